What follows belongs to an exercise in optimizing a design on an open flow for small area and a short achievable clock period; a production flow would make more cautious choices. RTL that was checked went through simulation tests only; none was proved equivalent to the original. Runs are listed by start time; runs that overlapped did not see each other's results, and the first one shown may already differ from the original design. Not every run is shown, and edits may drop behaviour that the tests do not exercise. The RTL of runs 2, 5, 8, 10, 12, 13, 20 and 21 was laid out without a check of its function. Power figures rest on the tool's default switching activity, not on a simulated workload.

`flow/run.sh`:
```
#!/bin/bash
# synth_recipe.tcl (not shown) runs the flow's synth.tcl, then flattens the netlist and writes it again
# the make line also repeats each setting of config.mk as NAME=value (left out here)
make -C /OpenROAD-flow-scripts/flow DESIGN_CONFIG=/design/flow/config.mk WORK_HOME=/design/flow/orfs CLKGATE_MAP_FILE= SYNTH_SCRIPT=/design/flow/synth_recipe.tcl finish
```
`flow/design.v`:
```
module fc_unpack_float #(
    parameter EB        = 8,
    parameter FB        = 23,
    parameter BIAS      = 127,
    parameter KIND      = 0,
    parameter FLUSHABLE = 1
) (
    input  wire [EB+FB:0]    code,
    input  wire              flush_eff,    
    output wire              sign,
    output wire              is_zero,
    output wire              is_inf,
    output wire              is_nan,
    output wire              is_snan,
    output wire [21:0]       pay,          
    output wire [31:0]       m_raw,        
    output wire signed [9:0] e_raw,        
    output wire              flushed       
);
    wire [EB-1:0] ec = code[EB+FB-1:FB];
    wire [FB-1:0] fc = code[FB-1:0];
    wire ec_zero = (ec == {EB{1'b0}});
    wire ec_ones = (ec == {EB{1'b1}});
    wire f8a_nan = (KIND == 1) && (code == {1'b1, {(EB+FB){1'b0}}});
    wire top_special = (KIND == 0) && ec_ones;
    wire subnormal = ec_zero && (fc != {FB{1'b0}});
    wire do_flush  = (FLUSHABLE != 0) && flush_eff && subnormal;
    assign sign    = f8a_nan ? 1'b0 : code[EB+FB];
    assign is_nan  = f8a_nan || (top_special && (fc != {FB{1'b0}}));
    assign is_inf  = top_special && (fc == {FB{1'b0}});
    assign is_snan = (KIND == 0) && top_special && (fc != {FB{1'b0}}) && !fc[FB-1];
    assign is_zero = !f8a_nan && ec_zero && ((fc == {FB{1'b0}}) || do_flush);
    assign flushed = do_flush;
    generate
        if (FB >= 2) begin : g_pay
            assign pay = {fc[FB-2:0], {(23-FB){1'b0}}};
        end else begin : g_nopay
            assign pay = 22'd0;
        end
    endgenerate
    assign m_raw = {!ec_zero, fc, {(31-FB){1'b0}}};
    assign e_raw = ec_zero ? (10'sd1 - BIAS) : ($signed({2'b00, ec}) - BIAS);
endmodule
module fc_decode (
    input  wire [3:0]        src_fmt,
    input  wire [31:0]       data,
    input  wire              flush_eff,
    output reg               sign,
    output reg               is_zero,
    output reg               is_inf,
    output reg               is_nan,
    output reg               is_snan,
    output reg  [21:0]       pay,
    output wire [31:0]       m,
    output wire signed [9:0] e,
    output reg               flushed,
    output reg               is_int
);
    wire        s_f32, z_f32, i_f32, n_f32, sn_f32, fl_f32;
    wire        s_f16, z_f16, i_f16, n_f16, sn_f16, fl_f16;
    wire        s_b16, z_b16, i_b16, n_b16, sn_b16, fl_b16;
    wire        s_f8a, z_f8a, i_f8a, n_f8a, sn_f8a, fl_f8a;
    wire        s_f8b, z_f8b, i_f8b, n_f8b, sn_f8b, fl_f8b;
    wire        s_f6,  z_f6,  i_f6,  n_f6,  sn_f6,  fl_f6;
    wire        s_f4,  z_f4,  i_f4,  n_f4,  sn_f4,  fl_f4;
    wire [21:0] p_f32, p_f16, p_b16, p_f8a, p_f8b, p_f6, p_f4;
    wire [31:0] m_f32, m_f16, m_b16, m_f8a, m_f8b, m_f6, m_f4;
    wire signed [9:0] e_f32, e_f16, e_b16, e_f8a, e_f8b, e_f6, e_f4;
    fc_unpack_float #(.EB(8), .FB(23), .BIAS(127), .KIND(0), .FLUSHABLE(1)) u_f32 (
        .code(data[31:0]), .flush_eff(flush_eff), .sign(s_f32), .is_zero(z_f32),
        .is_inf(i_f32), .is_nan(n_f32), .is_snan(sn_f32), .pay(p_f32),
        .m_raw(m_f32), .e_raw(e_f32), .flushed(fl_f32));
    fc_unpack_float #(.EB(5), .FB(10), .BIAS(15), .KIND(0), .FLUSHABLE(1)) u_f16 (
        .code(data[15:0]), .flush_eff(flush_eff), .sign(s_f16), .is_zero(z_f16),
        .is_inf(i_f16), .is_nan(n_f16), .is_snan(sn_f16), .pay(p_f16),
        .m_raw(m_f16), .e_raw(e_f16), .flushed(fl_f16));
    fc_unpack_float #(.EB(8), .FB(7), .BIAS(127), .KIND(0), .FLUSHABLE(1)) u_b16 (
        .code(data[15:0]), .flush_eff(flush_eff), .sign(s_b16), .is_zero(z_b16),
        .is_inf(i_b16), .is_nan(n_b16), .is_snan(sn_b16), .pay(p_b16),
        .m_raw(m_b16), .e_raw(e_b16), .flushed(fl_b16));
    fc_unpack_float #(.EB(4), .FB(3), .BIAS(7), .KIND(1), .FLUSHABLE(0)) u_f8a (
        .code(data[7:0]), .flush_eff(flush_eff), .sign(s_f8a), .is_zero(z_f8a),
        .is_inf(i_f8a), .is_nan(n_f8a), .is_snan(sn_f8a), .pay(p_f8a),
        .m_raw(m_f8a), .e_raw(e_f8a), .flushed(fl_f8a));
    fc_unpack_float #(.EB(5), .FB(2), .BIAS(15), .KIND(0), .FLUSHABLE(0)) u_f8b (
        .code(data[7:0]), .flush_eff(flush_eff), .sign(s_f8b), .is_zero(z_f8b),
        .is_inf(i_f8b), .is_nan(n_f8b), .is_snan(sn_f8b), .pay(p_f8b),
        .m_raw(m_f8b), .e_raw(e_f8b), .flushed(fl_f8b));
    fc_unpack_float #(.EB(3), .FB(2), .BIAS(3), .KIND(2), .FLUSHABLE(0)) u_f6 (
        .code(data[5:0]), .flush_eff(flush_eff), .sign(s_f6), .is_zero(z_f6),
        .is_inf(i_f6), .is_nan(n_f6), .is_snan(sn_f6), .pay(p_f6),
        .m_raw(m_f6), .e_raw(e_f6), .flushed(fl_f6));
    fc_unpack_float #(.EB(2), .FB(1), .BIAS(1), .KIND(2), .FLUSHABLE(0)) u_f4 (
        .code(data[3:0]), .flush_eff(flush_eff), .sign(s_f4), .is_zero(z_f4),
        .is_inf(i_f4), .is_nan(n_f4), .is_snan(sn_f4), .pay(p_f4),
        .m_raw(m_f4), .e_raw(e_f4), .flushed(fl_f4));
    reg [31:0] int_mag;
    reg        int_neg;
    always @(*) begin
        int_neg = 1'b0;
        int_mag = 32'd0;
        case (src_fmt)
            4'h7: begin int_neg = data[31]; int_mag = data[31] ? (~data + 32'd1) : data; end
            4'h8: begin int_neg = data[7];  int_mag = data[7] ? {24'd0, ~data[7:0] + 8'd1} : {24'd0, data[7:0]}; end
            4'h9: begin int_neg = 1'b0;     int_mag = {24'd0, data[7:0]}; end
            4'hA: begin int_neg = data[3];  int_mag = data[3] ? {28'd0, ~data[3:0] + 4'd1} : {28'd0, data[3:0]}; end
            4'hB: begin int_neg = 1'b0;     int_mag = {28'd0, data[3:0]}; end
            default: ;
        endcase
    end
    reg [31:0]       m_raw;
    reg signed [9:0] e_raw;
    always @(*) begin
        sign = 1'b0; is_zero = 1'b1; is_inf = 1'b0; is_nan = 1'b0; is_snan = 1'b0;
        pay = 22'd0; m_raw = 32'd0; e_raw = 10'sd0; flushed = 1'b0; is_int = 1'b0;
        case (src_fmt)
            4'h0: begin sign = s_f32; is_zero = z_f32; is_inf = i_f32; is_nan = n_f32; is_snan = sn_f32;
                        pay = p_f32; m_raw = m_f32; e_raw = e_f32; flushed = fl_f32; end
            4'h1: begin sign = s_f16; is_zero = z_f16; is_inf = i_f16; is_nan = n_f16; is_snan = sn_f16;
                        pay = p_f16; m_raw = m_f16; e_raw = e_f16; flushed = fl_f16; end
            4'h2: begin sign = s_b16; is_zero = z_b16; is_inf = i_b16; is_nan = n_b16; is_snan = sn_b16;
                        pay = p_b16; m_raw = m_b16; e_raw = e_b16; flushed = fl_b16; end
            4'h3: begin sign = s_f8a; is_zero = z_f8a; is_inf = i_f8a; is_nan = n_f8a; is_snan = sn_f8a;
                        pay = p_f8a; m_raw = m_f8a; e_raw = e_f8a; flushed = fl_f8a; end
            4'h4: begin sign = s_f8b; is_zero = z_f8b; is_inf = i_f8b; is_nan = n_f8b; is_snan = sn_f8b;
                        pay = p_f8b; m_raw = m_f8b; e_raw = e_f8b; flushed = fl_f8b; end
            4'h5: begin sign = s_f6;  is_zero = z_f6;  is_inf = i_f6;  is_nan = n_f6;  is_snan = sn_f6;
                        pay = p_f6;  m_raw = m_f6;  e_raw = e_f6;  flushed = fl_f6;  end
            4'h6: begin sign = s_f4;  is_zero = z_f4;  is_inf = i_f4;  is_nan = n_f4;  is_snan = sn_f4;
                        pay = p_f4;  m_raw = m_f4;  e_raw = e_f4;  flushed = fl_f4;  end
            4'h7, 4'h8, 4'h9, 4'hA, 4'hB: begin
                sign = int_neg; is_zero = (int_mag == 32'd0); m_raw = int_mag;
                e_raw = 10'sd31; is_int = 1'b1;
            end
            default: ;
        endcase
    end
    reg [5:0] lz;
    integer i;
    always @(*) begin
        lz = 6'd0;
        for (i = 0; i < 32; i = i + 1)
            if (m_raw[i]) lz = 6'd31 - i[5:0];
    end
    assign m = m_raw << lz;
    assign e = e_raw - $signed({4'd0, lz});
endmodule
module fc_enc_float #(
    parameter EB        = 8,
    parameter FB        = 23,
    parameter BIAS      = 127,
    parameter KIND      = 0,
    parameter FLUSHABLE = 1
) (
    input  wire              sign,
    input  wire              is_zero,
    input  wire              is_inf,
    input  wire              is_nan,
    input  wire              is_snan,
    input  wire [21:0]       pay,
    input  wire [31:0]       m,         
    input  wire signed [9:0] e,
    input  wire [1:0]        rnd,
    input  wire              sat,
    input  wire              strict,
    input  wire              flush_eff,
    output reg  [EB+FB:0]    code,
    output reg  [6:0]        flags      
);
    localparam integer EMIN = 1 - BIAS;
    localparam integer EMAX = (1 << EB) - ((KIND == 0) ? 2 : 1) - BIAS;
    localparam F_INVALID = 0, F_OVERFLOW = 2, F_UNDERFLOW = 3,
               F_INEXACT = 4, F_FLUSHED = 5, F_CLIPPED = 6;
    wire        sub_path = (e < EMIN);
    wire signed [11:0] sh_full = 12'sd31 - FB + (sub_path ? (EMIN - e) : 12'sd0);
    wire [5:0]  sh = (sh_full > 12'sd33) ? 6'd33 : sh_full[5:0];
    wire [64:0] wide = {m, 33'd0} >> sh;
    wire [FB:0] q  = wide[33+FB:33];
    wire        g  = wide[32];
    wire        st = |wide[31:0];
    reg inc;
    always @(*) begin
        case (rnd)
            2'd0: inc = g & (st | q[0]);        
            2'd1: inc = 1'b0;                   
            2'd2: inc = ~sign & (g | st);       
            default: inc = sign & (g | st);     
        endcase
    end
    wire [FB+1:0] qr = {1'b0, q} + {{(FB+1){1'b0}}, inc};
    wire inexact = g | st;
    wire               carry = qr[FB+1];
    wire signed [10:0] e2    = e + $signed({10'd0, carry});
    wire               ovf   = !sub_path && (e2 > EMAX);
    wire [EB-1:0]      ef_norm = e2 + BIAS;
    wire          rzero  = sub_path && (qr == {(FB+2){1'b0}});
    wire          subres = sub_path && !qr[FB] && !rzero;
    wire g_u  = m[30-FB];
    wire st_u = |m[29-FB:0];
    reg  inc_u;
    always @(*) begin
        case (rnd)
            2'd0: inc_u = g_u & (st_u | m[31-FB]);
            2'd1: inc_u = 1'b0;
            2'd2: inc_u = ~sign & (g_u | st_u);
            default: inc_u = sign & (g_u | st_u);
        endcase
    end
    wire carry_u = (&m[31:31-FB]) & inc_u;
    wire tiny    = sub_path && !((e == EMIN - 1) && carry_u);
    wire [EB+FB:0] max_code  = {sign, EMAX[EB-1:0] + BIAS[EB-1:0], {FB{1'b1}}};
    wire [EB+FB:0] inf_code  = {sign, {EB{1'b1}}, {FB{1'b0}}};
    wire [EB+FB:0] zero_code = (KIND == 1) ? {(EB+FB+1){1'b0}} : {sign, {(EB+FB){1'b0}}};
    wire [EB+FB:0] fin_code  = sub_path ? {sign, {(EB-1){1'b0}}, qr[FB], qr[FB-1:0]}
                                        : {sign, ef_norm, qr[FB-1:0]};
    wire [EB+FB:0] nan_code;
    generate
        if (KIND == 0) begin : g_nan_ieee
            wire [EB+FB:0] nan_keep  = {sign, {EB{1'b1}}, 1'b1, pay[21:23-FB]};
            wire [EB+FB:0] nan_canon = {1'b0, {EB{1'b1}}, 1'b1, {(FB-1){1'b0}}};
            assign nan_code = strict ? nan_keep : nan_canon;
        end else begin : g_nan_other
            assign nan_code = {1'b1, {(EB+FB){1'b0}}};
        end
    endgenerate
    reg big;
    always @(*) begin
        case (rnd)
            2'd0: big = 1'b1;
            2'd1: big = 1'b0;
            2'd2: big = ~sign;
            default: big = sign;
        endcase
    end
    always @(*) begin
        flags = 7'd0;
        if (is_nan) begin
            if (KIND == 2) begin
                code = {(EB+FB+1){1'b0}};
                flags[F_CLIPPED] = 1'b1;
                flags[F_INVALID] = 1'b1;
            end else begin
                code = nan_code;
                flags[F_INVALID] = is_snan;
            end
        end else if (is_inf) begin
            if (KIND == 0 && !sat) begin
                code = inf_code;
            end else begin
                code = max_code;
                flags[F_CLIPPED] = 1'b1;
            end
        end else if (is_zero) begin
            code = zero_code;
        end else if (ovf) begin
            flags[F_INEXACT] = 1'b1;
            if (KIND == 0 && !sat) begin
                code = big ? inf_code : max_code;
                flags[F_OVERFLOW] = 1'b1;
            end else begin
                code = max_code;
                flags[F_CLIPPED] = 1'b1;
            end
        end else if (rzero) begin
            code = zero_code;
            flags[F_UNDERFLOW] = 1'b1;
            flags[F_INEXACT]   = 1'b1;
        end else if (FLUSHABLE != 0 && flush_eff && subres) begin
            code = zero_code;
            flags[F_FLUSHED]   = 1'b1;
            flags[F_UNDERFLOW] = 1'b1;
            flags[F_INEXACT]   = 1'b1;
        end else begin
            code = fin_code;
            flags[F_INEXACT]   = inexact;
            flags[F_UNDERFLOW] = inexact & tiny;
        end
        if (!strict) begin
            flags[F_UNDERFLOW] = 1'b0;
            flags[F_INEXACT]   = 1'b0;
            if (KIND != 2) flags[F_INVALID] = 1'b0;
        end
    end
endmodule
module fc_enc_int #(
    parameter WIDTH  = 8,
    parameter SIGNED = 1
) (
    input  wire              sign,
    input  wire              is_zero,
    input  wire              is_inf,
    input  wire              is_nan,
    input  wire [31:0]       m,
    input  wire signed [9:0] e,
    input  wire [1:0]        rnd,
    input  wire              strict,
    input  wire              src_int,    
    output reg  [WIDTH-1:0]  code,
    output reg  [6:0]        flags
);
    localparam F_INVALID = 0, F_INEXACT = 4, F_CLIPPED = 6;
    localparam [32:0] HI     = SIGNED ? ((33'd1 << (WIDTH-1)) - 33'd1) : ((33'd1 << WIDTH) - 33'd1);
    localparam [32:0] LO_MAG = SIGNED ? (33'd1 << (WIDTH-1)) : 33'd0;
    localparam [WIDTH-1:0] HI_CODE = HI[WIDTH-1:0];
    localparam [WIDTH-1:0] LO_CODE = SIGNED ? {1'b1, {(WIDTH-1){1'b0}}} : {WIDTH{1'b0}};
    wire        huge = (e > 10'sd31);
    wire signed [11:0] sh_full = 12'sd31 - e;
    wire [5:0]  sh = huge ? 6'd0 : ((sh_full > 12'sd33) ? 6'd33 : sh_full[5:0]);
    wire [64:0] wide = {m, 33'd0} >> sh;
    wire [31:0] q  = wide[64:33];
    wire        g  = wide[32];
    wire        st = |wide[31:0];
    reg inc;
    always @(*) begin
        case (rnd)
            2'd0: inc = g & (st | q[0]);
            2'd1: inc = 1'b0;
            2'd2: inc = ~sign & (g | st);
            default: inc = sign & (g | st);
        endcase
    end
    wire [32:0] qr = {1'b0, q} + {32'd0, inc};
    wire [32:0] neg_qr = ~qr + 33'd1;
    wire clamp_hi = !sign && (huge || (qr > HI));
    wire clamp_lo =  sign && (huge || (qr > LO_MAG));
    always @(*) begin
        flags = 7'd0;
        if (is_nan) begin
            code = {WIDTH{1'b0}};
            flags[F_CLIPPED] = 1'b1;
            flags[F_INVALID] = 1'b1;
        end else if (is_inf) begin
            code = sign ? LO_CODE : HI_CODE;
            flags[F_CLIPPED] = 1'b1;
            flags[F_INVALID] = 1'b1;
        end else if (is_zero) begin
            code = {WIDTH{1'b0}};
        end else begin
            flags[F_INEXACT] = strict & (g | st);
            if (clamp_hi || clamp_lo) begin
                code = clamp_hi ? HI_CODE : LO_CODE;
                flags[F_CLIPPED] = 1'b1;
                if (!src_int) flags[F_INEXACT] = strict;
            end else begin
                code = sign ? neg_qr[WIDTH-1:0] : qr[WIDTH-1:0];
            end
        end
    end
endmodule
module fmtconv (
    input  wire        clk,
    input  wire        rst,           
    input  wire        in_valid,
    input  wire [3:0]  src_fmt,
    input  wire [3:0]  dst_fmt,
    input  wire [1:0]  rnd,           
    input  wire        sat,
    input  wire        strict,
    input  wire        flush,
    input  wire [31:0] in_data,
    output reg         out_valid,
    output reg  [31:0] out_data,
    output reg  [6:0]  out_flags,     
    output reg         out_range      
);
    reg        r_valid;
    reg [3:0]  r_src, r_dst;
    reg [1:0]  r_rnd;
    reg        r_sat, r_strict, r_flush;
    reg [31:0] r_data;
    always @(posedge clk) begin
        if (rst) r_valid <= 1'b0;
        else     r_valid <= in_valid;
        r_src    <= src_fmt;
        r_dst    <= dst_fmt;
        r_rnd    <= rnd;
        r_sat    <= sat;
        r_strict <= strict;
        r_flush  <= flush;
        r_data   <= in_data;
    end
    wire flush_eff = r_flush | ~r_strict;
    wire        d_sign, d_zero, d_inf, d_nan, d_snan, d_flushed, d_int;
    wire [21:0] d_pay;
    wire [31:0] d_m;
    wire signed [9:0] d_e;
    fc_decode u_dec (
        .src_fmt(r_src), .data(r_data), .flush_eff(flush_eff),
        .sign(d_sign), .is_zero(d_zero), .is_inf(d_inf), .is_nan(d_nan),
        .is_snan(d_snan), .pay(d_pay), .m(d_m), .e(d_e),
        .flushed(d_flushed), .is_int(d_int));
    wire [31:0] c_f32;  wire [6:0] fl_f32;
    wire [15:0] c_f16;  wire [6:0] fl_f16;
    wire [15:0] c_b16;  wire [6:0] fl_b16;
    wire [7:0]  c_f8a;  wire [6:0] fl_f8a;
    wire [7:0]  c_f8b;  wire [6:0] fl_f8b;
    wire [5:0]  c_f6;   wire [6:0] fl_f6;
    wire [3:0]  c_f4;   wire [6:0] fl_f4;
    wire [31:0] c_i32;  wire [6:0] fl_i32;
    wire [7:0]  c_i8;   wire [6:0] fl_i8;
    wire [7:0]  c_u8;   wire [6:0] fl_u8;
    wire [3:0]  c_i4;   wire [6:0] fl_i4;
    wire [3:0]  c_u4;   wire [6:0] fl_u4;
    fc_enc_float #(.EB(8), .FB(23), .BIAS(127), .KIND(0), .FLUSHABLE(1)) u_e_f32 (
        .sign(d_sign), .is_zero(d_zero), .is_inf(d_inf), .is_nan(d_nan), .is_snan(d_snan),
        .pay(d_pay), .m(d_m), .e(d_e), .rnd(r_rnd), .sat(r_sat), .strict(r_strict),
        .flush_eff(flush_eff), .code(c_f32), .flags(fl_f32));
    fc_enc_float #(.EB(5), .FB(10), .BIAS(15), .KIND(0), .FLUSHABLE(1)) u_e_f16 (
        .sign(d_sign), .is_zero(d_zero), .is_inf(d_inf), .is_nan(d_nan), .is_snan(d_snan),
        .pay(d_pay), .m(d_m), .e(d_e), .rnd(r_rnd), .sat(r_sat), .strict(r_strict),
        .flush_eff(flush_eff), .code(c_f16), .flags(fl_f16));
    fc_enc_float #(.EB(8), .FB(7), .BIAS(127), .KIND(0), .FLUSHABLE(1)) u_e_b16 (
        .sign(d_sign), .is_zero(d_zero), .is_inf(d_inf), .is_nan(d_nan), .is_snan(d_snan),
        .pay(d_pay), .m(d_m), .e(d_e), .rnd(r_rnd), .sat(r_sat), .strict(r_strict),
        .flush_eff(flush_eff), .code(c_b16), .flags(fl_b16));
    fc_enc_float #(.EB(4), .FB(3), .BIAS(7), .KIND(1), .FLUSHABLE(0)) u_e_f8a (
        .sign(d_sign), .is_zero(d_zero), .is_inf(d_inf), .is_nan(d_nan), .is_snan(d_snan),
        .pay(d_pay), .m(d_m), .e(d_e), .rnd(r_rnd), .sat(r_sat), .strict(r_strict),
        .flush_eff(flush_eff), .code(c_f8a), .flags(fl_f8a));
    fc_enc_float #(.EB(5), .FB(2), .BIAS(15), .KIND(0), .FLUSHABLE(0)) u_e_f8b (
        .sign(d_sign), .is_zero(d_zero), .is_inf(d_inf), .is_nan(d_nan), .is_snan(d_snan),
        .pay(d_pay), .m(d_m), .e(d_e), .rnd(r_rnd), .sat(r_sat), .strict(r_strict),
        .flush_eff(flush_eff), .code(c_f8b), .flags(fl_f8b));
    fc_enc_float #(.EB(3), .FB(2), .BIAS(3), .KIND(2), .FLUSHABLE(0)) u_e_f6 (
        .sign(d_sign), .is_zero(d_zero), .is_inf(d_inf), .is_nan(d_nan), .is_snan(d_snan),
        .pay(d_pay), .m(d_m), .e(d_e), .rnd(r_rnd), .sat(r_sat), .strict(r_strict),
        .flush_eff(flush_eff), .code(c_f6), .flags(fl_f6));
    fc_enc_float #(.EB(2), .FB(1), .BIAS(1), .KIND(2), .FLUSHABLE(0)) u_e_f4 (
        .sign(d_sign), .is_zero(d_zero), .is_inf(d_inf), .is_nan(d_nan), .is_snan(d_snan),
        .pay(d_pay), .m(d_m), .e(d_e), .rnd(r_rnd), .sat(r_sat), .strict(r_strict),
        .flush_eff(flush_eff), .code(c_f4), .flags(fl_f4));
    fc_enc_int #(.WIDTH(32), .SIGNED(1)) u_e_i32 (
        .sign(d_sign), .is_zero(d_zero), .is_inf(d_inf), .is_nan(d_nan), .m(d_m), .e(d_e),
        .rnd(r_rnd), .strict(r_strict), .src_int(d_int), .code(c_i32), .flags(fl_i32));
    fc_enc_int #(.WIDTH(8), .SIGNED(1)) u_e_i8 (
        .sign(d_sign), .is_zero(d_zero), .is_inf(d_inf), .is_nan(d_nan), .m(d_m), .e(d_e),
        .rnd(r_rnd), .strict(r_strict), .src_int(d_int), .code(c_i8), .flags(fl_i8));
    fc_enc_int #(.WIDTH(8), .SIGNED(0)) u_e_u8 (
        .sign(d_sign), .is_zero(d_zero), .is_inf(d_inf), .is_nan(d_nan), .m(d_m), .e(d_e),
        .rnd(r_rnd), .strict(r_strict), .src_int(d_int), .code(c_u8), .flags(fl_u8));
    fc_enc_int #(.WIDTH(4), .SIGNED(1)) u_e_i4 (
        .sign(d_sign), .is_zero(d_zero), .is_inf(d_inf), .is_nan(d_nan), .m(d_m), .e(d_e),
        .rnd(r_rnd), .strict(r_strict), .src_int(d_int), .code(c_i4), .flags(fl_i4));
    fc_enc_int #(.WIDTH(4), .SIGNED(0)) u_e_u4 (
        .sign(d_sign), .is_zero(d_zero), .is_inf(d_inf), .is_nan(d_nan), .m(d_m), .e(d_e),
        .rnd(r_rnd), .strict(r_strict), .src_int(d_int), .code(c_u4), .flags(fl_u4));
    reg [31:0] res_data;
    reg [6:0]  res_flags;
    always @(*) begin
        res_data  = 32'd0;
        res_flags = 7'd0;
        case (r_dst)
            4'h0: begin res_data = c_f32;           res_flags = fl_f32; end
            4'h1: begin res_data = {16'd0, c_f16};  res_flags = fl_f16; end
            4'h2: begin res_data = {16'd0, c_b16};  res_flags = fl_b16; end
            4'h3: begin res_data = {24'd0, c_f8a};  res_flags = fl_f8a; end
            4'h4: begin res_data = {24'd0, c_f8b};  res_flags = fl_f8b; end
            4'h5: begin res_data = {26'd0, c_f6};   res_flags = fl_f6;  end
            4'h6: begin res_data = {28'd0, c_f4};   res_flags = fl_f4;  end
            4'h7: begin res_data = c_i32;           res_flags = fl_i32; end
            4'h8: begin res_data = {24'd0, c_i8};   res_flags = fl_i8;  end
            4'h9: begin res_data = {24'd0, c_u8};   res_flags = fl_u8;  end
            4'hA: begin res_data = {28'd0, c_i4};   res_flags = fl_i4;  end
            4'hB: begin res_data = {28'd0, c_u4};   res_flags = fl_u4;  end
            default: ;
        endcase
        res_flags[5] = res_flags[5] | d_flushed;
    end
    wire bad_fmt = (r_src > 4'hB) || (r_dst > 4'hB);
    always @(posedge clk) begin
        if (rst) out_valid <= 1'b0;
        else     out_valid <= r_valid;
        out_data  <= bad_fmt ? 32'd0 : res_data;
        out_flags <= bad_fmt ? 7'd0  : res_flags;
        out_range <= bad_fmt;
    end
endmodule
```
`flow/config.mk`:
```
export PLATFORM = sky130hd
export DESIGN_NAME = fmtconv
export DESIGN_NICKNAME = fmtconv
export VERILOG_FILES = /design/flow/design.v
export SDC_FILE = /design/flow/constraint.sdc
export NUM_CORES = 4
export LEC_CHECK = 0
export CAP_MARGIN = 20
export CORE_MARGIN = 2
export CORE_UTILIZATION = 30
export SLEW_MARGIN = 20
```
`flow/constraint.sdc`:
```
create_clock -name core_clock -period 18.0 [get_ports {clk}]
set_input_delay 3.6000 -clock core_clock [delete_from_list [all_inputs] [get_ports {clk}]]
set_output_delay 3.6000 -clock core_clock [all_outputs]
set_load 0.01 [all_outputs]
```
==> impl_metrics.tcl, run 1 <==
set metrics [dict create \
    run_status "no timing/DRC/antenna violations" \
    final.fill_count 14400 \
    synth-edff-count 0 \
    areaGrowthSynthToFinish_pct 13.0 \
    ctsHoldBuffers 0 \
    timing.slew.headroom 0.103 \
    startpoint_type "register" \
    proportion_of_synthesized_chip_area_in_sequential_cells 0.0443 \
    largest_net_degree_at_the_start_of_global_routing 55 \
    finalCriticalPeriod_ps 17470 \
    layout_common_cells "772 x nand2_1, 717 x nor2_1, 519 x o21ai_0, 470 x a21oi_1, 424 x buf_4" \
    grt_first_pass_wirelength_um 396000 \
    grt.overflow.total 0 \
    dr_total_vias 57100 \
    crit_fanout 46 \
    setup-violations-final 0 \
    synth.yosys.warnings 14 \
    critPathRequiredTime_ps 18280 \
    place_congestion 1.09 \
    clock-root-buffer "clkbuf_16" \
    layout.cells.most_common "nand2_1" \
    wl_per_cell_um 35.2 \
    worst-slew-pin-transition_ps 1330 \
    clockBufferDepth 2 \
    ys_ff_latch 86 \
    final_antenna_net_count 0 \
    dp.final_hpwl_um 220000 \
    synthesis.area_per_instance_sq_um 6.13 \
    synth_flop_cell "dfxtp_1" \
    arrival_ps 17750 \
    worst_path_most_repeated_cell "ha_1" \
    drt_first_pass_iters 7 \
    core_sq_um 129000 \
    cts_max_level 3 \
    remaining_drc_errors 0 \
    asr_flop_ratio_synth 0 \
    path_clk_slew_ps 80 \
    worstSetupEndpointType "register" \
    number_of_buffers_created_by_cts 9 \
    holdCritPathClass "reg -> reg" \
    boundaryPins 89 \
    period_share 0.971 \
    fp.dieArea_sq_um 133000 \
    final-max-slew-violation-count 0 \
    tritoncts "built" \
    vias_in_the_first_global_route 51200 \
    fin_worst_skew_ps 25.5 \
    rsz0062_at_grt "false" \
    post_synth_num_cell_types 124 \
    global_route.usage.total 0.409 \
    post_route_cells_drive_above_1_share 0.117 \
    num-nets-final 6450 \
    critical_path.max_stage_delay_ps 720 \
    clk_lat_worst_skew_ps 400 \
    grt_antenna_before_repair 19 \
    mappedNetlistNets 6480 \
    number_of_standard_cells_after_synthesis 6347 \
    mappedNetlistArea_sq_um 38900 \
    wl_um 285000 \
    worst_setup_path_category "reg -> reg" \
    rows 132 \
    drv_cap 0 \
    drt_iter0_drc 9830 \
    finalHoldWorstSlack_ps 461 \
    hold_viol_final 0 \
    initial_utilization 0.301 \
    max_freq_ghz 0.0572 \
    die_x_um 364 \
    chipHeight_um 364 \
    buffer_ports.inserted 87 \
    timing.critical_path.slowest_stage_cell "or4b_2" \
    cts_sinks 86 \
    number_of_vias_per_cell_after_detailed_routing 7.07 \
]
-- timing repair --
item / CTS / global route
setup buffers: 0 / 3
setup endpoints to repair: 0 / 36
gates resized for setup: 0 / 26
-- path summary, 6_finish.rpt --
path                                start  slack, ps  cells past startpoint          end
worst max-delay path            r_data[4]        530                     65  out_data[0]
worst min-delay path              r_valid        460                      1    out_valid
worst max register to register  r_data[4]        530                     65  out_data[0]
worst min register to register    r_valid        460                      1    out_valid
-- through the flow --
step / util / cell area [sq um] / setup WS (ps) / TNS, ps / instances
2_1_floorplan: - / 38900 / 1380 / 0 / 6347
3_3_place_gp: 0.336 / 43400 / -517 / -4540 / 8040
3_5_place_dp: 0.336 / 43400 / 148 / 0 / 8045
4_1_cts: 0.339 / 43800 / 90.6 / 0 / 8061
5_1_grt: 0.340 / 43900 / 2.90 / 0 / 8065
6_report: 0.340 / 44000 / 526 / 0 / 8083
-- synthesized netlist by cell type, drive strengths merged, types with 75 or more instances --
cell,instances,area share
a211oi,155,0.031
a21oi,482,0.062
a22oi,75,0.014
a31oi,135,0.022
buf,132,0.016
clkbuf,428,0.041
dfxtp,86,0.044
ha,84,0.027
inv,87,0.0085
mux2i,186,0.048
nand2,780,0.075
nand3,296,0.038
nand4,85,0.014
nor2,731,0.071
nor3,234,0.030
nor4,89,0.016
o211ai,144,0.028
o21ai,575,0.074
o22ai,121,0.021
o31ai,86,0.017
xnor2,138,0.031
-- critical path: cells and delay by family, from the launching register on --
kind            cells  cell delay, ps
compound gates     26            5910
flops               1             560
mux                 1             210
fa+ha+maj           9            2630
xor+xnor            1             120
buf+inv             8            1920
simple gates       20            5910
-- registers in the layout (all words and copies together) (netlist names) --
signal	flops
r_flush	1
r_rnd	2
out_valid	1
r_data	32
out_range	1
r_dst	4
r_sat	1
out_data	32
r_strict	1
r_src	4
r_valid	1
out_flags	6
-- metal layers --
layer	share of wire	wire length (um)	global-route usage	vias to the layer above
met2	0.40	114000	0.591	4509
li1	-	-	-	24200
met5	0.000077	22	0	-
met1	0.41	116000	0.543	27400
met3	0.12	32900	0.0949	978
met4	0.079	22400	0.259	4
-- layout make-up --
| class | count | area (sq um) | area share |
|---|---|---|---|
| multi-input cells | 5610 | 35100 | 0.799 |
| repair buffers | 519 | 4180 | 0.0951 |
| well taps | 1742 | 2180 | 0.0496 |
| flip-flops and latches | 86 | 1720 | 0.0392 |
| inverters | 91 | 344 | 0.00783 |
| clock buffers | 11 | 243 | 0.00552 |
| clock inverters | 5 | 104 | 0.00236 |
| diodes | 19 | 47.5 | 0.00108 |
-- logic make-up after synthesis --
kind of cell,count (synthesis),synth area share
AOI/OAI and AO/OA,2412,0.416
muxes,246,0.0722
other,1,0.0000964
DFF,86,0.0443
xor gates and xnor gates,213,0.0496
adders and majority gates,87,0.0280
buffers and inverters,651,0.0658
and+or+nand+nor,2651,0.325
Power of run 1 is not shown: the default activity estimate is doubtful for this run.
==> run 2: changes to the inputs <==
==> flow/design.v (replaced) <==
module fc_align (
    input  wire [3:0]        dst,
    input  wire [31:0]       m_raw,
    input  wire signed [9:0] eb0,
    output wire [31:0]       q,
    output wire              g,
    output wire              g2,
    output wire              st2,
    output wire signed [9:0] eb
);
    reg [4:0] lz;
    integer i;
    always @(*) begin
        lz = 5'd0;
        for (i = 0; i < 32; i = i + 1)
            if (m_raw[i]) lz = 5'd31 - i[4:0];
    end
    wire [31:0] m = m_raw << lz;
    assign eb = eb0 - $signed({5'd0, lz});
    reg signed [9:0] K, M;
    always @(*) begin
        case (dst)
            4'h0:    begin K = 10'sd9;  M = 10'sd1;  end
            4'h1:    begin K = 10'sd22; M = 10'sd1;  end
            4'h2:    begin K = 10'sd25; M = 10'sd1;  end
            4'h3:    begin K = 10'sd29; M = 10'sd1;  end
            4'h4:    begin K = 10'sd30; M = 10'sd1;  end
            4'h5:    begin K = 10'sd30; M = 10'sd1;  end
            4'h6:    begin K = 10'sd31; M = 10'sd1;  end
            default: begin K = 10'sd31; M = 10'sd31; end
        endcase
    end
    wire signed [9:0] emin = (eb < M) ? eb : M;
    wire signed [10:0] sh_full = K - emin;
    wire [5:0] sh = (sh_full > 11'sd33) ? 6'd33 : sh_full[5:0];
    wire [64:0] wide = {m, 33'd0} >> sh;
    assign q   = wide[64:33];
    assign g   = wide[32];
    assign g2  = wide[31];
    assign st2 = |wide[30:0];
endmodule
module fc_decode (
    input  wire [3:0]        src,
    input  wire [3:0]        dst,
    input  wire [31:0]       d,
    input  wire              flush_eff,
    output reg               sign,
    output reg               is_zero,
    output reg               is_inf,
    output reg               is_nan,
    output reg               is_snan,
    output reg               flushed,
    output wire              is_int,
    output reg  [31:0]       m_raw,
    output wire signed [9:0] eb0
);
    assign is_int = (src >= 4'h7);
    reg        ineg;
    reg [31:0] ix;
    always @(*) begin
        case (src)
            4'h7:    begin ineg = d[31]; ix = d; end
            4'h8:    begin ineg = d[7];  ix = {{24{d[7]}}, d[7:0]}; end
            4'hA:    begin ineg = d[3];  ix = {{28{d[3]}}, d[3:0]}; end
            4'h9:    begin ineg = 1'b0;  ix = {24'd0, d[7:0]}; end
            default: begin ineg = 1'b0;  ix = {28'd0, d[3:0]}; end
        endcase
    end
    wire [31:0] imag = (ix ^ {32{ineg}}) + {31'd0, ineg};
    reg        fs;       
    reg        ecz;      
    reg        eco;      
    reg        fnz;      
    reg        fq;       
    reg [22:0] fm;       
    reg [7:0]  ec;       
    reg        flushable;
    always @(*) begin
        fs = 1'b0; ecz = 1'b0; eco = 1'b0; fnz = 1'b0; fq = 1'b0;
        fm = 23'd0; ec = 8'd0; flushable = 1'b0;
        case (src)
            4'h0: begin fs = d[31]; ec = d[30:23];        fm = d[22:0];          eco = &d[30:23]; flushable = 1'b1; end
            4'h1: begin fs = d[15]; ec = {3'd0, d[14:10]}; fm = {d[9:0], 13'd0};  eco = &d[14:10]; flushable = 1'b1; end
            4'h2: begin fs = d[15]; ec = d[14:7];         fm = {d[6:0], 16'd0};  eco = &d[14:7];  flushable = 1'b1; end
            4'h3: begin fs = d[7];  ec = {4'd0, d[6:3]};  fm = {d[2:0], 20'd0};  end
            4'h4: begin fs = d[7];  ec = {3'd0, d[6:2]};  fm = {d[1:0], 21'd0};  eco = &d[6:2]; end
            4'h5: begin fs = d[5];  ec = {5'd0, d[4:2]};  fm = {d[1:0], 21'd0};  end
            4'h6: begin fs = d[3];  ec = {6'd0, d[2:1]};  fm = {d[0], 22'd0};    end
            default: ;
        endcase
        ecz = (ec == 8'd0);
        fnz = (fm != 23'd0);
        fq  = fm[22];
    end
    wire f8a_nan = (src == 4'h3) && (d[7:0] == 8'h80);
    wire do_flush = flushable && flush_eff && ecz && fnz;
    reg izero;
    always @(*) begin
        case (src)
            4'h7:       izero = (d == 32'd0);
            4'h8, 4'h9: izero = (d[7:0] == 8'd0);
            default:    izero = (d[3:0] == 4'd0);
        endcase
    end
    always @(*) begin
        if (is_int) begin
            sign = ineg; is_zero = izero; is_inf = 1'b0; is_nan = 1'b0; is_snan = 1'b0;
            flushed = 1'b0; m_raw = imag;
        end else begin
            sign    = fs & ~f8a_nan;
            is_nan  = f8a_nan | (eco & fnz);
            is_inf  = eco & ~fnz;
            is_snan = eco & fnz & ~fq;
            is_zero = ~f8a_nan & ecz & (~fnz | do_flush);
            flushed = do_flush;
            m_raw   = {~ecz, fm, 8'd0};
        end
    end
    reg signed [9:0] bsrc, bdst;
    always @(*) begin
        case (src)
            4'h0, 4'h2: bsrc = 10'sd127;
            4'h1, 4'h4: bsrc = 10'sd15;
            4'h3:       bsrc = 10'sd7;
            4'h5:       bsrc = 10'sd3;
            4'h6:       bsrc = 10'sd1;
            default:    bsrc = -10'sd31;
        endcase
        case (dst)
            4'h0, 4'h2: bdst = 10'sd127;
            4'h1, 4'h4: bdst = 10'sd15;
            4'h3:       bdst = 10'sd7;
            4'h5:       bdst = 10'sd3;
            4'h6:       bdst = 10'sd1;
            default:    bdst = 10'sd0;
        endcase
    end
    wire [7:0] ecx = is_int ? 8'd0 : (ec | {7'd0, ecz});
    assign eb0 = $signed({2'b00, ecx}) - bsrc + bdst;
endmodule
module fc_round_pack (
    input  wire [3:0]        dst,
    input  wire [1:0]        rnd,
    input  wire              sat,
    input  wire              strict,
    input  wire              flush_eff,
    input  wire              sign,
    input  wire              is_zero,
    input  wire              is_inf,
    input  wire              is_nan,
    input  wire              is_snan,
    input  wire              flushed,
    input  wire              src_int,
    input  wire [31:0]       q,
    input  wire              g,
    input  wire              g2,
    input  wire              st2,
    input  wire signed [9:0] eb,
    output reg  [31:0]       data,
    output reg  [6:0]        flags
);
    localparam F_INVALID = 0, F_OVERFLOW = 2, F_UNDERFLOW = 3,
               F_INEXACT = 4, F_FLUSHED = 5, F_CLIPPED = 6;
    reg        t_int, t_kind0, t_kind1, t_kind2, t_flushable;
    reg [22:0] fmask;       
    reg [7:0]  emaxb;       
    always @(*) begin
        t_int = 1'b0; t_kind0 = 1'b0; t_kind1 = 1'b0; t_kind2 = 1'b0; t_flushable = 1'b0;
        fmask = 23'd0; emaxb = 8'd0;
        case (dst)
            4'h0: begin t_kind0 = 1'b1; t_flushable = 1'b1; fmask = 23'h7fffff; emaxb = 8'd254; end
            4'h1: begin t_kind0 = 1'b1; t_flushable = 1'b1; fmask = 23'h0003ff; emaxb = 8'd30;  end
            4'h2: begin t_kind0 = 1'b1; t_flushable = 1'b1; fmask = 23'h00007f; emaxb = 8'd254; end
            4'h3: begin t_kind1 = 1'b1; fmask = 23'h000007; emaxb = 8'd15; end
            4'h4: begin t_kind0 = 1'b1; fmask = 23'h000003; emaxb = 8'd30; end
            4'h5: begin t_kind2 = 1'b1; fmask = 23'h000003; emaxb = 8'd7;  end
            4'h6: begin t_kind2 = 1'b1; fmask = 23'h000001; emaxb = 8'd3;  end
            default: t_int = 1'b1;
        endcase
    end
    wire st  = g2 | st2;
    wire inx = g | st;
    reg inc;
    always @(*) begin
        case (rnd)
            2'd0:    inc = g & (st | q[0]);
            2'd1:    inc = 1'b0;
            2'd2:    inc = ~sign & inx;
            default: inc = sign & inx;
        endcase
    end
    wire ao = &(q[22:0] | ~fmask);
    wire cy = inc & ao;
    wire sub = (eb < 10'sd1);
    wire [22:0] fr = (q[22:0] + {22'd0, inc}) & fmask;
    wire [7:0]  ef = (sub ? 8'd0 : eb[7:0]) + {7'd0, cy};
    wire ovf   = ~sub & ((eb > $signed({2'b00, emaxb})) | ((eb == $signed({2'b00, emaxb})) & cy));
    wire rzero = sub & ~(|q[22:0]) & ~inc;
    wire subres = sub & ~cy & ~rzero;
    wire tiny  = sub & ~(cy & g & ((rnd == 2'd0) ? g2 : st));
    reg big;
    always @(*) begin
        case (rnd)
            2'd0:    big = 1'b1;
            2'd1:    big = 1'b0;
            2'd2:    big = ~sign;
            default: big = sign;
        endcase
    end
    reg        fsgn;
    reg [7:0]  fexp;
    reg [22:0] ffr;
    reg [6:0]  fflg;
    always @(*) begin
        fsgn = sign; fexp = 8'd0; ffr = 23'd0; fflg = 7'd0;
        if (is_nan) begin
            if (t_kind2) begin
                fsgn = 1'b0;
                fflg[F_CLIPPED] = 1'b1; fflg[F_INVALID] = 1'b1;
            end else if (t_kind1) begin
                fsgn = 1'b1;
                fflg[F_INVALID] = is_snan;
            end else begin
                fsgn = strict & sign;
                fexp = 8'hff;
                ffr  = ((strict ? q[22:0] : 23'd0) | (fmask ^ (fmask >> 1))) & fmask;
                fflg[F_INVALID] = is_snan;
            end
        end else if (is_inf) begin
            if (t_kind0 && !sat) begin
                fexp = 8'hff;
            end else begin
                fexp = emaxb; ffr = fmask;
                fflg[F_CLIPPED] = 1'b1;
            end
        end else if (is_zero) begin
            fsgn = sign & ~t_kind1;
        end else if (ovf) begin
            fflg[F_INEXACT] = 1'b1;
            if (t_kind0 && !sat) begin
                fflg[F_OVERFLOW] = 1'b1;
                if (big) fexp = 8'hff;
                else begin fexp = emaxb; ffr = fmask; end
            end else begin
                fexp = emaxb; ffr = fmask;
                fflg[F_CLIPPED] = 1'b1;
            end
        end else if (rzero) begin
            fsgn = sign & ~t_kind1;
            fflg[F_UNDERFLOW] = 1'b1; fflg[F_INEXACT] = 1'b1;
        end else if (t_flushable && flush_eff && subres) begin
            fflg[F_FLUSHED] = 1'b1; fflg[F_UNDERFLOW] = 1'b1; fflg[F_INEXACT] = 1'b1;
        end else begin
            fexp = ef; ffr = fr;
            fflg[F_INEXACT] = inx;
            fflg[F_UNDERFLOW] = inx & tiny;
        end
        if (!strict) begin
            fflg[F_UNDERFLOW] = 1'b0;
            fflg[F_INEXACT]   = 1'b0;
            if (!t_kind2) fflg[F_INVALID] = 1'b0;
        end
    end
    wire huge = (eb > 10'sd31);
    wire [31:0] ir = (q ^ {32{sign}}) + {31'd0, sign ^ inc};
    wire ge31 = q[31] | ((&q[30:0]) & inc);
    wire ge8  = (|q[31:8]) | ((&q[7:0]) & inc);
    wire ge7  = (|q[31:7]) | ((&q[6:0]) & inc);
    wire ge4  = (|q[31:4]) | ((&q[3:0]) & inc);
    wire ge3  = (|q[31:3]) | ((&q[2:0]) & inc);
    wire gt31 = q[31] & ((|q[30:0]) | inc);
    wire gt7  = (|q[31:8]) | (q[7] & ((|q[6:0]) | inc));
    wire gt3  = (|q[31:4]) | (q[3] & ((|q[2:0]) | inc));
    wire gt0  = (|q) | inc;
    reg [31:0] ihi, ilo;
    reg        over_hi, over_lo;
    always @(*) begin
        case (dst)
            4'h7:    begin ihi = 32'h7fffffff; ilo = 32'h80000000; over_hi = ge31; over_lo = gt31; end
            4'h8:    begin ihi = 32'h0000007f; ilo = 32'h00000080; over_hi = ge7;  over_lo = gt7;  end
            4'h9:    begin ihi = 32'h000000ff; ilo = 32'h00000000; over_hi = ge8;  over_lo = gt0;  end
            4'hA:    begin ihi = 32'h00000007; ilo = 32'h00000008; over_hi = ge3;  over_lo = gt3;  end
            default: begin ihi = 32'h0000000f; ilo = 32'h00000000; over_hi = ge4;  over_lo = gt0;  end
        endcase
    end
    reg [31:0] imsk;
    always @(*) begin
        case (dst)
            4'h7:       imsk = 32'hffffffff;
            4'h8, 4'h9: imsk = 32'h000000ff;
            default:    imsk = 32'h0000000f;
        endcase
    end
    wire clamp_hi = ~sign & (huge | over_hi);
    wire clamp_lo =  sign & (huge | over_lo);
    reg [31:0] idata;
    reg [6:0]  iflg;
    always @(*) begin
        idata = 32'd0; iflg = 7'd0;
        if (is_nan) begin
            iflg[F_CLIPPED] = 1'b1; iflg[F_INVALID] = 1'b1;
        end else if (is_inf) begin
            idata = sign ? ilo : ihi;
            iflg[F_CLIPPED] = 1'b1; iflg[F_INVALID] = 1'b1;
        end else if (is_zero) begin
            idata = 32'd0;
        end else begin
            iflg[F_INEXACT] = strict & inx;
            if (clamp_hi || clamp_lo) begin
                idata = clamp_hi ? ihi : ilo;
                iflg[F_CLIPPED] = 1'b1;
                if (!src_int) iflg[F_INEXACT] = strict;
            end else begin
                idata = ir & imsk;
            end
        end
    end
    always @(*) begin
        case (dst)
            4'h0:    data = {fsgn, fexp, ffr};
            4'h1:    data = {16'd0, fsgn, fexp[4:0], ffr[9:0]};
            4'h2:    data = {16'd0, fsgn, fexp, ffr[6:0]};
            4'h3:    data = {24'd0, fsgn, fexp[3:0], ffr[2:0]};
            4'h4:    data = {24'd0, fsgn, fexp[4:0], ffr[1:0]};
            4'h5:    data = {26'd0, fsgn, fexp[2:0], ffr[1:0]};
            4'h6:    data = {28'd0, fsgn, fexp[1:0], ffr[0]};
            default: data = idata;
        endcase
        flags = t_int ? iflg : fflg;
        flags[F_FLUSHED] = flags[F_FLUSHED] | flushed;
    end
endmodule
module fmtconv (
    input  wire        clk,
    input  wire        rst,           
    input  wire        in_valid,
    input  wire [3:0]  src_fmt,
    input  wire [3:0]  dst_fmt,
    input  wire [1:0]  rnd,           
    input  wire        sat,
    input  wire        strict,
    input  wire        flush,
    input  wire [31:0] in_data,
    output reg         out_valid,
    output reg  [31:0] out_data,
    output reg  [6:0]  out_flags,     
    output reg         out_range      
);
    reg        r_valid;
    reg [3:0]  r_src, r_dst;
    reg [1:0]  r_rnd;
    reg        r_sat, r_strict, r_flush;
    reg [31:0] r_data;
    always @(posedge clk) begin
        if (rst) r_valid <= 1'b0;
        else     r_valid <= in_valid;
        r_src    <= src_fmt;
        r_dst    <= dst_fmt;
        r_rnd    <= rnd;
        r_sat    <= sat;
        r_strict <= strict;
        r_flush  <= flush;
        r_data   <= in_data;
    end
    wire flush_eff = r_flush | ~r_strict;
    wire        d_sign, d_zero, d_inf, d_nan, d_snan, d_flushed, d_int;
    wire [31:0] d_m;
    wire signed [9:0] d_eb0;
    fc_decode u_dec (
        .src(r_src), .dst(r_dst), .d(r_data), .flush_eff(flush_eff),
        .sign(d_sign), .is_zero(d_zero), .is_inf(d_inf), .is_nan(d_nan), .is_snan(d_snan),
        .flushed(d_flushed), .is_int(d_int), .m_raw(d_m), .eb0(d_eb0));
    wire [31:0] a_q;
    wire        a_g, a_g2, a_st2;
    wire signed [9:0] a_eb;
    fc_align u_al (
        .dst(r_dst), .m_raw(d_m), .eb0(d_eb0),
        .q(a_q), .g(a_g), .g2(a_g2), .st2(a_st2), .eb(a_eb));
    wire [31:0] res_data;
    wire [6:0]  res_flags;
    fc_round_pack u_rp (
        .dst(r_dst), .rnd(r_rnd), .sat(r_sat), .strict(r_strict), .flush_eff(flush_eff),
        .sign(d_sign), .is_zero(d_zero), .is_inf(d_inf), .is_nan(d_nan), .is_snan(d_snan),
        .flushed(d_flushed), .src_int(d_int),
        .q(a_q), .g(a_g), .g2(a_g2), .st2(a_st2), .eb(a_eb),
        .data(res_data), .flags(res_flags));
    wire bad_fmt = (r_src > 4'hB) || (r_dst > 4'hB);
    always @(posedge clk) begin
        if (rst) out_valid <= 1'b0;
        else     out_valid <= r_valid;
        out_data  <= bad_fmt ? 32'd0 : res_data;
        out_flags <= bad_fmt ? 7'd0  : res_flags;
        out_range <= bad_fmt;
    end
endmodule
==> impl_metrics.tcl, run 2 <==
set metrics [dict create \
    fp.dieArea_sq_um 63200 \
    proportion_of_synthesized_chip_area_in_sequential_cells 0.0938 \
    mappedNetlistNets 2844 \
    ctsHoldBuffers 0 \
    ys_top_cells_by_count "286 x nand2_1, 266 x nor2_1, 176 x o21ai_0" \
    critPathRequiredTime_ps 18260 \
    synth.yosys.warnings 4 \
    final_antenna_net_count 0 \
    buffer_ports.inserted 87 \
    number_of_buffers_created_by_cts 9 \
    max_freq_ghz 0.0579 \
    synth_flop_cell "dfxtp_1" \
    asr_flop_ratio_synth 0 \
    dp.final_hpwl_um 75200 \
    core_sq_um 60500 \
    ys_ff_latch 86 \
    die_x_um 251 \
    post_synth_num_cell_types 123 \
    clock-root-buffer "clkbuf_16" \
    yosysTopAreaCellShare 0.0938 \
    layout.cells.most_common "nand2_1" \
    place_congestion 1.06 \
    synth-edff-count 0 \
    clockBufferDepth 2 \
    dpl.cell_count 3509 \
    synthMostInstantiatedCell "nand2_1" \
    cts_sinks 86 \
    crit_fanout 21 \
    final.fill_count 6643 \
    hold_viol_final 0 \
    drt_first_pass_iters 9 \
    clk_lat_worst_skew_ps 380 \
    mappedNetlistArea_sq_um 18400 \
    startpoint_type "register" \
    synthTopCellsByArea "dfxtp_1 9.4%, nand2_1 5.8%, nor2_1 5.4%, o21ai_0 4.8%, xnor2_1 4.1%" \
    period_share 0.960 \
    boundaryPins 89 \
    largest_net_degree_at_the_start_of_global_routing 45 \
    worst-r2r-cell-count 58 \
    chipHeight_um 251 \
    number_of_standard_cells_after_synthesis 2742 \
    dr_total_vias 24200 \
    finalCriticalPeriod_ps 17280 \
    timing.critical_path.slowest_stage_cell "a31oi_1" \
    worst-slew-pin-transition_ps 1160 \
    initial_utilization 0.304 \
    final-max-slew-violation-count 0 \
    wl_um 97200 \
    path_clk_slew_ps 70 \
    hold_path_depth 1 \
    layout_common_cells "285 x nand2_1, 263 x nor2_1, 175 x o21ai_0, 147 x a21oi_1, 128 x nor3_1" \
    run_status "no timing/DRC/antenna violations" \
    grt_antenna_before_repair 1 \
    rows 90 \
    timing.slew.headroom 0.219 \
    finalHoldWorstSlack_ps 441 \
    tritoncts "built" \
    largestRegisters "out_data: 32 flops, r_data: 32 flops, out_flags: 6 flops" \
    synth_area_leader_cell "dfxtp_1" \
    holdCritPathClass "reg -> reg" \
    fin_tns_setup_ps 0 \
    synthesis.area_per_instance_sq_um 6.70 \
    drv_cap 0 \
    critical_path.max_stage_delay_ps 760 \
    num-nets-final 2845 \
    global_route.usage.total 0.294 \
    cts_max_level 3 \
    post_route_cells_drive_above_1_share 0.0954 \
    drt_iter0_drc 4161 \
    grt_first_pass_wirelength_um 144000 \
    worstSetupEndpointType "register" \
    vias_in_the_first_global_route 22000 \
    grt.overflow.total 0 \
    worst_setup_path_category "reg -> reg" \
    number_of_vias_per_cell_after_detailed_routing 6.86 \
    remaining_drc_errors 0 \
    setup-violations-final 0 \
    wl_per_cell_um 27.5 \
    areaGrowthSynthToFinish_pct 12.0 \
    arrival_ps 17530 \
    fin_worst_skew_ps 17.9 \
    finalNonFillerCells 3530 \
]
==> run 2: routing by layer <==
metal  global-route usage  vias up  wire, um
li1                     -    10600         -
met1                0.383    11300     38100
met2                0.459     1864     42000
met3               0.0511      414     10500
met4                0.164        0      6600
met5                    0        -         0
==> run 2: repair_timing <==
| action | 4_1_cts | 5_1_grt |
|---|---|---|
| setup buffers | 0 | 4 |
| resized for setup | 0 | 25 |
| endpoints found under the setup margin | 0 | 34 |
==> run 2: cells by family (layout without fill, tap and decap cells) <==
kind of cell / Yosys count / count (layout) / share of synthesized area
AOI/OAI and AO/OA: 959 / 960 / 0.376
xor gates and xnor gates: 114 / 114 / 0.0544
adders and majority gates: 54 / 54 / 0.0421
buffers and inverters: 254 / 258 / 0.0585
DFF: 86 / 86 / 0.0938
muxes: 57 / 57 / 0.0365
other: 1 / 2 / 0.000204
and+or+nand+nor: 1217 / 1217 / 0.339
==> run 2: final timing paths <==
check                           startpoint           end  slack (ps)
worst max-delay path              r_src[1]  out_data[31]         720
worst min-delay path               r_valid     out_valid         440
worst max register to register    r_src[1]  out_data[31]         720
worst min register to register     r_valid     out_valid         440
==> run 2: through the flow <==
stage                util  cell area, sq um  setup WS [ps]
floorplan               -             18400           1750
global placement    0.333             20100            811
detailed placement  0.333             20100            399
CTS                 0.337             20400            331
global route        0.340             20600          -19.1
finish              0.340             20600            723
==> run 2: layout make-up <==
class,count,area (sq um),share of cell area
Inverter,58,218,0.0106
Tap cell,782,978,0.0476
Sequential cell,86,1720,0.0838
Multi-Input combinational cell,2403,15700,0.766
Clock inverter,5,58.8,0.00286
Clock buffer,10,229,0.0111
Antenna cell,1,2.50,0.000122
Timing Repair Buffer,185,1610,0.0781
==> run 2: worst max-delay path, delay by kind of cell (launching register included) <==
kind                       cells  cell delay, ps
adders and majority gates      8            2790
muxes                          2             800
AOI/OAI and AO/OA             24            7550
DFF                            1             360
xor gates and xnor gates       4             890
buffers and inverters          3             480
and+or+nand+nor               17            4260
Power of run 2 is not shown: default switching activity piles up to over one toggle a cycle in this logic, so the estimate is an artifact.
==> run 3: changes to the inputs <==
--- a/flow/design.v
+++ b/flow/design.v
@@ -2,12 +2,16 @@
     input  wire [3:0]        dst,
     input  wire [31:0]       m_raw,
     input  wire signed [9:0] eb0,
+    input  wire signed [9:0] ash,
     output wire [31:0]       q,
     output wire              g,
     output wire              g2,
     output wire              st2,
-    output wire signed [9:0] eb
+    output wire signed [9:0] eb,
+    output wire              sub,
+    output wire              huge
 );
+    wire t_int = (dst >= 4'h7);
     reg [4:0] lz;
     integer i;
     always @(*) begin
@@ -17,27 +21,27 @@
     end
     wire [31:0] m = m_raw << lz;
     assign eb = eb0 - $signed({5'd0, lz});
-    reg signed [9:0] K, M;
+    reg [23:0] qn;
+    reg        gn, g2n, stn;
     always @(*) begin
         case (dst)
-            4'h0:    begin K = 10'sd9;  M = 10'sd1;  end
-            4'h1:    begin K = 10'sd22; M = 10'sd1;  end
-            4'h2:    begin K = 10'sd25; M = 10'sd1;  end
-            4'h3:    begin K = 10'sd29; M = 10'sd1;  end
-            4'h4:    begin K = 10'sd30; M = 10'sd1;  end
-            4'h5:    begin K = 10'sd30; M = 10'sd1;  end
-            4'h6:    begin K = 10'sd31; M = 10'sd1;  end
-            default: begin K = 10'sd31; M = 10'sd31; end
-        endcase
-    end
-    wire signed [9:0] emin = (eb < M) ? eb : M;
-    wire signed [10:0] sh_full = K - emin;
-    wire [5:0] sh = (sh_full > 11'sd33) ? 6'd33 : sh_full[5:0];
-    wire [64:0] wide = {m, 33'd0} >> sh;
-    assign q   = wide[64:33];
-    assign g   = wide[32];
-    assign g2  = wide[31];
-    assign st2 = |wide[30:0];
+            4'h0:       begin qn = m[31:8];           gn = m[7];  g2n = m[6];  stn = |m[5:0];  end
+            4'h1:       begin qn = {13'd0, m[31:21]}; gn = m[20]; g2n = m[19]; stn = |m[18:0]; end
+            4'h2:       begin qn = {16'd0, m[31:24]}; gn = m[23]; g2n = m[22]; stn = |m[21:0]; end
+            4'h3:       begin qn = {20'd0, m[31:28]}; gn = m[27]; g2n = m[26]; stn = |m[25:0]; end
+            4'h4, 4'h5: begin qn = {21'd0, m[31:29]}; gn = m[28]; g2n = m[27]; stn = |m[26:0]; end
+            default:    begin qn = {22'd0, m[31:30]}; gn = m[29]; g2n = m[28]; stn = |m[27:0]; end
+        endcase
+    end
+    assign huge = ash[9];
+    wire [5:0] sa = huge ? 6'd0 : ((ash > 10'sd33) ? 6'd33 : ash[5:0]);
+    wire [65:0] wide = {m_raw, 34'd0} >> sa;
+    assign sub = ~t_int & (eb0 <= $signed({5'd0, lz}));
+    wire use_a = t_int | sub;
+    assign q   = use_a ? wide[65:34] : {8'd0, qn};
+    assign g   = use_a ? wide[33] : gn;
+    assign g2  = use_a ? wide[32] : g2n;
+    assign st2 = use_a ? (|wide[31:0]) : stn;
 endmodule
 module fc_decode (
     input  wire [3:0]        src,
@@ -52,7 +56,8 @@
     output reg               flushed,
     output wire              is_int,
     output reg  [31:0]       m_raw,
-    output wire signed [9:0] eb0
+    output wire signed [9:0] eb0,
+    output wire signed [9:0] ash
 );
     assign is_int = (src >= 4'h7);
     reg        ineg;
@@ -116,27 +121,32 @@
             m_raw   = {~ecz, fm, 8'd0};
         end
     end
-    reg signed [9:0] bsrc, bdst;
+    reg signed [9:0] bs, bd, kb;
     always @(*) begin
         case (src)
-            4'h0, 4'h2: bsrc = 10'sd127;
-            4'h1, 4'h4: bsrc = 10'sd15;
-            4'h3:       bsrc = 10'sd7;
-            4'h5:       bsrc = 10'sd3;
-            4'h6:       bsrc = 10'sd1;
-            default:    bsrc = -10'sd31;
+            4'h0, 4'h2: bs = 10'sd127;
+            4'h1, 4'h4: bs = 10'sd15;
+            4'h3:       bs = 10'sd7;
+            4'h5:       bs = 10'sd3;
+            4'h6:       bs = 10'sd1;
+            default:    bs = -10'sd31;
         endcase
         case (dst)
-            4'h0, 4'h2: bdst = 10'sd127;
-            4'h1, 4'h4: bdst = 10'sd15;
-            4'h3:       bdst = 10'sd7;
-            4'h5:       bdst = 10'sd3;
-            4'h6:       bdst = 10'sd1;
-            default:    bdst = 10'sd0;
+            4'h0:    begin bd = 10'sd127; kb = -10'sd118; end
+            4'h1:    begin bd = 10'sd15;  kb = 10'sd7;    end
+            4'h2:    begin bd = 10'sd127; kb = -10'sd102; end
+            4'h3:    begin bd = 10'sd7;   kb = 10'sd22;   end
+            4'h4:    begin bd = 10'sd15;  kb = 10'sd15;   end
+            4'h5:    begin bd = 10'sd3;   kb = 10'sd27;   end
+            4'h6:    begin bd = 10'sd1;   kb = 10'sd30;   end
+            default: begin bd = 10'sd0;   kb = 10'sd31;   end
         endcase
     end
+    wire signed [9:0] t1 = bd - bs;
+    wire signed [9:0] t2 = kb + bs;
     wire [7:0] ecx = is_int ? 8'd0 : (ec | {7'd0, ecz});
-    assign eb0 = $signed({2'b00, ecx}) - bsrc + bdst;
+    assign eb0 = $signed({2'b00, ecx}) + t1;
+    assign ash = t2 - $signed({2'b00, ecx});
 endmodule
 module fc_round_pack (
     input  wire [3:0]        dst,
@@ -156,6 +166,8 @@
     input  wire              g2,
     input  wire              st2,
     input  wire signed [9:0] eb,
+    input  wire              sub,
+    input  wire              huge,
     output reg  [31:0]       data,
     output reg  [6:0]        flags
 );
@@ -191,8 +203,9 @@
     end
     wire ao = &(q[22:0] | ~fmask);
     wire cy = inc & ao;
-    wire sub = (eb < 10'sd1);
-    wire [22:0] fr = (q[22:0] + {22'd0, inc}) & fmask;
+    wire        sx = sign & t_int;
+    wire [31:0] ir = (q ^ {32{sx}}) + {31'd0, sx ^ inc};
+    wire [22:0] fr = ir[22:0] & fmask;
     wire [7:0]  ef = (sub ? 8'd0 : eb[7:0]) + {7'd0, cy};
     wire ovf   = ~sub & ((eb > $signed({2'b00, emaxb})) | ((eb == $signed({2'b00, emaxb})) & cy));
     wire rzero = sub & ~(|q[22:0]) & ~inc;
@@ -261,8 +274,6 @@
             if (!t_kind2) fflg[F_INVALID] = 1'b0;
         end
     end
-    wire huge = (eb > 10'sd31);
-    wire [31:0] ir = (q ^ {32{sign}}) + {31'd0, sign ^ inc};
     wire ge31 = q[31] | ((&q[30:0]) & inc);
     wire ge8  = (|q[31:8]) | ((&q[7:0]) & inc);
     wire ge7  = (|q[31:7]) | ((&q[6:0]) & inc);
@@ -362,34 +373,92 @@
         r_flush  <= flush;
         r_data   <= in_data;
     end
-    wire flush_eff = r_flush | ~r_strict;
     wire        d_sign, d_zero, d_inf, d_nan, d_snan, d_flushed, d_int;
     wire [31:0] d_m;
-    wire signed [9:0] d_eb0;
+    wire signed [9:0] d_eb0, d_ash;
     fc_decode u_dec (
-        .src(r_src), .dst(r_dst), .d(r_data), .flush_eff(flush_eff),
+        .src(r_src), .dst(r_dst), .d(r_data), .flush_eff(r_flush | ~r_strict),
         .sign(d_sign), .is_zero(d_zero), .is_inf(d_inf), .is_nan(d_nan), .is_snan(d_snan),
-        .flushed(d_flushed), .is_int(d_int), .m_raw(d_m), .eb0(d_eb0));
+        .flushed(d_flushed), .is_int(d_int), .m_raw(d_m), .eb0(d_eb0), .ash(d_ash));
+    reg        s1_valid, s1_bad;
+    reg [3:0]  s1_dst;
+    reg [1:0]  s1_rnd;
+    reg        s1_sat, s1_strict, s1_flush;
+    reg        s1_sign, s1_zero, s1_inf, s1_nan, s1_snan, s1_flushed, s1_int;
+    reg [31:0] s1_m;
+    reg signed [9:0] s1_eb0, s1_ash;
+    always @(posedge clk) begin
+        if (rst) s1_valid <= 1'b0;
+        else     s1_valid <= r_valid;
+        s1_bad     <= (r_src > 4'hB) || (r_dst > 4'hB);
+        s1_dst     <= r_dst;
+        s1_rnd     <= r_rnd;
+        s1_sat     <= r_sat;
+        s1_strict  <= r_strict;
+        s1_flush   <= r_flush;
+        s1_sign    <= d_sign;
+        s1_zero    <= d_zero;
+        s1_inf     <= d_inf;
+        s1_nan     <= d_nan;
+        s1_snan    <= d_snan;
+        s1_flushed <= d_flushed;
+        s1_int     <= d_int;
+        s1_m       <= d_m;
+        s1_eb0     <= d_eb0;
+        s1_ash     <= d_ash;
+    end
     wire [31:0] a_q;
-    wire        a_g, a_g2, a_st2;
+    wire        a_g, a_g2, a_st2, a_sub, a_huge;
     wire signed [9:0] a_eb;
     fc_align u_al (
-        .dst(r_dst), .m_raw(d_m), .eb0(d_eb0),
-        .q(a_q), .g(a_g), .g2(a_g2), .st2(a_st2), .eb(a_eb));
+        .dst(s1_dst), .m_raw(s1_m), .eb0(s1_eb0), .ash(s1_ash),
+        .q(a_q), .g(a_g), .g2(a_g2), .st2(a_st2), .eb(a_eb), .sub(a_sub), .huge(a_huge));
+    reg        s2_valid, s2_bad;
+    reg [3:0]  s2_dst;
+    reg [1:0]  s2_rnd;
+    reg        s2_sat, s2_strict, s2_flush;
+    reg        s2_sign, s2_zero, s2_inf, s2_nan, s2_snan, s2_flushed, s2_int;
+    reg [31:0] s2_q;
+    reg        s2_g, s2_g2, s2_st2, s2_sub, s2_huge;
+    reg signed [9:0] s2_eb;
+    always @(posedge clk) begin
+        if (rst) s2_valid <= 1'b0;
+        else     s2_valid <= s1_valid;
+        s2_bad     <= s1_bad;
+        s2_dst     <= s1_dst;
+        s2_rnd     <= s1_rnd;
+        s2_sat     <= s1_sat;
+        s2_strict  <= s1_strict;
+        s2_flush   <= s1_flush;
+        s2_sign    <= s1_sign;
+        s2_zero    <= s1_zero;
+        s2_inf     <= s1_inf;
+        s2_nan     <= s1_nan;
+        s2_snan    <= s1_snan;
+        s2_flushed <= s1_flushed;
+        s2_int     <= s1_int;
+        s2_q       <= a_q;
+        s2_g       <= a_g;
+        s2_g2      <= a_g2;
+        s2_st2     <= a_st2;
+        s2_sub     <= a_sub;
+        s2_huge    <= a_huge;
+        s2_eb      <= a_eb;
+    end
     wire [31:0] res_data;
     wire [6:0]  res_flags;
     fc_round_pack u_rp (
-        .dst(r_dst), .rnd(r_rnd), .sat(r_sat), .strict(r_strict), .flush_eff(flush_eff),
-        .sign(d_sign), .is_zero(d_zero), .is_inf(d_inf), .is_nan(d_nan), .is_snan(d_snan),
-        .flushed(d_flushed), .src_int(d_int),
-        .q(a_q), .g(a_g), .g2(a_g2), .st2(a_st2), .eb(a_eb),
+        .dst(s2_dst), .rnd(s2_rnd), .sat(s2_sat), .strict(s2_strict),
+        .flush_eff(s2_flush | ~s2_strict),
+        .sign(s2_sign), .is_zero(s2_zero), .is_inf(s2_inf), .is_nan(s2_nan), .is_snan(s2_snan),
+        .flushed(s2_flushed), .src_int(s2_int),
+        .q(s2_q), .g(s2_g), .g2(s2_g2), .st2(s2_st2), .eb(s2_eb), .sub(s2_sub), .huge(s2_huge),
         .data(res_data), .flags(res_flags));
-    wire bad_fmt = (r_src > 4'hB) || (r_dst > 4'hB);
     always @(posedge clk) begin
         if (rst) out_valid <= 1'b0;
-        else     out_valid <= r_valid;
-        out_data  <= bad_fmt ? 32'd0 : res_data;
-        out_flags <= bad_fmt ? 7'd0  : res_flags;
-        out_range <= bad_fmt;
+        else     out_valid <= s2_valid;
+        out_data  <= s2_bad ? 32'd0 : res_data;
+        out_flags <= s2_bad ? 7'd0  : res_flags;
+        out_range <= s2_bad;
     end
 endmodule
==> impl_metrics.tcl, run 3 <==
set metrics [dict create \
    grt_antenna_before_repair 0 \
    synthMostInstantiatedCell "nand2_1" \
    drt_first_pass_iters 6 \
    num-nets-final 2452 \
    ys_top_cells_by_count "250 x nand2_1, 232 x nor2_1, 226 x a21oi_1" \
    pwr_total_uw 2150 \
    worst-slew-pin-transition_ps 1070 \
    seq_power_share 0.313 \
    ys_ff_latch 221 \
    cts_setup_buffers 0 \
    gr-max-usage-layer "met2" \
    dr_total_vias 18600 \
    path_clk_slew_ps 70 \
    layout_common_cells "250 x nand2_1, 230 x nor2_1, 225 x a21oi_1, 221 x dfxtp_1, 147 x o21ai_0" \
    boundaryPins 89 \
    proportion_of_synthesized_chip_area_in_sequential_cells 0.250 \
    holdCritPathClass "reg -> reg" \
    met2_track_utilization_from_global_routing 0.356 \
    grt_util_met3 0.0251 \
    power.leakage_uw 0.00777 \
    num_antenna_cells 0 \
    rsz0062_at_grt "false" \
    switching_share 0.411 \
    core_sq_um 57900 \
    synth_area_leader_cell "dfxtp_1" \
    fin_tns_setup_ps 0 \
    layout.cells.most_common "nand2_1" \
    startpoint_type "register" \
    synthesis.area_per_instance_sq_um 7.41 \
    cts_resized 0 \
    tritoncts "built" \
    ctsHoldBuffers 0 \
    clock-root-buffer "clkbuf_16" \
    worst_setup_path_category "reg -> reg" \
    finalCriticalPeriod_ps 5150 \
    share_clk_of_total_power 0.279 \
    mappedNetlistNets 2496 \
    arrival_ps 5660 \
    cts_max_level 1 \
    wl_per_cell_um 21.8 \
    largest_net_degree_at_the_start_of_global_routing 51 \
    global_route.usage.total 0.216 \
    mappedNetlistArea_sq_um 17700 \
    synth-edff-count 0 \
    final-max-slew-violation-count 0 \
    cts_sinks 221 \
    net_load_switching_power_uw 886 \
    final_antenna_net_count 0 \
    crit_fanout 28 \
    clockBufferDepth 3 \
    fin_worst_skew_ps 27.3 \
    hold_viol_final 0 \
    place_congestion 1.00 \
    chipHeight_um 247 \
    initial_utilization 0.305 \
    vias_in_the_first_global_route 17500 \
    number_of_vias_per_cell_after_detailed_routing 5.95 \
    critPathRequiredTime_ps 18510 \
    post_route_cells_drive_above_1_share 0.0640 \
    wl_um 68300 \
    max_freq_ghz 0.194 \
    synth_flop_cell "dfxtp_1" \
    grt.overflow.total 0 \
    rows 88 \
    fp.dieArea_sq_um 60900 \
    worstSetupEndpointType "register" \
    grt_first_pass_wirelength_um 104000 \
    clk_lat_worst_skew_ps 570 \
    setup-violations-final 0 \
    yosysTopAreaCellShare 0.250 \
    post_synth_num_cell_types 104 \
    cell_internal_pwr_uw 1270 \
    buffer_ports.inserted 87 \
    groute.layer.met1.usage 0.279 \
    remaining_drc_errors 0 \
    drv_cap 0 \
    number_of_standard_cells_after_synthesis 2385 \
    post-place-ws_ps 12910 \
    asr_flop_ratio_synth 0 \
    areaGrowthSynthToFinish_pct 13.0 \
    setup_slack_ps 12850 \
    worst_voltage_drop_across_the_vdd_grid_v 0.0000843 \
    run_status "no timing/DRC/antenna violations" \
    utilization 0.345 \
    timing.slew.headroom 0.282 \
    power_density_nw_per_um2 108 \
    synth.yosys.warnings 4 \
    drt_iter0_drc 2446 \
    dp.final_hpwl_um 52100 \
    number_of_buffers_created_by_cts 26 \
    combinational_power_share 0.408 \
    die_x_um 247 \
    period_share 0.286 \
    synthTopCellsByArea "dfxtp_1 25%, mux2i_1 7.5%, a21oi_1 6.4%, nand2_1 5.3%, nor2_1 4.9%" \
]
## run 3: cell families after synthesis
logic type / count (synthesis) / synth area share
mux: 154 / 0.0920
buf+inv: 295 / 0.0664
flops: 221 / 0.250
compound gates: 730 / 0.266
simple gates: 807 / 0.218
other cells: 1 / 0.000212
fa+ha+maj: 64 / 0.0511
xor+xnor: 113 / 0.0560
## run 3: power groups by stage
stage,Combinational (uW),Sequential [uW],Clock [uW]
2_1_floorplan,630,614,0
6_report,879,675,600
4_1_cts,858,671,615
5_1_grt,944,683,631
3_5_place_dp,854,682,0
3_3_place_gp,855,680,0
## run 3: critical path: stages, from the launching register on
cell      delay, ps
dfxtp_1         810
a31oi_1         180
buf_4           210
inv_1           340
nand2_1         100
buf_4           250
xnor2_1         190
ha_1            270
ha_1            220
inv_1            90
a221oi_1        470
and3_1          330
and2_1          260
nand2_1         110
o21ai_0         200
a21oi_1         120
xnor2_1         400
a21oi_1         150
o21ai_0         170
a21oi_1          90
nor2_1           90
## run 3: layer usage
metal | share of wire | vias to the layer above | wire length [um]
li1 | - | 8527 | -
met1 | 0.42 | 8891 | 28600
met2 | 0.46 | 954 | 31100
met3 | 0.070 | 213 | 4790
met4 | 0.055 | 0 | 3750
met5 | 0 | - | 0
## run 3: worst paths after layout
kind                   from            to  slack, ps  cells after the start
setup / recovery  s2_dst[1]  out_data[30]      12850                     20
hold reg to reg      s1_inf        s2_inf        320                      0
setup reg to reg  s2_dst[1]  out_data[30]      12850                     20
hold / removal       s1_inf        s2_inf        320                      0
## run 3: final cells by class
type / instances / area, sq um
Clock buffer: 28 / 679
Clock inverter: 20 / 312
Fill cell: 6210 / 38000
Inverter: 104 / 393
Multi-Input combinational cell: 1869 / 12100
Sequential cell: 221 / 4420
Tap cell: 765 / 957
Timing Repair Buffer: 119 / 1110
## run 3: metrics by stage
| step | cell area [sq um] | std cells | hold slack [ps] |
|---|---|---|---|
| after floorplan | 17700 | 2385 | 310 |
| after global placement | 19000 | 3078 | 311 |
| after detailed placement | 19000 | 3078 | 314 |
| after CTS | 20000 | 3126 | 317 |
| after global routing | 20000 | 3126 | 324 |
| final | 20000 | 3126 | 319 |
==> run 4: changes to the inputs <==
--- a/flow/design.v
+++ b/flow/design.v
@@ -1,47 +1,80 @@
 module fc_align (
-    input  wire [3:0]        dst,
-    input  wire [31:0]       m_raw,
-    input  wire signed [9:0] eb0,
+    input  wire [3:0]  dst,
+    input  wire [31:0] m_raw,
+    input  wire [4:0]  lz,
     input  wire signed [9:0] ash,
-    output wire [31:0]       q,
-    output wire              g,
-    output wire              g2,
-    output wire              st2,
-    output wire signed [9:0] eb,
-    output wire              sub,
-    output wire              huge
+    input  wire        use_a,
+    output wire        huge,
+    output wire [31:0] q,
+    output wire        g,
+    output wire        g2,
+    output wire        st2
 );
-    wire t_int = (dst >= 4'h7);
-    reg [4:0] lz;
-    integer i;
+    reg [5:0] kn;
     always @(*) begin
-        lz = 5'd0;
-        for (i = 0; i < 32; i = i + 1)
-            if (m_raw[i]) lz = 5'd31 - i[4:0];
+        case (dst)
+            4'h0:       kn = 6'd31;
+            4'h1:       kn = 6'd44;
+            4'h2:       kn = 6'd47;
+            4'h3:       kn = 6'd51;
+            4'h4, 4'h5: kn = 6'd52;
+            default:    kn = 6'd53;
+        endcase
     end
-    wire [31:0] m = m_raw << lz;
-    assign eb = eb0 - $signed({5'd0, lz});
-    reg [23:0] qn;
-    reg        gn, g2n, stn;
+    assign huge = ash[9];
+    wire [5:0] ta = huge ? 6'd23 : ((ash > 10'sd33) ? 6'd56 : (ash[5:0] + 6'd23));
+    wire [5:0] t = use_a ? ta : (kn - {1'b0, lz});
+    wire [88:0] wide = {m_raw, 57'd0} >> t;
+    assign q  = wide[65:34];
+    assign g  = wide[33];
+    assign g2 = wide[32];
+    reg [31:0] smask;
+    integer i;
+    always @(*)
+        for (i = 0; i < 32; i = i + 1)
+            smask[i] = ({1'b0, t} >= i + 26);
+    assign st2 = |(m_raw & smask);
+endmodule
+module fc_round (
+    input  wire [3:0]  dst,
+    input  wire [1:0]  rnd,
+    input  wire        sign,
+    input  wire        sub,
+    input  wire [31:0] q,
+    input  wire        g,
+    input  wire        g2,
+    input  wire        st2,
+    output reg         inc,
+    output wire        inx,
+    output wire        cy,
+    output wire        gt
+);
+    wire t_int = (dst >= 4'h7);
+    reg [22:0] fmask;       
     always @(*) begin
         case (dst)
-            4'h0:       begin qn = m[31:8];           gn = m[7];  g2n = m[6];  stn = |m[5:0];  end
-            4'h1:       begin qn = {13'd0, m[31:21]}; gn = m[20]; g2n = m[19]; stn = |m[18:0]; end
-            4'h2:       begin qn = {16'd0, m[31:24]}; gn = m[23]; g2n = m[22]; stn = |m[21:0]; end
-            4'h3:       begin qn = {20'd0, m[31:28]}; gn = m[27]; g2n = m[26]; stn = |m[25:0]; end
-            4'h4, 4'h5: begin qn = {21'd0, m[31:29]}; gn = m[28]; g2n = m[27]; stn = |m[26:0]; end
-            default:    begin qn = {22'd0, m[31:30]}; gn = m[29]; g2n = m[28]; stn = |m[27:0]; end
+            4'h0:       fmask = 23'h7fffff;
+            4'h1:       fmask = 23'h0003ff;
+            4'h2:       fmask = 23'h00007f;
+            4'h3:       fmask = 23'h000007;
+            4'h4, 4'h5: fmask = 23'h000003;
+            default:    fmask = 23'h000001;
         endcase
     end
-    assign huge = ash[9];
-    wire [5:0] sa = huge ? 6'd0 : ((ash > 10'sd33) ? 6'd33 : ash[5:0]);
-    wire [65:0] wide = {m_raw, 34'd0} >> sa;
-    assign sub = ~t_int & (eb0 <= $signed({5'd0, lz}));
-    wire use_a = t_int | sub;
-    assign q   = use_a ? wide[65:34] : {8'd0, qn};
-    assign g   = use_a ? wide[33] : gn;
-    assign g2  = use_a ? wide[32] : g2n;
-    assign st2 = use_a ? (|wide[31:0]) : stn;
+    wire st = g2 | st2;
+    assign inx = g | st;
+    always @(*) begin
+        case (rnd)
+            2'd0:    inc = g & (st | q[0]);
+            2'd1:    inc = 1'b0;
+            2'd2:    inc = ~sign & inx;
+            default: inc = sign & inx;
+        endcase
+    end
+    wire ao = &(q[22:0] | ~fmask);
+    wire p2 = ~sub & ~t_int & (|(q[24:2] & (fmask ^ (fmask >> 1))));
+    assign cy = (inc & ao) | p2;
+    assign gt = g & ((rnd == 2'd0) ? g2 : st);
 endmodule
 module fc_decode (
     input  wire [3:0]        src,
@@ -56,8 +89,10 @@
     output reg               flushed,
     output wire              is_int,
     output reg  [31:0]       m_raw,
-    output wire signed [9:0] eb0,
-    output wire signed [9:0] ash
+    output wire [4:0]        lz,       
+    output wire signed [9:0] ash,      
+    output wire signed [9:0] eb0,      
+    output wire              ecz       
 );
     assign is_int = (src >= 4'h7);
     reg        ineg;
@@ -73,7 +108,8 @@
     end
     wire [31:0] imag = (ix ^ {32{ineg}}) + {31'd0, ineg};
     reg        fs;       
-    reg        ecz;      
+    reg        ecz_f;    
+    assign ecz = ecz_f;
     reg        eco;      
     reg        fnz;      
     reg        fq;       
@@ -81,7 +117,7 @@
     reg [7:0]  ec;       
     reg        flushable;
     always @(*) begin
-        fs = 1'b0; ecz = 1'b0; eco = 1'b0; fnz = 1'b0; fq = 1'b0;
+        fs = 1'b0; ecz_f = 1'b0; eco = 1'b0; fnz = 1'b0; fq = 1'b0;
         fm = 23'd0; ec = 8'd0; flushable = 1'b0;
         case (src)
             4'h0: begin fs = d[31]; ec = d[30:23];        fm = d[22:0];          eco = &d[30:23]; flushable = 1'b1; end
@@ -93,12 +129,12 @@
             4'h6: begin fs = d[3];  ec = {6'd0, d[2:1]};  fm = {d[0], 22'd0};    end
             default: ;
         endcase
-        ecz = (ec == 8'd0);
+        ecz_f = (ec == 8'd0);
         fnz = (fm != 23'd0);
         fq  = fm[22];
     end
     wire f8a_nan = (src == 4'h3) && (d[7:0] == 8'h80);
-    wire do_flush = flushable && flush_eff && ecz && fnz;
+    wire do_flush = flushable && flush_eff && ecz_f && fnz;
     reg izero;
     always @(*) begin
         case (src)
@@ -116,9 +152,9 @@
             is_nan  = f8a_nan | (eco & fnz);
             is_inf  = eco & ~fnz;
             is_snan = eco & fnz & ~fq;
-            is_zero = ~f8a_nan & ecz & (~fnz | do_flush);
+            is_zero = ~f8a_nan & ecz_f & (~fnz | do_flush);
             flushed = do_flush;
-            m_raw   = {~ecz, fm, 8'd0};
+            m_raw   = {~ecz_f, fm, 8'd0};
         end
     end
     reg signed [9:0] bs, bd, kb;
@@ -144,9 +180,10 @@
     end
     wire signed [9:0] t1 = bd - bs;
     wire signed [9:0] t2 = kb + bs;
-    wire [7:0] ecx = is_int ? 8'd0 : (ec | {7'd0, ecz});
+    wire [7:0] ecx = is_int ? 8'd0 : (ec | {7'd0, ecz_f});
     assign eb0 = $signed({2'b00, ecx}) + t1;
     assign ash = t2 - $signed({2'b00, ecx});
+    fc_lzc u_lzc (.x(is_int ? (ix ^ {32{ineg}}) : {~ecz_f, fm, 8'd0}), .lz(lz));
 endmodule
 module fc_round_pack (
     input  wire [3:0]        dst,
@@ -162,10 +199,11 @@
     input  wire              flushed,
     input  wire              src_int,
     input  wire [31:0]       q,
-    input  wire              g,
-    input  wire              g2,
-    input  wire              st2,
-    input  wire signed [9:0] eb,
+    input  wire              inc,
+    input  wire              inx,
+    input  wire              cy,
+    input  wire              gt,
+    input  wire [7:0]        eb,
     input  wire              sub,
     input  wire              huge,
     output reg  [31:0]       data,
@@ -190,27 +228,14 @@
             default: t_int = 1'b1;
         endcase
     end
-    wire st  = g2 | st2;
-    wire inx = g | st;
-    reg inc;
-    always @(*) begin
-        case (rnd)
-            2'd0:    inc = g & (st | q[0]);
-            2'd1:    inc = 1'b0;
-            2'd2:    inc = ~sign & inx;
-            default: inc = sign & inx;
-        endcase
-    end
-    wire ao = &(q[22:0] | ~fmask);
-    wire cy = inc & ao;
     wire        sx = sign & t_int;
     wire [31:0] ir = (q ^ {32{sx}}) + {31'd0, sx ^ inc};
     wire [22:0] fr = ir[22:0] & fmask;
-    wire [7:0]  ef = (sub ? 8'd0 : eb[7:0]) + {7'd0, cy};
-    wire ovf   = ~sub & ((eb > $signed({2'b00, emaxb})) | ((eb == $signed({2'b00, emaxb})) & cy));
+    wire [7:0]  ef = (sub ? 8'd0 : eb) + {7'd0, cy};
+    wire ovf   = ~sub & ((eb > emaxb) | ((eb == emaxb) & cy));
     wire rzero = sub & ~(|q[22:0]) & ~inc;
     wire subres = sub & ~cy & ~rzero;
-    wire tiny  = sub & ~(cy & g & ((rnd == 2'd0) ? g2 : st));
+    wire tiny  = sub & ~(cy & gt);
     reg big;
     always @(*) begin
         case (rnd)
@@ -341,6 +366,35 @@
         flags[F_FLUSHED] = flags[F_FLUSHED] | flushed;
     end
 endmodule
+module fc_lzc (
+    input  wire [31:0] x,
+    output wire [4:0]  lz
+);
+    wire [15:0] v1;  wire [15:0] c1;
+    wire [7:0]  v2;  wire [15:0] c2;
+    wire [3:0]  v3;  wire [11:0] c3;
+    wire [1:0]  v4;  wire [7:0]  c4;
+    genvar k;
+    generate
+        for (k = 0; k < 16; k = k + 1) begin : g_l1
+            assign v1[k] = x[2*k+1] | x[2*k];
+            assign c1[k] = ~x[2*k+1];
+        end
+        for (k = 0; k < 8; k = k + 1) begin : g_l2
+            assign v2[k] = v1[2*k+1] | v1[2*k];
+            assign c2[2*k+1:2*k] = v1[2*k+1] ? {1'b0, c1[2*k+1]} : {1'b1, c1[2*k]};
+        end
+        for (k = 0; k < 4; k = k + 1) begin : g_l3
+            assign v3[k] = v2[2*k+1] | v2[2*k];
+            assign c3[3*k+2:3*k] = v2[2*k+1] ? {1'b0, c2[4*k+3:4*k+2]} : {1'b1, c2[4*k+1:4*k]};
+        end
+        for (k = 0; k < 2; k = k + 1) begin : g_l4
+            assign v4[k] = v3[2*k+1] | v3[2*k];
+            assign c4[4*k+3:4*k] = v3[2*k+1] ? {1'b0, c3[6*k+5:6*k+3]} : {1'b1, c3[6*k+2:6*k]};
+        end
+    endgenerate
+    assign lz = v4[1] ? {1'b0, c4[7:4]} : {1'b1, c4[3:0]};
+endmodule
 module fmtconv (
     input  wire        clk,
     input  wire        rst,           
@@ -375,18 +429,24 @@
     end
     wire        d_sign, d_zero, d_inf, d_nan, d_snan, d_flushed, d_int;
     wire [31:0] d_m;
-    wire signed [9:0] d_eb0, d_ash;
+    wire [4:0]  d_lz;
+    wire signed [9:0] d_ash;
+    wire signed [9:0] d_eb0;
+    wire        d_ecz;
     fc_decode u_dec (
         .src(r_src), .dst(r_dst), .d(r_data), .flush_eff(r_flush | ~r_strict),
         .sign(d_sign), .is_zero(d_zero), .is_inf(d_inf), .is_nan(d_nan), .is_snan(d_snan),
-        .flushed(d_flushed), .is_int(d_int), .m_raw(d_m), .eb0(d_eb0), .ash(d_ash));
+        .flushed(d_flushed), .is_int(d_int), .m_raw(d_m), .lz(d_lz), .ash(d_ash), .eb0(d_eb0), .ecz(d_ecz));
     reg        s1_valid, s1_bad;
     reg [3:0]  s1_dst;
     reg [1:0]  s1_rnd;
     reg        s1_sat, s1_strict, s1_flush;
     reg        s1_sign, s1_zero, s1_inf, s1_nan, s1_snan, s1_flushed, s1_int;
     reg [31:0] s1_m;
-    reg signed [9:0] s1_eb0, s1_ash;
+    reg [4:0]  s1_lz;
+    reg signed [9:0] s1_ash;
+    reg signed [9:0] s1_eb0;
+    reg        s1_ecz;
     always @(posedge clk) begin
         if (rst) s1_valid <= 1'b0;
         else     s1_valid <= r_valid;
@@ -404,23 +464,33 @@
         s1_flushed <= d_flushed;
         s1_int     <= d_int;
         s1_m       <= d_m;
-        s1_eb0     <= d_eb0;
+        s1_lz      <= d_lz;
         s1_ash     <= d_ash;
+        s1_eb0     <= d_eb0;
+        s1_ecz     <= d_ecz;
     end
+    wire s1_int_dst = (s1_dst >= 4'h7);
+    wire s1_sub = ~s1_int_dst & ((s1_eb0 < 10'sd1) | ((s1_eb0 == 10'sd1) & s1_ecz));
+    wire signed [9:0] s1_ebl = s1_eb0 - $signed({5'd0, s1_lz});
     wire [31:0] a_q;
-    wire        a_g, a_g2, a_st2, a_sub, a_huge;
-    wire signed [9:0] a_eb;
+    wire        a_g, a_g2, a_st2, a_huge;
     fc_align u_al (
-        .dst(s1_dst), .m_raw(s1_m), .eb0(s1_eb0), .ash(s1_ash),
-        .q(a_q), .g(a_g), .g2(a_g2), .st2(a_st2), .eb(a_eb), .sub(a_sub), .huge(a_huge));
+        .dst(s1_dst), .m_raw(s1_m), .lz(s1_lz), .ash(s1_ash), .use_a(s1_int_dst | s1_sub),
+        .huge(a_huge),
+        .q(a_q), .g(a_g), .g2(a_g2), .st2(a_st2));
+    wire        a_inc, a_inx, a_cy, a_gt;
+    fc_round u_rd (
+        .dst(s1_dst), .rnd(s1_rnd), .sign(s1_sign), .sub(s1_sub),
+        .q(a_q), .g(a_g), .g2(a_g2), .st2(a_st2),
+        .inc(a_inc), .inx(a_inx), .cy(a_cy), .gt(a_gt));
     reg        s2_valid, s2_bad;
     reg [3:0]  s2_dst;
     reg [1:0]  s2_rnd;
     reg        s2_sat, s2_strict, s2_flush;
     reg        s2_sign, s2_zero, s2_inf, s2_nan, s2_snan, s2_flushed, s2_int;
     reg [31:0] s2_q;
-    reg        s2_g, s2_g2, s2_st2, s2_sub, s2_huge;
-    reg signed [9:0] s2_eb;
+    reg        s2_inc, s2_inx, s2_cy, s2_gt, s2_sub, s2_huge;
+    reg [7:0]  s2_eb;
     always @(posedge clk) begin
         if (rst) s2_valid <= 1'b0;
         else     s2_valid <= s1_valid;
@@ -438,12 +508,13 @@
         s2_flushed <= s1_flushed;
         s2_int     <= s1_int;
         s2_q       <= a_q;
-        s2_g       <= a_g;
-        s2_g2      <= a_g2;
-        s2_st2     <= a_st2;
-        s2_sub     <= a_sub;
+        s2_inc     <= a_inc;
+        s2_inx     <= a_inx;
+        s2_cy      <= a_cy;
+        s2_gt      <= a_gt;
+        s2_sub     <= s1_sub;
+        s2_eb      <= s1_ebl[7:0];
         s2_huge    <= a_huge;
-        s2_eb      <= a_eb;
     end
     wire [31:0] res_data;
     wire [6:0]  res_flags;
@@ -452,7 +523,7 @@
         .flush_eff(s2_flush | ~s2_strict),
         .sign(s2_sign), .is_zero(s2_zero), .is_inf(s2_inf), .is_nan(s2_nan), .is_snan(s2_snan),
         .flushed(s2_flushed), .src_int(s2_int),
-        .q(s2_q), .g(s2_g), .g2(s2_g2), .st2(s2_st2), .eb(s2_eb), .sub(s2_sub), .huge(s2_huge),
+        .q(s2_q), .inc(s2_inc), .inx(s2_inx), .cy(s2_cy), .gt(s2_gt), .eb(s2_eb), .sub(s2_sub), .huge(s2_huge),
         .data(res_data), .flags(res_flags));
     always @(posedge clk) begin
         if (rst) out_valid <= 1'b0;
==> impl_metrics.tcl, run 4 <==
set metrics [dict create \
    run_status "no timing/DRC/antenna violations" \
    finalNonFillerCells 2990 \
    holdCritPathClass "reg -> reg" \
    final-max-slew-violation-count 0 \
    arrival_ps 5810 \
    synth_area_leader_cell "dfxtp_1" \
    yosysTopAreaCellShare 0.269 \
    post_synth_num_cell_types 95 \
    dp.final_hpwl_um 47700 \
    worst_voltage_drop_across_the_vdd_grid_v 0.0000741 \
    cp_num_buf_inv 1 \
    dpl_cell_area_sq_um 18300 \
    vias_in_the_first_global_route 16300 \
    drv_cap 0 \
    grt.overflow.total 0 \
    areaGrowthSynthToFinish_pct 13.9 \
    layout.cells.most_common "dfxtp_1" \
    grt_first_pass_wirelength_um 96300 \
    layout_common_cells "225 x dfxtp_1, 219 x nand2_1, 210 x a21oi_1, 184 x nor2_1, 133 x o21ai_0" \
    num-nets-final 2341 \
    mappedNetlistNets 2347 \
    wl_um 63300 \
    path_cells "and4b_1 > a32oi_2 > inv_2 > ha_1 > ha_1 > or3b_1 > or4_4 > nor4_4 > and2_1 > nand2_4 > nor3_4 > nand3_1 > mux2i_1" \
    chipHeight_um 241 \
    worst-slew-pin-transition_ps 1140 \
    die_x_um 241 \
    wl_per_cell_um 21.2 \
    synthesis.area_per_instance_sq_um 7.56 \
    drt_iter0_drc 1908 \
    worstSetupEndpointType "register" \
    synthMostInstantiatedCell "dfxtp_1" \
    ctsHoldBuffers 0 \
    timing.critical_path.slowest_stage_cell "and4b_1" \
    power.leakage_uw 0.00748 \
    boundaryPins 89 \
    max_freq_ghz 0.187 \
    critPathRequiredTime_ps 18450 \
    period_share 0.298 \
    buffer_ports.inserted 87 \
    tritoncts "built" \
    cts_max_level 1 \
    drt_first_pass_iters 8 \
    rows 86 \
    worst_setup_path_category "reg -> reg" \
    final.fill_count 5943 \
    setup-violations-final 0 \
    final_antenna_net_count 0 \
    fin_worst_skew_ps 22.0 \
    cts_setup_buffers 0 \
    grt_antenna_before_repair 1 \
    synth-edff-count 0 \
    synth.yosys.warnings 5 \
    worst_path_most_repeated_cell "ha_1" \
    timing.slew.headroom 0.236 \
    cts_sinks 226 \
    number_of_vias_per_cell_after_detailed_routing 5.80 \
    clockBufferDepth 3 \
    power_density_nw_per_um2 131 \
    synthTopCellsByArea "dfxtp_1 27%, a21oi_1 6.2%, nand2_1 4.9%, mux2i_1 4.6%, ha_1 4.2%" \
    dr_total_vias 17400 \
    finalCriticalPeriod_ps 5360 \
    rsz0062_at_grt "false" \
    largest_net_degree_at_the_start_of_global_routing 58 \
    clk_lat_worst_skew_ps 580 \
    post_route_cells_drive_above_1_share 0.0607 \
    mappedNetlistArea_sq_um 16800 \
    synth_flop_cell "dfxtp_1" \
    crit_fanout 22 \
    number_of_buffers_created_by_cts 27 \
    startpoint_type "register" \
    area_of_the_multi_input_gates_sq_um 11300 \
    ys_ff_latch 226 \
    global_route.usage.total 0.212 \
    ys_top_cells_by_count "226 x dfxtp_1, 219 x nand2_1, 210 x a21oi_1" \
    core_sq_um 55300 \
    initial_utilization 0.304 \
    final-seq-area_sq_um 4530 \
    asr_flop_ratio_synth 0 \
    cts_resized 0 \
    remaining_drc_errors 0 \
    final_area_sq_um 19200 \
    fp.dieArea_sq_um 58000 \
    path_clk_slew_ps 60 \
    proportion_of_synthesized_chip_area_in_sequential_cells 0.269 \
    cpLargestDelayFamily "simple AND/OR/NAND/NOR gates" \
    place_congestion 1.01 \
    number_of_standard_cells_after_synthesis 2227 \
    fin_tns_setup_ps 0 \
    clock-root-buffer "clkbuf_16" \
    dpl.cell_count 2940 \
    critical_path.max_stage_delay_ps 800 \
    hold_viol_final 0 \
]
==> run 4: final timing paths <==
kind	slack [ps]	cells after the start	from	end
worst max register to register	12640	13	r_src[2]	s1_m[30]
worst max-delay path	12640	13	r_src[2]	s1_m[30]
worst min-delay path	320	0	s1_flushed	s2_flushed
worst min register to register	320	0	s1_flushed	s2_flushed
==> run 4: logic make-up (layout without fill, tap and decap cells) <==
group / Yosys count / after routing / share of synthesized area
AND/OR/NAND/NOR: 759 / 759 / 0.220
AO/OA/AOI/OAI: 706 / 706 / 0.272
buffers and inverters: 262 / 276 / 0.0643
flip-flops: 226 / 226 / 0.269
XOR/XNOR: 107 / 107 / 0.0556
multiplexers: 93 / 93 / 0.0582
adder cells (fa/ha/maj): 73 / 73 / 0.0608
other: 1 / 2 / 0.000223
==> run 4: area by class of cell <==
type | count | share of cell area
Multi-Input combinational cell | 1739 | 0.588
Sequential cell | 226 | 0.236
Timing Repair Buffer | 119 | 0.0579
Tap cell | 748 | 0.0488
Clock buffer | 33 | 0.0390
Inverter | 108 | 0.0211
Clock inverter | 16 | 0.00894
Antenna cell | 1 | 0.000130
==> run 4: report_power, final <==
group	switching, uW	leakage (uW)	total (uW)	internal (uW)
clock network	223	0.000449	550	327
registers	118	0.00188	709	591
logic	802	0.00515	1250	447
total	1140	0.00748	2510	1360
==> run 4: per-layer routing <==
layer  global-route usage  up-vias  part of all wire  wire length [um]
met3               0.0273      134             0.082              5160
met5                    0        -                 0                 0
met1                0.298     8256              0.44             27800
li1                     -     8070                 -                 -
met2                0.332      890              0.44             28000
met4               0.0743        0             0.037              2350
==> run 4: metrics by stage <==
stage	setup slack [ps]	total power, uW	hold WS [ps]	util
floorplan	13790	1530	310	-
global placement	12850	1920	311	0.330
detailed placement	12740	1930	312	0.330
CTS	12710	2490	326	0.347
global route	12290	2660	330	0.347
finish	12640	2510	324	0.347
==> run 5: changes to the inputs <==
--- a/flow/design.v
+++ b/flow/design.v
@@ -1,6 +1,7 @@
 module fc_align (
     input  wire [3:0]  dst,
     input  wire [31:0] m_raw,
+    input  wire        pad,
     input  wire [4:0]  lz,
     input  wire signed [9:0] ash,
     input  wire        use_a,
@@ -8,7 +9,8 @@
     output wire [31:0] q,
     output wire        g,
     output wire        g2,
-    output wire        st2
+    output wire        st2,
+    output wire        carry
 );
     reg [5:0] kn;
     always @(*) begin
@@ -24,16 +26,34 @@
     assign huge = ash[9];
     wire [5:0] ta = huge ? 6'd23 : ((ash > 10'sd33) ? 6'd56 : (ash[5:0] + 6'd23));
     wire [5:0] t = use_a ? ta : (kn - {1'b0, lz});
-    wire [88:0] wide = {m_raw, 57'd0} >> t;
-    assign q  = wide[65:34];
-    assign g  = wide[33];
-    assign g2 = wide[32];
-    reg [31:0] smask;
-    integer i;
+    wire [88:0] wsh = {m_raw, 57'd0} >> t;
+    reg  [65:0] fill;
+    integer j;
     always @(*)
-        for (i = 0; i < 32; i = i + 1)
-            smask[i] = ({1'b0, t} >= i + 26);
-    assign st2 = |(m_raw & smask);
+        for (j = 0; j < 66; j = j + 1)
+            fill[j] = pad & ({1'b0, t} + j <= 56);
+    wire [65:0] wide = wsh[65:0] | fill;
+    assign q = wide[65:34];
+    wire   gc  = wide[33];
+    wire   g2c = wide[32];
+    wire [31:0] por, pand;
+    assign por[0]  = m_raw[0];
+    assign pand[0] = m_raw[0];
+    genvar k;
+    generate
+        for (k = 1; k < 32; k = k + 1) begin : g_pre
+            assign por[k]  = por[k-1] | m_raw[k];
+            assign pand[k] = pand[k-1] & m_raw[k];
+        end
+    endgenerate
+    wire [5:0] ts = t - 6'd26;
+    wire   none = (t < 6'd26);
+    wire   stc  = ~none & por[ts[4:0]];
+    wire   a1   = none | pand[ts[4:0]];      
+    assign carry = pad & gc & g2c & a1;
+    assign g     = pad ? (gc ^ (g2c & a1)) : gc;
+    assign g2    = pad ? (g2c ^ a1) : g2c;
+    assign st2   = pad ? ~a1 : stc;
 endmodule
 module fc_round (
     input  wire [3:0]  dst,
@@ -44,7 +64,8 @@
     input  wire        g,
     input  wire        g2,
     input  wire        st2,
-    output reg         inc,
+    input  wire        carry,
+    output wire        inc,
     output wire        inx,
     output wire        cy,
     output wire        gt
@@ -63,17 +84,19 @@
     end
     wire st = g2 | st2;
     assign inx = g | st;
+    reg rinc;
     always @(*) begin
         case (rnd)
-            2'd0:    inc = g & (st | q[0]);
-            2'd1:    inc = 1'b0;
-            2'd2:    inc = ~sign & inx;
-            default: inc = sign & inx;
+            2'd0:    rinc = g & (st | q[0]);
+            2'd1:    rinc = 1'b0;
+            2'd2:    rinc = ~sign & inx;
+            default: rinc = sign & inx;
         endcase
     end
+    assign inc = rinc | carry;
     wire ao = &(q[22:0] | ~fmask);
-    wire p2 = ~sub & ~t_int & (|(q[24:2] & (fmask ^ (fmask >> 1))));
-    assign cy = (inc & ao) | p2;
+    wire hb = |(q[23:1] & (fmask ^ (fmask >> 1)));
+    assign cy = inc & ao & (sub | hb);
     assign gt = g & ((rnd == 2'd0) ? g2 : st);
 endmodule
 module fc_decode (
@@ -106,7 +129,7 @@
             default: begin ineg = 1'b0;  ix = {28'd0, d[3:0]}; end
         endcase
     end
-    wire [31:0] imag = (ix ^ {32{ineg}}) + {31'd0, ineg};
+    wire [31:0] imag = ix ^ {32{ineg}};
     reg        fs;       
     reg        ecz_f;    
     assign ecz = ecz_f;
@@ -183,7 +206,7 @@
     wire [7:0] ecx = is_int ? 8'd0 : (ec | {7'd0, ecz_f});
     assign eb0 = $signed({2'b00, ecx}) + t1;
     assign ash = t2 - $signed({2'b00, ecx});
-    fc_lzc u_lzc (.x(is_int ? (ix ^ {32{ineg}}) : {~ecz_f, fm, 8'd0}), .lz(lz));
+    fc_lzc u_lzc (.x(m_raw), .lz(lz));
 endmodule
 module fc_round_pack (
     input  wire [3:0]        dst,
@@ -473,15 +496,15 @@
     wire s1_sub = ~s1_int_dst & ((s1_eb0 < 10'sd1) | ((s1_eb0 == 10'sd1) & s1_ecz));
     wire signed [9:0] s1_ebl = s1_eb0 - $signed({5'd0, s1_lz});
     wire [31:0] a_q;
-    wire        a_g, a_g2, a_st2, a_huge;
+    wire        a_g, a_g2, a_st2, a_huge, a_carry;
     fc_align u_al (
-        .dst(s1_dst), .m_raw(s1_m), .lz(s1_lz), .ash(s1_ash), .use_a(s1_int_dst | s1_sub),
+        .dst(s1_dst), .m_raw(s1_m), .pad(s1_int & s1_sign), .lz(s1_lz), .ash(s1_ash), .use_a(s1_int_dst | s1_sub),
         .huge(a_huge),
-        .q(a_q), .g(a_g), .g2(a_g2), .st2(a_st2));
+        .q(a_q), .g(a_g), .g2(a_g2), .st2(a_st2), .carry(a_carry));
     wire        a_inc, a_inx, a_cy, a_gt;
     fc_round u_rd (
         .dst(s1_dst), .rnd(s1_rnd), .sign(s1_sign), .sub(s1_sub),
-        .q(a_q), .g(a_g), .g2(a_g2), .st2(a_st2),
+        .q(a_q), .g(a_g), .g2(a_g2), .st2(a_st2), .carry(a_carry),
         .inc(a_inc), .inx(a_inx), .cy(a_cy), .gt(a_gt));
     reg        s2_valid, s2_bad;
     reg [3:0]  s2_dst;
==> impl_metrics.tcl, run 5 <==
set metrics [dict create \
    run_status "no timing/DRC/antenna violations" \
    startpoint_type "register" \
    num-nets-final 2493 \
    synth_area_leader_cell "dfxtp_1" \
    holdCritStartpoint "s1_inf" \
    synth.yosys.warnings 5 \
    period_share 0.358 \
    clockBufferDepth 3 \
    yosysTopAreaCellShare 0.251 \
    rows 89 \
    number_of_vias_per_cell_after_detailed_routing 5.97 \
    place_congestion 0.996 \
    mappedNetlistNets 2515 \
    mappedNetlistArea_sq_um 18000 \
    wl_per_cell_um 22.9 \
    worst_setup_path_category "reg -> reg" \
    grt_antenna_before_repair 1 \
    areaGrowthSynthToFinish_pct 11.8 \
    fp.dieArea_sq_um 62100 \
    max_freq_ghz 0.155 \
    fin_tns_setup_ps 0 \
    die_x_um 249 \
    ys_top_cells_by_count "226 x a21oi_1, 226 x dfxtp_1, 225 x nand2_1" \
    cts_sinks 226 \
    synth-edff-count 0 \
    power_density_nw_per_um2 141 \
    vias_in_the_first_global_route 18000 \
    final-seq-area_sq_um 4520 \
    clk_lat_worst_skew_ps 560 \
    global_route.usage.total 0.224 \
    cpLargestDelayFamily "simple AND/OR/NAND/NOR gates" \
    largest_net_degree_at_the_start_of_global_routing 65 \
    cts_max_level 1 \
    synthesis.area_per_instance_sq_um 7.59 \
    cts_setup_buffers 0 \
    worst-r2r-cell-count 21 \
    critPathRequiredTime_ps 18440 \
    final_antenna_net_count 0 \
    synthTopCellsByArea "dfxtp_1 25%, a21oi_1 6.3%, ha_1 5.1%, nand2_1 4.7%, xnor2_1 4.3%" \
    regToRegSetupSlack_ps 11550 \
    buffer_ports.inserted 87 \
    core_sq_um 59200 \
    path_clk_slew_ps 60 \
    rsz0062_at_grt "false" \
    ys_ff_latch 226 \
    path_cells "nor2b_1 > nor3_1 > fa_1 > inv_1 > mux2i_4 > buf_4 > inv_4 > ha_1 > inv_1 > a2111oi_0 > a31oi_1 > and2_1 > nor4_1 > nand3_1 > a41oi_1 > ha_1 > nor2_1 > o2bb2ai_1 > nand2b_1 > a31o_1 > and4_1" \
    final_area_sq_um 20200 \
    switching_share 0.501 \
    chipHeight_um 249 \
    number_of_buffers_created_by_cts 25 \
    arrival_ps 6890 \
    grt.overflow.total 0 \
    drt_first_pass_iters 6 \
    proportion_of_synthesized_chip_area_in_sequential_cells 0.251 \
    net_load_switching_power_uw 1420 \
    cell_internal_pwr_uw 1420 \
    holdCritPathClass "reg -> reg" \
    post_synth_num_cell_types 103 \
    boundaryPins 89 \
    r2r_end "s2_cy" \
    drt_iter0_drc 2473 \
    wl_um 72200 \
    asr_flop_ratio_synth 0 \
    layout_common_cells "226 x a21oi_1, 226 x dfxtp_1, 225 x nand2_1, 191 x nor2_1, 151 x o21ai_0" \
    setup-violations-final 0 \
    worst-slew-pin-transition_ps 1160 \
    ctsHoldBuffers 0 \
    drv_cap 0 \
    cp_num_buf_inv 4 \
    reg2reg_from "s1_dst[1]" \
    post_route_cells_drive_above_1_share 0.0640 \
    crit_fanout 56 \
    tritoncts "built" \
    remaining_drc_errors 0 \
    initial_utilization 0.305 \
    timing.critical_path.slowest_stage_cell "dfxtp_1" \
    share_clk_of_total_power 0.172 \
    seq_power_share 0.256 \
    timing.slew.headroom 0.225 \
    dr_total_vias 18800 \
    hold_path_depth 0 \
    synth_flop_cell "dfxtp_1" \
    area_of_the_multi_input_gates_sq_um 12300 \
    dpl_cell_area_sq_um 19400 \
    finalCriticalPeriod_ps 6450 \
    power.leakage_uw 0.00757 \
    hold_end "s2_inf" \
    clock-root-buffer "clkbuf_16" \
    fin_worst_skew_ps 22.1 \
    number_of_standard_cells_after_synthesis 2378 \
    worstSetupEndpointType "register" \
    hold_viol_final 0 \
    dp.final_hpwl_um 54800 \
    final.fill_count 6315 \
    critical_path.max_stage_delay_ps 640 \
    combinational_power_share 0.572 \
    final-max-slew-violation-count 0 \
    grt_first_pass_wirelength_um 110000 \
    cts_resized 0 \
    worst_voltage_drop_across_the_vdd_grid_v 0.0000705 \
]
==> run 5: changes by cell type in the layout (fill, tap and decap cells not counted), sizes merged, moves of 15 or more <==
cell | previous run | this run
a31oi | 20 | 38
a211oi | 25 | 50
a22oi | 65 | 27
a21oi | 210 | 231
a21o | 21 | 36
ha | 57 | 74
==> run 5: per-stage QoR <==
stage | utilization | cells | hold WS [ps] | power (uW) | setup WS [ps]
floorplan | - | 2378 | 310 | 1820 | 12460
global placement | 0.327 | 3102 | 313 | 2310 | 11980
detailed placement | 0.327 | 3102 | 312 | 2310 | 11730
CTS | 0.341 | 3148 | 327 | 2810 | 11710
global route | 0.341 | 3148 | 331 | 3010 | 11140
finish | 0.341 | 3149 | 326 | 2850 | 11550
==> run 5: power groups by stage <==
| stage | registers (uW) | clock network, uW | logic (uW) |
|---|---|---|---|
| finish | 729 | 489 | 1630 |
| global route | 741 | 522 | 1750 |
| CTS | 726 | 502 | 1580 |
| detailed placement | 737 | 0 | 1580 |
| global placement | 732 | 0 | 1580 |
| floorplan | 666 | 0 | 1150 |
==> run 5: cell families (layout without fill, tap and decap cells) <==
| logic type | after synthesis | in the layout | share of synthesized area |
|---|---|---|---|
| other | 1 | 2 | 0.000208 |
| AO/OA/AOI/OAI | 795 | 795 | 0.292 |
| flip-flops | 226 | 226 | 0.251 |
| XOR/XNOR | 114 | 114 | 0.0553 |
| AND/OR/NAND/NOR | 763 | 763 | 0.202 |
| multiplexers | 98 | 98 | 0.0623 |
| buffers and inverters | 287 | 284 | 0.0668 |
| adder cells (fa/ha/maj) | 94 | 94 | 0.0708 |
==> run 5: cell type report <==
class / count / share of cell area
Clock inverter: 12 / 0.00484
Antenna cell: 1 / 0.000124
Clock buffer: 34 / 0.0342
Timing Repair Buffer: 118 / 0.0547
Tap cell: 773 / 0.0479
Inverter: 120 / 0.0224
Multi-Input combinational cell: 1865 / 0.612
Sequential cell: 226 / 0.224
==> run 5: worst max-delay path by stage <==
stage / from / to / slack (ps) / cells past startpoint
2_1_floorplan: s1_dst[0] / s2_cy / 12460 / 27
3_3_place_gp: s1_dst[0] / s2_cy / 11980 / 23
3_5_place_dp: s1_dst[1] / s2_cy / 11730 / 21
4_1_cts: s1_dst[1] / s2_cy / 11710 / 21
5_1_grt: s1_dst[1] / s2_cy / 11140 / 21
6_report: s1_dst[1] / s2_cy / 11550 / 21
==> run 5: routing by layer <==
layer / vias up / track usage / part of all wire
met4: 0 / 0.0883 / 0.042
met1: 8910 / 0.292 / 0.43
met3: 182 / 0.0329 / 0.076
li1: 8672 / - / -
met5: - / 0 / 0
met2: 1035 / 0.370 / 0.46
==> run 5: worst reg2reg max path, delay by kind of cell (launching register included) <==
| family | cells | cell delay (ps) |
|---|---|---|
| multiplexers | 1 | 70 |
| AND/OR/NAND/NOR | 8 | 1560 |
| buffers and inverters | 4 | 1220 |
| adder cells (fa/ha/maj) | 3 | 1340 |
| flip-flops | 1 | 640 |
| AO/OA/AOI/OAI | 5 | 1500 |
==> run 6: changes to the inputs <==
==> flow/design.v: back to that of run 4 <==
--- a/flow/config.mk
+++ b/flow/config.mk
@@ -7,5 +7,5 @@
 export LEC_CHECK = 0
 export CAP_MARGIN = 20
 export CORE_MARGIN = 2
-export CORE_UTILIZATION = 30
+export CORE_UTILIZATION = 55
 export SLEW_MARGIN = 20
==> impl_metrics.tcl, run 6 <==
set metrics [dict create \
    run_status "no timing/DRC/antenna violations" \
    dp.final_hpwl_um 44000 \
    clock-root-buffer "clkbuf_16" \
    number_of_vias_per_cell_after_detailed_routing 6.74 \
    cts_setup_buffers 0 \
    remaining_drc_errors 0 \
    yosysTopAreaCellShare 0.269 \
    critical_path.max_stage_delay_ps 810 \
    number_of_standard_cells_after_synthesis 2227 \
    asr_flop_ratio_synth 0 \
    synthTopCellsByArea "dfxtp_1 27%, a21oi_1 6.2%, nand2_1 4.9%, mux2i_1 4.6%, ha_1 4.2%" \
    cts_max_level 1 \
    synth-edff-count 0 \
    synthMostInstantiatedCell "dfxtp_1" \
    synth_area_leader_cell "dfxtp_1" \
    drt_iter0_drc 2480 \
    tritoncts "built" \
    largest_net_degree_at_the_start_of_global_routing 58 \
    r2r_end "s1_m[30]" \
    layout_common_cells "225 x dfxtp_1, 219 x nand2_1, 210 x a21oi_1, 184 x nor2_1, 133 x o21ai_0" \
    worst_path_most_repeated_cell "ha_1" \
    ys_ff_latch 226 \
    holdCritStartpoint "s1_bad" \
    fin_worst_skew_ps 16.5 \
    wl_um 58600 \
    post-place-ws_ps 12750 \
    worst-r2r-cell-count 13 \
    clockBufferDepth 3 \
    critPathRequiredTime_ps 18420 \
    vias_in_the_first_global_route 16400 \
    timing.slew.headroom 0.284 \
    cts_resized 0 \
    period_share 0.299 \
    num_antenna_cells 0 \
    wl_per_cell_um 22.3 \
    grt_first_pass_wirelength_um 91200 \
    drv_cap 0 \
    met2WireLength_um 26200 \
    max_freq_ghz 0.186 \
    areaGrowthSynthToFinish_pct 11.0 \
    worst_setup_path_category "reg -> reg" \
    arrival_ps 5800 \
    hold_end "s2_bad" \
    regToRegSetupSlack_ps 12620 \
    switching_share 0.449 \
    ys_top_cells_by_count "226 x dfxtp_1, 219 x nand2_1, 210 x a21oi_1" \
    synth.yosys.warnings 5 \
    holdCritPathClass "reg -> reg" \
    grt.overflow.total 0 \
    setup_slack_ps 12620 \
    worstSetupEndpointType "register" \
    mappedNetlistArea_sq_um 16800 \
    initial_utilization 0.555 \
    post_route_cells_drive_above_1_share 0.0581 \
    proportion_of_synthesized_chip_area_in_sequential_cells 0.269 \
    synthesis.area_per_instance_sq_um 7.56 \
    dr_total_vias 17700 \
    share_clk_of_total_power 0.218 \
    layout.cells.most_common "dfxtp_1" \
    place_congestion 0.995 \
    power_density_nw_per_um2 132 \
    drt-met1-wl_um 23900 \
    hold_viol_final 0 \
    dpl_cell_area_sq_um 17800 \
    die_x_um 179 \
    drt_first_pass_iters 9 \
    timing.critical_path.slowest_stage_cell "and4b_1" \
    path_cells "and4b_1 > a32oi_2 > inv_2 > ha_1 > ha_1 > or3b_1 > or4_4 > nor4_4 > and2_1 > nand2_4 > nor3_4 > nand3_1 > mux2i_1" \
    boundaryPins 89 \
    final_antenna_net_count 0 \
    core_sq_um 30300 \
    global_route.usage.total 0.362 \
    fin_tns_setup_ps 0 \
    finalCriticalPeriod_ps 5380 \
    fp.dieArea_sq_um 32000 \
    cts_sinks 226 \
    worst_voltage_drop_across_the_vdd_grid_v 0.0000934 \
    cell_internal_pwr_uw 1360 \
    setup-violations-final 0 \
    cpLargestDelayFamily "simple AND/OR/NAND/NOR gates" \
    clk_lat_worst_skew_ps 550 \
    finalNonFillerCells 2634 \
    hold_path_depth 0 \
    rsz0062_at_grt "false" \
    post_synth_num_cell_types 95 \
    rows 64 \
    worst-slew-pin-transition_ps 1070 \
    combinational_power_share 0.495 \
    final_area_sq_um 18700 \
    path_clk_slew_ps 60 \
    num-nets-final 2340 \
    power.leakage_uw 0.00747 \
    buffer_ports.inserted 87 \
    startpoint_type "register" \
    seq_power_share 0.287 \
    chipHeight_um 179 \
    routed-wl-met3_um 5530 \
    number_of_buffers_created_by_cts 25 \
    grt_antenna_before_repair 0 \
    ctsHoldBuffers 0 \
    synth_flop_cell "dfxtp_1" \
    reg2reg_from "r_src[2]" \
    net_load_switching_power_uw 1110 \
    final-max-slew-violation-count 0 \
    dpl.cell_count 2589 \
    crit_fanout 22 \
    cp_num_buf_inv 1 \
    mappedNetlistNets 2347 \
    top_layer_reached_by_signal_wires "met4" \
]
[run 6: cell types whose count changed after synthesis, sizes merged, moves of 13 or more]
cell    before  now
ha          74   57
a21o        36   21
a211oi      50   25
a31oi       38   20
a22oi       27   65
inv        119  106
a21oi      231  210
[run 6: cell families (layout without fill, tap and decap cells)]
family                   Yosys count  after routing  share of synthesized area
other                              1              1                   0.000223
adder cells (fa/ha/maj)           73             73                     0.0608
AND/OR/NAND/NOR                  759            759                      0.220
AO/OA/AOI/OAI                    706            706                      0.272
multiplexers                      93             93                     0.0582
XOR/XNOR                         107            107                     0.0556
buffers and inverters            262            273                     0.0643
flip-flops                       226            226                      0.269
[run 6: power groups by stage]
stage | combinational [uW] | sequential [uW] | clock, uW
6_report | 1220 | 708 | 538
2_1_floorplan | 874 | 660 | 0
4_1_cts | 1190 | 704 | 545
3_5_place_dp | 1180 | 715 | 0
3_3_place_gp | 1170 | 713 | 0
5_1_grt | 1320 | 718 | 568
[run 6: cell type report]
| class | count | area (sq um) |
|---|---|---|
| clock buffer | 32 | 702 |
| timing repair buffer | 120 | 1120 |
| multi-input combinational | 1739 | 11300 |
| tap | 396 | 495 |
| fill | 2818 | 11700 |
| clock inverter | 13 | 179 |
| inverter | 108 | 405 |
| sequential | 226 | 4530 |
[run 6: how the worst max path moves through the flow]
stage | start | to | slack [ps] | depth (start not counted)
final | r_src[2] | s1_m[30] | 12620 | 13
after floorplan | s2_dst[1] | out_data[28] | 13790 | 19
after CTS | r_src[2] | s1_m[30] | 12710 | 13
after global routing | r_src[2] | s1_m[30] | 12330 | 13
after global placement | r_src[2] | s1_m[30] | 12850 | 13
after detailed placement | r_src[2] | s1_m[30] | 12750 | 13
[run 6: layer usage]
metal | up-vias | global-route usage
li1 | 8108 | -
met1 | 8318 | 0.486
met2 | 1102 | 0.576
met3 | 219 | 0.0433
met4 | 0 | 0.171
met5 | - | 0
[run 6: metrics by stage]
step	hold WS [ps]	power (uW)	util
2_1_floorplan	310	1530	-
3_3_place_gp	312	1880	0.587
3_5_place_dp	313	1890	0.587
4_1_cts	327	2440	0.616
5_1_grt	332	2610	0.616
6_report	324	2470	0.616
==> run 7: changes to the inputs <==
--- a/flow/config.mk
+++ b/flow/config.mk
@@ -8,4 +8,6 @@
 export CAP_MARGIN = 20
 export CORE_MARGIN = 2
 export CORE_UTILIZATION = 55
+export CTS_BUF_LIST = sky130_fd_sc_hd__clkbuf_8
+export CTS_CLUSTER_SIZE = 30
 export SLEW_MARGIN = 20
==> impl_metrics.tcl, run 7 <==
set metrics [dict create \
    run_status "no timing/DRC/antenna violations" \
    reg2reg_from "r_src[2]" \
    core_sq_um 30300 \
    cell_internal_pwr_uw 1320 \
    switching_share 0.459 \
    wl_per_cell_um 22.1 \
    crit_fanout 22 \
    dp.final_hpwl_um 44000 \
    mappedNetlistArea_sq_um 16800 \
    synth.yosys.warnings 5 \
    cts_sinks 226 \
    proportion_of_synthesized_chip_area_in_sequential_cells 0.269 \
    mappedNetlistNets 2347 \
    final_antenna_net_count 0 \
    share_clk_of_total_power 0.208 \
    max_freq_ghz 0.185 \
    power_density_nw_per_um2 131 \
    cts_setup_buffers 0 \
    worst_voltage_drop_across_the_vdd_grid_v 0.0000799 \
    dr_total_vias 17800 \
    cts_resized 0 \
    global_route.usage.total 0.366 \
    post_route_cells_drive_above_1_share 0.0671 \
    post_synth_num_cell_types 95 \
    yosysTopAreaCellShare 0.269 \
    worst-r2r-cell-count 13 \
    final-max-slew-violation-count 0 \
    areaGrowthSynthToFinish_pct 10.9 \
    fp.dieArea_sq_um 32000 \
    synthTopCellsByArea "dfxtp_1 27%, a21oi_1 6.2%, nand2_1 4.9%, mux2i_1 4.6%, ha_1 4.2%" \
    worst-slew-pin-transition_ps 1080 \
    worst_setup_path_category "reg -> reg" \
    path_clk_slew_ps 70 \
    routed-wl-met3_um 5290 \
    top_layer_reached_by_signal_wires "met4" \
    rows 64 \
    setup-violations-final 0 \
    finalCriticalPeriod_ps 5400 \
    net_load_switching_power_uw 1120 \
    clock-root-buffer "clkbuf_8" \
    number_of_buffers_created_by_cts 39 \
    grt_first_pass_wirelength_um 91600 \
    critPathRequiredTime_ps 18450 \
    largest_net_degree_at_the_start_of_global_routing 58 \
    chipHeight_um 179 \
    hold_path_depth 0 \
    synth_flop_cell "dfxtp_1" \
    synth-edff-count 0 \
    number_of_standard_cells_after_synthesis 2227 \
    met2WireLength_um 26400 \
    grt.overflow.total 0 \
    post-place-ws_ps 12750 \
    area_of_the_multi_input_gates_sq_um 11300 \
    fin_worst_skew_ps 38.4 \
    holdCritStartpoint "s1_nan" \
    r2r_end "s1_m[30]" \
    remaining_drc_errors 0 \
    clk_lat_worst_skew_ps 600 \
    number_of_vias_per_cell_after_detailed_routing 6.69 \
    hold_end "s2_nan" \
    initial_utilization 0.555 \
    timing.slew.headroom 0.279 \
    setup_slack_ps 12600 \
    ys_ff_latch 226 \
    boundaryPins 89 \
    layout_common_cells "225 x dfxtp_1, 219 x nand2_1, 210 x a21oi_1, 184 x nor2_1, 133 x o21ai_0" \
    grt_antenna_before_repair 0 \
    ctsHoldBuffers 0 \
    tritoncts "built" \
    synth_area_leader_cell "dfxtp_1" \
    rsz0062_at_grt "false" \
    buffer_ports.inserted 87 \
    regToRegSetupSlack_ps 12600 \
    arrival_ps 5850 \
    drt-met1-wl_um 24000 \
    die_x_um 179 \
    final.fill_count 2813 \
    synthesis.area_per_instance_sq_um 7.56 \
    worstSetupEndpointType "register" \
    power.leakage_uw 0.00752 \
    hold_viol_final 0 \
    asr_flop_ratio_synth 0 \
    ys_top_cells_by_count "226 x dfxtp_1, 219 x nand2_1, 210 x a21oi_1" \
    fin_tns_setup_ps 0 \
    synthMostInstantiatedCell "dfxtp_1" \
    drt_iter0_drc 2354 \
    drv_cap 0 \
    layout.cells.most_common "dfxtp_1" \
    cts_max_level 2 \
    seq_power_share 0.290 \
    clockBufferDepth 3 \
    holdCritPathClass "reg -> reg" \
    place_congestion 0.995 \
    vias_in_the_first_global_route 16500 \
    period_share 0.300 \
    wl_um 58800 \
    combinational_power_share 0.502 \
    num-nets-final 2354 \
    drt_first_pass_iters 8 \
    num_antenna_cells 0 \
    final-seq-area_sq_um 4530 \
    startpoint_type "register" \
]
==> run 7: power by group through the flow <==
stage	sequential, uW	combinational (uW)	clock (uW)
5_1_grt	718	1320	541
3_5_place_dp	715	1180	0
4_1_cts	704	1190	515
2_1_floorplan	660	874	0
6_report	709	1220	507
3_3_place_gp	713	1170	0
==> run 7: per-layer routing <==
layer,track usage,vias to the layer above
li1,-,8120
met1,0.483,8377
met2,0.579,1071
met3,0.0626,237
met4,0.174,0
met5,0,-
==> run 7: cell type report <==
| cell class | instances | area share |
|---|---|---|
| Clock inverter | 26 | 0.0125 |
| Timing Repair Buffer | 120 | 0.0599 |
| Sequential cell | 226 | 0.242 |
| Inverter | 108 | 0.0217 |
| Tap cell | 396 | 0.0265 |
| Clock buffer | 46 | 0.0339 |
| Multi-Input combinational cell | 1739 | 0.603 |
==> run 7: worst max path at each step <==
| stage | slack [ps] | startpoint | endpoint | cells after the start |
|---|---|---|---|---|
| 3_3_place_gp | 12850 | r_src[2] | s1_m[30] | 13 |
| 4_1_cts | 12710 | r_src[2] | s1_m[30] | 13 |
| 5_1_grt | 12330 | r_src[2] | s1_m[30] | 13 |
| 6_report | 12600 | r_src[2] | s1_m[30] | 13 |
| 3_5_place_dp | 12750 | r_src[2] | s1_m[30] | 13 |
| 2_1_floorplan | 13790 | s2_dst[1] | out_data[28] | 19 |
==> run 7: logic make-up (layout without fill, tap and decap cells) <==
group,after synthesis,in the layout,share of synthesized area
fa+ha+maj,73,73,0.0608
buf+inv,262,300,0.0643
mux,93,93,0.0582
simple gates,759,759,0.220
other cells,1,1,0.000223
flops,226,226,0.269
xor+xnor,107,107,0.0556
compound gates,706,706,0.272
==> run 7: per-stage QoR <==
step           power, uW  hold slack, ps  cells  utilization  cell area [sq um]
6_report            2440             324   2661        0.616              18700
5_1_grt             2580             330   2661        0.616              18700
4_1_cts             2400             325   2661        0.616              18700
3_5_place_dp        1890             313   2589        0.587              17800
3_3_place_gp        1880             312   2589        0.587              17800
2_1_floorplan       1530             310   2227            -              16800
==> run 7: critical path: stages (launching register included) <==
cell	delay, ps
dfxtp_1	760
and4b_1	830
a32oi_2	460
inv_2	330
ha_1	290
ha_1	270
or3b_1	380
or4_4	540
nor4_4	440
and2_1	360
nand2_4	100
nor3_4	210
nand3_1	120
mux2i_1	160
==> run 8: changes to the inputs <==
--- a/flow/design.v
+++ b/flow/design.v
@@ -1,5 +1,5 @@
 module fc_align (
-    input  wire [3:0]  dst,
+    input  wire [5:0]  kn,       
     input  wire [31:0] m_raw,
     input  wire [4:0]  lz,
     input  wire signed [9:0] ash,
@@ -10,17 +10,6 @@
     output wire        g2,
     output wire        st2
 );
-    reg [5:0] kn;
-    always @(*) begin
-        case (dst)
-            4'h0:       kn = 6'd31;
-            4'h1:       kn = 6'd44;
-            4'h2:       kn = 6'd47;
-            4'h3:       kn = 6'd51;
-            4'h4, 4'h5: kn = 6'd52;
-            default:    kn = 6'd53;
-        endcase
-    end
     assign huge = ash[9];
     wire [5:0] ta = huge ? 6'd23 : ((ash > 10'sd33) ? 6'd56 : (ash[5:0] + 6'd23));
     wire [5:0] t = use_a ? ta : (kn - {1'b0, lz});
@@ -77,7 +66,8 @@
     assign gt = g & ((rnd == 2'd0) ? g2 : st);
 endmodule
 module fc_decode (
-    input  wire [3:0]        src,
+    input  wire [11:0]       soh,      
+    input  wire              ineg,     
     input  wire [3:0]        dst,
     input  wire [31:0]       d,
     input  wire              flush_eff,
@@ -94,55 +84,39 @@
     output wire signed [9:0] eb0,      
     output wire              ecz       
 );
-    assign is_int = (src >= 4'h7);
-    reg        ineg;
-    reg [31:0] ix;
-    always @(*) begin
-        case (src)
-            4'h7:    begin ineg = d[31]; ix = d; end
-            4'h8:    begin ineg = d[7];  ix = {{24{d[7]}}, d[7:0]}; end
-            4'hA:    begin ineg = d[3];  ix = {{28{d[3]}}, d[3:0]}; end
-            4'h9:    begin ineg = 1'b0;  ix = {24'd0, d[7:0]}; end
-            default: begin ineg = 1'b0;  ix = {28'd0, d[3:0]}; end
-        endcase
-    end
-    wire [31:0] imag = (ix ^ {32{ineg}}) + {31'd0, ineg};
-    reg        fs;       
-    reg        ecz_f;    
+    assign is_int = |soh[11:7];
+    wire [31:0] ix = ({32{soh[7]}} & d)
+                   | ({32{soh[8]}} & {{24{d[7]}}, d[7:0]})
+                   | ({32{soh[9]}} & {24'd0, d[7:0]})
+                   | ({32{soh[10]}} & {{28{d[3]}}, d[3:0]})
+                   | ({32{soh[11]}} & {28'd0, d[3:0]});
+    wire [31:0] ixc  = ix ^ {32{ineg}};
+    wire [31:0] imag = ixc + {31'd0, ineg};
+    wire        fs = (soh[0] & d[31]) | ((soh[1] | soh[2]) & d[15])
+                   | ((soh[3] | soh[4]) & d[7]) | (soh[5] & d[5]) | (soh[6] & d[3]);
+    wire [7:0]  ec = ({8{soh[0]}} & d[30:23])
+                   | ({8{soh[1]}} & {3'd0, d[14:10]})
+                   | ({8{soh[2]}} & d[14:7])
+                   | ({8{soh[3]}} & {4'd0, d[6:3]})
+                   | ({8{soh[4]}} & {3'd0, d[6:2]})
+                   | ({8{soh[5]}} & {5'd0, d[4:2]})
+                   | ({8{soh[6]}} & {6'd0, d[2:1]});
+    wire [22:0] fm = ({23{soh[0]}} & d[22:0])
+                   | ({23{soh[1]}} & {d[9:0], 13'd0})
+                   | ({23{soh[2]}} & {d[6:0], 16'd0})
+                   | ({23{soh[3]}} & {d[2:0], 20'd0})
+                   | ({23{soh[4] | soh[5]}} & {d[1:0], 21'd0})
+                   | ({23{soh[6]}} & {d[0], 22'd0});
+    wire        eco = (soh[0] & (&d[30:23])) | (soh[1] & (&d[14:10]))
+                    | (soh[2] & (&d[14:7])) | (soh[4] & (&d[6:2]));
+    wire        flushable = soh[0] | soh[1] | soh[2];
+    wire        ecz_f = (ec == 8'd0);
     assign ecz = ecz_f;
-    reg        eco;      
-    reg        fnz;      
-    reg        fq;       
-    reg [22:0] fm;       
-    reg [7:0]  ec;       
-    reg        flushable;
-    always @(*) begin
-        fs = 1'b0; ecz_f = 1'b0; eco = 1'b0; fnz = 1'b0; fq = 1'b0;
-        fm = 23'd0; ec = 8'd0; flushable = 1'b0;
-        case (src)
-            4'h0: begin fs = d[31]; ec = d[30:23];        fm = d[22:0];          eco = &d[30:23]; flushable = 1'b1; end
-            4'h1: begin fs = d[15]; ec = {3'd0, d[14:10]}; fm = {d[9:0], 13'd0};  eco = &d[14:10]; flushable = 1'b1; end
-            4'h2: begin fs = d[15]; ec = d[14:7];         fm = {d[6:0], 16'd0};  eco = &d[14:7];  flushable = 1'b1; end
-            4'h3: begin fs = d[7];  ec = {4'd0, d[6:3]};  fm = {d[2:0], 20'd0};  end
-            4'h4: begin fs = d[7];  ec = {3'd0, d[6:2]};  fm = {d[1:0], 21'd0};  eco = &d[6:2]; end
-            4'h5: begin fs = d[5];  ec = {5'd0, d[4:2]};  fm = {d[1:0], 21'd0};  end
-            4'h6: begin fs = d[3];  ec = {6'd0, d[2:1]};  fm = {d[0], 22'd0};    end
-            default: ;
-        endcase
-        ecz_f = (ec == 8'd0);
-        fnz = (fm != 23'd0);
-        fq  = fm[22];
-    end
-    wire f8a_nan = (src == 4'h3) && (d[7:0] == 8'h80);
+    wire        fnz = (fm != 23'd0);
+    wire        fq  = fm[22];
+    wire f8a_nan = soh[3] && (d[7:0] == 8'h80);
     wire do_flush = flushable && flush_eff && ecz_f && fnz;
-    reg izero;
-    always @(*) begin
-        case (src)
-            4'h7:       izero = (d == 32'd0);
-            4'h8, 4'h9: izero = (d[7:0] == 8'd0);
-            default:    izero = (d[3:0] == 4'd0);
-        endcase
-    end
+    wire izero = (ix == 32'd0);
     always @(*) begin
         if (is_int) begin
             sign = ineg; is_zero = izero; is_inf = 1'b0; is_nan = 1'b0; is_snan = 1'b0;
@@ -159,14 +133,9 @@
     end
     reg signed [9:0] bs, bd, kb;
     always @(*) begin
-        case (src)
-            4'h0, 4'h2: bs = 10'sd127;
-            4'h1, 4'h4: bs = 10'sd15;
-            4'h3:       bs = 10'sd7;
-            4'h5:       bs = 10'sd3;
-            4'h6:       bs = 10'sd1;
-            default:    bs = -10'sd31;
-        endcase
+        bs = ({10{soh[0] | soh[2]}} & 10'sd127) | ({10{soh[1] | soh[4]}} & 10'sd15)
+           | ({10{soh[3]}} & 10'sd7) | ({10{soh[5]}} & 10'sd3) | ({10{soh[6]}} & 10'sd1)
+           | ({10{is_int}} & -10'sd31);
         case (dst)
             4'h0:    begin bd = 10'sd127; kb = -10'sd118; end
             4'h1:    begin bd = 10'sd15;  kb = 10'sd7;    end
@@ -183,10 +152,10 @@
     wire [7:0] ecx = is_int ? 8'd0 : (ec | {7'd0, ecz_f});
     assign eb0 = $signed({2'b00, ecx}) + t1;
     assign ash = t2 - $signed({2'b00, ecx});
-    fc_lzc u_lzc (.x(is_int ? (ix ^ {32{ineg}}) : {~ecz_f, fm, 8'd0}), .lz(lz));
+    fc_lzc u_lzc (.x(is_int ? ixc : {~ecz_f, fm, 8'd0}), .lz(lz));
 endmodule
 module fc_round_pack (
-    input  wire [3:0]        dst,
+    input  wire [11:0]       doh,      
     input  wire [1:0]        rnd,
     input  wire              sat,
     input  wire              strict,
@@ -211,23 +180,17 @@
 );
     localparam F_INVALID = 0, F_OVERFLOW = 2, F_UNDERFLOW = 3,
                F_INEXACT = 4, F_FLUSHED = 5, F_CLIPPED = 6;
-    reg        t_int, t_kind0, t_kind1, t_kind2, t_flushable;
-    reg [22:0] fmask;       
-    reg [7:0]  emaxb;       
-    always @(*) begin
-        t_int = 1'b0; t_kind0 = 1'b0; t_kind1 = 1'b0; t_kind2 = 1'b0; t_flushable = 1'b0;
-        fmask = 23'd0; emaxb = 8'd0;
-        case (dst)
-            4'h0: begin t_kind0 = 1'b1; t_flushable = 1'b1; fmask = 23'h7fffff; emaxb = 8'd254; end
-            4'h1: begin t_kind0 = 1'b1; t_flushable = 1'b1; fmask = 23'h0003ff; emaxb = 8'd30;  end
-            4'h2: begin t_kind0 = 1'b1; t_flushable = 1'b1; fmask = 23'h00007f; emaxb = 8'd254; end
-            4'h3: begin t_kind1 = 1'b1; fmask = 23'h000007; emaxb = 8'd15; end
-            4'h4: begin t_kind0 = 1'b1; fmask = 23'h000003; emaxb = 8'd30; end
-            4'h5: begin t_kind2 = 1'b1; fmask = 23'h000003; emaxb = 8'd7;  end
-            4'h6: begin t_kind2 = 1'b1; fmask = 23'h000001; emaxb = 8'd3;  end
-            default: t_int = 1'b1;
-        endcase
-    end
+    wire        t_int       = |doh[11:7];
+    wire        t_kind0     = doh[0] | doh[1] | doh[2] | doh[4];
+    wire        t_kind1     = doh[3];
+    wire        t_kind2     = doh[5] | doh[6];
+    wire        t_flushable = doh[0] | doh[1] | doh[2];
+    wire [22:0] fmask = {{13{doh[0]}}, {3{doh[0] | doh[1]}}, {4{doh[0] | doh[1] | doh[2]}},
+                         doh[0] | doh[1] | doh[2] | doh[3],
+                         doh[0] | doh[1] | doh[2] | doh[3] | doh[4] | doh[5],
+                         doh[0] | doh[1] | doh[2] | doh[3] | doh[4] | doh[5] | doh[6]};
+    wire [7:0]  emaxb = ({8{doh[0] | doh[2]}} & 8'd254) | ({8{doh[1] | doh[4]}} & 8'd30)
+                      | ({8{doh[3]}} & 8'd15) | ({8{doh[5]}} & 8'd7) | ({8{doh[6]}} & 8'd3);
     wire        sx = sign & t_int;
     wire [31:0] ir = (q ^ {32{sx}}) + {31'd0, sx ^ inc};
     wire [22:0] fr = ir[22:0] & fmask;
@@ -308,25 +271,14 @@
     wire gt7  = (|q[31:8]) | (q[7] & ((|q[6:0]) | inc));
     wire gt3  = (|q[31:4]) | (q[3] & ((|q[2:0]) | inc));
     wire gt0  = (|q) | inc;
-    reg [31:0] ihi, ilo;
-    reg        over_hi, over_lo;
-    always @(*) begin
-        case (dst)
-            4'h7:    begin ihi = 32'h7fffffff; ilo = 32'h80000000; over_hi = ge31; over_lo = gt31; end
-            4'h8:    begin ihi = 32'h0000007f; ilo = 32'h00000080; over_hi = ge7;  over_lo = gt7;  end
-            4'h9:    begin ihi = 32'h000000ff; ilo = 32'h00000000; over_hi = ge8;  over_lo = gt0;  end
-            4'hA:    begin ihi = 32'h00000007; ilo = 32'h00000008; over_hi = ge3;  over_lo = gt3;  end
-            default: begin ihi = 32'h0000000f; ilo = 32'h00000000; over_hi = ge4;  over_lo = gt0;  end
-        endcase
-    end
-    reg [31:0] imsk;
-    always @(*) begin
-        case (dst)
-            4'h7:       imsk = 32'hffffffff;
-            4'h8, 4'h9: imsk = 32'h000000ff;
-            default:    imsk = 32'h0000000f;
-        endcase
-    end
+    wire [31:0] ihi = ({32{doh[7]}} & 32'h7fffffff) | ({32{doh[8]}} & 32'h0000007f)
+                    | ({32{doh[9]}} & 32'h000000ff) | ({32{doh[10]}} & 32'h00000007)
+                    | ({32{doh[11]}} & 32'h0000000f);
+    wire [31:0] ilo = ({32{doh[7]}} & 32'h80000000) | ({32{doh[8]}} & 32'h00000080)
+                    | ({32{doh[10]}} & 32'h00000008);
+    wire over_hi = (doh[7] & ge31) | (doh[8] & ge7) | (doh[9] & ge8) | (doh[10] & ge3) | (doh[11] & ge4);
+    wire over_lo = (doh[7] & gt31) | (doh[8] & gt7) | (doh[10] & gt3) | ((doh[9] | doh[11]) & gt0);
+    wire [31:0] imsk = {{24{doh[7]}}, {4{doh[7] | doh[8] | doh[9]}}, 4'hf};
     wire clamp_hi = ~sign & (huge | over_hi);
     wire clamp_lo =  sign & (huge | over_lo);
     reg [31:0] idata;
@@ -352,16 +304,14 @@
         end
     end
     always @(*) begin
-        case (dst)
-            4'h0:    data = {fsgn, fexp, ffr};
-            4'h1:    data = {16'd0, fsgn, fexp[4:0], ffr[9:0]};
-            4'h2:    data = {16'd0, fsgn, fexp, ffr[6:0]};
-            4'h3:    data = {24'd0, fsgn, fexp[3:0], ffr[2:0]};
-            4'h4:    data = {24'd0, fsgn, fexp[4:0], ffr[1:0]};
-            4'h5:    data = {26'd0, fsgn, fexp[2:0], ffr[1:0]};
-            4'h6:    data = {28'd0, fsgn, fexp[1:0], ffr[0]};
-            default: data = idata;
-        endcase
+        data = ({32{doh[0]}} & {fsgn, fexp, ffr})
+             | ({32{doh[1]}} & {16'd0, fsgn, fexp[4:0], ffr[9:0]})
+             | ({32{doh[2]}} & {16'd0, fsgn, fexp, ffr[6:0]})
+             | ({32{doh[3]}} & {24'd0, fsgn, fexp[3:0], ffr[2:0]})
+             | ({32{doh[4]}} & {24'd0, fsgn, fexp[4:0], ffr[1:0]})
+             | ({32{doh[5]}} & {26'd0, fsgn, fexp[2:0], ffr[1:0]})
+             | ({32{doh[6]}} & {28'd0, fsgn, fexp[1:0], ffr[0]})
+             | ({32{t_int}} & idata);
         flags = t_int ? iflg : fflg;
         flags[F_FLUSHED] = flags[F_FLUSHED] | flushed;
     end
@@ -412,14 +362,20 @@
     output reg         out_range      
 );
     reg        r_valid;
-    reg [3:0]  r_src, r_dst;
+    reg [11:0] r_soh;         
+    reg        r_ineg;        
+    reg        r_bad;
+    reg [3:0]  r_dst;
     reg [1:0]  r_rnd;
     reg        r_sat, r_strict, r_flush;
     reg [31:0] r_data;
     always @(posedge clk) begin
         if (rst) r_valid <= 1'b0;
         else     r_valid <= in_valid;
-        r_src    <= src_fmt;
+        r_soh    <= 12'd1 << src_fmt;
+        r_ineg   <= ((src_fmt == 4'h7) & in_data[31]) | ((src_fmt == 4'h8) & in_data[7])
+                  | ((src_fmt == 4'hA) & in_data[3]);
+        r_bad    <= (src_fmt > 4'hB) || (dst_fmt > 4'hB);
         r_dst    <= dst_fmt;
         r_rnd    <= rnd;
         r_sat    <= sat;
@@ -434,10 +390,16 @@
     wire signed [9:0] d_eb0;
     wire        d_ecz;
     fc_decode u_dec (
-        .src(r_src), .dst(r_dst), .d(r_data), .flush_eff(r_flush | ~r_strict),
+        .soh(r_soh), .ineg(r_ineg), .dst(r_dst), .d(r_data), .flush_eff(r_flush | ~r_strict),
         .sign(d_sign), .is_zero(d_zero), .is_inf(d_inf), .is_nan(d_nan), .is_snan(d_snan),
         .flushed(d_flushed), .is_int(d_int), .m_raw(d_m), .lz(d_lz), .ash(d_ash), .eb0(d_eb0), .ecz(d_ecz));
-    reg        s1_valid, s1_bad;
+    wire [5:0] r_kn = (r_dst == 4'h0) ? 6'd31 :
+                      (r_dst == 4'h1) ? 6'd44 :
+                      (r_dst == 4'h2) ? 6'd47 :
+                      (r_dst == 4'h3) ? 6'd51 :
+                      (r_dst == 4'h4 || r_dst == 4'h5) ? 6'd52 : 6'd53;
+    reg        s1_valid, s1_bad, s1_tint;
+    reg [5:0]  s1_kn;
     reg [3:0]  s1_dst;
     reg [1:0]  s1_rnd;
     reg        s1_sat, s1_strict, s1_flush;
@@ -450,7 +412,9 @@
     always @(posedge clk) begin
         if (rst) s1_valid <= 1'b0;
         else     s1_valid <= r_valid;
-        s1_bad     <= (r_src > 4'hB) || (r_dst > 4'hB);
+        s1_bad     <= r_bad;
+        s1_kn      <= r_kn;
+        s1_tint    <= (r_dst >= 4'h7);
         s1_dst     <= r_dst;
         s1_rnd     <= r_rnd;
         s1_sat     <= r_sat;
@@ -469,13 +433,13 @@
         s1_eb0     <= d_eb0;
         s1_ecz     <= d_ecz;
     end
-    wire s1_int_dst = (s1_dst >= 4'h7);
+    wire s1_int_dst = s1_tint;
     wire s1_sub = ~s1_int_dst & ((s1_eb0 < 10'sd1) | ((s1_eb0 == 10'sd1) & s1_ecz));
     wire signed [9:0] s1_ebl = s1_eb0 - $signed({5'd0, s1_lz});
     wire [31:0] a_q;
     wire        a_g, a_g2, a_st2, a_huge;
     fc_align u_al (
-        .dst(s1_dst), .m_raw(s1_m), .lz(s1_lz), .ash(s1_ash), .use_a(s1_int_dst | s1_sub),
+        .kn(s1_kn), .m_raw(s1_m), .lz(s1_lz), .ash(s1_ash), .use_a(s1_int_dst | s1_sub),
         .huge(a_huge),
         .q(a_q), .g(a_g), .g2(a_g2), .st2(a_st2));
     wire        a_inc, a_inx, a_cy, a_gt;
@@ -484,7 +448,7 @@
         .q(a_q), .g(a_g), .g2(a_g2), .st2(a_st2),
         .inc(a_inc), .inx(a_inx), .cy(a_cy), .gt(a_gt));
     reg        s2_valid, s2_bad;
-    reg [3:0]  s2_dst;
+    reg [11:0] s2_doh;        
     reg [1:0]  s2_rnd;
     reg        s2_sat, s2_strict, s2_flush;
     reg        s2_sign, s2_zero, s2_inf, s2_nan, s2_snan, s2_flushed, s2_int;
@@ -495,7 +459,7 @@
         if (rst) s2_valid <= 1'b0;
         else     s2_valid <= s1_valid;
         s2_bad     <= s1_bad;
-        s2_dst     <= s1_dst;
+        s2_doh     <= 12'd1 << s1_dst;
         s2_rnd     <= s1_rnd;
         s2_sat     <= s1_sat;
         s2_strict  <= s1_strict;
@@ -519,7 +483,7 @@
     wire [31:0] res_data;
     wire [6:0]  res_flags;
     fc_round_pack u_rp (
-        .dst(s2_dst), .rnd(s2_rnd), .sat(s2_sat), .strict(s2_strict),
+        .doh(s2_doh), .rnd(s2_rnd), .sat(s2_sat), .strict(s2_strict),
         .flush_eff(s2_flush | ~s2_strict),
         .sign(s2_sign), .is_zero(s2_zero), .is_inf(s2_inf), .is_nan(s2_nan), .is_snan(s2_snan),
         .flushed(s2_flushed), .src_int(s2_int),
--- a/flow/config.mk
+++ b/flow/config.mk
@@ -7,7 +7,5 @@
 export LEC_CHECK = 0
 export CAP_MARGIN = 20
 export CORE_MARGIN = 2
-export CORE_UTILIZATION = 55
-export CTS_BUF_LIST = sky130_fd_sc_hd__clkbuf_8
-export CTS_CLUSTER_SIZE = 30
+export CORE_UTILIZATION = 30
 export SLEW_MARGIN = 20
==> impl_metrics.tcl, run 8 <==
set metrics [dict create \
    drt_iter0_drc 1815 \
    cts_setup_buffers 0 \
    synth-edff-count 0 \
    critPathRequiredTime_ps 14400 \
    timing.critical_path.slowest_stage_cell "clkdlybuf4s50_1" \
    path_clk_slew_ps 60 \
    run_status "no timing/DRC/antenna violations" \
    place_congestion 0.942 \
    mappedNetlistArea_sq_um 17300 \
    worst_setup_path_startpoint "out_data[13]" \
    remaining_drc_errors 0 \
    startpoint_type "register" \
    synthMostInstantiatedCell "nand2_1" \
    critical_path.max_stage_delay_ps 550 \
    cts_resized 0 \
    final_area_sq_um 19700 \
    mappedNetlistNets 2380 \
    largest_net_degree_at_the_start_of_global_routing 76 \
    areaGrowthSynthToFinish_pct 13.7 \
    layout.cells.most_common "nand2_1" \
    rows 88 \
    power.leakage_uw 0.00738 \
    post_synth_num_cell_types 108 \
    dr_total_vias 17400 \
    setup-violations-final 0 \
    groute.layer.met1.usage 0.289 \
    power_density_nw_per_um2 138 \
    grt_util_met3 0.0270 \
    initial_utilization 0.302 \
    drv_cap 0 \
    worstSetupEndpointType "output pin" \
    boundaryPins 89 \
    ys_ff_latch 251 \
    global_route.usage.total 0.207 \
    worst-slew-pin-transition_ps 1060 \
    fin_worst_skew_ps 34.0 \
    clockBufferDepth 3 \
    cts_max_level 1 \
    worst_setup_path_category "reg -> out" \
    max_freq_ghz 0.195 \
    crit_fanout 1 \
    core_sq_um 57400 \
    grt_first_pass_wirelength_um 98700 \
    finalHoldWorstSlack_ps 327 \
    final_antenna_net_count 0 \
    post-place-ws_ps 13040 \
    dpl_cell_area_sq_um 18600 \
    cp_num_buf_inv 1 \
    tritoncts "built" \
    num-nets-final 2367 \
    holdCritPathClass "reg -> reg" \
    regToRegSetupSlack_ps 12870 \
    worst_voltage_drop_across_the_vdd_grid_v 0.0000893 \
    synth_area_leader_cell "dfxtp_1" \
    layout_common_cells "258 x nand2_1, 250 x dfxtp_1, 235 x a21oi_1, 175 x nor2_1, 117 x o21ai_0" \
    grt_antenna_before_repair 0 \
    path_cells "clkdlybuf4s50_1" \
    synth.yosys.warnings 5 \
    gr-max-usage-layer "met2" \
    met2_track_utilization_from_global_routing 0.324 \
    final-max-slew-violation-count 0 \
    number_of_standard_cells_after_synthesis 2267 \
    num_antenna_cells 0 \
    reg2reg_from "s2_doh[0]" \
    number_of_buffers_created_by_cts 31 \
    synthesis.area_per_instance_sq_um 7.63 \
    finalCriticalPeriod_ps 5140 \
    synthTopCellsByArea "dfxtp_1 29%, a21oi_1 6.8%, nand2_1 5.6%, xnor2_1 5.3%, nor2_1 3.8%" \
    arrival_ps 1540 \
    clk_lat_worst_skew_ps 610 \
    yosysTopAreaCellShare 0.290 \
    vias_in_the_first_global_route 16600 \
    timing.slew.headroom 0.294 \
    proportion_of_synthesized_chip_area_in_sequential_cells 0.290 \
    synth_flop_cell "dfxtp_1" \
    wl_per_cell_um 20.9 \
    clock-root-buffer "clkbuf_16" \
    final.fill_count 6031 \
    cts_sinks 251 \
    post_route_cells_drive_above_1_share 0.0658 \
    ctsHoldBuffers 0 \
    period_share 0.285 \
    dp.final_hpwl_um 48500 \
    setup_slack_ps 12860 \
    die_x_um 244 \
    ys_top_cells_by_count "258 x nand2_1, 251 x dfxtp_1, 235 x a21oi_1" \
    holdCritStartpoint "s1_flushed" \
    wl_um 63600 \
    grt.overflow.total 0 \
    rsz0062_at_grt "false" \
    chipHeight_um 244 \
    pwr_total_uw 2720 \
    drt_first_pass_iters 6 \
    fin_tns_setup_ps 0 \
    hold_viol_final 0 \
    cpLargestDelayFamily "buffers and inverters" \
    asr_flop_ratio_synth 0 \
    fp.dieArea_sq_um 59600 \
    number_of_vias_per_cell_after_detailed_routing 5.72 \
    buffer_ports.inserted 87 \
]
[run 8: power breakdown]
| group | switching (uW) | internal (uW) |
|---|---|---|
| clock network | 258 | 381 |
| logic | 818 | 456 |
| registers | 153 | 652 |
[run 8: layer usage]
layer / part of all wire / vias to the layer above
li1: - / 8167
met1: 0.45 / 8276
met4: 0.042 / 0
met2: 0.44 / 808
met3: 0.068 / 142
met5: 0 / -
[run 8: cell type report]
type,count,area [sq um],share of cell area
multi-input cells,1757,11200,0.569
flip-flops and latches,251,5030,0.255
repair buffers,112,1060,0.0538
well taps,765,957,0.0486
clock buffers,37,808,0.0411
inverters,101,379,0.0193
clock inverters,20,246,0.0125
[run 8: final timing paths]
path / endpoint / cells past startpoint
worst max-delay path: out_data[13] / 1
worst min-delay path: s2_flushed / 0
worst max register to register: out_data[10] / 17
worst min register to register: s2_flushed / 0
[run 8: worst reg2reg max path: cells and delay by family, from the launching register on]
family                   cells  cell delay (ps)
AO/OA/AOI/OAI                8             1750
AND/OR/NAND/NOR              5             1570
buffers and inverters        3              930
flip-flops                   1              510
adder cells (fa/ha/maj)      1              260
[run 8: logic make-up (layout without fill, tap and decap cells)]
family / count (synthesis) / count (layout) / synth area share
compound gates: 718 / 718 / 0.271
xor+xnor: 129 / 129 / 0.0653
fa+ha+maj: 66 / 66 / 0.0532
buf+inv: 259 / 270 / 0.0633
flops: 251 / 251 / 0.290
mux: 65 / 65 / 0.0387
other cells: 1 / 1 / 0.000217
simple gates: 778 / 778 / 0.217
[run 8: stage by stage]
step / cells / util
after detailed placement: 2986 / 0.325
after floorplan: 2267 / -
after CTS: 3043 / 0.343
final: 3043 / 0.343
after global routing: 3043 / 0.343
after global placement: 2986 / 0.325
==> run 9: changes to the inputs <==
--- a/flow/design.v
+++ b/flow/design.v
@@ -68,6 +68,7 @@
 module fc_decode (
     input  wire [11:0]       soh,      
     input  wire              ineg,     
+    input  wire              sint,     
     input  wire [3:0]        dst,
     input  wire [31:0]       d,
     input  wire              flush_eff,
@@ -84,7 +85,7 @@
     output wire signed [9:0] eb0,      
     output wire              ecz       
 );
-    assign is_int = |soh[11:7];
+    assign is_int = sint;
     wire [31:0] ix = ({32{soh[7]}} & d)
                    | ({32{soh[8]}} & {{24{d[7]}}, d[7:0]})
                    | ({32{soh[9]}} & {24'd0, d[7:0]})
@@ -173,6 +174,9 @@
     input  wire              cy,
     input  wire              gt,
     input  wire [7:0]        eb,
+    input  wire              ebgt,     
+    input  wire              ebeq,     
+    input  wire              qz,       
     input  wire              sub,
     input  wire              huge,
     output reg  [31:0]       data,
@@ -195,8 +199,8 @@
     wire [31:0] ir = (q ^ {32{sx}}) + {31'd0, sx ^ inc};
     wire [22:0] fr = ir[22:0] & fmask;
     wire [7:0]  ef = (sub ? 8'd0 : eb) + {7'd0, cy};
-    wire ovf   = ~sub & ((eb > emaxb) | ((eb == emaxb) & cy));
-    wire rzero = sub & ~(|q[22:0]) & ~inc;
+    wire ovf   = ~sub & (ebgt | (ebeq & cy));
+    wire rzero = sub & qz & ~inc;
     wire subres = sub & ~cy & ~rzero;
     wire tiny  = sub & ~(cy & gt);
     reg big;
@@ -365,6 +369,7 @@
     reg [11:0] r_soh;         
     reg        r_ineg;        
     reg        r_bad;
+    reg        r_sint;        
     reg [3:0]  r_dst;
     reg [1:0]  r_rnd;
     reg        r_sat, r_strict, r_flush;
@@ -376,6 +381,7 @@
         r_ineg   <= ((src_fmt == 4'h7) & in_data[31]) | ((src_fmt == 4'h8) & in_data[7])
                   | ((src_fmt == 4'hA) & in_data[3]);
         r_bad    <= (src_fmt > 4'hB) || (dst_fmt > 4'hB);
+        r_sint   <= (src_fmt >= 4'h7) && (src_fmt <= 4'hB);
         r_dst    <= dst_fmt;
         r_rnd    <= rnd;
         r_sat    <= sat;
@@ -390,7 +396,7 @@
     wire signed [9:0] d_eb0;
     wire        d_ecz;
     fc_decode u_dec (
-        .soh(r_soh), .ineg(r_ineg), .dst(r_dst), .d(r_data), .flush_eff(r_flush | ~r_strict),
+        .soh(r_soh), .ineg(r_ineg), .sint(r_sint), .dst(r_dst), .d(r_data), .flush_eff(r_flush | ~r_strict),
         .sign(d_sign), .is_zero(d_zero), .is_inf(d_inf), .is_nan(d_nan), .is_snan(d_snan),
         .flushed(d_flushed), .is_int(d_int), .m_raw(d_m), .lz(d_lz), .ash(d_ash), .eb0(d_eb0), .ecz(d_ecz));
     wire [5:0] r_kn = (r_dst == 4'h0) ? 6'd31 :
@@ -436,6 +442,10 @@
     wire s1_int_dst = s1_tint;
     wire s1_sub = ~s1_int_dst & ((s1_eb0 < 10'sd1) | ((s1_eb0 == 10'sd1) & s1_ecz));
     wire signed [9:0] s1_ebl = s1_eb0 - $signed({5'd0, s1_lz});
+    wire [7:0] s1_emaxb = (s1_dst == 4'h0 || s1_dst == 4'h2) ? 8'd254 :
+                          (s1_dst == 4'h1 || s1_dst == 4'h4) ? 8'd30 :
+                          (s1_dst == 4'h3) ? 8'd15 :
+                          (s1_dst == 4'h5) ? 8'd7 : 8'd3;
     wire [31:0] a_q;
     wire        a_g, a_g2, a_st2, a_huge;
     fc_align u_al (
@@ -455,6 +465,7 @@
     reg [31:0] s2_q;
     reg        s2_inc, s2_inx, s2_cy, s2_gt, s2_sub, s2_huge;
     reg [7:0]  s2_eb;
+    reg        s2_ebgt, s2_ebeq, s2_qz;
     always @(posedge clk) begin
         if (rst) s2_valid <= 1'b0;
         else     s2_valid <= s1_valid;
@@ -478,6 +489,9 @@
         s2_gt      <= a_gt;
         s2_sub     <= s1_sub;
         s2_eb      <= s1_ebl[7:0];
+        s2_ebgt    <= s1_ebl[7:0] > s1_emaxb;
+        s2_ebeq    <= s1_ebl[7:0] == s1_emaxb;
+        s2_qz      <= ~(|a_q[22:0]);
         s2_huge    <= a_huge;
     end
     wire [31:0] res_data;
@@ -487,7 +501,7 @@
         .flush_eff(s2_flush | ~s2_strict),
         .sign(s2_sign), .is_zero(s2_zero), .is_inf(s2_inf), .is_nan(s2_nan), .is_snan(s2_snan),
         .flushed(s2_flushed), .src_int(s2_int),
-        .q(s2_q), .inc(s2_inc), .inx(s2_inx), .cy(s2_cy), .gt(s2_gt), .eb(s2_eb), .sub(s2_sub), .huge(s2_huge),
+        .q(s2_q), .inc(s2_inc), .inx(s2_inx), .cy(s2_cy), .gt(s2_gt), .eb(s2_eb), .ebgt(s2_ebgt), .ebeq(s2_ebeq), .qz(s2_qz), .sub(s2_sub), .huge(s2_huge),
         .data(res_data), .flags(res_flags));
     always @(posedge clk) begin
         if (rst) out_valid <= 1'b0;
==> impl_metrics.tcl, run 9 <==
set metrics [dict create \
    grt_antenna_before_repair 0 \
    worst_setup_path_category "reg -> reg" \
    layout.cells.most_common "nand2_1" \
    synthMostInstantiatedCell "nand2_1" \
    worstSetupEndpointType "register" \
    wl_per_cell_um 20.4 \
    critical_path.max_stage_delay_ps 870 \
    timing.critical_path.slowest_stage_cell "nor2_1" \
    cts_setup_buffers 0 \
    ctsHoldBuffers 0 \
    critPathRequiredTime_ps 18440 \
    drt_first_pass_iters 9 \
    finalCriticalPeriod_ps 5100 \
    chipHeight_um 246 \
    areaGrowthSynthToFinish_pct 13.5 \
    run_status "no timing/DRC/antenna violations" \
    num-nets-final 2389 \
    largest_net_degree_at_the_start_of_global_routing 74 \
    holdCritStartpoint "r_sat" \
    drt_iter0_drc 1897 \
    final.fill_count 6167 \
    max_freq_ghz 0.196 \
    dp.final_hpwl_um 47800 \
    synthTopCellsByArea "dfxtp_1 29%, nand2_1 5.8%, a21oi_1 4.9%, nor2_1 4.2%, xnor2_1 4.0%" \
    fin_tns_setup_ps 0 \
    worst_setup_path_startpoint "s1_eb0[5]" \
    clk_lat_worst_skew_ps 550 \
    path_cells "or4_4 > o31a_1 > o31a_1 > buf_4 > nor2_1 > o21ai_0 > o31ai_1 > o211ai_1 > a2111oi_2 > nand2_1 > o21bai_2 > a221oi_2 > a32o_1" \
    reg2reg_from "s1_eb0[5]" \
    cp_num_buf_inv 1 \
    synth_area_leader_cell "dfxtp_1" \
    synth_flop_cell "dfxtp_1" \
    clockBufferDepth 3 \
    wl_um 62400 \
    buffer_ports.inserted 87 \
    worst-slew-pin-transition_ps 1070 \
    crit_fanout 41 \
    parity_gate_share_of_the_synthesized_area_counting_xor_and_xnor_cells 0.0681 \
    final-max-slew-violation-count 0 \
    synth_comb_area_leader "compound AO/OA/AOI/OAI gates" \
    cts_max_level 1 \
    mappedNetlistNets 2399 \
    setup-violations-final 0 \
    remaining_drc_errors 0 \
    mappedNetlistArea_sq_um 17600 \
    worst_voltage_drop_across_the_vdd_grid_v 0.0000815 \
    die_x_um 246 \
    asr_flop_ratio_synth 0 \
    path_clk_slew_ps 60 \
    timing.slew.headroom 0.283 \
    worst_path_most_repeated_cell "o31a_1" \
    cts_sinks 255 \
    cpLargestDelayFamily "compound AO/OA/AOI/OAI gates" \
    place_congestion 0.933 \
    boundaryPins 89 \
    number_of_vias_per_cell_after_detailed_routing 5.74 \
    grt.overflow.total 0 \
    synth.yosys.warnings 5 \
    core_sq_um 57900 \
    rows 88 \
    ys_ff_latch 255 \
    layout_common_cells "274 x nand2_1, 253 x dfxtp_1, 198 x nor2_1, 171 x a21oi_1, 132 x o21ai_0" \
    yosys.area_share.adder 0.0541 \
    cts_resized 0 \
    ys_top_cells_by_count "274 x nand2_1, 255 x dfxtp_1, 198 x nor2_1" \
    yosysTopAreaCellShare 0.290 \
    post_synth_and_or_nand_nor_area_fraction 0.215 \
    synthesis.area_per_instance_sq_um 7.71 \
    hold_viol_final 0 \
    num_antenna_cells 0 \
    vias_in_the_first_global_route 16600 \
    initial_utilization 0.304 \
    clock-root-buffer "clkbuf_16" \
    post_synth_num_cell_types 96 \
    grt_first_pass_wirelength_um 96800 \
    startpoint_type "register" \
    global_route.usage.total 0.200 \
    number_of_standard_cells_after_synthesis 2285 \
    synth.mux.area_fraction 0.0473 \
    arrival_ps 5550 \
    rsz0062_at_grt "false" \
    finalNonFillerCells 3059 \
    synth-edff-count 0 \
    fp.dieArea_sq_um 60700 \
    tritoncts "built" \
    proportion_of_synthesized_chip_area_in_sequential_cells 0.290 \
    post_route_cells_drive_above_1_share 0.0606 \
    synth_compound_area_frac 0.268 \
    period_share 0.284 \
    final_antenna_net_count 0 \
    fin_worst_skew_ps 9.67 \
    number_of_buffers_created_by_cts 28 \
    dr_total_vias 17600 \
    dpl.cell_count 3009 \
    power_density_nw_per_um2 128 \
    drv_cap 0 \
    power.leakage_uw 0.00756 \
    holdCritPathClass "reg -> reg" \
]
[run 9: worst paths after layout]
check,cells past startpoint,slack (ps),endpoint
setup / recovery,13,12900,s2_cy
hold / removal,0,320,s1_sat
setup reg to reg,13,12900,s2_cy
hold reg to reg,0,320,s1_sat
[run 9: report_power, final]
group	total [uW]	switching, uW	internal [uW]
registers	779	120	658
clock network	583	224	360
logic	1190	758	436
total	2560	1100	1450
[run 9: final cells by class]
type                            instances  area, sq um  area share
Inverter                               81          304      0.0152
Tap cell                              765          957      0.0479
Multi-Input combinational cell       1790        11600       0.578
Clock inverter                         10          135     0.00676
Timing Repair Buffer                  119         1110      0.0554
Sequential cell                       255         5110       0.255
Clock buffer                           39          823      0.0412
[run 9: per-stage QoR]
| stage | setup WS (ps) | power [uW] | hold WS [ps] | utilization | area (sq um) |
|---|---|---|---|---|---|
| detailed placement | 12900 | 1950 | 313 | 0.329 | 19000 |
| floorplan | 13760 | 1590 | 310 | - | 17600 |
| finish | 12900 | 2560 | 322 | 0.345 | 20000 |
| global placement | 13030 | 1950 | 311 | 0.329 | 19000 |
| global route | 12570 | 2710 | 332 | 0.345 | 20000 |
| CTS | 12900 | 2550 | 322 | 0.345 | 20000 |
[run 9: cells by family after synthesis]
| group | Yosys count |
|---|---|
| fa+ha+maj | 69 |
| simple gates | 807 |
| flops | 255 |
| other cells | 1 |
| compound gates | 697 |
| buf+inv | 240 |
| xor+xnor | 137 |
| mux | 79 |
[run 9: layer usage]
layer | part of all wire | global-route usage | up-vias
met2 | 0.45 | 0.323 | 789
li1 | - | - | 8281
met1 | 0.44 | 0.270 | 8344
met3 | 0.064 | 0.0247 | 159
met4 | 0.044 | 0.0794 | 0
met5 | 0 | 0 | -
==> run 10: changes to the inputs <==
--- a/flow/design.v
+++ b/flow/design.v
@@ -83,7 +83,7 @@
     output wire [4:0]        lz,       
     output wire signed [9:0] ash,      
     output wire signed [9:0] eb0,      
-    output wire              ecz       
+    output wire              sub       
 );
     assign is_int = sint;
     wire [31:0] ix = ({32{soh[7]}} & d)
@@ -112,7 +112,6 @@
                     | (soh[2] & (&d[14:7])) | (soh[4] & (&d[6:2]));
     wire        flushable = soh[0] | soh[1] | soh[2];
     wire        ecz_f = (ec == 8'd0);
-    assign ecz = ecz_f;
     wire        fnz = (fm != 23'd0);
     wire        fq  = fm[22];
     wire f8a_nan = soh[3] && (d[7:0] == 8'h80);
@@ -152,6 +151,7 @@
     wire signed [9:0] t2 = kb + bs;
     wire [7:0] ecx = is_int ? 8'd0 : (ec | {7'd0, ecz_f});
     assign eb0 = $signed({2'b00, ecx}) + t1;
+    assign sub = (dst < 4'h7) & (eb0[9] | (eb0 == 10'sd0) | (ecz_f & ~is_int & (bd == bs)));
     assign ash = t2 - $signed({2'b00, ecx});
     fc_lzc u_lzc (.x(is_int ? ixc : {~ecz_f, fm, 8'd0}), .lz(lz));
 endmodule
@@ -394,11 +394,11 @@
     wire [4:0]  d_lz;
     wire signed [9:0] d_ash;
     wire signed [9:0] d_eb0;
-    wire        d_ecz;
+    wire        d_sub;
     fc_decode u_dec (
         .soh(r_soh), .ineg(r_ineg), .sint(r_sint), .dst(r_dst), .d(r_data), .flush_eff(r_flush | ~r_strict),
         .sign(d_sign), .is_zero(d_zero), .is_inf(d_inf), .is_nan(d_nan), .is_snan(d_snan),
-        .flushed(d_flushed), .is_int(d_int), .m_raw(d_m), .lz(d_lz), .ash(d_ash), .eb0(d_eb0), .ecz(d_ecz));
+        .flushed(d_flushed), .is_int(d_int), .m_raw(d_m), .lz(d_lz), .ash(d_ash), .eb0(d_eb0), .sub(d_sub));
     wire [5:0] r_kn = (r_dst == 4'h0) ? 6'd31 :
                       (r_dst == 4'h1) ? 6'd44 :
                       (r_dst == 4'h2) ? 6'd47 :
@@ -414,7 +414,7 @@
     reg [4:0]  s1_lz;
     reg signed [9:0] s1_ash;
     reg signed [9:0] s1_eb0;
-    reg        s1_ecz;
+    reg        s1_sub;
     always @(posedge clk) begin
         if (rst) s1_valid <= 1'b0;
         else     s1_valid <= r_valid;
@@ -437,10 +437,9 @@
         s1_lz      <= d_lz;
         s1_ash     <= d_ash;
         s1_eb0     <= d_eb0;
-        s1_ecz     <= d_ecz;
+        s1_sub     <= d_sub;
     end
     wire s1_int_dst = s1_tint;
-    wire s1_sub = ~s1_int_dst & ((s1_eb0 < 10'sd1) | ((s1_eb0 == 10'sd1) & s1_ecz));
     wire signed [9:0] s1_ebl = s1_eb0 - $signed({5'd0, s1_lz});
     wire [7:0] s1_emaxb = (s1_dst == 4'h0 || s1_dst == 4'h2) ? 8'd254 :
                           (s1_dst == 4'h1 || s1_dst == 4'h4) ? 8'd30 :
==> flow/flow/run.sh (new file) <==
#!/bin/bash
# The standard layout flow (standard.sh), with the input and output ports
# buffered by buf_2 cells instead of the delay buffers that buffer_ports
# picks by default. standard.sh's full output goes to standard.log.
export BUFFER_PORTS_ARGS="-buffer_cell sky130_fd_sc_hd__buf_2"
bash standard.sh > standard.log 2>&1
==> flow/standard.sh (new file) <==
#!/bin/bash
# synth_recipe.tcl (not shown) runs the flow's synth.tcl, then flattens the netlist and writes it again
# the make line also repeats each setting of config.mk as NAME=value (left out here)
make -C /OpenROAD-flow-scripts/flow DESIGN_CONFIG=/design/flow/config.mk WORK_HOME=/design/flow/orfs CLKGATE_MAP_FILE= SYNTH_SCRIPT=/design/flow/synth_recipe.tcl "${@:-finish}"
removed: flow/run.sh
==> impl_metrics.tcl, run 10 <==
set metrics [dict create \
    run_status "no timing/DRC/antenna violations" \
    synthTopCellsByArea "dfxtp_1 28%, a21oi_1 5.9%, nand2_1 5.7%, o21ai_0 4.3%, xnor2_1 4.2%" \
    rsz0062_at_grt "false" \
    buffer_ports.inserted 87 \
    chipHeight_um 252 \
    worst_voltage_drop_across_the_vdd_grid_v 0.0000706 \
    tritoncts "built" \
    hold_path_depth 0 \
    asr_flop_ratio_synth 0 \
    synthMostInstantiatedCell "nand2_1" \
    met2WireLength_um 26900 \
    path_clk_slew_ps 70 \
    initial_utilization 0.304 \
    proportion_of_synthesized_chip_area_in_sequential_cells 0.275 \
    core_sq_um 60500 \
    vias_in_the_first_global_route 17100 \
    ys_ff_latch 253 \
    r2r_end "s2_cy" \
    worst_setup_path_startpoint "s1_kn[0]" \
    holdCritPathClass "reg -> reg" \
    num-nets-final 2513 \
    worst-slew-pin-transition_ps 956 \
    drt_iter0_drc 1960 \
    finalCriticalPeriod_ps 5200 \
    remaining_drc_errors 0 \
    global_route.usage.total 0.189 \
    rows 90 \
    timing.slew.headroom 0.360 \
    final.fill_count 6472 \
    hold_end "s1_sat" \
    cts_max_level 1 \
    worst-r2r-cell-count 14 \
    post_route_cells_drive_above_1_share 0.0996 \
    fp.dieArea_sq_um 63400 \
    areaGrowthSynthToFinish_pct 9.35 \
    wl_per_cell_um 19.3 \
    post-place-ws_ps 12930 \
    regToRegSetupSlack_ps 12800 \
    fin_worst_skew_ps 16.9 \
    final_area_sq_um 20100 \
    worst_setup_path_category "reg -> reg" \
    cts_sinks 253 \
    max_freq_ghz 0.192 \
    top_layer_reached_by_signal_wires "met4" \
    clock-root-buffer "clkbuf_16" \
    final-max-slew-violation-count 0 \
    number_of_buffers_created_by_cts 27 \
    drt_first_pass_iters 7 \
    synthesis.area_per_instance_sq_um 7.53 \
    setup-violations-final 0 \
    startpoint_type "register" \
    power_density_nw_per_um2 124 \
    die_x_um 252 \
    dp.final_hpwl_um 46300 \
    clk_lat_worst_skew_ps 550 \
    yosysTopAreaCellShare 0.275 \
    critPathRequiredTime_ps 18420 \
    grt_antenna_before_repair 1 \
    ctsHoldBuffers 0 \
    pwr_total_uw 2510 \
    hold_viol_final 0 \
    cts_resized 0 \
    synth.yosys.warnings 5 \
    mappedNetlistArea_sq_um 18400 \
    crit_fanout 35 \
    holdCritStartpoint "r_sat" \
    grt_first_pass_wirelength_um 97500 \
    reg2reg_from "s1_kn[0]" \
    setup_slack_ps 12800 \
    cts_setup_buffers 0 \
    arrival_ps 5630 \
    drt-met1-wl_um 27400 \
    power.leakage_uw 0.00783 \
    dr_total_vias 18400 \
    area_of_the_multi_input_gates_sq_um 12200 \
    mappedNetlistNets 2558 \
    fin_tns_setup_ps 0 \
    num_antenna_cells 0 \
    drv_cap 0 \
    clockBufferDepth 3 \
    ys_top_cells_by_count "282 x nand2_1, 253 x dfxtp_1, 216 x a21oi_1" \
    period_share 0.289 \
    synth_flop_cell "dfxtp_1" \
    number_of_vias_per_cell_after_detailed_routing 5.76 \
    synth_area_leader_cell "dfxtp_1" \
    wl_um 61800 \
    final_antenna_net_count 0 \
    routed-wl-met3_um 5410 \
    synth-edff-count 0 \
    final-seq-area_sq_um 5070 \
    place_congestion 0.973 \
    worstSetupEndpointType "register" \
    boundaryPins 89 \
    layout_common_cells "282 x nand2_1, 251 x dfxtp_1, 216 x a21oi_1, 198 x nor2_1, 158 x o21ai_0" \
    dpl_cell_area_sq_um 19200 \
    largest_net_degree_at_the_start_of_global_routing 78 \
    layout.cells.most_common "nand2_1" \
    post_synth_num_cell_types 119 \
    number_of_standard_cells_after_synthesis 2446 \
    grt.overflow.total 0 \
]
[run 10: cell count changes in the layout (fill, tap and decap cells not counted), moves of 13 or more]
cell             delta
clkdlybuf4s50_1    -87
buf_2              +87
a222oi_1           +13
a21oi_1            +45
mux2i_1            -22
a22o_1             -16
nand3_1            +59
a22oi_1            -16
o21ai_0            +26
[run 10: final cells by class]
type,instances,share of cell area
Sequential cell,253,0.252
Inverter,88,0.0164
Clock buffer,34,0.0369
Tap cell,782,0.0486
Timing Repair Buffer,116,0.0324
Multi-Input combinational cell,1915,0.605
Clock inverter,14,0.00920
[run 10: logic make-up (layout without fill, tap and decap cells)]
| group | count (synthesis) | in the layout | synth area share |
|---|---|---|---|
| adders and majority gates | 64 | 64 | 0.0488 |
| muxes | 59 | 59 | 0.0338 |
| DFF | 253 | 253 | 0.275 |
| xor gates and xnor gates | 140 | 140 | 0.0666 |
| and+or+nand+nor | 892 | 892 | 0.233 |
| AOI/OAI and AO/OA | 759 | 759 | 0.278 |
| other | 1 | 1 | 0.000204 |
| buffers and inverters | 278 | 252 | 0.0637 |
[run 10: report_power, final]
group	switching, uW	internal, uW	total [uW]
Clock	225	349	574
Combinational	737	407	1140
Sequential	133	653	786
[run 10: worst max-delay path, cell delays in order (launching register included)]
cell and delay, ps:
dfxtp_1 310, inv_1 50, ha_1 160, inv_1 50
fa_1 990, or3_1 650, nand2_2 630, nand2_1 370
a2bb2oi_1 270, mux2i_1 150, a222oi_1 650, nor3_1 180
a2111oi_2 350, a2111o_1 210, o41ai_2 70
[run 10: worst max path at each step]
stage / end / slack, ps
floorplan: s1_sub / 12960
global placement: s2_cy / 13070
detailed placement: s2_cy / 12930
CTS: s2_cy / 12900
global route: s2_cy / 12510
finish: s2_cy / 12800
[run 10: through the flow]
step,hold slack (ps),utilization,instances
floorplan,310,-,2446
global placement,310,0.318,3154
detailed placement,312,0.318,3154
CTS,322,0.333,3202
global route,338,0.333,3202
finish,321,0.333,3202
[run 10: layer usage]
| metal | track usage | up-vias |
|---|---|---|
| met5 | 0 | - |
| met4 | 0.0670 | 0 |
| met1 | 0.262 | 8627 |
| met2 | 0.292 | 889 |
| li1 | - | 8790 |
| met3 | 0.0336 | 138 |
==> run 11: changes to the inputs <==
==> flow/design.v: back to that of run 9 <==
==> impl_metrics.tcl, run 11 <==
set metrics [dict create \
    worstSetupEndpointType "register" \
    finalCriticalPeriod_ps 5040 \
    power.leakage_uw 0.00767 \
    dr_total_vias 17400 \
    arrival_ps 5500 \
    met2_track_utilization_from_global_routing 0.335 \
    synthMostInstantiatedCell "nand2_1" \
    run_status "no timing/DRC/antenna violations" \
    clk_lat_worst_skew_ps 570 \
    wl_um 63300 \
    number_of_buffers_created_by_cts 29 \
    ctsHoldBuffers 0 \
    post_route_cells_drive_above_1_share 0.0997 \
    hold_path_depth 0 \
    startpoint_type "register" \
    post_synth_and_or_nand_nor_area_fraction 0.215 \
    wl_per_cell_um 20.7 \
    holdCritPathClass "reg -> reg" \
    period_share 0.280 \
    critPathRequiredTime_ps 18460 \
    final-max-slew-violation-count 0 \
    worst-slew-pin-transition_ps 1210 \
    fp.dieArea_sq_um 60700 \
    critical_path.max_stage_delay_ps 610 \
    timing.critical_path.slowest_stage_cell "o311ai_1" \
    buffer_ports.inserted 87 \
    place_congestion 0.942 \
    hold_viol_final 0 \
    areaGrowthSynthToFinish_pct 11.5 \
    grt_antenna_before_repair 0 \
    fin_tns_setup_ps 0 \
    die_x_um 246 \
    asr_flop_ratio_synth 0 \
    num-nets-final 2389 \
    post_synth_num_cell_types 96 \
    synthesis.area_per_instance_sq_um 7.71 \
    largest_net_degree_at_the_start_of_global_routing 66 \
    setup_slack_ps 12960 \
    initial_utilization 0.304 \
    critical_path_stages 13 \
    rsz0062_at_grt "false" \
    synth_flop_cell "dfxtp_1" \
    boundaryPins 89 \
    mappedNetlistNets 2399 \
    path_cells "or4_4 > o311ai_1 > o31a_2 > buf_4 > mux2i_1 > mux2i_1 > a22o_1 > a21o_1 > a211o_1 > o211ai_1 > a21boi_0 > a41o_1 > a32o_1" \
    synth.yosys.warnings 5 \
    layout.cells.most_common "nand2_1" \
    cts_max_level 1 \
    global_route.usage.total 0.203 \
    gr-max-usage-layer "met2" \
    grt_util_met3 0.0279 \
    ys_ff_latch 255 \
    worst_voltage_drop_across_the_vdd_grid_v 0.0000826 \
    parity_gate_share_of_the_synthesized_area_counting_xor_and_xnor_cells 0.0681 \
    core_sq_um 57900 \
    power_density_nw_per_um2 132 \
    synth-edff-count 0 \
    drt_first_pass_iters 8 \
    grt_first_pass_wirelength_um 97700 \
    chipHeight_um 246 \
    num_antenna_cells 0 \
    cpLargestDelayFamily "compound AO/OA/AOI/OAI gates" \
    synthTopCellsByArea "dfxtp_1 29%, nand2_1 5.8%, a21oi_1 4.9%, nor2_1 4.2%, xnor2_1 4.0%" \
    yosysTopAreaCellShare 0.290 \
    grt.overflow.total 0 \
    layout_common_cells "274 x nand2_1, 253 x dfxtp_1, 198 x nor2_1, 171 x a21oi_1, 132 x o21ai_0" \
    drv_cap 0 \
    crit_fanout 46 \
    worst_setup_path_category "reg -> reg" \
    cts_setup_buffers 0 \
    cts_resized 0 \
    cp_num_buf_inv 1 \
    final_antenna_net_count 0 \
    mappedNetlistArea_sq_um 17600 \
    dp.final_hpwl_um 48200 \
    number_of_vias_per_cell_after_detailed_routing 5.69 \
    number_of_standard_cells_after_synthesis 2285 \
    setup-violations-final 0 \
    tritoncts "built" \
    proportion_of_synthesized_chip_area_in_sequential_cells 0.290 \
    clockBufferDepth 3 \
    drt_iter0_drc 1944 \
    synth_area_leader_cell "dfxtp_1" \
    max_freq_ghz 0.198 \
    ys_top_cells_by_count "274 x nand2_1, 255 x dfxtp_1, 198 x nor2_1" \
    remaining_drc_errors 0 \
    cts_sinks 255 \
    yosys.area_share.adder 0.0541 \
    path_clk_slew_ps 60 \
    timing.slew.headroom 0.189 \
    synth_compound_area_frac 0.268 \
    synth.mux.area_fraction 0.0473 \
    worst_path_most_repeated_cell "mux2i_1" \
    worst-r2r-cell-count 13 \
    synth_comb_area_leader "compound AO/OA/AOI/OAI gates" \
    rows 88 \
    vias_in_the_first_global_route 16400 \
    clock-root-buffer "clkbuf_16" \
    groute.layer.met1.usage 0.275 \
    post-place-ws_ps 13040 \
    final.fill_count 6213 \
    fin_worst_skew_ps 13.0 \
]
run 11: cell types whose count changed in the layout (fill, tap and decap cells not counted), moves of 9 or more:
cell / delta
a22o_1: +16
mux2i_1: +22
a22oi_1: +16
nor3_1: +11
o21ai_0: -26
a21oi_1: -45
nand3_1: -59
a221o_1: +11
a21o_1: +10
o211ai_1: -9
and2_1: -12
and3_1: -11
a222oi_1: -13
run 11: kinds of logic after synthesis:
family	Yosys count
AND/OR/NAND/NOR	807
flip-flops	255
buffers and inverters	240
other	1
multiplexers	79
AO/OA/AOI/OAI	697
XOR/XNOR	137
adder cells (fa/ha/maj)	69
run 11: cell type report:
type,instances,area (sq um),area share
repair buffers,118,668,0.0340
well taps,765,957,0.0487
clock buffers,35,778,0.0396
flip-flops and latches,255,5110,0.260
multi-input cells,1790,11600,0.589
clock inverters,18,265,0.0135
inverters,81,304,0.0155
run 11: per-layer routing:
layer,wire length (um),part of all wire,up-vias
li1,-,-,8271
met1,28000,0.44,8280
met2,29200,0.46,752
met3,4290,0.068,114
met4,1870,0.029,0
met5,0,0,-
run 11: worst paths after layout:
| kind | start | to | slack [ps] |
|---|---|---|---|
| setup / recovery | s1_eb0[5] | s2_cy | 12960 |
| hold / removal | s1_sat | s2_sat | 320 |
| setup reg to reg | s1_eb0[5] | s2_cy | 12960 |
| hold reg to reg | s1_sat | s2_sat | 320 |
run 11: stage by stage:
stage	total power (uW)	hold slack (ps)	instances	util	instance area [sq um]
floorplan	1590	310	2285	-	17600
global placement	1940	311	3009	0.321	18600
detailed placement	1950	313	3009	0.321	18600
CTS	2590	326	3062	0.339	19600
global route	2750	338	3062	0.339	19600
finish	2600	321	3062	0.339	19600
run 11: power breakdown:
| part | internal [uW] | switching (uW) |
|---|---|---|
| logic | 423 | 759 |
| clock network | 394 | 239 |
| registers | 658 | 123 |
| total | 1470 | 1120 |
==> run 12: changes to the inputs <==
--- a/flow/design.v
+++ b/flow/design.v
@@ -1,7 +1,6 @@
 module fc_align (
-    input  wire [5:0]  kn,       
+    input  wire [5:0]  tn,       
     input  wire [31:0] m_raw,
-    input  wire [4:0]  lz,
     input  wire signed [9:0] ash,
     input  wire        use_a,
     output wire        huge,
@@ -12,7 +11,7 @@
 );
     assign huge = ash[9];
     wire [5:0] ta = huge ? 6'd23 : ((ash > 10'sd33) ? 6'd56 : (ash[5:0] + 6'd23));
-    wire [5:0] t = use_a ? ta : (kn - {1'b0, lz});
+    wire [5:0] t = use_a ? ta : tn;
     wire [88:0] wide = {m_raw, 57'd0} >> t;
     assign q  = wide[65:34];
     assign g  = wide[33];
@@ -83,7 +82,7 @@
     output wire [4:0]        lz,       
     output wire signed [9:0] ash,      
     output wire signed [9:0] eb0,      
-    output wire              ecz       
+    output wire              sub       
 );
     assign is_int = sint;
     wire [31:0] ix = ({32{soh[7]}} & d)
@@ -112,7 +111,6 @@
                     | (soh[2] & (&d[14:7])) | (soh[4] & (&d[6:2]));
     wire        flushable = soh[0] | soh[1] | soh[2];
     wire        ecz_f = (ec == 8'd0);
-    assign ecz = ecz_f;
     wire        fnz = (fm != 23'd0);
     wire        fq  = fm[22];
     wire f8a_nan = soh[3] && (d[7:0] == 8'h80);
@@ -132,26 +130,217 @@
             m_raw   = {~ecz_f, fm, 8'd0};
         end
     end
-    reg signed [9:0] bs, bd, kb;
-    always @(*) begin
-        bs = ({10{soh[0] | soh[2]}} & 10'sd127) | ({10{soh[1] | soh[4]}} & 10'sd15)
-           | ({10{soh[3]}} & 10'sd7) | ({10{soh[5]}} & 10'sd3) | ({10{soh[6]}} & 10'sd1)
-           | ({10{is_int}} & -10'sd31);
-        case (dst)
-            4'h0:    begin bd = 10'sd127; kb = -10'sd118; end
-            4'h1:    begin bd = 10'sd15;  kb = 10'sd7;    end
-            4'h2:    begin bd = 10'sd127; kb = -10'sd102; end
-            4'h3:    begin bd = 10'sd7;   kb = 10'sd22;   end
-            4'h4:    begin bd = 10'sd15;  kb = 10'sd15;   end
-            4'h5:    begin bd = 10'sd3;   kb = 10'sd27;   end
-            4'h6:    begin bd = 10'sd1;   kb = 10'sd30;   end
-            default: begin bd = 10'sd0;   kb = 10'sd31;   end
-        endcase
-    end
-    wire signed [9:0] t1 = bd - bs;
-    wire signed [9:0] t2 = kb + bs;
+    wire [11:0] dh = 12'd1 << dst;
+    wire signed [9:0] t1, t2;
+    assign t1[0] = dh[7] |
+        dh[8] |
+        dh[9] |
+        dh[10] |
+        dh[11];
+    assign t1[1] = (dh[0] & (soh[6] | soh[7] | soh[8] | soh[9] | soh[10] | soh[11])) |
+        (dh[1] & (soh[6] | soh[7] | soh[8] | soh[9] | soh[10] | soh[11])) |
+        (dh[2] & (soh[6] | soh[7] | soh[8] | soh[9] | soh[10] | soh[11])) |
+        (dh[3] & (soh[6] | soh[7] | soh[8] | soh[9] | soh[10] | soh[11])) |
+        (dh[4] & (soh[6] | soh[7] | soh[8] | soh[9] | soh[10] | soh[11])) |
+        (dh[5] & (soh[6] | soh[7] | soh[8] | soh[9] | soh[10] | soh[11])) |
+        (dh[6] & (soh[0] | soh[1] | soh[2] | soh[3] | soh[4] | soh[5])) |
+        (dh[7] & (soh[6] | soh[7] | soh[8] | soh[9] | soh[10] | soh[11])) |
+        (dh[8] & (soh[6] | soh[7] | soh[8] | soh[9] | soh[10] | soh[11])) |
+        (dh[9] & (soh[6] | soh[7] | soh[8] | soh[9] | soh[10] | soh[11])) |
+        (dh[10] & (soh[6] | soh[7] | soh[8] | soh[9] | soh[10] | soh[11])) |
+        (dh[11] & (soh[6] | soh[7] | soh[8] | soh[9] | soh[10] | soh[11]));
+    assign t1[2] = (dh[0] & (soh[5] | soh[6] | soh[7] | soh[8] | soh[9] | soh[10] | soh[11])) |
+        (dh[1] & (soh[5] | soh[6] | soh[7] | soh[8] | soh[9] | soh[10] | soh[11])) |
+        (dh[2] & (soh[5] | soh[6] | soh[7] | soh[8] | soh[9] | soh[10] | soh[11])) |
+        (dh[3] & (soh[5] | soh[6] | soh[7] | soh[8] | soh[9] | soh[10] | soh[11])) |
+        (dh[4] & (soh[5] | soh[6] | soh[7] | soh[8] | soh[9] | soh[10] | soh[11])) |
+        (dh[5] & (soh[0] | soh[1] | soh[2] | soh[3] | soh[4])) |
+        (dh[6] & (soh[5])) |
+        (dh[7] & (soh[5] | soh[6] | soh[7] | soh[8] | soh[9] | soh[10] | soh[11])) |
+        (dh[8] & (soh[5] | soh[6] | soh[7] | soh[8] | soh[9] | soh[10] | soh[11])) |
+        (dh[9] & (soh[5] | soh[6] | soh[7] | soh[8] | soh[9] | soh[10] | soh[11])) |
+        (dh[10] & (soh[5] | soh[6] | soh[7] | soh[8] | soh[9] | soh[10] | soh[11])) |
+        (dh[11] & (soh[5] | soh[6] | soh[7] | soh[8] | soh[9] | soh[10] | soh[11]));
+    assign t1[3] = (dh[0] & (soh[3] | soh[5] | soh[6] | soh[7] | soh[8] | soh[9] | soh[10] | soh[11])) |
+        (dh[1] & (soh[3] | soh[5] | soh[6] | soh[7] | soh[8] | soh[9] | soh[10] | soh[11])) |
+        (dh[2] & (soh[3] | soh[5] | soh[6] | soh[7] | soh[8] | soh[9] | soh[10] | soh[11])) |
+        (dh[3] & (soh[0] | soh[1] | soh[2] | soh[4])) |
+        (dh[4] & (soh[3] | soh[5] | soh[6] | soh[7] | soh[8] | soh[9] | soh[10] | soh[11])) |
+        (dh[5] & (soh[3])) |
+        (dh[6] & (soh[3] | soh[5])) |
+        (dh[7] & (soh[3] | soh[5] | soh[6] | soh[7] | soh[8] | soh[9] | soh[10] | soh[11])) |
+        (dh[8] & (soh[3] | soh[5] | soh[6] | soh[7] | soh[8] | soh[9] | soh[10] | soh[11])) |
+        (dh[9] & (soh[3] | soh[5] | soh[6] | soh[7] | soh[8] | soh[9] | soh[10] | soh[11])) |
+        (dh[10] & (soh[3] | soh[5] | soh[6] | soh[7] | soh[8] | soh[9] | soh[10] | soh[11])) |
+        (dh[11] & (soh[3] | soh[5] | soh[6] | soh[7] | soh[8] | soh[9] | soh[10] | soh[11]));
+    assign t1[4] = (dh[0] & (soh[1] | soh[3] | soh[4] | soh[5] | soh[6] | soh[7] | soh[8] | soh[9] | soh[10] | soh[11])) |
+        (dh[1] & (soh[0] | soh[2])) |
+        (dh[2] & (soh[1] | soh[3] | soh[4] | soh[5] | soh[6] | soh[7] | soh[8] | soh[9] | soh[10] | soh[11])) |
+        (dh[3] & (soh[1] | soh[4])) |
+        (dh[4] & (soh[0] | soh[2])) |
+        (dh[5] & (soh[1] | soh[3] | soh[4])) |
+        (dh[6] & (soh[1] | soh[3] | soh[4] | soh[5])) |
+        (dh[7] & (soh[1] | soh[3] | soh[4] | soh[5] | soh[6] | soh[7] | soh[8] | soh[9] | soh[10] | soh[11])) |
+        (dh[8] & (soh[1] | soh[3] | soh[4] | soh[5] | soh[6] | soh[7] | soh[8] | soh[9] | soh[10] | soh[11])) |
+        (dh[9] & (soh[1] | soh[3] | soh[4] | soh[5] | soh[6] | soh[7] | soh[8] | soh[9] | soh[10] | soh[11])) |
+        (dh[10] & (soh[1] | soh[3] | soh[4] | soh[5] | soh[6] | soh[7] | soh[8] | soh[9] | soh[10] | soh[11])) |
+        (dh[11] & (soh[1] | soh[3] | soh[4] | soh[5] | soh[6] | soh[7] | soh[8] | soh[9] | soh[10] | soh[11]));
+    assign t1[5] = (dh[0] & (soh[1] | soh[3] | soh[4] | soh[5] | soh[6])) |
+        (dh[1] & (soh[7] | soh[8] | soh[9] | soh[10] | soh[11])) |
+        (dh[2] & (soh[1] | soh[3] | soh[4] | soh[5] | soh[6])) |
+        (dh[3] & (soh[1] | soh[4] | soh[7] | soh[8] | soh[9] | soh[10] | soh[11])) |
+        (dh[4] & (soh[7] | soh[8] | soh[9] | soh[10] | soh[11])) |
+        (dh[5] & (soh[1] | soh[3] | soh[4] | soh[7] | soh[8] | soh[9] | soh[10] | soh[11])) |
+        (dh[6] & (soh[1] | soh[3] | soh[4] | soh[5] | soh[7] | soh[8] | soh[9] | soh[10] | soh[11])) |
+        (dh[7] & (soh[1] | soh[3] | soh[4] | soh[5] | soh[6])) |
+        (dh[8] & (soh[1] | soh[3] | soh[4] | soh[5] | soh[6])) |
+        (dh[9] & (soh[1] | soh[3] | soh[4] | soh[5] | soh[6])) |
+        (dh[10] & (soh[1] | soh[3] | soh[4] | soh[5] | soh[6])) |
+        (dh[11] & (soh[1] | soh[3] | soh[4] | soh[5] | soh[6]));
+    assign t1[6] = (dh[0] & (soh[1] | soh[3] | soh[4] | soh[5] | soh[6])) |
+        (dh[2] & (soh[1] | soh[3] | soh[4] | soh[5] | soh[6])) |
+        (dh[3] & (soh[1] | soh[4])) |
+        (dh[5] & (soh[1] | soh[3] | soh[4])) |
+        (dh[6] & (soh[1] | soh[3] | soh[4] | soh[5])) |
+        (dh[7] & (soh[1] | soh[3] | soh[4] | soh[5] | soh[6])) |
+        (dh[8] & (soh[1] | soh[3] | soh[4] | soh[5] | soh[6])) |
+        (dh[9] & (soh[1] | soh[3] | soh[4] | soh[5] | soh[6])) |
+        (dh[10] & (soh[1] | soh[3] | soh[4] | soh[5] | soh[6])) |
+        (dh[11] & (soh[1] | soh[3] | soh[4] | soh[5] | soh[6]));
+    assign t1[7] = (dh[0] & (soh[7] | soh[8] | soh[9] | soh[10] | soh[11])) |
+        (dh[1] & (soh[0] | soh[2])) |
+        (dh[2] & (soh[7] | soh[8] | soh[9] | soh[10] | soh[11])) |
+        (dh[3] & (soh[0] | soh[1] | soh[2] | soh[4])) |
+        (dh[4] & (soh[0] | soh[2])) |
+        (dh[5] & (soh[0] | soh[1] | soh[2] | soh[3] | soh[4])) |
+        (dh[6] & (soh[0] | soh[1] | soh[2] | soh[3] | soh[4] | soh[5])) |
+        (dh[7] & (soh[0] | soh[1] | soh[2] | soh[3] | soh[4] | soh[5] | soh[6])) |
+        (dh[8] & (soh[0] | soh[1] | soh[2] | soh[3] | soh[4] | soh[5] | soh[6])) |
+        (dh[9] & (soh[0] | soh[1] | soh[2] | soh[3] | soh[4] | soh[5] | soh[6])) |
+        (dh[10] & (soh[0] | soh[1] | soh[2] | soh[3] | soh[4] | soh[5] | soh[6])) |
+        (dh[11] & (soh[0] | soh[1] | soh[2] | soh[3] | soh[4] | soh[5] | soh[6]));
+    assign t1[8] = (dh[1] & (soh[0] | soh[2])) |
+        (dh[3] & (soh[0] | soh[1] | soh[2] | soh[4])) |
+        (dh[4] & (soh[0] | soh[2])) |
+        (dh[5] & (soh[0] | soh[1] | soh[2] | soh[3] | soh[4])) |
+        (dh[6] & (soh[0] | soh[1] | soh[2] | soh[3] | soh[4] | soh[5])) |
+        (dh[7] & (soh[0] | soh[1] | soh[2] | soh[3] | soh[4] | soh[5] | soh[6])) |
+        (dh[8] & (soh[0] | soh[1] | soh[2] | soh[3] | soh[4] | soh[5] | soh[6])) |
+        (dh[9] & (soh[0] | soh[1] | soh[2] | soh[3] | soh[4] | soh[5] | soh[6])) |
+        (dh[10] & (soh[0] | soh[1] | soh[2] | soh[3] | soh[4] | soh[5] | soh[6])) |
+        (dh[11] & (soh[0] | soh[1] | soh[2] | soh[3] | soh[4] | soh[5] | soh[6]));
+    assign t1[9] = (dh[1] & (soh[0] | soh[2])) |
+        (dh[3] & (soh[0] | soh[1] | soh[2] | soh[4])) |
+        (dh[4] & (soh[0] | soh[2])) |
+        (dh[5] & (soh[0] | soh[1] | soh[2] | soh[3] | soh[4])) |
+        (dh[6] & (soh[0] | soh[1] | soh[2] | soh[3] | soh[4] | soh[5])) |
+        (dh[7] & (soh[0] | soh[1] | soh[2] | soh[3] | soh[4] | soh[5] | soh[6])) |
+        (dh[8] & (soh[0] | soh[1] | soh[2] | soh[3] | soh[4] | soh[5] | soh[6])) |
+        (dh[9] & (soh[0] | soh[1] | soh[2] | soh[3] | soh[4] | soh[5] | soh[6])) |
+        (dh[10] & (soh[0] | soh[1] | soh[2] | soh[3] | soh[4] | soh[5] | soh[6])) |
+        (dh[11] & (soh[0] | soh[1] | soh[2] | soh[3] | soh[4] | soh[5] | soh[6]));
+    assign t2[0] = dh[0] |
+        dh[2] |
+        dh[3] |
+        dh[6];
+    assign t2[1] = (dh[0] & (soh[6] | soh[7] | soh[8] | soh[9] | soh[10] | soh[11])) |
+        (dh[1] & (soh[0] | soh[1] | soh[2] | soh[3] | soh[4] | soh[5])) |
+        (dh[2] & (soh[6] | soh[7] | soh[8] | soh[9] | soh[10] | soh[11])) |
+        (dh[3] & (soh[6] | soh[7] | soh[8] | soh[9] | soh[10] | soh[11])) |
+        (dh[4] & (soh[0] | soh[1] | soh[2] | soh[3] | soh[4] | soh[5])) |
+        (dh[5] & (soh[0] | soh[1] | soh[2] | soh[3] | soh[4] | soh[5])) |
+        (dh[6] & (soh[6] | soh[7] | soh[8] | soh[9] | soh[10] | soh[11])) |
+        (dh[7] & (soh[0] | soh[1] | soh[2] | soh[3] | soh[4] | soh[5])) |
+        (dh[8] & (soh[0] | soh[1] | soh[2] | soh[3] | soh[4] | soh[5])) |
+        (dh[9] & (soh[0] | soh[1] | soh[2] | soh[3] | soh[4] | soh[5])) |
+        (dh[10] & (soh[0] | soh[1] | soh[2] | soh[3] | soh[4] | soh[5])) |
+        (dh[11] & (soh[0] | soh[1] | soh[2] | soh[3] | soh[4] | soh[5]));
+    assign t2[2] = (dh[0] & (soh[5])) |
+        (dh[1] & (soh[0] | soh[1] | soh[2] | soh[3] | soh[4])) |
+        (dh[2] & (soh[5])) |
+        (dh[3] & (soh[0] | soh[1] | soh[2] | soh[3] | soh[4] | soh[6] | soh[7] | soh[8] | soh[9] | soh[10] | soh[11])) |
+        (dh[4] & (soh[0] | soh[1] | soh[2] | soh[3] | soh[4])) |
+        (dh[5] & (soh[5] | soh[6] | soh[7] | soh[8] | soh[9] | soh[10] | soh[11])) |
+        (dh[6] & (soh[0] | soh[1] | soh[2] | soh[3] | soh[4] | soh[6] | soh[7] | soh[8] | soh[9] | soh[10] | soh[11])) |
+        (dh[7] & (soh[0] | soh[1] | soh[2] | soh[3] | soh[4])) |
+        (dh[8] & (soh[0] | soh[1] | soh[2] | soh[3] | soh[4])) |
+        (dh[9] & (soh[0] | soh[1] | soh[2] | soh[3] | soh[4])) |
+        (dh[10] & (soh[0] | soh[1] | soh[2] | soh[3] | soh[4])) |
+        (dh[11] & (soh[0] | soh[1] | soh[2] | soh[3] | soh[4]));
+    assign t2[3] = (dh[0] & (soh[0] | soh[1] | soh[2] | soh[4] | soh[5] | soh[6] | soh[7] | soh[8] | soh[9] | soh[10] | soh[11])) |
+        (dh[1] & (soh[3] | soh[5] | soh[6] | soh[7] | soh[8] | soh[9] | soh[10] | soh[11])) |
+        (dh[2] & (soh[0] | soh[1] | soh[2] | soh[4] | soh[5] | soh[6] | soh[7] | soh[8] | soh[9] | soh[10] | soh[11])) |
+        (dh[3] & (soh[3] | soh[5])) |
+        (dh[4] & (soh[0] | soh[1] | soh[2] | soh[4])) |
+        (dh[5] & (soh[0] | soh[1] | soh[2] | soh[4] | soh[5] | soh[6] | soh[7] | soh[8] | soh[9] | soh[10] | soh[11])) |
+        (dh[6] & (soh[0] | soh[1] | soh[2] | soh[4] | soh[6] | soh[7] | soh[8] | soh[9] | soh[10] | soh[11])) |
+        (dh[7] & (soh[0] | soh[1] | soh[2] | soh[4])) |
+        (dh[8] & (soh[0] | soh[1] | soh[2] | soh[4])) |
+        (dh[9] & (soh[0] | soh[1] | soh[2] | soh[4])) |
+        (dh[10] & (soh[0] | soh[1] | soh[2] | soh[4])) |
+        (dh[11] & (soh[0] | soh[1] | soh[2] | soh[4]));
+    assign t2[4] = (dh[0] & (soh[1] | soh[3] | soh[4])) |
+        (dh[1] & (soh[1] | soh[4])) |
+        (dh[2] & (soh[0] | soh[2] | soh[5] | soh[6] | soh[7] | soh[8] | soh[9] | soh[10] | soh[11])) |
+        (dh[3] & (soh[0] | soh[2] | soh[3] | soh[5] | soh[6] | soh[7] | soh[8] | soh[9] | soh[10] | soh[11])) |
+        (dh[4] & (soh[1] | soh[3] | soh[4] | soh[5] | soh[6] | soh[7] | soh[8] | soh[9] | soh[10] | soh[11])) |
+        (dh[5] & (soh[0] | soh[2] | soh[5] | soh[6] | soh[7] | soh[8] | soh[9] | soh[10] | soh[11])) |
+        (dh[6] & (soh[0] | soh[2] | soh[6] | soh[7] | soh[8] | soh[9] | soh[10] | soh[11])) |
+        (dh[7] & (soh[0] | soh[2])) |
+        (dh[8] & (soh[0] | soh[2])) |
+        (dh[9] & (soh[0] | soh[2])) |
+        (dh[10] & (soh[0] | soh[2])) |
+        (dh[11] & (soh[0] | soh[2]));
+    assign t2[5] = (dh[0] & (soh[7] | soh[8] | soh[9] | soh[10] | soh[11])) |
+        (dh[1] & (soh[7] | soh[8] | soh[9] | soh[10] | soh[11])) |
+        (dh[2] & (soh[1] | soh[3] | soh[4] | soh[7] | soh[8] | soh[9] | soh[10] | soh[11])) |
+        (dh[3] & (soh[1] | soh[4] | soh[7] | soh[8] | soh[9] | soh[10] | soh[11])) |
+        (dh[4] & (soh[7] | soh[8] | soh[9] | soh[10] | soh[11])) |
+        (dh[5] & (soh[1] | soh[3] | soh[4] | soh[7] | soh[8] | soh[9] | soh[10] | soh[11])) |
+        (dh[6] & (soh[1] | soh[3] | soh[4] | soh[5] | soh[7] | soh[8] | soh[9] | soh[10] | soh[11])) |
+        (dh[7] & (soh[1] | soh[3] | soh[4] | soh[5] | soh[6])) |
+        (dh[8] & (soh[1] | soh[3] | soh[4] | soh[5] | soh[6])) |
+        (dh[9] & (soh[1] | soh[3] | soh[4] | soh[5] | soh[6])) |
+        (dh[10] & (soh[1] | soh[3] | soh[4] | soh[5] | soh[6])) |
+        (dh[11] & (soh[1] | soh[3] | soh[4] | soh[5] | soh[6]));
+    assign t2[6] = (dh[0] & (soh[7] | soh[8] | soh[9] | soh[10] | soh[11])) |
+        (dh[1] & (soh[7] | soh[8] | soh[9] | soh[10] | soh[11])) |
+        (dh[2] & (soh[7] | soh[8] | soh[9] | soh[10] | soh[11])) |
+        (dh[3] & (soh[7] | soh[8] | soh[9] | soh[10] | soh[11])) |
+        (dh[4] & (soh[7] | soh[8] | soh[9] | soh[10] | soh[11])) |
+        (dh[5] & (soh[7] | soh[8] | soh[9] | soh[10] | soh[11])) |
+        (dh[6] & (soh[7] | soh[8] | soh[9] | soh[10] | soh[11]));
+    assign t2[7] = (dh[0] & (soh[1] | soh[3] | soh[4] | soh[5] | soh[6])) |
+        (dh[1] & (soh[0] | soh[2] | soh[7] | soh[8] | soh[9] | soh[10] | soh[11])) |
+        (dh[2] & (soh[1] | soh[3] | soh[4] | soh[5] | soh[6])) |
+        (dh[3] & (soh[0] | soh[2] | soh[7] | soh[8] | soh[9] | soh[10] | soh[11])) |
+        (dh[4] & (soh[0] | soh[2] | soh[7] | soh[8] | soh[9] | soh[10] | soh[11])) |
+        (dh[5] & (soh[0] | soh[2] | soh[7] | soh[8] | soh[9] | soh[10] | soh[11])) |
+        (dh[6] & (soh[0] | soh[2] | soh[7] | soh[8] | soh[9] | soh[10] | soh[11])) |
+        (dh[7] & (soh[0] | soh[2])) |
+        (dh[8] & (soh[0] | soh[2])) |
+        (dh[9] & (soh[0] | soh[2])) |
+        (dh[10] & (soh[0] | soh[2])) |
+        (dh[11] & (soh[0] | soh[2]));
+    assign t2[8] = (dh[0] & (soh[1] | soh[3] | soh[4] | soh[5] | soh[6] | soh[7] | soh[8] | soh[9] | soh[10] | soh[11])) |
+        (dh[1] & (soh[7] | soh[8] | soh[9] | soh[10] | soh[11])) |
+        (dh[2] & (soh[1] | soh[3] | soh[4] | soh[5] | soh[6] | soh[7] | soh[8] | soh[9] | soh[10] | soh[11])) |
+        (dh[3] & (soh[7] | soh[8] | soh[9] | soh[10] | soh[11])) |
+        (dh[4] & (soh[7] | soh[8] | soh[9] | soh[10] | soh[11])) |
+        (dh[5] & (soh[7] | soh[8] | soh[9] | soh[10] | soh[11])) |
+        (dh[6] & (soh[7] | soh[8] | soh[9] | soh[10] | soh[11]));
+    assign t2[9] = (dh[0] & (soh[1] | soh[3] | soh[4] | soh[5] | soh[6] | soh[7] | soh[8] | soh[9] | soh[10] | soh[11])) |
+        (dh[1] & (soh[7] | soh[8] | soh[9] | soh[10] | soh[11])) |
+        (dh[2] & (soh[1] | soh[3] | soh[4] | soh[5] | soh[6] | soh[7] | soh[8] | soh[9] | soh[10] | soh[11])) |
+        (dh[3] & (soh[7] | soh[8] | soh[9] | soh[10] | soh[11])) |
+        (dh[4] & (soh[7] | soh[8] | soh[9] | soh[10] | soh[11])) |
+        (dh[5] & (soh[7] | soh[8] | soh[9] | soh[10] | soh[11])) |
+        (dh[6] & (soh[7] | soh[8] | soh[9] | soh[10] | soh[11]));
+    wire same_bias = ((dh[0] | dh[2]) & (soh[0] | soh[2])) | ((dh[1] | dh[4]) & (soh[1] | soh[4]))
+                   | (dh[3] & soh[3]) | (dh[5] & soh[5]) | (dh[6] & soh[6]);
     wire [7:0] ecx = is_int ? 8'd0 : (ec | {7'd0, ecz_f});
     assign eb0 = $signed({2'b00, ecx}) + t1;
+    assign sub = (dst < 4'h7) & (eb0[9] | (eb0 == 10'sd0) | (ecz_f & same_bias));
     assign ash = t2 - $signed({2'b00, ecx});
     fc_lzc u_lzc (.x(is_int ? ixc : {~ecz_f, fm, 8'd0}), .lz(lz));
 endmodule
@@ -394,18 +583,18 @@
     wire [4:0]  d_lz;
     wire signed [9:0] d_ash;
     wire signed [9:0] d_eb0;
-    wire        d_ecz;
+    wire        d_sub;
     fc_decode u_dec (
         .soh(r_soh), .ineg(r_ineg), .sint(r_sint), .dst(r_dst), .d(r_data), .flush_eff(r_flush | ~r_strict),
         .sign(d_sign), .is_zero(d_zero), .is_inf(d_inf), .is_nan(d_nan), .is_snan(d_snan),
-        .flushed(d_flushed), .is_int(d_int), .m_raw(d_m), .lz(d_lz), .ash(d_ash), .eb0(d_eb0), .ecz(d_ecz));
+        .flushed(d_flushed), .is_int(d_int), .m_raw(d_m), .lz(d_lz), .ash(d_ash), .eb0(d_eb0), .sub(d_sub));
     wire [5:0] r_kn = (r_dst == 4'h0) ? 6'd31 :
                       (r_dst == 4'h1) ? 6'd44 :
                       (r_dst == 4'h2) ? 6'd47 :
                       (r_dst == 4'h3) ? 6'd51 :
                       (r_dst == 4'h4 || r_dst == 4'h5) ? 6'd52 : 6'd53;
     reg        s1_valid, s1_bad, s1_tint;
-    reg [5:0]  s1_kn;
+    reg [5:0]  s1_tn;
     reg [3:0]  s1_dst;
     reg [1:0]  s1_rnd;
     reg        s1_sat, s1_strict, s1_flush;
@@ -414,12 +603,12 @@
     reg [4:0]  s1_lz;
     reg signed [9:0] s1_ash;
     reg signed [9:0] s1_eb0;
-    reg        s1_ecz;
+    reg        s1_sub;
     always @(posedge clk) begin
         if (rst) s1_valid <= 1'b0;
         else     s1_valid <= r_valid;
         s1_bad     <= r_bad;
-        s1_kn      <= r_kn;
+        s1_tn      <= r_kn - {1'b0, d_lz};
         s1_tint    <= (r_dst >= 4'h7);
         s1_dst     <= r_dst;
         s1_rnd     <= r_rnd;
@@ -437,10 +626,9 @@
         s1_lz      <= d_lz;
         s1_ash     <= d_ash;
         s1_eb0     <= d_eb0;
-        s1_ecz     <= d_ecz;
+        s1_sub     <= d_sub;
     end
     wire s1_int_dst = s1_tint;
-    wire s1_sub = ~s1_int_dst & ((s1_eb0 < 10'sd1) | ((s1_eb0 == 10'sd1) & s1_ecz));
     wire signed [9:0] s1_ebl = s1_eb0 - $signed({5'd0, s1_lz});
     wire [7:0] s1_emaxb = (s1_dst == 4'h0 || s1_dst == 4'h2) ? 8'd254 :
                           (s1_dst == 4'h1 || s1_dst == 4'h4) ? 8'd30 :
@@ -449,7 +637,7 @@
     wire [31:0] a_q;
     wire        a_g, a_g2, a_st2, a_huge;
     fc_align u_al (
-        .kn(s1_kn), .m_raw(s1_m), .lz(s1_lz), .ash(s1_ash), .use_a(s1_int_dst | s1_sub),
+        .tn(s1_tn), .m_raw(s1_m), .ash(s1_ash), .use_a(s1_int_dst | s1_sub),
         .huge(a_huge),
         .q(a_q), .g(a_g), .g2(a_g2), .st2(a_st2));
     wire        a_inc, a_inx, a_cy, a_gt;
==> impl_metrics.tcl, run 12 <==
set metrics [dict create \
    run_status "no timing/DRC/antenna violations" \
    global_route.usage.total 0.212 \
    num_antenna_cells 0 \
    layout.cells.most_common "dfxtp_1" \
    timing.critical_path.slowest_stage_cell "a221oi_1" \
    number_of_vias_per_cell_after_detailed_routing 5.99 \
    die_x_um 252 \
    holdCritPathClass "reg -> reg" \
    utilization 0.331 \
    path_clk_slew_ps 70 \
    timing.slew.headroom 0.217 \
    wl_per_cell_um 21.2 \
    post-place-ws_ps 13100 \
    post_synth_num_cell_types 96 \
    ctsHoldBuffers 0 \
    setup_slack_ps 12880 \
    worst-r2r-cell-count 13 \
    arrival_ps 5580 \
    period_share 0.285 \
    number_of_buffers_created_by_cts 27 \
    dr_total_vias 19700 \
    rows 91 \
    fin_worst_skew_ps 15.5 \
    synth_area_leader_cell "dfxtp_1" \
    remaining_drc_errors 0 \
    grt_first_pass_wirelength_um 108000 \
    yosysTopAreaCellShare 0.274 \
    chipHeight_um 252 \
    reg2reg_from "s1_ash[0]" \
    clockBufferDepth 3 \
    core_sq_um 61400 \
    proportion_of_synthesized_chip_area_in_sequential_cells 0.274 \
    finalHoldWorstSlack_ps 325 \
    final-max-slew-violation-count 0 \
    num-nets-final 2574 \
    synthesis.area_per_instance_sq_um 7.33 \
    place_congestion 0.949 \
    number_of_standard_cells_after_synthesis 2525 \
    grt.overflow.total 0 \
    vias_in_the_first_global_route 18200 \
    mappedNetlistArea_sq_um 18500 \
    worstSetupEndpointType "register" \
    dp.final_hpwl_um 52300 \
    post_route_cells_drive_above_1_share 0.0928 \
    finalCriticalPeriod_ps 5120 \
    tritoncts "built" \
    cts_max_level 1 \
    rsz0062_at_grt "false" \
    area_of_the_multi_input_gates_sq_um 12400 \
    synth-edff-count 0 \
    worst_setup_path_category "reg -> reg" \
    fp.dieArea_sq_um 63700 \
    final-seq-area_sq_um 5070 \
    fin_tns_setup_ps 0 \
    critPathRequiredTime_ps 18460 \
    areaGrowthSynthToFinish_pct 9.75 \
    final_antenna_net_count 0 \
    synthTopCellsByArea "dfxtp_1 27%, a21oi_1 6.8%, nand2_1 5.0%, o21ai_0 4.7%, xnor2_1 4.4%" \
    worst_voltage_drop_across_the_vdd_grid_v 0.0000819 \
    path_cells "inv_1 > ha_1 > or3b_1 > nand3_1 > nor2_2 > a221oi_1 > a211oi_1 > a21oi_1 > a21oi_1 > a211oi_1 > o32ai_1 > o31ai_1 > o31ai_1" \
    max_freq_ghz 0.195 \
    mappedNetlistNets 2617 \
    largest_net_degree_at_the_start_of_global_routing 61 \
    setup-violations-final 0 \
    power_density_nw_per_um2 125 \
    hold_viol_final 0 \
    wl_um 69800 \
    grt_antenna_before_repair 0 \
    cts_resized 0 \
    critical_path.max_stage_delay_ps 860 \
    layout_common_cells "252 x dfxtp_1, 249 x a21oi_1, 246 x nand2_1, 212 x nor2_1, 173 x o21ai_0" \
    drv_cap 0 \
    cts_sinks 253 \
    synthMostInstantiatedCell "dfxtp_1" \
    worst_setup_path_startpoint "s1_ash[0]" \
    drt_first_pass_iters 7 \
    ys_ff_latch 253 \
    clock-root-buffer "clkbuf_16" \
    synth_flop_cell "dfxtp_1" \
    r2r_end "s2_cy" \
    buffer_ports.inserted 87 \
    final.fill_count 6592 \
    power.leakage_uw 0.00771 \
    regToRegSetupSlack_ps 12880 \
    crit_fanout 15 \
    ys_top_cells_by_count "253 x dfxtp_1, 250 x a21oi_1, 246 x nand2_1" \
    boundaryPins 89 \
    synth.yosys.warnings 5 \
    cts_setup_buffers 0 \
    drt_iter0_drc 2531 \
    worst-slew-pin-transition_ps 1170 \
    initial_utilization 0.302 \
    clk_lat_worst_skew_ps 570 \
    crit_end "s2_cy" \
    asr_flop_ratio_synth 0 \
    startpoint_type "register" \
]
==> run 12: changes by cell type after synthesis, moves of 28 or more <==
cell      change
nand2_1      -28
nor3_1       +32
a21oi_1      +78
mux2i_1      -29
a211oi_1     +36
o21ai_0      +41
==> run 12: worst min-delay path by stage <==
stage / from / endpoint / cells past startpoint
after floorplan: r_bad / s1_bad / 0
after global placement: s1_bad / s2_bad / 0
after detailed placement: s1_sat / s2_sat / 0
after CTS: s1_sat / s2_sat / 0
after global routing: s1_nan / s2_nan / 0
final: s1_bad / s2_bad / 0
==> run 12: final cells by class <==
cell class,instances,share of cell area
flip-flops and latches,253,0.249
clock inverters,14,0.00770
inverters,79,0.0146
multi-input cells,1998,0.609
repair buffers,123,0.0347
clock buffers,34,0.0360
well taps,790,0.0487
==> run 12: kinds of logic (layout without fill, tap and decap cells) <==
family,after synthesis,in the layout,share of synthesized area
flops,253,253,0.274
mux,40,40,0.0218
buf+inv,274,250,0.0600
other cells,1,1,0.000203
compound gates,864,864,0.309
xor+xnor,133,133,0.0629
simple gates,915,915,0.241
fa+ha+maj,45,45,0.0319
==> run 12: metal layers <==
metal	track usage	up-vias	routed length, um
li1	-	9225	-
met1	0.292	9164	30200
met2	0.330	1118	30500
met3	0.0350	218	6070
met4	0.0808	0	3100
met5	0	-	0
==> run 12: worst max-delay path, delay by kind of cell, from the launching register on <==
family | cells | cell delay (ps)
adders and majority gates | 1 | 270
buffers and inverters | 1 | 90
and+or+nand+nor | 3 | 1320
DFF | 1 | 440
AOI/OAI and AO/OA | 8 | 2880
==> run 12: through the flow <==
step / instance area [sq um] / total power (uW) / instances
6_report: 20300 / 2550 / 3291
5_1_grt: 20300 / 2700 / 3291
4_1_cts: 20300 / 2520 / 3291
3_5_place_dp: 19400 / 1960 / 3243
3_3_place_gp: 19400 / 1970 / 3243
2_1_floorplan: 18500 / 1610 / 2525
==> run 12: where the power goes <==
group	total, uW	internal (uW)	switching [uW]
logic	1220	412	811
registers	769	647	122
clock network	557	320	236
==> run 13: changes to the inputs <==
--- a/flow/config.mk
+++ b/flow/config.mk
@@ -5,6 +5,7 @@
 export SDC_FILE = /design/flow/constraint.sdc
 export NUM_CORES = 4
 export LEC_CHECK = 0
+export ABC_AREA = 1
 export CAP_MARGIN = 20
 export CORE_MARGIN = 2
 export CORE_UTILIZATION = 30
==> impl_metrics.tcl, run 13 <==
set metrics [dict create \
    run_status "no timing/DRC/antenna violations" \
    drv_cap 0 \
    power_density_nw_per_um2 128 \
    clockBufferDepth 3 \
    setup-violations-final 0 \
    dp.final_hpwl_um 47500 \
    power.leakage_uw 0.00910 \
    ys_ff_latch 253 \
    vias_in_the_first_global_route 17500 \
    number_of_vias_per_cell_after_detailed_routing 5.17 \
    number_of_standard_cells_after_synthesis 2801 \
    post-place-ws_ps 13150 \
    worst_setup_path_category "reg -> reg" \
    fin_worst_skew_ps 16.9 \
    finalCriticalPeriod_ps 4900 \
    synth_flop_cell "dfxtp_1" \
    grt_first_pass_wirelength_um 95600 \
    proportion_of_synthesized_chip_area_in_sequential_cells 0.286 \
    buffer_ports.inserted 87 \
    dpl_cell_area_sq_um 18800 \
    yosysTopAreaCellShare 0.286 \
    drt_iter0_drc 1928 \
    synth_area_leader_cell "dfxtp_1" \
    post_synth_num_cell_types 67 \
    chipHeight_um 247 \
    synth.yosys.warnings 5 \
    post_route_cells_drive_above_1_share 0.0786 \
    layout.cells.most_common "nand2_1" \
    drt_first_pass_iters 7 \
    worstSetupEndpointType "register" \
    ctsHoldBuffers 0 \
    synth-edff-count 0 \
    cts_resized 0 \
    critPathRequiredTime_ps 18500 \
    fin_tns_setup_ps 0 \
    worst-slew-pin-transition_ps 1080 \
    path_clk_slew_ps 60 \
    crit_fanout 23 \
    wl_per_cell_um 16.6 \
    cts_setup_buffers 0 \
    boundaryPins 89 \
    worst_voltage_drop_across_the_vdd_grid_v 0.0000827 \
    startpoint_type "register" \
    asr_flop_ratio_synth 0 \
    cts_sinks 253 \
    core_sq_um 58700 \
    mappedNetlistNets 2893 \
    worst-r2r-cell-count 15 \
    ys_top_cells_by_count "686 x nand2_1, 403 x nand3_1, 298 x inv_1" \
    place_congestion 0.978 \
    clock-root-buffer "clkbuf_16" \
    global_route.usage.total 0.195 \
    remaining_drc_errors 0 \
    layout_common_cells "685 x nand2_1, 403 x nand3_1, 298 x inv_1, 289 x nor2_1, 253 x dfxtp_1" \
    final_antenna_net_count 0 \
    worst_setup_path_startpoint "r_ineg" \
    largest_net_degree_at_the_start_of_global_routing 49 \
    die_x_um 247 \
    timing.slew.headroom 0.277 \
    regToRegSetupSlack_ps 13100 \
    utilization 0.337 \
    max_freq_ghz 0.204 \
    clk_lat_worst_skew_ps 570 \
    num_antenna_cells 0 \
    grt_antenna_before_repair 0 \
    tritoncts "built" \
    holdCritPathClass "reg -> reg" \
    arrival_ps 5400 \
    crit_end "s1_tn[4]" \
    r2r_end "s1_tn[4]" \
    setup_slack_ps 13100 \
    rows 89 \
    initial_utilization 0.302 \
    num-nets-final 2920 \
    final_area_sq_um 19800 \
    period_share 0.272 \
    grt.overflow.total 0 \
    dr_total_vias 18700 \
    mappedNetlistArea_sq_um 17700 \
    wl_um 60100 \
    synthTopCellsByArea "dfxtp_1 29%, nand2_1 15%, nand3_1 11%, inv_1 6.3%, nor2_1 6.1%" \
    rsz0062_at_grt "false" \
    areaGrowthSynthToFinish_pct 11.5 \
    fp.dieArea_sq_um 61100 \
    reg2reg_from "r_ineg" \
    cts_max_level 1 \
    hold_viol_final 0 \
    final-max-slew-violation-count 0 \
    synthMostInstantiatedCell "nand2_1" \
    number_of_buffers_created_by_cts 28 \
    synthesis.area_per_instance_sq_um 6.33 \
]
-- run 13: metal layers --
metal / GRT usage / vias up / routed length (um)
met3: 0.0226 / 134 / 4120
met1: 0.267 / 8494 / 26900
met4: 0.0672 / 0 / 2160
met5: 0 / - / 0
met2: 0.315 / 774 / 27000
li1: - / 9318 / -
-- run 13: worst min-delay path by stage --
stage	startpoint	end	cells past startpoint
3_5_place_dp	r_rnd[0]	s1_rnd[0]	0
4_1_cts	r_rnd[0]	s1_rnd[0]	0
2_1_floorplan	r_bad	s1_bad	0
5_1_grt	s1_flushed	s2_flushed	0
6_report	r_rnd[0]	s1_rnd[0]	0
3_3_place_gp	s1_sat	s2_sat	0
-- run 13: cell type report --
type | count | area [sq um]
fill | 6449 | 38900
clock buffer | 38 | 828
multi-input combinational | 2135 | 11000
timing repair buffer | 106 | 596
inverter | 304 | 1140
clock inverter | 14 | 159
sequential | 253 | 5060
tap | 773 | 967
-- run 13: power by group --
group / total (uW) / switching (uW) / leakage, uW / internal (uW)
registers: 717 / 64.9 / 0.00209 / 652
logic: 1220 / 853 / 0.00651 / 364
clock network: 589 / 235 / 0.000489 / 354
-- run 13: kinds of logic after synthesis --
logic type | synth area share
compound gates | 0.136
xor+xnor | 0.0644
fa+ha+maj | 0.0328
buf+inv | 0.0941
flops | 0.286
mux | 0.00176
other cells | 0.000212
simple gates | 0.386
-- run 13: worst max-delay path: stages (launching register included) --
cell	delay, ps
dfxtp_1	710
clkinv_1	1040
xor2_1	710
o21ai_0	180
nor2_1	180
nand4_1	180
nor2_1	260
nand2_1	80
o221ai_1	230
nand2_1	80
o2111ai_1	90
inv_1	80
ha_1	210
fa_1	410
o21ai_0	220
xor2_1	150
-- run 13: metrics by stage --
stage               std cells  power (uW)  hold WS [ps]
CTS                      3622        2520           329
global placement         3570        1920           311
finish                   3623        2520           327
global route             3623        2710           331
floorplan                2801        1580           310
detailed placement       3570        1920           316
==> run 14: changes to the inputs <==
==> flow/design.v: back to that of run 9 <==
--- a/flow/config.mk
+++ b/flow/config.mk
@@ -9,4 +9,6 @@
 export CAP_MARGIN = 20
 export CORE_MARGIN = 2
 export CORE_UTILIZATION = 30
+export CTS_CLUSTER_DIAMETER = 100
+export CTS_CLUSTER_SIZE = 25
 export SLEW_MARGIN = 20
==> impl_metrics.tcl, run 14 <==
set metrics [dict create \
    worstSetupEndpointType "output pin" \
    synth_flop_cell "dfxtp_1" \
    layout_common_cells "634 x nand2_1, 397 x nand3_1, 315 x inv_1, 255 x dfxtp_1, 250 x nor2_1" \
    rsz0062_at_grt "false" \
    cts_max_level 1 \
    critical_path.max_stage_delay_ps 320 \
    grt_first_pass_wirelength_um 98500 \
    fin_tns_setup_ps 0 \
    regToRegSetupSlack_ps 13960 \
    dp.final_hpwl_um 49500 \
    drv_cap 0 \
    drt_first_pass_iters 6 \
    worst_voltage_drop_across_the_vdd_grid_v 0.0000787 \
    startpoint_type "register" \
    cp_num_buf_inv 1 \
    max_freq_ghz 0.218 \
    arrival_ps 990 \
    clock-root-buffer "clkbuf_16" \
    hold_viol_final 0 \
    synthMostInstantiatedCell "nand2_1" \
    mappedNetlistArea_sq_um 18000 \
    crit_fanout 1 \
    final-max-slew-violation-count 0 \
    cpLargestDelayFamily "flip-flops" \
    chipHeight_um 249 \
    finalHoldWorstSlack_ps 332 \
    remaining_drc_errors 0 \
    buffer_ports.inserted 87 \
    die_x_um 249 \
    path_cells "buf_2" \
    initial_utilization 0.304 \
    drt_iter0_drc 2040 \
    rows 89 \
    ys_top_cells_by_count "634 x nand2_1, 397 x nand3_1, 315 x inv_1" \
    synth_area_leader_cell "dfxtp_1" \
    mappedNetlistNets 2883 \
    synthesis.area_per_instance_sq_um 6.51 \
    clk_lat_worst_skew_ps 560 \
    critPathRequiredTime_ps 14400 \
    cts_setup_buffers 0 \
    worst-slew-pin-transition_ps 1080 \
    tritoncts "built" \
    areaGrowthSynthToFinish_pct 9.86 \
    timing.critical_path.slowest_stage_cell "dfxtp_1" \
    path_clk_slew_ps 90 \
    clockBufferDepth 3 \
    synthTopCellsByArea "dfxtp_1 28%, nand2_1 13%, nand3_1 11%, inv_1 6.6%, nor2_1 5.2%" \
    wl_um 62800 \
    setup-violations-final 0 \
    final.fill_count 6569 \
    ys_ff_latch 255 \
    proportion_of_synthesized_chip_area_in_sequential_cells 0.283 \
    yosysTopAreaCellShare 0.283 \
    boundaryPins 89 \
    dpl.cell_count 3542 \
    wl_per_cell_um 17.6 \
    ctsHoldBuffers 0 \
    vias_in_the_first_global_route 17200 \
    cts_sinks 255 \
    post_synth_num_cell_types 69 \
    num_antenna_cells 0 \
    synth-edff-count 0 \
    global_route.usage.total 0.197 \
    number_of_vias_per_cell_after_detailed_routing 5.21 \
    final_antenna_net_count 0 \
    worst_setup_path_category "reg -> out" \
    place_congestion 0.972 \
    power.leakage_uw 0.00902 \
    number_of_standard_cells_after_synthesis 2769 \
    run_status "no timing/DRC/antenna violations" \
    largest_net_degree_at_the_start_of_global_routing 50 \
    grt_antenna_before_repair 2 \
    finalCriticalPeriod_ps 4590 \
    grt.overflow.total 0 \
    timing.slew.headroom 0.283 \
    layout.cells.most_common "nand2_1" \
    dr_total_vias 18600 \
    power_density_nw_per_um2 130 \
    fin_worst_skew_ps 28.2 \
    period_share 0.255 \
    core_sq_um 59200 \
    fp.dieArea_sq_um 62000 \
    finalNonFillerCells 3577 \
    number_of_buffers_created_by_cts 20 \
    pwr_total_uw 2580 \
    asr_flop_ratio_synth 0 \
    holdCritPathClass "reg -> reg" \
    synth.yosys.warnings 5 \
    post_route_cells_drive_above_1_share 0.0852 \
    cts_resized 0 \
    utilization 0.334 \
    num-nets-final 2905 \
]
## run 14: area by class of cell
type | count | area (sq um) | area share
inverter | 334 | 1250 | 0.0633
sequential | 255 | 5100 | 0.258
multi-input combinational | 2069 | 11100 | 0.562
clock inverter | 13 | 206 | 0.0104
timing repair buffer | 111 | 616 | 0.0311
clock buffer | 22 | 529 | 0.0267
tap | 773 | 967 | 0.0489
## run 14: final timing paths
kind / cells after the start / startpoint / endpoint
setup / recovery: 1 / out_data[10] / out_data[10]
hold / removal: 0 / s1_sat / s2_sat
hold reg to reg: 0 / s1_sat / s2_sat
setup reg to reg: 24 / s1_ash[0] / s2_cy
## run 14: cells by family after synthesis
family / count (synthesis) / synth area share
AO/OA/AOI/OAI: 422 / 0.133
other: 1 / 0.000208
AND/OR/NAND/NOR: 1473 / 0.370
flip-flops: 255 / 0.283
XOR/XNOR: 107 / 0.0622
buffers and inverters: 445 / 0.100
adder cells (fa/ha/maj): 66 / 0.0513
## run 14: stage by stage
stage | setup slack, ps | instance area, sq um
after global placement | 13730 | 19100
after floorplan | 13930 | 18000
after detailed placement | 13720 | 19100
after global routing | 13360 | 19800
final | 13410 | 19800
after CTS | 13380 | 19800
## run 14: where the power goes
group / switching (uW) / internal, uW / total [uW] / leakage (uW)
Clock: 254 / 235 / 488 / 0.000350
Sequential: 77.0 / 662 / 739 / 0.00211
Combinational: 950 / 403 / 1350 / 0.00655
Total: 1280 / 1300 / 2580 / 0.00902
## run 14: routing by layer
| layer | vias up | part of all wire | global-route usage | wire (um) |
|---|---|---|---|---|
| met5 | - | 0 | 0 | 0 |
| met4 | 0 | 0.049 | 0.0792 | 3050 |
| met3 | 178 | 0.069 | 0.0211 | 4330 |
| met2 | 877 | 0.45 | 0.322 | 28000 |
| met1 | 8392 | 0.44 | 0.265 | 27500 |
| li1 | 9193 | - | - | - |
==> run 15: changes to the inputs <==
--- a/flow/config.mk
+++ b/flow/config.mk
@@ -9,6 +9,6 @@
 export CAP_MARGIN = 20
 export CORE_MARGIN = 2
 export CORE_UTILIZATION = 30
-export CTS_CLUSTER_DIAMETER = 100
-export CTS_CLUSTER_SIZE = 25
+export CTS_CLUSTER_DIAMETER = 80
+export CTS_CLUSTER_SIZE = 20
 export SLEW_MARGIN = 20
==> impl_metrics.tcl, run 15 <==
set metrics [dict create \
    critPathRequiredTime_ps 14400 \
    finalCriticalPeriod_ps 4570 \
    finalHoldWorstSlack_ps 329 \
    setup-violations-final 0 \
    layout.cells.most_common "nand2_1" \
    fp.dieArea_sq_um 62000 \
    buffer_ports.inserted 87 \
    fin_tns_setup_ps 0 \
    drv_cap 0 \
    clock-root-buffer "clkbuf_16" \
    grt.overflow.total 0 \
    grt_first_pass_wirelength_um 98500 \
    post_route_cells_drive_above_1_share 0.0862 \
    max_freq_ghz 0.219 \
    synth.yosys.warnings 5 \
    startpoint_type "register" \
    remaining_drc_errors 0 \
    cts_sinks 255 \
    worst-slew-pin-transition_ps 1060 \
    clk_lat_worst_skew_ps 560 \
    wl_per_cell_um 17.5 \
    tritoncts "built" \
    ys_top_cells_by_count "634 x nand2_1, 397 x nand3_1, 315 x inv_1" \
    path_cells "buf_2" \
    proportion_of_synthesized_chip_area_in_sequential_cells 0.283 \
    reg2reg_from "s1_ash[0]" \
    place_congestion 0.972 \
    yosysTopAreaCellShare 0.283 \
    period_share 0.254 \
    worst_setup_path_category "reg -> out" \
    die_x_um 249 \
    drt_first_pass_iters 8 \
    timing.slew.headroom 0.293 \
    final-max-slew-violation-count 0 \
    cp_num_buf_inv 1 \
    vias_in_the_first_global_route 17300 \
    rsz0062_at_grt "false" \
    layout_common_cells "634 x nand2_1, 397 x nand3_1, 315 x inv_1, 255 x dfxtp_1, 250 x nor2_1" \
    hold_viol_final 0 \
    run_status "no timing/DRC/antenna violations" \
    cts_setup_buffers 0 \
    holdCritStartpoint "r_rnd[0]" \
    worst_voltage_drop_across_the_vdd_grid_v 0.0000731 \
    dp.final_hpwl_um 49500 \
    num_antenna_cells 0 \
    number_of_standard_cells_after_synthesis 2769 \
    mappedNetlistNets 2883 \
    rows 89 \
    timing.critical_path.slowest_stage_cell "dfxtp_1" \
    synthTopCellsByArea "dfxtp_1 28%, nand2_1 13%, nand3_1 11%, inv_1 6.6%, nor2_1 5.2%" \
    post_synth_num_cell_types 69 \
    areaGrowthSynthToFinish_pct 10.0 \
    regToRegSetupSlack_ps 13960 \
    num-nets-final 2908 \
    power_density_nw_per_um2 131 \
    synth_flop_cell "dfxtp_1" \
    cpLargestDelayFamily "flip-flops" \
    finalNonFillerCells 3581 \
    asr_flop_ratio_synth 0 \
    dr_total_vias 18700 \
    clockBufferDepth 3 \
    fin_worst_skew_ps 29.7 \
    synthesis.area_per_instance_sq_um 6.51 \
    cts_resized 0 \
    critical_path.max_stage_delay_ps 320 \
    mappedNetlistArea_sq_um 18000 \
    hold_end "s1_rnd[0]" \
    initial_utilization 0.304 \
    drt_iter0_drc 1893 \
    synth-edff-count 0 \
    worst-r2r-cell-count 24 \
    largest_net_degree_at_the_start_of_global_routing 50 \
    dpl.cell_count 3542 \
    core_sq_um 59200 \
    holdCritPathClass "reg -> reg" \
    power.leakage_uw 0.00904 \
    synthMostInstantiatedCell "nand2_1" \
    grt_antenna_before_repair 1 \
    ys_ff_latch 255 \
    ctsHoldBuffers 0 \
    crit_fanout 1 \
    cts_max_level 1 \
    path_clk_slew_ps 70 \
    hold_path_depth 0 \
    wl_um 62700 \
    number_of_vias_per_cell_after_detailed_routing 5.21 \
    chipHeight_um 249 \
    worstSetupEndpointType "output pin" \
    global_route.usage.total 0.197 \
    boundaryPins 89 \
    synth_area_leader_cell "dfxtp_1" \
    final_antenna_net_count 0 \
    r2r_end "s2_cy" \
    number_of_buffers_created_by_cts 23 \
    arrival_ps 970 \
]
[run 15: changes by cell type in the layout (fill, tap and decap cells not counted), sizes merged]
cell and delta:
clkbuf +3, clkinvlp -1, clkinv +3, inv -1
[run 15: logic make-up after synthesis]
group	after synthesis	synth area share
xor+xnor	107	0.0622
flops	255	0.283
fa+ha+maj	66	0.0513
simple gates	1473	0.370
buf+inv	445	0.100
other cells	1	0.000208
compound gates	422	0.133
[run 15: metal layers]
metal | wire length [um] | share of wire | up-vias | global-route usage
li1 | - | - | 9213 | -
met1 | 27200 | 0.43 | 8410 | 0.264
met2 | 28000 | 0.45 | 865 | 0.320
met3 | 4460 | 0.071 | 167 | 0.0233
met4 | 3050 | 0.049 | 0 | 0.0826
met5 | 0 | 0 | - | 0
[run 15: layout make-up]
| class | count | area, sq um |
|---|---|---|
| multi-input cells | 2069 | 11100 |
| flip-flops and latches | 255 | 5100 |
| well taps | 773 | 967 |
| inverters | 334 | 1250 |
| clock inverters | 14 | 181 |
| repair buffers | 111 | 616 |
| fillers | 6584 | 39400 |
| clock buffers | 25 | 583 |
[run 15: through the flow]
step | worst slack (ps) | power, uW | cell area, sq um | util
global route | 13360 | 2800 | 19800 | 0.335
global placement | 13730 | 2070 | 19100 | 0.322
detailed placement | 13720 | 2080 | 19100 | 0.322
floorplan | 13930 | 1690 | 18000 | -
finish | 13430 | 2590 | 19800 | 0.335
CTS | 13390 | 2590 | 19800 | 0.335
[run 15: worst max path at each step]
stage	depth (start not counted)	endpoint	slack [ps]	from
after floorplan	6	r_ineg	13930	src_fmt[3]
after detailed placement	7	r_ineg	13720	src_fmt[3]
final	1	out_flags[2]	13430	out_flags[2]
after CTS	1	out_flags[2]	13390	out_flags[2]
after global placement	7	r_ineg	13730	src_fmt[3]
after global routing	1	out_flags[2]	13360	out_flags[2]
[run 15: where the power goes]
part	internal (uW)	total (uW)	leakage [uW]	switching, uW
combinational	403	1350	0.00655	949
clock	252	503	0.000376	251
sequential	663	740	0.00211	77.3
total	1320	2590	0.00904	1280
==> run 16: changes to the inputs <==
--- a/flow/config.mk
+++ b/flow/config.mk
@@ -9,6 +9,4 @@
 export CAP_MARGIN = 20
 export CORE_MARGIN = 2
 export CORE_UTILIZATION = 30
-export CTS_CLUSTER_DIAMETER = 80
-export CTS_CLUSTER_SIZE = 20
 export SLEW_MARGIN = 20
==> impl_metrics.tcl, run 16 <==
set metrics [dict create \
    run_status "no timing/DRC/antenna violations" \
    place_congestion 0.972 \
    dp.final_hpwl_um 49500 \
    synth-edff-count 0 \
    number_of_standard_cells_after_synthesis 2769 \
    drv_cap 0 \
    vias_in_the_first_global_route 17300 \
    cts_max_level 1 \
    mappedNetlistArea_sq_um 18000 \
    synthesis.area_per_instance_sq_um 6.51 \
    dr_total_vias 18700 \
    path_clk_slew_ps 70 \
    clockBufferDepth 3 \
    worst_voltage_drop_across_the_vdd_grid_v 0.0000772 \
    hold_viol_final 0 \
    asr_flop_ratio_synth 0 \
    mappedNetlistNets 2883 \
    worstSetupEndpointType "output pin" \
    power.leakage_uw 0.00920 \
    timing.slew.headroom 0.291 \
    drt_first_pass_iters 7 \
    synthTopCellsByArea "dfxtp_1 28%, nand2_1 13%, nand3_1 11%, inv_1 6.6%, nor2_1 5.2%" \
    startpoint_type "register" \
    layout.cells.most_common "nand2_1" \
    proportion_of_synthesized_chip_area_in_sequential_cells 0.283 \
    post_synth_num_cell_types 69 \
    power_density_nw_per_um2 136 \
    cts_resized 0 \
    worst_setup_path_category "reg -> out" \
    cts_setup_buffers 0 \
    synth_area_leader_cell "dfxtp_1" \
    utilization 0.340 \
    timing.critical_path.slowest_stage_cell "dfxtp_1" \
    chipHeight_um 249 \
    initial_utilization 0.304 \
    grt_antenna_before_repair 1 \
    number_of_vias_per_cell_after_detailed_routing 5.20 \
    die_x_um 249 \
    worst-slew-pin-transition_ps 1060 \
    finalCriticalPeriod_ps 4610 \
    number_of_buffers_created_by_cts 30 \
    final-max-slew-violation-count 0 \
    areaGrowthSynthToFinish_pct 11.8 \
    boundaryPins 89 \
    clock-root-buffer "clkbuf_16" \
    ys_ff_latch 255 \
    fp.dieArea_sq_um 62000 \
    synth_flop_cell "dfxtp_1" \
    num-nets-final 2915 \
    critPathRequiredTime_ps 14400 \
    grt_first_pass_wirelength_um 98900 \
    yosysTopAreaCellShare 0.283 \
    setup-violations-final 0 \
    remaining_drc_errors 0 \
    grt.overflow.total 0 \
    ctsHoldBuffers 0 \
    drt_iter0_drc 1849 \
    tritoncts "built" \
    fin_tns_setup_ps 0 \
    path_cells "buf_2" \
    largest_net_degree_at_the_start_of_global_routing 50 \
    buffer_ports.inserted 87 \
    wl_per_cell_um 17.5 \
    cp_num_buf_inv 1 \
    wl_um 63100 \
    period_share 0.256 \
    final_antenna_net_count 0 \
    cpLargestDelayFamily "flip-flops" \
    ys_top_cells_by_count "634 x nand2_1, 397 x nand3_1, 315 x inv_1" \
    holdCritPathClass "reg -> reg" \
    synth.yosys.warnings 5 \
    fin_worst_skew_ps 23.8 \
    crit_fanout 1 \
    layout_common_cells "634 x nand2_1, 397 x nand3_1, 315 x inv_1, 255 x dfxtp_1, 250 x nor2_1" \
    rows 89 \
    max_freq_ghz 0.217 \
    rsz0062_at_grt "false" \
    arrival_ps 1010 \
    synthMostInstantiatedCell "nand2_1" \
    global_route.usage.total 0.198 \
    critical_path.max_stage_delay_ps 310 \
    clk_lat_worst_skew_ps 600 \
    final.fill_count 6546 \
    cts_sinks 255 \
    post_route_cells_drive_above_1_share 0.0921 \
    core_sq_um 59200 \
]
==> run 16: power breakdown <==
group | total, uW | switching, uW | leakage, uW | internal (uW)
clock network | 657 | 263 | 0.000532 | 395
logic | 1350 | 949 | 0.00655 | 403
registers | 741 | 77.4 | 0.00211 | 663
==> run 16: worst paths after layout <==
kind	startpoint	end	slack, ps	cells after the start
hold / removal	s1_bad	s2_bad	310	0
setup / recovery	out_data[27]	out_data[27]	13390	1
hold reg to reg	s1_bad	s2_bad	310	0
setup reg to reg	s1_ash[0]	s2_cy	13950	24
==> run 16: layout make-up <==
cell class,instances,area [sq um],share of cell area
Multi-Input combinational cell,2069,11100,0.552
Clock buffer,33,792,0.0393
Antenna cell,1,2.50,0.000124
Timing Repair Buffer,111,616,0.0306
Clock inverter,22,299,0.0148
Sequential cell,255,5100,0.253
Inverter,334,1250,0.0622
Tap cell,773,967,0.0480
==> run 16: cell families (layout without fill, tap and decap cells) <==
kind of cell,Yosys count,after routing,synth area share
XOR/XNOR,107,107,0.0622
other,1,2,0.000208
adder cells (fa/ha/maj),66,66,0.0513
flip-flops,255,255,0.283
AO/OA/AOI/OAI,422,422,0.133
buffers and inverters,445,500,0.100
AND/OR/NAND/NOR,1473,1473,0.370
==> run 16: per-layer routing <==
metal	vias to the layer above	wire length, um	track usage
li1	9226	-	-
met1	8463	27300	0.264
met2	842	28200	0.322
met3	170	4530	0.0249
met4	0	3090	0.0842
met5	-	0	0
==> run 16: metrics by stage <==
stage | worst slack [ps] | std cells | hold slack [ps] | instance area [sq um] | power [uW]
global route | 13340 | 3597 | 323 | 20100 | 2950
CTS | 13350 | 3597 | 306 | 20100 | 2750
floorplan | 13930 | 2769 | 310 | 18000 | 1690
detailed placement | 13720 | 3542 | 312 | 19100 | 2080
global placement | 13730 | 3542 | 311 | 19100 | 2070
finish | 13390 | 3598 | 315 | 20100 | 2750
==> run 17: changes to the inputs <==
==> flow/design.v: back to that of run 4 <==
==> impl_metrics.tcl, run 17 <==
set metrics [dict create \
    synthTopCellsByArea "dfxtp_1 27%, nand2_1 13%, nand3_1 12%, inv_1 7.1%, nor2_1 5.2%" \
    rows 87 \
    gr-max-usage-layer "met2" \
    synthesis.area_per_instance_sq_um 6.37 \
    crit_fanout 1 \
    startpoint_type "register" \
    cts_sinks 226 \
    synth_flop_cell "dfxtp_1" \
    yosysTopAreaCellShare 0.266 \
    post_route_cells_drive_above_1_share 0.0840 \
    mappedNetlistArea_sq_um 17000 \
    number_of_vias_per_cell_after_detailed_routing 5.20 \
    cts_max_level 1 \
    holdCritStartpoint "s1_inf" \
    finalNonFillerCells 3481 \
    yosys.area_share.adder 0.0597 \
    drv_cap 0 \
    ctsHoldBuffers 0 \
    run_status "no timing/DRC/antenna violations" \
    dr_total_vias 18100 \
    dp.final_hpwl_um 48600 \
    rsz0062_at_grt "false" \
    met2_track_utilization_from_global_routing 0.326 \
    asr_flop_ratio_synth 0 \
    global_route.usage.total 0.203 \
    drt_iter0_drc 2093 \
    layout.cells.most_common "nand2_1" \
    clockBufferDepth 3 \
    seq_power_share 0.266 \
    post_synth_num_cell_types 70 \
    synthMostInstantiatedCell "nand2_1" \
    synth_comb_area_leader "simple AND/OR/NAND/NOR gates" \
    period_share 0.255 \
    groute.layer.met1.usage 0.272 \
    critical_path.max_stage_delay_ps 320 \
    path_cells "buf_2" \
    timing.critical_path.slowest_stage_cell "dfxtp_1" \
    drt_first_pass_iters 6 \
    boundaryPins 89 \
    worst-slew-pin-transition_ps 1050 \
    worst_setup_path_category "reg -> out" \
    grt_util_met3 0.0289 \
    hold_viol_final 0 \
    cts_resized 0 \
    post_synth_and_or_nand_nor_area_fraction 0.376 \
    place_congestion 1.02 \
    core_sq_um 56200 \
    synth.yosys.warnings 5 \
    final-max-slew-violation-count 0 \
    num_antenna_cells 0 \
    wl_per_cell_um 17.7 \
    share_clk_of_total_power 0.200 \
    wl_um 61600 \
    holdCritPathClass "reg -> reg" \
    setup-violations-final 0 \
    tritoncts "built" \
    power.leakage_uw 0.00901 \
    clk_lat_worst_skew_ps 550 \
    pwr_total_uw 2570 \
    path_clk_slew_ps 60 \
    grt_first_pass_wirelength_um 96000 \
    arrival_ps 1000 \
    number_of_buffers_created_by_cts 25 \
    timing.slew.headroom 0.301 \
    net_load_switching_power_uw 1260 \
    remaining_drc_errors 0 \
    chipHeight_um 242 \
    switching_share 0.492 \
    synth_compound_area_frac 0.130 \
    proportion_of_synthesized_chip_area_in_sequential_cells 0.266 \
    worst_voltage_drop_across_the_vdd_grid_v 0.0000662 \
    setup_slack_ps 13400 \
    max_freq_ghz 0.217 \
    cp_num_buf_inv 1 \
    combinational_power_share 0.534 \
    largest_net_degree_at_the_start_of_global_routing 49 \
    die_x_um 242 \
    parity_gate_share_of_the_synthesized_area_counting_xor_and_xnor_cells 0.0570 \
    reg2reg_from "s2_dst[1]" \
    final.fill_count 6234 \
    synth-edff-count 0 \
    ys_ff_latch 226 \
    fin_tns_setup_ps 0 \
    cell_internal_pwr_uw 1310 \
    cpLargestDelayFamily "flip-flops" \
    synth.mux.area_fraction 0.00575 \
    vias_in_the_first_global_route 17100 \
    mappedNetlistNets 2786 \
    synth_area_leader_cell "dfxtp_1" \
    grt_antenna_before_repair 1 \
    finalCriticalPeriod_ps 4600 \
    areaGrowthSynthToFinish_pct 11.2 \
    layout_common_cells "594 x nand2_1, 414 x nand3_1, 323 x inv_1, 236 x nor2_1, 226 x dfxtp_1" \
    power_density_nw_per_um2 136 \
    fp.dieArea_sq_um 58500 \
    worstSetupEndpointType "output pin" \
    worst_setup_path_startpoint "out_data[3]" \
    cts_setup_buffers 0 \
    number_of_standard_cells_after_synthesis 2666 \
    dpl.cell_count 3435 \
    post-place-ws_ps 13690 \
    grt.overflow.total 0 \
    clock-root-buffer "clkbuf_16" \
    fin_worst_skew_ps 25.3 \
    initial_utilization 0.302 \
    critPathRequiredTime_ps 14400 \
    num-nets-final 2826 \
    buffer_ports.inserted 87 \
    final_antenna_net_count 0 \
    ys_top_cells_by_count "594 x nand2_1, 414 x nand3_1, 323 x inv_1" \
]
-- run 17: final cells by class --
| cell class | instances | area, sq um | share of cell area |
|---|---|---|---|
| clock buffer | 28 | 657 | 0.0348 |
| clock inverter | 18 | 184 | 0.00974 |
| inverter | 346 | 1300 | 0.0690 |
| multi-input combinational | 2001 | 10700 | 0.566 |
| sequential | 226 | 4520 | 0.240 |
| tap | 756 | 946 | 0.0501 |
| timing repair buffer | 106 | 578 | 0.0306 |
-- run 17: cell families (layout without fill, tap and decap cells) --
kind of cell	after synthesis	after routing
buffers and inverters	439	498
other	1	1
multiplexers	9	9
AND/OR/NAND/NOR	1423	1423
AO/OA/AOI/OAI	394	394
flip-flops	226	226
adder cells (fa/ha/maj)	72	72
XOR/XNOR	102	102
-- run 17: worst paths after layout --
| kind | cells after the start | to | slack (ps) |
|---|---|---|---|
| setup / recovery | 1 | out_data[3] | 13400 |
| hold / removal | 0 | s2_inf | 330 |
| setup reg to reg | 20 | out_data[11] | 13590 |
| hold reg to reg | 0 | s2_inf | 330 |
-- run 17: metrics by stage --
step / hold WS [ps] / area [sq um] / utilization
after floorplan: 310 / 17000 / -
after global placement: 311 / 18000 / 0.321
after detailed placement: 312 / 18000 / 0.321
after CTS: 327 / 18900 / 0.336
after global routing: 337 / 18900 / 0.336
final: 327 / 18900 / 0.336
-- run 17: routing by layer --
| layer | part of all wire | vias to the layer above | wire length (um) |
|---|---|---|---|
| met5 | 0 | - | 0 |
| met1 | 0.43 | 8132 | 26600 |
| li1 | - | 8880 | - |
| met2 | 0.44 | 899 | 27300 |
| met4 | 0.045 | 0 | 2800 |
| met3 | 0.080 | 187 | 4950 |
-- run 17: power by group through the flow --
| stage | logic (uW) | clock network [uW] | registers [uW] |
|---|---|---|---|
| CTS | 1340 | 526 | 684 |
| global route | 1520 | 547 | 695 |
| floorplan | 979 | 0 | 663 |
| global placement | 1340 | 0 | 693 |
| finish | 1370 | 513 | 684 |
| detailed placement | 1330 | 0 | 695 |
==> run 18: changes to the inputs <==
--- a/flow/config.mk
+++ b/flow/config.mk
@@ -8,5 +8,5 @@
 export ABC_AREA = 1
 export CAP_MARGIN = 20
 export CORE_MARGIN = 2
-export CORE_UTILIZATION = 30
+export CORE_UTILIZATION = 50
 export SLEW_MARGIN = 20
==> impl_metrics.tcl, run 18 <==
set metrics [dict create \
    post_synth_num_cell_types 70 \
    num_antenna_cells 0 \
    clockBufferDepth 3 \
    tritoncts "built" \
    final.fill_count 3415 \
    fp.dieArea_sq_um 35500 \
    clock-root-buffer "clkbuf_16" \
    number_of_vias_per_cell_after_detailed_routing 5.90 \
    ctsHoldBuffers 0 \
    hold_viol_final 0 \
    largest_net_degree_at_the_start_of_global_routing 49 \
    synthMostInstantiatedCell "nand2_1" \
    drt_first_pass_iters 6 \
    boundaryPins 89 \
    timing.slew.headroom 0.283 \
    num-nets-final 2824 \
    layout_common_cells "594 x nand2_1, 414 x nand3_1, 323 x inv_1, 234 x nor2_1, 226 x dfxtp_1" \
    worstSetupEndpointType "output pin" \
    rows 67 \
    final-max-slew-violation-count 0 \
    worst_voltage_drop_across_the_vdd_grid_v 0.000149 \
    startpoint_type "register" \
    initial_utilization 0.506 \
    wl_um 61800 \
    rsz0062_at_grt "false" \
    cpLargestDelayFamily "flip-flops" \
    max_freq_ghz 0.216 \
    number_of_standard_cells_after_synthesis 2666 \
    post_route_cells_drive_above_1_share 0.0841 \
    core_sq_um 33500 \
    path_cells "buf_2" \
    ys_ff_latch 226 \
    synth-edff-count 0 \
    cts_max_level 1 \
    worst_setup_path_startpoint "out_data[3]" \
    ys_top_cells_by_count "594 x nand2_1, 414 x nand3_1, 323 x inv_1" \
    number_of_buffers_created_by_cts 26 \
    critical_path.max_stage_delay_ps 330 \
    final-seq-area_sq_um 4520 \
    worst-slew-pin-transition_ps 1080 \
    buffer_ports.inserted 87 \
    yosysTopAreaCellShare 0.266 \
    reg2reg_from "r_src[2]" \
    path_clk_slew_ps 70 \
    run_status "no timing/DRC/antenna violations" \
    grt_antenna_before_repair 0 \
    utilization 0.553 \
    synthTopCellsByArea "dfxtp_1 27%, nand2_1 13%, nand3_1 12%, inv_1 7.1%, nor2_1 5.2%" \
    cp_num_buf_inv 1 \
    layout.cells.most_common "nand2_1" \
    cts_sinks 226 \
    grt_first_pass_wirelength_um 96900 \
    proportion_of_synthesized_chip_area_in_sequential_cells 0.266 \
    areaGrowthSynthToFinish_pct 9.14 \
    final_antenna_net_count 0 \
    drv_cap 0 \
    area_of_the_multi_input_gates_sq_um 10700 \
    fin_tns_setup_ps 0 \
    dp.final_hpwl_um 48500 \
    dr_total_vias 18700 \
    drt_iter0_drc 2372 \
    timing.critical_path.slowest_stage_cell "dfxtp_1" \
    mappedNetlistNets 2786 \
    power.leakage_uw 0.00902 \
    synth_flop_cell "dfxtp_1" \
    synth.yosys.warnings 5 \
    cts_resized 0 \
    holdCritPathClass "reg -> reg" \
    synthesis.area_per_instance_sq_um 6.37 \
    setup-violations-final 0 \
    asr_flop_ratio_synth 0 \
    die_x_um 188 \
    synth_area_leader_cell "dfxtp_1" \
    mappedNetlistArea_sq_um 17000 \
    power_density_nw_per_um2 141 \
    arrival_ps 1030 \
    worst_setup_path_category "reg -> out" \
    finalCriticalPeriod_ps 4630 \
    grt.overflow.total 0 \
    remaining_drc_errors 0 \
    fin_worst_skew_ps 18.3 \
    critPathRequiredTime_ps 14400 \
    clk_lat_worst_skew_ps 570 \
    crit_fanout 1 \
    wl_per_cell_um 19.5 \
    period_share 0.257 \
    vias_in_the_first_global_route 17600 \
    holdCritStartpoint "s1_int" \
    cts_setup_buffers 0 \
    chipHeight_um 188 \
    place_congestion 1.05 \
    global_route.usage.total 0.344 \
]
## run 18: path summary, 6_finish.rpt
kind | depth (start not counted) | to | slack (ps)
max | 1 | out_data[3] | 13370
min | 0 | s2_int | 320
min reg2reg | 0 | s2_int | 320
max reg2reg | 24 | s1_eb0[8] | 13590
## run 18: routing by layer
metal | part of all wire | GRT usage | up-vias
met5 | 0 | 0 | -
met4 | 0.052 | 0.154 | 0
met2 | 0.45 | 0.572 | 1101
met1 | 0.40 | 0.442 | 8506
met3 | 0.090 | 0.0497 | 218
li1 | - | - | 8879
## run 18: stage by stage
step                cells  setup WS, ps  total power [uW]  instance area [sq um]  hold slack, ps
floorplan            2666         14070              1640                  17000             310
global route         3172         13080              2800                  18500             333
CTS                  3172         13360              2590                  18500             323
global placement     3124         13860              2020                  17600             310
detailed placement   3124         13730              2030                  17600             312
finish               3172         13370              2620                  18500             321
## run 18: logic make-up after synthesis
family | share of synthesized area
xor gates and xnor gates | 0.0570
DFF | 0.266
AOI/OAI and AO/OA | 0.130
and+or+nand+nor | 0.376
muxes | 0.00575
adders and majority gates | 0.0597
other | 0.000221
buffers and inverters | 0.104
## run 18: where the power goes
group | internal [uW] | switching [uW] | total [uW] | leakage (uW)
combinational | 408 | 978 | 1390 | 0.00671
sequential | 601 | 82.6 | 683 | 0.00188
clock | 321 | 228 | 549 | 0.000427
## run 18: area by class of cell
class	instances	area share
Clock buffer	30	0.0370
Clock inverter	18	0.0113
Inverter	346	0.0703
Multi-Input combinational cell	2001	0.577
Sequential cell	226	0.244
Tap cell	448	0.0302
Timing Repair Buffer	103	0.0300
==> run 19: changes to the inputs <==
--- a/flow/config.mk
+++ b/flow/config.mk
@@ -8,5 +8,7 @@
 export ABC_AREA = 1
 export CAP_MARGIN = 20
 export CORE_MARGIN = 2
-export CORE_UTILIZATION = 50
+export CORE_UTILIZATION = 30
+export CTS_CLUSTER_DIAMETER = 100
+export CTS_CLUSTER_SIZE = 25
 export SLEW_MARGIN = 20
==> impl_metrics.tcl, run 19 <==
set metrics [dict create \
    drv_cap 0 \
    place_congestion 1.02 \
    die_x_um 242 \
    mappedNetlistNets 2786 \
    layout.cells.most_common "nand2_1" \
    clockBufferDepth 3 \
    synth_area_leader_cell "dfxtp_1" \
    yosys.area_share.adder 0.0597 \
    post_synth_and_or_nand_nor_area_fraction 0.376 \
    clock-root-buffer "clkbuf_16" \
    ys_top_cells_by_count "594 x nand2_1, 414 x nand3_1, 323 x inv_1" \
    synthesis.area_per_instance_sq_um 6.37 \
    startpoint_type "register" \
    worst_setup_path_category "reg -> out" \
    post_synth_num_cell_types 70 \
    ys_ff_latch 226 \
    worstSetupEndpointType "output pin" \
    cts_sinks 226 \
    remaining_drc_errors 0 \
    critPathRequiredTime_ps 14400 \
    max_freq_ghz 0.218 \
    met2WireLength_um 27200 \
    dr_total_vias 18100 \
    layout_common_cells "594 x nand2_1, 414 x nand3_1, 323 x inv_1, 236 x nor2_1, 226 x dfxtp_1" \
    path_cells "buf_2" \
    synth_flop_cell "dfxtp_1" \
    drt-met1-wl_um 26900 \
    cpLargestDelayFamily "flip-flops" \
    finalNonFillerCells 3458 \
    post_route_cells_drive_above_1_share 0.0762 \
    final_antenna_net_count 0 \
    power.leakage_uw 0.00884 \
    ctsHoldBuffers 0 \
    power_density_nw_per_um2 131 \
    arrival_ps 990 \
    clk_lat_worst_skew_ps 530 \
    boundaryPins 89 \
    buffer_ports.inserted 87 \
    number_of_vias_per_cell_after_detailed_routing 5.25 \
    cts_max_level 1 \
    number_of_buffers_created_by_cts 15 \
    rows 87 \
    fin_worst_skew_ps 30.1 \
    dp.final_hpwl_um 48600 \
    setup-violations-final 0 \
    number_of_standard_cells_after_synthesis 2666 \
    initial_utilization 0.302 \
    routed-wl-met3_um 4720 \
    grt_first_pass_wirelength_um 96200 \
    largest_net_degree_at_the_start_of_global_routing 49 \
    synth-edff-count 0 \
    synthTopCellsByArea "dfxtp_1 27%, nand2_1 13%, nand3_1 12%, inv_1 7.1%, nor2_1 5.2%" \
    core_sq_um 56200 \
    grt_antenna_before_repair 1 \
    mappedNetlistArea_sq_um 17000 \
    chipHeight_um 242 \
    fin_tns_setup_ps 0 \
    proportion_of_synthesized_chip_area_in_sequential_cells 0.266 \
    tritoncts "built" \
    finalCriticalPeriod_ps 4590 \
    wl_um 61700 \
    crit_fanout 1 \
    drt_first_pass_iters 6 \
    wl_per_cell_um 17.8 \
    areaGrowthSynthToFinish_pct 9.05 \
    global_route.usage.total 0.204 \
    top_layer_reached_by_signal_wires "met4" \
    asr_flop_ratio_synth 0 \
    worst-slew-pin-transition_ps 1070 \
    synth.mux.area_fraction 0.00575 \
    period_share 0.255 \
    num_antenna_cells 0 \
    parity_gate_share_of_the_synthesized_area_counting_xor_and_xnor_cells 0.0570 \
    run_status "no timing/DRC/antenna violations" \
    synth.yosys.warnings 5 \
    cts_resized 0 \
    num-nets-final 2816 \
    vias_in_the_first_global_route 17100 \
    path_clk_slew_ps 90 \
    timing.slew.headroom 0.289 \
    timing.critical_path.slowest_stage_cell "dfxtp_1" \
    cts_setup_buffers 0 \
    dpl.cell_count 3435 \
    rsz0062_at_grt "false" \
    drt_iter0_drc 2153 \
    synthMostInstantiatedCell "nand2_1" \
    yosysTopAreaCellShare 0.266 \
    synth_compound_area_frac 0.130 \
    critical_path.max_stage_delay_ps 340 \
    fp.dieArea_sq_um 58500 \
    final.fill_count 6244 \
    hold_viol_final 0 \
    worst_voltage_drop_across_the_vdd_grid_v 0.0000716 \
    synth_comb_area_leader "simple AND/OR/NAND/NOR gates" \
    regToRegSetupSlack_ps 13540 \
    cp_num_buf_inv 1 \
    holdCritPathClass "reg -> reg" \
    final-max-slew-violation-count 0 \
    grt.overflow.total 0 \
]
run 19: cell counts after synthesis:
No cell type changed its count.
run 19: cell type report:
class | instances | area, sq um | area share
well taps | 756 | 946 | 0.0511
clock buffers | 16 | 379 | 0.0205
multi-input cells | 2001 | 10700 | 0.578
inverters | 346 | 1300 | 0.0704
repair buffers | 106 | 578 | 0.0312
flip-flops and latches | 226 | 4520 | 0.244
clock inverters | 7 | 92.6 | 0.00500
run 19: worst reg2reg max path, cell delays in order, from the launching register on:
cell and delay [ps]:
dfxtp_1 530, or2_2 220, nor2_1 70, nor2_1 290
nand2_1 160, ha_1 300, nand2_1 40, nor3_1 220
nand2_1 80, nand2_1 60, inv_1 40, nand2_1 50
buf_4 290, clkinv_1 360, nor2_1 570, a22oi_1 140
o22ai_1 270, nand2_1 210, o22ai_1 240, a21oi_1 80
a21oi_1 170
run 19: path summary, 6_finish.rpt:
check        depth (start not counted)           end   startpoint
max                                  1   out_data[3]  out_data[3]
min                                  0     s1_rnd[1]     r_rnd[1]
max reg2reg                         20  out_data[11]    s2_dst[1]
min reg2reg                          0     s1_rnd[1]     r_rnd[1]
run 19: through the flow:
stage | util | hold WS (ps) | power (uW) | setup slack [ps] | instance area (sq um)
final | 0.330 | 334 | 2420 | 13410 | 18500
after global routing | 0.330 | 343 | 2610 | 13180 | 18500
after CTS | 0.330 | 334 | 2400 | 13360 | 18500
after detailed placement | 0.321 | 312 | 2030 | 13690 | 18000
after global placement | 0.321 | 311 | 2040 | 13750 | 18000
after floorplan | - | 310 | 1640 | 14070 | 17000
run 19: where the power goes:
group / internal (uW) / leakage (uW) / switching, uW / total, uW
clock network: 164 / 0.000231 / 202 / 366
registers: 600 / 0.00188 / 83.1 / 683
logic: 408 / 0.00672 / 962 / 1370
run 19: logic make-up after synthesis:
logic type,count (synthesis)
flops,226
buf+inv,439
xor+xnor,102
other cells,1
mux,9
simple gates,1423
compound gates,394
fa+ha+maj,72
run 19: metal layers:
metal  up-vias  track usage
met1      8204        0.273
met4         0       0.0839
met5         -            0
li1       8843            -
met3       177       0.0291
met2       918        0.328
==> run 20: changes to the inputs <==
--- a/flow/design.v
+++ b/flow/design.v
@@ -204,6 +204,9 @@
     input  wire              cy,
     input  wire              gt,
     input  wire [7:0]        eb,
+    input  wire              ebgt,     
+    input  wire              ebeq,     
+    input  wire              qz,       
     input  wire              sub,
     input  wire              huge,
     output reg  [31:0]       data,
@@ -232,8 +235,8 @@
     wire [31:0] ir = (q ^ {32{sx}}) + {31'd0, sx ^ inc};
     wire [22:0] fr = ir[22:0] & fmask;
     wire [7:0]  ef = (sub ? 8'd0 : eb) + {7'd0, cy};
-    wire ovf   = ~sub & ((eb > emaxb) | ((eb == emaxb) & cy));
-    wire rzero = sub & ~(|q[22:0]) & ~inc;
+    wire ovf   = ~sub & (ebgt | (ebeq & cy));
+    wire rzero = sub & qz & ~inc;
     wire subres = sub & ~cy & ~rzero;
     wire tiny  = sub & ~(cy & gt);
     reg big;
@@ -472,6 +475,10 @@
     wire s1_int_dst = (s1_dst >= 4'h7);
     wire s1_sub = ~s1_int_dst & ((s1_eb0 < 10'sd1) | ((s1_eb0 == 10'sd1) & s1_ecz));
     wire signed [9:0] s1_ebl = s1_eb0 - $signed({5'd0, s1_lz});
+    wire [7:0] s1_emaxb = (s1_dst == 4'h0 || s1_dst == 4'h2) ? 8'd254 :
+                          (s1_dst == 4'h1 || s1_dst == 4'h4) ? 8'd30 :
+                          (s1_dst == 4'h3) ? 8'd15 :
+                          (s1_dst == 4'h5) ? 8'd7 : 8'd3;
     wire [31:0] a_q;
     wire        a_g, a_g2, a_st2, a_huge;
     fc_align u_al (
@@ -491,6 +498,7 @@
     reg [31:0] s2_q;
     reg        s2_inc, s2_inx, s2_cy, s2_gt, s2_sub, s2_huge;
     reg [7:0]  s2_eb;
+    reg        s2_ebgt, s2_ebeq, s2_qz;
     always @(posedge clk) begin
         if (rst) s2_valid <= 1'b0;
         else     s2_valid <= s1_valid;
@@ -514,6 +522,9 @@
         s2_gt      <= a_gt;
         s2_sub     <= s1_sub;
         s2_eb      <= s1_ebl[7:0];
+        s2_ebgt    <= s1_ebl[7:0] > s1_emaxb;
+        s2_ebeq    <= s1_ebl[7:0] == s1_emaxb;
+        s2_qz      <= ~(|a_q[22:0]);
         s2_huge    <= a_huge;
     end
     wire [31:0] res_data;
@@ -523,7 +534,7 @@
         .flush_eff(s2_flush | ~s2_strict),
         .sign(s2_sign), .is_zero(s2_zero), .is_inf(s2_inf), .is_nan(s2_nan), .is_snan(s2_snan),
         .flushed(s2_flushed), .src_int(s2_int),
-        .q(s2_q), .inc(s2_inc), .inx(s2_inx), .cy(s2_cy), .gt(s2_gt), .eb(s2_eb), .sub(s2_sub), .huge(s2_huge),
+        .q(s2_q), .inc(s2_inc), .inx(s2_inx), .cy(s2_cy), .gt(s2_gt), .eb(s2_eb), .ebgt(s2_ebgt), .ebeq(s2_ebeq), .qz(s2_qz), .sub(s2_sub), .huge(s2_huge),
         .data(res_data), .flags(res_flags));
     always @(posedge clk) begin
         if (rst) out_valid <= 1'b0;
==> impl_metrics.tcl, run 20 <==
set metrics [dict create \
    clk_lat_worst_skew_ps 520 \
    num_antenna_cells 0 \
    wl_per_cell_um 16.9 \
    max_freq_ghz 0.216 \
    core_sq_um 57500 \
    chipHeight_um 245 \
    pwr_total_uw 2480 \
    rows 88 \
    fin_tns_setup_ps 0 \
    grt.overflow.total 0 \
    mappedNetlistArea_sq_um 17400 \
    hold_viol_final 0 \
    largest_net_degree_at_the_start_of_global_routing 54 \
    clockBufferDepth 3 \
    power.leakage_uw 0.00889 \
    tritoncts "built" \
    num-nets-final 2886 \
    post_synth_num_cell_types 73 \
    vias_in_the_first_global_route 16900 \
    mappedNetlistNets 2863 \
    synth-edff-count 0 \
    layout.cells.most_common "nand2_1" \
    crit_fanout 16 \
    arrival_ps 5100 \
    grt_antenna_before_repair 0 \
    ys_ff_latch 229 \
    initial_utilization 0.302 \
    drt_first_pass_iters 6 \
    final_area_sq_um 18900 \
    timing.slew.headroom 0.313 \
    wl_um 59800 \
    synthMostInstantiatedCell "nand2_1" \
    layout_common_cells "577 x nand2_1, 406 x nand3_1, 347 x inv_1, 280 x nor2_1, 229 x dfxtp_1" \
    post_route_cells_drive_above_1_share 0.0801 \
    final_antenna_net_count 0 \
    timing.critical_path.slowest_stage_cell "nor2_2" \
    drt_iter0_drc 1969 \
    period_share 0.258 \
    number_of_buffers_created_by_cts 14 \
    ys_top_cells_by_count "577 x nand2_1, 406 x nand3_1, 347 x inv_1" \
    run_status "no timing/DRC/antenna violations" \
    areaGrowthSynthToFinish_pct 8.66 \
    cpLargestDelayFamily "simple AND/OR/NAND/NOR gates" \
    synthesis.area_per_instance_sq_um 6.33 \
    drv_cap 0 \
    fin_worst_skew_ps 31.6 \
    cp_num_buf_inv 6 \
    global_route.usage.total 0.195 \
    ctsHoldBuffers 0 \
    number_of_vias_per_cell_after_detailed_routing 5.18 \
    fp.dieArea_sq_um 59900 \
    startpoint_type "register" \
    worst-slew-pin-transition_ps 1020 \
    finalCriticalPeriod_ps 4640 \
    dpl_cell_area_sq_um 18400 \
    setup-violations-final 0 \
    final-max-slew-violation-count 0 \
    worst_path_most_repeated_cell "nand2_1" \
    critical_path.max_stage_delay_ps 590 \
    dr_total_vias 18300 \
    clock-root-buffer "clkbuf_16" \
    cts_max_level 1 \
    critPathRequiredTime_ps 18460 \
    synth_flop_cell "dfxtp_1" \
    cts_setup_buffers 0 \
    cts_resized 0 \
    cts_sinks 229 \
    buffer_ports.inserted 87 \
    place_congestion 0.999 \
    proportion_of_synthesized_chip_area_in_sequential_cells 0.264 \
    grt_first_pass_wirelength_um 94000 \
    worst_setup_path_category "reg -> reg" \
    die_x_um 245 \
    yosysTopAreaCellShare 0.264 \
    remaining_drc_errors 0 \
    synth_area_leader_cell "dfxtp_1" \
    holdCritPathClass "reg -> reg" \
    path_clk_slew_ps 100 \
    asr_flop_ratio_synth 0 \
    worst_voltage_drop_across_the_vdd_grid_v 0.0000901 \
    synth.yosys.warnings 5 \
    number_of_standard_cells_after_synthesis 2743 \
    rsz0062_at_grt "false" \
    final.fill_count 6497 \
    synthTopCellsByArea "dfxtp_1 26%, nand2_1 12%, nand3_1 12%, inv_1 7.5%, nor2_1 6.0%" \
    power_density_nw_per_um2 131 \
    dp.final_hpwl_um 48000 \
    boundaryPins 89 \
    worstSetupEndpointType "register" \
]
run 20: cell types whose count changed after synthesis, moves of 8 or more:
cell | previous run | this run
a31oi_1 | 24 | 13
inv_1 | 323 | 347
nand2_1 | 594 | 577
nand3_1 | 414 | 406
nand4_1 | 59 | 68
nor2_1 | 236 | 280
nor4_1 | 10 | 22
o21ai_0 | 126 | 142
xor2_1 | 67 | 59
run 20: final timing paths:
kind / slack, ps / cells past startpoint / start / end
hold / removal: 330 / 0 / s1_sat / s2_sat
hold reg to reg: 330 / 0 / s1_sat / s2_sat
setup reg to reg: 13360 / 26 / s1_dst[2] / s2_cy
setup / recovery: 13360 / 26 / s1_dst[2] / s2_cy
run 20: layout make-up:
| class | count | area (sq um) | share of cell area |
|---|---|---|---|
| Sequential cell | 229 | 4580 | 0.243 |
| Inverter | 372 | 1400 | 0.0740 |
| Tap cell | 765 | 957 | 0.0507 |
| Clock buffer | 16 | 389 | 0.0206 |
| Clock inverter | 4 | 77.6 | 0.00411 |
| Timing Repair Buffer | 105 | 571 | 0.0302 |
| Multi-Input combinational cell | 2044 | 10900 | 0.578 |
run 20: cells by family after synthesis:
family | Yosys count | share of synthesized area
other cells | 1 | 0.000216
mux | 7 | 0.00446
fa+ha+maj | 72 | 0.0583
simple gates | 1466 | 0.378
xor+xnor | 104 | 0.0574
flops | 229 | 0.264
buf+inv | 470 | 0.109
compound gates | 394 | 0.129
run 20: per-stage QoR:
stage	utilization	hold slack (ps)	setup WS (ps)	instances
final	0.328	333	13360	3535
after global routing	0.328	342	12830	3535
after CTS	0.328	333	13410	3535
after detailed placement	0.320	312	13450	3515
after global placement	0.320	310	13510	3515
after floorplan	-	310	14070	2743
run 20: per-layer routing:
metal,global-route usage,share of wire
met1,0.266,0.44
met2,0.315,0.44
met3,0.0266,0.076
met4,0.0678,0.040
met5,0,0
run 20: report_power, final:
group / total (uW) / internal, uW / switching [uW]
sequential: 680 / 609 / 71.4
combinational: 1440 / 427 / 1010
clock: 356 / 175 / 181
total: 2480 / 1210 / 1270
==> run 21: changes to the inputs <==
--- a/flow/config.mk
+++ b/flow/config.mk
@@ -9,6 +9,6 @@
 export CAP_MARGIN = 20
 export CORE_MARGIN = 2
 export CORE_UTILIZATION = 30
-export CTS_CLUSTER_DIAMETER = 100
-export CTS_CLUSTER_SIZE = 25
+export CTS_CLUSTER_DIAMETER = 120
+export CTS_CLUSTER_SIZE = 32
 export SLEW_MARGIN = 20
==> impl_metrics.tcl, run 21 <==
set metrics [dict create \
    holdCritPathClass "reg -> reg" \
    layout_common_cells "577 x nand2_1, 406 x nand3_1, 347 x inv_1, 280 x nor2_1, 229 x dfxtp_1" \
    rows 88 \
    crit_fanout 16 \
    largest_net_degree_at_the_start_of_global_routing 54 \
    synthTopCellsByArea "dfxtp_1 26%, nand2_1 12%, nand3_1 12%, inv_1 7.5%, nor2_1 6.0%" \
    reg2reg_from "s1_dst[2]" \
    synth_area_leader_cell "dfxtp_1" \
    cts_resized 0 \
    areaGrowthSynthToFinish_pct 7.85 \
    global_route.usage.total 0.196 \
    vias_in_the_first_global_route 17000 \
    fin_worst_skew_ps 15.0 \
    critPathRequiredTime_ps 18450 \
    worst_voltage_drop_across_the_vdd_grid_v 0.0000904 \
    worstSetupEndpointType "register" \
    clock-root-buffer "clkbuf_16" \
    synthesis.area_per_instance_sq_um 6.33 \
    tritoncts "built" \
    cts_max_level 1 \
    final.fill_count 6506 \
    grt_first_pass_wirelength_um 94300 \
    path_clk_slew_ps 110 \
    arrival_ps 5090 \
    fp.dieArea_sq_um 59900 \
    cts_setup_buffers 0 \
    num-nets-final 2883 \
    wl_um 60000 \
    grt_antenna_before_repair 0 \
    worst_setup_path_category "reg -> reg" \
    ys_top_cells_by_count "577 x nand2_1, 406 x nand3_1, 347 x inv_1" \
    cpLargestDelayFamily "simple AND/OR/NAND/NOR gates" \
    die_x_um 245 \
    layout.cells.most_common "nand2_1" \
    mappedNetlistArea_sq_um 17400 \
    dr_total_vias 18300 \
    drv_cap 0 \
    worst_path_most_repeated_cell "nand2_1" \
    asr_flop_ratio_synth 0 \
    initial_utilization 0.302 \
    period_share 0.258 \
    number_of_standard_cells_after_synthesis 2743 \
    fin_tns_setup_ps 0 \
    core_sq_um 57500 \
    ys_ff_latch 229 \
    proportion_of_synthesized_chip_area_in_sequential_cells 0.264 \
    synth-edff-count 0 \
    synth.yosys.warnings 5 \
    number_of_buffers_created_by_cts 11 \
    final_antenna_net_count 0 \
    synthMostInstantiatedCell "nand2_1" \
    ctsHoldBuffers 0 \
    hold_viol_final 0 \
    cp_num_buf_inv 6 \
    number_of_vias_per_cell_after_detailed_routing 5.17 \
    boundaryPins 89 \
    dp.final_hpwl_um 48000 \
    startpoint_type "register" \
    holdCritStartpoint "s1_inf" \
    finalCriticalPeriod_ps 4640 \
    final-max-slew-violation-count 0 \
    place_congestion 0.999 \
    run_status "no timing/DRC/antenna violations" \
    chipHeight_um 245 \
    mappedNetlistNets 2863 \
    drt_iter0_drc 2018 \
    power_density_nw_per_um2 129 \
    max_freq_ghz 0.216 \
    timing.critical_path.slowest_stage_cell "nor2_2" \
    cts_sinks 229 \
    post_route_cells_drive_above_1_share 0.0785 \
    post_synth_num_cell_types 73 \
    setup-violations-final 0 \
    yosysTopAreaCellShare 0.264 \
    num_antenna_cells 0 \
    rsz0062_at_grt "false" \
    grt.overflow.total 0 \
    remaining_drc_errors 0 \
    critical_path.max_stage_delay_ps 600 \
    utilization 0.326 \
    worst_setup_path_startpoint "s1_dst[2]" \
    drt_first_pass_iters 6 \
    wl_per_cell_um 17.0 \
    clk_lat_worst_skew_ps 500 \
    clockBufferDepth 3 \
    buffer_ports.inserted 87 \
    power.leakage_uw 0.00881 \
    worst-slew-pin-transition_ps 1050 \
    synth_flop_cell "dfxtp_1" \
    timing.slew.headroom 0.302 \
]
-- run 21: cell count changes in the layout (fill, tap and decap cells not counted) --
cell	previous run	this run
inv_8	1	0
bufinv_16	1	0
clkbuf_1	0	1
inv_6	0	1
clkinvlp_4	0	1
clkbuf_16	15	11
inv_16	1	0
-- run 21: metal layers --
layer	routed length (um)	part of all wire	global-route usage	vias to the layer above
li1	-	-	-	9079
met1	26600	0.44	0.268	8177
met2	26400	0.44	0.315	855
met3	4580	0.076	0.0253	140
met4	2330	0.039	0.0698	0
met5	0	0	0	-
-- run 21: worst paths after layout --
path                                to  slack, ps  depth (start not counted)
worst max-delay path             s2_cy      13360                         26
worst min-delay path            s2_inf        330                          0
worst max register to register   s2_cy      13360                         26
worst min register to register  s2_inf        330                          0
-- run 21: layout make-up --
type	instances	area [sq um]	area share
well taps	765	957	0.0511
clock inverters	3	32.5	0.00174
multi-input cells	2044	10900	0.582
inverters	372	1400	0.0745
clock buffers	13	293	0.0156
repair buffers	105	571	0.0304
flip-flops and latches	229	4580	0.245
-- run 21: cells by family (layout without fill, tap and decap cells) --
kind of cell,after synthesis,after routing,share of synthesized area
adders and majority gates,72,72,0.0583
and+or+nand+nor,1466,1466,0.378
other,1,1,0.000216
xor gates and xnor gates,104,104,0.0574
AOI/OAI and AO/OA,394,394,0.129
DFF,229,229,0.264
buffers and inverters,470,493,0.109
muxes,7,7,0.00446
-- run 21: where the power goes --
| group | switching (uW) | internal (uW) |
|---|---|---|
| clock network | 168 | 120 |
| logic | 1020 | 427 |
| registers | 71.3 | 609 |
-- run 21: through the flow --
stage               hold WS (ps)  worst slack (ps)  total power [uW]  instances  instance area (sq um)
floorplan                    310             14070              1690       2743                  17400
global placement             310             13510              2100       3515                  18400
detailed placement           312             13450              2100       3515                  18400
CTS                          338             13420              2390       3531                  18700
global route                 344             12820              2610       3531                  18700
finish                       328             13360              2410       3531                  18700
==> run 22: changes to the inputs <==
==> flow/design.v: back to that of run 4 <==
==> impl_metrics.tcl, run 22 <==
set metrics [dict create \
    clock-root-buffer "clkbuf_16" \
    seq_power_share 0.287 \
    yosysTopAreaCellShare 0.266 \
    hold_viol_final 0 \
    mappedNetlistNets 2786 \
    dp.final_hpwl_um 48600 \
    dr_total_vias 18100 \
    synthTopCellsByArea "dfxtp_1 27%, nand2_1 13%, nand3_1 12%, inv_1 7.1%, nor2_1 5.2%" \
    worstSetupEndpointType "output pin" \
    wl_um 61400 \
    cpLargestDelayFamily "flip-flops" \
    fin_worst_skew_ps 34.6 \
    final-max-slew-violation-count 0 \
    place_congestion 1.02 \
    fin_tns_setup_ps 0 \
    synthMostInstantiatedCell "nand2_1" \
    timing.critical_path.slowest_stage_cell "dfxtp_1" \
    rows 87 \
    final_area_sq_um 18500 \
    combinational_power_share 0.576 \
    drt_iter0_drc 2276 \
    post_route_cells_drive_above_1_share 0.0749 \
    cts_resized 0 \
    layout_common_cells "594 x nand2_1, 414 x nand3_1, 323 x inv_1, 236 x nor2_1, 226 x dfxtp_1" \
    final_antenna_net_count 0 \
    layout.cells.most_common "nand2_1" \
    remaining_drc_errors 0 \
    synth-edff-count 0 \
    die_x_um 242 \
    fp.dieArea_sq_um 58500 \
    holdCritPathClass "reg -> reg" \
    number_of_vias_per_cell_after_detailed_routing 5.23 \
    finalCriticalPeriod_ps 4580 \
    startpoint_type "register" \
    path_clk_slew_ps 110 \
    worst_voltage_drop_across_the_vdd_grid_v 0.0000816 \
    cp_num_buf_inv 1 \
    power_density_nw_per_um2 129 \
    asr_flop_ratio_synth 0 \
    ctsHoldBuffers 0 \
    areaGrowthSynthToFinish_pct 8.69 \
    max_freq_ghz 0.218 \
    core_sq_um 56200 \
    synth_area_leader_cell "dfxtp_1" \
    global_route.usage.total 0.203 \
    drv_cap 0 \
    number_of_buffers_created_by_cts 12 \
    cts_max_level 1 \
    grt_antenna_before_repair 1 \
    grt.overflow.total 0 \
    finalHoldWorstSlack_ps 338 \
    clk_lat_worst_skew_ps 510 \
    switching_share 0.516 \
    cts_setup_buffers 0 \
    synth.yosys.warnings 5 \
    path_cells "buf_2" \
    rsz0062_at_grt "false" \
    pwr_total_uw 2380 \
    ys_top_cells_by_count "594 x nand2_1, 414 x nand3_1, 323 x inv_1" \
    wl_per_cell_um 17.8 \
    post_synth_num_cell_types 70 \
    vias_in_the_first_global_route 17000 \
    num-nets-final 2813 \
    period_share 0.255 \
    cts_sinks 226 \
    tritoncts "built" \
    mappedNetlistArea_sq_um 17000 \
    run_status "no timing/DRC/antenna violations" \
    num_antenna_cells 0 \
    worst_setup_path_category "reg -> out" \
    initial_utilization 0.302 \
    net_load_switching_power_uw 1230 \
    synth_flop_cell "dfxtp_1" \
    share_clk_of_total_power 0.137 \
    number_of_standard_cells_after_synthesis 2666 \
    clockBufferDepth 3 \
    chipHeight_um 242 \
    worst-slew-pin-transition_ps 1060 \
    grt_first_pass_wirelength_um 95900 \
    power.leakage_uw 0.00880 \
    dpl_cell_area_sq_um 18000 \
    arrival_ps 980 \
    synthesis.area_per_instance_sq_um 6.37 \
    crit_fanout 1 \
    boundaryPins 89 \
    timing.slew.headroom 0.293 \
    largest_net_degree_at_the_start_of_global_routing 49 \
    critical_path.max_stage_delay_ps 340 \
    buffer_ports.inserted 87 \
    proportion_of_synthesized_chip_area_in_sequential_cells 0.266 \
    drt_first_pass_iters 7 \
    setup-violations-final 0 \
    ys_ff_latch 226 \
    cell_internal_pwr_uw 1150 \
    critPathRequiredTime_ps 14400 \
]
-- run 22: cell families after synthesis --
kind of cell    synth area share
fa+ha+maj                 0.0597
flops                      0.266
compound gates             0.130
other cells             0.000221
mux                      0.00575
buf+inv                    0.104
simple gates               0.376
xor+xnor                  0.0570
-- run 22: final timing paths --
kind,start,endpoint,slack (ps),cells past startpoint
setup / recovery,out_data[3],out_data[3],13420,1
hold / removal,r_sat,s1_sat,340,0
setup reg to reg,s2_dst[1],out_data[11],13540,20
hold reg to reg,r_sat,s1_sat,340,0
-- run 22: layout make-up --
class	instances	area, sq um
clock buffer	14	339
clock inverter	4	71.3
fill	6269	37700
inverter	346	1300
multi-input combinational	2001	10700
sequential	226	4520
tap	756	946
timing repair buffer	106	578
-- run 22: power groups by stage --
stage	clock network [uW]	logic [uW]	registers [uW]
floorplan	0	979	663
global placement	0	1340	693
detailed placement	0	1330	695
CTS	336	1340	682
global route	354	1520	695
finish	326	1370	683
-- run 22: through the flow --
| stage | utilization | worst slack, ps | instances |
|---|---|---|---|
| 2_1_floorplan | - | 14070 | 2666 |
| 3_3_place_gp | 0.321 | 13750 | 3435 |
| 3_5_place_dp | 0.321 | 13690 | 3435 |
| 4_1_cts | 0.329 | 13380 | 3453 |
| 5_1_grt | 0.329 | 13170 | 3453 |
| 6_report | 0.329 | 13420 | 3453 |
-- run 22: per-layer routing --
| metal | vias up | share of wire | GRT usage |
|---|---|---|---|
| met5 | - | 0 | 0 |
| met2 | 939 | 0.44 | 0.327 |
| met4 | 0 | 0.046 | 0.0828 |
| li1 | 8843 | - | - |
| met3 | 169 | 0.079 | 0.0255 |
| met1 | 8110 | 0.43 | 0.274 |
==> run 23: changes to the inputs <==
--- a/flow/config.mk
+++ b/flow/config.mk
@@ -9,6 +9,6 @@
 export CAP_MARGIN = 20
 export CORE_MARGIN = 2
 export CORE_UTILIZATION = 30
-export CTS_CLUSTER_DIAMETER = 120
-export CTS_CLUSTER_SIZE = 32
+export CTS_CLUSTER_DIAMETER = 150
+export CTS_CLUSTER_SIZE = 28
 export SLEW_MARGIN = 20
==> impl_metrics.tcl, run 23 <==
set metrics [dict create \
    areaGrowthSynthToFinish_pct 8.56 \
    layout_common_cells "594 x nand2_1, 414 x nand3_1, 323 x inv_1, 236 x nor2_1, 226 x dfxtp_1" \
    cp_num_buf_inv 1 \
    power.leakage_uw 0.00879 \
    area_of_the_multi_input_gates_sq_um 10700 \
    final-seq-area_sq_um 4520 \
    period_share 0.254 \
    setup-violations-final 0 \
    initial_utilization 0.302 \
    number_of_buffers_created_by_cts 12 \
    synth.yosys.warnings 5 \
    largest_net_degree_at_the_start_of_global_routing 49 \
    worst-slew-pin-transition_ps 1060 \
    cts_max_level 1 \
    mappedNetlistArea_sq_um 17000 \
    clockBufferDepth 3 \
    number_of_vias_per_cell_after_detailed_routing 5.24 \
    boundaryPins 89 \
    fp.dieArea_sq_um 58500 \
    finalHoldWorstSlack_ps 335 \
    number_of_standard_cells_after_synthesis 2666 \
    post_synth_num_cell_types 70 \
    worst_setup_path_category "reg -> out" \
    power_density_nw_per_um2 129 \
    fin_worst_skew_ps 38.7 \
    dr_total_vias 18100 \
    drt_first_pass_iters 6 \
    vias_in_the_first_global_route 17000 \
    place_congestion 1.02 \
    proportion_of_synthesized_chip_area_in_sequential_cells 0.266 \
    global_route.usage.total 0.203 \
    cts_sinks 226 \
    hold_viol_final 0 \
    post-place-ws_ps 13690 \
    cts_resized 0 \
    fin_tns_setup_ps 0 \
    gr-max-usage-layer "met2" \
    buffer_ports.inserted 87 \
    ys_ff_latch 226 \
    final_antenna_net_count 0 \
    ctsHoldBuffers 0 \
    yosysTopAreaCellShare 0.266 \
    grt_antenna_before_repair 3 \
    path_clk_slew_ps 120 \
    dp.final_hpwl_um 48600 \
    final-max-slew-violation-count 0 \
    critical_path_stages 1 \
    worst-r2r-cell-count 20 \
    wl_um 61500 \
    hold_path_depth 0 \
    layout.cells.most_common "nand2_1" \
    synthTopCellsByArea "dfxtp_1 27%, nand2_1 13%, nand3_1 12%, inv_1 7.1%, nor2_1 5.2%" \
    critPathRequiredTime_ps 14400 \
    synth_flop_cell "dfxtp_1" \
    critical_path.max_stage_delay_ps 330 \
    startpoint_type "register" \
    finalCriticalPeriod_ps 4560 \
    grt.overflow.total 0 \
    run_status "no timing/DRC/antenna violations" \
    worst_voltage_drop_across_the_vdd_grid_v 0.0000638 \
    setup_slack_ps 13440 \
    core_sq_um 56200 \
    path_cells "buf_2" \
    crit_fanout 1 \
    remaining_drc_errors 0 \
    mappedNetlistNets 2786 \
    final.fill_count 6256 \
    max_freq_ghz 0.219 \
    holdCritPathClass "reg -> reg" \
    groute.layer.met1.usage 0.274 \
    grt_util_met3 0.0260 \
    clk_lat_worst_skew_ps 520 \
    synthesis.area_per_instance_sq_um 6.37 \
    arrival_ps 960 \
    grt_first_pass_wirelength_um 96000 \
    wl_per_cell_um 17.8 \
    worstSetupEndpointType "output pin" \
    post_route_cells_drive_above_1_share 0.0739 \
    rsz0062_at_grt "false" \
    clock-root-buffer "clkbuf_16" \
    timing.slew.headroom 0.295 \
    cpLargestDelayFamily "flip-flops" \
    chipHeight_um 242 \
    cts_setup_buffers 0 \
    drt_iter0_drc 2090 \
    tritoncts "built" \
    ys_top_cells_by_count "594 x nand2_1, 414 x nand3_1, 323 x inv_1" \
    asr_flop_ratio_synth 0 \
    rows 87 \
    die_x_um 242 \
    num-nets-final 2813 \
    synth-edff-count 0 \
    synth_area_leader_cell "dfxtp_1" \
    drv_cap 0 \
    synthMostInstantiatedCell "nand2_1" \
    timing.critical_path.slowest_stage_cell "dfxtp_1" \
    met2_track_utilization_from_global_routing 0.327 \
]
run 23: cell counts after synthesis:
Identical to the previous run, type by type.
run 23: layout make-up:
cell class | instances | area share
timing repair buffer | 106 | 0.0314
multi-input combinational | 2001 | 0.580
clock buffer | 13 | 0.0176
tap | 756 | 0.0513
antenna | 1 | 0.000136
inverter | 346 | 0.0707
clock inverter | 2 | 0.00326
sequential | 226 | 0.245
run 23: final timing paths:
kind,from,endpoint,slack [ps]
min reg2reg,s1_inf,s2_inf,340
max reg2reg,s2_dst[1],out_data[11],13540
min,s1_inf,s2_inf,340
max,out_valid,out_valid,13440
run 23: logic make-up (layout without fill, tap and decap cells):
| family | Yosys count | after routing | share of synthesized area |
|---|---|---|---|
| and+or+nand+nor | 1423 | 1423 | 0.376 |
| buffers and inverters | 439 | 467 | 0.104 |
| AOI/OAI and AO/OA | 394 | 394 | 0.130 |
| DFF | 226 | 226 | 0.266 |
| xor gates and xnor gates | 102 | 102 | 0.0570 |
| adders and majority gates | 72 | 72 | 0.0597 |
| muxes | 9 | 9 | 0.00575 |
| other | 1 | 2 | 0.000221 |
run 23: per-stage QoR:
stage | util | instances | instance area [sq um] | total power [uW]
floorplan | - | 2666 | 17000 | 1640
global placement | 0.321 | 3435 | 18000 | 2040
detailed placement | 0.321 | 3435 | 18000 | 2030
CTS | 0.328 | 3450 | 18400 | 2350
global route | 0.328 | 3450 | 18400 | 2570
finish | 0.328 | 3451 | 18400 | 2380
run 23: report_power, final:
group,internal [uW],leakage [uW],switching [uW]
sequential,600,0.00188,82.9
combinational,408,0.00672,964
clock,148,0.000186,177
total,1160,0.00879,1220
run 23: routing by layer:
layer	vias up	part of all wire
li1	8832	-
met1	8078	0.43
met2	965	0.44
met3	199	0.083
met4	2	0.048
met5	-	0.00018
==> run 24: changes to the inputs <==
--- a/flow/config.mk
+++ b/flow/config.mk
@@ -8,7 +8,7 @@
 export ABC_AREA = 1
 export CAP_MARGIN = 20
 export CORE_MARGIN = 2
-export CORE_UTILIZATION = 30
-export CTS_CLUSTER_DIAMETER = 150
-export CTS_CLUSTER_SIZE = 28
+export CORE_UTILIZATION = 40
+export CTS_CLUSTER_DIAMETER = 120
+export CTS_CLUSTER_SIZE = 32
 export SLEW_MARGIN = 20
==> impl_metrics.tcl, run 24 <==
set metrics [dict create \
    run_status "no timing/DRC/antenna violations" \
    ys_ff_latch 226 \
    grt_antenna_before_repair 0 \
    fp.dieArea_sq_um 44100 \
    dpl.cell_count 3217 \
    power.leakage_uw 0.00880 \
    combinational_power_share 0.589 \
    timing.critical_path.slowest_stage_cell "nand2_1" \
    core_sq_um 41900 \
    fin_worst_skew_ps 25.3 \
    arrival_ps 5030 \
    ctsHoldBuffers 0 \
    reg2reg_from "s1_dst[2]" \
    crit_end "s2_cy" \
    num_antenna_cells 0 \
    cpLargestDelayFamily "simple AND/OR/NAND/NOR gates" \
    synth.yosys.warnings 5 \
    number_of_standard_cells_after_synthesis 2666 \
    grt.overflow.total 0 \
    cts_sinks 226 \
    period_share 0.256 \
    asr_flop_ratio_synth 0 \
    dp.final_hpwl_um 53400 \
    synth_flop_cell "dfxtp_1" \
    mappedNetlistNets 2786 \
    synthTopCellsByArea "dfxtp_1 27%, nand2_1 13%, nand3_1 12%, inv_1 7.1%, nor2_1 5.2%" \
    yosysTopAreaCellShare 0.266 \
    chipHeight_um 210 \
    rsz0062_at_grt "false" \
    critPathRequiredTime_ps 18420 \
    clock-root-buffer "clkbuf_16" \
    num-nets-final 2813 \
    crit_fanout 13 \
    vias_in_the_first_global_route 17800 \
    number_of_vias_per_cell_after_detailed_routing 5.61 \
    remaining_drc_errors 0 \
    cts_max_level 1 \
    switching_share 0.529 \
    dpl_cell_area_sq_um 17800 \
    layout.cells.most_common "nand2_1" \
    cts_resized 0 \
    final-max-slew-violation-count 0 \
    worst_voltage_drop_across_the_vdd_grid_v 0.0000712 \
    worst_setup_path_startpoint "s1_dst[2]" \
    largest_net_degree_at_the_start_of_global_routing 49 \
    worstSetupEndpointType "register" \
    buffer_ports.inserted 87 \
    power_density_nw_per_um2 134 \
    share_clk_of_total_power 0.131 \
    number_of_buffers_created_by_cts 12 \
    clockBufferDepth 3 \
    initial_utilization 0.405 \
    finalNonFillerCells 3235 \
    timing.slew.headroom 0.365 \
    fin_tns_setup_ps 0 \
    synthMostInstantiatedCell "nand2_1" \
    dr_total_vias 18100 \
    regToRegSetupSlack_ps 13390 \
    final_area_sq_um 18200 \
    worst_setup_path_category "reg -> reg" \
    worst-r2r-cell-count 25 \
    final_antenna_net_count 0 \
    worst-slew-pin-transition_ps 953 \
    drt_iter0_drc 1854 \
    proportion_of_synthesized_chip_area_in_sequential_cells 0.266 \
    synth-edff-count 0 \
    ys_top_cells_by_count "594 x nand2_1, 414 x nand3_1, 323 x inv_1" \
    tritoncts "built" \
    cts_setup_buffers 0 \
    place_congestion 0.990 \
    mappedNetlistArea_sq_um 17000 \
    net_load_switching_power_uw 1290 \
    cell_internal_pwr_uw 1150 \
    areaGrowthSynthToFinish_pct 7.01 \
    die_x_um 210 \
    layout_common_cells "594 x nand2_1, 414 x nand3_1, 323 x inv_1, 235 x nor2_1, 226 x dfxtp_1" \
    critical_path_stages 25 \
    seq_power_share 0.280 \
    post_synth_num_cell_types 70 \
    grt_first_pass_wirelength_um 103000 \
    synthesis.area_per_instance_sq_um 6.37 \
    r2r_end "s2_cy" \
    setup_slack_ps 13390 \
    post-place-ws_ps 13520 \
    wl_um 66400 \
    path_clk_slew_ps 110 \
    finalCriticalPeriod_ps 4610 \
    drt_first_pass_iters 6 \
    wl_per_cell_um 20.5 \
    worst_path_most_repeated_cell "nand2_1" \
    synth_area_leader_cell "dfxtp_1" \
    setup-violations-final 0 \
    global_route.usage.total 0.300 \
    boundaryPins 89 \
    hold_viol_final 0 \
    drv_cap 0 \
    rows 75 \
    cp_num_buf_inv 3 \
    max_freq_ghz 0.217 \
    critical_path.max_stage_delay_ps 500 \
    post_route_cells_drive_above_1_share 0.0749 \
    clk_lat_worst_skew_ps 520 \
    holdCritPathClass "reg -> reg" \
    startpoint_type "register" \
]
==> run 24: cell count changes in the layout (fill, tap and decap cells not counted) <==
cell and delta:
diode_2 -1, inv_12 +1, clkbuf_4 +1, inv_8 +2
bufinv_16 -1, nor2_2 +1, buf_4 -1, nor2_1 -1
==> run 24: how the worst min path moves through the flow <==
stage	cells past startpoint	from	endpoint	slack [ps]
2_1_floorplan	0	r_rnd[0]	s1_rnd[0]	310
3_3_place_gp	0	s1_flush	s2_flush	310
3_5_place_dp	0	s1_strict	s2_strict	310
4_1_cts	0	s1_strict	s2_strict	340
5_1_grt	0	s1_zero	s2_zero	350
6_report	0	r_sat	s1_sat	340
==> run 24: layout make-up <==
class	instances	area [sq um]
Sequential cell	226	4520
Timing Repair Buffer	106	578
Inverter	346	1300
Clock inverter	4	68.8
Clock buffer	13	325
Tap cell	539	674
Multi-Input combinational cell	2001	10700
Fill cell	4563	23800
==> run 24: per-stage QoR <==
| stage | power, uW | utilization | hold slack, ps |
|---|---|---|---|
| after detailed placement | 2090 | 0.424 | 312 |
| after floorplan | 1640 | - | 310 |
| after global placement | 2100 | 0.424 | 312 |
| final | 2440 | 0.433 | 338 |
| after global routing | 2630 | 0.433 | 346 |
| after CTS | 2420 | 0.433 | 340 |
==> run 24: power groups by stage <==
stage | clock, uW | sequential (uW) | combinational, uW
final | 319 | 681 | 1440
after floorplan | 0 | 663 | 979
after CTS | 330 | 681 | 1400
after global routing | 346 | 691 | 1590
after detailed placement | 0 | 693 | 1400
after global placement | 0 | 691 | 1410
==> run 24: cell families after synthesis <==
| logic type | after synthesis | share of synthesized area |
|---|---|---|
| adders and majority gates | 72 | 0.0597 |
| other | 1 | 0.000221 |
| xor gates and xnor gates | 102 | 0.0570 |
| muxes | 9 | 0.00575 |
| buffers and inverters | 439 | 0.104 |
| and+or+nand+nor | 1423 | 0.376 |
| DFF | 226 | 0.266 |
| AOI/OAI and AO/OA | 394 | 0.130 |
==> run 24: metal layers <==
layer | global-route usage | part of all wire | vias up
met5 | 0 | 0 | -
met4 | 0.104 | 0.038 | 0
met3 | 0.0338 | 0.059 | 145
met2 | 0.521 | 0.47 | 746
met1 | 0.385 | 0.43 | 8422
li1 | - | - | 8836
==> run 24: worst register-to-register path: cells and delay by family (launching register included) <==
| kind | cells | cell delay [ps] |
|---|---|---|
| flip-flops | 1 | 370 |
| buffers and inverters | 3 | 540 |
| AND/OR/NAND/NOR | 18 | 2810 |
| adder cells (fa/ha/maj) | 1 | 330 |
| AO/OA/AOI/OAI | 3 | 500 |

## static timing again, ports no longer ideal
The flow's constraints put no driver on any port. The routed layouts listed below were extracted and timed again, unchanged, in two steps.
Step 1 assumes that a clkbuf_16 drives the clock port and a buf_2 every other input.
Step 2 moves the port delays by t, midway between the first and last clock arrival at a register: inputs arrive t later, outputs are due t later. That takes back most of the time a late clock gives input paths.
a / b / c = no drivers / after step 1 / after step 2; a / b = the first two.
run	t (ns)	setup WS [ns]	hold slack, ns	worst setup path after step 2	worst slew at a driven data input, ns
run 1	0.455	0.526 / 0.526 / 0.526	0.461 / 0.461 / 0.461	register to register	0.07
run 2	0.426	0.723 / 0.723 / 0.723	0.441 / 0.441 / 0.441	register to register	0.08
run 3	0.613	12.852 / 12.852 / 12.852	0.319 / 0.319 / 0.319	register to register	0.05
run 4	0.623	12.641 / 12.641 / 12.641	0.324 / 0.324 / 0.324	register to register	0.04
run 5	0.615	11.553 / 11.553 / 11.553	0.326 / 0.326 / 0.326	register to register	0.04
run 6	0.593	12.619 / 12.619 / 12.619	0.324 / 0.324 / 0.324	register to register	0.03
run 7	0.627	12.599 / 12.599 / 12.599	0.324 / 0.324 / 0.324	register to register	0.03
run 8	0.645	12.863 / 12.808 / 12.866	0.327 / 0.327 / 0.327	register to register	0.05
run 9	0.607	12.896 / 12.896 / 12.896	0.322 / 0.322 / 0.322	register to register	0.04
run 10	0.591	12.796 / 12.796 / 12.796	0.321 / 0.321 / 0.321	register to register	0.04
run 11	0.621	12.962 / 12.962 / 12.962	0.321 / 0.321 / 0.321	register to register	0.03
run 12	0.625	12.876 / 12.876 / 12.876	0.325 / 0.325 / 0.325	register to register	0.04
run 13	0.612	13.099 / 13.099 / 13.099	0.327 / 0.327 / 0.327	register to register	0.04
run 14	0.603	13.413 / 13.361 / 13.724	0.332 / 0.332 / 0.332	input to register	0.05
run 15	0.603	13.427 / 13.372 / 13.724	0.329 / 0.329 / 0.329	input to register	0.05
run 16	0.639	13.391 / 13.339 / 13.720	0.315 / 0.315 / 0.315	input to register	0.05
run 17	0.599	13.401 / 13.343 / 13.592	0.327 / 0.327 / 0.327	register to register	0.04
run 18	0.619	13.373 / 13.315 / 13.590	0.321 / 0.321 / 0.321	register to register	0.03
run 19	0.572	13.408 / 13.353 / 13.541	0.334 / 0.334 / 0.334	register to register	0.04
run 20	0.550	13.362 / 13.362 / 13.362	0.333 / 0.333 / 0.333	register to register	0.03
run 21	0.544	13.361 / 13.361 / 13.361	0.328 / 0.328 / 0.328	register to register	0.03
run 22	0.550	13.418 / 13.362 / 13.544	0.338 / 0.338 / 0.338	register to register	0.04
run 23	0.558	13.436 / 13.375 / 13.543	0.335 / 0.335 / 0.335	register to register	0.04
run 24	0.555	13.386 / 13.342 / 13.386	0.338 / 0.338 / 0.338	register to register	0.04
After both steps setup and hold are still met in every run listed.
